This design comes from an exercise in tuning for small area and a short achievable clock period on the open sky130 flow, not from production work.
Only simulation tests tie the RTL to the original design; equivalence was not proved.
Runs are listed by start time; runs that overlapped did not see each other's results, and the first one shown may already differ from the original design.
Not every run is shown, and edits may drop behaviour that the tests do not exercise.
Power is estimated from default activity; no workload was simulated.

$ cat flow/design.v
module bs4_encode (
    input  wire          clk,
    input  wire          rst,
    input  wire          in_valid,
    input  wire [1:0]    mode,
    input  wire [1023:0] x,
    input  wire [511:0]  rnd,
    output reg           out_valid,
    output reg  [7:0]    scale,
    output reg  [127:0]  codes
);
    wire [31:0] nf_l;
    wire [30:0] lvl0 [0:31];
    wire [30:0] lvl1 [0:15];
    wire [30:0] lvl2 [0:7];
    wire [30:0] lvl3 [0:3];
    wire [30:0] lvl4 [0:1];
    genvar t;
    generate
        for (t = 0; t < 32; t = t + 1) begin : g_l0
            assign lvl0[t] = x[32*t +: 31];
            assign nf_l[t] = (x[32*t+23 +: 8] == 8'hFF);
        end
        for (t = 0; t < 16; t = t + 1) begin : g_l1
            assign lvl1[t] = (lvl0[2*t] > lvl0[2*t+1]) ? lvl0[2*t] : lvl0[2*t+1];
        end
        for (t = 0; t < 8; t = t + 1) begin : g_l2
            assign lvl2[t] = (lvl1[2*t] > lvl1[2*t+1]) ? lvl1[2*t] : lvl1[2*t+1];
        end
        for (t = 0; t < 4; t = t + 1) begin : g_l3
            assign lvl3[t] = (lvl2[2*t] > lvl2[2*t+1]) ? lvl2[2*t] : lvl2[2*t+1];
        end
        for (t = 0; t < 2; t = t + 1) begin : g_l4
            assign lvl4[t] = (lvl3[2*t] > lvl3[2*t+1]) ? lvl3[2*t] : lvl3[2*t+1];
        end
    endgenerate
    wire        any_nf = |nf_l;
    wire [30:0] amax   = (lvl4[0] > lvl4[1]) ? lvl4[0] : lvl4[1];
    wire [7:0]  a_e = amax[30:23];
    wire [23:0] a_m = {(a_e != 8'd0), amax[22:0]};
    reg [4:0] a_lz;
    integer j;
    always @(*) begin
        a_lz = 5'd24;
        for (j = 0; j < 24; j = j + 1)
            if (a_m[j]) a_lz = 5'd23 - j[4:0];
    end
    wire [23:0] a_norm = a_m << a_lz;
    wire        a_gt   = a_norm[22] && (a_norm[21:0] != 22'd0);    
    wire signed [10:0] a_ee  = (a_e == 8'd0) ? 11'sd1 : $signed({3'd0, a_e});
    wire signed [10:0] s_raw = a_ee - $signed({6'd0, a_lz}) - 11'sd2 + (a_gt ? 11'sd1 : 11'sd0);
    wire [7:0]  s_fin = (amax == 31'd0) ? 8'd0 :
                        (s_raw < 11'sd0) ? 8'd0 :
                        (s_raw > 11'sd254) ? 8'd254 : s_raw[7:0];
    wire [127:0] code_c;
    genvar g;
    generate
        for (g = 0; g < 32; g = g + 1) begin : g_el
            e2m1_round u_el (
                .x    (x[32*g +: 32]),
                .s    (s_fin),
                .r    (rnd[16*g +: 16]),
                .mode (mode),
                .code (code_c[4*g +: 4])
            );
        end
    endgenerate
    always @(posedge clk) begin
        if (rst)
            out_valid <= 1'b0;
        else
            out_valid <= in_valid;
        scale <= any_nf ? 8'hFF : s_fin;
        codes <= any_nf ? 128'd0 : code_c;
    end
endmodule
module e2m1_round (
    input  wire [31:0] x,
    input  wire [7:0]  s,
    input  wire [15:0] r,
    input  wire [1:0]  mode,
    output wire [3:0]  code
);
    wire        sx = x[31];
    wire [7:0]  ex = x[30:23];
    wire [23:0] m  = {(ex != 8'd0), x[22:0]};
    wire signed [9:0] exe = (ex == 8'd0) ? 10'sd1 : $signed({2'd0, ex});
    wire signed [9:0] e_v = (ex == 8'd0) ? -10'sd1 : (exe - $signed({2'd0, s}));
    wire [1:0]  qp1 = (e_v < 10'sd0) ? 2'd0 : (e_v > 10'sd2) ? 2'd2 : e_v[1:0];
    wire signed [10:0] d_s = $signed({3'd0, s}) + 11'sd22 + $signed({9'd0, qp1}) - $signed({1'b0, exe});
    wire [5:0]  d = (d_s > 11'sd40) ? 6'd40 : (d_s < 11'sd0) ? 6'd0 : d_s[5:0];
    wire [39:0] ext  = {m, 16'd0} >> d;
    wire [23:0] kept = ext[39:16];
    wire [15:0] frac = ext[15:0];                  
    wire [23:0] below = (d >= 6'd40) ? 24'hFFFFFF : ((24'd1 << ((d > 6'd16) ? (d - 6'd16) : 6'd0)) - 24'd1);
    wire        lost  = (d > 6'd16) && ((m & below) != 24'd0);
    wire half   = frac[15];
    wire sticky = (frac[14:0] != 15'd0) || lost;
    wire [16:0] sr_sum = {1'b0, frac} + {1'b0, r};
    reg  up;
    always @(*) begin
        case (mode)
            2'd1: up = 1'b0;
            2'd2: up = sr_sum[16];
            default: up = half && (sticky || kept[0]);
        endcase
    end
    wire [24:0] n    = {1'b0, kept} + {24'd0, up};
    wire [24:0] magc = n + {22'd0, qp1, 1'b0};
    wire [2:0]  mag  = (magc > 25'd7) ? 3'd7 : magc[2:0];
    assign code = {sx, mag};
endmodule
$ cat flow/run.sh
#!/bin/bash
# synth_recipe.tcl (not shown) runs the flow's synth.tcl, then flattens the netlist and writes it again
# the make line also repeats each setting of config.mk as NAME=value (left out here)
make -C /OpenROAD-flow-scripts/flow DESIGN_CONFIG=/design/flow/config.mk WORK_HOME=/design/flow/orfs CLKGATE_MAP_FILE= SYNTH_SCRIPT=/design/flow/synth_recipe.tcl finish
$ cat flow/config.mk
export PLATFORM = sky130hd
export DESIGN_NAME = bs4_encode
export DESIGN_NICKNAME = bs4_encode
export VERILOG_FILES = /design/flow/design.v
export SDC_FILE = /design/flow/constraint.sdc
export NUM_CORES = 8
export LEC_CHECK = 0
export CAP_MARGIN = 20
export CORE_MARGIN = 2
export CORE_UTILIZATION = 40
export PLACE_DENSITY = 0.6
export SLEW_MARGIN = 20
$ cat flow/constraint.sdc
create_clock -name core_clock -period 50.0 [get_ports {clk}]
set_input_delay 10.0000 -clock core_clock [delete_from_list [all_inputs] [get_ports {clk}]]
set_output_delay 10.0000 -clock core_clock [all_outputs]
set_load 0.01 [all_outputs]
==> results of run 1 <==
## layout make-up
class / instances / area [um2]
clock inverters: 10 / 121.4
clock buffers: 23 / 543.0
repair buffers: 2413 / 22400
fillers: 50354 / 261200
well taps: 6400 / 8008
flip-flops and latches: 137 / 2743
diodes: 202 / 505.5
inverters: 1798 / 6761
multi-input cells: 25783 / 175400
## stage by stage
stage,worst slack (ns),hold WS [ns],instance area [um2]
floorplan,2.549,10.07,191600
global placement,1.535,10.53,215100
detailed placement,2.451,10.54,215100
CTS,3.114,9.788,215800
global route,0.005581,9.834,216300
finish,2.473,9.822,216400
## worst paths after layout
| path | cells past startpoint | end | slack (ns) |
|---|---|---|---|
| worst max-delay path | 139 | codes[106] | 2.47 |
| worst min-delay path | 2 | out_valid | 9.82 |
## state kept, by name, summed over array words and instances, names as in the netlist
name / count
scale: 8
out_valid: 1
codes: 128
## metal layers
layer / GRT usage (%) / vias up / wire length (um) / share of wire (%)
li1: - / 113368 / - / -
met1: 55.56 / 120266 / 438000 / 38
met5: 0.3169 / - / 866 / 0.074
met2: 64.40 / 18508 / 466200 / 40
met3: 13.23 / 4223 / 148600 / 13
met4: 35.86 / 96 / 110600 / 9.5
## cell usage in the layout (no fill, tap or decap), drive strengths merged, types with 128 or more instances in the layout
cell / count
a2111oi: 184
a211o: 144
a211oi: 503
a21o: 471
a21oi: 2920
a221oi: 211
a22oi: 293
a31oi: 427
and2: 235
and3: 225
buf: 734
clkdlybuf4s50: 1677
dfxtp: 137
diode: 202
fa: 128
ha: 2362
inv: 1787
mux2: 269
mux2i: 1009
nand2: 2889
nand2b: 267
nand3: 954
nand4: 634
nor2: 2751
nor2b: 238
nor3: 1031
nor4: 460
o211ai: 456
o21a: 287
o21ai: 2123
o21bai: 291
o221ai: 191
o22ai: 349
o31ai: 277
or2: 148
or3: 205
or4: 149
xnor2: 483
xor2: 242
## worst max-delay path, delay by kind of cell
kind / cells / cell delay, ns
multiplexers: 2 / 1.34
adder cells (fa/ha/maj): 14 / 4.78
AND/OR/NAND/NOR: 40 / 10.61
buffers and inverters: 13 / 3.99
XOR/XNOR: 3 / 0.44
AO/OA/AOI/OAI: 67 / 16.75
## cells by family after synthesis
family	after synthesis	synth area share [%]
AO/OA/AOI/OAI	10620	36.68
XOR/XNOR	726	3.326
adder cells (fa/ha/maj)	2497	16.80
buffers and inverters	3722	7.591
flip-flops	137	1.431
multiplexers	1306	7.189
other	1	0.001957
AND/OR/NAND/NOR	10633	26.98
## timing repair
action                                  in CTS  in global routing
gates resized for setup                      0                  5
setup buffers                                0                  0
endpoints found under the setup margin       0                 26
==> implementation parameters, run 1 <==
Parameter                              Value

Status
  Outcome  no timing/DRC/antenna violations

Setup path
  Category of the most critical setup path    primary input to register
  CP Max Fanout    46
  Required time at the worst-slack endpoint    50.53 ns
  Crit-path max cell delay    between 1 and 1.5 ns
  Data arrival time of the critical path    between 40 and 50 ns
  Type of element capturing the critical path    register
  Kind of start point of the critical path    primary input
  Worst setup path startpoint    x[916]
  Cell mode on critical path    sky130_fd_sc_hd__a21oi_1
  Slowest CP cell    sky130_fd_sc_hd__mux2i_1

Timing
  Slew Limit Headroom    11.55%
  Setup total negative slack    0 ns
  Min Clock Period, post-route    between 40 and 50 ns
  Setup repair after global routing missed its margin    no
  Final Hold Vio Count    0
  Achievable Freq    ~21 MHz
  Finish-stage setup viols    0
  Slew at the pin closest to its max-slew limit    1.327 ns
  Final Max Slew Viols    0
  Period Utilization, post-route    95.05%

Synth
  Synth Warn #    2
  Commonest cells post-synth    2,908 x sky130_fd_sc_hd__a21oi_1, 2,881 x sky130_fd_sc_hd__nand2_1, 2,740 x sky130_fd_sc_hd__nor2_1
  Fraction of post-synthesis cell area in the top cell type by area    about 15%
  Post-synthesis net count    around 34,000
  Netlist cell types    approximately 160
  Most instantiated library cell after synthesis    sky130_fd_sc_hd__a21oi_1
  Flip-flop and latch count after synthesis    137
  Cell count after synthesis    a little under 30,000
  Main flop type after synthesis    sky130_fd_sc_hd__dfxtp_1
  Mapped Avg Cell Area    6.464 um2
  Sequential fraction of the synthesis area    under 10%
  Post-synth EDFFs    0
  Cell types with the largest area share after synthesis    sky130_fd_sc_hd__ha_1 15%, sky130_fd_sc_hd__a21oi_1 7.6%, sky130_fd_sc_hd__nand2_1 5.6%
  Post-synth design cell area    around 0.19 mm2
  Async set-reset flop share out of synthesis    0%
  Dominant cell type by area after synthesis    sky130_fd_sc_hd__ha_1

Worst hold path
  HP Class    primary input to register
  Worst min-delay path startpoint    rst

CTS
  Bufs on Longest Clock Path    3
  CTS tree    done
  H-Tree Level Count    4
  Clock slew at reported path FFs    about 0.12 ns
  Clk sinks    about 140
  Count of hold buffers inserted by post-cts repair    0
  CTS Buf Count    21
  Master cell of the clock root buffer    sky130_fd_sc_hd__clkbuf_16

Detailed routing
  Average wire length per cell after detail routing    31.67 um
  DRC violations left    0
  Final antenna-violating net count    0
  Routed Wire Length    between 1,000,000 and 1,500,000 um
  Violation count after the first detailed-routing iteration    around 38,000
  Via total after detailed routing    about 260k
  Router iterations before antenna repair    10
  Average via count per standard cell    between 6 and 7

Layout
  Area growth, synth to finish    12.95%
  Filler-free cell count of the finished design    roughly 37,000
  Nets    34,185
  Core utilization of the finished layout    between 40% and 50%
  Fraction of final layout cells sized beyond drive strength 1    approximately 5.6%

Flow run
  Max-cap violations    0

Placed design
  Estimated wirelength of the detail-placed design    roughly 920,000 um
  Placed Cells incl. Taps    approximately 37,000
  Gpl congestion    1.090
  Number of I/O port buffers    between 1,500 and 2,000

GRT
  Leftover overflow at the end of global routing    0
  Initial antenna violation count    243
  Number of global-route vias before repair    ~230k
  Wire length of the first global-routing pass    roughly 1,600,000 um
  All-layer global routing usage    44.92%
  Maximum number of pins on one net before global-route repair    62

Floorplan
  Initial cell density of the core    between 40% and 50%
  Boundary Pins    1,678
  Row cnt    ~250
  Die area    between 0.4 and 0.5 mm2
  Placeable core region    0.4777 mm2
  Horizontal die dimension    slightly below 700 um
  Overall die height    a little under 700 um
Power of run 1 is left out: the tool's default activity adds up to more than one toggle a clock period on the data nets, which glitch-free logic cannot reach.
==> run 2: changes to the inputs <==
==> flow/design.v (replaced) <==
module bs4_encode (
    input  wire          clk,
    input  wire          rst,
    input  wire          in_valid,
    input  wire [1:0]    mode,
    input  wire [1023:0] x,
    input  wire [511:0]  rnd,
    output reg           out_valid,
    output reg  [7:0]    scale,
    output reg  [127:0]  codes
);
    wire [31:0] nf_l;
    wire [8:0]  k0 [0:31];
    wire [8:0]  k1 [0:15];
    wire [8:0]  k2 [0:7];
    wire [8:0]  k3 [0:3];
    wire [8:0]  k4 [0:1];
    genvar t;
    generate
        for (t = 0; t < 32; t = t + 1) begin : g_k0
            assign nf_l[t] = &x[32*t+23 +: 8];
            assign k0[t]   = {x[32*t+23 +: 8], x[32*t+22] & (|x[32*t +: 22])};
        end
        for (t = 0; t < 16; t = t + 1) begin : g_k1
            assign k1[t] = kmax2(k0[2*t], k0[2*t+1]);
        end
        for (t = 0; t < 8; t = t + 1) begin : g_k2
            assign k2[t] = kmax2(k1[2*t], k1[2*t+1]);
        end
        for (t = 0; t < 4; t = t + 1) begin : g_k3
            assign k3[t] = kmax2(k2[2*t], k2[2*t+1]);
        end
        for (t = 0; t < 2; t = t + 1) begin : g_k4
            assign k4[t] = kmax2(k3[2*t], k3[2*t+1]);
        end
    endgenerate
    function [8:0] kmax2(input [8:0] a, input [8:0] b);
        reg [2:0] g, e;
        reg       agt;
        integer   q;
        begin
            for (q = 0; q < 3; q = q + 1) begin
                g[q] = (a[3*q+2] & ~b[3*q+2]) |
                       (~(a[3*q+2] ^ b[3*q+2]) & a[3*q+1] & ~b[3*q+1]) |
                       (~(a[3*q+2] ^ b[3*q+2]) & ~(a[3*q+1] ^ b[3*q+1]) & a[3*q] & ~b[3*q]);
                e[q] = ~(a[3*q+2] ^ b[3*q+2]) & ~(a[3*q+1] ^ b[3*q+1]) & ~(a[3*q] ^ b[3*q]);
            end
            agt   = g[2] | (e[2] & g[1]) | (e[2] & e[1] & g[0]);
            kmax2 = agt ? a : b;
        end
    endfunction
    wire       any_nf = |nf_l;
    wire [8:0] kmax   = kmax2(k4[0], k4[1]);
    wire [7:0] e_m  = kmax[8:1];
    wire [7:0] kinc;
    genvar b;
    generate
        for (b = 0; b < 8; b = b + 1) begin : g_inc
            if (b == 0) begin : g0
                assign kinc[0] = e_m[0] ^ kmax[0];
            end else begin : gb
                assign kinc[b] = e_m[b] ^ (kmax[0] & (&e_m[b-1:0]));
            end
        end
    endgenerate
    wire       k_lo = ~|kinc[7:1];                     
    wire [7:0] kc   = {kinc[7:2], kinc[1] | k_lo, kinc[0] & ~k_lo};
    wire [7:0] s_fin;
    generate
        for (b = 0; b < 8; b = b + 1) begin : g_dec
            if (b < 1) begin : g0
                assign s_fin[b] = kc[b];
            end else if (b == 1) begin : g1
                assign s_fin[1] = ~kc[1];
            end else begin : gb
                assign s_fin[b] = kc[b] ^ ~(|kc[b-1:1]);
            end
        end
    endgenerate
    wire [127:0] code_c;
    wire [1:0]   mode_e = any_nf ? 2'd1 : mode;    
    genvar g;
    generate
        for (g = 0; g < 32; g = g + 1) begin : g_el
            e2m1_round u_el (
                .x    (x[32*g +: 32]),
                .kc   (kc),
                .nf   (any_nf),
                .r    (rnd[16*g +: 16]),
                .mode (mode_e),
                .code (code_c[4*g +: 4])
            );
        end
    endgenerate
    always @(posedge clk) begin
        if (rst)
            out_valid <= 1'b0;
        else
            out_valid <= in_valid;
        scale <= any_nf ? 8'hFF : s_fin;
        codes <= code_c;
    end
endmodule
module e2m1_round (
    input  wire [31:0] x,
    input  wire [7:0]  kc,
    input  wire        nf,
    input  wire [15:0] r,
    input  wire [1:0]  mode,
    output wire [3:0]  code
);
    wire        sx = x[31];
    wire [7:0]  ex = x[30:23];
    wire        h  = |ex;
    wire [23:0] w  = {h, x[22:0]};
    wire [7:0]  nee = {~ex[7:1], ~ex[0] & h};
    wire [8:0]  dsum = {1'b0, kc} + {1'b0, nee} + 9'd1;
    wire [7:0]  d = dsum[7:0];
    wire        d_big = |d[7:5] | (d[4] & (d[3] | d[2]));    
    wire        d0 = (d == 8'd0);
    wire        d1 = (d == 8'd1);
    wire        d2 = (d == 8'd2);
    wire        d3 = (d == 8'd3);
    wire        d4 = (d == 8'd4);
    wire [4:0]  sel = (h & (d0 | d1)) ? 5'd1 : (d[4:0] - 5'd1);
    wire [18:0] win = d_big ? 19'd0 : (w[23:5] >> sel);
    wire [15:0] frac = win[15:0];
    wire [16:0] sr_sum = {1'b0, frac} + {1'b0, r};
    wire        sr_up  = sr_sum[16];
    wire o19 = |w[19:0];
    wire o20 = o19 | w[20];
    wire o21 = o20 | w[21];
    wire o22 = o21 | w[22];
    wire rne_up = h ? ( ((d0 | d1 | d2) & w[21] & (o20 | w[22])) |
                        (d3 & w[22]) |
                        (d4 & o22) )
                    : ( (d1 & w[20] & (o19 | w[21])) |
                        (d2 & w[21] & (o20 | w[22])) |
                        (d3 & w[22] & o21) );
    reg up;
    always @(*) begin
        case (mode)
            2'd1: up = 1'b0;
            2'd2: up = sr_up;
            default: up = rne_up;
        endcase
    end
    wire [2:0] base = nf ? 3'd0 :
                      h ? ( d0 ? {2'b11, w[22]} :
                            d1 ? {2'b10, w[22]} :
                            d2 ? {2'b01, w[22]} :
                            d3 ? 3'd1 : 3'd0 )
                        : ( d1 ? {1'b0, w[22], w[21]} :
                            d2 ? {2'b00, w[22]} : 3'd0 );
    wire [2:0] mag = base + {2'd0, up};
    assign code = {sx & ~nf, mag};
endmodule
--- a/flow/config.mk
+++ b/flow/config.mk
@@ -5,6 +5,7 @@
 export SDC_FILE = /design/flow/constraint.sdc
 export NUM_CORES = 8
 export LEC_CHECK = 0
+export ABC_AREA = 1
 export CAP_MARGIN = 20
 export CORE_MARGIN = 2
 export CORE_UTILIZATION = 40
==> implementation parameters, run 2 <==
Parameter                              Value

Floorplan
  Initial cell density of the core    40.29% (+0.17 points)
  Overall die height    447.4 um (-36%)
  Horizontal die dimension    447.4 um (-36%)
  Row cnt    162 (-36%)

Synth
  Cell types with the largest area share after synthesis    sky130_fd_sc_hd__nand2_1 17%, sky130_fd_sc_hd__ha_1 17%, sky130_fd_sc_hd__nand3_1 8.5%
  Post-synthesis net count    16,442 (-51%)
  Sequential fraction of the synthesis area    3.488% (+2.1 points)
  Synth Warn #    2 (unchanged)
  Netlist cell types    89 (-43%)
  Commonest cells post-synth    3,540 x sky130_fd_sc_hd__nand2_1, 1,550 x sky130_fd_sc_hd__nor2_1, 1,482 x sky130_fd_sc_hd__inv_1
  Async set-reset flop share out of synthesis    0% (unchanged)
  Dominant cell type by area after synthesis    sky130_fd_sc_hd__nand2_1
  Mapped Avg Cell Area    5.694 um2 (-12%)
  Fraction of post-synthesis cell area in the top cell type by area    16.90% (+1.5 points)
  Post-synth EDFFs    0 (unchanged)
  Post-synth design cell area    0.07864 mm2 (-59%)
  Most instantiated library cell after synthesis    sky130_fd_sc_hd__nand2_1
  Main flop type after synthesis    sky130_fd_sc_hd__dfxtp_1
  Cell count after synthesis    13,811 (-53%)
  Flip-flop and latch count after synthesis    137 (unchanged)

Status
  First error in the log    [ERROR PPL-0024] Number of IO pins (1678) exceeds maximum number of available positions (1618). Increase the die perimeter from 1789.58um to 2282.08um.
  Last flow stage reached    I/O pin placement (3_2_place_iop)
  Outcome    did not finish
## run 2: cell types whose count changed after synthesis, moves of 371 or more
cell | previous run | this run
sky130_fd_sc_hd__a21oi_1 | 2908 | 617
sky130_fd_sc_hd__o21ai_0 | 1999 | 768
sky130_fd_sc_hd__nor2_1 | 2740 | 1550
sky130_fd_sc_hd__clkbuf_1 | 1427 | 97
sky130_fd_sc_hd__a21o_1 | 470 | 37
sky130_fd_sc_hd__ha_1 | 2362 | 1058
sky130_fd_sc_hd__xnor2_1 | 483 | 28
sky130_fd_sc_hd__nand2_1 | 2881 | 3540
sky130_fd_sc_hd__nor3_1 | 1010 | 156
sky130_fd_sc_hd__o211ai_1 | 452 | 69
sky130_fd_sc_hd__mux2i_1 | 1008 | 42
sky130_fd_sc_hd__nand3_1 | 952 | 1328
sky130_fd_sc_hd__a211oi_1 | 466 | 95
## run 2: logic make-up after synthesis
kind of cell / after synthesis / synth area share (%)
mux: 60 / 0.7924
fa+ha+maj: 1090 / 17.65
compound gates: 2540 / 19.09
buf+inv: 2030 / 11.58
flops: 137 / 3.488
simple gates: 7652 / 44.04
xor+xnor: 302 / 3.373
==> run 3: changes to the inputs <==
==> flow/design.v (replaced) <==
module bs4_encode (
    input  wire          clk,
    input  wire          rst,
    input  wire          in_valid,
    input  wire [1:0]    mode,
    input  wire [1023:0] x,
    input  wire [511:0]  rnd,
    output reg           out_valid,
    output reg  [7:0]    scale,
    output reg  [127:0]  codes
);
    wire [31:0] nf_l;
    wire [8:0]  key [0:31];
    genvar i, b;
    generate
        for (i = 0; i < 32; i = i + 1) begin : g_key
            assign nf_l[i] = &x[32*i+23 +: 8];
            assign key[i]  = {x[32*i+23 +: 8], x[32*i+22] & (|x[32*i +: 22])};
        end
    endgenerate
    wire [31:0] alive [0:4];
    wire [8:0]  kmax;
    assign alive[4] = 32'hFFFF_FFFF;
    generate
        for (b = 3; b >= 0; b = b - 1) begin : g_dig
            wire [31:0] t1, t2, t3;
            for (i = 0; i < 32; i = i + 1) begin : g_el
                wire [1:0] d = key[i][2*b+2 -: 2];
                assign t1[i] = alive[b+1][i] & (d != 2'd0);
                assign t2[i] = alive[b+1][i] & d[1];
                assign t3[i] = alive[b+1][i] & (d == 2'd3);
            end
            wire m1 = |t1;
            wire m2 = |t2;
            wire m3 = |t3;
            assign kmax[2*b+2] = m2;
            assign kmax[2*b+1] = m3 | (m1 & ~m2);
            assign alive[b] = m3 ? t3 : m2 ? t2 : m1 ? t1 : alive[b+1];
        end
    endgenerate
    wire [31:0] g_c;
    generate
        for (i = 0; i < 32; i = i + 1) begin : g_g
            assign g_c[i] = alive[0][i] & key[i][0];
        end
    endgenerate
    assign kmax[0] = |g_c;
    wire any_nf = |nf_l;
    wire [7:0] e_m = kmax[8:1];
    wire [7:0] kinc;
    generate
        for (b = 0; b < 8; b = b + 1) begin : g_inc
            if (b == 0) begin : g0
                assign kinc[0] = e_m[0] ^ kmax[0];
            end else begin : gb
                assign kinc[b] = e_m[b] ^ (kmax[0] & (&e_m[b-1:0]));
            end
        end
    endgenerate
    wire       k_lo = ~|kinc[7:1];                     
    wire [7:0] kc   = {kinc[7:2], kinc[1] | k_lo, kinc[0] & ~k_lo};
    wire [7:0] s_fin;
    generate
        for (b = 0; b < 8; b = b + 1) begin : g_dec
            if (b < 1) begin : g0
                assign s_fin[b] = kc[b];
            end else if (b == 1) begin : g1
                assign s_fin[1] = ~kc[1];
            end else begin : gb
                assign s_fin[b] = kc[b] ^ ~(|kc[b-1:1]);
            end
        end
    endgenerate
    wire [2:0] kc_hm1 = kc[7:5] - 3'd1;
    wire [127:0] code_c;
    wire [1:0]   mode_e = any_nf ? 2'd1 : mode;    
    wire         m_sr   = (mode_e == 2'd2);
    wire         m_ne   = (mode_e[1] == mode_e[0]);  
    generate
        for (i = 0; i < 32; i = i + 1) begin : g_elm
            e2m1_round u_el (
                .x    (x[32*i +: 32]),
                .kc   (kc),
                .kc_hm1 (kc_hm1),
                .nf   (any_nf),
                .r    (rnd[16*i +: 16]),
                .m_sr (m_sr),
                .m_ne (m_ne),
                .code (code_c[4*i +: 4])
            );
        end
    endgenerate
    always @(posedge clk) begin
        if (rst)
            out_valid <= 1'b0;
        else
            out_valid <= in_valid;
        scale <= any_nf ? 8'hFF : s_fin;
        codes <= code_c;
    end
endmodule
module e2m1_round (
    input  wire [31:0] x,
    input  wire [7:0]  kc,
    input  wire [2:0]  kc_hm1,
    input  wire        nf,
    input  wire [15:0] r,
    input  wire        m_sr,
    input  wire        m_ne,
    output wire [3:0]  code
);
    wire        sx = x[31];
    wire [7:0]  ex = x[30:23];
    wire        h  = |ex;
    wire [23:0] w  = {h, x[22:0]};
    wire [7:0]  ee = {ex[7:1], ex[0] | ~h};       
    wire [4:0]  dg = kc[4:0] & ~ee[4:0];
    wire [4:0]  dp = kc[4:0] | ~ee[4:0];
    wire [4:0]  dx = kc[4:0] ^ ~ee[4:0];
    wire [5:0]  dc;
    assign dc[0] = 1'b1;
    assign dc[1] = dg[0] | dp[0];
    assign dc[2] = dg[1] | (dp[1] & dg[0]) | (dp[1] & dp[0]);
    assign dc[3] = dg[2] | (dp[2] & dg[1]) | (dp[2] & dp[1] & dg[0]) | (dp[2] & dp[1] & dp[0]);
    assign dc[4] = dg[3] | (dp[3] & dg[2]) | (dp[3] & dp[2] & dg[1]) | (dp[3] & dp[2] & dp[1] & dg[0]) |
                   (dp[3] & dp[2] & dp[1] & dp[0]);
    assign dc[5] = dg[4] | (dp[4] & dc[4]);
    wire [5:0]  lo   = {dc[5], dx ^ dc[4:0]};
    wire        near = lo[5] ? (kc[7:5] == ee[7:5]) : (kc_hm1 == ee[7:5]);
    wire [4:0]  dl   = lo[4:0];
    wire        d0 = near & (dl == 5'd0);
    wire        d1 = near & (dl == 5'd1);
    wire        d2 = near & (dl == 5'd2);
    wire        d3 = near & (dl == 5'd3);
    wire        d4 = near & (dl == 5'd4);
    wire        big = ~near | (dl > 5'd19);
    wire        ov = h & (dl[4:1] == 4'd0);
    wire [4:0]  sa = {dl[4:2], dl[1] | ov, dl[0] & ~ov};
    wire [19:0] win = big ? 20'd0 : (w[23:4] >> sa);
    wire [15:0] frac = win[15:0];
    wire [15:0] cg = frac & r;
    wire [15:0] cp = frac | r;
    wire [3:0]  gg, gp;
    genvar q;
    generate
        for (q = 0; q < 4; q = q + 1) begin : g_grp
            assign gg[q] = cg[4*q+3] | (cp[4*q+3] & cg[4*q+2]) |
                           (cp[4*q+3] & cp[4*q+2] & cg[4*q+1]) |
                           (cp[4*q+3] & cp[4*q+2] & cp[4*q+1] & cg[4*q]);
            assign gp[q] = &cp[4*q +: 4];
        end
    endgenerate
    wire sr_up = gg[3] | (gp[3] & gg[2]) | (gp[3] & gp[2] & gg[1]) |
                 (gp[3] & gp[2] & gp[1] & gg[0]);
    wire o19 = |w[19:0];
    wire o20 = o19 | w[20];
    wire o21 = o20 | w[21];
    wire o22 = o21 | w[22];
    wire rne_up = h ? ( ((d0 | d1 | d2) & w[21] & (o20 | w[22])) |
                        (d3 & w[22]) |
                        (d4 & o22) )
                    : ( (d1 & w[20] & (o19 | w[21])) |
                        (d2 & w[21] & (o20 | w[22])) |
                        (d3 & w[22] & o21) );
    wire up = (m_sr & sr_up) | (m_ne & rne_up);
    wire [2:0] base = nf ? 3'd0 :
                      h ? ( d0 ? {2'b11, w[22]} :
                            d1 ? {2'b10, w[22]} :
                            d2 ? {2'b01, w[22]} :
                            d3 ? 3'd1 : 3'd0 )
                        : ( d1 ? {1'b0, w[22], w[21]} :
                            d2 ? {2'b00, w[22]} : 3'd0 );
    wire [2:0] base1 = base + 3'd1;
    wire [2:0] mag = up ? base1 : base;
    assign code = {sx & ~nf, mag};
endmodule
--- a/flow/config.mk
+++ b/flow/config.mk
@@ -8,6 +8,6 @@
 export ABC_AREA = 1
 export CAP_MARGIN = 20
 export CORE_MARGIN = 2
-export CORE_UTILIZATION = 40
+export CORE_UTILIZATION = 20
 export PLACE_DENSITY = 0.6
 export SLEW_MARGIN = 20
==> implementation parameters, run 3 <==
Parameter                              Value

Status
  Outcome  no timing/DRC/antenna violations

GRT
  Number of global-route vias before repair    roughly 89,000
  Maximum number of pins on one net before global-route repair    between 60 and 70
  All-layer global routing usage    about 30%
  Initial antenna violation count    around 330
  Wire length of the first global-routing pass    approximately 700,000 um
  Leftover overflow at the end of global routing    0

CTS
  Count of hold buffers inserted by post-cts repair    0
  CTS Buf Count    21
  CTS tree    done
  Master cell of the clock root buffer    sky130_fd_sc_hd__clkbuf_16
  Bufs on Longest Clock Path    3
  Quantity of gates resized following cts    0
  Post-CTS Repair Setup Buffers    0
  H-Tree Level Count    4
  Clk sinks    about 140
  Clock slew at reported path FFs    roughly 0.080 ns

Layout
  Nets    around 16,000
  Final cell area excluding filler cells    0.08770 mm2
  Area taken by flip-flops and latches    about 0.0027 mm2
  Regs by FF count    codes: 128 flops, scale: 8 flops, out_valid: 1 flops
  Fraction of final layout cells sized beyond drive strength 1    approximately 2.2%
  # fillers    ~37,000
  Register with the most flip-flops    codes
  Top library cells by usage in the layout, fill and taps aside    4,631 x sky130_fd_sc_hd__nand2_1, 1,739 x sky130_fd_sc_hd__inv_1, 1,677 x sky130_fd_sc_hd__clkdlybuf4s50_1
  Core utilization of the finished layout    between 20% and 30%
  Filler-free cell count of the finished design    between 15,000 and 20,000
  Area growth, synth to finish    34.22%
  Multi-input combinational cell area    around 0.054 mm2
  Max reg flops    128
  Most common library cell in the layout ignoring fill and taps    sky130_fd_sc_hd__nand2_1

Timing
  Min Clock Period, post-route    between 20 and 30 ns
  Achievable Freq    about 34 MHz
  Slew Limit Headroom    approximately 10%
  Finish-stage setup viols    0
  Final Hold Vio Count    0
  Setup repair after global routing missed its margin    no
  Period Utilization, post-route    slightly below 60%
  Final Max Slew Viols    0
  Slew at the pin closest to its max-slew limit    1.338 ns
  Setup total negative slack    0 ns

Detailed routing
  Detailed-routed wire length on met2    approximately 230,000 um
  Routed Wire Length    between 500,000 and 600,000 um
  DRC violations left    0
  Average wire length per cell after detail routing    around 27 um
  Met1 Wirelength    199,800 um
  Metal3 WL    between 50,000 and 60,000 um
  Highest metal layer with signal wires    met5
  Router iterations before antenna repair    9
  Via total after detailed routing    roughly 98,000
  Violation count after the first detailed-routing iteration    between 10,000 and 15,000
  Average via count per standard cell    between 5 and 6
  Final antenna-violating net count    0

Synth
  Dominant cell type by area after synthesis    sky130_fd_sc_hd__nand2_1
  Post-synth EDFFs    0 (unchanged)
  Cell count after synthesis    13,141 (-4.9%)
  Post-synth design cell area    0.06534 mm2 (-17%)
  Synth Warn #    1 (-1)
  Sequential fraction of the synthesis area    4.198% (+0.71 points)
  Commonest cells post-synth    4,639 x sky130_fd_sc_hd__nand2_1, 1,747 x sky130_fd_sc_hd__inv_1, 1,661 x sky130_fd_sc_hd__o21ai_0
  Main flop type after synthesis    sky130_fd_sc_hd__dfxtp_1
  Mapped Avg Cell Area    4.972 um2 (-13%)
  Async set-reset flop share out of synthesis    0% (unchanged)
  Cell types with the largest area share after synthesis    sky130_fd_sc_hd__nand2_1 27%, sky130_fd_sc_hd__o21ai_0 13%, sky130_fd_sc_hd__inv_1 10%
  Post-synthesis net count    15,041 (-8.5%)
  Flip-flop and latch count after synthesis    137 (unchanged)
  Most instantiated library cell after synthesis    sky130_fd_sc_hd__nand2_1
  Netlist cell types    77 (-13%)
  Fraction of post-synthesis cell area in the top cell type by area    26.65% (+9.8 points)

Placed design
  Number of I/O port buffers    1,677
  Placed Cells incl. Taps    approximately 19,000
  Estimated wirelength of the detail-placed design    between 400,000 and 500,000 um
  Cell area after placement    around 0.087 mm2
  Gpl congestion    between 1 and 1.5

Setup path
  Category of the most critical setup path    primary input to register
  Crit-path max cell delay    around 0.87 ns
  Cell mode on critical path    sky130_fd_sc_hd__nand2_1
  Required time at the worst-slack endpoint    a little over 50 ns
  Slowest CP cell    sky130_fd_sc_hd__clkdlybuf4s50_1
  CP Max Fanout    33
  Kind of start point of the critical path    primary input
  Data arrival time of the critical path    30.28 ns
  Type of element capturing the critical path    register

Floorplan
  Initial cell density of the core    20.13% (-20 points)
  Row cnt    209 (+29%)
  Placeable core region    0.3245 mm2
  Horizontal die dimension    575.6 um (+29%)
  Overall die height    575.6 um (+29%)
  Boundary Pins    approximately 1,700
  Die area    between 0.3 and 0.4 mm2

Worst hold path
  HP Class    primary input to register
  Cells on Worst Hold Path    3

Flow run
  Max-cap violations    0
[run 3: changes by cell type after synthesis, moves of 157 or more]
cell / before / now
sky130_fd_sc_hd__o21ai_0: 768 / 1661
sky130_fd_sc_hd__xor2_1: 273 / 116
sky130_fd_sc_hd__nand2_1: 3540 / 4639
sky130_fd_sc_hd__nor2_1: 1550 / 1135
sky130_fd_sc_hd__nand2_2: 227 / 8
sky130_fd_sc_hd__ha_1: 1058 / 327
sky130_fd_sc_hd__clkbuf_1: 97 / 340
sky130_fd_sc_hd__nand3_1: 1328 / 787
sky130_fd_sc_hd__a31oi_1: 244 / 52
sky130_fd_sc_hd__inv_1: 1482 / 1747
sky130_fd_sc_hd__o21ai_1: 224 / 43
sky130_fd_sc_hd__a21oi_1: 617 / 262
[run 3: cell type report]
class / count / share of cell area [%]
multi-input cells: 10774 / 61.70
repair buffers: 1778 / 20.02
inverters: 1807 / 7.757
well taps: 4325 / 6.171
flip-flops and latches: 137 / 3.127
clock buffers: 25 / 0.6392
diodes: 155 / 0.4423
clock inverters: 8 / 0.1427
[run 3: per-stage QoR]
stage                     hold slack, ns  worst slack [ns]
after floorplan                    10.07             25.55
after global placement             10.53             20.30
after detailed placement           10.52             20.31
after CTS                          9.849             20.90
after global routing               9.886             19.19
final                              9.899             20.27
[run 3: path summary, 6_finish.rpt]
path,start,end
setup / recovery,x[446],codes[57]
hold / removal,in_valid,out_valid
[run 3: cells by family (layout without fill, tap and decap cells)]
family	Yosys count	after routing	share of synthesized area, %
AO/OA/AOI/OAI	2837	2837	25.31
XOR/XNOR	167	167	2.239
adder cells (fa/ha/maj)	361	361	7.273
buffers and inverters	2230	3618	13.17
flip-flops	137	137	4.198
multiplexers	54	54	0.8273
other	0	155	0
AND/OR/NAND/NOR	7355	7355	46.99
[run 3: critical path, delay by kind of cell]
family	cells	cell delay [ns]
buf+inv	14	5.49
xor+xnor	1	0.20
compound gates	14	2.76
simple gates	58	11.20
fa+ha+maj	1	0.29
[run 3: metal layers]
| metal | global-route usage, % | vias up |
|---|---|---|
| met5 | 0 | - |
| met4 | 18.78 | 170 |
| met3 | 8.787 | 1246 |
| met2 | 48.18 | 5079 |
| met1 | 34.42 | 44843 |
| li1 | - | 46438 |
Power of run 3 is left out for the same reason.
==> run 4: changes to the inputs <==
==> flow/flow/run.sh (new file) <==
#!/bin/bash
# Standard ORFS layout, except that the port buffers are the platform's
# smallest plain buffer (buf_1) instead of the weakest-drive delay cell.
set -euo pipefail
bash standard.sh 'BUFFER_PORTS_ARGS=-buffer_cell sky130_fd_sc_hd__buf_1' finish > std_flow.log 2>&1
==> flow/standard.sh (new file) <==
#!/bin/bash
# synth_recipe.tcl (not shown) runs the flow's synth.tcl, then flattens the netlist and writes it again
# the make line also repeats each setting of config.mk as NAME=value (left out here)
make -C /OpenROAD-flow-scripts/flow DESIGN_CONFIG=/design/flow/config.mk WORK_HOME=/design/flow/orfs CLKGATE_MAP_FILE= SYNTH_SCRIPT=/design/flow/synth_recipe.tcl "${@:-finish}"
removed: flow/run.sh
==> implementation parameters, run 4 <==
Parameter                              Value

Synth
  Netlist cell types    77 (unchanged)
  Post-synthesis net count    15,041 (unchanged)
  Sequential fraction of the synthesis area    4.198% (unchanged)
  Async set-reset flop share out of synthesis    0% (unchanged)
  Flip-flop and latch count after synthesis    137 (unchanged)
  Synth Warn #    1 (unchanged)
  Dominant cell type by area after synthesis    sky130_fd_sc_hd__nand2_1
  Main flop type after synthesis    sky130_fd_sc_hd__dfxtp_1
  Post-synth design cell area    0.06534 mm2 (unchanged)
  Mapped Avg Cell Area    4.972 um2 (unchanged)
  Most instantiated library cell after synthesis    sky130_fd_sc_hd__nand2_1
  Post-synth EDFFs    0 (unchanged)
  Fraction of post-synthesis cell area in the top cell type by area    26.65% (unchanged)
  Commonest cells post-synth    4,639 x sky130_fd_sc_hd__nand2_1, 1,747 x sky130_fd_sc_hd__inv_1, 1,661 x sky130_fd_sc_hd__o21ai_0
  Cell types with the largest area share after synthesis    sky130_fd_sc_hd__nand2_1 27%, sky130_fd_sc_hd__o21ai_0 13%, sky130_fd_sc_hd__inv_1 10%
  Cell count after synthesis    13,141 (unchanged)

Floorplan
  Die area    0.3313 mm2 (unchanged)
  Placeable core region    0.3245 mm2 (unchanged)
  Boundary Pins    1,678 (unchanged)
  Overall die height    575.6 um (unchanged)
  Initial cell density of the core    20.13% (unchanged)
  Horizontal die dimension    575.6 um (unchanged)
  Row cnt    209 (unchanged)

Timing
  Achievable Freq    33.23 MHz (-1.2%)
  Setup repair after global routing missed its margin    no
  Slew at the pin closest to its max-slew limit    1.302 ns (-0.03627 ns)
  Final Hold Vio Count    0 (unchanged)
  Setup total negative slack    0 ns (unchanged)
  Period Utilization, post-route    60.19% (+0.74 points)
  Finish-stage setup viols    0 (unchanged)
  Slew Limit Headroom    13.13% (+3.1 points)
  Final Max Slew Viols    0 (unchanged)
  Min Clock Period, post-route    30.09 ns (+0.3689 ns)
  Setup slack of the critical path after layout    19.91 ns (-0.3689 ns)

Setup path
  Cell family contributing the most delay on the critical path    simple AND/OR/NAND/NOR gates
  Type of element capturing the critical path    register
  Data arrival time of the critical path    30.57 ns (+0.29 ns)
  Category of the most critical setup path    primary input to register
  Crit-path max cell delay    0.97 ns (+0.10 ns)
  Slowest CP cell    sky130_fd_sc_hd__nor2_2
  Buf/Inv on CP    12 (-2)
  Kind of start point of the critical path    primary input
  Required time at the worst-slack endpoint    50.48 ns (-0.07 ns)
  Cell mode on critical path    sky130_fd_sc_hd__nand2_1
  CP Max Fanout    35 (+6.1%)

Detailed routing
  Routed Wire Length    518,100 um (-0.58%)
  Via total after detailed routing    98,950 (+1.2%)
  Final antenna-violating net count    0 (unchanged)
  Violation count after the first detailed-routing iteration    10,631 (+0.50%)
  Average via count per standard cell    5.187 (+0.83%)
  Router iterations before antenna repair    10 (+1)
  Average wire length per cell after detail routing    27.16 um (-0.94%)
  DRC violations left    0 (unchanged)

GRT
  Number of global-route vias before repair    88,248 (-0.90%)
  Leftover overflow at the end of global routing    0 (unchanged)
  Initial antenna violation count    347 (+6.4%)
  Wire length of the first global-routing pass    691,800 um (-1.2%)
  All-layer global routing usage    29.58% (-0.25 points)
  Maximum number of pins on one net before global-route repair    52 (-21%)

Layout
  Regs by FF count    codes: 128 flops, scale: 8 flops, out_valid: 1 flops
  Area growth, synth to finish    18.71%
  Most common library cell in the layout ignoring fill and taps    sky130_fd_sc_hd__nand2_1
  Nets    16,443 (+0.15%)
  Top library cells by usage in the layout, fill and taps aside    4,631 x sky130_fd_sc_hd__nand2_1, 1,739 x sky130_fd_sc_hd__inv_1, 1,677 x sky130_fd_sc_hd__buf_1
  Max reg flops    128 (unchanged)
  Fraction of final layout cells sized beyond drive strength 1    2.364% (+0.20 points)
  Register with the most flip-flops    codes

Worst hold path
  Min-Delay Endpoint    out_valid
  HP Class    primary input to register
  Worst min-delay path startpoint    rst
  Cells on Worst Hold Path    2 (-1)

Placed design
  Pre-CTS setup slack    19.91 ns (-0.3965 ns)
  Gpl congestion    1.042 (-0.72%)
  Estimated wirelength of the detail-placed design    447,400 um (-0.59%)
  Number of I/O port buffers    1,677 (unchanged)

CTS
  Quantity of gates resized following cts    0 (unchanged)
  Post-CTS Repair Setup Buffers    0 (unchanged)
  Master cell of the clock root buffer    sky130_fd_sc_hd__clkbuf_16
  CTS Buf Count    21 (unchanged)
  Clk sinks    137 (unchanged)
  Bufs on Longest Clock Path    3 (unchanged)
  H-Tree Level Count    4 (unchanged)
  Count of hold buffers inserted by post-cts repair    0 (unchanged)
  Clock slew at reported path FFs    0.09 ns (about the same)
  CTS tree    done

Status
  Outcome  no timing/DRC/antenna violations

Flow run
  Max-cap violations    0 (unchanged)
run 4: cell counts after synthesis:
No cell type changed its count.
run 4: layout make-up:
cell class	count	area, um2
timing repair buffer	1802	7233
multi-input combinational	10774	54130
clock buffer	24	556.8
fill	38438	247000
tap	4325	5411
sequential	137	2743
antenna	200	500.5
clock inverter	9	180.2
inverter	1807	6805
run 4: worst max path at each step:
stage | end | depth (start not counted) | from
finish | codes[58] | 86 | x[894]
global route | codes[58] | 87 | x[894]
CTS | codes[58] | 86 | x[894]
detailed placement | codes[58] | 86 | x[894]
global placement | codes[58] | 86 | x[894]
floorplan | codes[2] | 93 | x[830]
run 4: kinds of logic after synthesis:
logic type | synth area share [%]
simple gates | 46.99
compound gates | 25.31
buf+inv | 13.17
fa+ha+maj | 7.273
xor+xnor | 2.239
flops | 4.198
mux | 0.8273
run 4: metrics by stage:
step / cells / area [um2] / hold WS, ns / utilization [%]
final: 19078 / 77560 / 9.562 / 23.90
after global routing: 18996 / 77360 / 9.555 / 23.84
after CTS: 18878 / 77060 / 9.516 / 23.75
after detailed placement: 18845 / 76330 / 10.18 / 23.52
after global placement: 18845 / 76300 / 10.18 / 23.51
after floorplan: 13141 / 65340 / 10.07 / -
run 4: per-layer routing:
| metal | global-route usage, % | up-vias | wire [um] |
|---|---|---|---|
| met5 | 0 | - | 1097 |
| met4 | 19.11 | 172 | 37910 |
| met3 | 9.061 | 1307 | 52310 |
| met2 | 47.33 | 5570 | 229300 |
| met1 | 34.10 | 45376 | 197500 |
| li1 | - | 46525 | - |
Power of run 4 is left out for the same reason.
==> run 5: changes to the inputs <==
--- a/flow/design.v
+++ b/flow/design.v
@@ -9,42 +9,82 @@
     output reg  [7:0]    scale,
     output reg  [127:0]  codes
 );
+    reg  [895:0]  x_r;        
+    reg  [511:0]  rnd_r;
+    reg  [1:0]    mode_r;
+    reg           valid_r;
+    wire [1023:0] xq;         
+    genvar i, b;
+    generate
+        for (i = 0; i < 32; i = i + 1) begin : g_in
+            always @(posedge clk)
+                x_r[28*i +: 28] <= {x[32*i+5 +: 27], |x[32*i +: 5]};
+            assign xq[32*i +: 32] = {x_r[28*i+1 +: 27], 4'd0, x_r[28*i]};
+        end
+    endgenerate
+    always @(posedge clk) begin
+        if (rst)
+            valid_r <= 1'b0;
+        else
+            valid_r <= in_valid;
+        rnd_r  <= rnd;
+        mode_r <= mode;
+    end
     wire [31:0] nf_l;
-    wire [8:0]  key [0:31];
-    genvar i, b;
+    wire [31:0] gt_l;
+    wire [3:0]  eh [0:31];
+    wire [3:0]  el [0:31];
     generate
         for (i = 0; i < 32; i = i + 1) begin : g_key
-            assign nf_l[i] = &x[32*i+23 +: 8];
-            assign key[i]  = {x[32*i+23 +: 8], x[32*i+22] & (|x[32*i +: 22])};
-        end
-    endgenerate
-    wire [31:0] alive [0:4];
-    wire [8:0]  kmax;
-    assign alive[4] = 32'hFFFF_FFFF;
-    generate
-        for (b = 3; b >= 0; b = b - 1) begin : g_dig
-            wire [31:0] t1, t2, t3;
-            for (i = 0; i < 32; i = i + 1) begin : g_el
-                wire [1:0] d = key[i][2*b+2 -: 2];
-                assign t1[i] = alive[b+1][i] & (d != 2'd0);
-                assign t2[i] = alive[b+1][i] & d[1];
-                assign t3[i] = alive[b+1][i] & (d == 2'd3);
-            end
-            wire m1 = |t1;
-            wire m2 = |t2;
-            wire m3 = |t3;
-            assign kmax[2*b+2] = m2;
-            assign kmax[2*b+1] = m3 | (m1 & ~m2);
-            assign alive[b] = m3 ? t3 : m2 ? t2 : m1 ? t1 : alive[b+1];
-        end
-    endgenerate
+            assign nf_l[i] = &xq[32*i+23 +: 8];
+            assign gt_l[i] = xq[32*i+22] & (|xq[32*i +: 22]);
+            assign eh[i]   = xq[32*i+27 +: 4];
+            assign el[i]   = xq[32*i+23 +: 4];
+        end
+    endgenerate
+    wire [15:1] th_h;
+    generate
+        for (b = 1; b < 16; b = b + 1) begin : g_th
+            wire [31:0] c;
+            for (i = 0; i < 32; i = i + 1) begin : g_e
+                assign c[i] = (eh[i] >= b);
+            end
+            assign th_h[b] = |c;
+        end
+    endgenerate
+    wire [3:0] k_h = {th_h[8],
+                      th_h[12] | (th_h[4] & ~th_h[8]),
+                      th_h[14] | (th_h[10] & ~th_h[12]) | (th_h[6] & ~th_h[8]) | (th_h[2] & ~th_h[4]),
+                      th_h[15] | (th_h[13] & ~th_h[14]) | (th_h[11] & ~th_h[12]) | (th_h[9] & ~th_h[10]) |
+                      (th_h[7] & ~th_h[8]) | (th_h[5] & ~th_h[6]) | (th_h[3] & ~th_h[4]) | (th_h[1] & ~th_h[2])};
+    wire [31:0] sel_h;
+    generate
+        for (i = 0; i < 32; i = i + 1) begin : g_selh
+            assign sel_h[i] = (eh[i] == k_h);
+        end
+    endgenerate
+    wire [15:1] th_l;
+    generate
+        for (b = 1; b < 16; b = b + 1) begin : g_tl
+            wire [31:0] c;
+            for (i = 0; i < 32; i = i + 1) begin : g_e
+                assign c[i] = sel_h[i] & (el[i] >= b);
+            end
+            assign th_l[b] = |c;
+        end
+    endgenerate
+    wire [3:0] k_l = {th_l[8],
+                      th_l[12] | (th_l[4] & ~th_l[8]),
+                      th_l[14] | (th_l[10] & ~th_l[12]) | (th_l[6] & ~th_l[8]) | (th_l[2] & ~th_l[4]),
+                      th_l[15] | (th_l[13] & ~th_l[14]) | (th_l[11] & ~th_l[12]) | (th_l[9] & ~th_l[10]) |
+                      (th_l[7] & ~th_l[8]) | (th_l[5] & ~th_l[6]) | (th_l[3] & ~th_l[4]) | (th_l[1] & ~th_l[2])};
     wire [31:0] g_c;
     generate
         for (i = 0; i < 32; i = i + 1) begin : g_g
-            assign g_c[i] = alive[0][i] & key[i][0];
-        end
-    endgenerate
-    assign kmax[0] = |g_c;
+            assign g_c[i] = sel_h[i] & (el[i] == k_l) & gt_l[i];
+        end
+    endgenerate
+    wire [8:0] kmax = {k_h, k_l, |g_c};
     wire any_nf = |nf_l;
     wire [7:0] e_m = kmax[8:1];
     wire [7:0] kinc;
@@ -73,17 +113,17 @@
     endgenerate
     wire [2:0] kc_hm1 = kc[7:5] - 3'd1;
     wire [127:0] code_c;
-    wire [1:0]   mode_e = any_nf ? 2'd1 : mode;    
+    wire [1:0]   mode_e = any_nf ? 2'd1 : mode_r;    
     wire         m_sr   = (mode_e == 2'd2);
     wire         m_ne   = (mode_e[1] == mode_e[0]);  
     generate
         for (i = 0; i < 32; i = i + 1) begin : g_elm
             e2m1_round u_el (
-                .x    (x[32*i +: 32]),
+                .x    (xq[32*i +: 32]),
                 .kc   (kc),
                 .kc_hm1 (kc_hm1),
                 .nf   (any_nf),
-                .r    (rnd[16*i +: 16]),
+                .r    (rnd_r[16*i +: 16]),
                 .m_sr (m_sr),
                 .m_ne (m_ne),
                 .code (code_c[4*i +: 4])
@@ -94,7 +134,7 @@
         if (rst)
             out_valid <= 1'b0;
         else
-            out_valid <= in_valid;
+            out_valid <= valid_r;
         scale <= any_nf ? 8'hFF : s_fin;
         codes <= code_c;
     end
==> flow/flow/run.sh (replaced) <==
#!/bin/bash
# Own layout flow:
#  1. the standard synthesis (standard.sh synth), unchanged;
#  2. the combinational logic of that netlist re-mapped by Yosys/ABC with
#     flow/remap.abc (the flip-flops are kept as they are, by name and cell);
#  3. the standard ORFS layout from that netlist, with the port buffers
#     made of the plain buf_1 cell.
# Each tool writes its full output to a log file in this folder.
set -euo pipefail
# repair_timing aims for this much setup slack (a period of about 11.8 ns)
MARGIN=38.2
R=orfs/results/${FLOW_PLATFORM}/bs4_encode/base
LIB=${FLOW_HOME}/platforms/${FLOW_PLATFORM}/lib/sky130_fd_sc_hd__tt_025C_1v80.lib

bash standard.sh synth > flow_synth.log 2>&1

python3 flow/gencells.py "$LIB" cells_model.v > flow_gencells.log 2>&1
DU=$(grep -A40 "DONT_USE_CELLS" ${FLOW_HOME}/platforms/${FLOW_PLATFORM}/config.mk | grep -o "sky130_fd_sc_hd__[a-z0-9_]*" | sed 's/^/-dont_use /' | tr '\n' ' ')
cp $R/1_2_yosys.v synth_standard.v
cat > remap.ys <<EOS
read_verilog cells_model.v
read_verilog synth_standard.v
hierarchy -top ${FLOW_TOP}
flatten
opt_clean -purge
techmap
opt -fast
abc -liberty $LIB $DU -script flow/remap.abc
opt_clean -purge
hilomap -singleton -hicell sky130_fd_sc_hd__conb_1 HI -locell sky130_fd_sc_hd__conb_1 LO
splitnets
opt_clean -purge
insbuf -buf sky130_fd_sc_hd__buf_4 A X
check
stat -liberty $LIB
write_verilog -noattr -nohex -nodec synth_remapped.v
EOS
yosys -s remap.ys > flow_remap.log 2>&1
cp synth_remapped.v $R/1_2_yosys.v
rm -f $R/1_synth.odb $R/1_synth.sdc

bash standard.sh 'BUFFER_PORTS_ARGS=-buffer_cell sky130_fd_sc_hd__buf_1' "SETUP_SLACK_MARGIN=${MARGIN}" finish > flow_layout.log 2>&1
==> flow/flow/gencells.py (new file) <==
# Generate Verilog models of the sky130hd cells from the liberty: combinational
# cells as assigns, sequential cells as blackboxes.
import re, sys
lib = open(sys.argv[1]).read()
out = []
for m in re.finditer(r'\n\s*cell \("([^"]+)"\)\s*\{', lib):
    name = m.group(1)
    # find cell body by brace matching
    i = m.end(); depth = 1
    while depth:
        c = lib[i]
        if c == '{': depth += 1
        elif c == '}': depth -= 1
        i += 1
    body = lib[m.end():i]
    pins = []
    for pm in re.finditer(r'\n\s*pin \("([^"]+)"\)\s*\{', body):
        j = pm.end(); d = 1
        while d:
            c = body[j]
            if c == '{': d += 1
            elif c == '}': d -= 1
            j += 1
        pb = body[pm.end():j]
        dirm = re.search(r'direction\s*:\s*"?(\w+)', pb)
        fm = re.search(r'\n\s*function\s*:\s*"([^"]*)"', pb)
        pins.append((pm.group(1), dirm.group(1) if dirm else None, fm.group(1) if fm else None))
    seq = re.search(r'\n\s*(ff|latch|statetable)\s*\(', body) is not None
    ins = [p for p in pins if p[1] == 'input']
    outs = [p for p in pins if p[1] == 'output']
    if not outs:
        continue
    ports = ', '.join([f'input {p[0]}' for p in ins] + [f'output {p[0]}' for p in outs])
    if seq or any(p[2] is None for p in outs):
        out.append(f'(* blackbox *)\nmodule {name}({ports});\nendmodule\n')
        continue
    lines = [f'module {name}({ports});']
    for p in outs:
        f = p[2].replace('!', '~').replace('+', '|').replace('*', '&')
        f = re.sub(r"(\w+)'", r'~\1', f)
        lines.append(f'  assign {p[0]} = {f};')
    lines.append('endmodule\n')
    out.append('\n'.join(lines))
open(sys.argv[2], 'w').write('\n'.join(out))
==> flow/flow/remap.abc (new file) <==
strash
dch
map -D 5000 -B 0.9
topo
stime -c
buffer -c
upsize -c -D 5000
dnsize -c -D 5000
==> implementation parameters, run 5 <==
Parameter                              Value

Timing
  Setup repair after global routing missed its margin    yes
  Setup total negative slack    0 ns (unchanged)
  Post-Route Skew    between 0.1 and 0.15 ns
  Period Utilization, post-route    23.53% (-37 points)
  Finish-stage setup viols    0 (unchanged)
  Slew at the pin closest to its max-slew limit    1.213 ns (-0.08859 ns)
  Min Clock Period, post-route    11.76 ns (-18.33 ns)
  Final Hold Vio Count    0 (unchanged)
  Final Max Slew Viols    0 (unchanged)
  Achievable Freq    85.01 MHz (+160%)
  Slew Limit Headroom    18.50% (+5.4 points)
  Setup slack of the critical path after layout    38.24 ns (+18.33 ns)

Setup path
  Kind of start point of the critical path    register
  Buf/Inv on CP    1 (-11)
  Required time at the worst-slack endpoint    40.00 ns (-10.48 ns)
  Data arrival time of the critical path    1.76 ns (-28.81 ns)
  Cell family contributing the most delay on the critical path    flip-flops
  Crit-path max cell delay    0.46 ns (-0.51 ns)
  Category of the most critical setup path    register to primary output
  Cell-by-cell trace of the critical path    buf_1
  Worst setup path startpoint    codes[116]
  Critical R2R Launch    x_r[780]
  Type of element capturing the critical path    primary output
  Slowest CP cell    sky130_fd_sc_hd__dfxtp_1
  CP Max Fanout    1 (-97%)

Detailed routing
  Metal3 WL    54,670 um (+4.5%)
  Average wire length per cell after detail routing    27.92 um (+2.8%)
  Average via count per standard cell    4.900 (-5.5%)
  Router iterations before antenna repair    9 (-1)
  Detailed-routed wire length on met2    323,200 um (+41%)
  Via total after detailed routing    126,949 (+28%)
  Routed Wire Length    723,200 um (+40%)
  Final antenna-violating net count    0 (unchanged)
  Violation count after the first detailed-routing iteration    14,251 (+34%)
  Met1 Wirelength    288,200 um (+46%)
  Highest metal layer with signal wires    met5
  DRC violations left    0 (unchanged)

CTS
  CTS Buf Count    199 (+850%)
  Clock slew at reported path FFs    0.07 ns (-0.02 ns)
  CTS tree    done
  Clk sinks    1,548 (+1000%)
  Clk latency of the worst-skew pair    1.00 ns
  Bufs on Longest Clock Path    4 (+1)
  Master cell of the clock root buffer    sky130_fd_sc_hd__clkbuf_16
  H-Tree Level Count    4 (unchanged)

GRT
  Leftover overflow at the end of global routing    0 (unchanged)
  Number of global-route vias before repair    117,586 (+33%)
  Wire length of the first global-routing pass    960,100 um (+39%)
  Initial antenna violation count    276 (-20%)
  Maximum number of pins on one net before global-route repair    41 (-21%)
  All-layer global routing usage    26.46% (-3.1 points)

Layout
  Register with the most flip-flops    x_r
  Max reg flops    896 (+600%)
  Regs by FF count    x_r: 896 flops, rnd_r: 512 flops, codes: 128 flops
  Most common library cell in the layout ignoring fill and taps    sky130_fd_sc_hd__nand2_1
  Core utilization of the finished layout    24.66% (+0.76 points)
  Nets    20,350 (+24%)
  Fraction of final layout cells sized beyond drive strength 1    7.147% (+4.8 points)
  Top library cells by usage in the layout, fill and taps aside    5,266 x sky130_fd_sc_hd__nand2_1, 2,424 x sky130_fd_sc_hd__nand3_1, 2,018 x sky130_fd_sc_hd__inv_1
  # fillers    58,592 (+52%)
  Area growth, synth to finish    22.81%

Floorplan
  Overall die height    719.1 um (+25%)
  Row cnt    262 (+25%)
  Placeable core region    0.5094 mm2 (+57%)
  Horizontal die dimension    719.1 um (+25%)
  Boundary Pins    1,678 (unchanged)
  Initial cell density of the core    20.08% (-0.055 points)
  Die area    0.5172 mm2 (+56%)

Pwr
  Fraction of power spent switching nets    a little under three fifths
  Combinational power share    65.4%
  Leakage    between 0.05 and 0.06 uW
  Switching power    a little under 5000 uW
  Clock power share    ~18%
  Power share of the sequential group    16.3%
  Peak VDD IR    ~0.037 mV
  Cell Pwr Density    roughly 69 mW/mm2
  Power, Total    between 8000 and 9000 uW
  Internal power summed over all cells    3812 uW

Synth
  Cell count after synthesis    17,156 (+31%)
  Mapped Avg Cell Area    5.962 um2 (+20%)
  Synth Warn #    1 (unchanged)
  Post-synth design cell area    0.1023 mm2 (+57%)
  Post-synthesis net count    18,697 (+24%)

Placed design
  Gpl congestion    1.060 (+1.7%)
  Number of I/O port buffers    1,677 (unchanged)
  Estimated wirelength of the detail-placed design    605,300 um (+35%)
  Pre-CTS setup slack    35.39 ns (+15.48 ns)

Status
  Outcome  no timing/DRC/antenna violations

Worst hold path
  HP Class    register to register
  Worst min-delay path startpoint    x_r[503]

Flow run
  Max-cap violations    0 (unchanged)
-- run 5: power by group through the flow --
stage          registers (uW)  clock network [uW]  logic (uW)
2_1_floorplan            1380                   0        3830
3_3_place_gp             1440                   0        5310
3_5_place_dp             1430                   0        5260
4_1_cts                  1410                1630        5370
5_1_grt                  1410                1670        6230
6_report                 1410                1580        5640
-- run 5: per-stage QoR --
| step | cell area (um2) | std cells | hold WS (ns) |
|---|---|---|---|
| floorplan | 102300 | 17156 | 0.3883 |
| global placement | 115300 | 25235 | 0.3930 |
| detailed placement | 115300 | 25236 | 0.3966 |
| CTS | 123400 | 25636 | 0.4040 |
| global route | 125400 | 25822 | 0.4136 |
| finish | 125600 | 25906 | 0.3982 |
-- run 5: repair_timing --
action / in CTS / in global routing
setup buffers: 28 / 59
hold endpoints to repair: 0 / 0
resized for setup: 185 / 286
setup endpoints to repair: 104 / 96
hold buffers: 0 / 0
pin swaps: 14 / 23
cloned: 6 / 11
-- run 5: worst paths after layout --
kind | to | slack, ns | cells after the start
max | codes[116] | 38.24 | 1
min | codes[71] | 0.40 | 2
max reg2reg | codes[33] | 38.43 | 75
min reg2reg | codes[71] | 0.40 | 2
-- run 5: layout make-up --
class	count	area (um2)	area share [%]
repair inverters	7	52.55	0.04183
multi-input cells	12957	62110	49.44
inverters	2254	8602	6.848
well taps	6732	8423	6.705
repair buffers	1842	7772	6.187
clock inverters	134	1773	1.411
diodes	200	500.5	0.3984
clock buffers	232	5344	4.254
flip-flops and latches	1548	31050	24.72
-- run 5: per-layer routing --
layer  GRT usage, %  vias up
li1               -    59300
met4          18.03      110
met2          42.33     6316
met3          4.976     1542
met5              0        -
met1          32.16    59681
-- run 5: worst reg2reg max path: cells and delay by family (launching register included) --
| kind | cells | cell delay (ns) |
|---|---|---|
| AOI/OAI and AO/OA | 4 | 0.62 |
| xor gates and xnor gates | 1 | 0.34 |
| buffers and inverters | 11 | 1.85 |
| DFF | 1 | 0.64 |
| and+or+nand+nor | 59 | 8.01 |
==> run 6: changes to the inputs <==
--- a/flow/flow/run.sh
+++ b/flow/flow/run.sh
@@ -8,7 +8,7 @@
 # Each tool writes its full output to a log file in this folder.
 set -euo pipefail
 # repair_timing aims for this much setup slack (a period of about 11.8 ns)
-MARGIN=38.2
+MARGIN=0
 R=orfs/results/${FLOW_PLATFORM}/bs4_encode/base
 LIB=${FLOW_HOME}/platforms/${FLOW_PLATFORM}/lib/sky130_fd_sc_hd__tt_025C_1v80.lib
 
==> implementation parameters, run 6 <==
Parameter                              Value

Setup path
  Kind of start point of the critical path    register
  Logic depth of the worst register-to-register path    65 (-13%)
  Required time at the worst-slack endpoint    50.82 ns (+10.82 ns)
  Slowest CP cell    sky130_fd_sc_hd__nor3_1
  Reg2Reg Capture Point    codes[120]
  Critical R2R Launch    x_r[446]
  Type of element capturing the critical path    register
  Setup slack on the worst flop-to-flop path    34.85 ns (-3.58 ns)
  Data arrival time of the critical path    15.97 ns (+14.21 ns)
  CP Max Fanout    55 (+54)
  Crit-path max cell delay    0.74 ns (+0.28 ns)
  Category of the most critical setup path    register to register
  Cell mode on critical path    sky130_fd_sc_hd__nand2_1

CTS
  Clock slew at reported path FFs    0.06 ns (about the same)
  Post-CTS Repair Setup Buffers    0 (-100%)
  Master cell of the clock root buffer    sky130_fd_sc_hd__clkbuf_16
  CTS tree    done
  H-Tree Level Count    4 (unchanged)
  Count of hold buffers inserted by post-cts repair    0 (unchanged)
  Clk latency of the worst-skew pair    0.99 ns (about the same)
  Bufs on Longest Clock Path    4 (unchanged)
  CTS Buf Count    199 (unchanged)
  Clk sinks    1,548 (unchanged)
  Quantity of gates resized following cts    0 (-100%)

Floorplan
  Placeable core region    0.5094 mm2 (unchanged)
  Overall die height    719.1 um (unchanged)
  Horizontal die dimension    719.1 um (unchanged)
  Boundary Pins    1,678 (unchanged)
  Initial cell density of the core    20.08% (unchanged)
  Die area    0.5172 mm2 (unchanged)
  Row cnt    262 (unchanged)

Detailed routing
  Final antenna-violating net count    0 (unchanged)
  Average wire length per cell after detail routing    27.76 um (-0.57%)
  Violation count after the first detailed-routing iteration    13,925 (-2.3%)
  DRC violations left    0 (unchanged)
  Average via count per standard cell    4.893 (-0.16%)
  Routed Wire Length    715,500 um (-1.1%)
  Router iterations before antenna repair    7 (-2)
  Via total after detailed routing    126,114 (-0.66%)

Status
  Outcome  no timing/DRC/antenna violations

Pwr
  Switching power    4680 uW (-2.9%)
  Peak VDD IR    0.03727 mV (-0.19%)
  Fraction of power spent switching nets    55.92% (+0.087 points)
  Clock power share    18.9% (+0.6 points)
  Combinational power share    64.3% (-1.1 points)
  Power share of the sequential group    16.8% (+0.5 points)
  Internal power summed over all cells    3689 uW (-3.2%)
  Leakage    0.05846 uW (-1.2%)
  Cell Pwr Density    68.09 mW/mm2 (-0.90%)

GRT
  Met3 track demand over resource in global routing    5.126% (+0.15 points)
  Number of global-route vias before repair    117,139 (-0.38%)
  Met2 track utilization from global routing    42.19% (-0.15 points)
  Wire length of the first global-routing pass    954,100 um (-0.63%)
  All-layer global routing usage    26.27% (-0.19 points)
  Busiest metal layer after global routing    met2
  Maximum number of pins on one net before global-route repair    56 (+37%)
  Initial antenna violation count    272 (-1.4%)
  Met1 global-route usage    31.79% (-0.37 points)
  Leftover overflow at the end of global routing    0 (unchanged)

Layout
  # fillers    58,798 (+0.35%)
  Top library cells by usage in the layout, fill and taps aside    5,356 x sky130_fd_sc_hd__nand2_1, 2,439 x sky130_fd_sc_hd__nand3_1, 2,036 x sky130_fd_sc_hd__inv_1
  Max reg flops    896 (unchanged)
  Most common library cell in the layout ignoring fill and taps    sky130_fd_sc_hd__nand2_1
  Regs by FF count    x_r: 896 flops, rnd_r: 512 flops, codes: 128 flops
  Area growth, synth to finish    20.17%
  Fraction of final layout cells sized beyond drive strength 1    5.400% (-1.7 points)
  Register with the most flip-flops    x_r
  Nets    20,247 (-0.51%)

Synth
  Mapped Avg Cell Area    5.962 um2 (unchanged)
  Post-synthesis net count    18,697 (unchanged)
  Synth Warn #    1 (unchanged)
  Post-synth design cell area    0.1023 mm2 (unchanged)
  Cell count after synthesis    17,156 (unchanged)

Timing
  Period Utilization, post-route    30.30% (+6.8 points)
  Slew Limit Headroom    16.54% (-2.0 points)
  Setup slack of the critical path after layout    34.85 ns (-3.387 ns)
  Final Max Slew Viols    0 (unchanged)
  Setup repair after global routing missed its margin    no
  Slew at the pin closest to its max-slew limit    1.242 ns (+0.02931 ns)
  Finish-stage setup viols    0 (unchanged)
  Post-Route Skew    0.09778 ns (-0.003695 ns)
  Achievable Freq    66.01 MHz (-22%)
  Setup total negative slack    0 ns (unchanged)
  Final Hold Vio Count    0 (unchanged)
  Min Clock Period, post-route    15.15 ns (+3.387 ns)

Placed design
  Estimated wirelength of the detail-placed design    605,300 um (unchanged)
  Number of I/O port buffers    1,677 (unchanged)
  Gpl congestion    1.060 (unchanged)
  Pre-CTS setup slack    35.39 ns (unchanged)

Flow run
  Max-cap violations    0 (unchanged)

Worst hold path
  HP Class    register to register
  Cells on Worst Hold Path    2 (unchanged)
  Worst min-delay path startpoint    x_r[503]
  Min-Delay Endpoint    codes[71]
## run 6: power groups by stage
stage | clock network [uW] | logic (uW) | registers, uW
after floorplan | 0 | 3830 | 1380
after global placement | 0 | 5310 | 1440
after detailed placement | 0 | 5260 | 1430
after CTS | 1630 | 5280 | 1410
after global routing | 1670 | 5960 | 1410
final | 1580 | 5380 | 1410
## run 6: per-layer routing
layer / up-vias / wire length (um)
met5: - / 738
li1: 59021 / -
met4: 110 / 54290
met3: 1482 / 54040
met2: 6235 / 320800
met1: 59266 / 285600
## run 6: final cells by class
cell class                 count  area [um2]  area share, %
antenna                      174       435.4         0.3542
multi-input combinational  12948       60580          49.29
timing repair buffer        1755        6893          5.608
clock inverter               134        1773          1.442
clock buffer                 232        5344          4.348
sequential                  1548       30990          25.21
inverter                    2254        8472          6.893
tap                         6732        8423          6.853
## run 6: critical path: cells and delay by family, from the launching register on
family	cells	cell delay [ns]
and+or+nand+nor	52	9.53
DFF	1	0.48
AOI/OAI and AO/OA	5	1.88
buffers and inverters	8	2.87
## run 6: worst max-delay path by stage
| stage | end | slack (ns) | from | cells past startpoint |
|---|---|---|---|---|
| 3_3_place_gp | codes[85] | 35.27 | x_r[446] | 67 |
| 4_1_cts | codes[121] | 35.33 | x_r[446] | 65 |
| 2_1_floorplan | codes[0] | 39.67 | codes[0] | 0 |
| 5_1_grt | codes[121] | 34.49 | x_r[446] | 65 |
| 3_5_place_dp | codes[84] | 35.39 | x_r[446] | 67 |
| 6_report | codes[120] | 34.85 | x_r[446] | 65 |
## run 6: through the flow
stage	cells	util, %	total power, uW	hold slack, ns	instance area, um2
CTS	25602	24.04	8319	0.4040	122500
detailed placement	25236	22.64	6692	0.3966	115300
floorplan	17156	-	5211	0.3883	102300
global route	25714	24.10	9046	0.4136	122800
finish	25777	24.13	8369	0.4001	122900
global placement	25235	22.64	6745	0.3930	115300
==> run 7: changes to the inputs <==
--- a/flow/design.v
+++ b/flow/design.v
@@ -86,32 +86,14 @@
     endgenerate
     wire [8:0] kmax = {k_h, k_l, |g_c};
     wire any_nf = |nf_l;
-    wire [7:0] e_m = kmax[8:1];
-    wire [7:0] kinc;
-    generate
-        for (b = 0; b < 8; b = b + 1) begin : g_inc
-            if (b == 0) begin : g0
-                assign kinc[0] = e_m[0] ^ kmax[0];
-            end else begin : gb
-                assign kinc[b] = e_m[b] ^ (kmax[0] & (&e_m[b-1:0]));
-            end
-        end
-    endgenerate
-    wire       k_lo = ~|kinc[7:1];                     
-    wire [7:0] kc   = {kinc[7:2], kinc[1] | k_lo, kinc[0] & ~k_lo};
-    wire [7:0] s_fin;
-    generate
-        for (b = 0; b < 8; b = b + 1) begin : g_dec
-            if (b < 1) begin : g0
-                assign s_fin[b] = kc[b];
-            end else if (b == 1) begin : g1
-                assign s_fin[1] = ~kc[1];
-            end else begin : gb
-                assign s_fin[b] = kc[b] ^ ~(|kc[b-1:1]);
-            end
-        end
-    endgenerate
-    wire [2:0] kc_hm1 = kc[7:5] - 3'd1;
+    wire [7:0] e_m  = kmax[8:1];
+    wire       e_lo = ~|e_m[7:1];                       
+    wire [7:0] ep   = e_lo ? 8'd2 : e_m;
+    wire       gp   = kmax[0] & ~e_lo;
+    wire [7:0] kc   = ep + {7'd0, gp};
+    wire [7:0] s_fin = kc - 8'd2;
+    wire [2:0] ep_hm1 = ep[7:5] - 3'd1;
+    wire [2:0] ep_hp1 = ep[7:5] + 3'd1;
     wire [127:0] code_c;
     wire [1:0]   mode_e = any_nf ? 2'd1 : mode_r;    
     wire         m_sr   = (mode_e == 2'd2);
@@ -120,8 +102,10 @@
         for (i = 0; i < 32; i = i + 1) begin : g_elm
             e2m1_round u_el (
                 .x    (xq[32*i +: 32]),
-                .kc   (kc),
-                .kc_hm1 (kc_hm1),
+                .ep   (ep),
+                .ep_hm1 (ep_hm1),
+                .ep_hp1 (ep_hp1),
+                .gp   (gp),
                 .nf   (any_nf),
                 .r    (rnd_r[16*i +: 16]),
                 .m_sr (m_sr),
@@ -141,8 +125,10 @@
 endmodule
 module e2m1_round (
     input  wire [31:0] x,
-    input  wire [7:0]  kc,
-    input  wire [2:0]  kc_hm1,
+    input  wire [7:0]  ep,
+    input  wire [2:0]  ep_hm1,
+    input  wire [2:0]  ep_hp1,
+    input  wire        gp,
     input  wire        nf,
     input  wire [15:0] r,
     input  wire        m_sr,
@@ -154,19 +140,12 @@
     wire        h  = |ex;
     wire [23:0] w  = {h, x[22:0]};
     wire [7:0]  ee = {ex[7:1], ex[0] | ~h};       
-    wire [4:0]  dg = kc[4:0] & ~ee[4:0];
-    wire [4:0]  dp = kc[4:0] | ~ee[4:0];
-    wire [4:0]  dx = kc[4:0] ^ ~ee[4:0];
-    wire [5:0]  dc;
-    assign dc[0] = 1'b1;
-    assign dc[1] = dg[0] | dp[0];
-    assign dc[2] = dg[1] | (dp[1] & dg[0]) | (dp[1] & dp[0]);
-    assign dc[3] = dg[2] | (dp[2] & dg[1]) | (dp[2] & dp[1] & dg[0]) | (dp[2] & dp[1] & dp[0]);
-    assign dc[4] = dg[3] | (dp[3] & dg[2]) | (dp[3] & dp[2] & dg[1]) | (dp[3] & dp[2] & dp[1] & dg[0]) |
-                   (dp[3] & dp[2] & dp[1] & dp[0]);
-    assign dc[5] = dg[4] | (dp[4] & dc[4]);
-    wire [5:0]  lo   = {dc[5], dx ^ dc[4:0]};
-    wire        near = lo[5] ? (kc[7:5] == ee[7:5]) : (kc_hm1 == ee[7:5]);
+    wire [5:0]  nee  = 6'd32 - {1'b0, ee[4:0]};
+    wire [6:0]  t    = {2'd0, ep[4:0]} + {1'b0, nee} + {6'd0, gp};
+    wire        near = (t[6:5] == 2'd1 && ep[7:5] == ee[7:5]) ||
+                       (t[6:5] == 2'd0 && ep_hm1 == ee[7:5]) ||
+                       (t[6:5] == 2'd2 && ep_hp1 == ee[7:5]);
+    wire [5:0]  lo   = {1'b0, t[4:0]};
     wire [4:0]  dl   = lo[4:0];
     wire        d0 = near & (dl == 5'd0);
     wire        d1 = near & (dl == 5'd1);
@@ -180,18 +159,18 @@
     wire [15:0] frac = win[15:0];
     wire [15:0] cg = frac & r;
     wire [15:0] cp = frac | r;
-    wire [3:0]  gg, gp;
+    wire [3:0]  gg, gq;
     genvar q;
     generate
         for (q = 0; q < 4; q = q + 1) begin : g_grp
             assign gg[q] = cg[4*q+3] | (cp[4*q+3] & cg[4*q+2]) |
                            (cp[4*q+3] & cp[4*q+2] & cg[4*q+1]) |
                            (cp[4*q+3] & cp[4*q+2] & cp[4*q+1] & cg[4*q]);
-            assign gp[q] = &cp[4*q +: 4];
+            assign gq[q] = &cp[4*q +: 4];
         end
     endgenerate
-    wire sr_up = gg[3] | (gp[3] & gg[2]) | (gp[3] & gp[2] & gg[1]) |
-                 (gp[3] & gp[2] & gp[1] & gg[0]);
+    wire sr_up = gg[3] | (gq[3] & gg[2]) | (gq[3] & gq[2] & gg[1]) |
+                 (gq[3] & gq[2] & gq[1] & gg[0]);
     wire o19 = |w[19:0];
     wire o20 = o19 | w[20];
     wire o21 = o20 | w[21];
--- a/flow/flow/run.sh
+++ b/flow/flow/run.sh
@@ -8,7 +8,7 @@
 # Each tool writes its full output to a log file in this folder.
 set -euo pipefail
 # repair_timing aims for this much setup slack (a period of about 11.8 ns)
-MARGIN=0
+MARGIN=38.2
 R=orfs/results/${FLOW_PLATFORM}/bs4_encode/base
 LIB=${FLOW_HOME}/platforms/${FLOW_PLATFORM}/lib/sky130_fd_sc_hd__tt_025C_1v80.lib
 
==> flow/flow/remap.abc (replaced) <==
strash
&get -n
&st
&dch
&nf -D 8000 -R 1000
&put
topo
buffer -c
upsize -c -D 8000
dnsize -c -D 8000
==> implementation parameters, run 7 <==
Parameter                              Value

Status
  Outcome  no timing/DRC/antenna violations

Setup path
  CP Max Fanout    11 (-80%)
  Category of the most critical setup path    register to register
  Setup slack on the worst flop-to-flop path    38.19 ns (+3.34 ns)
  Cell family contributing the most delay on the critical path    simple AND/OR/NAND/NOR gates
  Required time at the worst-slack endpoint    50.80 ns (-0.02 ns)
  Kind of start point of the critical path    register
  Cell mode on critical path    sky130_fd_sc_hd__buf_4
  Type of element capturing the critical path    register
  Buf/Inv on CP    13 (+5)
  Crit-path max cell delay    0.64 ns (-0.10 ns)
  Reg2Reg Capture Point    codes[113]
  Logic depth of the worst register-to-register path    54 (-17%)
  Slowest CP cell    sky130_fd_sc_hd__nor4_2
  Critical R2R Launch    x_r[557]
  Data arrival time of the critical path    12.61 ns (-3.36 ns)

CTS
  Clk latency of the worst-skew pair    0.98 ns (about the same)
  H-Tree Level Count    4 (unchanged)
  Clock slew at reported path FFs    0.06 ns (about the same)
  Count of hold buffers inserted by post-cts repair    0 (unchanged)
  Master cell of the clock root buffer    sky130_fd_sc_hd__clkbuf_16
  Bufs on Longest Clock Path    4 (unchanged)
  Clk sinks    1,548 (unchanged)
  CTS Buf Count    190 (-4.5%)
  CTS tree    done

Flow run
  Max-cap violations    0 (unchanged)

Pwr
  Clock power share    20.3% (+1.4 points)
  Switching power    3610 uW (-23%)
  Power share of the sequential group    19.0% (+2.2 points)
  Fraction of power spent switching nets    48.08% (-7.8 points)
  Leakage    0.04469 uW (-24%)
  Combinational power share    60.7% (-3.6 points)
  Cell Pwr Density    60.90 mW/mm2 (-11%)
  Internal power summed over all cells    3898 uW (+5.7%)
  Peak VDD IR    0.03603 mV (-3.3%)

Layout
  Top library cells by usage in the layout, fill and taps aside    1,673 x sky130_fd_sc_hd__buf_1, 1,460 x sky130_fd_sc_hd__dfxtp_1, 1,454 x sky130_fd_sc_hd__nor2_1
  Regs by FF count    x_r: 896 flops, rnd_r: 512 flops, codes: 128 flops
  Max reg flops    896 (unchanged)
  Most common library cell in the layout ignoring fill and taps    sky130_fd_sc_hd__buf_1
  Nets    15,118 (-25%)
  Register with the most flip-flops    x_r
  Filler-free cell count of the finished design    19,911 (-23%)
  Fraction of final layout cells sized beyond drive strength 1    17.31% (+12 points)
  Area growth, synth to finish    36.18%
  Core utilization of the finished layout    27.30% (+3.2 points)

Timing
  Achievable Freq    84.68 MHz (+28%)
  Setup total negative slack    0 ns (unchanged)
  Final Hold Vio Count    0 (unchanged)
  Slew at the pin closest to its max-slew limit    1.290 ns (+0.04764 ns)
  Final Max Slew Viols    0 (unchanged)
  Setup repair after global routing missed its margin    yes
  Period Utilization, post-route    23.62% (-6.7 points)
  Slew Limit Headroom    14.00% (-2.5 points)
  Post-Route Skew    0.1084 ns (+0.01061 ns)
  Finish-stage setup viols    0 (unchanged)
  Min Clock Period, post-route    11.81 ns (-3.342 ns)

Placed design
  Gpl congestion    1.042 (-1.6%)
  Number of I/O port buffers    1,677 (unchanged)
  Placed Cells incl. Taps    18,874 (-25%)
  Estimated wirelength of the detail-placed design    542,100 um (-10%)

Floorplan
  Horizontal die dimension    676.8 um (-5.9%)
  Placeable core region    0.4515 mm2 (-11%)
  Boundary Pins    1,678 (unchanged)
  Initial cell density of the core    20.05% (-0.029 points)
  Overall die height    676.8 um (-5.9%)
  Die area    0.4581 mm2 (-11%)
  Row cnt    247 (-5.7%)

Worst hold path
  Min-Delay Endpoint    codes[91]
  Worst min-delay path startpoint    x_r[643]
  HP Class    register to register
  Cells on Worst Hold Path    1 (-1)

Detailed routing
  Violation count after the first detailed-routing iteration    12,189 (-12%)
  Via total after detailed routing    107,385 (-15%)
  Final antenna-violating net count    0 (unchanged)
  Average wire length per cell after detail routing    34.02 um (+23%)
  Router iterations before antenna repair    6 (-1)
  Routed Wire Length    677,300 um (-5.3%)
  Average via count per standard cell    5.393 (+10%)
  DRC violations left    0 (unchanged)

GRT
  Number of global-route vias before repair    100,995 (-14%)
  Maximum number of pins on one net before global-route repair    41 (-27%)
  Leftover overflow at the end of global routing    0 (unchanged)
  All-layer global routing usage    27.82% (+1.6 points)
  Wire length of the first global-routing pass    884,400 um (-7.3%)
  Initial antenna violation count    332 (+22%)

Synth
  Mapped Avg Cell Area    7.981 um2 (+34%)
  Post-synth design cell area    0.09053 mm2 (-11%)
  Post-synthesis net count    12,884 (-31%)
  Synth Warn #    1 (unchanged)
  Cell count after synthesis    11,343 (-34%)
-- run 7: metrics by stage --
| step | hold slack, ns | worst slack [ns] | instance area [um2] | total power (uW) |
|---|---|---|---|---|
| after detailed placement | 0.4124 | 34.00 | 105000 | 5177 |
| final | 0.4040 | 38.19 | 123300 | 7508 |
| after global routing | 0.4423 | 38.10 | 123100 | 7871 |
| after global placement | 0.4087 | 33.15 | 104800 | 5214 |
| after floorplan | 0.4072 | 39.67 | 90530 | 4076 |
| after CTS | 0.4200 | 38.17 | 117900 | 7105 |
-- run 7: layer usage --
metal	global-route usage (%)	part of all wire, %	routed length (um)
met1	32.44	38	256900
met2	44.04	45	303200
met3	6.732	8.6	58360
met4	21.27	8.6	58310
met5	0	0.084	569
-- run 7: timing repair --
| item | in CTS | in global routing |
|---|---|---|
| setup buffers | 232 | 193 |
| endpoints found under the setup margin | 105 | 96 |
| pin swaps | 131 | 226 |
| cloned | 37 | 25 |
| resized for setup | 774 | 653 |
-- run 7: area by class of cell --
type | count | area, um2
antenna | 200 | 500.5
clock buffer | 232 | 5162
clock inverter | 118 | 1556
fill | 49107 | 328200
inverter | 199 | 765.7
multi-input combinational | 9226 | 63050
sequential | 1548 | 31150
tap | 5976 | 7477
timing repair buffer | 2412 | 13620
-- run 7: power groups by stage --
stage	logic, uW	clock network [uW]	registers (uW)
2_1_floorplan	2690	0	1390
3_3_place_gp	3770	0	1440
3_5_place_dp	3730	0	1440
4_1_cts	4120	1570	1420
5_1_grt	4840	1610	1430
6_report	4560	1530	1420
-- run 7: worst max-delay path by stage --
stage | from | cells after the start | endpoint
finish | x_r[557] | 54 | codes[113]
global route | x_r[333] | 67 | codes[17]
CTS | x_r[26] | 66 | codes[98]
detailed placement | x_r[25] | 51 | codes[85]
global placement | x_r[779] | 48 | codes[85]
floorplan | x[0] | 2 | x_r[0]
==> run 8: changes to the inputs <==
--- a/flow/config.mk
+++ b/flow/config.mk
@@ -9,5 +9,6 @@
 export CAP_MARGIN = 20
 export CORE_MARGIN = 2
 export CORE_UTILIZATION = 20
+export CTS_BUF_LIST = sky130_fd_sc_hd__clkbuf_4 sky130_fd_sc_hd__clkbuf_8
 export PLACE_DENSITY = 0.6
 export SLEW_MARGIN = 20
==> implementation parameters, run 8 <==
Parameter                              Value

Layout
  Most common library cell in the layout ignoring fill and taps    sky130_fd_sc_hd__buf_1
  Top library cells by usage in the layout, fill and taps aside    1,600 x sky130_fd_sc_hd__buf_1, 1,450 x sky130_fd_sc_hd__nor2_1, 1,416 x sky130_fd_sc_hd__dfxtp_1
  Filler-free cell count of the finished design    20,192 (+1.4%)
  Fraction of final layout cells sized beyond drive strength 1    20.68% (+3.4 points)
  Max reg flops    896 (unchanged)
  # fillers    49,073 (-0.069%)
  Area taken by flip-flops and latches    0.03130 mm2 (+0.48%)
  Final cell area excluding filler cells    0.1256 mm2 (+1.9%)
  Multi-input combinational cell area    0.06388 mm2 (+1.3%)
  Nets    15,330 (+1.4%)
  Register with the most flip-flops    x_r
  Regs by FF count    x_r: 896 flops, rnd_r: 512 flops, codes: 128 flops
  Area growth, synth to finish    38.71%

Pwr
  Power, Total    7583 uW (+1.0%)
  Peak VDD IR    0.04090 mV (+14%)
  Cell Pwr Density    60.39 mW/mm2 (-0.84%)
  Leakage    0.04605 uW (+3.1%)

Timing
  Achievable Freq    85.09 MHz (+0.48%)
  Setup total negative slack    0 ns (unchanged)
  Setup slack of the critical path after layout    38.25 ns (+0.05590 ns)
  Post-Route Skew    0.09677 ns (-0.01162 ns)
  Slew at the pin closest to its max-slew limit    1.247 ns (-0.04320 ns)
  Final Max Slew Viols    0 (unchanged)
  Finish-stage setup viols    0 (unchanged)
  Period Utilization, post-route    23.51% (-0.11 points)
  Slew Limit Headroom    16.24% (+2.2 points)
  Min Clock Period, post-route    11.75 ns (-0.05590 ns)
  Setup repair after global routing missed its margin    yes
  Final Hold Vio Count    0 (unchanged)

Setup path
  Required time at the worst-slack endpoint    50.98 ns (+0.18 ns)
  Crit-path max cell delay    0.76 ns (+0.12 ns)
  CP Max Fanout    11 (unchanged)
  Kind of start point of the critical path    register
  Category of the most critical setup path    register to register
  Slowest CP cell    sky130_fd_sc_hd__o211ai_1
  Data arrival time of the critical path    12.74 ns (+0.13 ns)
  Cell mode on critical path    sky130_fd_sc_hd__buf_4
  Type of element capturing the critical path    register

GRT
  Initial antenna violation count    333 (+0.30%)
  Wire length of the first global-routing pass    887,700 um (+0.38%)
  All-layer global routing usage    27.87% (+0.041 points)
  Leftover overflow at the end of global routing    0 (unchanged)
  Number of global-route vias before repair    102,648 (+1.6%)
  Maximum number of pins on one net before global-route repair    41 (unchanged)

CTS
  Master cell of the clock root buffer    sky130_fd_sc_hd__clkbuf_8
  H-Tree Level Count    5 (+1)
  Count of hold buffers inserted by post-cts repair    0 (unchanged)
  Clk latency of the worst-skew pair    1.16 ns (+0.18 ns)
  CTS tree    done
  Bufs on Longest Clock Path    4 (unchanged)
  CTS Buf Count    304 (+60%)
  Clock slew at reported path FFs    0.06 ns (about the same)
  Clk sinks    1,548 (unchanged)

Floorplan
  Placeable core region    0.4515 mm2 (unchanged)
  Initial cell density of the core    20.05% (unchanged)
  Boundary Pins    1,678 (unchanged)
  Overall die height    676.8 um (unchanged)
  Die area    0.4581 mm2 (unchanged)
  Horizontal die dimension    676.8 um (unchanged)
  Row cnt    247 (unchanged)

Synth
  Post-synth design cell area    0.09053 mm2 (unchanged)
  Mapped Avg Cell Area    7.981 um2 (unchanged)
  Cell count after synthesis    11,343 (unchanged)
  Synth Warn #    1 (unchanged)
  Post-synthesis net count    12,884 (unchanged)

Detailed routing
  DRC violations left    0 (unchanged)
  Violation count after the first detailed-routing iteration    11,596 (-4.9%)
  Via total after detailed routing    108,635 (+1.2%)
  Router iterations before antenna repair    10 (+4)
  Average via count per standard cell    5.380 (-0.24%)
  Average wire length per cell after detail routing    33.64 um (-1.1%)
  Routed Wire Length    679,300 um (+0.29%)
  Final antenna-violating net count    0 (unchanged)

Placed design
  Pre-CTS setup slack    34.00 ns (unchanged)
  Number of I/O port buffers    1,677 (unchanged)
  Cell area after placement    0.1050 mm2 (unchanged)
  Estimated wirelength of the detail-placed design    542,100 um (unchanged)
  Gpl congestion    1.042 (unchanged)
  Placed Cells incl. Taps    18,874 (unchanged)

Worst hold path
  HP Class    register to register

Status
  Outcome  no timing/DRC/antenna violations

Flow run
  Max-cap violations    0 (unchanged)
[run 8: cell count changes in the layout (fill, tap and decap cells not counted), sizes merged, moves of 9 or more]
cell,change
diode,-13
inv,-21
buf,+105
clkinvlp,-9
clkbuf,+203
clkinv,+27
[run 8: path summary, 6_finish.rpt]
check | startpoint | to | slack [ns] | depth (start not counted)
max | x_r[82] | codes[64] | 38.25 | 57
min | x_r[643] | codes[91] | 0.40 | 1
max reg2reg | x_r[82] | codes[64] | 38.25 | 57
min reg2reg | x_r[643] | codes[91] | 0.40 | 1
[run 8: where the power goes]
group	internal [uW]	switching [uW]	total (uW)	leakage, uW
clock network	821	656	1480	0.00358
registers	1310	117	1430	0.0131
logic	1810	2870	4680	0.0294
[run 8: per-layer routing]
metal / wire [um] / global-route usage, % / part of all wire (%)
met2: 301600 / 44.15 / 44
met1: 255400 / 32.25 / 38
met5: 724 / 0 / 0.11
met4: 61180 / 21.14 / 9.0
met3: 60330 / 7.153 / 8.9
[run 8: metrics by stage]
stage | util [%] | hold WS, ns
after floorplan | - | 0.4072
after global placement | 23.22 | 0.4087
after detailed placement | 23.25 | 0.4124
after CTS | 26.53 | 0.4089
after global routing | 27.77 | 0.4444
final | 27.81 | 0.3981
[run 8: worst max-delay path: cells and delay by family, from the launching register on]
kind                       cells  cell delay (ns)
muxes                          1             0.27
adders and majority gates      5             1.47
and+or+nand+nor               21             3.92
DFF                            1             0.37
buffers and inverters         16             2.59
AOI/OAI and AO/OA             13             2.70
xor gates and xnor gates       1             0.15
[run 8: area by class of cell]
type	instances	share of cell area, %
multi-input combinational	9222	50.87
antenna	187	0.3726
clock buffer	435	4.419
inverter	199	0.6138
sequential	1548	24.93
timing repair buffer	2514	11.82
tap	5976	5.954
clock inverter	111	1.021
[run 8: repair_timing]
action,4_1_cts,5_1_grt
setup buffers,303,216
setup endpoints to repair,175,96
gates resized for setup,1123,698
pin swaps,197,263
cloned,45,21
==> run 9: changes to the inputs <==
--- a/flow/design.v
+++ b/flow/design.v
@@ -86,14 +86,15 @@
     endgenerate
     wire [8:0] kmax = {k_h, k_l, |g_c};
     wire any_nf = |nf_l;
-    wire [7:0] e_m  = kmax[8:1];
-    wire       e_lo = ~|e_m[7:1];                       
-    wire [7:0] ep   = e_lo ? 8'd2 : e_m;
-    wire       gp   = kmax[0] & ~e_lo;
-    wire [7:0] kc   = ep + {7'd0, gp};
-    wire [7:0] s_fin = kc - 8'd2;
-    wire [2:0] ep_hm1 = ep[7:5] - 3'd1;
-    wire [2:0] ep_hp1 = ep[7:5] + 3'd1;
+    wire [7:0] e_m    = kmax[8:1];
+    wire [7:0] e_inc  = e_m + 8'd1;
+    wire [7:0] kc_g0  = (e_m[7:1] == 7'd0) ? 8'd2 : e_m;
+    wire [7:0] kc_g1  = (e_inc[7:1] == 7'd0) ? 8'd2 : e_inc;
+    wire [2:0] kh_g0  = kc_g0[7:5] - 3'd1;
+    wire [2:0] kh_g1  = kc_g1[7:5] - 3'd1;
+    wire [7:0] kc     = kmax[0] ? kc_g1 : kc_g0;
+    wire [2:0] kc_hm1 = kmax[0] ? kh_g1 : kh_g0;
+    wire [7:0] s_fin  = kc - 8'd2;
     wire [127:0] code_c;
     wire [1:0]   mode_e = any_nf ? 2'd1 : mode_r;    
     wire         m_sr   = (mode_e == 2'd2);
@@ -102,10 +103,8 @@
         for (i = 0; i < 32; i = i + 1) begin : g_elm
             e2m1_round u_el (
                 .x    (xq[32*i +: 32]),
-                .ep   (ep),
-                .ep_hm1 (ep_hm1),
-                .ep_hp1 (ep_hp1),
-                .gp   (gp),
+                .kc   (kc),
+                .kc_hm1 (kc_hm1),
                 .nf   (any_nf),
                 .r    (rnd_r[16*i +: 16]),
                 .m_sr (m_sr),
@@ -125,10 +124,8 @@
 endmodule
 module e2m1_round (
     input  wire [31:0] x,
-    input  wire [7:0]  ep,
-    input  wire [2:0]  ep_hm1,
-    input  wire [2:0]  ep_hp1,
-    input  wire        gp,
+    input  wire [7:0]  kc,
+    input  wire [2:0]  kc_hm1,
     input  wire        nf,
     input  wire [15:0] r,
     input  wire        m_sr,
@@ -140,12 +137,19 @@
     wire        h  = |ex;
     wire [23:0] w  = {h, x[22:0]};
     wire [7:0]  ee = {ex[7:1], ex[0] | ~h};       
-    wire [5:0]  nee  = 6'd32 - {1'b0, ee[4:0]};
-    wire [6:0]  t    = {2'd0, ep[4:0]} + {1'b0, nee} + {6'd0, gp};
-    wire        near = (t[6:5] == 2'd1 && ep[7:5] == ee[7:5]) ||
-                       (t[6:5] == 2'd0 && ep_hm1 == ee[7:5]) ||
-                       (t[6:5] == 2'd2 && ep_hp1 == ee[7:5]);
-    wire [5:0]  lo   = {1'b0, t[4:0]};
+    wire [4:0]  dg = kc[4:0] & ~ee[4:0];
+    wire [4:0]  dp = kc[4:0] | ~ee[4:0];
+    wire [4:0]  dx = kc[4:0] ^ ~ee[4:0];
+    wire [5:0]  dc;
+    assign dc[0] = 1'b1;
+    assign dc[1] = dg[0] | dp[0];
+    assign dc[2] = dg[1] | (dp[1] & dg[0]) | (dp[1] & dp[0]);
+    assign dc[3] = dg[2] | (dp[2] & dg[1]) | (dp[2] & dp[1] & dg[0]) | (dp[2] & dp[1] & dp[0]);
+    assign dc[4] = dg[3] | (dp[3] & dg[2]) | (dp[3] & dp[2] & dg[1]) | (dp[3] & dp[2] & dp[1] & dg[0]) |
+                   (dp[3] & dp[2] & dp[1] & dp[0]);
+    assign dc[5] = dg[4] | (dp[4] & dc[4]);
+    wire [5:0]  lo   = {dc[5], dx ^ dc[4:0]};
+    wire        near = lo[5] ? (kc[7:5] == ee[7:5]) : (kc_hm1 == ee[7:5]);
     wire [4:0]  dl   = lo[4:0];
     wire        d0 = near & (dl == 5'd0);
     wire        d1 = near & (dl == 5'd1);
@@ -159,18 +163,18 @@
     wire [15:0] frac = win[15:0];
     wire [15:0] cg = frac & r;
     wire [15:0] cp = frac | r;
-    wire [3:0]  gg, gq;
+    wire [3:0]  gg, gp;
     genvar q;
     generate
         for (q = 0; q < 4; q = q + 1) begin : g_grp
             assign gg[q] = cg[4*q+3] | (cp[4*q+3] & cg[4*q+2]) |
                            (cp[4*q+3] & cp[4*q+2] & cg[4*q+1]) |
                            (cp[4*q+3] & cp[4*q+2] & cp[4*q+1] & cg[4*q]);
-            assign gq[q] = &cp[4*q +: 4];
+            assign gp[q] = &cp[4*q +: 4];
         end
     endgenerate
-    wire sr_up = gg[3] | (gq[3] & gg[2]) | (gq[3] & gq[2] & gg[1]) |
-                 (gq[3] & gq[2] & gq[1] & gg[0]);
+    wire sr_up = gg[3] | (gp[3] & gg[2]) | (gp[3] & gp[2] & gg[1]) |
+                 (gp[3] & gp[2] & gp[1] & gg[0]);
     wire o19 = |w[19:0];
     wire o20 = o19 | w[20];
     wire o21 = o20 | w[21];
--- a/flow/config.mk
+++ b/flow/config.mk
@@ -9,6 +9,5 @@
 export CAP_MARGIN = 20
 export CORE_MARGIN = 2
 export CORE_UTILIZATION = 20
-export CTS_BUF_LIST = sky130_fd_sc_hd__clkbuf_4 sky130_fd_sc_hd__clkbuf_8
 export PLACE_DENSITY = 0.6
 export SLEW_MARGIN = 20
==> implementation parameters, run 9 <==
Parameter                              Value

Status
  Outcome  no timing/DRC/antenna violations

Placed design
  Estimated wirelength of the detail-placed design    519,000 um (-4.3%)
  Gpl congestion    1.084 (+4.0%)
  Number of I/O port buffers    1,677 (unchanged)

GRT
  Maximum number of pins on one net before global-route repair    70 (+71%)
  Number of global-route vias before repair    95,970 (-6.5%)
  All-layer global routing usage    28.90% (+1.0 points)
  Initial antenna violation count    352 (+5.7%)
  Wire length of the first global-routing pass    862,900 um (-2.8%)
  Leftover overflow at the end of global routing    0 (unchanged)

Pwr
  Power, Total    10,730 uW (+41%)
  Cell Pwr Density    85.75 mW/mm2 (+42%)
  Internal power summed over all cells    5513 uW (+40%)
  Leakage    0.04676 uW (+1.5%)
  Combinational power share    72.3% (+11 points)
  Fraction of power spent switching nets    48.60% (+0.58 points)
  Clock power share    14.5% (-5.0 points)
  Switching power    5213 uW (+43%)
  Power share of the sequential group    13.3% (-5.5 points)
  Peak VDD IR    0.04519 mV (+10%)

Timing
  Period Utilization, post-route    27.02% (+3.5 points)
  Finish-stage setup viols    0 (unchanged)
  Slew at the pin closest to its max-slew limit    1.395 ns (+0.1482 ns)
  Setup repair after global routing missed its margin    yes
  Final Max Slew Viols    0 (unchanged)
  Min Clock Period, post-route    13.51 ns (+1.758 ns)
  Setup total negative slack    0 ns (unchanged)
  Worst hold slack    0.4258 ns (+0.02769 ns)
  Achievable Freq    74.02 MHz (-13%)
  Slew Limit Headroom    6.012% (-10 points)
  Post-Route Skew    0.1098 ns (+0.01301 ns)
  Final Hold Vio Count    0 (unchanged)

Worst hold path
  HP Class    register to register
  Worst min-delay path startpoint    x_r[447]
  Cells on Worst Hold Path    1 (unchanged)
  Min-Delay Endpoint    codes[63]

Floorplan
  Horizontal die dimension    659.8 um (-2.5%)
  Initial cell density of the core    20.10% (+0.051 points)
  Row cnt    240 (-2.8%)
  Boundary Pins    1,678 (unchanged)
  Die area    0.4353 mm2 (-5.0%)
  Overall die height    659.8 um (-2.5%)
  Placeable core region    0.4279 mm2 (-5.2%)

Layout
  # fillers    45,685 (-6.9%)
  Most common library cell in the layout ignoring fill and taps    sky130_fd_sc_hd__buf_1
  Fraction of final layout cells sized beyond drive strength 1    22.82% (+2.1 points)
  Multi-input combinational cell area    0.06123 mm2 (-4.1%)
  Area growth, synth to finish    45.42%
  Area taken by flip-flops and latches    0.03106 mm2 (-0.77%)
  Regs by FF count    x_r: 896 flops, rnd_r: 512 flops, codes: 128 flops
  Max reg flops    896 (unchanged)
  Register with the most flip-flops    x_r
  Top library cells by usage in the layout, fill and taps aside    1,670 x sky130_fd_sc_hd__buf_1, 1,501 x sky130_fd_sc_hd__dfxtp_1, 1,034 x sky130_fd_sc_hd__nor2_1
  Nets    14,629 (-4.6%)

Setup path
  CP Max Fanout    10 (-1)
  Data arrival time of the critical path    14.37 ns (+1.63 ns)
  Reg2Reg Capture Point    codes[76]
  Category of the most critical setup path    register to register
  Crit-path max cell delay    1.12 ns (+0.36 ns)
  Cell mode on critical path    sky130_fd_sc_hd__buf_6
  Setup slack on the worst flop-to-flop path    36.49 ns (-1.76 ns)
  Type of element capturing the critical path    register
  Kind of start point of the critical path    register
  Critical R2R Launch    x_r[500]
  Logic depth of the worst register-to-register path    67 (+18%)
  Slowest CP cell    sky130_fd_sc_hd__a222oi_1
  Required time at the worst-slack endpoint    50.86 ns (-0.12 ns)

Detailed routing
  Router iterations before antenna repair    9 (-1)
  Final antenna-violating net count    0 (unchanged)
  Average via count per standard cell    5.429 (+0.91%)
  Via total after detailed routing    103,933 (-4.3%)
  Violation count after the first detailed-routing iteration    12,314 (+6.2%)
  DRC violations left    0 (unchanged)
  Routed Wire Length    670,000 um (-1.4%)
  Average wire length per cell after detail routing    35.00 um (+4.0%)

CTS
  Master cell of the clock root buffer    sky130_fd_sc_hd__clkbuf_16
  Count of hold buffers inserted by post-cts repair    0 (unchanged)
  H-Tree Level Count    4 (-1)
  Clk latency of the worst-skew pair    0.98 ns (-0.18 ns)
  Clk sinks    1,548 (unchanged)
  Bufs on Longest Clock Path    4 (unchanged)
  CTS tree    done
  Clock slew at reported path FFs    0.06 ns (about the same)
  CTS Buf Count    195 (-36%)

Flow run
  Max-cap violations    0 (unchanged)

Synth
  Post-synthesis net count    11,890 (-7.7%)
  Synth Warn #    1 (unchanged)
  Post-synth design cell area    0.08602 mm2 (-5.0%)
  Mapped Avg Cell Area    8.312 um2 (+4.1%)
  Cell count after synthesis    10,349 (-8.8%)
==> run 9: cell types whose count changed in the layout (fill, tap and decap cells not counted), moves of 69 or more <==
cell                        change
sky130_fd_sc_hd__nor2_1       -416
sky130_fd_sc_hd__clkbuf_8     -342
sky130_fd_sc_hd__buf_4        +270
sky130_fd_sc_hd__clkbuf_16    +192
sky130_fd_sc_hd__o21ai_0      -151
sky130_fd_sc_hd__nor3_1       -122
sky130_fd_sc_hd__mux2i_1       -96
sky130_fd_sc_hd__nand2_1       -94
sky130_fd_sc_hd__mux2i_2       +93
sky130_fd_sc_hd__dfxtp_1       +85
sky130_fd_sc_hd__mux2i_4       +71
sky130_fd_sc_hd__a31oi_1       -70
sky130_fd_sc_hd__buf_1         +70
sky130_fd_sc_hd__clkbuf_4      -69
==> run 9: critical path: cells and delay by family, from the launching register on <==
kind / cells / cell delay (ns)
compound gates: 16 / 3.92
xor+xnor: 3 / 0.42
fa+ha+maj: 2 / 0.68
buf+inv: 21 / 2.29
flops: 1 / 0.61
mux: 3 / 0.61
simple gates: 22 / 4.83
==> run 9: how the worst max path moves through the flow <==
stage                  start          to  slack [ns]
floorplan               x[0]      x_r[0]       39.67
global placement    x_r[222]  codes[126]       31.11
detailed placement  x_r[446]  codes[125]       32.06
CTS                 x_r[137]   codes[26]       36.96
global route        x_r[668]   codes[76]       36.36
finish              x_r[500]   codes[76]       36.49
==> run 9: per-layer routing <==
layer | share of wire, % | up-vias | track usage [%]
met3 | 10 | 1955 | 9.088
met1 | 38 | 50131 | 34.62
met4 | 8.5 | 142 | 21.13
li1 | - | 44652 | -
met2 | 43 | 7053 | 43.40
met5 | 0.14 | - | 0
==> run 9: layout make-up <==
cell class                 count  area share, %
sequential                  1548          24.83
multi-input combinational   8290          48.95
tap                         5687          5.689
antenna                      211         0.4221
inverter                     194         0.6082
timing repair buffer        2858          13.99
clock inverter               116          1.252
clock buffer                 238          4.248
timing repair inverter         1       0.004001
==> run 9: power by group through the flow <==
stage,clock [uW],sequential [uW],combinational (uW)
3_5_place_dp,0,1430,5450
5_1_grt,1620,1430,8200
4_1_cts,1590,1410,6720
3_3_place_gp,0,1440,5510
6_report,1550,1420,7750
2_1_floorplan,0,1390,4020
==> run 9: what timing repair did <==
| action | in CTS | in global routing |
|---|---|---|
| setup buffers | 554 | 284 |
| pin swaps | 328 | 491 |
| hold endpoints to repair | 0 | 0 |
| gates resized for setup | 1146 | 856 |
| setup endpoints to repair | 107 | 97 |
| gates cloned | 57 | 16 |
==> run 9: per-stage QoR <==
| step | instances | util (%) | area [um2] | setup WS [ns] |
|---|---|---|---|---|
| after floorplan | 10349 | - | 86020 | 39.67 |
| after global placement | 17661 | 23.45 | 100300 | 31.11 |
| after detailed placement | 17667 | 23.47 | 100400 | 32.06 |
| after CTS | 18632 | 27.61 | 118100 | 36.96 |
| after global routing | 19065 | 29.19 | 124900 | 36.36 |
| final | 19143 | 29.23 | 125100 | 36.49 |
==> run 10: changes to the inputs <==
--- a/flow/config.mk
+++ b/flow/config.mk
@@ -9,5 +9,7 @@
 export CAP_MARGIN = 20
 export CORE_MARGIN = 2
 export CORE_UTILIZATION = 20
+export CTS_CLUSTER_DIAMETER = 80
+export CTS_CLUSTER_SIZE = 22
 export PLACE_DENSITY = 0.6
 export SLEW_MARGIN = 20
==> implementation parameters, run 10 <==
Parameter                              Value

CTS
  Master cell of the clock root buffer    sky130_fd_sc_hd__clkbuf_16
  Clk latency of the worst-skew pair    0.95 ns (-0.03 ns)
  Clk sinks    1,548 (unchanged)
  CTS Buf Count    149 (-24%)
  H-Tree Level Count    4 (unchanged)
  Bufs on Longest Clock Path    4 (unchanged)
  CTS tree    done
  Count of hold buffers inserted by post-cts repair    0 (unchanged)
  Clock slew at reported path FFs    0.08 ns (+0.02 ns)

Setup path
  Data arrival time of the critical path    14.04 ns (-0.33 ns)
  CP Max Fanout    10 (unchanged)
  Cell family contributing the most delay on the critical path    compound AO/OA/AOI/OAI gates
  Crit-path max cell delay    0.89 ns (-0.23 ns)
  Slowest CP cell    sky130_fd_sc_hd__a21oi_1
  Buf/Inv on CP    12 (-43%)
  Kind of start point of the critical path    register
  Type of element capturing the critical path    register
  Category of the most critical setup path    register to register
  Required time at the worst-slack endpoint    50.80 ns (-0.06 ns)

Status
  Outcome  no timing/DRC/antenna violations

Pwr
  Switching power    5081 uW (-2.5%)
  Power share of the sequential group    14.1% (+0.8 points)
  Combinational power share    73.2% (+0.9 points)
  Fraction of power spent switching nets    50.54% (+1.9 points)
  Leakage    0.04500 uW (-3.8%)
  Internal power summed over all cells    4972 uW (-9.8%)
  Cell Pwr Density    83.14 mW/mm2 (-3.0%)
  Power, Total    10,050 uW (-6.3%)
  Clock power share    12.7% (-1.8 points)
  Peak VDD IR    0.05132 mV (+14%)

Placed design
  Number of I/O port buffers    1,677 (unchanged)
  Cell area after placement    0.1004 mm2 (unchanged)
  Gpl congestion    1.084 (unchanged)
  Estimated wirelength of the detail-placed design    519,000 um (unchanged)

Layout
  Max reg flops    896 (unchanged)
  Final cell area excluding filler cells    0.1209 mm2 (-3.3%)
  # fillers    46,010 (+0.71%)
  Fraction of final layout cells sized beyond drive strength 1    20.30% (-2.5 points)
  Area growth, synth to finish    40.57%
  Nets    14,442 (-1.3%)
  Most common library cell in the layout ignoring fill and taps    sky130_fd_sc_hd__buf_1
  Regs by FF count    x_r: 896 flops, rnd_r: 512 flops, codes: 128 flops
  Register with the most flip-flops    x_r
  Top library cells by usage in the layout, fill and taps aside    1,670 x sky130_fd_sc_hd__buf_1, 1,488 x sky130_fd_sc_hd__dfxtp_1, 1,028 x sky130_fd_sc_hd__nor2_1

Timing
  Achievable Freq    75.51 MHz (+2.0%)
  Final Hold Vio Count    0 (unchanged)
  Slew Limit Headroom    9.724% (+3.7 points)
  Final Max Slew Viols    0 (unchanged)
  Setup repair after global routing missed its margin    yes
  Post-Route Skew    0.07035 ns (-0.03943 ns)
  Min Clock Period, post-route    13.24 ns (-0.2673 ns)
  Finish-stage setup viols    0 (unchanged)
  Setup total negative slack    0 ns (unchanged)
  Worst hold slack    0.4335 ns (+0.007759 ns)
  Period Utilization, post-route    26.49% (-0.53 points)
  Slew at the pin closest to its max-slew limit    1.344 ns (-0.05060 ns)

Detailed routing
  Violation count after the first detailed-routing iteration    12,636 (+2.6%)
  DRC violations left    0 (unchanged)
  Router iterations before antenna repair    8 (-1)
  Average via count per standard cell    5.423 (-0.11%)
  Via total after detailed routing    102,451 (-1.4%)
  Routed Wire Length    664,200 um (-0.87%)
  Final antenna-violating net count    0 (unchanged)
  Average wire length per cell after detail routing    35.16 um (+0.45%)

GRT
  Leftover overflow at the end of global routing    0 (unchanged)
  Wire length of the first global-routing pass    851,500 um (-1.3%)
  Initial antenna violation count    338 (-4.0%)
  All-layer global routing usage    28.58% (-0.32 points)
  Maximum number of pins on one net before global-route repair    70 (unchanged)
  Number of global-route vias before repair    94,364 (-1.7%)

Floorplan
  Row cnt    240 (unchanged)
  Boundary Pins    1,678 (unchanged)
  Die area    0.4353 mm2 (unchanged)
  Initial cell density of the core    20.10% (unchanged)
  Overall die height    659.8 um (unchanged)
  Placeable core region    0.4279 mm2 (unchanged)
  Horizontal die dimension    659.8 um (unchanged)

Synth
  Mapped Avg Cell Area    8.312 um2 (unchanged)
  Post-synth design cell area    0.08602 mm2 (unchanged)
  Synth Warn #    1 (unchanged)
  Cell count after synthesis    10,349 (unchanged)
  Post-synthesis net count    11,890 (unchanged)

Worst hold path
  HP Class    register to register

Flow run
  Max-cap violations    0 (unchanged)
==> run 10: worst paths after layout <==
check / from / to / slack [ns] / cells after the start
worst max-delay path: x_r[612] / codes[73] / 36.76 / 63
worst min-delay path: x_r[279] / codes[39] / 0.43 / 1
worst max register to register: x_r[612] / codes[73] / 36.76 / 63
worst min register to register: x_r[279] / codes[39] / 0.43 / 1
==> run 10: stage by stage <==
step / setup slack [ns] / utilization (%) / cells
5_1_grt: 36.78 / 28.22 / 18824
2_1_floorplan: 39.67 / - / 10349
4_1_cts: 37.11 / 26.65 / 18359
6_report: 36.76 / 28.26 / 18891
3_3_place_gp: 31.11 / 23.45 / 17661
3_5_place_dp: 32.06 / 23.47 / 17667
==> run 10: timing repair <==
action                                 in CTS  in global routing
setup endpoints to repair                 108                 96
cloned                                     39                 27
endpoints found under the hold margin       0                  0
setup buffers                             396                308
pin swaps                                 239                400
gates resized for setup                   936                770
==> run 10: routing by layer <==
layer	track usage [%]	vias up	share of wire [%]
li1	-	44196	-
met4	20.13	148	7.9
met1	34.20	49521	38
met3	9.209	1797	10
met2	43.15	6789	43
met5	0	-	0.15
==> run 10: power by group through the flow <==
stage / combinational (uW) / clock (uW) / sequential (uW)
floorplan: 4020 / 0 / 1390
global placement: 5510 / 0 / 1440
detailed placement: 5450 / 0 / 1430
CTS: 6360 / 1320 / 1410
global route: 7800 / 1350 / 1420
finish: 7360 / 1280 / 1420
==> run 10: final cells by class <==
| class | instances | area (um2) | share of cell area (%) |
|---|---|---|---|
| Clock buffer | 153 | 3774 | 3.121 |
| Timing Repair Buffer | 2718 | 16010 | 13.24 |
| Multi-Input combinational cell | 8289 | 60140 | 49.74 |
| Clock inverter | 104 | 1529 | 1.265 |
| Inverter | 194 | 760.7 | 0.6292 |
| Timing Repair inverter | 1 | 5.005 | 0.004139 |
| Tap cell | 5687 | 7116 | 5.885 |
| Antenna cell | 197 | 493.0 | 0.4077 |
| Sequential cell | 1548 | 31080 | 25.71 |
==> run 11: changes to the inputs <==
==> flow/design.v: back to that of run 7 <==
--- a/flow/config.mk
+++ b/flow/config.mk
@@ -7,9 +7,7 @@
 export LEC_CHECK = 0
 export ABC_AREA = 1
 export CAP_MARGIN = 20
-export CORE_MARGIN = 2
-export CORE_UTILIZATION = 20
-export CTS_CLUSTER_DIAMETER = 80
-export CTS_CLUSTER_SIZE = 22
+export CORE_AREA = 2 2 578 578
+export DIE_AREA = 0 0 580 580
 export PLACE_DENSITY = 0.6
 export SLEW_MARGIN = 20
==> implementation parameters, run 11 <==
Parameter                              Value

Timing
  Setup total negative slack    0 ns (unchanged)
  Period Utilization, post-route    24.25% (-2.2 points)
  Min Clock Period, post-route    12.12 ns (-1.120 ns)
  Post-Route Skew    0.07586 ns (+0.005503 ns)
  Achievable Freq    82.48 MHz (+9.2%)
  Finish-stage setup viols    0 (unchanged)
  Setup slack of the critical path after layout    37.88 ns (+1.120 ns)
  Final Hold Vio Count    0 (unchanged)
  Setup repair after global routing missed its margin    yes
  Final Max Slew Viols    0 (unchanged)
  Slew Limit Headroom    17.43% (+7.7 points)
  Slew at the pin closest to its max-slew limit    1.229 ns (-0.1154 ns)

Detailed routing
  Routed Wire Length    608,800 um (-8.3%)
  Via total after detailed routing    106,257 (+3.7%)
  Router iterations before antenna repair    7 (-1)
  Average via count per standard cell    5.829 (+7.5%)
  Average wire length per cell after detail routing    33.40 um (-5.0%)
  Final antenna-violating net count    0 (unchanged)
  DRC violations left    0 (unchanged)
  Violation count after the first detailed-routing iteration    12,831 (+1.5%)

CTS
  Bufs on Longest Clock Path    4 (unchanged)
  Clk sinks    1,548 (unchanged)
  Clk latency of the worst-skew pair    0.94 ns (about the same)
  Master cell of the clock root buffer    sky130_fd_sc_hd__clkbuf_16
  CTS Buf Count    186 (+25%)
  Count of hold buffers inserted by post-cts repair    0 (unchanged)
  Clock slew at reported path FFs    0.06 ns (-0.02 ns)
  H-Tree Level Count    4 (unchanged)
  CTS tree    done

GRT
  Initial antenna violation count    313 (-7.4%)
  All-layer global routing usage    33.77% (+5.2 points)
  Wire length of the first global-routing pass    802,500 um (-5.8%)
  Number of global-route vias before repair    97,442 (+3.3%)
  Maximum number of pins on one net before global-route repair    42 (-40%)
  Leftover overflow at the end of global routing    0 (unchanged)

Floorplan
  Initial cell density of the core    27.41% (+7.3 points)
  Horizontal die dimension    580 um (-12%)
  Placeable core region    0.3303 mm2 (-23%)
  Row cnt    211 (-12%)
  Die area    0.3364 mm2 (-23%)
  Overall die height    580 um (-12%)
  Boundary Pins    1,678 (unchanged)

Setup path
  Crit-path max cell delay    0.74 ns (-0.15 ns)
  Data arrival time of the critical path    12.88 ns (-1.16 ns)
  CP Max Fanout    25 (+15)
  Type of element capturing the critical path    register
  Slowest CP cell    sky130_fd_sc_hd__nor4_1
  Cell family contributing the most delay on the critical path    simple AND/OR/NAND/NOR gates
  Category of the most critical setup path    register to register
  Required time at the worst-slack endpoint    50.76 ns (-0.04 ns)
  Buf/Inv on CP    13 (+1)
  Kind of start point of the critical path    register

Layout
  Nets    15,078 (+4.4%)
  Fraction of final layout cells sized beyond drive strength 1    16.56% (-3.7 points)
  Most common library cell in the layout ignoring fill and taps    sky130_fd_sc_hd__buf_1
  Register with the most flip-flops    x_r
  Regs by FF count    x_r: 896 flops, rnd_r: 512 flops, codes: 128 flops
  Top library cells by usage in the layout, fill and taps aside    1,676 x sky130_fd_sc_hd__buf_1, 1,490 x sky130_fd_sc_hd__dfxtp_1, 1,458 x sky130_fd_sc_hd__nor2_1
  Max reg flops    896 (unchanged)
  Area growth, synth to finish    32.60%
  Multi-input combinational cell area    0.06279 mm2 (+4.4%)
  Area taken by flip-flops and latches    0.03108 mm2 (about the same)
  # fillers    34,983 (-24%)

Synth
  Post-synth design cell area    0.09053 mm2 (+5.2%)
  Synth Warn #    1 (unchanged)
  Cell count after synthesis    11,343 (+9.6%)
  Mapped Avg Cell Area    7.981 um2 (-4.0%)
  Post-synthesis net count    12,884 (+8.4%)

Placed design
  Pre-CTS setup slack    33.78 ns (+1.717 ns)
  Estimated wirelength of the detail-placed design    483,200 um (-6.9%)
  Number of I/O port buffers    1,677 (unchanged)
  Gpl congestion    1.086 (+0.23%)

Pwr
  Leakage    0.04426 uW (-1.6%)
  Cell Pwr Density    60.80 mW/mm2 (-27%)
  Peak VDD IR    0.03490 mV (-32%)

Flow run
  Max-cap violations    0 (unchanged)

Worst hold path
  HP Class    register to register

Status
  Outcome  no timing/DRC/antenna violations
-- run 11: path summary, 6_finish.rpt --
kind                  from         to  slack, ns  depth (start not counted)
setup / recovery  x_r[754]  codes[64]      37.88                         56
hold reg to reg    x_r[27]   codes[3]       0.43                          1
hold / removal     x_r[27]   codes[3]       0.43                          1
setup reg to reg  x_r[754]  codes[64]      37.88                         56
-- run 11: timing repair --
item,CTS,global route
pin swaps,85,293
setup buffers,136,281
setup endpoints to repair,97,96
resized for setup,604,747
cloned,25,29
-- run 11: report_power, final --
part           internal (uW)  switching (uW)
logic                   1710            2740
registers               1310             106
clock network            808             629
-- run 11: final cells by class --
class                   instances  area share [%]
clock inverters               116           1.144
well taps                    4366           4.551
flip-flops and latches       1548           25.89
diodes                        180          0.3752
repair buffers               2379           10.92
inverters                     199          0.6431
clock buffers                 217           4.166
multi-input cells            9223           52.31
-- run 11: worst reg2reg max path: cells and delay by family, from the launching register on --
kind	cells	cell delay, ns
simple gates	20	4.13
compound gates	15	3.16
buf+inv	13	2.25
fa+ha+maj	5	1.41
flops	1	0.50
mux	2	0.41
xor+xnor	1	0.15
-- run 11: per-layer routing --
layer	global-route usage, %	wire, um	vias up
li1	-	-	46758
met1	40.29	231100	50884
met2	52.17	266100	6749
met3	9.420	61370	1766
met4	23.90	49160	100
met5	0	1079	-
-- run 11: per-stage QoR --
step	hold slack [ns]	util, %	std cells	power, uW	area (um2)
2_1_floorplan	0.4072	-	11343	4076	90530
3_3_place_gp	0.4079	31.04	17240	5120	102500
3_5_place_dp	0.4131	31.07	17244	5066	102600
4_1_cts	0.4311	34.33	17738	6783	113400
5_1_grt	0.4405	36.30	18168	7652	119900
6_report	0.4272	36.35	18228	7299	120000
==> run 12: changes to the inputs <==
--- a/flow/flow/run.sh
+++ b/flow/flow/run.sh
@@ -39,4 +39,4 @@
 cp synth_remapped.v $R/1_2_yosys.v
 rm -f $R/1_synth.odb $R/1_synth.sdc
 
-bash standard.sh 'BUFFER_PORTS_ARGS=-buffer_cell sky130_fd_sc_hd__buf_1' "SETUP_SLACK_MARGIN=${MARGIN}" finish > flow_layout.log 2>&1
+bash standard.sh 'BUFFER_PORTS_ARGS=-buffer_cell sky130_fd_sc_hd__buf_1' 'PLACE_PINS_ARGS=-min_distance 1 -min_distance_in_tracks' "SETUP_SLACK_MARGIN=${MARGIN}" finish > flow_layout.log 2>&1
--- a/flow/config.mk
+++ b/flow/config.mk
@@ -7,7 +7,7 @@
 export LEC_CHECK = 0
 export ABC_AREA = 1
 export CAP_MARGIN = 20
-export CORE_AREA = 2 2 578 578
-export DIE_AREA = 0 0 580 580
+export CORE_AREA = 2 2 438 438
+export DIE_AREA = 0 0 440 440
 export PLACE_DENSITY = 0.6
 export SLEW_MARGIN = 20
==> implementation parameters, run 12 <==
Parameter                              Value

Synth
  Synth Warn #    1 (unchanged)
  Mapped Avg Cell Area    7.981 um2 (unchanged)
  Cell count after synthesis    11,343 (unchanged)
  Post-synthesis net count    12,884 (unchanged)
  Post-synth design cell area    0.09053 mm2 (unchanged)

Detailed routing
  Violation count after the first detailed-routing iteration    15,633 (+22%)
  Average wire length per cell after detail routing    32.22 um (-3.5%)
  Via total after detailed routing    113,138 (+6.5%)
  DRC violations left    0 (unchanged)
  Final antenna-violating net count    0 (unchanged)
  Routed Wire Length    526,600 um (-14%)
  Average via count per standard cell    6.923 (+19%)
  Router iterations before antenna repair    15 (+8)

Floorplan
  Horizontal die dimension    440 um (-24%)
  Initial cell density of the core    47.75% (+20 points)
  Row cnt    160 (-24%)
  Die area    0.1936 mm2 (-42%)
  Overall die height    440 um (-24%)
  Placeable core region    0.1896 mm2 (-43%)
  Boundary Pins    1,678 (unchanged)

Timing
  Achievable Freq    80.12 MHz (-2.9%)
  Slew at the pin closest to its max-slew limit    1.382 ns (+0.1534 ns)
  Min Clock Period, post-route    12.48 ns (+0.3580 ns)
  Final Max Slew Viols    0 (unchanged)
  Final Hold Vio Count    0 (unchanged)
  Setup total negative slack    0 ns (unchanged)
  Slew Limit Headroom    7.386% (-10 points)
  Finish-stage setup viols    0 (unchanged)
  Setup repair after global routing missed its margin    yes
  Post-Route Skew    0.04695 ns (-0.02891 ns)
  Period Utilization, post-route    24.96% (+0.72 points)

CTS
  Clock slew at reported path FFs    0.07 ns (about the same)
  Clk sinks    1,548 (unchanged)
  H-Tree Level Count    4 (unchanged)
  Master cell of the clock root buffer    sky130_fd_sc_hd__clkbuf_16
  Clk latency of the worst-skew pair    0.87 ns (-0.07 ns)
  CTS tree    done
  Bufs on Longest Clock Path    3 (-1)
  CTS Buf Count    160 (-14%)

Setup path
  Kind of start point of the critical path    register
  CP Max Fanout    17 (-32%)
  Cell family contributing the most delay on the critical path    simple AND/OR/NAND/NOR gates
  Cell mode on critical path    sky130_fd_sc_hd__buf_4
  Buf/Inv on CP    14 (+1)
  Data arrival time of the critical path    13.25 ns (+0.37 ns)
  Type of element capturing the critical path    register
  Category of the most critical setup path    register to register
  Slowest CP cell    sky130_fd_sc_hd__dfxtp_1
  Required time at the worst-slack endpoint    50.77 ns (about the same)
  Crit-path max cell delay    0.75 ns (about the same)

Layout
  Regs by FF count    x_r: 896 flops, rnd_r: 512 flops, codes: 128 flops
  Area growth, synth to finish    29.96%
  Max reg flops    896 (unchanged)
  # fillers    16,149 (-54%)
  Nets    15,125 (+0.31%)
  Multi-input combinational cell area    0.06323 mm2 (+0.70%)
  Top library cells by usage in the layout, fill and taps aside    1,677 x sky130_fd_sc_hd__buf_1, 1,470 x sky130_fd_sc_hd__dfxtp_1, 1,457 x sky130_fd_sc_hd__nor2_1
  Final cell area excluding filler cells    0.1177 mm2 (-2.0%)
  Area taken by flip-flops and latches    0.03116 mm2 (+0.25%)
  Register with the most flip-flops    x_r
  Fraction of final layout cells sized beyond drive strength 1    17.22% (+0.66 points)
  Most common library cell in the layout ignoring fill and taps    sky130_fd_sc_hd__buf_1

Worst hold path
  HP Class    register to register

GRT
  Maximum number of pins on one net before global-route repair    50 (+19%)
  Initial antenna violation count    149 (-52%)
  Number of global-route vias before repair    102,375 (+5.1%)
  Wire length of the first global-routing pass    710,900 um (-11%)
  All-layer global routing usage    49.88% (+16 points)
  Leftover overflow at the end of global routing    0 (unchanged)

Pwr
  Peak VDD IR    0.05146 mV (+47%)
  Leakage    0.04408 uW (-0.40%)
  Cell Pwr Density    61.29 mW/mm2 (+0.81%)

Placed design
  Cell area after placement    0.09995 mm2 (-2.6%)
  Estimated wirelength of the detail-placed design    390,600 um (-19%)
  Gpl congestion    1.181 (+8.7%)
  Number of I/O port buffers    1,677 (unchanged)

Flow run
  Max-cap violations    0 (unchanged)

Status
  Outcome  no timing/DRC/antenna violations
## run 12: worst register-to-register path, delay by kind of cell, from the launching register on
family | cells | cell delay (ns)
mux | 3 | 0.61
fa+ha+maj | 3 | 1.09
flops | 1 | 0.75
buf+inv | 14 | 2.22
simple gates | 22 | 4.30
xor+xnor | 3 | 0.54
compound gates | 11 | 2.85
## run 12: final timing paths
path | slack [ns] | start | end | cells after the start
max reg2reg | 37.52 | x_r[303] | codes[61] | 56
max | 37.52 | x_r[303] | codes[61] | 56
min reg2reg | 0.43 | x_r[195] | codes[27] | 1
min | 0.43 | x_r[195] | codes[27] | 1
## run 12: layout make-up
cell class / count / area share, %
flip-flops and latches: 1548 / 26.48
clock inverters: 94 / 0.9050
well taps: 2511 / 2.670
multi-input cells: 9224 / 53.75
inverters: 199 / 0.6508
repair buffers: 2451 / 11.63
diodes: 118 / 0.2510
clock buffers: 197 / 3.660
## run 12: report_power, final
part	internal [uW]	leakage (uW)	total, uW	switching (uW)
clock	703	0.00260	1250	551
sequential	1310	0.0130	1410	105
combinational	1760	0.0285	4550	2790
## run 12: layer usage
layer | vias to the layer above | GRT usage [%] | share of wire, %
met5 | - | 0.9181 | 0.22
met4 | 102 | 36.17 | 9.5
met3 | 2969 | 19.50 | 14
met2 | 10355 | 72.23 | 40
met1 | 52978 | 59.76 | 36
li1 | 46734 | - | -
## run 12: repair_timing
action                                  in CTS  in global routing
setup buffers                              155                377
hold buffers                                 0                  0
resized for setup                          586                923
endpoints found under the hold margin        0                  0
pin swaps                                   78                268
cloned                                      28                 28
endpoints found under the setup margin      96                 96
## run 12: metrics by stage
| step | utilization (%) | power (uW) | setup WS (ns) | cells | hold WS [ns] |
|---|---|---|---|---|---|
| finish | 62.06 | 7211 | 37.52 | 16342 | 0.4316 |
| global route | 61.99 | 7475 | 37.57 | 16289 | 0.4418 |
| CTS | 57.89 | 6459 | 38.00 | 15818 | 0.4327 |
| detailed placement | 52.72 | 4960 | 33.58 | 15344 | 0.4191 |
| global placement | 52.64 | 4941 | 32.90 | 15333 | 0.4081 |
| floorplan | - | 4076 | 39.67 | 11343 | 0.4072 |
==> run 13: changes to the inputs <==
--- a/flow/design.v
+++ b/flow/design.v
@@ -42,14 +42,15 @@
             assign el[i]   = xq[32*i+23 +: 4];
         end
     endgenerate
-    wire [15:1] th_h;
+    reg  [15:1] th_h;
     generate
         for (b = 1; b < 16; b = b + 1) begin : g_th
             wire [31:0] c;
             for (i = 0; i < 32; i = i + 1) begin : g_e
-                assign c[i] = (eh[i] >= b);
+                assign c[i] = (x[32*i+27 +: 4] >= b);
             end
-            assign th_h[b] = |c;
+            always @(posedge clk)
+                th_h[b] <= |c;
         end
     endgenerate
     wire [3:0] k_h = {th_h[8],
--- a/flow/flow/run.sh
+++ b/flow/flow/run.sh
@@ -7,8 +7,8 @@
 #     made of the plain buf_1 cell.
 # Each tool writes its full output to a log file in this folder.
 set -euo pipefail
-# repair_timing aims for this much setup slack (a period of about 11.8 ns)
-MARGIN=38.2
+# repair_timing aims for this much setup slack (a period of about 11.5 ns)
+MARGIN=38.5
 R=orfs/results/${FLOW_PLATFORM}/bs4_encode/base
 LIB=${FLOW_HOME}/platforms/${FLOW_PLATFORM}/lib/sky130_fd_sc_hd__tt_025C_1v80.lib
 
@@ -39,4 +39,4 @@
 cp synth_remapped.v $R/1_2_yosys.v
 rm -f $R/1_synth.odb $R/1_synth.sdc
 
-bash standard.sh 'BUFFER_PORTS_ARGS=-buffer_cell sky130_fd_sc_hd__buf_1' 'PLACE_PINS_ARGS=-min_distance 1 -min_distance_in_tracks' "SETUP_SLACK_MARGIN=${MARGIN}" finish > flow_layout.log 2>&1
+bash standard.sh 'BUFFER_PORTS_ARGS=-buffer_cell sky130_fd_sc_hd__buf_1' "SETUP_SLACK_MARGIN=${MARGIN}" finish > flow_layout.log 2>&1
--- a/flow/config.mk
+++ b/flow/config.mk
@@ -7,7 +7,9 @@
 export LEC_CHECK = 0
 export ABC_AREA = 1
 export CAP_MARGIN = 20
-export CORE_AREA = 2 2 438 438
-export DIE_AREA = 0 0 440 440
+export CORE_AREA = 2 2 578 578
+export CTS_CLUSTER_DIAMETER = 80
+export CTS_CLUSTER_SIZE = 22
+export DIE_AREA = 0 0 580 580
 export PLACE_DENSITY = 0.6
 export SLEW_MARGIN = 20
==> implementation parameters, run 13 <==
Parameter                              Value

Synth
  Post-synth design cell area    0.09229 mm2 (+1.9%)
  Mapped Avg Cell Area    7.612 um2 (-4.6%)
  Post-synthesis net count    13,665 (+6.1%)
  Cell count after synthesis    12,124 (+6.9%)
  Synth Warn #    1 (unchanged)

CTS
  CTS tree    done
  H-Tree Level Count    4 (unchanged)
  Clk sinks    1,563 (+0.97%)
  CTS Buf Count    140 (-13%)
  Clock slew at reported path FFs    0.09 ns (+0.02 ns)
  Clk latency of the worst-skew pair    0.91 ns (+0.04 ns)
  Count of hold buffers inserted by post-cts repair    0 (unchanged)
  Master cell of the clock root buffer    sky130_fd_sc_hd__clkbuf_16
  Bufs on Longest Clock Path    4 (+1)

GRT
  Number of global-route vias before repair    99,481 (-2.8%)
  Wire length of the first global-routing pass    784,900 um (+10%)
  All-layer global routing usage    32.62% (-17 points)
  Leftover overflow at the end of global routing    0 (unchanged)
  Initial antenna violation count    264 (+77%)
  Maximum number of pins on one net before global-route repair    68 (+36%)

Pwr
  Leakage    0.04074 uW (-7.6%)
  Peak VDD IR    0.03800 mV (-26%)
  Cell Pwr Density    67.58 mW/mm2 (+10%)
  Power, Total    7563 uW (+4.9%)

Detailed routing
  Routed Wire Length    582,900 um (+11%)
  Violation count after the first detailed-routing iteration    14,101 (-9.8%)
  Via total after detailed routing    107,885 (-4.6%)
  DRC violations left    0 (unchanged)
  Average via count per standard cell    5.851 (-15%)
  Final antenna-violating net count    0 (unchanged)
  Router iterations before antenna repair    7 (-8)
  Average wire length per cell after detail routing    31.61 um (-1.9%)

Worst hold path
  HP Class    register to register

Setup path
  Category of the most critical setup path    primary input to register
  Setup slack on the worst flop-to-flop path    38.58 ns (+1.06 ns)
  Logic depth of the worst register-to-register path    46 (-18%)
  Kind of start point of the critical path    primary input
  Termination of the worst setup path    th_h[3]
  Type of element capturing the critical path    register
  Worst setup path startpoint    x[798]
  Required time at the worst-slack endpoint    50.73 ns (-0.04 ns)
  Data arrival time of the critical path    12.29 ns (-0.96 ns)
  CP Max Fanout    10 (-7)
  Reg2Reg Capture Point    codes[58]
  Critical R2R Launch    th_h[12]

Floorplan
  Overall die height    580 um (+32%)
  Row cnt    211 (+32%)
  Die area    0.3364 mm2 (+74%)
  Placeable core region    0.3303 mm2 (+74%)
  Boundary Pins    1,678 (unchanged)
  Initial cell density of the core    27.94% (-20 points)
  Horizontal die dimension    580 um (+32%)

Layout
  Most common library cell in the layout ignoring fill and taps    sky130_fd_sc_hd__nor2_1
  Area growth, synth to finish    21.26%
  Max reg flops    896 (unchanged)
  Nets    15,394 (+1.8%)
  Fraction of final layout cells sized beyond drive strength 1    8.271% (-8.9 points)
  Final cell area excluding filler cells    0.1119 mm2 (-4.9%)
  Area taken by flip-flops and latches    0.03138 mm2 (+0.71%)
  Multi-input combinational cell area    0.06024 mm2 (-4.7%)
  Top library cells by usage in the layout, fill and taps aside    1,764 x sky130_fd_sc_hd__nor2_1, 1,616 x sky130_fd_sc_hd__buf_1, 1,520 x sky130_fd_sc_hd__dfxtp_1
  # fillers    35,551 (+120%)
  Core utilization of the finished layout    33.88% (-28 points)
  Register with the most flip-flops    x_r
  Regs by FF count    x_r: 896 flops, rnd_r: 512 flops, codes: 128 flops

Placed design
  Estimated wirelength of the detail-placed design    472,400 um (+21%)
  Number of I/O port buffers    1,677 (unchanged)
  Gpl congestion    1.098 (-7.0%)
  Cell area after placement    0.1041 mm2 (+4.2%)

Timing
  Min Clock Period, post-route    11.56 ns (-0.9215 ns)
  Worst hold slack    0.4308 ns (-0.0008060 ns)
  Final Hold Vio Count    0 (unchanged)
  Finish-stage setup viols    0 (unchanged)
  Final Max Slew Viols    0 (unchanged)
  Setup total negative slack    0 ns (unchanged)
  Slew at the pin closest to its max-slew limit    1.229 ns (-0.1533 ns)
  Slew Limit Headroom    17.47% (+10 points)
  Achievable Freq    86.50 MHz (+8.0%)
  Period Utilization, post-route    23.12% (-1.8 points)
  Post-Route Skew    0.08135 ns (+0.03440 ns)
  Setup repair after global routing missed its margin    no

Flow run
  Max-cap violations    0 (unchanged)

Status
  Outcome  no timing/DRC/antenna violations
[run 13: area by class of cell]
cell class	instances	share of cell area (%)
flip-flops and latches	1563	28.04
repair buffers	1979	8.108
inverters	178	0.5971
diodes	134	0.2996
well taps	4366	4.881
clock inverters	78	0.9560
clock buffers	151	3.289
multi-input cells	9991	53.83
[run 13: how the worst min path moves through the flow]
stage                        start    endpoint  slack (ns)  cells past startpoint
after floorplan           x_r[727]  codes[103]        0.41                      1
after global placement    x_r[167]   codes[23]        0.41                      1
after detailed placement  x_r[895]  codes[127]        0.41                      1
after CTS                 x_r[727]  codes[103]        0.43                      1
after global routing       x_r[55]    codes[7]        0.45                      1
final                     x_r[391]   codes[55]        0.43                      1
[run 13: report_power, final]
group	switching (uW)	internal, uW
Combinational	3350	1600
Sequential	104	1330
Clock	601	580
[run 13: timing repair]
item,CTS,global route
pin swaps,18,21
cloned,7,5
setup buffers,35,39
setup endpoints to repair,160,100
gates resized for setup,322,174
[run 13: critical path: stages]
cell	delay, ns
sky130_fd_sc_hd__buf_1	0.09
sky130_fd_sc_hd__buf_4	0.23
sky130_fd_sc_hd__nor4_2	0.34
sky130_fd_sc_hd__nand4_1	0.23
sky130_fd_sc_hd__nor2_4	0.24
sky130_fd_sc_hd__inv_1	0.11
sky130_fd_sc_hd__or3_4	0.46
sky130_fd_sc_hd__nor4_2	0.33
sky130_fd_sc_hd__nand4_1	0.25
[run 13: per-layer routing]
metal | vias up | track usage, % | part of all wire, %
met5 | - | 0 | 0.091
met4 | 74 | 22.03 | 7.7
met3 | 1687 | 8.281 | 9.6
met2 | 6878 | 49.71 | 43
met1 | 51064 | 40.37 | 40
li1 | 48182 | - | -
[run 13: through the flow]
stage | cells | worst slack (ns)
detailed placement | 17991 | 35.57
floorplan | 12124 | 38.52
CTS | 18262 | 38.50
global placement | 17990 | 35.58
global route | 18388 | 38.37
finish | 18440 | 38.44
==> run 14: changes to the inputs <==
--- a/flow/design.v
+++ b/flow/design.v
@@ -42,15 +42,14 @@
             assign el[i]   = xq[32*i+23 +: 4];
         end
     endgenerate
-    reg  [15:1] th_h;
+    wire [15:1] th_h;
     generate
         for (b = 1; b < 16; b = b + 1) begin : g_th
             wire [31:0] c;
             for (i = 0; i < 32; i = i + 1) begin : g_e
-                assign c[i] = (x[32*i+27 +: 4] >= b);
+                assign c[i] = (eh[i] >= b);
             end
-            always @(posedge clk)
-                th_h[b] <= |c;
+            assign th_h[b] = |c;
         end
     endgenerate
     wire [3:0] k_h = {th_h[8],
==> implementation parameters, run 14 <==
Parameter                              Value

Detailed routing
  Average wire length per cell after detail routing    33.42 um (+5.7%)
  Violation count after the first detailed-routing iteration    12,756 (-9.5%)
  Router iterations before antenna repair    9 (+2)
  Average via count per standard cell    5.849 (about the same)
  Via total after detailed routing    107,306 (-0.54%)
  Routed Wire Length    613,100 um (+5.2%)
  Final antenna-violating net count    0 (unchanged)
  DRC violations left    0 (unchanged)

Flow run
  Max-cap violations    0 (unchanged)

GRT
  All-layer global routing usage    34.01% (+1.4 points)
  Maximum number of pins on one net before global-route repair    42 (-38%)
  Leftover overflow at the end of global routing    0 (unchanged)
  Number of global-route vias before repair    98,375 (-1.1%)
  Initial antenna violation count    303 (+15%)
  Wire length of the first global-routing pass    808,400 um (+3.0%)

Setup path
  Cell mode on critical path    sky130_fd_sc_hd__buf_12
  Required time at the worst-slack endpoint    50.78 ns (+0.05 ns)
  Kind of start point of the critical path    register
  Slowest CP cell    sky130_fd_sc_hd__xnor2_1
  Type of element capturing the critical path    register
  Logic depth of the worst register-to-register path    55 (+20%)
  Data arrival time of the critical path    12.61 ns (+0.32 ns)
  Crit-path max cell delay    0.76 ns (+0.30 ns)
  CP Max Fanout    41 (+31)
  Category of the most critical setup path    register to register

Layout
  Register with the most flip-flops    x_r
  Regs by FF count    x_r: 896 flops, rnd_r: 512 flops, codes: 128 flops
  Fraction of final layout cells sized beyond drive strength 1    20.15% (+12 points)
  Nets    15,240 (-1.0%)
  Area growth, synth to finish    35.59%
  Filler-free cell count of the finished design    18,347 (-0.50%)
  Top library cells by usage in the layout, fill and taps aside    1,597 x sky130_fd_sc_hd__buf_1, 1,439 x sky130_fd_sc_hd__dfxtp_1, 1,431 x sky130_fd_sc_hd__nor2_1
  # fillers    34,686 (-2.4%)
  Core utilization of the finished layout    37.17% (+3.3 points)
  Max reg flops    896 (unchanged)
  Most common library cell in the layout ignoring fill and taps    sky130_fd_sc_hd__buf_1

Pwr
  Cell Pwr Density    60.52 mW/mm2 (-10%)
  Peak VDD IR    0.03946 mV (+3.8%)
  Leakage    0.04530 uW (+11%)

Timing
  Final Hold Vio Count    0 (unchanged)
  Post-Route Skew    0.06943 ns (-0.01192 ns)
  Setup total negative slack    0 ns (unchanged)
  Period Utilization, post-route    23.67% (+0.55 points)
  Min Clock Period, post-route    11.83 ns (+0.2737 ns)
  Finish-stage setup viols    0 (unchanged)
  Slew Limit Headroom    18.40% (+0.93 points)
  Slew at the pin closest to its max-slew limit    1.211 ns (-0.01795 ns)
  Final Max Slew Viols    0 (unchanged)
  Setup slack of the critical path after layout    38.17 ns (-0.2737 ns)
  Achievable Freq    84.50 MHz (-2.3%)
  Setup repair after global routing missed its margin    yes
  Worst hold slack    0.4326 ns (+0.001752 ns)

CTS
  Clock slew at reported path FFs    0.08 ns (about the same)
  CTS tree    done
  Master cell of the clock root buffer    sky130_fd_sc_hd__clkbuf_16
  Clk latency of the worst-skew pair    0.91 ns (about the same)
  Clk sinks    1,548 (-0.96%)
  Bufs on Longest Clock Path    4 (unchanged)
  Count of hold buffers inserted by post-cts repair    0 (unchanged)
  H-Tree Level Count    4 (unchanged)
  CTS Buf Count    146 (+4.3%)

Synth
  Post-synthesis net count    12,884 (-5.7%)
  Post-synth design cell area    0.09053 mm2 (-1.9%)
  Synth Warn #    1 (unchanged)
  Mapped Avg Cell Area    7.981 um2 (+4.8%)
  Cell count after synthesis    11,343 (-6.4%)

Floorplan
  Boundary Pins    1,678 (unchanged)
  Row cnt    211 (unchanged)
  Overall die height    580 um (unchanged)
  Placeable core region    0.3303 mm2 (unchanged)
  Die area    0.3364 mm2 (unchanged)
  Horizontal die dimension    580 um (unchanged)
  Initial cell density of the core    27.41% (-0.53 points)

Worst hold path
  HP Class    register to register
  Cells on Worst Hold Path    1 (unchanged)

Placed design
  Pre-CTS setup slack    33.78 ns (-1.793 ns)
  Estimated wirelength of the detail-placed design    483,200 um (+2.3%)
  Number of I/O port buffers    1,677 (unchanged)
  Placed Cells incl. Taps    17,244 (-4.2%)
  Gpl congestion    1.086 (-1.1%)

Status
  Outcome  no timing/DRC/antenna violations
==> run 14: worst paths after layout <==
kind | endpoint | from | slack (ns)
hold / removal | codes[3] | x_r[27] | 0.43
setup reg to reg | codes[6] | x_r[334] | 38.17
hold reg to reg | codes[3] | x_r[27] | 0.43
setup / recovery | codes[6] | x_r[334] | 38.17
==> run 14: per-stage QoR <==
step | power [uW] | cell area, um2
final | 7428 | 122700
after global routing | 7773 | 122600
after CTS | 6752 | 115200
after detailed placement | 5066 | 102600
after global placement | 5120 | 102500
after floorplan | 4076 | 90530
==> run 14: layer usage <==
| metal | global-route usage, % | vias to the layer above | wire, um | share of wire, % |
|---|---|---|---|---|
| met3 | 9.429 | 1850 | 61530 | 10 |
| li1 | - | 47098 | - | - |
| met5 | 0 | - | 676 | 0.11 |
| met2 | 52.42 | 6958 | 267200 | 44 |
| met1 | 40.52 | 51294 | 232800 | 38 |
| met4 | 24.62 | 106 | 50920 | 8.3 |
==> run 14: power by group <==
group	leakage (uW)	internal [uW]	switching, uW
sequential	0.0130	1310	109
combinational	0.0298	1910	2860
clock	0.00246	604	631
==> run 14: layout make-up <==
type                       count  area, um2  share of cell area, %
multi-input combinational   9228      64610                  52.64
inverter                     199      777.0                 0.6330
sequential                  1548      31180                  25.40
antenna                      177      442.9                 0.3608
clock buffer                 153       3720                  3.031
clock inverter               100       1374                  1.119
tap                         4366       5463                  4.450
timing repair buffer        2576      15180                  12.37
==> run 14: timing repair <==
action	in CTS	in global routing
gates cloned	40	29
endpoints found under the setup margin	184	96
setup buffers	291	313
resized for setup	1035	937
pin swaps	177	358
==> run 14: critical path: cells and delay by family (launching register included) <==
family | cells | cell delay, ns
buffers and inverters | 14 | 1.81
DFF | 1 | 0.53
AOI/OAI and AO/OA | 14 | 3.62
xor gates and xnor gates | 1 | 0.76
and+or+nand+nor | 23 | 4.04
muxes | 3 | 0.75
==> run 15: changes to the inputs <==
--- a/flow/design.v
+++ b/flow/design.v
@@ -42,14 +42,15 @@
             assign el[i]   = xq[32*i+23 +: 4];
         end
     endgenerate
-    wire [15:1] th_h;
+    reg  [15:1] th_h;
     generate
         for (b = 1; b < 16; b = b + 1) begin : g_th
             wire [31:0] c;
             for (i = 0; i < 32; i = i + 1) begin : g_e
-                assign c[i] = (eh[i] >= b);
+                assign c[i] = (x[32*i+27 +: 4] >= b);
             end
-            assign th_h[b] = |c;
+            always @(posedge clk)
+                th_h[b] <= |c;
         end
     endgenerate
     wire [3:0] k_h = {th_h[8],
@@ -63,27 +64,27 @@
             assign sel_h[i] = (eh[i] == k_h);
         end
     endgenerate
-    wire [15:1] th_l;
+    wire [31:0] alive [0:2];
+    wire [3:0]  k_l;
+    assign alive[2] = sel_h;
     generate
-        for (b = 1; b < 16; b = b + 1) begin : g_tl
-            wire [31:0] c;
+        for (b = 1; b >= 0; b = b - 1) begin : g_dig
+            wire [31:0] t1, t2, t3;
             for (i = 0; i < 32; i = i + 1) begin : g_e
-                assign c[i] = sel_h[i] & (el[i] >= b);
+                wire [1:0] d = el[i][2*b +: 2];
+                assign t1[i] = alive[b+1][i] & (d != 2'd0);
+                assign t2[i] = alive[b+1][i] & d[1];
+                assign t3[i] = alive[b+1][i] & (d == 2'd3);
             end
-            assign th_l[b] = |c;
+            wire m1 = |t1;
+            wire m2 = |t2;
+            wire m3 = |t3;
+            assign k_l[2*b+1] = m2;
+            assign k_l[2*b]   = m3 | (m1 & ~m2);
+            assign alive[b] = m3 ? t3 : m2 ? t2 : m1 ? t1 : alive[b+1];
         end
     endgenerate
-    wire [3:0] k_l = {th_l[8],
-                      th_l[12] | (th_l[4] & ~th_l[8]),
-                      th_l[14] | (th_l[10] & ~th_l[12]) | (th_l[6] & ~th_l[8]) | (th_l[2] & ~th_l[4]),
-                      th_l[15] | (th_l[13] & ~th_l[14]) | (th_l[11] & ~th_l[12]) | (th_l[9] & ~th_l[10]) |
-                      (th_l[7] & ~th_l[8]) | (th_l[5] & ~th_l[6]) | (th_l[3] & ~th_l[4]) | (th_l[1] & ~th_l[2])};
-    wire [31:0] g_c;
-    generate
-        for (i = 0; i < 32; i = i + 1) begin : g_g
-            assign g_c[i] = sel_h[i] & (el[i] == k_l) & gt_l[i];
-        end
-    endgenerate
+    wire [31:0] g_c = alive[0] & gt_l;
     wire [8:0] kmax = {k_h, k_l, |g_c};
     wire any_nf = |nf_l;
     wire [7:0] e_m  = kmax[8:1];
@@ -92,8 +93,8 @@
     wire       gp   = kmax[0] & ~e_lo;
     wire [7:0] kc   = ep + {7'd0, gp};
     wire [7:0] s_fin = kc - 8'd2;
-    wire [2:0] ep_hm1 = ep[7:5] - 3'd1;
-    wire [2:0] ep_hp1 = ep[7:5] + 3'd1;
+    wire [7:0] epp    = ep + 8'd1;
+    wire [2:0] epp_hm1 = epp[7:5] - 3'd1;
     wire [127:0] code_c;
     wire [1:0]   mode_e = any_nf ? 2'd1 : mode_r;    
     wire         m_sr   = (mode_e == 2'd2);
@@ -102,9 +103,8 @@
         for (i = 0; i < 32; i = i + 1) begin : g_elm
             e2m1_round u_el (
                 .x    (xq[32*i +: 32]),
-                .ep   (ep),
-                .ep_hm1 (ep_hm1),
-                .ep_hp1 (ep_hp1),
+                .epp  (epp),
+                .epp_hm1 (epp_hm1),
                 .gp   (gp),
                 .nf   (any_nf),
                 .r    (rnd_r[16*i +: 16]),
@@ -125,9 +125,8 @@
 endmodule
 module e2m1_round (
     input  wire [31:0] x,
-    input  wire [7:0]  ep,
-    input  wire [2:0]  ep_hm1,
-    input  wire [2:0]  ep_hp1,
+    input  wire [7:0]  epp,
+    input  wire [2:0]  epp_hm1,
     input  wire        gp,
     input  wire        nf,
     input  wire [15:0] r,
@@ -140,12 +139,9 @@
     wire        h  = |ex;
     wire [23:0] w  = {h, x[22:0]};
     wire [7:0]  ee = {ex[7:1], ex[0] | ~h};       
-    wire [5:0]  nee  = 6'd32 - {1'b0, ee[4:0]};
-    wire [6:0]  t    = {2'd0, ep[4:0]} + {1'b0, nee} + {6'd0, gp};
-    wire        near = (t[6:5] == 2'd1 && ep[7:5] == ee[7:5]) ||
-                       (t[6:5] == 2'd0 && ep_hm1 == ee[7:5]) ||
-                       (t[6:5] == 2'd2 && ep_hp1 == ee[7:5]);
-    wire [5:0]  lo   = {1'b0, t[4:0]};
+    wire [5:0]  s5   = {1'b0, epp[4:0]} + {1'b0, ~ee[4:0]} + {5'd0, gp};
+    wire        near = s5[5] ? (ee[7:5] == epp[7:5]) : (ee[7:5] == epp_hm1);
+    wire [5:0]  lo   = {1'b0, s5[4:0]};
     wire [4:0]  dl   = lo[4:0];
     wire        d0 = near & (dl == 5'd0);
     wire        d1 = near & (dl == 5'd1);
==> implementation parameters, run 15 <==
Parameter                              Value

Status
  Outcome  no timing/DRC/antenna violations

Timing
  Achievable Freq    84.43 MHz (about the same)
  Slew at the pin closest to its max-slew limit    1.312 ns (+0.1013 ns)
  Finish-stage setup viols    0 (unchanged)
  Final Max Slew Viols    0 (unchanged)
  Post-Route Skew    0.07809 ns (+0.008657 ns)
  Final Hold Vio Count    0 (unchanged)
  Min Clock Period, post-route    11.84 ns (+0.01100 ns)
  Setup total negative slack    0 ns (unchanged)
  Setup repair after global routing missed its margin    yes
  Period Utilization, post-route    23.69% (about the same)
  Slew Limit Headroom    12.50% (-5.9 points)

Layout
  Regs by FF count    x_r: 896 flops, rnd_r: 512 flops, codes: 128 flops
  Filler-free cell count of the finished design    17,212 (-6.2%)
  Most common library cell in the layout ignoring fill and taps    sky130_fd_sc_hd__buf_1
  Register with the most flip-flops    x_r
  Top library cells by usage in the layout, fill and taps aside    1,630 x sky130_fd_sc_hd__buf_1, 1,540 x sky130_fd_sc_hd__dfxtp_1, 1,027 x sky130_fd_sc_hd__nor2_1
  Fraction of final layout cells sized beyond drive strength 1    20.03% (-0.13 points)
  Nets    14,101 (-7.5%)
  Max reg flops    896 (unchanged)
  Final cell area excluding filler cells    0.1174 mm2 (-4.3%)
  Area growth, synth to finish    36.10%
  Core utilization of the finished layout    35.56% (-1.6 points)

Setup path
  Slowest CP cell    sky130_fd_sc_hd__or4_4
  Type of element capturing the critical path    register
  CP Max Fanout    8 (-80%)
  Data arrival time of the critical path    12.62 ns (about the same)
  Required time at the worst-slack endpoint    50.77 ns (about the same)
  Crit-path max cell delay    0.54 ns (-0.22 ns)
  Kind of start point of the critical path    register
  Category of the most critical setup path    register to register
  Setup slack on the worst flop-to-flop path    38.16 ns (about the same)

Detailed routing
  Violation count after the first detailed-routing iteration    11,942 (-6.4%)
  Router iterations before antenna repair    10 (+1)
  Average via count per standard cell    5.687 (-2.8%)
  Routed Wire Length    553,100 um (-9.8%)
  Final antenna-violating net count    0 (unchanged)
  Via total after detailed routing    97,877 (-8.8%)
  DRC violations left    0 (unchanged)
  Average wire length per cell after detail routing    32.13 um (-3.8%)

GRT
  Wire length of the first global-routing pass    728,900 um (-9.8%)
  All-layer global routing usage    30.65% (-3.4 points)
  Leftover overflow at the end of global routing    0 (unchanged)
  Initial antenna violation count    332 (+9.6%)
  Number of global-route vias before repair    89,404 (-9.1%)
  Maximum number of pins on one net before global-route repair    51 (+21%)

CTS
  H-Tree Level Count    4 (unchanged)
  Clk sinks    1,563 (+0.97%)
  Clk latency of the worst-skew pair    0.92 ns (about the same)
  Count of hold buffers inserted by post-cts repair    0 (unchanged)
  CTS Buf Count    135 (-7.5%)
  Master cell of the clock root buffer    sky130_fd_sc_hd__clkbuf_16
  Bufs on Longest Clock Path    4 (unchanged)
  Clock slew at reported path FFs    0.09 ns (about the same)
  CTS tree    done

Synth
  Cell count after synthesis    10,113 (-11%)
  Mapped Avg Cell Area    8.532 um2 (+6.9%)
  Post-synthesis net count    11,654 (-9.5%)
  Post-synth design cell area    0.08629 mm2 (-4.7%)
  Synth Warn #    1 (unchanged)

Floorplan
  Initial cell density of the core    26.13% (-1.3 points)
  Placeable core region    0.3303 mm2 (unchanged)
  Horizontal die dimension    580 um (unchanged)
  Die area    0.3364 mm2 (unchanged)
  Boundary Pins    1,678 (unchanged)
  Row cnt    211 (unchanged)
  Overall die height    580 um (unchanged)

Placed design
  Cell area after placement    0.09857 mm2 (-3.9%)
  Number of I/O port buffers    1,677 (unchanged)
  Estimated wirelength of the detail-placed design    437,300 um (-9.5%)
  Gpl congestion    1.047 (-3.6%)
  Placed Cells incl. Taps    16,082 (-6.7%)

Worst hold path
  HP Class    register to register

Flow run
  Max-cap violations    0 (unchanged)
-- run 15: final timing paths --
kind	start	endpoint	cells past startpoint
hold reg to reg	x_r[867]	codes[123]	1
setup / recovery	th_h[10]	codes[98]	61
setup reg to reg	th_h[10]	codes[98]	61
hold / removal	x_r[867]	codes[123]	1
-- run 15: cell type report --
type                       count  area (um2)
timing repair buffer        2641       15220
clock buffer                 145        3573
tap                         4366        5463
sequential                  1563       31350
inverter                     109       456.7
clock inverter                81        1204
multi-input combinational   8110       59680
fill                       34345      212800
antenna                      197       493.0
-- run 15: what timing repair did --
action                                  in CTS  in global routing
pin swaps                                  146                384
resized for setup                          628                896
endpoints found under the setup margin     146                 99
setup buffers                              276                378
gates cloned                                29                 21
-- run 15: per-layer routing --
layer | vias to the layer above | part of all wire (%) | global-route usage [%]
met5 | - | 0.15 | 0
met4 | 124 | 7.4 | 19.47
met3 | 1692 | 10 | 8.626
met2 | 6235 | 43 | 46.96
met1 | 46753 | 39 | 37.66
li1 | 43073 | - | -
-- run 15: worst max-delay path: cells and delay by family (launching register included) --
| kind | cells | cell delay [ns] |
|---|---|---|
| DFF | 1 | 0.33 |
| buffers and inverters | 10 | 1.46 |
| AOI/OAI and AO/OA | 25 | 4.79 |
| xor gates and xnor gates | 3 | 0.40 |
| adders and majority gates | 3 | 0.99 |
| and+or+nand+nor | 17 | 3.10 |
| muxes | 3 | 0.62 |
-- run 15: per-stage QoR --
step | hold slack, ns | worst slack (ns)
final | 0.4410 | 38.16
after global routing | 0.4641 | 37.72
after CTS | 0.4479 | 38.37
after detailed placement | 0.4336 | 34.20
after global placement | 0.4158 | 33.85
after floorplan | 0.4138 | 38.29
Power of run 15 is not shown: the default activity estimate is doubtful for this run.
==> run 16: changes to the inputs <==
--- a/flow/design.v
+++ b/flow/design.v
@@ -64,27 +64,27 @@
             assign sel_h[i] = (eh[i] == k_h);
         end
     endgenerate
-    wire [31:0] alive [0:2];
-    wire [3:0]  k_l;
-    assign alive[2] = sel_h;
+    wire [15:1] th_l;
     generate
-        for (b = 1; b >= 0; b = b - 1) begin : g_dig
-            wire [31:0] t1, t2, t3;
+        for (b = 1; b < 16; b = b + 1) begin : g_tl
+            wire [31:0] c;
             for (i = 0; i < 32; i = i + 1) begin : g_e
-                wire [1:0] d = el[i][2*b +: 2];
-                assign t1[i] = alive[b+1][i] & (d != 2'd0);
-                assign t2[i] = alive[b+1][i] & d[1];
-                assign t3[i] = alive[b+1][i] & (d == 2'd3);
+                assign c[i] = sel_h[i] & (el[i] >= b);
             end
-            wire m1 = |t1;
-            wire m2 = |t2;
-            wire m3 = |t3;
-            assign k_l[2*b+1] = m2;
-            assign k_l[2*b]   = m3 | (m1 & ~m2);
-            assign alive[b] = m3 ? t3 : m2 ? t2 : m1 ? t1 : alive[b+1];
+            assign th_l[b] = |c;
         end
     endgenerate
-    wire [31:0] g_c = alive[0] & gt_l;
+    wire [3:0] k_l = {th_l[8],
+                      th_l[12] | (th_l[4] & ~th_l[8]),
+                      th_l[14] | (th_l[10] & ~th_l[12]) | (th_l[6] & ~th_l[8]) | (th_l[2] & ~th_l[4]),
+                      th_l[15] | (th_l[13] & ~th_l[14]) | (th_l[11] & ~th_l[12]) | (th_l[9] & ~th_l[10]) |
+                      (th_l[7] & ~th_l[8]) | (th_l[5] & ~th_l[6]) | (th_l[3] & ~th_l[4]) | (th_l[1] & ~th_l[2])};
+    wire [31:0] g_c;
+    generate
+        for (i = 0; i < 32; i = i + 1) begin : g_g
+            assign g_c[i] = sel_h[i] & (el[i] == k_l) & gt_l[i];
+        end
+    endgenerate
     wire [8:0] kmax = {k_h, k_l, |g_c};
     wire any_nf = |nf_l;
     wire [7:0] e_m  = kmax[8:1];
--- a/flow/config.mk
+++ b/flow/config.mk
@@ -6,7 +6,7 @@
 export NUM_CORES = 8
 export LEC_CHECK = 0
 export ABC_AREA = 1
-export CAP_MARGIN = 20
+export CAP_MARGIN = 30
 export CORE_AREA = 2 2 578 578
 export CTS_CLUSTER_DIAMETER = 80
 export CTS_CLUSTER_SIZE = 22
==> implementation parameters, run 16 <==
Parameter                              Value

Status
  Outcome  no timing/DRC/antenna violations

Setup path
  Category of the most critical setup path    primary input to register
  Required time at the worst-slack endpoint    50.79 ns (+0.02 ns)
  Logic depth of the worst register-to-register path    50 (-18%)
  Data arrival time of the critical path    12.39 ns (-0.23 ns)
  Type of element capturing the critical path    register
  Reg2Reg Capture Point    codes[126]
  Critical R2R Launch    th_h[8]
  Kind of start point of the critical path    primary input
  Setup slack on the worst flop-to-flop path    38.65 ns (+0.49 ns)
  Worst setup path startpoint    x[286]
  CP Max Fanout    9 (+1)

Synth
  Synth Warn #    1 (unchanged)
  Mapped Avg Cell Area    8.131 um2 (-4.7%)
  Post-synth design cell area    0.08901 mm2 (+3.1%)
  Post-synthesis net count    12,487 (+7.1%)
  Cell count after synthesis    10,946 (+8.2%)

Floorplan
  Die area    0.3364 mm2 (unchanged)
  Placeable core region    0.3303 mm2 (unchanged)
  Overall die height    580 um (unchanged)
  Initial cell density of the core    26.95% (+0.82 points)
  Row cnt    211 (unchanged)
  Horizontal die dimension    580 um (unchanged)
  Boundary Pins    1,678 (unchanged)

GRT
  Leftover overflow at the end of global routing    0 (unchanged)
  Wire length of the first global-routing pass    770,200 um (+5.7%)
  All-layer global routing usage    32.39% (+1.7 points)
  Maximum number of pins on one net before global-route repair    54 (+5.9%)
  Number of global-route vias before repair    93,748 (+4.9%)
  Initial antenna violation count    286 (-14%)

Pwr
  Peak VDD IR    approximately 0.046 mV
  Cell Pwr Density    slightly below 90 mW/mm2
  Leakage    0.04128 uW

Timing
  Post-Route Skew    0.07277 ns (-0.005321 ns)
  Setup total negative slack    0 ns (unchanged)
  Worst hold slack    0.4256 ns (-0.01544 ns)
  Setup repair after global routing missed its margin    yes
  Final Max Slew Viols    0 (unchanged)
  Slew Limit Headroom    18.26% (+5.8 points)
  Min Clock Period, post-route    11.60 ns (-0.2403 ns)
  Final Hold Vio Count    0 (unchanged)
  Achievable Freq    86.17 MHz (+2.1%)
  Slew at the pin closest to its max-slew limit    1.215 ns (-0.09756 ns)
  Finish-stage setup viols    0 (unchanged)
  Period Utilization, post-route    23.21% (-0.48 points)

CTS
  Bufs on Longest Clock Path    4 (unchanged)
  Master cell of the clock root buffer    sky130_fd_sc_hd__clkbuf_16
  CTS Buf Count    146 (+8.1%)
  Count of hold buffers inserted by post-cts repair    0 (unchanged)
  H-Tree Level Count    4 (unchanged)
  Clk latency of the worst-skew pair    0.94 ns (+0.02 ns)
  CTS tree    done
  Clock slew at reported path FFs    0.08 ns (about the same)
  Clk sinks    1,563 (unchanged)

Placed design
  Gpl congestion    1.073 (+2.5%)
  Estimated wirelength of the detail-placed design    463,500 um (+6.0%)
  Number of I/O port buffers    1,677 (unchanged)
  Cell area after placement    0.1014 mm2 (+2.9%)

Layout
  Register with the most flip-flops    x_r
  Regs by FF count    x_r: 896 flops, rnd_r: 512 flops, codes: 128 flops
  Top library cells by usage in the layout, fill and taps aside    1,605 x sky130_fd_sc_hd__buf_1, 1,525 x sky130_fd_sc_hd__dfxtp_1, 1,282 x sky130_fd_sc_hd__nor2_1
  Area growth, synth to finish    24.53%
  # fillers    35,164 (+2.4%)
  Area taken by flip-flops and latches    0.03138 mm2 (about the same)
  Most common library cell in the layout ignoring fill and taps    sky130_fd_sc_hd__buf_1
  Final cell area excluding filler cells    0.1108 mm2 (-5.6%)
  Fraction of final layout cells sized beyond drive strength 1    10.33% (-9.7 points)
  Nets    14,369 (+1.9%)
  Multi-input combinational cell area    0.05755 mm2 (-3.6%)
  Max reg flops    896 (unchanged)

Detailed routing
  Average via count per standard cell    5.798 (+2.0%)
  Routed Wire Length    580,000 um (+4.9%)
  DRC violations left    0 (unchanged)
  Via total after detailed routing    101,076 (+3.3%)
  Average wire length per cell after detail routing    33.27 um (+3.5%)
  Violation count after the first detailed-routing iteration    11,715 (-1.9%)
  Final antenna-violating net count    0 (unchanged)
  Router iterations before antenna repair    9 (-1)

Worst hold path
  Cells on Worst Hold Path    1 (unchanged)
  HP Class    register to register
  Worst min-delay path startpoint    x_r[839]
  Min-Delay Endpoint    codes[119]

Flow run
  Max-cap violations    0 (unchanged)
run 16: cell count changes in the layout (fill, tap and decap cells not counted), sizes merged, moves of 58 or more:
cell   before   now
diode     197   139
mux2i     967   899
nor2     1120  1316
nor4      213   275
nand2     849   968
and2       73   136
inv       160   229
o21ai     678   752
buf      2623  2093
o22ai     191   264
nor3      306   364
run 16: worst max path at each step:
stage | depth (start not counted) | slack, ns | end
after detailed placement | 52 | 35.81 | codes[30]
after global placement | 44 | 35.62 | codes[121]
after global routing | 51 | 38.46 | codes[41]
final | 6 | 38.40 | th_h[7]
after floorplan | 5 | 38.45 | th_h[7]
after CTS | 50 | 38.40 | codes[86]
run 16: power by group:
part / leakage, uW / total, uW / switching, uW / internal (uW)
clock network: 0.00244 / 1230 / 627 / 608
logic: 0.0257 / 7070 / 4520 / 2550
registers: 0.0132 / 1400 / 83.7 / 1320
total: 0.0413 / 9710 / 5230 / 4480
run 16: timing repair:
item,4_1_cts,5_1_grt
gates resized for setup,342,244
gates cloned,9,13
pin swaps,21,57
endpoints found under the setup margin,167,99
endpoints found under the hold margin,0,0
setup buffers,44,83
run 16: per-stage QoR:
stage	power [uW]	setup slack (ns)	cells	utilization, %
4_1_cts	9329	38.40	17194	32.84
2_1_floorplan	6163	38.45	10946	-
3_3_place_gp	7932	35.62	16870	30.63
3_5_place_dp	7881	35.81	16892	30.71
6_report	9710	38.40	17434	33.56
5_1_grt	10320	38.46	17371	33.51
run 16: layout make-up:
| class | count | share of cell area, % |
|---|---|---|
| multi-input cells | 8829 | 51.92 |
| flip-flops and latches | 1563 | 28.31 |
| repair buffers | 2112 | 9.340 |
| well taps | 4366 | 4.929 |
| clock buffers | 159 | 3.415 |
| clock inverters | 90 | 1.155 |
| inverters | 176 | 0.6164 |
| diodes | 139 | 0.3138 |
run 16: worst max-delay path, cell delays in order:
cell,delay (ns)
sky130_fd_sc_hd__buf_1,0.43
sky130_fd_sc_hd__nor4_1,0.48
sky130_fd_sc_hd__nand3_1,0.17
sky130_fd_sc_hd__nand2b_1,0.31
sky130_fd_sc_hd__or4_4,0.57
sky130_fd_sc_hd__or3_1,0.39
run 16: layer usage:
metal  wire, um  GRT usage, %
met1     232800         40.42
met2     250700         49.93
met3      54310         8.169
met4      41290         19.83
met5        948             0
==> run 17: changes to the inputs <==
--- a/flow/config.mk
+++ b/flow/config.mk
@@ -8,8 +8,8 @@
 export ABC_AREA = 1
 export CAP_MARGIN = 30
 export CORE_AREA = 2 2 578 578
-export CTS_CLUSTER_DIAMETER = 80
-export CTS_CLUSTER_SIZE = 22
+export CTS_CLUSTER_DIAMETER = 60
+export CTS_CLUSTER_SIZE = 26
 export DIE_AREA = 0 0 580 580
 export PLACE_DENSITY = 0.6
 export SLEW_MARGIN = 20
==> implementation parameters, run 17 <==
Parameter                              Value

Status
  Outcome  no timing/DRC/antenna violations

GRT
  Busiest metal layer after global routing    met2
  Wire length of the first global-routing pass    771,300 um (+0.14%)
  All-layer global routing usage    32.43% (+0.040 points)
  Met1 global-route usage    40.36% (-0.061 points)
  Met2 track utilization from global routing    49.97% (about the same)
  Leftover overflow at the end of global routing    0 (unchanged)
  Number of global-route vias before repair    94,155 (+0.43%)
  Initial antenna violation count    294 (+2.8%)
  Maximum number of pins on one net before global-route repair    54 (unchanged)
  Met3 track demand over resource in global routing    8.329% (+0.16 points)

Pwr
  Power share of the sequential group    14.1% (-0.4 points)
  Internal power summed over all cells    4641 uW (+3.6%)
  Leakage    0.04219 uW (+2.2%)
  Peak VDD IR    0.04587 mV (-0.14%)
  Fraction of power spent switching nets    53.48% (-0.41 points)
  Cell Pwr Density    88.49 mW/mm2 (+1.0%)
  Combinational power share    70.4% (-2.4 points)
  Switching power    5334 uW (+2.0%)
  Clock power share    15.5% (+2.8 points)
  Power, Total    9975 uW (+2.7%)

Flow run
  Max-cap violations    0 (unchanged)

Setup path
  Required time at the worst-slack endpoint    50.77 ns (-0.02 ns)
  Cell family contributing the most delay on the critical path    simple AND/OR/NAND/NOR gates
  CP Max Fanout    9 (unchanged)
  Kind of start point of the critical path    primary input
  Data arrival time of the critical path    12.34 ns (-0.05 ns)
  Cell-by-cell trace of the critical path    buf_1, nor2_4, nor3b_1, nor4_2, o221ai_1, nor3_1, nand3_1, or4_1
  Buf/Inv on CP    1 (unchanged)
  Type of element capturing the critical path    register
  Crit-path max cell delay    0.59 ns (+0.02 ns)
  Category of the most critical setup path    primary input to register
  Slowest CP cell    sky130_fd_sc_hd__or4_1

Timing
  Worst hold slack    0.4290 ns (+0.003398 ns)
  Final Max Slew Viols    0 (unchanged)
  Finish-stage setup viols    0 (unchanged)
  Period Utilization, post-route    23.15% (-0.062 points)
  Setup total negative slack    0 ns (unchanged)
  Min Clock Period, post-route    11.57 ns (-0.03100 ns)
  Final Hold Vio Count    0 (unchanged)
  Slew Limit Headroom    19.30% (+1.0 points)
  Slew at the pin closest to its max-slew limit    1.199 ns (-0.01538 ns)
  Post-Route Skew    0.06450 ns (-0.008266 ns)
  Setup repair after global routing missed its margin    yes
  Achievable Freq    86.40 MHz (+0.27%)
  Setup slack of the critical path after layout    38.43 ns (+0.03100 ns)

Detailed routing
  Routed Wire Length    579,300 um (-0.13%)
  Average wire length per cell after detail routing    33.09 um (-0.54%)
  Router iterations before antenna repair    9 (unchanged)
  Via total after detailed routing    101,236 (+0.16%)
  DRC violations left    0 (unchanged)
  Final antenna-violating net count    0 (unchanged)
  Average via count per standard cell    5.783 (-0.25%)
  Violation count after the first detailed-routing iteration    11,679 (-0.31%)

Layout
  Area growth, synth to finish    26.65%
  # fillers    35,004 (-0.46%)
  Nets    14,395 (+0.18%)
  Register with the most flip-flops    x_r
  Core utilization of the finished layout    34.13% (+0.57 points)
  Top library cells by usage in the layout, fill and taps aside    1,586 x sky130_fd_sc_hd__buf_1, 1,515 x sky130_fd_sc_hd__dfxtp_1, 1,282 x sky130_fd_sc_hd__nor2_1
  Multi-input combinational cell area    0.05742 mm2 (-0.22%)
  Fraction of final layout cells sized beyond drive strength 1    11.03% (+0.70 points)
  Area taken by flip-flops and latches    0.03141 mm2 (+0.11%)
  Regs by FF count    x_r: 896 flops, rnd_r: 512 flops, codes: 128 flops
  Max reg flops    896 (unchanged)
  Most common library cell in the layout ignoring fill and taps    sky130_fd_sc_hd__buf_1

Floorplan
  Die area    0.3364 mm2 (unchanged)
  Overall die height    580 um (unchanged)
  Horizontal die dimension    580 um (unchanged)
  Placeable core region    0.3303 mm2 (unchanged)
  Initial cell density of the core    26.95% (unchanged)
  Boundary Pins    1,678 (unchanged)
  Row cnt    211 (unchanged)

CTS
  CTS Buf Count    184 (+26%)
  Count of hold buffers inserted by post-cts repair    0 (unchanged)
  Clock slew at reported path FFs    0.09 ns (about the same)
  Master cell of the clock root buffer    sky130_fd_sc_hd__clkbuf_16
  Clk sinks    1,563 (unchanged)
  H-Tree Level Count    4 (unchanged)
  Clk latency of the worst-skew pair    0.94 ns (about the same)
  Bufs on Longest Clock Path    4 (unchanged)
  CTS tree    done

Synth
  Post-synthesis net count    12,487 (unchanged)
  Post-synth design cell area    0.08901 mm2 (unchanged)
  Mapped Avg Cell Area    8.131 um2 (unchanged)
  Synth Warn #    1 (unchanged)
  Cell count after synthesis    10,946 (unchanged)

Placed design
  Gpl congestion    1.073 (unchanged)
  Number of I/O port buffers    1,677 (unchanged)
  Pre-CTS setup slack    35.81 ns (unchanged)
  Estimated wirelength of the detail-placed design    463,500 um (unchanged)

Worst hold path
  HP Class    register to register
-- run 17: cell types whose count changed in the layout (fill, tap and decap cells not counted), sizes merged, moves of 3 or more --
cell,before,now
buf,2093,2090
bufinv,3,8
clkbuf,173,196
clkinv,25,56
inv,229,250
-- run 17: final cells by class --
type	count	area share [%]
Inverter	176	0.6060
Clock buffer	188	4.098
Clock inverter	147	2.188
Timing Repair Buffer	2102	9.153
Tap cell	4366	4.846
Sequential cell	1563	27.87
Antenna cell	137	0.3041
Multi-Input combinational cell	8827	50.94
-- run 17: layer usage --
layer  share of wire, %  up-vias
met2                 43     6119
met1                 40    48537
met3                9.4     1621
met5               0.14        -
li1                   -    44833
met4                7.1      126
-- run 17: per-stage QoR --
step,instance area [um2],std cells
after detailed placement,101400,16892
after global routing,112600,17443
after global placement,101200,16870
final,112700,17506
after floorplan,89010,10946
after CTS,110400,17281
-- run 17: path summary, 6_finish.rpt --
kind | slack (ns) | start | cells after the start | to
worst min register to register | 0.43 | x_r[867] | 1 | codes[123]
worst max register to register | 38.67 | th_h[8] | 50 | codes[66]
worst max-delay path | 38.43 | x[1020] | 8 | th_h[9]
worst min-delay path | 0.43 | x_r[867] | 1 | codes[123]
-- run 17: what timing repair did --
| item | in CTS | in global routing |
|---|---|---|
| endpoints found under the setup margin | 185 | 100 |
| pin swaps | 19 | 59 |
| resized for setup | 384 | 231 |
| setup buffers | 44 | 74 |
| gates cloned | 10 | 7 |
-- run 17: power groups by stage --
stage,Sequential (uW),Clock (uW),Combinational (uW)
after floorplan,1400,0,4760
after global placement,1430,0,6500
after detailed placement,1430,0,6450
after CTS,1400,1580,6640
after global routing,1410,1620,7560
final,1410,1540,7020
-- run 17: worst register-to-register path: cells and delay by family, from the launching register on --
kind / cells / cell delay (ns)
adder cells (fa/ha/maj): 2 / 0.72
AND/OR/NAND/NOR: 15 / 3.82
multiplexers: 3 / 0.69
XOR/XNOR: 3 / 0.87
buffers and inverters: 7 / 1.38
AO/OA/AOI/OAI: 20 / 3.36
flip-flops: 1 / 0.39
==> run 18: changes to the inputs <==
--- a/flow/flow/run.sh
+++ b/flow/flow/run.sh
@@ -7,8 +7,8 @@
 #     made of the plain buf_1 cell.
 # Each tool writes its full output to a log file in this folder.
 set -euo pipefail
-# repair_timing aims for this much setup slack (a period of about 11.5 ns)
-MARGIN=38.5
+# repair_timing aims for this much setup slack (a period of about 11.2 ns)
+MARGIN=38.8
 R=orfs/results/${FLOW_PLATFORM}/bs4_encode/base
 LIB=${FLOW_HOME}/platforms/${FLOW_PLATFORM}/lib/sky130_fd_sc_hd__tt_025C_1v80.lib
 
--- a/flow/config.mk
+++ b/flow/config.mk
@@ -8,8 +8,8 @@
 export ABC_AREA = 1
 export CAP_MARGIN = 30
 export CORE_AREA = 2 2 578 578
-export CTS_CLUSTER_DIAMETER = 60
-export CTS_CLUSTER_SIZE = 26
+export CTS_CLUSTER_DIAMETER = 80
+export CTS_CLUSTER_SIZE = 22
 export DIE_AREA = 0 0 580 580
 export PLACE_DENSITY = 0.6
 export SLEW_MARGIN = 20
==> implementation parameters, run 18 <==
Parameter                              Value

Setup path
  Cell-by-cell trace of the critical path    buf_6
  CP Max Fanout    1 (-8)
  Required time at the worst-slack endpoint    40.00 ns (-10.77 ns)
  Crit-path max cell delay    0.42 ns (-0.17 ns)
  Critical R2R Launch    th_h[8]
  Category of the most critical setup path    register to primary output
  Kind of start point of the critical path    register
  Cell family contributing the most delay on the critical path    flip-flops
  Reg2Reg Capture Point    codes[106]
  Data arrival time of the critical path    1.44 ns (-10.90 ns)
  Slowest CP cell    sky130_fd_sc_hd__dfxtp_4
  Buf/Inv on CP    1 (unchanged)
  Type of element capturing the critical path    primary output
  Logic depth of the worst register-to-register path    55 (+10%)
  Setup slack on the worst flop-to-flop path    38.95 ns (+0.28 ns)

Synth
  Cell count after synthesis    10,946 (unchanged)
  Post-synthesis net count    12,487 (unchanged)
  Mapped Avg Cell Area    8.131 um2 (unchanged)
  Synth Warn #    1 (unchanged)
  Post-synth design cell area    0.08901 mm2 (unchanged)

GRT
  Initial antenna violation count    228 (-22%)
  Maximum number of pins on one net before global-route repair    50 (-7.4%)
  Number of global-route vias before repair    94,075 (-0.085%)
  Wire length of the first global-routing pass    766,500 um (-0.62%)
  Leftover overflow at the end of global routing    0 (unchanged)
  All-layer global routing usage    32.22% (-0.22 points)

Floorplan
  Row cnt    211 (unchanged)
  Initial cell density of the core    26.95% (unchanged)
  Die area    0.3364 mm2 (unchanged)
  Horizontal die dimension    580 um (unchanged)
  Overall die height    580 um (unchanged)
  Placeable core region    0.3303 mm2 (unchanged)
  Boundary Pins    1,678 (unchanged)

CTS
  H-Tree Level Count    4 (unchanged)
  Bufs on Longest Clock Path    4 (unchanged)
  Clk sinks    1,563 (unchanged)
  CTS Buf Count    141 (-23%)
  Master cell of the clock root buffer    sky130_fd_sc_hd__clkbuf_16
  CTS tree    done
  Clock slew at reported path FFs    0.09 ns (about the same)
  Clk latency of the worst-skew pair    0.92 ns (-0.02 ns)

Detailed routing
  Violation count after the first detailed-routing iteration    11,848 (+1.4%)
  DRC violations left    0 (unchanged)
  Average wire length per cell after detail routing    33.13 um (+0.12%)
  Routed Wire Length    578,400 um (-0.15%)
  Average via count per standard cell    5.797 (+0.24%)
  Router iterations before antenna repair    12 (+3)
  Final antenna-violating net count    0 (unchanged)
  Via total after detailed routing    101,205 (-0.031%)

Pwr
  Power, Total    9762 uW (-2.1%)
  Combinational power share    73.2% (+2.8 points)
  Internal power summed over all cells    4511 uW (-2.8%)
  Cell Pwr Density    86.88 mW/mm2 (-1.8%)
  Clock power share    12.3% (-3.2 points)
  Switching power    5251 uW (-1.6%)
  Leakage    0.04206 uW (-0.29%)
  Power share of the sequential group    14.5% (+0.4 points)
  Peak VDD IR    0.04580 mV (-0.15%)
  Fraction of power spent switching nets    53.79% (+0.32 points)

Flow run
  Max-cap violations    0 (unchanged)

Layout
  Most common library cell in the layout ignoring fill and taps    sky130_fd_sc_hd__buf_1
  Top library cells by usage in the layout, fill and taps aside    1,510 x sky130_fd_sc_hd__buf_1, 1,451 x sky130_fd_sc_hd__dfxtp_1, 1,274 x sky130_fd_sc_hd__nor2_1
  Regs by FF count    x_r: 896 flops, rnd_r: 512 flops, codes: 128 flops
  Fraction of final layout cells sized beyond drive strength 1    12.48% (+1.5 points)
  Max reg flops    896 (unchanged)
  Core utilization of the finished layout    34.02% (-0.11 points)
  # fillers    34,926 (-0.22%)
  Nets    14,422 (+0.19%)
  Register with the most flip-flops    x_r
  Area growth, synth to finish    26.25%

Timing
  Worst hold slack    0.4325 ns (+0.003567 ns)
  Slew Limit Headroom    20.96% (+1.7 points)
  Setup total negative slack    0 ns (unchanged)
  Post-Route Skew    0.07830 ns (+0.01380 ns)
  Finish-stage setup viols    0 (unchanged)
  Period Utilization, post-route    22.87% (-0.28 points)
  Achievable Freq    87.44 MHz (+1.2%)
  Setup repair after global routing missed its margin    yes
  Final Max Slew Viols    0 (unchanged)
  Slew at the pin closest to its max-slew limit    1.182 ns (-0.01720 ns)
  Min Clock Period, post-route    11.44 ns (-0.1376 ns)
  Final Hold Vio Count    0 (unchanged)

Worst hold path
  Cells on Worst Hold Path    1 (unchanged)
  Worst min-delay path startpoint    x_r[783]
  HP Class    register to register
  Min-Delay Endpoint    codes[111]

Placed design
  Estimated wirelength of the detail-placed design    460,300 um (-0.70%)
  Number of I/O port buffers    1,677 (unchanged)
  Gpl congestion    1.064 (-0.91%)

Status
  Outcome  no timing/DRC/antenna violations
-- run 18: final cells by class --
cell class	count	area (um2)	area share (%)
repair buffers	2164	11490	10.23
diodes	120	300.3	0.2672
well taps	4366	5463	4.862
inverters	176	678.2	0.6035
clock buffers	155	3716	3.307
flip-flops and latches	1563	31510	28.04
multi-input cells	8835	58040	51.65
clock inverters	80	1167	1.039
-- run 18: metrics by stage --
| step | cell area (um2) | setup slack (ns) | std cells |
|---|---|---|---|
| final | 112400 | 38.56 | 17459 |
| after global routing | 112200 | 38.52 | 17406 |
| after CTS | 109200 | 38.49 | 17196 |
| after detailed placement | 101500 | 35.84 | 16901 |
| after global placement | 101300 | 34.19 | 16879 |
| after floorplan | 89020 | 38.45 | 10946 |
-- run 18: what timing repair did --
item                                    CTS  global route
pin swaps                                27            98
resized for setup                       634           355
endpoints found under the hold margin     0             0
gates cloned                             14            12
endpoints found under the setup margin  237           238
setup buffers                            46           123
hold buffers                              0             0
-- run 18: power by group through the flow --
stage / registers (uW) / clock network (uW) / logic (uW)
after floorplan: 1400 / 0 / 4760
after global placement: 1440 / 0 / 6490
after detailed placement: 1430 / 0 / 6440
after CTS: 1410 / 1230 / 6650
after global routing: 1420 / 1270 / 7670
final: 1420 / 1200 / 7140
-- run 18: how the worst max path moves through the flow --
stage | start | to | slack [ns] | depth (start not counted)
after global routing | codes[113] | codes[113] | 38.52 | 1
after CTS | codes[113] | codes[113] | 38.49 | 1
after global placement | th_h[4] | codes[93] | 34.19 | 48
after detailed placement | th_h[8] | codes[93] | 35.84 | 51
after floorplan | x[734] | th_h[7] | 38.45 | 5
final | codes[113] | codes[113] | 38.56 | 1
-- run 18: layer usage --
layer	up-vias	wire length, um	track usage [%]
li1	44790	-	-
met3	1616	55040	8.387
met2	6346	252200	49.65
met4	88	40530	20.26
met5	-	585	0.1701
met1	48365	230000	39.84
==> run 19: changes to the inputs <==
--- a/flow/flow/run.sh
+++ b/flow/flow/run.sh
@@ -7,8 +7,8 @@
 #     made of the plain buf_1 cell.
 # Each tool writes its full output to a log file in this folder.
 set -euo pipefail
-# repair_timing aims for this much setup slack (a period of about 11.2 ns)
-MARGIN=38.8
+# repair_timing aims for this much setup slack (a period of about 11.5 ns)
+MARGIN=38.5
 R=orfs/results/${FLOW_PLATFORM}/bs4_encode/base
 LIB=${FLOW_HOME}/platforms/${FLOW_PLATFORM}/lib/sky130_fd_sc_hd__tt_025C_1v80.lib
 
==> flow/flow/remap.abc (replaced) <==
strash
&get -n
&st
&dch
&nf -R 1000
&put
topo
==> implementation parameters, run 19 <==
Parameter                              Value

Status
  Outcome  no timing/DRC/antenna violations

GRT
  Maximum number of pins on one net before global-route repair    69 (+38%)
  Leftover overflow at the end of global routing    0 (unchanged)
  Number of global-route vias before repair    94,108 (+0.035%)
  Initial antenna violation count    274 (+20%)
  All-layer global routing usage    32.33% (+0.11 points)
  Wire length of the first global-routing pass    769,700 um (+0.41%)

Floorplan
  Placeable core region    0.3303 mm2 (unchanged)
  Boundary Pins    1,678 (unchanged)
  Overall die height    580 um (unchanged)
  Die area    0.3364 mm2 (unchanged)
  Horizontal die dimension    580 um (unchanged)
  Initial cell density of the core    26.20% (-0.75 points)
  Row cnt    211 (unchanged)

Detailed routing
  Average via count per standard cell    5.808 (+0.20%)
  DRC violations left    0 (unchanged)
  Average wire length per cell after detail routing    33.02 um (-0.33%)
  Violation count after the first detailed-routing iteration    11,955 (+0.90%)
  Final antenna-violating net count    0 (unchanged)
  Router iterations before antenna repair    7 (-5)
  Routed Wire Length    577,800 um (about the same)
  Via total after detailed routing    101,648 (+0.44%)

Flow run
  Max-cap violations    0 (unchanged)

CTS
  Clock slew at reported path FFs    0.10 ns (about the same)
  Clk latency of the worst-skew pair    0.91 ns (about the same)
  CTS tree    done
  CTS Buf Count    135 (-4.3%)
  Master cell of the clock root buffer    sky130_fd_sc_hd__clkbuf_16
  H-Tree Level Count    4 (unchanged)
  Clk sinks    1,563 (unchanged)
  Bufs on Longest Clock Path    4 (unchanged)

Layout
  # fillers    35,008 (+0.23%)
  Max reg flops    896 (unchanged)
  Most common library cell in the layout ignoring fill and taps    sky130_fd_sc_hd__buf_1
  Regs by FF count    x_r: 896 flops, rnd_r: 512 flops, codes: 128 flops
  Nets    14,424 (+0.014%)
  Area growth, synth to finish    29.25%
  Fraction of final layout cells sized beyond drive strength 1    10.35% (-2.1 points)
  Final cell area excluding filler cells    0.1118 mm2 (-0.48%)
  Register with the most flip-flops    x_r
  Top library cells by usage in the layout, fill and taps aside    1,599 x sky130_fd_sc_hd__buf_1, 1,530 x sky130_fd_sc_hd__dfxtp_1, 1,273 x sky130_fd_sc_hd__nor2_1

Synth
  Post-synthesis net count    12,097 (-3.1%)
  Cell count after synthesis    10,556 (-3.6%)
  Synth Warn #    1 (unchanged)
  Mapped Avg Cell Area    8.196 um2 (+0.80%)
  Post-synth design cell area    0.08652 mm2 (-2.8%)

Setup path
  Kind of start point of the critical path    primary input
  Required time at the worst-slack endpoint    50.72 ns (+10.72 ns)
  Data arrival time of the critical path    12.34 ns (+10.90 ns)
  Category of the most critical setup path    primary input to register
  Type of element capturing the critical path    register
  CP Max Fanout    10 (+9)

Timing
  Min Clock Period, post-route    11.62 ns (+0.1847 ns)
  Setup repair after global routing missed its margin    yes
  Achievable Freq    86.05 MHz (-1.6%)
  Slew at the pin closest to its max-slew limit    1.174 ns (-0.007961 ns)
  Final Max Slew Viols    0 (unchanged)
  Final Hold Vio Count    0 (unchanged)
  Slew Limit Headroom    21.15% (+0.19 points)
  Post-Route Skew    0.06355 ns (-0.01475 ns)
  Setup total negative slack    0 ns (unchanged)
  Setup slack of the critical path after layout    38.38 ns (-0.1847 ns)
  Finish-stage setup viols    0 (unchanged)
  Period Utilization, post-route    23.24% (+0.37 points)

Placed design
  Pre-CTS setup slack    35.21 ns (-0.6268 ns)
  Gpl congestion    1.067 (+0.29%)
  Estimated wirelength of the detail-placed design    460,800 um (+0.11%)
  Number of I/O port buffers    1,677 (unchanged)
  Cell area after placement    0.1020 mm2 (+0.44%)

Worst hold path
  HP Class    register to register

Pwr
  Peak VDD IR    0.04360 mV (-4.8%)
  Cell Pwr Density    87.98 mW/mm2 (+1.3%)
  Leakage    0.04095 uW (-2.7%)
  Power, Total    9839 uW (+0.79%)
==> run 19: cell types whose count changed in the layout (fill, tap and decap cells not counted), moves of 22 or more <==
cell                       delta
sky130_fd_sc_hd__and2_0      +72
sky130_fd_sc_hd__dfxtp_2     -60
sky130_fd_sc_hd__inv_1      -159
sky130_fd_sc_hd__clkinv_1   +160
sky130_fd_sc_hd__and2_1      -74
sky130_fd_sc_hd__mux2_2      -60
sky130_fd_sc_hd__or2_2       -37
sky130_fd_sc_hd__dfxtp_1     +79
sky130_fd_sc_hd__buf_1       +89
sky130_fd_sc_hd__or2_0       +36
sky130_fd_sc_hd__buf_6      -113
sky130_fd_sc_hd__mux2_1      +42
sky130_fd_sc_hd__diode_2     +39
sky130_fd_sc_hd__o21ai_0     +22
==> run 19: final timing paths <==
kind,cells past startpoint,end,start,slack [ns]
setup reg to reg,45,codes[74],th_h[8],38.53
setup / recovery,6,th_h[11],x[765],38.38
hold / removal,1,codes[63],x_r[447],0.43
hold reg to reg,1,codes[63],x_r[447],0.43
==> run 19: area by class of cell <==
class	instances	area [um2]	area share (%)
Tap cell	4366	5463	4.885
Timing Repair Buffer	2151	10560	9.447
Clock buffer	147	3507	3.136
Multi-Input combinational cell	8856	58560	52.37
Inverter	176	700.7	0.6266
Sequential cell	1563	31360	28.05
Antenna cell	159	397.9	0.3558
Clock inverter	82	1265	1.131
==> run 19: timing repair <==
action | in CTS | in global routing
hold buffers | 0 | 0
pin swaps | 62 | 75
endpoints found under the hold margin | 0 | 0
gates cloned | 27 | 17
endpoints found under the setup margin | 172 | 99
gates resized for setup | 355 | 233
setup buffers | 87 | 104
==> run 19: critical path, stage by stage <==
cell and delay [ns]:
sky130_fd_sc_hd__clkdlybuf4s15_1 0.76, sky130_fd_sc_hd__nand4b_1 0.20, sky130_fd_sc_hd__nand4_1 0.10, sky130_fd_sc_hd__or4_1 0.67
sky130_fd_sc_hd__nor3_1 0.37, sky130_fd_sc_hd__nand4b_1 0.23
==> run 19: power by group <==
group / internal [uW] / switching (uW) / leakage, uW
logic: 2610 / 4640 / 0.0255
registers: 1320 / 88.6 / 0.0132
clock network: 567 / 612 / 0.00230
total: 4500 / 5340 / 0.0409
==> run 19: per-stage QoR <==
step | hold slack, ns | utilization, % | std cells
6_report | 0.4255 | 33.86 | 17500
5_1_grt | 0.4421 | 33.81 | 17433
4_1_cts | 0.4283 | 33.05 | 17208
3_5_place_dp | 0.4147 | 30.87 | 16865
3_3_place_gp | 0.4081 | 30.83 | 16852
2_1_floorplan | 0.4072 | - | 10556
==> run 19: metal layers <==
layer / track usage (%) / up-vias / routed length, um
met4: 22.39 / 112 / 46450
met3: 8.851 / 1728 / 55460
li1: - / 44904 / -
met1: 38.55 / 48568 / 222100
met2: 50.34 / 6336 / 253100
met5: 0 / - / 736
==> run 20: changes to the inputs <==
--- a/flow/flow/run.sh
+++ b/flow/flow/run.sh
@@ -7,8 +7,8 @@
 #     made of the plain buf_1 cell.
 # Each tool writes its full output to a log file in this folder.
 set -euo pipefail
-# repair_timing aims for this much setup slack (a period of about 11.5 ns)
-MARGIN=38.5
+# repair_timing aims for this much setup slack (a period of about 10.8 ns)
+MARGIN=39.2
 R=orfs/results/${FLOW_PLATFORM}/bs4_encode/base
 LIB=${FLOW_HOME}/platforms/${FLOW_PLATFORM}/lib/sky130_fd_sc_hd__tt_025C_1v80.lib
 
==> flow/flow/remap.abc (replaced) <==
strash
&get -n
&st
&dch
&nf -D 8000 -R 1000
&put
topo
buffer -c
upsize -c -D 8000
dnsize -c -D 8000
==> implementation parameters, run 20 <==
Parameter                              Value

Status
  Outcome  no timing/DRC/antenna violations

Setup path
  Worst setup path startpoint    codes[110]
  Type of element capturing the critical path    primary output
  Logic depth of the worst register-to-register path    54 (+20%)
  CP Max Fanout    1 (-9)
  Critical R2R Launch    th_h[8]
  Crit-path max cell delay    0.40 ns (-0.36 ns)
  Slowest CP cell    sky130_fd_sc_hd__dfxtp_4
  Category of the most critical setup path    register to primary output
  Number of gates on the worst path with buffers counted    1 (-5)
  Data arrival time of the critical path    1.41 ns (-10.93 ns)
  Reg2Reg Capture Point    codes[62]
  Kind of start point of the critical path    register
  Cell-by-cell trace of the critical path    buf_6
  Setup slack on the worst flop-to-flop path    39.15 ns (+0.62 ns)
  Termination of the worst setup path    codes[110]
  Cell family contributing the most delay on the critical path    flip-flops
  Buf/Inv on CP    1 (unchanged)
  Required time at the worst-slack endpoint    40.00 ns (-10.72 ns)

Timing
  Slew Limit Headroom    8.817% (-12 points)
  Slew at the pin closest to its max-slew limit    1.358 ns (+0.1837 ns)
  Final Max Slew Viols    0 (unchanged)
  Post-Route Skew    0.07969 ns (+0.01614 ns)
  Setup repair after global routing missed its margin    yes
  Finish-stage setup viols    0 (unchanged)
  Achievable Freq    87.64 MHz (+1.8%)
  Final Hold Vio Count    0 (unchanged)
  Period Utilization, post-route    22.82% (-0.42 points)
  Min Clock Period, post-route    11.41 ns (-0.2101 ns)
  Setup total negative slack    0 ns (unchanged)
  Worst hold slack    0.4176 ns (-0.007863 ns)

Detailed routing
  Routed Wire Length    584,500 um (+1.1%)
  Router iterations before antenna repair    7 (unchanged)
  Average wire length per cell after detail routing    33.00 um (about the same)
  Final antenna-violating net count    0 (unchanged)
  DRC violations left    0 (unchanged)
  Average via count per standard cell    5.838 (+0.51%)
  Violation count after the first detailed-routing iteration    12,779 (+6.9%)
  Via total after detailed routing    103,401 (+1.7%)

CTS
  CTS Buf Count    140 (+3.7%)
  Clk latency of the worst-skew pair    0.90 ns (about the same)
  Clk sinks    1,563 (unchanged)
  H-Tree Level Count    4 (unchanged)
  Count of hold buffers inserted by post-cts repair    0 (unchanged)
  Bufs on Longest Clock Path    4 (unchanged)
  Clock slew at reported path FFs    0.09 ns (about the same)
  Master cell of the clock root buffer    sky130_fd_sc_hd__clkbuf_16
  CTS tree    done

Pwr
  Cell Pwr Density    87.37 mW/mm2 (-0.70%)
  Peak VDD IR    0.04850 mV (+11%)
  Leakage    0.04402 uW (+7.5%)

GRT
  Maximum number of pins on one net before global-route repair    62 (-10%)
  Met2 track utilization from global routing    48.46% (-1.9 points)
  Met1 global-route usage    40.55% (+2.0 points)
  Met3 track demand over resource in global routing    9.622% (+0.77 points)
  Busiest metal layer after global routing    met2
  Wire length of the first global-routing pass    772,300 um (+0.35%)
  Initial antenna violation count    279 (+1.8%)
  Number of global-route vias before repair    94,536 (+0.45%)
  All-layer global routing usage    32.42% (+0.091 points)
  Leftover overflow at the end of global routing    0 (unchanged)

Synth
  Mapped Avg Cell Area    8.131 um2 (-0.79%)
  Post-synthesis net count    12,487 (+3.2%)
  Cell count after synthesis    10,946 (+3.7%)
  Post-synth design cell area    0.08901 mm2 (+2.9%)
  Synth Warn #    1 (unchanged)

Floorplan
  Row cnt    211 (unchanged)
  Horizontal die dimension    580 um (unchanged)
  Boundary Pins    1,678 (unchanged)
  Overall die height    580 um (unchanged)
  Die area    0.3364 mm2 (unchanged)
  Placeable core region    0.3303 mm2 (unchanged)
  Initial cell density of the core    26.95% (+0.75 points)

Layout
  Area growth, synth to finish    31.61%
  Register with the most flip-flops    x_r
  Nets    14,648 (+1.6%)
  Most common library cell in the layout ignoring fill and taps    sky130_fd_sc_hd__buf_1
  Max reg flops    896 (unchanged)
  Regs by FF count    x_r: 896 flops, rnd_r: 512 flops, codes: 128 flops
  Top library cells by usage in the layout, fill and taps aside    1,446 x sky130_fd_sc_hd__buf_1, 1,442 x sky130_fd_sc_hd__dfxtp_1, 1,230 x sky130_fd_sc_hd__nor2_1
  Fraction of final layout cells sized beyond drive strength 1    16.80% (+6.4 points)

Worst hold path
  Cells on Worst Hold Path    1 (unchanged)
  HP Class    register to register

Flow run
  Max-cap violations    0 (unchanged)

Placed design
  Number of I/O port buffers    1,677 (unchanged)
  Gpl congestion    1.047 (-1.8%)
  Estimated wirelength of the detail-placed design    459,200 um (-0.34%)
-- run 20: report_power, final --
group          switching [uW]  leakage (uW)  internal (uW)
logic                    4690        0.0284           2910
clock network             606       0.00241            607
registers                91.6        0.0132           1320
-- run 20: routing by layer --
layer	vias to the layer above	wire, um
met5	-	708
met4	110	42010
met3	1802	62330
met2	6869	248600
met1	49343	230800
li1	45277	-
-- run 20: worst min-delay path by stage --
| stage | from | end | slack (ns) |
|---|---|---|---|
| CTS | x_r[755] | codes[107] | 0.42 |
| global route | x_r[755] | codes[107] | 0.43 |
| detailed placement | x_r[419] | codes[59] | 0.42 |
| floorplan | x_r[727] | codes[103] | 0.41 |
| global placement | x_r[363] | codes[51] | 0.41 |
| finish | x_r[755] | codes[107] | 0.42 |
-- run 20: what timing repair did --
action,in CTS,in global routing
pin swaps,65,219
cloned,21,27
setup endpoints to repair,242,241
resized for setup,933,689
endpoints found under the hold margin,0,0
setup buffers,114,285
-- run 20: per-stage QoR --
stage | utilization, % | instance area (um2) | instances | power (uW) | setup WS (ns)
2_1_floorplan | - | 89180 | 10946 | 6163 | 38.46
3_3_place_gp | 30.67 | 101300 | 16861 | 7870 | 34.76
3_5_place_dp | 30.73 | 101500 | 16880 | 7827 | 35.97
4_1_cts | 33.59 | 110900 | 17248 | 9415 | 38.52
5_1_grt | 35.42 | 117000 | 17650 | 10840 | 38.56
6_report | 35.47 | 117100 | 17711 | 10230 | 38.59
-- run 20: area by class of cell --
| type | instances | area (um2) |
|---|---|---|
| Clock inverter | 85 | 1318 |
| Fill cell | 34752 | 213100 |
| Multi-Input combinational cell | 8843 | 60260 |
| Inverter | 176 | 693.2 |
| Sequential cell | 1563 | 31520 |
| Timing Repair Buffer | 2383 | 13890 |
| Tap cell | 4366 | 5463 |
| Antenna cell | 147 | 367.9 |
| Clock buffer | 148 | 3637 |
==> run 21: changes to the inputs <==
--- a/flow/design.v
+++ b/flow/design.v
@@ -140,7 +140,7 @@
     wire [23:0] w  = {h, x[22:0]};
     wire [7:0]  ee = {ex[7:1], ex[0] | ~h};       
     wire [5:0]  s5   = {1'b0, epp[4:0]} + {1'b0, ~ee[4:0]} + {5'd0, gp};
-    wire        near = s5[5] ? (ee[7:5] == epp[7:5]) : (ee[7:5] == epp_hm1);
+    wire        near = ~nf & (s5[5] ? (ee[7:5] == epp[7:5]) : (ee[7:5] == epp_hm1));
     wire [5:0]  lo   = {1'b0, s5[4:0]};
     wire [4:0]  dl   = lo[4:0];
     wire        d0 = near & (dl == 5'd0);
@@ -178,8 +178,7 @@
                         (d2 & w[21] & (o20 | w[22])) |
                         (d3 & w[22] & o21) );
     wire up = (m_sr & sr_up) | (m_ne & rne_up);
-    wire [2:0] base = nf ? 3'd0 :
-                      h ? ( d0 ? {2'b11, w[22]} :
+    wire [2:0] base = h ? ( d0 ? {2'b11, w[22]} :
                             d1 ? {2'b10, w[22]} :
                             d2 ? {2'b01, w[22]} :
                             d3 ? 3'd1 : 3'd0 )
--- a/flow/flow/run.sh
+++ b/flow/flow/run.sh
@@ -7,8 +7,8 @@
 #     made of the plain buf_1 cell.
 # Each tool writes its full output to a log file in this folder.
 set -euo pipefail
-# repair_timing aims for this much setup slack (a period of about 10.8 ns)
-MARGIN=39.2
+# repair_timing aims for this much setup slack (a period of about 11.2 ns)
+MARGIN=38.8
 R=orfs/results/${FLOW_PLATFORM}/bs4_encode/base
 LIB=${FLOW_HOME}/platforms/${FLOW_PLATFORM}/lib/sky130_fd_sc_hd__tt_025C_1v80.lib
 
==> implementation parameters, run 21 <==
Parameter                              Value

Setup path
  Crit-path max cell delay    0.41 ns (about the same)
  Category of the most critical setup path    register to primary output
  Setup slack on the worst flop-to-flop path    38.73 ns (-0.42 ns)
  Type of element capturing the critical path    primary output
  Cell-by-cell trace of the critical path    buf_6
  Data arrival time of the critical path    1.43 ns (+0.02 ns)
  Buf/Inv on CP    1 (unchanged)
  Kind of start point of the critical path    register
  CP Max Fanout    1 (unchanged)
  Slowest CP cell    sky130_fd_sc_hd__dfxtp_4
  Cell family contributing the most delay on the critical path    flip-flops
  Required time at the worst-slack endpoint    40.00 ns (about the same)

Detailed routing
  Final antenna-violating net count    0 (unchanged)
  DRC violations left    0 (unchanged)
  Via total after detailed routing    104,309 (+0.88%)
  Violation count after the first detailed-routing iteration    12,909 (+1.0%)
  Average via count per standard cell    5.825 (-0.23%)
  Router iterations before antenna repair    10 (+3)
  Routed Wire Length    586,900 um (+0.42%)
  Average wire length per cell after detail routing    32.77 um (-0.69%)

Timing
  Setup total negative slack    0 ns (unchanged)
  Achievable Freq    87.45 MHz (-0.21%)
  Final Max Slew Viols    0 (unchanged)
  Final Hold Vio Count    0 (unchanged)
  Slew at the pin closest to its max-slew limit    1.185 ns (-0.1730 ns)
  Setup repair after global routing missed its margin    yes
  Finish-stage setup viols    0 (unchanged)
  Period Utilization, post-route    22.87% (+0.049 points)
  Min Clock Period, post-route    11.44 ns (+0.02450 ns)
  Post-Route Skew    0.07571 ns (-0.003985 ns)
  Slew Limit Headroom    20.74% (+12 points)

Floorplan
  Placeable core region    0.3303 mm2 (unchanged)
  Row cnt    211 (unchanged)
  Boundary Pins    1,678 (unchanged)
  Initial cell density of the core    26.93% (about the same)
  Overall die height    580 um (unchanged)
  Horizontal die dimension    580 um (unchanged)
  Die area    0.3364 mm2 (unchanged)

CTS
  Clock slew at reported path FFs    0.07 ns (-0.02 ns)
  Master cell of the clock root buffer    sky130_fd_sc_hd__clkbuf_16
  CTS Buf Count    136 (-2.9%)
  CTS tree    done
  Count of hold buffers inserted by post-cts repair    0 (unchanged)
  Bufs on Longest Clock Path    4 (unchanged)
  H-Tree Level Count    4 (unchanged)
  Clk sinks    1,563 (unchanged)
  Clk latency of the worst-skew pair    0.92 ns (+0.02 ns)

Worst hold path
  HP Class    register to register

Synth
  Post-synthesis net count    12,653 (+1.3%)
  Post-synth design cell area    0.08894 mm2 (about the same)
  Cell count after synthesis    11,112 (+1.5%)
  Mapped Avg Cell Area    8.004 um2 (-1.6%)
  Synth Warn #    1 (unchanged)

Status
  Outcome  no timing/DRC/antenna violations

Layout
  Area growth, synth to finish    30.89%
  Nets    14,846 (+1.4%)
  Fraction of final layout cells sized beyond drive strength 1    16.36% (-0.44 points)
  Final cell area excluding filler cells    0.1164 mm2 (-0.63%)
  Max reg flops    896 (unchanged)
  Regs by FF count    x_r: 896 flops, rnd_r: 512 flops, codes: 128 flops
  Register with the most flip-flops    x_r
  Top library cells by usage in the layout, fill and taps aside    1,532 x sky130_fd_sc_hd__buf_1, 1,452 x sky130_fd_sc_hd__dfxtp_1, 1,386 x sky130_fd_sc_hd__nor2_1
  # fillers    34,904 (+0.44%)
  Most common library cell in the layout ignoring fill and taps    sky130_fd_sc_hd__buf_1

GRT
  Initial antenna violation count    230 (-18%)
  All-layer global routing usage    32.56% (+0.14 points)
  Number of global-route vias before repair    95,291 (+0.80%)
  Leftover overflow at the end of global routing    0 (unchanged)
  Maximum number of pins on one net before global-route repair    66 (+6.5%)
  Wire length of the first global-routing pass    776,500 um (+0.55%)

Placed design
  Estimated wirelength of the detail-placed design    464,400 um (+1.1%)
  Gpl congestion    1.076 (+2.7%)
  Number of I/O port buffers    1,677 (unchanged)
  Cell area after placement    0.1019 mm2 (+0.35%)

Flow run
  Max-cap violations    0 (unchanged)
## run 21: what timing repair did
item,CTS,global route
resized for setup,751,738
endpoints found under the setup margin,241,241
pin swaps,68,225
setup buffers,130,225
cloned,9,30
endpoints found under the hold margin,0,0
## run 21: cell type report
| class | instances | area (um2) | area share, % |
|---|---|---|---|
| flip-flops and latches | 1563 | 31540 | 27.10 |
| inverters | 127 | 481.7 | 0.4138 |
| well taps | 4366 | 5463 | 4.693 |
| clock inverters | 85 | 1235 | 1.061 |
| clock buffers | 147 | 3507 | 3.013 |
| diodes | 143 | 357.8 | 0.3074 |
| repair buffers | 2411 | 13830 | 11.88 |
| multi-input cells | 9066 | 59990 | 51.53 |
## run 21: layer usage
metal	share of wire, %	vias up	global-route usage (%)
met5	0.076	-	0
met4	7.9	70	22.84
met3	10	1713	9.295
met2	43	6961	49.25
met1	39	49731	39.67
li1	-	45834	-
## run 21: stage by stage
stage | util [%] | hold slack [ns] | setup WS (ns) | cells
floorplan | - | 0.4072 | 38.49 | 11112
global route | 35.20 | 0.4443 | 38.52 | 17850
detailed placement | 30.84 | 0.4147 | 35.97 | 17136
global placement | 30.78 | 0.4087 | 35.88 | 17119
finish | 35.25 | 0.4334 | 38.57 | 17908
CTS | 33.49 | 0.4376 | 38.51 | 17507
## run 21: path summary, 6_finish.rpt
path | start | endpoint | depth (start not counted)
worst max register to register | th_h[8] | codes[34] | 56
worst max-delay path | codes[64] | codes[64] | 1
worst min register to register | x_r[167] | codes[23] | 1
worst min-delay path | x_r[167] | codes[23] | 1
Power of run 21 is not shown: the default activity estimate is doubtful for this run.
==> run 22: changes to the inputs <==
--- a/flow/flow/run.sh
+++ b/flow/flow/run.sh
@@ -7,8 +7,8 @@
 #     made of the plain buf_1 cell.
 # Each tool writes its full output to a log file in this folder.
 set -euo pipefail
-# repair_timing aims for this much setup slack (a period of about 11.2 ns)
-MARGIN=38.8
+# repair_timing aims for this much setup slack (a period of about 11.35 ns)
+MARGIN=38.65
 R=orfs/results/${FLOW_PLATFORM}/bs4_encode/base
 LIB=${FLOW_HOME}/platforms/${FLOW_PLATFORM}/lib/sky130_fd_sc_hd__tt_025C_1v80.lib
 
==> implementation parameters, run 22 <==
Parameter                              Value

Floorplan
  Boundary Pins    1,678 (unchanged)
  Overall die height    580 um (unchanged)
  Horizontal die dimension    580 um (unchanged)
  Row cnt    211 (unchanged)
  Die area    0.3364 mm2 (unchanged)
  Placeable core region    0.3303 mm2 (unchanged)
  Initial cell density of the core    26.93% (unchanged)

Layout
  Most common library cell in the layout ignoring fill and taps    sky130_fd_sc_hd__buf_1
  Nets    14,776 (-0.47%)
  Regs by FF count    x_r: 896 flops, rnd_r: 512 flops, codes: 128 flops
  Final cell area excluding filler cells    0.1145 mm2 (-1.7%)
  Max reg flops    896 (unchanged)
  Area growth, synth to finish    28.69%
  Register with the most flip-flops    x_r
  Top library cells by usage in the layout, fill and taps aside    1,534 x sky130_fd_sc_hd__buf_1, 1,454 x sky130_fd_sc_hd__dfxtp_1, 1,396 x sky130_fd_sc_hd__nor2_1
  Core utilization of the finished layout    34.66% (-0.59 points)
  Fraction of final layout cells sized beyond drive strength 1    15.01% (-1.3 points)

Timing
  Period Utilization, post-route    23.28% (+0.41 points)
  Setup total negative slack    0 ns (unchanged)
  Final Max Slew Viols    0 (unchanged)
  Min Clock Period, post-route    11.64 ns (+0.2072 ns)
  Setup repair after global routing missed its margin    yes
  Final Hold Vio Count    0 (unchanged)
  Achievable Freq    85.89 MHz (-1.8%)
  Finish-stage setup viols    0 (unchanged)
  Worst hold slack    0.4349 ns (+0.001526 ns)
  Slew at the pin closest to its max-slew limit    1.212 ns (+0.02706 ns)
  Slew Limit Headroom    19.20% (-1.5 points)
  Post-Route Skew    0.05221 ns (-0.02350 ns)

GRT
  Leftover overflow at the end of global routing    0 (unchanged)
  Initial antenna violation count    244 (+6.1%)
  Met1 global-route usage    39.15% (-0.51 points)
  Number of global-route vias before repair    94,686 (-0.63%)
  Busiest metal layer after global routing    met2
  Wire length of the first global-routing pass    765,000 um (-1.5%)
  All-layer global routing usage    31.96% (-0.61 points)
  Maximum number of pins on one net before global-route repair    66 (unchanged)
  Met3 track demand over resource in global routing    9.840% (+0.55 points)
  Met2 track utilization from global routing    48.61% (-0.64 points)

Synth
  Post-synth design cell area    0.08894 mm2 (unchanged)
  Synth Warn #    1 (unchanged)
  Post-synthesis net count    12,653 (unchanged)
  Cell count after synthesis    11,112 (unchanged)
  Mapped Avg Cell Area    8.004 um2 (unchanged)

CTS
  Clk sinks    1,563 (unchanged)
  CTS tree    done
  Master cell of the clock root buffer    sky130_fd_sc_hd__clkbuf_16
  CTS Buf Count    135 (-0.74%)
  Count of hold buffers inserted by post-cts repair    0 (unchanged)
  Clock slew at reported path FFs    0.09 ns (+0.02 ns)
  H-Tree Level Count    4 (unchanged)
  Bufs on Longest Clock Path    4 (unchanged)
  Clk latency of the worst-skew pair    0.91 ns (about the same)

Detailed routing
  Final antenna-violating net count    0 (unchanged)
  Router iterations before antenna repair    10 (unchanged)
  Via total after detailed routing    103,648 (-0.63%)
  Average via count per standard cell    5.812 (-0.22%)
  Average wire length per cell after detail routing    32.23 um (-1.7%)
  DRC violations left    0 (unchanged)
  Violation count after the first detailed-routing iteration    12,879 (-0.23%)
  Routed Wire Length    574,800 um (-2.1%)

Setup path
  Type of element capturing the critical path    register
  Required time at the worst-slack endpoint    50.78 ns (+10.78 ns)
  Crit-path max cell delay    0.61 ns (+0.20 ns)
  Kind of start point of the critical path    register
  CP Max Fanout    37 (+36)
  Category of the most critical setup path    register to register
  Slowest CP cell    sky130_fd_sc_hd__nor3_2
  Data arrival time of the critical path    12.42 ns (+10.99 ns)

Placed design
  Estimated wirelength of the detail-placed design    459,600 um (-1.0%)
  Cell area after placement    0.1018 mm2 (about the same)
  Number of I/O port buffers    1,677 (unchanged)
  Gpl congestion    1.075 (about the same)

Flow run
  Max-cap violations    0 (unchanged)

Status
  Outcome  no timing/DRC/antenna violations

Worst hold path
  HP Class    register to register
## run 22: path summary, 6_finish.rpt
check             depth (start not counted)  startpoint  slack, ns    endpoint
setup / recovery                         55     th_h[8]      38.36  codes[114]
hold / removal                            1    x_r[727]       0.43  codes[103]
setup reg to reg                         55     th_h[8]      38.36  codes[114]
hold reg to reg                           1    x_r[727]       0.43  codes[103]
## run 22: critical path, delay by kind of cell (launching register included)
kind | cells | cell delay [ns]
xor gates and xnor gates | 3 | 0.69
adders and majority gates | 1 | 0.25
and+or+nand+nor | 20 | 4.89
muxes | 2 | 0.46
AOI/OAI and AO/OA | 20 | 3.40
DFF | 1 | 0.37
buffers and inverters | 9 | 1.39
## run 22: final cells by class
| cell class | count | area, um2 |
|---|---|---|
| antenna | 145 | 362.8 |
| clock buffer | 140 | 3427 |
| clock inverter | 85 | 1240 |
| fill | 34959 | 215800 |
| inverter | 127 | 485.5 |
| multi-input combinational | 9067 | 59080 |
| sequential | 1563 | 31520 |
| tap | 4366 | 5463 |
| timing repair buffer | 2341 | 12880 |
## run 22: metal layers
metal / up-vias / wire length (um)
met4: 106 / 41030
met5: - / 678
met3: 1735 / 61010
li1: 45696 / -
met1: 49431 / 224500
met2: 6680 / 247600
## run 22: what timing repair did
action,4_1_cts,5_1_grt
resized for setup,658,558
pin swaps,51,148
cloned,7,24
setup buffers,66,230
setup endpoints to repair,236,238
## run 22: per-stage QoR
| stage | cells | worst slack, ns |
|---|---|---|
| final | 17834 | 38.36 |
| after detailed placement | 17130 | 35.50 |
| after CTS | 17428 | 38.49 |
| after global routing | 17778 | 38.12 |
| after floorplan | 11112 | 38.49 |
| after global placement | 17109 | 35.46 |
Power of run 22 is not shown: the default activity estimate is doubtful for this run.
==> run 23: changes to the inputs <==
--- a/flow/design.v
+++ b/flow/design.v
@@ -184,7 +184,6 @@
                             d3 ? 3'd1 : 3'd0 )
                         : ( d1 ? {1'b0, w[22], w[21]} :
                             d2 ? {2'b00, w[22]} : 3'd0 );
-    wire [2:0] base1 = base + 3'd1;
-    wire [2:0] mag = up ? base1 : base;
+    wire [2:0] mag = base ^ {up & base[1] & base[0], up & base[0], up};
     assign code = {sx & ~nf, mag};
 endmodule
--- a/flow/flow/run.sh
+++ b/flow/flow/run.sh
@@ -7,8 +7,8 @@
 #     made of the plain buf_1 cell.
 # Each tool writes its full output to a log file in this folder.
 set -euo pipefail
-# repair_timing aims for this much setup slack (a period of about 11.35 ns)
-MARGIN=38.65
+# repair_timing aims for this much setup slack (a period of about 11.2 ns)
+MARGIN=38.8
 R=orfs/results/${FLOW_PLATFORM}/bs4_encode/base
 LIB=${FLOW_HOME}/platforms/${FLOW_PLATFORM}/lib/sky130_fd_sc_hd__tt_025C_1v80.lib
 
==> implementation parameters, run 23 <==
Parameter                              Value

Layout
  Fraction of final layout cells sized beyond drive strength 1    14.41% (-0.60 points)
  Nets    14,532 (-1.7%)
  Top library cells by usage in the layout, fill and taps aside    1,531 x sky130_fd_sc_hd__buf_1, 1,443 x sky130_fd_sc_hd__dfxtp_1, 1,235 x sky130_fd_sc_hd__nor2_1
  Area growth, synth to finish    28.44%
  Most common library cell in the layout ignoring fill and taps    sky130_fd_sc_hd__buf_1
  # fillers    34,873 (-0.25%)
  Multi-input combinational cell area    0.05867 mm2 (-0.69%)
  Area taken by flip-flops and latches    0.03151 mm2 (about the same)
  Register with the most flip-flops    x_r
  Max reg flops    896 (unchanged)
  Filler-free cell count of the finished design    17,572 (-1.5%)
  Regs by FF count    x_r: 896 flops, rnd_r: 512 flops, codes: 128 flops

Timing
  Slew Limit Headroom    24.41% (+5.2 points)
  Final Hold Vio Count    0 (unchanged)
  Setup total negative slack    0 ns (unchanged)
  Finish-stage setup viols    0 (unchanged)
  Final Max Slew Viols    0 (unchanged)
  Post-Route Skew    0.04866 ns (-0.003550 ns)
  Setup repair after global routing missed its margin    yes
  Achievable Freq    87.68 MHz (+2.1%)
  Period Utilization, post-route    22.81% (-0.47 points)
  Min Clock Period, post-route    11.41 ns (-0.2368 ns)
  Slew at the pin closest to its max-slew limit    1.125 ns (-0.08682 ns)
  Worst hold slack    0.4317 ns (-0.003243 ns)

Synth
  Post-synth design cell area    0.08860 mm2 (-0.39%)
  Mapped Avg Cell Area    8.109 um2 (+1.3%)
  Post-synthesis net count    12,467 (-1.5%)
  Synth Warn #    1 (unchanged)
  Cell count after synthesis    10,926 (-1.7%)

Setup path
  Reg2Reg Capture Point    codes[6]
  Type of element capturing the critical path    primary output
  Slowest CP cell    sky130_fd_sc_hd__dfxtp_4
  CP Max Fanout    1 (-97%)
  Required time at the worst-slack endpoint    40.00 ns (-10.78 ns)
  Cell family contributing the most delay on the critical path    flip-flops
  Kind of start point of the critical path    register
  Logic depth of the worst register-to-register path    58 (+5.5%)
  Worst setup path startpoint    codes[49]
  Cell-by-cell trace of the critical path    buf_6
  Crit-path max cell delay    0.41 ns (-0.20 ns)
  Termination of the worst setup path    codes[49]
  Setup slack on the worst flop-to-flop path    38.85 ns (+0.49 ns)
  Critical R2R Launch    th_h[2]
  Buf/Inv on CP    1 (-8)
  Number of gates on the worst path with buffers counted    1 (-98%)
  Category of the most critical setup path    register to primary output
  Data arrival time of the critical path    1.41 ns (-11.01 ns)

GRT
  Initial antenna violation count    264 (+8.2%)
  Maximum number of pins on one net before global-route repair    55 (-17%)
  All-layer global routing usage    31.33% (-0.63 points)
  Leftover overflow at the end of global routing    0 (unchanged)
  Wire length of the first global-routing pass    753,100 um (-1.6%)
  Number of global-route vias before repair    94,188 (-0.53%)

Status
  Outcome  no timing/DRC/antenna violations

CTS
  Clock slew at reported path FFs    0.09 ns (about the same)
  Bufs on Longest Clock Path    4 (unchanged)
  Count of hold buffers inserted by post-cts repair    0 (unchanged)
  Clk latency of the worst-skew pair    0.90 ns (about the same)
  H-Tree Level Count    4 (unchanged)
  CTS tree    done
  Master cell of the clock root buffer    sky130_fd_sc_hd__clkbuf_16
  Clk sinks    1,563 (unchanged)
  CTS Buf Count    135 (unchanged)

Placed design
  Gpl congestion    1.046 (-2.7%)
  Placed Cells incl. Taps    16,860 (-1.6%)
  Estimated wirelength of the detail-placed design    447,500 um (-2.6%)
  Number of I/O port buffers    1,677 (unchanged)

Floorplan
  Initial cell density of the core    26.83% (-0.10 points)
  Die area    0.3364 mm2 (unchanged)
  Horizontal die dimension    580 um (unchanged)
  Placeable core region    0.3303 mm2 (unchanged)
  Boundary Pins    1,678 (unchanged)
  Overall die height    580 um (unchanged)
  Row cnt    211 (unchanged)

Detailed routing
  Router iterations before antenna repair    8 (-2)
  Average via count per standard cell    5.836 (+0.42%)
  Average wire length per cell after detail routing    32.19 um (-0.13%)
  Final antenna-violating net count    0 (unchanged)
  Violation count after the first detailed-routing iteration    13,372 (+3.8%)
  DRC violations left    0 (unchanged)
  Routed Wire Length    565,600 um (-1.6%)
  Via total after detailed routing    102,557 (-1.1%)

Worst hold path
  Cells on Worst Hold Path    1 (unchanged)
  HP Class    register to register

Flow run
  Max-cap violations    0 (unchanged)
## run 23: worst register-to-register path, delay by kind of cell (launching register included)
kind | cells | cell delay (ns)
compound gates | 21 | 4.32
buf+inv | 13 | 2.07
simple gates | 15 | 2.04
fa+ha+maj | 5 | 1.71
xor+xnor | 4 | 0.62
flops | 1 | 0.33
## run 23: routing by layer
metal  vias up  global-route usage (%)  wire length, um
met5         -                 0.01417             1114
met4       152                   19.78            40340
met3      1856                   9.035            59110
met2      6773                   47.91           244800
met1     48704                   38.48           220200
li1      45072                       -                -
## run 23: how the worst min path moves through the flow
| stage | start | end |
|---|---|---|
| floorplan | x_r[727] | codes[103] |
| global placement | x_r[27] | codes[3] |
| CTS | x_r[531] | codes[75] |
| detailed placement | x_r[531] | codes[75] |
| global route | x_r[195] | codes[27] |
| finish | x_r[811] | codes[115] |
## run 23: layout make-up
| cell class | count | share of cell area [%] |
|---|---|---|
| Antenna cell | 124 | 0.2727 |
| Clock buffer | 146 | 3.089 |
| Clock inverter | 82 | 1.118 |
| Inverter | 125 | 0.4178 |
| Multi-Input combinational cell | 8872 | 51.56 |
| Sequential cell | 1563 | 27.69 |
| Tap cell | 4366 | 4.801 |
| Timing Repair Buffer | 2294 | 11.05 |
## run 23: per-stage QoR
stage	worst slack (ns)	util, %	cell area, um2
global route	38.55	34.42	113700
CTS	38.52	33.02	109100
floorplan	38.79	-	88620
finish	38.59	34.45	113800
global placement	36.22	30.52	100800
detailed placement	36.24	30.56	100900
## run 23: repair_timing
item                                    CTS  global route
setup buffers                            95           221
endpoints found under the setup margin  237           239
pin swaps                                33           152
resized for setup                       702           500
cloned                                    9            27
Power of run 23 is not shown: the default activity estimate is doubtful for this run.
==> run 24: changes to the inputs <==
--- a/flow/design.v
+++ b/flow/design.v
@@ -140,7 +140,7 @@
     wire [23:0] w  = {h, x[22:0]};
     wire [7:0]  ee = {ex[7:1], ex[0] | ~h};       
     wire [5:0]  s5   = {1'b0, epp[4:0]} + {1'b0, ~ee[4:0]} + {5'd0, gp};
-    wire        near = ~nf & (s5[5] ? (ee[7:5] == epp[7:5]) : (ee[7:5] == epp_hm1));
+    wire        near = s5[5] ? (ee[7:5] == epp[7:5]) : (ee[7:5] == epp_hm1);
     wire [5:0]  lo   = {1'b0, s5[4:0]};
     wire [4:0]  dl   = lo[4:0];
     wire        d0 = near & (dl == 5'd0);
@@ -178,12 +178,14 @@
                         (d2 & w[21] & (o20 | w[22])) |
                         (d3 & w[22] & o21) );
     wire up = (m_sr & sr_up) | (m_ne & rne_up);
-    wire [2:0] base = h ? ( d0 ? {2'b11, w[22]} :
+    wire [2:0] base = nf ? 3'd0 :
+                      h ? ( d0 ? {2'b11, w[22]} :
                             d1 ? {2'b10, w[22]} :
                             d2 ? {2'b01, w[22]} :
                             d3 ? 3'd1 : 3'd0 )
                         : ( d1 ? {1'b0, w[22], w[21]} :
                             d2 ? {2'b00, w[22]} : 3'd0 );
-    wire [2:0] mag = base ^ {up & base[1] & base[0], up & base[0], up};
+    wire [2:0] base1 = base + 3'd1;
+    wire [2:0] mag = up ? base1 : base;
     assign code = {sx & ~nf, mag};
 endmodule
--- a/flow/config.mk
+++ b/flow/config.mk
@@ -11,5 +11,6 @@
 export CTS_CLUSTER_DIAMETER = 80
 export CTS_CLUSTER_SIZE = 22
 export DIE_AREA = 0 0 580 580
+export GPL_TIMING_DRIVEN = 1
 export PLACE_DENSITY = 0.6
 export SLEW_MARGIN = 20
==> implementation parameters, run 24 <==
Parameter                              Value

Status
  Outcome  no timing/DRC/antenna violations

Layout
  Fraction of final layout cells sized beyond drive strength 1    12.48% (-1.9 points)
  Nets    14,422 (-0.76%)
  Regs by FF count    x_r: 896 flops, rnd_r: 512 flops, codes: 128 flops
  Area growth, synth to finish    26.25%
  Filler-free cell count of the finished design    17,459 (-0.64%)
  # fillers    34,926 (+0.15%)
  Most common library cell in the layout ignoring fill and taps    sky130_fd_sc_hd__buf_1
  Register with the most flip-flops    x_r
  Max reg flops    896 (unchanged)
  Core utilization of the finished layout    34.02% (-0.43 points)
  Top library cells by usage in the layout, fill and taps aside    1,510 x sky130_fd_sc_hd__buf_1, 1,451 x sky130_fd_sc_hd__dfxtp_1, 1,274 x sky130_fd_sc_hd__nor2_1

Floorplan
  Overall die height    580 um (unchanged)
  Initial cell density of the core    26.95% (+0.12 points)
  Boundary Pins    1,678 (unchanged)
  Row cnt    211 (unchanged)
  Die area    0.3364 mm2 (unchanged)
  Horizontal die dimension    580 um (unchanged)
  Placeable core region    0.3303 mm2 (unchanged)

Detailed routing
  DRC violations left    0 (unchanged)
  Met1 Wirelength    230,000 um (+4.4%)
  Via total after detailed routing    101,205 (-1.3%)
  Metal3 WL    55,040 um (-6.9%)
  Routed Wire Length    578,400 um (+2.3%)
  Highest metal layer with signal wires    met5
  Violation count after the first detailed-routing iteration    11,848 (-11%)
  Average wire length per cell after detail routing    33.13 um (+2.9%)
  Average via count per standard cell    5.797 (-0.68%)
  Router iterations before antenna repair    12 (+4)
  Final antenna-violating net count    0 (unchanged)
  Detailed-routed wire length on met2    252,200 um (+3.0%)

Placed design
  Number of I/O port buffers    1,677 (unchanged)
  Gpl congestion    1.064 (+1.7%)
  Pre-CTS setup slack    35.84 ns (-0.4029 ns)
  Placed Cells incl. Taps    16,901 (+0.24%)
  Estimated wirelength of the detail-placed design    460,300 um (+2.9%)

Pwr
  Leakage    between 0.04 and 0.05 uW
  Cell Pwr Density    just under 90 mW/mm2
  Peak VDD IR    between 0.04 and 0.05 mV

Setup path
  Cell-by-cell trace of the critical path    buf_6
  Crit-path max cell delay    0.42 ns (about the same)
  Category of the most critical setup path    register to primary output
  Required time at the worst-slack endpoint    40.00 ns (about the same)
  Cell family contributing the most delay on the critical path    flip-flops
  CP Max Fanout    1 (unchanged)
  Buf/Inv on CP    1 (unchanged)
  Kind of start point of the critical path    register
  Data arrival time of the critical path    1.44 ns (+0.03 ns)
  Type of element capturing the critical path    primary output
  Slowest CP cell    sky130_fd_sc_hd__dfxtp_4

Timing
  Achievable Freq    87.44 MHz (-0.27%)
  Post-Route Skew    0.07830 ns (+0.02964 ns)
  Period Utilization, post-route    22.87% (+0.061 points)
  Finish-stage setup viols    0 (unchanged)
  Final Hold Vio Count    0 (unchanged)
  Worst hold slack    0.4325 ns (+0.0008160 ns)
  Slew Limit Headroom    20.96% (-3.5 points)
  Min Clock Period, post-route    11.44 ns (+0.03050 ns)
  Setup total negative slack    0 ns (unchanged)
  Final Max Slew Viols    0 (unchanged)
  Setup repair after global routing missed its margin    yes
  Setup slack of the critical path after layout    38.56 ns (-0.03050 ns)
  Slew at the pin closest to its max-slew limit    1.182 ns (+0.05710 ns)

GRT
  Number of global-route vias before repair    94,075 (-0.12%)
  All-layer global routing usage    32.22% (+0.89 points)
  Initial antenna violation count    228 (-14%)
  Wire length of the first global-routing pass    766,500 um (+1.8%)
  Maximum number of pins on one net before global-route repair    50 (-9.1%)
  Leftover overflow at the end of global routing    0 (unchanged)

CTS
  Bufs on Longest Clock Path    4 (unchanged)
  Clk latency of the worst-skew pair    0.92 ns (+0.02 ns)
  Master cell of the clock root buffer    sky130_fd_sc_hd__clkbuf_16
  Clk sinks    1,563 (unchanged)
  CTS Buf Count    141 (+4.4%)
  H-Tree Level Count    4 (unchanged)
  Count of hold buffers inserted by post-cts repair    0 (unchanged)
  CTS tree    done
  Clock slew at reported path FFs    0.09 ns (about the same)

Synth
  Post-synth design cell area    0.08901 mm2 (+0.46%)
  Synth Warn #    1 (unchanged)
  Cell count after synthesis    10,946 (+0.18%)
  Post-synthesis net count    12,487 (+0.16%)
  Mapped Avg Cell Area    8.131 um2 (+0.28%)

Worst hold path
  HP Class    register to register

Flow run
  Max-cap violations    0 (unchanged)
-- run 24: what timing repair did --
item                                    CTS  global route
hold endpoints to repair                  0             0
pin swaps                                27            98
setup buffers                            46           123
endpoints found under the setup margin  237           238
resized for setup                       634           355
gates cloned                             14            12
-- run 24: routing by layer --
layer	vias up	track usage, %
met1	48365	39.84
met2	6346	49.65
li1	44790	-
met3	1616	8.387
met5	-	0.1701
met4	88	20.26
-- run 24: final cells by class --
class | instances | area [um2] | share of cell area (%)
timing repair buffer | 2164 | 11490 | 10.23
sequential | 1563 | 31510 | 28.04
clock inverter | 80 | 1167 | 1.039
multi-input combinational | 8835 | 58040 | 51.65
tap | 4366 | 5463 | 4.862
antenna | 120 | 300.3 | 0.2672
clock buffer | 155 | 3716 | 3.307
inverter | 176 | 678.2 | 0.6035
-- run 24: path summary, 6_finish.rpt --
check                  start         end  slack (ns)  cells past startpoint
setup / recovery  codes[113]  codes[113]       38.56                      1
hold / removal      x_r[783]  codes[111]        0.43                      1
setup reg to reg     th_h[8]  codes[106]       38.95                     55
hold reg to reg     x_r[783]  codes[111]        0.43                      1
-- run 24: report_power, final --
group          leakage (uW)  total (uW)  internal (uW)  switching, uW
Combinational        0.0265        7140           2600           4550
Clock               0.00238        1200            591            612
Sequential           0.0132        1420           1320           91.5
Total                0.0421        9760           4510           5250
-- run 24: through the flow --
stage	cell area (um2)	power, uW
6_report	112400	9762
5_1_grt	112200	10360
4_1_cts	109200	9293
3_5_place_dp	101500	7877
3_3_place_gp	101300	7930
2_1_floorplan	89020	6163
==> run 25: changes to the inputs <==
--- a/flow/config.mk
+++ b/flow/config.mk
@@ -11,6 +11,5 @@
 export CTS_CLUSTER_DIAMETER = 80
 export CTS_CLUSTER_SIZE = 22
 export DIE_AREA = 0 0 580 580
-export GPL_TIMING_DRIVEN = 1
-export PLACE_DENSITY = 0.6
+export PLACE_DENSITY = 0.75
 export SLEW_MARGIN = 20
==> implementation parameters, run 25 <==
Parameter                              Value

GRT
  All-layer global routing usage    32.74% (+0.53 points)
  Initial antenna violation count    280 (+23%)
  Maximum number of pins on one net before global-route repair    58 (+16%)
  Number of global-route vias before repair    94,574 (+0.53%)
  Leftover overflow at the end of global routing    0 (unchanged)
  Wire length of the first global-routing pass    777,200 um (+1.4%)

Timing
  Achievable Freq    86.99 MHz (-0.52%)
  Setup total negative slack    0 ns (unchanged)
  Final Hold Vio Count    0 (unchanged)
  Setup repair after global routing missed its margin    yes
  Min Clock Period, post-route    11.50 ns (+0.05990 ns)
  Post-Route Skew    0.08011 ns (+0.001803 ns)
  Setup slack of the critical path after layout    38.50 ns (-0.05990 ns)
  Finish-stage setup viols    0 (unchanged)
  Period Utilization, post-route    22.99% (+0.12 points)
  Slew at the pin closest to its max-slew limit    1.186 ns (+0.004048 ns)
  Slew Limit Headroom    20.30% (-0.66 points)
  Final Max Slew Viols    0 (unchanged)

Worst hold path
  Min-Delay Endpoint    codes[115]
  Worst min-delay path startpoint    x_r[811]
  Cells on Worst Hold Path    1 (unchanged)
  HP Class    register to register

Detailed routing
  Average via count per standard cell    5.897 (+1.7%)
  Average wire length per cell after detail routing    33.70 um (+1.7%)
  Via total after detailed routing    103,139 (+1.9%)
  Router iterations before antenna repair    10 (-2)
  Routed Wire Length    589,500 um (+1.9%)
  Final antenna-violating net count    0 (unchanged)
  Violation count after the first detailed-routing iteration    12,495 (+5.5%)
  DRC violations left    0 (unchanged)

Flow run
  Max-cap violations    0 (unchanged)

Pwr
  Combinational power share    74.1% (+0.9 points)
  Fraction of power spent switching nets    54.00% (+0.21 points)
  Switching power    5248 uW (about the same)
  Peak VDD IR    0.05141 mV (+12%)
  Clock power share    11.4% (-0.9 points)
  Cell Pwr Density    86.37 mW/mm2 (-0.59%)
  Leakage    0.04189 uW (-0.41%)
  Internal power summed over all cells    4470 uW (-0.90%)
  Power share of the sequential group    14.6% (about the same)

CTS
  Clock slew at reported path FFs    0.09 ns (about the same)
  CTS tree    done
  Clk latency of the worst-skew pair    0.97 ns (+0.05 ns)
  Bufs on Longest Clock Path    4 (unchanged)
  Clk sinks    1,563 (unchanged)
  Count of hold buffers inserted by post-cts repair    0 (unchanged)
  Master cell of the clock root buffer    sky130_fd_sc_hd__clkbuf_16
  H-Tree Level Count    3 (-1)
  CTS Buf Count    125 (-11%)

Layout
  Register with the most flip-flops    x_r
  Area growth, synth to finish    26.42%
  Regs by FF count    x_r: 896 flops, rnd_r: 512 flops, codes: 128 flops
  Top library cells by usage in the layout, fill and taps aside    1,520 x sky130_fd_sc_hd__buf_1, 1,448 x sky130_fd_sc_hd__dfxtp_1, 1,260 x sky130_fd_sc_hd__nor2_1
  Filler-free cell count of the finished design    17,490 (+0.18%)
  Multi-input combinational cell area    0.05837 mm2 (+0.57%)
  Nets    14,417 (-0.035%)
  Most common library cell in the layout ignoring fill and taps    sky130_fd_sc_hd__buf_1
  Area taken by flip-flops and latches    0.03151 mm2 (about the same)
  Core utilization of the finished layout    34.07% (+0.047 points)
  Max reg flops    896 (unchanged)
  # fillers    34,635 (-0.83%)
  Fraction of final layout cells sized beyond drive strength 1    12.66% (+0.18 points)

Floorplan
  Boundary Pins    1,678 (unchanged)
  Row cnt    211 (unchanged)
  Initial cell density of the core    26.95% (unchanged)
  Die area    0.3364 mm2 (unchanged)
  Horizontal die dimension    580 um (unchanged)
  Overall die height    580 um (unchanged)
  Placeable core region    0.3303 mm2 (unchanged)

Placed design
  Placed Cells incl. Taps    16,890 (-0.065%)
  Estimated wirelength of the detail-placed design    468,700 um (+1.8%)
  Pre-CTS setup slack    36.08 ns (+0.2390 ns)
  Number of I/O port buffers    1,677 (unchanged)
  Gpl congestion    1.104 (+3.8%)

Setup path
  Logic depth of the worst register-to-register path    51 (-7.3%)
  Required time at the worst-slack endpoint    40.00 ns (about the same)
  Cell family contributing the most delay on the critical path    flip-flops
  Category of the most critical setup path    register to primary output
  Critical R2R Launch    th_h[8]
  Crit-path max cell delay    0.40 ns (-0.02 ns)
  CP Max Fanout    1 (unchanged)
  Type of element capturing the critical path    primary output
  Setup slack on the worst flop-to-flop path    38.91 ns (-0.04 ns)
  Kind of start point of the critical path    register
  Slowest CP cell    sky130_fd_sc_hd__dfxtp_4
  Data arrival time of the critical path    1.50 ns (+0.06 ns)
  Buf/Inv on CP    1 (unchanged)
  Cell-by-cell trace of the critical path    buf_6
  Number of gates on the worst path with buffers counted    1 (unchanged)
  Reg2Reg Capture Point    codes[90]

Synth
  Post-synth design cell area    0.08901 mm2 (unchanged)
  Mapped Avg Cell Area    8.131 um2 (unchanged)
  Synth Warn #    1 (unchanged)
  Cell count after synthesis    10,946 (unchanged)
  Post-synthesis net count    12,487 (unchanged)

Status
  Outcome  no timing/DRC/antenna violations
## run 25: through the flow
step / hold slack (ns) / total power [uW] / cell area, um2
finish: 0.4218 / 9719 / 112500
global route: 0.4398 / 10290 / 112300
CTS: 0.4303 / 9189 / 108900
detailed placement: 0.4124 / 7823 / 101500
global placement: 0.4089 / 7854 / 101200
floorplan: 0.4072 / 6163 / 89020
## run 25: final cells by class
class	count	share of cell area [%]
timing repair buffer	2174	10.38
clock buffer	133	2.870
inverter	176	0.6082
antenna	169	0.3758
clock inverter	73	1.026
multi-input combinational	8836	51.88
sequential	1563	28.00
tap	4366	4.855
## run 25: how the worst max path moves through the flow
stage	start	end	slack [ns]
floorplan	x[734]	th_h[7]	38.45
global placement	th_h[8]	codes[78]	36.06
detailed placement	th_h[4]	codes[58]	36.08
CTS	codes[100]	codes[100]	38.43
global route	codes[100]	codes[100]	38.48
finish	codes[1]	codes[1]	38.50
## run 25: layer usage
layer / global-route usage, % / vias to the layer above / wire, um
li1: - / 44809 / -
met1: 39.44 / 49203 / 228800
met2: 48.57 / 7104 / 248200
met3: 10.75 / 1913 / 63020
met4: 23.93 / 110 / 48480
met5: 0 / - / 941
## run 25: timing repair
item,4_1_cts,5_1_grt
gates resized for setup,686,368
pin swaps,32,89
setup buffers,58,129
endpoints found under the setup margin,237,239
gates cloned,15,15
## run 25: power by group through the flow
stage / sequential, uW / clock (uW) / combinational (uW)
2_1_floorplan: 1400 / 0 / 4760
3_3_place_gp: 1440 / 0 / 6420
3_5_place_dp: 1440 / 0 / 6390
4_1_cts: 1410 / 1120 / 6650
5_1_grt: 1420 / 1170 / 7710
6_report: 1420 / 1100 / 7200
==> run 26: changes to the inputs <==
--- a/flow/flow/run.sh
+++ b/flow/flow/run.sh
@@ -39,4 +39,4 @@
 cp synth_remapped.v $R/1_2_yosys.v
 rm -f $R/1_synth.odb $R/1_synth.sdc
 
-bash standard.sh 'BUFFER_PORTS_ARGS=-buffer_cell sky130_fd_sc_hd__buf_1' "SETUP_SLACK_MARGIN=${MARGIN}" finish > flow_layout.log 2>&1
+bash standard.sh 'BUFFER_PORTS_ARGS=-buffer_cell sky130_fd_sc_hd__buf_1' "SETUP_SLACK_MARGIN=${MARGIN}" SKIP_GATE_CLONING=1 finish > flow_layout.log 2>&1
--- a/flow/config.mk
+++ b/flow/config.mk
@@ -11,5 +11,5 @@
 export CTS_CLUSTER_DIAMETER = 80
 export CTS_CLUSTER_SIZE = 22
 export DIE_AREA = 0 0 580 580
-export PLACE_DENSITY = 0.75
+export PLACE_DENSITY = 0.6
 export SLEW_MARGIN = 20
==> implementation parameters, run 26 <==
Parameter                              Value

Status
  Outcome  no timing/DRC/antenna violations

Layout
  Regs by FF count    x_r: 896 flops, rnd_r: 512 flops, codes: 128 flops
  Multi-input combinational cell area    0.05784 mm2 (-0.91%)
  Register with the most flip-flops    x_r
  Fraction of final layout cells sized beyond drive strength 1    12.88% (+0.22 points)
  Max reg flops    896 (unchanged)
  Area growth, synth to finish    26.62%
  # fillers    34,914 (+0.81%)
  Area taken by flip-flops and latches    0.03151 mm2 (about the same)
  Nets    14,462 (+0.31%)
  Top library cells by usage in the layout, fill and taps aside    1,510 x sky130_fd_sc_hd__buf_1, 1,451 x sky130_fd_sc_hd__dfxtp_1, 1,272 x sky130_fd_sc_hd__nor2_1
  Most common library cell in the layout ignoring fill and taps    sky130_fd_sc_hd__buf_1

Setup path
  Buf/Inv on CP    1 (unchanged)
  Logic depth of the worst register-to-register path    40 (-22%)
  Required time at the worst-slack endpoint    40.00 ns (about the same)
  Slowest CP cell    sky130_fd_sc_hd__dfxtp_4
  Cell-by-cell trace of the critical path    buf_6
  CP Max Fanout    1 (unchanged)
  Number of gates on the worst path with buffers counted    1 (unchanged)
  Kind of start point of the critical path    register
  Cell family contributing the most delay on the critical path    flip-flops
  Category of the most critical setup path    register to primary output
  Data arrival time of the critical path    1.43 ns (-0.07 ns)
  Type of element capturing the critical path    primary output
  Crit-path max cell delay    0.42 ns (+0.02 ns)

GRT
  Leftover overflow at the end of global routing    0 (unchanged)
  Initial antenna violation count    231 (-18%)
  Met3 track demand over resource in global routing    8.279% (-2.5 points)
  All-layer global routing usage    32.09% (-0.65 points)
  Wire length of the first global-routing pass    763,600 um (-1.7%)
  Maximum number of pins on one net before global-route repair    50 (-14%)
  Busiest metal layer after global routing    met2
  Met1 global-route usage    39.81% (+0.36 points)
  Met2 track utilization from global routing    49.48% (+0.91 points)
  Number of global-route vias before repair    93,704 (-0.92%)

CTS
  Clk sinks    1,563 (unchanged)
  Clk latency of the worst-skew pair    0.93 ns (-0.04 ns)
  Master cell of the clock root buffer    sky130_fd_sc_hd__clkbuf_16
  Clock slew at reported path FFs    0.09 ns (about the same)
  Bufs on Longest Clock Path    4 (unchanged)
  CTS Buf Count    141 (+13%)
  Count of hold buffers inserted by post-cts repair    0 (unchanged)
  H-Tree Level Count    4 (+1)
  CTS tree    done

Timing
  Setup total negative slack    0 ns (unchanged)
  Period Utilization, post-route    22.87% (-0.12 points)
  Achievable Freq    87.45 MHz (+0.53%)
  Slew at the pin closest to its max-slew limit    1.140 ns (-0.04593 ns)
  Setup slack of the critical path after layout    38.57 ns (+0.06080 ns)
  Finish-stage setup viols    0 (unchanged)
  Setup repair after global routing missed its margin    yes
  Final Max Slew Viols    0 (unchanged)
  Post-Route Skew    0.08544 ns (+0.005334 ns)
  Min Clock Period, post-route    11.44 ns (-0.06080 ns)
  Slew Limit Headroom    23.17% (+2.9 points)
  Final Hold Vio Count    0 (unchanged)

Detailed routing
  Final antenna-violating net count    0 (unchanged)
  Average via count per standard cell    5.776 (-2.0%)
  Via total after detailed routing    101,110 (-2.0%)
  Routed Wire Length    575,700 um (-2.3%)
  Violation count after the first detailed-routing iteration    11,734 (-6.1%)
  Router iterations before antenna repair    11 (+1)
  DRC violations left    0 (unchanged)
  Average wire length per cell after detail routing    32.89 um (-2.4%)

Flow run
  Max-cap violations    0 (unchanged)

Synth
  Synth Warn #    1 (unchanged)
  Post-synth design cell area    0.08901 mm2 (unchanged)
  Cell count after synthesis    10,946 (unchanged)
  Mapped Avg Cell Area    8.131 um2 (unchanged)
  Post-synthesis net count    12,487 (unchanged)

Pwr
  Leakage    0.04228 uW (+0.93%)
  Peak VDD IR    0.04503 mV (-12%)
  Power, Total    9790 uW (+0.74%)
  Cell Pwr Density    86.87 mW/mm2 (+0.57%)

Floorplan
  Boundary Pins    1,678 (unchanged)
  Overall die height    580 um (unchanged)
  Horizontal die dimension    580 um (unchanged)
  Placeable core region    0.3303 mm2 (unchanged)
  Die area    0.3364 mm2 (unchanged)
  Initial cell density of the core    26.95% (unchanged)
  Row cnt    211 (unchanged)

Worst hold path
  Cells on Worst Hold Path    1 (unchanged)
  HP Class    register to register

Placed design
  Estimated wirelength of the detail-placed design    460,300 um (-1.8%)
  Gpl congestion    1.064 (-3.7%)
  Number of I/O port buffers    1,677 (unchanged)
  Pre-CTS setup slack    35.84 ns (-0.2390 ns)
run 26: routing by layer:
layer,share of wire (%),vias up
li1,-,44844
met1,40,48270
met2,44,6343
met3,9.3,1565
met4,6.9,88
met5,0.11,-
run 26: through the flow:
step	utilization, %	hold WS (ns)	cell area (um2)	std cells
2_1_floorplan	-	0.4072	89020	10946
3_3_place_gp	30.66	0.4083	101300	16879
3_5_place_dp	30.74	0.4146	101500	16901
6_report	34.12	0.4290	112700	17504
4_1_cts	32.98	0.4345	108900	17185
5_1_grt	34.08	0.4496	112600	17448
run 26: repair_timing:
| item | in CTS | in global routing |
|---|---|---|
| resized for setup | 589 | 412 |
| setup endpoints to repair | 237 | 238 |
| setup buffers | 49 | 188 |
| pin swaps | 23 | 85 |
| gates cloned | 0 | 0 |
| endpoints found under the hold margin | 0 | 0 |
run 26: path summary, 6_finish.rpt:
check / from / endpoint / slack [ns]
setup / recovery: codes[113] / codes[113] / 38.57
hold / removal: x_r[783] / codes[111] / 0.43
setup reg to reg: th_h[8] / codes[42] / 38.93
hold reg to reg: x_r[783] / codes[111] / 0.43
run 26: cell type report:
cell class | instances | area share (%)
Inverter | 176 | 0.6017
Sequential cell | 1563 | 27.95
Multi-Input combinational cell | 8817 | 51.32
Antenna cell | 125 | 0.2775
Clock inverter | 80 | 1.036
Tap cell | 4366 | 4.847
Timing Repair Buffer | 2222 | 10.66
Clock buffer | 155 | 3.297
run 26: power by group:
part	internal, uW	switching, uW
Sequential	1320	91.3
Clock	591	611
Combinational	2640	4540
==> run 27: changes to the inputs <==
--- a/flow/flow/run.sh
+++ b/flow/flow/run.sh
@@ -39,4 +39,4 @@
 cp synth_remapped.v $R/1_2_yosys.v
 rm -f $R/1_synth.odb $R/1_synth.sdc
 
-bash standard.sh 'BUFFER_PORTS_ARGS=-buffer_cell sky130_fd_sc_hd__buf_1' "SETUP_SLACK_MARGIN=${MARGIN}" SKIP_GATE_CLONING=1 finish > flow_layout.log 2>&1
+bash standard.sh 'BUFFER_PORTS_ARGS=-buffer_cell sky130_fd_sc_hd__buf_1' 'PLACE_PINS_ARGS=-min_distance 1 -min_distance_in_tracks' "SETUP_SLACK_MARGIN=${MARGIN}" finish > flow_layout.log 2>&1
--- a/flow/config.mk
+++ b/flow/config.mk
@@ -7,9 +7,9 @@
 export LEC_CHECK = 0
 export ABC_AREA = 1
 export CAP_MARGIN = 30
-export CORE_AREA = 2 2 578 578
+export CORE_AREA = 2 2 498 498
 export CTS_CLUSTER_DIAMETER = 80
 export CTS_CLUSTER_SIZE = 22
-export DIE_AREA = 0 0 580 580
+export DIE_AREA = 0 0 500 500
 export PLACE_DENSITY = 0.6
 export SLEW_MARGIN = 20
==> implementation parameters, run 27 <==
Parameter                              Value

CTS
  Clk latency of the worst-skew pair    0.85 ns (-0.08 ns)
  Bufs on Longest Clock Path    3 (-1)
  CTS tree    done
  Clock slew at reported path FFs    0.09 ns (about the same)
  Master cell of the clock root buffer    sky130_fd_sc_hd__clkbuf_16
  CTS Buf Count    109 (-23%)
  Clk sinks    1,563 (unchanged)
  H-Tree Level Count    3 (-1)

GRT
  Initial antenna violation count    139 (-40%)
  Number of global-route vias before repair    93,112 (-0.63%)
  All-layer global routing usage    37.69% (+5.6 points)
  Leftover overflow at the end of global routing    0 (unchanged)
  Wire length of the first global-routing pass    687,500 um (-10%)
  Maximum number of pins on one net before global-route repair    62 (+24%)

Layout
  Top library cells by usage in the layout, fill and taps aside    1,509 x sky130_fd_sc_hd__buf_1, 1,453 x sky130_fd_sc_hd__dfxtp_1, 1,271 x sky130_fd_sc_hd__nor2_1
  Area growth, synth to finish    21.99%
  Most common library cell in the layout ignoring fill and taps    sky130_fd_sc_hd__buf_1
  Max reg flops    896 (unchanged)
  Nets    14,311 (-1.0%)
  Filler-free cell count of the finished design    16,153 (-7.7%)
  Fraction of final layout cells sized beyond drive strength 1    11.33% (-1.6 points)
  Register with the most flip-flops    x_r
  Regs by FF count    x_r: 896 flops, rnd_r: 512 flops, codes: 128 flops

Timing
  Slew at the pin closest to its max-slew limit    1.200 ns (+0.05934 ns)
  Final Max Slew Viols    0 (unchanged)
  Final Hold Vio Count    0 (unchanged)
  Achievable Freq    88.01 MHz (+0.64%)
  Post-Route Skew    0.04320 ns (-0.04224 ns)
  Setup total negative slack    0 ns (unchanged)
  Period Utilization, post-route    22.72% (-0.15 points)
  Min Clock Period, post-route    11.36 ns (-0.07320 ns)
  Setup repair after global routing missed its margin    yes
  Finish-stage setup viols    0 (unchanged)
  Slew Limit Headroom    20.02% (-3.2 points)

Detailed routing
  Violation count after the first detailed-routing iteration    12,543 (+6.9%)
  Average via count per standard cell    6.234 (+7.9%)
  Router iterations before antenna repair    8 (-3)
  Routed Wire Length    501,600 um (-13%)
  Average wire length per cell after detail routing    31.05 um (-5.6%)
  DRC violations left    0 (unchanged)
  Final antenna-violating net count    0 (unchanged)
  Via total after detailed routing    100,695 (-0.41%)

Setup path
  Logic depth of the worst register-to-register path    46 (+15%)
  Data arrival time of the critical path    12.14 ns (+10.71 ns)
  Kind of start point of the critical path    primary input
  Reg2Reg Capture Point    codes[94]
  Setup slack on the worst flop-to-flop path    38.82 ns (-0.11 ns)
  CP Max Fanout    7 (+6)
  Category of the most critical setup path    primary input to register
  Critical R2R Launch    th_h[8]
  Required time at the worst-slack endpoint    50.78 ns (+10.78 ns)
  Type of element capturing the critical path    register

Floorplan
  Horizontal die dimension    500 um (-14%)
  Overall die height    500 um (-14%)
  Placeable core region    0.2453 mm2 (-26%)
  Die area    0.2500 mm2 (-26%)
  Row cnt    182 (-14%)
  Boundary Pins    1,678 (unchanged)
  Initial cell density of the core    36.29% (+9.3 points)

Worst hold path
  Cells on Worst Hold Path    1 (unchanged)
  Min-Delay Endpoint    codes[7]
  Worst min-delay path startpoint    x_r[55]
  HP Class    register to register

Pwr
  Leakage    0.04093 uW (-3.2%)
  Peak VDD IR    0.04436 mV (-1.5%)
  Cell Pwr Density    85.75 mW/mm2 (-1.3%)

Synth
  Post-synth design cell area    0.08901 mm2 (unchanged)
  Synth Warn #    1 (unchanged)
  Post-synthesis net count    12,487 (unchanged)
  Cell count after synthesis    10,946 (unchanged)
  Mapped Avg Cell Area    8.131 um2 (unchanged)

Placed design
  Number of I/O port buffers    1,677 (unchanged)
  Estimated wirelength of the detail-placed design    396,100 um (-14%)
  Gpl congestion    1.074 (+1.0%)
  Placed Cells incl. Taps    15,708 (-7.1%)

Flow run
  Max-cap violations    0 (unchanged)

Status
  Outcome  no timing/DRC/antenna violations
-- run 27: final cells by class --
cell class	count	area, um2
timing repair buffer	2089	10800
fill	24911	136700
sequential	1563	31480
inverter	176	683.2
clock inverter	63	933.4
tap	3220	4029
multi-input combinational	8831	57630
antenna	96	240.2
clock buffer	115	2781
-- run 27: how the worst max path moves through the flow --
stage / to / start / slack, ns / cells past startpoint
finish: th_h[7] / x[124] / 38.64 / 6
global route: codes[126] / codes[126] / 38.62 / 1
CTS: codes[126] / codes[126] / 38.61 / 1
detailed placement: codes[78] / th_h[8] / 36.10 / 50
global placement: codes[10] / th_h[8] / 36.11 / 49
floorplan: th_h[7] / x[734] / 38.45 / 5
-- run 27: report_power, final --
| part | switching (uW) | internal (uW) | leakage (uW) |
|---|---|---|---|
| clock | 529 | 447 | 0.00180 |
| sequential | 91.0 | 1320 | 0.0132 |
| combinational | 4400 | 2520 | 0.0259 |
| total | 5020 | 4300 | 0.0409 |
-- run 27: critical path: stages --
cell and delay (ns):
sky130_fd_sc_hd__buf_1 0.61, sky130_fd_sc_hd__nand2_1 0.42, sky130_fd_sc_hd__nor3b_1 0.63, sky130_fd_sc_hd__nor4_1 0.18
sky130_fd_sc_hd__nand4_1 0.15, sky130_fd_sc_hd__or3_4 0.15
-- run 27: repair_timing --
action,CTS,global route
gates resized for setup,621,310
setup buffers,41,101
hold buffers,0,0
endpoints found under the setup margin,239,239
hold endpoints to repair,0,0
pin swaps,18,59
gates cloned,10,10
-- run 27: per-layer routing --
metal,part of all wire [%],global-route usage (%),up-vias
li1,-,-,44482
met5,0.13,0,-
met2,42,56.41,6807
met3,11,10.06,1607
met1,39,47.88,47711
met4,7.6,23.73,88
-- run 27: per-stage QoR --
stage / worst slack (ns) / power (uW) / utilization (%) / hold slack, ns / cell area, um2
CTS: 38.61 / 8906 / 43.20 / 0.4331 / 106000
global placement: 36.11 / 7831 / 40.57 / 0.4081 / 99510
global route: 38.62 / 9906 / 44.24 / 0.4478 / 108500
floorplan: 38.45 / 6163 / - / 0.4072 / 89020
detailed placement: 36.10 / 7756 / 40.63 / 0.4131 / 99640
finish: 38.64 / 9311 / 44.27 / 0.4308 / 108600
==> run 28: changes to the inputs <==
--- a/flow/config.mk
+++ b/flow/config.mk
@@ -7,9 +7,9 @@
 export LEC_CHECK = 0
 export ABC_AREA = 1
 export CAP_MARGIN = 30
-export CORE_AREA = 2 2 498 498
+export CORE_AREA = 2 2 458 458
 export CTS_CLUSTER_DIAMETER = 80
 export CTS_CLUSTER_SIZE = 22
-export DIE_AREA = 0 0 500 500
+export DIE_AREA = 0 0 460 460
 export PLACE_DENSITY = 0.6
 export SLEW_MARGIN = 20
==> implementation parameters, run 28 <==
Parameter                              Value

Placed design
  Number of I/O port buffers    1,677 (unchanged)
  Estimated wirelength of the detail-placed design    387,300 um (-2.2%)
  Pre-CTS setup slack    35.60 ns (-0.4922 ns)
  Gpl congestion    1.133 (+5.5%)
  Cell area after placement    0.09880 mm2 (-0.85%)

Detailed routing
  Router iterations before antenna repair    10 (+2)
  Routed Wire Length    501,600 um (about the same)
  Average wire length per cell after detail routing    31.78 um (+2.3%)
  DRC violations left    0 (unchanged)
  Violation count after the first detailed-routing iteration    14,567 (+16%)
  Average via count per standard cell    6.609 (+6.0%)
  Final antenna-violating net count    0 (unchanged)
  Via total after detailed routing    104,309 (+3.6%)

Setup path
  Slowest CP cell    sky130_fd_sc_hd__dfxtp_4
  Cell-by-cell trace of the critical path    buf_6
  Termination of the worst setup path    codes[22]
  Required time at the worst-slack endpoint    40.00 ns (-10.78 ns)
  Worst setup path startpoint    codes[22]
  Type of element capturing the critical path    primary output
  Setup slack on the worst flop-to-flop path    38.87 ns (+0.05 ns)
  Critical R2R Launch    th_h[8]
  Category of the most critical setup path    register to primary output
  Kind of start point of the critical path    register
  Buf/Inv on CP    1 (unchanged)
  Reg2Reg Capture Point    codes[10]
  Data arrival time of the critical path    1.35 ns (-10.79 ns)
  Number of gates on the worst path with buffers counted    1 (-5)
  Logic depth of the worst register-to-register path    52 (+13%)
  Crit-path max cell delay    0.42 ns (-0.21 ns)
  Cell family contributing the most delay on the critical path    flip-flops
  CP Max Fanout    1 (-6)

Layout
  Fraction of final layout cells sized beyond drive strength 1    13.87% (+2.5 points)
  Most common library cell in the layout ignoring fill and taps    sky130_fd_sc_hd__buf_1
  Regs by FF count    x_r: 896 flops, rnd_r: 512 flops, codes: 128 flops
  Register with the most flip-flops    x_r
  # fillers    19,566 (-21%)
  Nets    14,453 (+0.99%)
  Final cell area excluding filler cells    0.1106 mm2 (+1.9%)
  Max reg flops    896 (unchanged)
  Area growth, synth to finish    24.26%
  Top library cells by usage in the layout, fill and taps aside    1,494 x sky130_fd_sc_hd__buf_1, 1,442 x sky130_fd_sc_hd__dfxtp_1, 1,260 x sky130_fd_sc_hd__nor2_1
  Core utilization of the finished layout    53.46% (+9.2 points)

Floorplan
  Row cnt    167 (-8.2%)
  Placeable core region    0.2069 mm2 (-16%)
  Initial cell density of the core    43.03% (+6.7 points)
  Overall die height    460 um (-8.0%)
  Horizontal die dimension    460 um (-8.0%)
  Boundary Pins    1,678 (unchanged)
  Die area    0.2116 mm2 (-15%)

Timing
  Post-Route Skew    0.04277 ns (-0.0004329 ns)
  Slew at the pin closest to its max-slew limit    1.176 ns (-0.02378 ns)
  Finish-stage setup viols    0 (unchanged)
  Setup repair after global routing missed its margin    yes
  Achievable Freq    88.14 MHz (+0.14%)
  Setup total negative slack    0 ns (unchanged)
  Slew Limit Headroom    21.00% (+0.98 points)
  Final Hold Vio Count    0 (unchanged)
  Final Max Slew Viols    0 (unchanged)
  Min Clock Period, post-route    11.35 ns (-0.01600 ns)
  Period Utilization, post-route    22.69% (-0.032 points)
  Setup slack of the critical path after layout    38.65 ns (+0.01600 ns)

CTS
  Master cell of the clock root buffer    sky130_fd_sc_hd__clkbuf_16
  Clk sinks    1,563 (unchanged)
  Clk latency of the worst-skew pair    0.81 ns (-0.04 ns)
  Clock slew at reported path FFs    0.09 ns (about the same)
  CTS Buf Count    99 (-9.2%)
  Bufs on Longest Clock Path    3 (unchanged)
  H-Tree Level Count    3 (unchanged)
  CTS tree    done
  Count of hold buffers inserted by post-cts repair    0 (unchanged)

GRT
  Initial antenna violation count    165 (+19%)
  All-layer global routing usage    44.00% (+6.3 points)
  Maximum number of pins on one net before global-route repair    64 (+3.2%)
  Wire length of the first global-routing pass    682,700 um (-0.70%)
  Number of global-route vias before repair    96,406 (+3.5%)
  Leftover overflow at the end of global routing    0 (unchanged)

Synth
  Synth Warn #    1 (unchanged)
  Post-synth design cell area    0.08901 mm2 (unchanged)
  Post-synthesis net count    12,487 (unchanged)
  Cell count after synthesis    10,946 (unchanged)
  Mapped Avg Cell Area    8.131 um2 (unchanged)

Status
  Outcome  no timing/DRC/antenna violations

Worst hold path
  HP Class    register to register

Flow run
  Max-cap violations    0 (unchanged)
==> run 28: worst min-delay path by stage <==
stage	slack (ns)	from	cells after the start	to
after floorplan	0.41	x_r[727]	1	codes[103]
after CTS	0.42	x_r[699]	1	codes[99]
final	0.43	x_r[699]	1	codes[99]
after global routing	0.45	x_r[699]	1	codes[99]
after detailed placement	0.41	x_r[699]	1	codes[99]
after global placement	0.41	x_r[391]	1	codes[55]
==> run 28: metrics by stage <==
stage / cells / hold slack, ns
after CTS: 15387 / 0.4242
after global routing: 15730 / 0.4510
after detailed placement: 15160 / 0.4124
after floorplan: 10946 / 0.4072
after global placement: 15136 / 0.4100
final: 15783 / 0.4283
==> run 28: layout make-up <==
type                    count  area [um2]  area share (%)
diodes                    114       285.3          0.2579
clock buffers             111        2604           2.354
clock inverters            43       620.6          0.5611
inverters                 176       686.9          0.6211
multi-input cells        8836       59240           53.57
flip-flops and latches   1563       31490           28.47
well taps                2704        3383           3.059
repair buffers           2236       12280           11.11
==> run 28: metal layers <==
metal / wire length [um] / up-vias / global-route usage [%] / share of wire, %
li1: - / 44768 / - / -
met1: 188400 / 49389 / 53.45 / 38
met2: 206400 / 7906 / 64.87 / 41
met3: 63210 / 2116 / 15.48 / 13
met4: 42730 / 130 / 30.26 / 8.5
met5: 915 / - / 0.1607 / 0.18
==> run 28: repair_timing <==
item,in CTS,in global routing
setup endpoints to repair,239,241
resized for setup,702,616
pin swaps,40,170
setup buffers,60,257
endpoints found under the hold margin,0,0
gates cloned,13,18
==> run 28: worst register-to-register path: cells and delay by family, from the launching register on <==
family                    cells  cell delay (ns)
AOI/OAI and AO/OA            21             3.94
xor gates and xnor gates      3             0.63
and+or+nand+nor              16             3.77
muxes                         2             0.54
buffers and inverters        10             1.73
DFF                           1             0.41
Power of run 28 is not shown: the default activity estimate is doubtful for this run.
==> run 29: changes to the inputs <==
--- a/flow/flow/run.sh
+++ b/flow/flow/run.sh
@@ -7,8 +7,8 @@
 #     made of the plain buf_1 cell.
 # Each tool writes its full output to a log file in this folder.
 set -euo pipefail
-# repair_timing aims for this much setup slack (a period of about 11.2 ns)
-MARGIN=38.8
+# repair_timing aims for this much setup slack (a period of about 11.0 ns)
+MARGIN=39.0
 R=orfs/results/${FLOW_PLATFORM}/bs4_encode/base
 LIB=${FLOW_HOME}/platforms/${FLOW_PLATFORM}/lib/sky130_fd_sc_hd__tt_025C_1v80.lib
 
--- a/flow/config.mk
+++ b/flow/config.mk
@@ -7,9 +7,9 @@
 export LEC_CHECK = 0
 export ABC_AREA = 1
 export CAP_MARGIN = 30
-export CORE_AREA = 2 2 458 458
+export CORE_AREA = 2 2 498 498
 export CTS_CLUSTER_DIAMETER = 80
 export CTS_CLUSTER_SIZE = 22
-export DIE_AREA = 0 0 460 460
+export DIE_AREA = 0 0 500 500
 export PLACE_DENSITY = 0.6
 export SLEW_MARGIN = 20
==> implementation parameters, run 29 <==
Parameter                              Value

Setup path
  Data arrival time of the critical path    1.37 ns (+0.02 ns)
  Slowest CP cell    sky130_fd_sc_hd__dfxtp_4
  Cell-by-cell trace of the critical path    buf_6
  Crit-path max cell delay    0.40 ns (-0.02 ns)
  Type of element capturing the critical path    primary output
  Category of the most critical setup path    register to primary output
  Cell family contributing the most delay on the critical path    flip-flops
  CP Max Fanout    1 (unchanged)
  Kind of start point of the critical path    register
  Required time at the worst-slack endpoint    40.00 ns (about the same)
  Buf/Inv on CP    1 (unchanged)

Status
  Outcome  no timing/DRC/antenna violations

Pwr
  Cell Pwr Density    roughly 86 mW/mm2
  Leakage    about 0.042 uW
  Power, Total    around 9600 uW
  Peak VDD IR    around 0.048 mV

Layout
  Max reg flops    896 (unchanged)
  Fraction of final layout cells sized beyond drive strength 1    14.20% (+0.33 points)
  # fillers    24,849 (+27%)
  Multi-input combinational cell area    0.05932 mm2 (+0.13%)
  Regs by FF count    x_r: 896 flops, rnd_r: 512 flops, codes: 128 flops
  Top library cells by usage in the layout, fill and taps aside    1,470 x sky130_fd_sc_hd__buf_1, 1,448 x sky130_fd_sc_hd__dfxtp_1, 1,242 x sky130_fd_sc_hd__nor2_1
  Area growth, synth to finish    25.63%
  Nets    14,473 (+0.14%)
  Most common library cell in the layout ignoring fill and taps    sky130_fd_sc_hd__buf_1
  Register with the most flip-flops    x_r
  Area taken by flip-flops and latches    0.03152 mm2 (+0.10%)

GRT
  Wire length of the first global-routing pass    692,100 um (+1.4%)
  Initial antenna violation count    204 (+24%)
  All-layer global routing usage    37.98% (-6.0 points)
  Leftover overflow at the end of global routing    0 (unchanged)
  Maximum number of pins on one net before global-route repair    63 (-1.6%)
  Number of global-route vias before repair    93,910 (-2.6%)

Floorplan
  Placeable core region    0.2453 mm2 (+19%)
  Row cnt    182 (+9.0%)
  Initial cell density of the core    36.29% (-6.7 points)
  Overall die height    500 um (+8.7%)
  Die area    0.2500 mm2 (+18%)
  Horizontal die dimension    500 um (+8.7%)
  Boundary Pins    1,678 (unchanged)

Timing
  Post-Route Skew    0.06832 ns (+0.02555 ns)
  Setup total negative slack    0 ns (unchanged)
  Slew at the pin closest to its max-slew limit    1.215 ns (+0.03928 ns)
  Finish-stage setup viols    0 (unchanged)
  Min Clock Period, post-route    11.37 ns (+0.02810 ns)
  Setup repair after global routing missed its margin    yes
  Slew Limit Headroom    18.40% (-2.6 points)
  Final Max Slew Viols    0 (unchanged)
  Final Hold Vio Count    0 (unchanged)
  Achievable Freq    87.92 MHz (-0.25%)
  Period Utilization, post-route    22.75% (+0.056 points)

CTS
  H-Tree Level Count    3 (unchanged)
  Clk sinks    1,563 (unchanged)
  Bufs on Longest Clock Path    3 (unchanged)
  Count of hold buffers inserted by post-cts repair    0 (unchanged)
  Clk latency of the worst-skew pair    0.86 ns (+0.05 ns)
  Master cell of the clock root buffer    sky130_fd_sc_hd__clkbuf_16
  Clock slew at reported path FFs    0.09 ns (about the same)
  CTS tree    done
  CTS Buf Count    108 (+9.1%)

Detailed routing
  Routed Wire Length    511,200 um (+1.9%)
  Via total after detailed routing    102,230 (-2.0%)
  Violation count after the first detailed-routing iteration    12,600 (-14%)
  Average wire length per cell after detail routing    31.28 um (-1.6%)
  Router iterations before antenna repair    10 (unchanged)
  Average via count per standard cell    6.256 (-5.3%)
  DRC violations left    0 (unchanged)
  Final antenna-violating net count    0 (unchanged)

Synth
  Mapped Avg Cell Area    8.131 um2 (unchanged)
  Post-synth design cell area    0.08901 mm2 (unchanged)
  Post-synthesis net count    12,487 (unchanged)
  Cell count after synthesis    10,946 (unchanged)
  Synth Warn #    1 (unchanged)

Worst hold path
  HP Class    register to register

Placed design
  Gpl congestion    1.075 (-5.1%)
  Number of I/O port buffers    1,677 (unchanged)
  Estimated wirelength of the detail-placed design    397,200 um (+2.6%)

Flow run
  Max-cap violations    0 (unchanged)
run 29: final cells by class:
| class | count | area share, % |
|---|---|---|
| antenna | 128 | 0.2865 |
| inverter | 176 | 0.6143 |
| clock buffer | 114 | 2.483 |
| clock inverter | 58 | 0.7620 |
| sequential | 1563 | 28.19 |
| timing repair buffer | 2239 | 11.01 |
| multi-input combinational | 8844 | 53.05 |
| tap | 3220 | 3.603 |
run 29: where the power goes:
part | switching (uW) | leakage [uW] | total, uW | internal [uW]
registers | 92.7 | 0.0132 | 1420 | 1320
logic | 4510 | 0.0273 | 7220 | 2710
clock network | 526 | 0.00174 | 961 | 434
run 29: routing by layer:
| metal | routed length (um) | global-route usage, % |
|---|---|---|
| met5 | 861 | 0 |
| met1 | 195400 | 46.42 |
| met4 | 40920 | 25.59 |
| met3 | 57190 | 11.61 |
| met2 | 216800 | 57.21 |
run 29: path summary, 6_finish.rpt:
check           start   endpoint  slack (ns)  cells after the start
max          codes[9]   codes[9]       38.63                      1
min           x_r[55]   codes[7]        0.43                      1
max reg2reg  x_r[271]  codes[94]       39.00                     50
min reg2reg   x_r[55]   codes[7]        0.43                      1
run 29: what timing repair did:
item                                   CTS  global route
pin swaps                               61           140
resized for setup                      788           544
setup buffers                           81           219
cloned                                  16            23
setup endpoints to repair              243           240
endpoints found under the hold margin    0             0
run 29: per-stage QoR:
stage	area (um2)	hold WS [ns]	util [%]	std cells	setup WS, ns
detailed placement	99610	0.4137	40.62	15697	35.92
floorplan	89060	0.4072	-	10946	38.46
global placement	99430	0.4082	40.54	15676	35.86
finish	111800	0.4291	45.59	16342	38.63
global route	111700	0.4466	45.55	16305	38.62
CTS	106800	0.4342	43.55	15966	38.60
==> run 30: changes to the inputs <==
--- a/flow/flow/run.sh
+++ b/flow/flow/run.sh
@@ -7,8 +7,8 @@
 #     made of the plain buf_1 cell.
 # Each tool writes its full output to a log file in this folder.
 set -euo pipefail
-# repair_timing aims for this much setup slack (a period of about 11.0 ns)
-MARGIN=39.0
+# repair_timing aims for this much setup slack (a period of about 11.2 ns)
+MARGIN=38.8
 R=orfs/results/${FLOW_PLATFORM}/bs4_encode/base
 LIB=${FLOW_HOME}/platforms/${FLOW_PLATFORM}/lib/sky130_fd_sc_hd__tt_025C_1v80.lib
 
--- a/flow/config.mk
+++ b/flow/config.mk
@@ -7,9 +7,9 @@
 export LEC_CHECK = 0
 export ABC_AREA = 1
 export CAP_MARGIN = 30
-export CORE_AREA = 2 2 498 498
+export CORE_AREA = 2 2 528 528
 export CTS_CLUSTER_DIAMETER = 80
 export CTS_CLUSTER_SIZE = 22
-export DIE_AREA = 0 0 500 500
+export DIE_AREA = 0 0 530 530
 export PLACE_DENSITY = 0.6
 export SLEW_MARGIN = 20
==> implementation parameters, run 30 <==
Parameter                              Value

Timing
  Final Max Slew Viols    0 (unchanged)
  Period Utilization, post-route    22.97% (+0.22 points)
  Setup slack of the critical path after layout    38.52 ns (-0.1105 ns)
  Slew Limit Headroom    17.72% (-0.68 points)
  Slew at the pin closest to its max-slew limit    1.225 ns (+0.01017 ns)
  Setup total negative slack    0 ns (unchanged)
  Min Clock Period, post-route    11.48 ns (+0.1105 ns)
  Post-Route Skew    0.08707 ns (+0.01875 ns)
  Setup repair after global routing missed its margin    yes
  Achievable Freq    87.08 MHz (-0.96%)
  Finish-stage setup viols    0 (unchanged)
  Worst hold slack    0.4314 ns (+0.002359 ns)
  Final Hold Vio Count    0 (unchanged)

CTS
  Bufs on Longest Clock Path    4 (+1)
  Clk latency of the worst-skew pair    0.93 ns (+0.07 ns)
  CTS tree    done
  Count of hold buffers inserted by post-cts repair    0 (unchanged)
  H-Tree Level Count    3 (unchanged)
  CTS Buf Count    117 (+8.3%)
  Master cell of the clock root buffer    sky130_fd_sc_hd__clkbuf_16
  Clk sinks    1,563 (unchanged)
  Clock slew at reported path FFs    0.09 ns (about the same)

Layout
  Top library cells by usage in the layout, fill and taps aside    1,513 x sky130_fd_sc_hd__buf_1, 1,449 x sky130_fd_sc_hd__dfxtp_1, 1,278 x sky130_fd_sc_hd__nor2_1
  Most common library cell in the layout ignoring fill and taps    sky130_fd_sc_hd__buf_1
  Nets    14,346 (-0.88%)
  Fraction of final layout cells sized beyond drive strength 1    11.75% (-2.5 points)
  Filler-free cell count of the finished design    16,704 (+2.2%)
  Area growth, synth to finish    23.61%
  Register with the most flip-flops    x_r
  Regs by FF count    x_r: 896 flops, rnd_r: 512 flops, codes: 128 flops
  Max reg flops    896 (unchanged)
  Final cell area excluding filler cells    0.1100 mm2 (-1.6%)

Setup path
  Slowest CP cell    sky130_fd_sc_hd__dfxtp_4
  Cell family contributing the most delay on the critical path    flip-flops
  Buf/Inv on CP    1 (unchanged)
  Kind of start point of the critical path    register
  Cell-by-cell trace of the critical path    buf_6
  Crit-path max cell delay    0.42 ns (+0.02 ns)
  Category of the most critical setup path    register to primary output
  Setup slack on the worst flop-to-flop path    38.92 ns (-0.08 ns)
  Data arrival time of the critical path    1.48 ns (+0.11 ns)
  CP Max Fanout    1 (unchanged)
  Type of element capturing the critical path    primary output
  Required time at the worst-slack endpoint    40.00 ns (about the same)

Flow run
  Max-cap violations    0 (unchanged)

GRT
  Wire length of the first global-routing pass    668,100 um (-3.5%)
  Number of global-route vias before repair    92,608 (-1.4%)
  Maximum number of pins on one net before global-route repair    62 (-1.6%)
  All-layer global routing usage    32.60% (-5.4 points)
  Leftover overflow at the end of global routing    0 (unchanged)
  Initial antenna violation count    164 (-20%)

Floorplan
  Overall die height    530 um (+6.0%)
  Boundary Pins    1,678 (unchanged)
  Row cnt    193 (+6.0%)
  Die area    0.2809 mm2 (+12%)
  Initial cell density of the core    32.27% (-4.0 points)
  Placeable core region    0.2758 mm2 (+12%)
  Horizontal die dimension    530 um (+6.0%)

Synth
  Post-synth design cell area    0.08901 mm2 (unchanged)
  Post-synthesis net count    12,487 (unchanged)
  Mapped Avg Cell Area    8.131 um2 (unchanged)
  Synth Warn #    1 (unchanged)
  Cell count after synthesis    10,946 (unchanged)

Pwr
  Peak VDD IR    0.04331 mV (-9.7%)
  Leakage    0.04130 uW (-2.3%)
  Cell Pwr Density    85.64 mW/mm2 (-0.19%)

Detailed routing
  Met1 Wirelength    189,300 um (-3.1%)
  Highest metal layer with signal wires    met5
  Routed Wire Length    492,000 um (-3.8%)
  DRC violations left    0 (unchanged)
  Detailed-routed wire length on met2    201,300 um (-7.2%)
  Via total after detailed routing    101,181 (-1.0%)
  Average wire length per cell after detail routing    29.45 um (-5.8%)
  Router iterations before antenna repair    13 (+3)
  Violation count after the first detailed-routing iteration    13,100 (+4.0%)
  Final antenna-violating net count    0 (unchanged)
  Metal3 WL    59,440 um (+3.9%)
  Average via count per standard cell    6.057 (-3.2%)

Placed design
  Gpl congestion    1.149 (+6.9%)
  Number of I/O port buffers    1,677 (unchanged)
  Pre-CTS setup slack    36.31 ns (+0.3898 ns)
  Estimated wirelength of the detail-placed design    382,900 um (-3.6%)
  Placed Cells incl. Taps    16,166 (+3.0%)
  Cell area after placement    0.1001 mm2 (+0.46%)

Worst hold path
  HP Class    register to register

Status
  Outcome  no timing/DRC/antenna violations
==> run 30: changes by cell type in the layout (fill, tap and decap cells not counted), sizes merged, moves of 3 or more <==
cell / change
clkinv: +3
buf: -116
o21a: -4
inv: +7
and4b: -3
diode: -7
==> run 30: final cells by class <==
class | count | area [um2]
Fill cell | 28504 | 165800
Multi-Input combinational cell | 8834 | 57910
Sequential cell | 1563 | 31520
Timing Repair Buffer | 2113 | 11040
Tap cell | 3705 | 4636
Clock buffer | 123 | 2980
Clock inverter | 69 | 949.7
Inverter | 176 | 684.4
Antenna cell | 121 | 302.8
==> run 30: stage by stage <==
stage / util [%] / total power (uW)
after global placement: 36.22 / 7730
after floorplan: - / 6163
after global routing: 39.85 / 10000
final: 39.90 / 9422
after CTS: 38.56 / 8871
after detailed placement: 36.29 / 7709
==> run 30: repair_timing <==
action	CTS	global route
setup buffers	41	154
resized for setup	574	383
cloned	12	13
setup endpoints to repair	237	236
pin swaps	23	93
==> run 30: path summary, 6_finish.rpt <==
path         startpoint         to  cells after the start
max reg2reg     th_h[8]  codes[62]                     53
min reg2reg     x_r[55]   codes[7]                      1
max           codes[20]  codes[20]                      1
min             x_r[55]   codes[7]                      1
==> run 30: power by group <==
| part | internal [uW] | switching (uW) | leakage (uW) |
|---|---|---|---|
| sequential | 1320 | 94.4 | 0.0132 |
| combinational | 2590 | 4400 | 0.0262 |
| clock | 469 | 542 | 0.00190 |
==> run 30: metal layers <==
metal	global-route usage [%]	vias up
met5	0.2735	-
met4	22.97	108
met3	11.35	1873
met2	47.47	7096
met1	39.88	47480
li1	-	44624
==> run 31: changes to the inputs <==
--- a/flow/flow/run.sh
+++ b/flow/flow/run.sh
@@ -39,4 +39,4 @@
 cp synth_remapped.v $R/1_2_yosys.v
 rm -f $R/1_synth.odb $R/1_synth.sdc
 
-bash standard.sh 'BUFFER_PORTS_ARGS=-buffer_cell sky130_fd_sc_hd__buf_1' 'PLACE_PINS_ARGS=-min_distance 1 -min_distance_in_tracks' "SETUP_SLACK_MARGIN=${MARGIN}" finish > flow_layout.log 2>&1
+bash standard.sh 'BUFFER_PORTS_ARGS=-buffer_cell sky130_fd_sc_hd__buf_1' 'PLACE_PINS_ARGS=-min_distance 1 -min_distance_in_tracks' "SETUP_SLACK_MARGIN=${MARGIN}" "POST_GLOBAL_PLACE_TCL=$PWD/flow/upsize_inbufs.tcl" finish > flow_layout.log 2>&1
==> flow/flow/upsize_inbufs.tcl (new file) <==
# After global placement: the port buffers of the exponent's high bits
# (x[32*i+27 +: 4]) also drive the first-stage maximum logic, not just their
# input register, so make them buf_4 instead of buf_1.
set n 0
for {set i 0} {$i < 32} {incr i} {
  foreach k {27 28 29 30} {
    set pname "x\[[expr {32 * $i + $k}]\]"
    set net [get_nets $pname]
    foreach pin [get_pins -of_objects $net] {
      set inst [get_cells -of_objects $pin]
      if {[get_property $inst ref_name] eq "sky130_fd_sc_hd__buf_1"} {
        replace_cell $inst sky130_fd_sc_hd__buf_4
        incr n
      }
    }
  }
}
puts "upsize_inbufs: $n port buffers made buf_4"
--- a/flow/config.mk
+++ b/flow/config.mk
@@ -7,9 +7,9 @@
 export LEC_CHECK = 0
 export ABC_AREA = 1
 export CAP_MARGIN = 30
-export CORE_AREA = 2 2 528 528
+export CORE_AREA = 2 2 498 498
 export CTS_CLUSTER_DIAMETER = 80
 export CTS_CLUSTER_SIZE = 22
-export DIE_AREA = 0 0 530 530
+export DIE_AREA = 0 0 500 500
 export PLACE_DENSITY = 0.6
 export SLEW_MARGIN = 20
==> implementation parameters, run 31 <==
Parameter                              Value

Status
  Outcome  no timing/DRC/antenna violations

Layout
  Max reg flops    896 (unchanged)
  Regs by FF count    x_r: 896 flops, rnd_r: 512 flops, codes: 128 flops
  Filler-free cell count of the finished design    16,172 (-3.2%)
  Top library cells by usage in the layout, fill and taps aside    1,452 x sky130_fd_sc_hd__dfxtp_1, 1,412 x sky130_fd_sc_hd__buf_1, 1,278 x sky130_fd_sc_hd__nor2_1
  Multi-input combinational cell area    0.05780 mm2 (-0.19%)
  Area taken by flip-flops and latches    0.03148 mm2 (-0.12%)
  Area growth, synth to finish    22.89%
  Register with the most flip-flops    x_r
  # fillers    24,800 (-13%)
  Nets    14,346 (unchanged)
  Fraction of final layout cells sized beyond drive strength 1    12.32% (+0.57 points)
  Final cell area excluding filler cells    0.1094 mm2 (-0.58%)
  Most common library cell in the layout ignoring fill and taps    sky130_fd_sc_hd__dfxtp_1

Setup path
  Kind of start point of the critical path    primary input
  Category of the most critical setup path    primary input to register
  Critical R2R Launch    th_h[8]
  Type of element capturing the critical path    register
  Cell mode on critical path    sky130_fd_sc_hd__buf_4
  Slowest CP cell    sky130_fd_sc_hd__nor3_1
  Cell-by-cell trace of the critical path    buf_4, buf_4, nand2_2, o22ai_1, nor3_2, o311ai_0, nor3_1, nand4b_1
  CP Max Fanout    7 (+6)
  Worst setup path startpoint    x[60]
  Data arrival time of the critical path    11.95 ns (+10.47 ns)
  Crit-path max cell delay    0.37 ns (-0.05 ns)
  Required time at the worst-slack endpoint    50.62 ns (+10.62 ns)

Detailed routing
  Via total after detailed routing    101,034 (-0.15%)
  DRC violations left    0 (unchanged)
  Average via count per standard cell    6.247 (+3.1%)
  Final antenna-violating net count    0 (unchanged)
  Average wire length per cell after detail routing    31.28 um (+6.2%)
  Routed Wire Length    505,900 um (+2.8%)
  Router iterations before antenna repair    8 (-5)
  Violation count after the first detailed-routing iteration    12,457 (-4.9%)

Placed design
  Placed Cells incl. Taps    15,708 (-2.8%)
  Cell area after placement    0.1001 mm2 (about the same)
  Estimated wirelength of the detail-placed design    396,000 um (+3.4%)
  Number of I/O port buffers    1,677 (unchanged)

Floorplan
  Die area    0.2500 mm2 (-11%)
  Horizontal die dimension    500 um (-5.7%)
  Row cnt    182 (-5.7%)
  Initial cell density of the core    36.29% (+4.0 points)
  Boundary Pins    1,678 (unchanged)
  Placeable core region    0.2453 mm2 (-11%)
  Overall die height    500 um (-5.7%)

GRT
  Number of global-route vias before repair    92,669 (+0.066%)
  Maximum number of pins on one net before global-route repair    62 (unchanged)
  Leftover overflow at the end of global routing    0 (unchanged)
  All-layer global routing usage    37.66% (+5.1 points)
  Initial antenna violation count    140 (-15%)
  Wire length of the first global-routing pass    686,400 um (+2.7%)

Pwr
  Power share of the sequential group    15.1% (about the same)
  Fraction of power spent switching nets    53.76% (+0.31 points)
  Combinational power share    74.4% (+0.2 points)
  Clock power share    10.5% (-0.2 points)
  Switching power    5041 uW (about the same)
  Internal power summed over all cells    4335 uW (-1.1%)
  Leakage    0.04158 uW (+0.69%)
  Cell Pwr Density    85.72 mW/mm2 (+0.10%)
  Peak VDD IR    0.04119 mV (-4.9%)

CTS
  CTS Buf Count    109 (-6.8%)
  Clk sinks    1,563 (unchanged)
  H-Tree Level Count    3 (unchanged)
  Clock slew at reported path FFs    0.08 ns (about the same)
  Clk latency of the worst-skew pair    0.83 ns (-0.10 ns)
  CTS tree    done
  Master cell of the clock root buffer    sky130_fd_sc_hd__clkbuf_16
  Count of hold buffers inserted by post-cts repair    0 (unchanged)
  Bufs on Longest Clock Path    3 (-1)

Synth
  Post-synthesis net count    12,487 (unchanged)
  Cell count after synthesis    10,946 (unchanged)
  Mapped Avg Cell Area    8.131 um2 (unchanged)
  Synth Warn #    1 (unchanged)
  Post-synth design cell area    0.08901 mm2 (unchanged)

Flow run
  Max-cap violations    0 (unchanged)

Timing
  Min Clock Period, post-route    11.33 ns (-0.1506 ns)
  Worst hold slack    0.4328 ns (+0.001419 ns)
  Achievable Freq    88.23 MHz (+1.3%)
  Final Max Slew Viols    0 (unchanged)
  Period Utilization, post-route    22.67% (-0.30 points)
  Setup repair after global routing missed its margin    yes
  Post-Route Skew    0.05675 ns (-0.03032 ns)
  Setup total negative slack    0 ns (unchanged)
  Finish-stage setup viols    0 (unchanged)
  Slew Limit Headroom    20.90% (+3.2 points)
  Final Hold Vio Count    0 (unchanged)
  Slew at the pin closest to its max-slew limit    1.177 ns (-0.04864 ns)

Worst hold path
  HP Class    register to register
  Worst min-delay path startpoint    x_r[195]
-- run 31: path summary, 6_finish.rpt --
kind	slack [ns]	endpoint	depth (start not counted)
setup / recovery	38.67	th_h[11]	8
hold / removal	0.43	codes[27]	1
setup reg to reg	38.91	codes[62]	50
hold reg to reg	0.43	codes[27]	1
-- run 31: repair_timing --
| action | in CTS | in global routing |
|---|---|---|
| resized for setup | 579 | 307 |
| setup endpoints to repair | 238 | 238 |
| pin swaps | 18 | 89 |
| gates cloned | 10 | 21 |
| setup buffers | 30 | 138 |
-- run 31: metal layers --
| layer | share of wire (%) | vias to the layer above | GRT usage (%) |
|---|---|---|---|
| met5 | 0.12 | - | 0 |
| met1 | 39 | 48114 | 47.64 |
| met2 | 42 | 6619 | 56.27 |
| li1 | - | 44525 | - |
| met4 | 7.5 | 90 | 23.65 |
| met3 | 11 | 1686 | 10.58 |
-- run 31: layout make-up --
| cell class | count | share of cell area (%) |
|---|---|---|
| Tap cell | 3220 | 3.683 |
| Multi-Input combinational cell | 8837 | 52.84 |
| Clock inverter | 58 | 0.8065 |
| Clock buffer | 115 | 2.591 |
| Sequential cell | 1563 | 28.78 |
| Inverter | 176 | 0.6223 |
| Antenna cell | 85 | 0.1945 |
| Timing Repair Buffer | 2118 | 10.48 |
-- run 31: power groups by stage --
stage | clock network (uW) | logic, uW | registers (uW)
floorplan | 0 | 4760 | 1400
global placement | 0 | 6400 | 1430
detailed placement | 0 | 6330 | 1430
CTS | 992 | 6510 | 1410
global route | 1040 | 7510 | 1420
finish | 981 | 6980 | 1410
-- run 31: critical path: cells and delay by family --
kind                   cells  cell delay [ns]
AOI/OAI and AO/OA          2             0.47
buffers and inverters      2             0.31
and+or+nand+nor            4             1.16
-- run 31: through the flow --
step                      power, uW  util, %  setup WS (ns)
after CTS                      8909    43.32          38.62
final                          9376    44.60          38.67
after global placement         7831    40.57          36.11
after floorplan                6163        -          38.45
after detailed placement       7761    40.82          36.09
after global routing           9964    44.57          38.56
==> run 32: changes to the inputs <==
--- a/flow/design.v
+++ b/flow/design.v
@@ -140,7 +140,7 @@
     wire [23:0] w  = {h, x[22:0]};
     wire [7:0]  ee = {ex[7:1], ex[0] | ~h};       
     wire [5:0]  s5   = {1'b0, epp[4:0]} + {1'b0, ~ee[4:0]} + {5'd0, gp};
-    wire        near = s5[5] ? (ee[7:5] == epp[7:5]) : (ee[7:5] == epp_hm1);
+    wire        near = ~nf & (s5[5] ? (ee[7:5] == epp[7:5]) : (ee[7:5] == epp_hm1));
     wire [5:0]  lo   = {1'b0, s5[4:0]};
     wire [4:0]  dl   = lo[4:0];
     wire        d0 = near & (dl == 5'd0);
@@ -178,14 +178,12 @@
                         (d2 & w[21] & (o20 | w[22])) |
                         (d3 & w[22] & o21) );
     wire up = (m_sr & sr_up) | (m_ne & rne_up);
-    wire [2:0] base = nf ? 3'd0 :
-                      h ? ( d0 ? {2'b11, w[22]} :
+    wire [2:0] base = h ? ( d0 ? {2'b11, w[22]} :
                             d1 ? {2'b10, w[22]} :
                             d2 ? {2'b01, w[22]} :
                             d3 ? 3'd1 : 3'd0 )
                         : ( d1 ? {1'b0, w[22], w[21]} :
                             d2 ? {2'b00, w[22]} : 3'd0 );
-    wire [2:0] base1 = base + 3'd1;
-    wire [2:0] mag = up ? base1 : base;
+    wire [2:0] mag = base ^ {up & base[1] & base[0], up & base[0], up};
     assign code = {sx & ~nf, mag};
 endmodule
--- a/flow/flow/run.sh
+++ b/flow/flow/run.sh
@@ -39,4 +39,4 @@
 cp synth_remapped.v $R/1_2_yosys.v
 rm -f $R/1_synth.odb $R/1_synth.sdc
 
-bash standard.sh 'BUFFER_PORTS_ARGS=-buffer_cell sky130_fd_sc_hd__buf_1' 'PLACE_PINS_ARGS=-min_distance 1 -min_distance_in_tracks' "SETUP_SLACK_MARGIN=${MARGIN}" "POST_GLOBAL_PLACE_TCL=$PWD/flow/upsize_inbufs.tcl" finish > flow_layout.log 2>&1
+bash standard.sh 'BUFFER_PORTS_ARGS=-buffer_cell sky130_fd_sc_hd__buf_1' 'PLACE_PINS_ARGS=-min_distance 1 -min_distance_in_tracks' "SETUP_SLACK_MARGIN=${MARGIN}" finish > flow_layout.log 2>&1
removed: flow/flow/upsize_inbufs.tcl
==> implementation parameters, run 32 <==
Parameter                              Value

Setup path
  CP Max Fanout    1 (-6)
  Cell-by-cell trace of the critical path    buf_6
  Type of element capturing the critical path    primary output
  Crit-path max cell delay    0.41 ns (+0.04 ns)
  Cell family contributing the most delay on the critical path    flip-flops
  Data arrival time of the critical path    1.38 ns (-10.57 ns)
  Slowest CP cell    sky130_fd_sc_hd__dfxtp_4
  Kind of start point of the critical path    register
  Category of the most critical setup path    register to primary output
  Buf/Inv on CP    1 (-1)
  Required time at the worst-slack endpoint    40.00 ns (-10.62 ns)

Detailed routing
  Average via count per standard cell    6.215 (-0.52%)
  Router iterations before antenna repair    10 (+2)
  Average wire length per cell after detail routing    30.23 um (-3.4%)
  Via total after detailed routing    101,783 (+0.74%)
  DRC violations left    0 (unchanged)
  Final antenna-violating net count    0 (unchanged)
  Routed Wire Length    495,100 um (-2.1%)
  Violation count after the first detailed-routing iteration    12,188 (-2.2%)

Synth
  Mapped Avg Cell Area    8.109 um2 (-0.28%)
  Post-synthesis net count    12,467 (-0.16%)
  Post-synth design cell area    0.08860 mm2 (-0.46%)
  Cell count after synthesis    10,926 (-0.18%)
  Synth Warn #    1 (unchanged)

Placed design
  Number of I/O port buffers    1,677 (unchanged)
  Cell area after placement    0.09902 mm2 (-1.1%)
  Placed Cells incl. Taps    15,659 (-0.31%)
  Gpl congestion    1.059
  Estimated wirelength of the detail-placed design    384,900 um (-2.8%)

CTS
  Clk sinks    1,563 (unchanged)
  Clock slew at reported path FFs    0.09 ns (about the same)
  CTS Buf Count    105 (-3.7%)
  Bufs on Longest Clock Path    3 (unchanged)
  H-Tree Level Count    3 (unchanged)
  Count of hold buffers inserted by post-cts repair    0 (unchanged)
  CTS tree    done
  Clk latency of the worst-skew pair    0.86 ns (+0.03 ns)
  Master cell of the clock root buffer    sky130_fd_sc_hd__clkbuf_16

Floorplan
  Horizontal die dimension    500 um (unchanged)
  Placeable core region    0.2453 mm2 (unchanged)
  Overall die height    500 um (unchanged)
  Die area    0.2500 mm2 (unchanged)
  Boundary Pins    1,678 (unchanged)
  Row cnt    182 (unchanged)
  Initial cell density of the core    36.12% (-0.17 points)

Status
  Outcome  no timing/DRC/antenna violations

Worst hold path
  HP Class    register to register

Timing
  Achievable Freq    87.84 MHz (-0.44%)
  Min Clock Period, post-route    11.38 ns (+0.05020 ns)
  Setup total negative slack    0 ns (unchanged)
  Slew Limit Headroom    27.13% (+6.2 points)
  Final Hold Vio Count    0 (unchanged)
  Final Max Slew Viols    0 (unchanged)
  Slew at the pin closest to its max-slew limit    1.084 ns (-0.09301 ns)
  Finish-stage setup viols    0 (unchanged)
  Setup repair after global routing missed its margin    yes
  Period Utilization, post-route    22.77% (+0.10 points)
  Post-Route Skew    0.05231 ns (-0.004445 ns)

Layout
  Most common library cell in the layout ignoring fill and taps    sky130_fd_sc_hd__buf_1
  Nets    14,510 (+1.1%)
  Fraction of final layout cells sized beyond drive strength 1    15.35% (+3.0 points)
  Final cell area excluding filler cells    0.1124 mm2 (+2.8%)
  Regs by FF count    x_r: 896 flops, rnd_r: 512 flops, codes: 128 flops
  Max reg flops    896 (unchanged)
  Register with the most flip-flops    x_r
  Filler-free cell count of the finished design    16,377 (+1.3%)
  Top library cells by usage in the layout, fill and taps aside    1,504 x sky130_fd_sc_hd__buf_1, 1,440 x sky130_fd_sc_hd__dfxtp_1, 1,215 x sky130_fd_sc_hd__nor2_1
  Area growth, synth to finish    26.85%

GRT
  Wire length of the first global-routing pass    676,200 um (-1.5%)
  Met2 track utilization from global routing    54.59% (-1.7 points)
  Number of global-route vias before repair    93,359 (+0.74%)
  Maximum number of pins on one net before global-route repair    75 (+21%)
  Met1 global-route usage    45.56% (-2.1 points)
  Leftover overflow at the end of global routing    0 (unchanged)
  Initial antenna violation count    183 (+31%)
  All-layer global routing usage    36.83% (-0.83 points)
  Met3 track demand over resource in global routing    11.53% (+0.95 points)
  Busiest metal layer after global routing    met2

Flow run
  Max-cap violations    0 (unchanged)
-- run 32: per-stage QoR --
stage | hold slack [ns] | worst slack (ns) | util [%]
2_1_floorplan | 0.4072 | 38.79 | -
3_3_place_gp | 0.4082 | 35.35 | 40.30
3_5_place_dp | 0.4131 | 35.59 | 40.38
4_1_cts | 0.4260 | 38.57 | 43.53
5_1_grt | 0.4302 | 38.42 | 45.79
6_report | 0.4247 | 38.62 | 45.83
-- run 32: final timing paths --
path / start / depth (start not counted) / slack, ns / endpoint
max: codes[28] / 1 / 38.62 / codes[28]
min: x_r[755] / 1 / 0.42 / codes[107]
max reg2reg: th_h[8] / 58 / 38.65 / codes[98]
min reg2reg: x_r[755] / 1 / 0.42 / codes[107]
-- run 32: worst reg2reg max path: cells and delay by family (launching register included) --
kind / cells / cell delay, ns
AOI/OAI and AO/OA: 23 / 3.67
and+or+nand+nor: 17 / 3.62
buffers and inverters: 11 / 1.80
adders and majority gates: 4 / 1.35
xor gates and xnor gates: 3 / 0.42
DFF: 1 / 0.37
-- run 32: cell type report --
class	count	area [um2]
Multi-Input combinational cell	8869	59580
Clock inverter	56	877.1
Tap cell	3220	4029
Clock buffer	111	2670
Timing Repair Buffer	2305	12900
Sequential cell	1563	31530
Inverter	125	475.5
Fill cell	24581	132900
Antenna cell	128	320.3
-- run 32: metal layers --
| layer | routed length (um) | vias up |
|---|---|---|
| met5 | 787 | - |
| met4 | 40000 | 118 |
| met3 | 56090 | 1750 |
| met2 | 207600 | 6829 |
| met1 | 190600 | 48124 |
| li1 | - | 44962 |
-- run 32: repair_timing --
item,4_1_cts,5_1_grt
gates cloned,15,25
setup endpoints to repair,240,240
pin swaps,64,224
setup buffers,114,256
resized for setup,814,630
Power of run 32 is not shown: the default activity estimate is doubtful for this run.
==> run 33: changes to the inputs <==
--- a/flow/design.v
+++ b/flow/design.v
@@ -184,6 +184,7 @@
                             d3 ? 3'd1 : 3'd0 )
                         : ( d1 ? {1'b0, w[22], w[21]} :
                             d2 ? {2'b00, w[22]} : 3'd0 );
-    wire [2:0] mag = base ^ {up & base[1] & base[0], up & base[0], up};
+    wire [2:0] base1 = base + 3'd1;
+    wire [2:0] mag = up ? base1 : base;
     assign code = {sx & ~nf, mag};
 endmodule
==> implementation parameters, run 33 <==
Parameter                              Value

Status
  Outcome  no timing/DRC/antenna violations

Placed design
  Number of I/O port buffers    1,677 (unchanged)
  Cell area after placement    0.1001 mm2 (+1.1%)
  Estimated wirelength of the detail-placed design    403,200 um (+4.8%)
  Gpl congestion    1.082 (+2.2%)

Detailed routing
  Router iterations before antenna repair    17 (+7)
  Violation count after the first detailed-routing iteration    13,424 (+10%)
  Final antenna-violating net count    0 (unchanged)
  Routed Wire Length    524,900 um (+6.0%)
  Average via count per standard cell    6.262 (+0.76%)
  Average wire length per cell after detail routing    31.25 um (+3.4%)
  DRC violations left    0 (unchanged)
  Via total after detailed routing    105,203 (+3.4%)

Timing
  Slew Limit Headroom    12.84% (-14 points)
  Setup total negative slack    0 ns (unchanged)
  Min Clock Period, post-route    11.50 ns (+0.1173 ns)
  Setup repair after global routing missed its margin    yes
  Finish-stage setup viols    0 (unchanged)
  Achievable Freq    86.95 MHz (-1.0%)
  Final Max Slew Viols    0 (unchanged)
  Period Utilization, post-route    23.00% (+0.23 points)
  Slew at the pin closest to its max-slew limit    1.298 ns (+0.2143 ns)
  Post-Route Skew    0.04165 ns (-0.01066 ns)
  Final Hold Vio Count    0 (unchanged)

Layout
  # fillers    24,153 (-1.7%)
  Multi-input combinational cell area    0.06173 mm2 (+3.6%)
  Max reg flops    896 (unchanged)
  Most common library cell in the layout ignoring fill and taps    sky130_fd_sc_hd__buf_1
  Fraction of final layout cells sized beyond drive strength 1    18.75% (+3.4 points)
  Top library cells by usage in the layout, fill and taps aside    1,515 x sky130_fd_sc_hd__buf_1, 1,452 x sky130_fd_sc_hd__dfxtp_1, 1,359 x sky130_fd_sc_hd__nor2_1
  Area growth, synth to finish    31.09%
  Nets    14,972 (+3.2%)
  Register with the most flip-flops    x_r
  Area taken by flip-flops and latches    0.03152 mm2 (about the same)
  Final cell area excluding filler cells    0.1166 mm2 (+3.7%)
  Regs by FF count    x_r: 896 flops, rnd_r: 512 flops, codes: 128 flops

Floorplan
  Horizontal die dimension    500 um (unchanged)
  Placeable core region    0.2453 mm2 (unchanged)
  Die area    0.2500 mm2 (unchanged)
  Row cnt    182 (unchanged)
  Overall die height    500 um (unchanged)
  Boundary Pins    1,678 (unchanged)
  Initial cell density of the core    36.26% (+0.14 points)

Flow run
  Max-cap violations    0 (unchanged)

Setup path
  Category of the most critical setup path    primary input to register
  Type of element capturing the critical path    register
  CP Max Fanout    9 (+8)
  Data arrival time of the critical path    12.07 ns (+10.69 ns)
  Kind of start point of the critical path    primary input
  Required time at the worst-slack endpoint    50.57 ns (+10.57 ns)

CTS
  Clk sinks    1,563 (unchanged)
  Bufs on Longest Clock Path    3 (unchanged)
  CTS Buf Count    101 (-3.8%)
  H-Tree Level Count    3 (unchanged)
  Clk latency of the worst-skew pair    0.84 ns (-0.02 ns)
  Count of hold buffers inserted by post-cts repair    0 (unchanged)
  Master cell of the clock root buffer    sky130_fd_sc_hd__clkbuf_16
  Clock slew at reported path FFs    0.09 ns (about the same)
  CTS tree    done

GRT
  Maximum number of pins on one net before global-route repair    66 (-12%)
  Initial antenna violation count    119 (-35%)
  Wire length of the first global-routing pass    707,200 um (+4.6%)
  All-layer global routing usage    38.83% (+2.0 points)
  Number of global-route vias before repair    95,712 (+2.5%)
  Leftover overflow at the end of global routing    0 (unchanged)

Synth
  Cell count after synthesis    11,112 (+1.7%)
  Post-synthesis net count    12,653 (+1.5%)
  Post-synth design cell area    0.08894 mm2 (+0.39%)
  Synth Warn #    1 (unchanged)
  Mapped Avg Cell Area    8.004 um2 (-1.3%)

Worst hold path
  HP Class    register to register
## run 33: worst max-delay path: stages
cell and delay [ns]:
sky130_fd_sc_hd__clkdlybuf4s15_2 0.43, sky130_fd_sc_hd__nor4_4 0.28, sky130_fd_sc_hd__nand4_1 0.15, sky130_fd_sc_hd__nor4_2 0.28
sky130_fd_sc_hd__nand4_1 0.12, sky130_fd_sc_hd__buf_4 0.18, sky130_fd_sc_hd__nor4_4 0.24, sky130_fd_sc_hd__nand4_1 0.38
## run 33: per-stage QoR
step / instances / utilization (%) / setup WS (ns) / hold slack, ns
finish: 16800 / 47.54 / 38.50 / 0.4290
global placement: 15933 / 40.75 / 36.04 / 0.4083
CTS: 16322 / 44.38 / 38.61 / 0.4338
floorplan: 11112 / - / 38.49 / 0.4072
global route: 16769 / 47.51 / 38.35 / 0.4433
detailed placement: 15952 / 40.82 / 36.31 / 0.4131
## run 33: layer usage
| metal | vias to the layer above | wire (um) | track usage (%) |
|---|---|---|---|
| met3 | 1852 | 57670 | 11.34 |
| met2 | 7165 | 223100 | 58.24 |
| met1 | 50131 | 203800 | 48.58 |
| met5 | - | 427 | 0.2122 |
| li1 | 45987 | - | - |
| met4 | 68 | 39880 | 24.61 |
## run 33: repair_timing
action,4_1_cts,5_1_grt
gates cloned,23,35
gates resized for setup,906,979
setup buffers,187,342
endpoints found under the setup margin,242,238
pin swaps,135,371
## run 33: layout make-up
| type | count | area share, % |
|---|---|---|
| antenna | 92 | 0.1975 |
| clock buffer | 107 | 2.221 |
| clock inverter | 53 | 0.6493 |
| inverter | 127 | 0.4175 |
| multi-input combinational | 9077 | 52.94 |
| sequential | 1563 | 27.03 |
| tap | 3220 | 3.456 |
| timing repair buffer | 2561 | 13.08 |
## run 33: worst paths after layout
kind / start / end / slack, ns / cells after the start
worst max-delay path: x[382] / th_h[3] / 38.50 / 8
worst min-delay path: x_r[671] / codes[95] / 0.43 / 1
worst max register to register: x_r[610] / codes[70] / 38.53 / 55
worst min register to register: x_r[671] / codes[95] / 0.43 / 1
Power of run 33 is not shown: the default activity estimate is doubtful for this run.
==> run 34: changes to the inputs <==
--- a/flow/design.v
+++ b/flow/design.v
@@ -140,7 +140,7 @@
     wire [23:0] w  = {h, x[22:0]};
     wire [7:0]  ee = {ex[7:1], ex[0] | ~h};       
     wire [5:0]  s5   = {1'b0, epp[4:0]} + {1'b0, ~ee[4:0]} + {5'd0, gp};
-    wire        near = ~nf & (s5[5] ? (ee[7:5] == epp[7:5]) : (ee[7:5] == epp_hm1));
+    wire        near = s5[5] ? (ee[7:5] == epp[7:5]) : (ee[7:5] == epp_hm1);
     wire [5:0]  lo   = {1'b0, s5[4:0]};
     wire [4:0]  dl   = lo[4:0];
     wire        d0 = near & (dl == 5'd0);
@@ -178,7 +178,8 @@
                         (d2 & w[21] & (o20 | w[22])) |
                         (d3 & w[22] & o21) );
     wire up = (m_sr & sr_up) | (m_ne & rne_up);
-    wire [2:0] base = h ? ( d0 ? {2'b11, w[22]} :
+    wire [2:0] base = nf ? 3'd0 :
+                      h ? ( d0 ? {2'b11, w[22]} :
                             d1 ? {2'b10, w[22]} :
                             d2 ? {2'b01, w[22]} :
                             d3 ? 3'd1 : 3'd0 )
--- a/flow/config.mk
+++ b/flow/config.mk
@@ -8,6 +8,7 @@
 export ABC_AREA = 1
 export CAP_MARGIN = 30
 export CORE_AREA = 2 2 498 498
+export CTS_BUF_LIST = sky130_fd_sc_hd__clkbuf_8 sky130_fd_sc_hd__clkbuf_16
 export CTS_CLUSTER_DIAMETER = 80
 export CTS_CLUSTER_SIZE = 22
 export DIE_AREA = 0 0 500 500
==> implementation parameters, run 34 <==
Parameter                              Value

Status
  Outcome  no timing/DRC/antenna violations

Detailed routing
  Via total after detailed routing    100,741 (-4.2%)
  Final antenna-violating net count    0 (unchanged)
  Routed Wire Length    501,700 um (-4.4%)
  Violation count after the first detailed-routing iteration    12,524 (-6.7%)
  Average via count per standard cell    6.236 (-0.42%)
  DRC violations left    0 (unchanged)
  Average wire length per cell after detail routing    31.05 um (-0.62%)
  Router iterations before antenna repair    7 (-10)

Synth
  Post-synth design cell area    0.08901 mm2 (about the same)
  Synth Warn #    1 (unchanged)
  Cell count after synthesis    10,946 (-1.5%)
  Post-synthesis net count    12,487 (-1.3%)
  Mapped Avg Cell Area    8.131 um2 (+1.6%)

Timing
  Period Utilization, post-route    22.74% (-0.26 points)
  Finish-stage setup viols    0 (unchanged)
  Post-Route Skew    0.04291 ns (+0.001259 ns)
  Achievable Freq    87.94 MHz (+1.1%)
  Min Clock Period, post-route    11.37 ns (-0.1303 ns)
  Slew Limit Headroom    20.43% (+7.6 points)
  Slew at the pin closest to its max-slew limit    1.194 ns (-0.1045 ns)
  Final Hold Vio Count    0 (unchanged)
  Setup repair after global routing missed its margin    yes
  Setup total negative slack    0 ns (unchanged)
  Worst hold slack    0.4308 ns (+0.001790 ns)
  Final Max Slew Viols    0 (unchanged)

CTS
  H-Tree Level Count    3 (unchanged)
  Master cell of the clock root buffer    sky130_fd_sc_hd__clkbuf_16
  Clk sinks    1,563 (unchanged)
  Clock slew at reported path FFs    0.09 ns (about the same)
  Clk latency of the worst-skew pair    0.85 ns (about the same)
  Bufs on Longest Clock Path    3 (unchanged)
  CTS tree    done
  Count of hold buffers inserted by post-cts repair    0 (unchanged)
  CTS Buf Count    109 (+7.9%)

Setup path
  Required time at the worst-slack endpoint    50.78 ns (+0.21 ns)
  Type of element capturing the critical path    register
  Critical R2R Launch    th_h[8]
  Setup slack on the worst flop-to-flop path    38.83 ns (+0.30 ns)
  Reg2Reg Capture Point    codes[94]
  Kind of start point of the critical path    primary input
  Category of the most critical setup path    primary input to register
  Slowest CP cell    sky130_fd_sc_hd__nor3b_1
  Logic depth of the worst register-to-register path    46 (-16%)
  Crit-path max cell delay    0.63 ns (+0.20 ns)
  Data arrival time of the critical path    12.15 ns (+0.08 ns)
  Cell-by-cell trace of the critical path    buf_1, nand2_1, nor3b_1, nor4_1, nand4_1, or3_4
  CP Max Fanout    7 (-2)

Pwr
  Cell Pwr Density    between 80 and 90 mW/mm2
  Peak VDD IR    0.04436 mV
  Leakage    between 0.04 and 0.05 uW

Flow run
  Max-cap violations    0 (unchanged)

Layout
  Max reg flops    896 (unchanged)
  Fraction of final layout cells sized beyond drive strength 1    11.33% (-7.4 points)
  Nets    14,311 (-4.4%)
  Area growth, synth to finish    22.00%
  Register with the most flip-flops    x_r
  # fillers    24,908 (+3.1%)
  Most common library cell in the layout ignoring fill and taps    sky130_fd_sc_hd__buf_1
  Top library cells by usage in the layout, fill and taps aside    1,509 x sky130_fd_sc_hd__buf_1, 1,453 x sky130_fd_sc_hd__dfxtp_1, 1,271 x sky130_fd_sc_hd__nor2_1
  Regs by FF count    x_r: 896 flops, rnd_r: 512 flops, codes: 128 flops

Floorplan
  Row cnt    182 (unchanged)
  Horizontal die dimension    500 um (unchanged)
  Boundary Pins    1,678 (unchanged)
  Overall die height    500 um (unchanged)
  Die area    0.2500 mm2 (unchanged)
  Initial cell density of the core    36.29% (about the same)
  Placeable core region    0.2453 mm2 (unchanged)

GRT
  Number of global-route vias before repair    93,112 (-2.7%)
  Leftover overflow at the end of global routing    0 (unchanged)
  Wire length of the first global-routing pass    687,500 um (-2.8%)
  All-layer global routing usage    37.69% (-1.1 points)
  Maximum number of pins on one net before global-route repair    62 (-6.1%)
  Initial antenna violation count    139 (+17%)

Worst hold path
  Worst min-delay path startpoint    x_r[55]
  HP Class    register to register
  Cells on Worst Hold Path    1 (unchanged)
  Min-Delay Endpoint    codes[7]

Placed design
  Number of I/O port buffers    1,677 (unchanged)
  Estimated wirelength of the detail-placed design    396,100 um (-1.8%)
  Gpl congestion    1.074 (-0.70%)
[run 34: cell types whose count changed in the layout (fill, tap and decap cells not counted), sizes merged, moves of 33 or more]
cell,delta
or3,+33
mux2i,+264
nand4,-46
xor2,-54
o22ai,-78
nor2,-152
o21ai,-49
nand2,-256
inv,+60
buf,-475
xnor2,+42
[run 34: timing repair]
item / 4_1_cts / 5_1_grt
setup endpoints to repair: 239 / 239
gates resized for setup: 621 / 310
gates cloned: 10 / 10
pin swaps: 18 / 59
setup buffers: 41 / 101
[run 34: final cells by class]
class / instances / area, um2 / area share (%)
tap: 3220 / 4029 / 3.710
inverter: 176 / 683.2 / 0.6291
multi-input combinational: 8831 / 57630 / 53.07
sequential: 1563 / 31480 / 28.99
timing repair buffer: 2089 / 10800 / 9.946
clock buffer: 111 / 2766 / 2.548
clock inverter: 67 / 948.4 / 0.8734
antenna: 99 / 247.7 / 0.2281
[run 34: worst max-delay path by stage]
stage | from | end | slack, ns | depth (start not counted)
after floorplan | x[734] | th_h[7] | 38.45 | 5
final | x[124] | th_h[7] | 38.63 | 6
after CTS | codes[126] | codes[126] | 38.61 | 1
after global placement | th_h[8] | codes[10] | 36.11 | 49
after detailed placement | th_h[8] | codes[78] | 36.10 | 50
after global routing | codes[126] | codes[126] | 38.62 | 1
[run 34: layer usage]
| layer | track usage, % | part of all wire (%) | routed length, um |
|---|---|---|---|
| met3 | 10.06 | 11 | 54240 |
| met4 | 23.73 | 7.6 | 37920 |
| met5 | 0 | 0.11 | 551 |
| met2 | 56.41 | 42 | 211400 |
| met1 | 47.88 | 39 | 197600 |
[run 34: power by group]
part           internal (uW)  switching [uW]  leakage, uW
Combinational           2520            4390       0.0259
Sequential              1320            91.0       0.0132
Clock                    446             529      0.00182
Total                   4290            5010       0.0410
[run 34: critical path: cells and delay by family]
family | cells | cell delay, ns
buffers and inverters | 1 | 0.61
AND/OR/NAND/NOR | 5 | 1.53
[run 34: per-stage QoR]
| step | cells | total power (uW) | utilization, % | setup WS (ns) | cell area, um2 |
|---|---|---|---|---|---|
| after floorplan | 10946 | 6163 | - | 38.45 | 89020 |
| after global placement | 15692 | 7831 | 40.57 | 36.11 | 99510 |
| final | 16156 | 9309 | 44.28 | 38.63 | 108600 |
| after detailed placement | 15708 | 7756 | 40.63 | 36.10 | 99640 |
| after global routing | 16119 | 9905 | 44.24 | 38.62 | 108500 |
| after CTS | 15937 | 8906 | 43.20 | 38.61 | 106000 |
==> run 35: changes to the inputs <==
--- a/flow/flow/run.sh
+++ b/flow/flow/run.sh
@@ -7,8 +7,8 @@
 #     made of the plain buf_1 cell.
 # Each tool writes its full output to a log file in this folder.
 set -euo pipefail
-# repair_timing aims for this much setup slack (a period of about 11.2 ns)
-MARGIN=38.8
+# repair_timing aims for this much setup slack (a period of about 11.35 ns)
+MARGIN=38.65
 R=orfs/results/${FLOW_PLATFORM}/bs4_encode/base
 LIB=${FLOW_HOME}/platforms/${FLOW_PLATFORM}/lib/sky130_fd_sc_hd__tt_025C_1v80.lib
 
--- a/flow/config.mk
+++ b/flow/config.mk
@@ -8,7 +8,6 @@
 export ABC_AREA = 1
 export CAP_MARGIN = 30
 export CORE_AREA = 2 2 498 498
-export CTS_BUF_LIST = sky130_fd_sc_hd__clkbuf_8 sky130_fd_sc_hd__clkbuf_16
 export CTS_CLUSTER_DIAMETER = 80
 export CTS_CLUSTER_SIZE = 22
 export DIE_AREA = 0 0 500 500
==> implementation parameters, run 35 <==
Parameter                              Value

GRT
  Initial antenna violation count    143 (+2.9%)
  Maximum number of pins on one net before global-route repair    93 (+50%)
  Leftover overflow at the end of global routing    0 (unchanged)
  Number of global-route vias before repair    92,502 (-0.66%)
  All-layer global routing usage    36.92% (-0.76 points)
  Wire length of the first global-routing pass    675,700 um (-1.7%)

Placed design
  Placed Cells incl. Taps    15,700 (-0.051%)
  Estimated wirelength of the detail-placed design    389,900 um (-1.6%)
  Number of I/O port buffers    1,677 (unchanged)
  Gpl congestion    1.100 (+2.4%)

Timing
  Min Clock Period, post-route    11.55 ns (+0.1750 ns)
  Slew at the pin closest to its max-slew limit    1.189 ns (-0.004726 ns)
  Finish-stage setup viols    0 (unchanged)
  Achievable Freq    86.61 MHz (-1.5%)
  Setup total negative slack    0 ns (unchanged)
  Setup repair after global routing missed its margin    yes
  Slew Limit Headroom    20.17% (-0.25 points)
  Period Utilization, post-route    23.09% (+0.35 points)
  Final Max Slew Viols    0 (unchanged)
  Final Hold Vio Count    0 (unchanged)
  Post-Route Skew    0.05598 ns (+0.01307 ns)

Setup path
  Type of element capturing the critical path    register
  Slowest CP cell    sky130_fd_sc_hd__nor3_1
  Kind of start point of the critical path    primary input
  CP Max Fanout    8 (+1)
  Category of the most critical setup path    primary input to register
  Required time at the worst-slack endpoint    50.62 ns (-0.16 ns)
  Crit-path max cell delay    0.44 ns (-0.19 ns)
  Data arrival time of the critical path    12.16 ns (about the same)
  Cell-by-cell trace of the critical path    buf_1, nand2_2, and2_1, nand2_1, nor3_1, nand3_2, nand4b_1

Pwr
  Power, Total    9262 uW (-0.50%)
  Cell Pwr Density    86.09 mW/mm2 (+0.43%)
  Leakage    0.04057 uW (-0.93%)
  Peak VDD IR    0.04653 mV (+4.9%)

Floorplan
  Horizontal die dimension    500 um (unchanged)
  Placeable core region    0.2453 mm2 (unchanged)
  Die area    0.2500 mm2 (unchanged)
  Overall die height    500 um (unchanged)
  Row cnt    182 (unchanged)
  Boundary Pins    1,678 (unchanged)
  Initial cell density of the core    36.29% (unchanged)

Detailed routing
  Final antenna-violating net count    0 (unchanged)
  Routed Wire Length    494,800 um (-1.4%)
  Violation count after the first detailed-routing iteration    11,726 (-6.4%)
  Average via count per standard cell    6.217 (-0.30%)
  Router iterations before antenna repair    8 (+1)
  DRC violations left    0 (unchanged)
  Via total after detailed routing    100,138 (-0.60%)
  Average wire length per cell after detail routing    30.72 um (-1.1%)

CTS
  Master cell of the clock root buffer    sky130_fd_sc_hd__clkbuf_16
  Clk latency of the worst-skew pair    0.84 ns (about the same)
  Clock slew at reported path FFs    0.09 ns (about the same)
  H-Tree Level Count    3 (unchanged)
  Bufs on Longest Clock Path    3 (unchanged)
  Clk sinks    1,563 (unchanged)
  CTS tree    done
  CTS Buf Count    109 (unchanged)

Synth
  Post-synthesis net count    12,487 (unchanged)
  Synth Warn #    1 (unchanged)
  Cell count after synthesis    10,946 (unchanged)
  Post-synth design cell area    0.08901 mm2 (unchanged)
  Mapped Avg Cell Area    8.131 um2 (unchanged)

Worst hold path
  HP Class    register to register

Layout
  Top library cells by usage in the layout, fill and taps aside    1,529 x sky130_fd_sc_hd__buf_1, 1,501 x sky130_fd_sc_hd__dfxtp_1, 1,282 x sky130_fd_sc_hd__nor2_1
  Register with the most flip-flops    x_r
  Multi-input combinational cell area    0.05742 mm2 (-0.37%)
  Regs by FF count    x_r: 896 flops, rnd_r: 512 flops, codes: 128 flops
  Filler-free cell count of the finished design    16,108 (-0.30%)
  Nets    14,282 (-0.20%)
  Area taken by flip-flops and latches    0.03143 mm2 (-0.18%)
  Max reg flops    896 (unchanged)
  Most common library cell in the layout ignoring fill and taps    sky130_fd_sc_hd__buf_1
  Area growth, synth to finish    20.87%
  Fraction of final layout cells sized beyond drive strength 1    10.17% (-1.2 points)
  # fillers    25,028 (+0.48%)

Flow run
  Max-cap violations    0 (unchanged)

Status
  Outcome  no timing/DRC/antenna violations
[run 35: changes by cell type in the layout (fill, tap and decap cells not counted), sizes merged, moves of 2 or more]
cell	change
buf	-35
diode	-16
clkbuf	+14
clkinv	-11
clkinvlp	+5
clkdlybuf4s15	-3
inv	+2
[run 35: through the flow]
step | cell area (um2) | hold slack [ns] | utilization (%) | worst slack (ns)
6_report | 107600 | 0.4312 | 43.87 | 38.45
5_1_grt | 107500 | 0.4452 | 43.84 | 38.45
4_1_cts | 104700 | 0.4266 | 42.70 | 38.60
3_5_place_dp | 99580 | 0.4124 | 40.60 | 36.28
3_3_place_gp | 99450 | 0.4087 | 40.55 | 36.08
2_1_floorplan | 89020 | 0.4072 | - | 38.45
[run 35: where the power goes]
part           total [uW]  switching (uW)  leakage (uW)  internal (uW)
logic                6880            4360        0.0256           2520
clock network         970             525       0.00178            445
registers            1410            89.2        0.0132           1320
[run 35: area by class of cell]
| type | count | share of cell area, % |
|---|---|---|
| flip-flops and latches | 1563 | 29.21 |
| clock buffers | 113 | 2.618 |
| diodes | 83 | 0.1931 |
| clock inverters | 62 | 0.7839 |
| well taps | 3220 | 3.745 |
| multi-input cells | 8830 | 53.37 |
| inverters | 176 | 0.6338 |
| repair buffers | 2061 | 9.447 |
[run 35: final timing paths]
check | end | startpoint | depth (start not counted) | slack [ns]
min | codes[67] | x_r[475] | 1 | 0.43
max reg2reg | codes[89] | th_h[8] | 44 | 38.79
max | th_h[11] | x[61] | 7 | 38.45
min reg2reg | codes[67] | x_r[475] | 1 | 0.43
[run 35: repair_timing]
| action | 4_1_cts | 5_1_grt |
|---|---|---|
| hold buffers | 0 | 0 |
| gates resized for setup | 394 | 326 |
| setup endpoints to repair | 223 | 130 |
| setup buffers | 17 | 108 |
| cloned | 6 | 12 |
| pin swaps | 13 | 56 |
[run 35: worst max-delay path, delay by kind of cell]
family                 cells  cell delay [ns]
and+or+nand+nor            6             1.84
buffers and inverters      1             0.32
[run 35: metal layers]
metal  vias up  global-route usage, %  wire (um)  share of wire, %
met5         -                      0        660              0.13
met4       102                  24.26      38110               7.7
met3      1639                  10.86      53960                11
met2      6479                  55.30     209000                42
met1     47522                  45.90     193100                39
li1      44396                      -          -                 -

## port drivers added, routing unchanged
The results above use ideal ports. As a check the final layouts listed here were re-extracted and re-timed, cells and wires unchanged. Step 1 (the two cells are an assumption about what drives the block):
set clk [get_ports {clk}]
set_driving_cell -lib_cell sky130_fd_sc_hd__clkbuf_16 $clk
set_driving_cell -lib_cell sky130_fd_sc_hd__buf_2 [delete_from_list [all_inputs] $clk]
Step 2 times the ports against the registers' clock, not the clock port: input delays grow and output delays shrink by t, the midpoint of the rising clock arrivals with the driver on. Three values: ideal ports, drivers, drivers and shift; two values: the first two.
run	shift t [ns]	slack for setup (ns)	slew at the worst register clock pin (ns)
run 1	0.836	2.473 / 2.553 / 1.717	0.13 / 0.13
run 3	0.704	20.274 / 20.208 / 19.505	0.09 / 0.09
run 4	0.676	19.905 / 19.868 / 19.191	0.09 / 0.09
run 5	1.082	38.237 / 38.108 / 38.428	0.08 / 0.08
run 6	1.071	34.850 / 34.850 / 34.850	0.08 / 0.08
run 7	1.053	38.191 / 38.132 / 38.191	0.08 / 0.08
run 8	1.238	38.247 / 38.192 / 38.247	0.08 / 0.08
run 9	1.065	36.489 / 36.489 / 36.489	0.08 / 0.08
run 10	1.047	36.757 / 36.757 / 36.757	0.09 / 0.09
run 11	1.034	37.876 / 37.876 / 37.876	0.07 / 0.07
run 12	0.957	37.518 / 37.518 / 37.518	0.08 / 0.08
run 13	0.996	38.440 / 38.427 / 37.463	0.10 / 0.10
run 14	1.000	38.166 / 38.166 / 38.166	0.09 / 0.09
run 15	0.977	38.155 / 38.155 / 37.458	0.09 / 0.09
run 16	0.996	38.396 / 38.386 / 37.390	0.10 / 0.10
run 17	1.026	38.426 / 38.420 / 37.424	0.10 / 0.10
run 18	0.996	38.564 / 38.450 / 37.698	0.09 / 0.09
run 19	1.003	38.379 / 38.274 / 37.271	0.10 / 0.10
run 20	0.982	38.590 / 38.471 / 37.974	0.09 / 0.09
run 21	0.992	38.565 / 38.453 / 37.575	0.10 / 0.10
run 22	0.994	38.358 / 38.358 / 37.538	0.09 / 0.09
run 23	0.995	38.595 / 38.475 / 37.684	0.09 / 0.09
run 24	0.996	38.564 / 38.450 / 37.698	0.09 / 0.09
run 25	1.044	38.504 / 38.388 / 37.610	0.10 / 0.10
run 26	0.998	38.565 / 38.457 / 37.641	0.09 / 0.09
run 27	0.934	38.638 / 38.550 / 37.764	0.09 / 0.09
run 28	0.901	38.654 / 38.546 / 37.851	0.09 / 0.09
run 29	0.934	38.626 / 38.515 / 37.946	0.09 / 0.09
run 30	1.000	38.516 / 38.406 / 37.670	0.09 / 0.09
run 31	0.903	38.666 / 38.576 / 37.830	0.10 / 0.10
run 32	0.936	38.616 / 38.512 / 37.738	0.09 / 0.09
run 33	0.924	38.499 / 38.534 / 37.614	0.09 / 0.09
run 34	0.934	38.629 / 38.550 / 37.753	0.09 / 0.09
run 35	0.916	38.454 / 38.498 / 37.582	0.10 / 0.10
After both steps setup and hold are still met in every run listed. For run 19, which loses most, drivers alone change the setup slack by -0.105 ns; drivers and shift together by -1.108 ns.
